Context: an optimization exercise on an open-source flow, tuned for small area and a short achievable clock period. The choices shown serve that exercise and are no tape-out recipe. At most, simulation tests tie the RTL to the original design; equivalence was not proved. Runs are listed by start time; runs that overlapped did not see each other's results, and the first one shown may already differ from the original design. Not every run is shown, and edits may drop behaviour that the tests do not exercise. For runs 5 to 9, 14 to 16 and 18, only the layout was checked, not whether the RTL still works. The clock port is modelled as an ideal driver, which makes a skipped or thinned clock tree look cheaper than it is; a real chip needs a root buffer or a tree. Power and IR drop assume default switching activity.

==> flow/design.v <==
module cmd_check (
    input  wire        clk,
    input  wire        rst,           
    input  wire        in_valid,
    input  wire [31:0] in_data,       
    input  wire        in_last,       
    input  wire [2:0]  in_nbytes,     
    input  wire        queue_full,    
    input  wire [3:0]  mode,          
    output reg         res_valid,
    output reg         res_proto,     
    output reg  [7:0]  res_status,
    output reg  [15:0] res_opcode,
    output reg  [15:0] res_tag,
    output reg         res_prio
);
    localparam [7:0] ST_OK             = 8'h00;
    localparam [7:0] ST_BAD_OPCODE     = 8'h10;
    localparam [7:0] ST_BAD_LENGTH     = 8'h11;
    localparam [7:0] ST_LENGTH_EXCEEDS = 8'h12;
    localparam [7:0] ST_BAD_CRC        = 8'h13;
    localparam [7:0] ST_OUT_OF_RANGE   = 8'h15;
    localparam [7:0] ST_WRONG_MODE     = 8'h20;
    localparam [7:0] ST_QUEUE_FULL     = 8'h31;
    function [15:0] crc16_byte(input [15:0] crc, input [7:0] b);
        integer k;
        reg [15:0] c;
        begin
            c = crc ^ {b, 8'h00};
            for (k = 0; k < 8; k = k + 1)
                c = c[15] ? ((c << 1) ^ 16'h1021) : (c << 1);
            crc16_byte = c;
        end
    endfunction
    function [31:0] crc32_byte(input [31:0] crc, input [7:0] b);
        integer k;
        reg [31:0] c;
        begin
            c = crc ^ {24'h0, b};
            for (k = 0; k < 8; k = k + 1)
                c = c[0] ? ((c >> 1) ^ 32'hEDB88320) : (c >> 1);
            crc32_byte = c;
        end
    endfunction
    function op_known(input [15:0] op);
        case (op)
            16'h0001, 16'h0002, 16'h0003,
            16'h0101, 16'h0110, 16'h0111, 16'h0120, 16'h0130,
            16'h0201, 16'h0202, 16'h0203,
            16'h0301, 16'h0310, 16'h0311, 16'h0312, 16'h0313, 16'h0320,
            16'h0401, 16'h0402, 16'h0410, 16'h0411,
            16'h0501, 16'h0502, 16'h0510,
            16'h0601, 16'h0602, 16'h0603, 16'h0604, 16'h0605, 16'h0606, 16'h0607,
            16'h0701, 16'h0702, 16'h0703,
            16'h0801, 16'h0802,
            16'h0901, 16'h0902: op_known = 1'b1;
            default:            op_known = 1'b0;
        endcase
    endfunction
    function len_ok(input [15:0] op, input [15:0] len);
        case (op)
            16'h0001, 16'h0002, 16'h0120, 16'h0130, 16'h0311, 16'h0501,
            16'h0603, 16'h0604, 16'h0702, 16'h0801:
                len_ok = (len == 16'd0);
            16'h0101, 16'h0110, 16'h0111, 16'h0313, 16'h0401, 16'h0605,
            16'h0606, 16'h0607, 16'h0703, 16'h0902:
                len_ok = (len == 16'd4);
            16'h0203, 16'h0402, 16'h0411, 16'h0502, 16'h0510, 16'h0701,
            16'h0802:
                len_ok = (len == 16'd8);
            16'h0312: len_ok = (len == 16'd12);
            16'h0901: len_ok = (len == 16'd20);
            16'h0410: len_ok = (len == 16'd44);
            16'h0601: len_ok = (len == 16'd260);
            16'h0003: len_ok = (len <= 16'd4092);
            16'h0201: len_ok = (len >= 16'd8)  && (len <= 16'd4084);
            16'h0202: len_ok = (len >= 16'd8)  && (len <= 16'd1032);
            16'h0301: len_ok = (len >= 16'd6)  && (len <= 16'd2050);
            16'h0310: len_ok = (len >= 16'd4)  && (len <= 16'd4096);
            16'h0320: len_ok = (len >= 16'd14) && (len <= 16'd24);
            16'h0602: len_ok = (len >= 16'd13) && (len <= 16'd4096);
            default:  len_ok = 1'b0;
        endcase
    endfunction
    function mode_ok(input [15:0] op, input [3:0] md);
        reg [7:0] allowed;    
        reg       all_kind;   
        begin
            all_kind = 1'b0;
            case (op)
                16'h0001, 16'h0002, 16'h0003, 16'h0130, 16'h0501, 16'h0502,
                16'h0510, 16'h0601, 16'h0602, 16'h0603, 16'h0604, 16'h0606,
                16'h0607: begin
                    allowed = 8'b1111_1111; all_kind = 1'b1;
                end
                16'h0201, 16'h0202, 16'h0203, 16'h0301, 16'h0310, 16'h0311,
                16'h0312, 16'h0313, 16'h0801, 16'h0802: begin
                    allowed = 8'b1111_1101; all_kind = 1'b1;
                end
                16'h0101, 16'h0111, 16'h0702: allowed = 8'b0111_1100;
                16'h0110:                     allowed = 8'b0000_1000;
                16'h0120:                     allowed = 8'b0100_0000;
                16'h0320, 16'h0701, 16'h0901: allowed = 8'b0001_0000;
                16'h0401, 16'h0402, 16'h0410, 16'h0411, 16'h0902:
                                              allowed = 8'b0011_1100;
                16'h0605, 16'h0703:           allowed = 8'b0001_1100;
                default:                      allowed = 8'b0000_0000;
            endcase
            if (md > 4'd7)
                mode_ok = 1'b0;
            else if (md == 4'd0)
                mode_ok = all_kind && (op[15:8] == 8'h00);
            else if (md == 4'd1)
                mode_ok = allowed[1] && (op[15:8] == 8'h00 || op[15:8] == 8'h05 ||
                                         op[15:8] == 8'h06);
            else
                mode_ok = allowed[md[2:0]];
        end
    endfunction
    reg [11:0] wcnt;         
    reg [15:0] opcode, tag, length, reserved, hcrc_rx;
    reg [7:0]  flags, version;
    reg [15:0] crc16;
    reg [31:0] crc32;
    reg [31:0] pcrc_rx;
    reg [15:0] n_opcode, n_tag, n_length, n_reserved, n_hcrc_rx;
    reg [7:0]  n_flags, n_version;
    reg [15:0] n_crc16;
    reg [31:0] n_crc32;
    reg [31:0] n_pcrc_rx;
    reg [13:0] total;        
    reg [2:0]  nb;
    reg [13:0] idx;
    reg [13:0] pay_end;      
    reg [7:0]  b;
    integer    i;
    always @(*) begin
        n_opcode   = opcode;
        n_tag      = tag;
        n_flags    = flags;
        n_version  = version;
        n_length   = length;
        n_reserved = reserved;
        n_hcrc_rx  = hcrc_rx;
        n_crc16    = crc16;
        n_crc32    = crc32;
        n_pcrc_rx  = pcrc_rx;
        nb = in_last ? in_nbytes : 3'd4;
        if (wcnt == 12'd0) begin
            n_opcode = in_data[15:0];
            n_tag    = in_data[31:16];
        end
        if (wcnt == 12'd1) begin
            n_flags   = in_data[7:0];
            n_version = in_data[15:8];
            n_length  = in_data[31:16];
        end
        if (wcnt == 12'd2) begin
            n_reserved = in_data[15:0];
            n_hcrc_rx  = in_data[31:16];
        end
        pay_end = 14'd12 + n_length[12:0];
        for (i = 0; i < 4; i = i + 1) begin
            idx = {wcnt, 2'b00} + i[13:0];
            b   = in_data[8*i +: 8];
            if (i < nb) begin
                if (idx < 14'd10) begin
                    n_crc16 = crc16_byte(n_crc16, b);
                end else if (idx >= 14'd12 && n_length <= 16'd4096) begin
                    if (idx < pay_end)
                        n_crc32 = crc32_byte(n_crc32, b);
                    else if (idx < pay_end + 14'd4)
                        n_pcrc_rx[8*(idx - pay_end) +: 8] = b;
                end
            end
        end
        total = {wcnt, 2'b00} + {11'd0, nb};
    end
    reg [7:0] status;
    reg       hdr_complete;
    reg [31:0] pcrc_calc;
    always @(*) begin
        hdr_complete = (total >= 14'd12);
        pcrc_calc    = (n_length == 16'd0) ? 32'h0 : ~n_crc32;
        if (n_crc16 != n_hcrc_rx)
            status = ST_BAD_CRC;
        else if (n_length > 16'd4096)
            status = ST_LENGTH_EXCEEDS;
        else if (queue_full)
            status = ST_QUEUE_FULL;
        else if (n_version != 8'h01 || n_reserved != 16'h0000 || n_flags[7:1] != 7'h00)
            status = ST_OUT_OF_RANGE;
        else if (total < {1'b0, n_length[12:0]} + 14'd16)
            status = ST_BAD_LENGTH;
        else if (pcrc_calc != n_pcrc_rx)
            status = ST_BAD_CRC;
        else if (!op_known(n_opcode))
            status = ST_BAD_OPCODE;
        else if (!len_ok(n_opcode, n_length))
            status = ST_BAD_LENGTH;
        else if (!mode_ok(n_opcode, mode))
            status = ST_WRONG_MODE;
        else
            status = ST_OK;
    end
    always @(posedge clk) begin
        if (rst) begin
            wcnt      <= 12'd0;
            crc16     <= 16'hFFFF;
            crc32     <= 32'hFFFF_FFFF;
            pcrc_rx   <= 32'h0;
            res_valid <= 1'b0;
        end else begin
            res_valid <= 1'b0;
            if (in_valid) begin
                if (in_last) begin
                    wcnt    <= 12'd0;
                    crc16   <= 16'hFFFF;
                    crc32   <= 32'hFFFF_FFFF;
                    pcrc_rx <= 32'h0;
                    res_valid <= 1'b1;
                    if (!hdr_complete) begin
                        res_proto  <= 1'b1;
                        res_status <= 8'h00;
                        res_opcode <= 16'h0000;
                        res_tag    <= 16'h0000;
                        res_prio   <= 1'b0;
                    end else if (n_crc16 != n_hcrc_rx) begin
                        res_proto  <= 1'b0;
                        res_status <= status;
                        res_opcode <= 16'h0000;
                        res_tag    <= 16'h0000;
                        res_prio   <= 1'b0;
                    end else begin
                        res_proto  <= 1'b0;
                        res_status <= status;
                        res_opcode <= n_opcode;
                        res_tag    <= n_tag;
                        res_prio   <= n_flags[0];
                    end
                end else begin
                    if (wcnt != 12'hFFF)
                        wcnt <= wcnt + 12'd1;
                    crc16   <= n_crc16;
                    crc32   <= n_crc32;
                    pcrc_rx <= n_pcrc_rx;
                end
                opcode   <= n_opcode;
                tag      <= n_tag;
                flags    <= n_flags;
                version  <= n_version;
                length   <= n_length;
                reserved <= n_reserved;
                hcrc_rx  <= n_hcrc_rx;
            end
        end
    end
endmodule
==> flow/run.sh <==
#!/bin/bash
# synth_recipe.tcl (not shown) runs the flow's synth.tcl, then flattens the netlist and writes it again
# the make line also repeats each setting of config.mk as NAME=value (left out here)
make -C /OpenROAD-flow-scripts/flow DESIGN_CONFIG=/design/flow/config.mk WORK_HOME=/design/flow/orfs CLKGATE_MAP_FILE= SYNTH_SCRIPT=/design/flow/synth_recipe.tcl finish
==> flow/config.mk <==
export PLATFORM = sky130hd
export DESIGN_NAME = cmd_check
export DESIGN_NICKNAME = cmd_check
export VERILOG_FILES = /design/flow/design.v
export SDC_FILE = /design/flow/constraint.sdc
export NUM_CORES = 4
export LEC_CHECK = 0
export CAP_MARGIN = 20
export CORE_MARGIN = 2
export CORE_UTILIZATION = 40
export SLEW_MARGIN = 20
==> flow/constraint.sdc <==
create_clock -name core_clock -period 12.0 [get_ports {clk}]
set_input_delay 2.4000 -clock core_clock [delete_from_list [all_inputs] [get_ports {clk}]]
set_output_delay 2.4000 -clock core_clock [all_outputs]
set_load 0.01 [all_outputs]
==> impl_metrics.json, run 1 <==
{
  "run_status": "complete, no violations",
  "initialDrtViolationCount": 3220,
  "dr.pass1.iters": 7,
  "post_synth_inst_count": 3097,
  "die_area_um2": 64180,
  "port-buffer-count": 83,
  "synth-main-ff-cell": "sky130_fd_sc_hd__edfxtp_1",
  "number_of_enable_flip_flop_cells_after_synthesis": 135,
  "die_w_um": 253.3,
  "slew_violations": 0,
  "ir_drop_worst_vdd_mv": 0.2807,
  "rsz0062_at_grt": "no",
  "io_pins": 87,
  "dp_hpwl_um": 84110,
  "yosys.area.top_type_share_pct": 16.30,
  "cts_inserted_buffers": 28,
  "holdCritPathClass": "flip-flop to flip-flop",
  "crit_fanout": 16,
  "reg2regPathDepth": 36,
  "grt_first_pass_wirelength_um": 158900,
  "post-route-worst-setup-slack_ps": 680.0,
  "ys_seq_area_share_pct": 23.79,
  "design.core.area_um2": 61600,
  "rows": 91,
  "internal_power_uw": 2514,
  "cts-htree-levels": 1,
  "power_per_cell_area_nw_per_um2": 159.4,
  "numClockSinks": 228,
  "post_cts_resize_count": 0,
  "synth.area.top_cells": "sky130_fd_sc_hd__edfxtp_1 16%, sky130_fd_sc_hd__xnor2_1 11%, sky130_fd_sc_hd__dfxtp_1 7.5%",
  "die-height_um": 253.3,
  "clock_skew_ps": 34.11,
  "worstHoldStart": "pcrc_rx[16]",
  "area_delta_synth_final_pct": 13.81,
  "warnings_from_yosys": 1,
  "final_layout_size_suffix_gt1_share_pct": 10.67,
  "timing.final.hold_violations": 0,
  "synth_cell_type_count": 105,
  "grt_usage_pct": 33.13,
  "number_of_flip_flops_and_latches_in_the_synthesized_netlist": 228,
  "insertion_delay_ps": 590,
  "worstMarginPinSlew_ps": 1092,
  "power_uw": 4511,
  "proportion_of_register_bits_with_asynchronous_set_or_reset_after_synthesis_pct": 0,
  "worst-endpoint-required_ps": 12300,
  "grt_max_degree": 72,
  "timing.final.setup_violations": 0,
  "power.static_leakage_uw": 0.01082,
  "overall_via_count_from_detail_route": 25294,
  "viasPerCell": 6.252,
  "critical_path_class": "primary input to flip-flop",
  "yosys.cell_count.top_type": "sky130_fd_sc_hd__nand2_1",
  "post_cts_setup_inserts": 0,
  "synth_area_um2": 24870,
  "timing.rr.end": "res_status[0]",
  "clk_root_buffer_cell": "sky130_fd_sc_hd__clkbuf_16",
  "post-route-period-util_pct": 94.33,
  "wire_length_reported_by_the_detailed_router_um": 109000,
  "arrival_ps": 11620,
  "clock_tree_from_tritoncts": "done",
  "worst_hold_path.num_cells": 2,
  "place.detailed.instances": 3992,
  "netSwitchingFraction_pct": 44.27,
  "cpMaxStageDelayCell": "sky130_fd_sc_hd__a311oi_1",
  "effective_utilization_at_floorplan_pct": 40.37,
  "num-nets-final": 3280,
  "synth.largest_area_cell": "sky130_fd_sc_hd__edfxtp_1",
  "antenna_found_initial": 3,
  "timing.fmax_mhz": 88.34,
  "post-route-drc-count": 0,
  "grt_pass1_vias": 23827,
  "post_drt_wl_per_cell_um": 26.95,
  "gr-total-overflow": 0,
  "setup.worst_path.end_class": "flip-flop",
  "timing.critical_path.from_type": "primary input",
  "setup_tns_ps": 0,
  "slowest_delay_ps": 680,
  "cts_hold_buffers": 0,
  "synth_common_cells": "334 x sky130_fd_sc_hd__nand2_1, 309 x sky130_fd_sc_hd__xnor2_1, 299 x sky130_fd_sc_hd__nor2_1, 186 x sky130_fd_sc_hd__a21oi_1, 173 x sky130_fd_sc_hd__o21ai_0",
  "combinationalPowerShare_pct": 60.4,
  "core_util_final_pct": 45.95,
  "instances_no_fill": 4046,
  "regToRegStartpoint": "wcnt[1]",
  "relSlewSlack_pct": 26.50,
  "ant_nets": 0,
  "final.min_clock_period_ps": 11320,
  "power.share.clock_pct": 20.1,
  "place_congestion": 1.055,
  "dp_slack_ps": 318.6,
  "post_synth.cell_area_avg_um2": 8.030,
  "slack_of_the_worst_reg_to_reg_path_ps": 1270,
  "clk_pin_slew_ps": 60,
  "power_switching_uw": 1997,
  "worst_hold_path.endpoint": "pcrc_rx[16]",
  "maxCapViolations": 0,
  "cts-root-to-sink-buffers": 3,
  "seq_power_share_pct": 19.6
}
[layer usage]
metal	vias up	wire length [um]	track usage, %	part of all wire (%)
li1	11314	-	-	-
met1	12170	45010	45.27	41
met2	1514	47050	51.06	43
met3	294	11520	5.777	11
met4	2	5456	14.42	5.0
met5	-	11	0	0.010
[flip-flops by register name, summed over array words and instances, names as in the netlist]
| register | cells |
|---|---|
| pcrc_rx | 32 |
| res_prio | 1 |
| flags | 8 |
| wcnt | 12 |
| res_status | 5 |
| crc16 | 16 |
| version | 8 |
| res_tag | 16 |
| res_proto | 1 |
| hcrc_rx | 16 |
| length | 16 |
| res_valid | 1 |
| res_opcode | 16 |
| reserved | 16 |
| opcode | 16 |
| tag | 16 |
| crc32 | 32 |
[stage by stage]
stage	cell area, um^2	hold WS, ps
4_1_cts	28290	497.5
5_1_grt	28290	518.2
2_1_floorplan	24880	451.1
3_3_place_gp	27330	464.0
6_report	28300	503.4
3_5_place_dp	27330	482.6
[worst max-delay path by stage]
stage	startpoint	end	cells past startpoint
floorplan	in_data[20]	res_status[1]	35
global placement	in_data[20]	res_status[0]	36
detailed placement	in_data[24]	res_status[0]	33
CTS	in_data[24]	res_status[5]	34
global route	in_data[20]	res_status[0]	35
finish	in_data[24]	res_status[0]	33
[cell families after synthesis]
family	count (synthesis)	synth area share, %
simple gates	1127	21.99
compound gates	711	18.39
xor+xnor	505	20.46
buf+inv	269	4.141
flops	228	23.79
mux	203	8.508
fa+ha+maj	53	2.707
other cells	1	0.01508
[power by group through the flow]
stage               registers (uW)  clock network [uW]  logic [uW]
floorplan                      895                   0        2010
global placement               898                   0        2640
detailed placement             898                   0        2680
CTS                            882                 916        2690
global route                   884                 945        2920
finish                         882                 905        2720
[cells in the final DEF, fill, tap and decap left out, types with 40 or more instances in the layout]
master	count
sky130_fd_sc_hd__a211oi_1	40
sky130_fd_sc_hd__a21oi_1	185
sky130_fd_sc_hd__buf_4	171
sky130_fd_sc_hd__clkdlybuf4s50_1	81
sky130_fd_sc_hd__dfxtp_1	93
sky130_fd_sc_hd__edfxtp_1	135
sky130_fd_sc_hd__ha_1	49
sky130_fd_sc_hd__inv_1	64
sky130_fd_sc_hd__mux2_2	63
sky130_fd_sc_hd__mux2i_1	138
sky130_fd_sc_hd__nand2_1	333
sky130_fd_sc_hd__nand3_1	79
sky130_fd_sc_hd__nor2_1	297
sky130_fd_sc_hd__nor2b_1	42
sky130_fd_sc_hd__nor3_1	78
sky130_fd_sc_hd__o21ai_0	173
sky130_fd_sc_hd__xnor2_1	309
sky130_fd_sc_hd__xor2_1	147
[layout make-up]
| cell class | instances | area (um^2) |
|---|---|---|
| well taps | 837 | 1047 |
| clock inverters | 16 | 235.2 |
| clock buffers | 35 | 726.9 |
| inverters | 70 | 262.8 |
| diodes | 3 | 7.507 |
| flip-flops and latches | 228 | 5916 |
| multi-input cells | 2602 | 17980 |
| repair buffers | 255 | 2125 |
| fillers | 6051 | 33300 |
[worst max-delay path, delay by kind of cell]
family,cells,cell delay [ps]
adders and majority gates,1,330
muxes,1,410
buffers and inverters,5,1340
and+or+nand+nor,10,2650
xor gates and xnor gates,4,1410
AOI/OAI and AO/OA,12,3060
==> run 2, diff against run 1 <==
==> flow/design.v (replaced) <==
module cmd_check (
    input  wire        clk,
    input  wire        rst,           
    input  wire        in_valid,
    input  wire [31:0] in_data,       
    input  wire        in_last,       
    input  wire [2:0]  in_nbytes,     
    input  wire        queue_full,    
    input  wire [3:0]  mode,          
    output reg         res_valid,
    output reg         res_proto,     
    output wire [7:0]  res_status,
    output wire [15:0] res_opcode,
    output wire [15:0] res_tag,
    output wire        res_prio
);
    localparam [7:0] ST_OK             = 8'h00;
    localparam [7:0] ST_BAD_OPCODE     = 8'h10;
    localparam [7:0] ST_BAD_LENGTH     = 8'h11;
    localparam [7:0] ST_LENGTH_EXCEEDS = 8'h12;
    localparam [7:0] ST_BAD_CRC        = 8'h13;
    localparam [7:0] ST_OUT_OF_RANGE   = 8'h15;
    localparam [7:0] ST_WRONG_MODE     = 8'h20;
    localparam [7:0] ST_QUEUE_FULL     = 8'h31;
    function [15:0] crc16_byte(input [15:0] crc, input [7:0] b);
        integer k;
        reg [15:0] c;
        begin
            c = crc ^ {b, 8'h00};
            for (k = 0; k < 8; k = k + 1)
                c = c[15] ? ((c << 1) ^ 16'h1021) : (c << 1);
            crc16_byte = c;
        end
    endfunction
    function [31:0] crc32_byte(input [31:0] crc, input [7:0] b);
        integer k;
        reg [31:0] c;
        begin
            c = crc ^ {24'h0, b};
            for (k = 0; k < 8; k = k + 1)
                c = c[0] ? ((c >> 1) ^ 32'hEDB88320) : (c >> 1);
            crc32_byte = c;
        end
    endfunction
    function op_known(input [15:0] op);
        case (op)
            16'h0001, 16'h0002, 16'h0003,
            16'h0101, 16'h0110, 16'h0111, 16'h0120, 16'h0130,
            16'h0201, 16'h0202, 16'h0203,
            16'h0301, 16'h0310, 16'h0311, 16'h0312, 16'h0313, 16'h0320,
            16'h0401, 16'h0402, 16'h0410, 16'h0411,
            16'h0501, 16'h0502, 16'h0510,
            16'h0601, 16'h0602, 16'h0603, 16'h0604, 16'h0605, 16'h0606, 16'h0607,
            16'h0701, 16'h0702, 16'h0703,
            16'h0801, 16'h0802,
            16'h0901, 16'h0902: op_known = 1'b1;
            default:            op_known = 1'b0;
        endcase
    endfunction
    function len_ok(input [15:0] op, input [15:0] len);
        case (op)
            16'h0001, 16'h0002, 16'h0120, 16'h0130, 16'h0311, 16'h0501,
            16'h0603, 16'h0604, 16'h0702, 16'h0801:
                len_ok = (len == 16'd0);
            16'h0101, 16'h0110, 16'h0111, 16'h0313, 16'h0401, 16'h0605,
            16'h0606, 16'h0607, 16'h0703, 16'h0902:
                len_ok = (len == 16'd4);
            16'h0203, 16'h0402, 16'h0411, 16'h0502, 16'h0510, 16'h0701,
            16'h0802:
                len_ok = (len == 16'd8);
            16'h0312: len_ok = (len == 16'd12);
            16'h0901: len_ok = (len == 16'd20);
            16'h0410: len_ok = (len == 16'd44);
            16'h0601: len_ok = (len == 16'd260);
            16'h0003: len_ok = (len <= 16'd4092);
            16'h0201: len_ok = (len >= 16'd8)  && (len <= 16'd4084);
            16'h0202: len_ok = (len >= 16'd8)  && (len <= 16'd1032);
            16'h0301: len_ok = (len >= 16'd6)  && (len <= 16'd2050);
            16'h0310: len_ok = (len >= 16'd4)  && (len <= 16'd4096);
            16'h0320: len_ok = (len >= 16'd14) && (len <= 16'd24);
            16'h0602: len_ok = (len >= 16'd13) && (len <= 16'd4096);
            default:  len_ok = 1'b0;
        endcase
    endfunction
    function mode_ok(input [15:0] op, input [3:0] md);
        reg [7:0] allowed;    
        reg       all_kind;   
        begin
            all_kind = 1'b0;
            case (op)
                16'h0001, 16'h0002, 16'h0003, 16'h0130, 16'h0501, 16'h0502,
                16'h0510, 16'h0601, 16'h0602, 16'h0603, 16'h0604, 16'h0606,
                16'h0607: begin
                    allowed = 8'b1111_1111; all_kind = 1'b1;
                end
                16'h0201, 16'h0202, 16'h0203, 16'h0301, 16'h0310, 16'h0311,
                16'h0312, 16'h0313, 16'h0801, 16'h0802: begin
                    allowed = 8'b1111_1101; all_kind = 1'b1;
                end
                16'h0101, 16'h0111, 16'h0702: allowed = 8'b0111_1100;
                16'h0110:                     allowed = 8'b0000_1000;
                16'h0120:                     allowed = 8'b0100_0000;
                16'h0320, 16'h0701, 16'h0901: allowed = 8'b0001_0000;
                16'h0401, 16'h0402, 16'h0410, 16'h0411, 16'h0902:
                                              allowed = 8'b0011_1100;
                16'h0605, 16'h0703:           allowed = 8'b0001_1100;
                default:                      allowed = 8'b0000_0000;
            endcase
            if (md > 4'd7)
                mode_ok = 1'b0;
            else if (md == 4'd0)
                mode_ok = all_kind && (op[15:8] == 8'h00);
            else if (md == 4'd1)
                mode_ok = allowed[1] && (op[15:8] == 8'h00 || op[15:8] == 8'h05 ||
                                         op[15:8] == 8'h06);
            else
                mode_ok = allowed[md[2:0]];
        end
    endfunction
    reg        v1, l1, q1, rst1;
    reg [2:0]  nb1;
    reg [3:0]  m1;
    reg [31:0] d1;
    always @(posedge clk) begin
        rst1 <= rst;
        v1   <= in_valid;
        l1   <= in_last;
        nb1  <= in_nbytes;
        q1   <= queue_full;
        m1   <= mode;
        d1   <= in_data;
    end
    wire v = v1 & ~rst1;      
    localparam [2:0] S_H0 = 3'd0, S_H1 = 3'd1, S_H2 = 3'd2,
                     S_FULL = 3'd4, S_PART = 3'd5, S_DONE = 3'd6;
    reg [2:0]  st;
    reg [10:0] cnt;           
    reg [1:0]  r;             
    reg [15:0] op_r, tag_r;   
    reg        prio_r;
    reg        over_r;        
    reg        vrf_r;         
    reg        lenok_r;       
    reg        hok_r;         
    reg        cok_r;         
    reg [15:0] c16;           
    reg [31:0] c32;           
    reg [4:0]  stat_r;        
    wire in_pay  = st[2];
    wire h0      = (st == S_H0);
    wire h1      = (st == S_H1);
    wire h2      = (st == S_H2);
    wire full    = (st == S_FULL);
    wire part    = (st == S_PART);
    wire done    = (st == S_DONE);
    wire cnt0    = (cnt == 11'd0);
    wire [15:0] c16_in = h0 ? 16'hFFFF : c16;
    wire [15:0] c16_y  = crc16_byte(crc16_byte(c16_in, d1[7:0]), d1[15:8]);
    wire [15:0] c16_z  = crc16_byte(crc16_byte(c16_y, d1[23:16]), d1[31:24]);
    wire        hok_now = (c16_y == d1[31:16]);
    wire [3:0]  lanes  = !part ? 4'b1111 :
                         (r == 2'd1) ? 4'b0001 :
                         (r == 2'd2) ? 4'b0011 : 4'b0111;
    wire [31:0] c32_x  = c32 ^ (d1 & {{8{lanes[3]}}, {8{lanes[2]}},
                                      {8{lanes[1]}}, {8{lanes[0]}}});
    wire [31:0] c32_n  = crc32_byte(crc32_byte(crc32_byte(crc32_byte(
                             c32_x, 8'h00), 8'h00), 8'h00), 8'h00);
    wire [31:0] c32_k  = (r == 2'd0) ? 32'hFFFFFFFF :
                         (r == 2'd1) ? 32'h00BE26ED :
                         (r == 2'd2) ? 32'hBE26ED00 : 32'h2DFD1072;
    wire        cok_now   = (c32_x == c32_k);
    wire        last_full = full & cnt0 & (r == 2'd0);
    wire        crc_end   = last_full | part;    
    wire [15:0] len_in  = d1[31:16];
    wire        hdr_cpl = in_pay | (h2 & nb1[2]);
    wire        hok     = h2 ? hok_now : hok_r;
    wire        vrf     = h2 ? (vrf_r & (d1[15:0] == 16'h0000)) : vrf_r;
    wire        len6    = done | (last_full & nb1[2]) |
                          (part & (nb1[2] | (nb1[1:0] >= r)));
    wire        cok     = done ? cok_r : cok_now;
    wire        good    = hdr_cpl & hok;
    reg [7:0] status;
    always @(*) begin
        if (!hok)                       status = ST_BAD_CRC;
        else if (over_r)                status = ST_LENGTH_EXCEEDS;
        else if (q1)                    status = ST_QUEUE_FULL;
        else if (!vrf)                  status = ST_OUT_OF_RANGE;
        else if (!in_pay || !len6)      status = ST_BAD_LENGTH;
        else if (!cok)                  status = ST_BAD_CRC;
        else if (!op_known(op_r))       status = ST_BAD_OPCODE;
        else if (!lenok_r)              status = ST_BAD_LENGTH;
        else if (!mode_ok(op_r, m1))    status = ST_WRONG_MODE;
        else                            status = ST_OK;
    end
    always @(posedge clk) begin
        if (rst1)
            st <= S_H0;
        else if (v) begin
            if (l1)
                st <= S_H0;
            else case (st)
                S_H0:    st <= S_H1;
                S_H1:    st <= S_H2;
                S_H2:    st <= S_FULL;
                S_FULL:  st <= !cnt0 ? S_FULL : (r == 2'd0) ? S_DONE : S_PART;
                default: st <= S_DONE;
            endcase
        end
        if (v & h1) begin
            cnt     <= len_in[12:2];
            r       <= len_in[1:0];
            over_r  <= (len_in > 16'd4096);
            lenok_r <= len_ok(op_r, len_in);
            prio_r  <= d1[0];
            vrf_r   <= (d1[15:8] == 8'h01) && (d1[7:1] == 7'h00);
        end else if (v & full)
            cnt <= cnt - 11'd1;
        if (v & h2) begin
            vrf_r <= vrf;
            hok_r <= hok_now;
        end
        if (v & (h0 | h1))
            c16 <= c16_z;
        if (!in_pay)
            c32 <= 32'hFFFFFFFF;
        else if (v & (full | part))
            c32 <= c32_n;
        if (v & crc_end)
            cok_r <= cok_now;
        if (v & l1 & !good) begin
            op_r   <= 16'h0000;
            tag_r  <= 16'h0000;
            prio_r <= 1'b0;
        end else if (v & h0) begin
            op_r  <= d1[15:0];
            tag_r <= d1[31:16];
        end
        res_valid <= v & l1 & ~rst;
        res_proto <= !hdr_cpl;
        stat_r    <= hdr_cpl ? {status[5], status[4], status[2:0]} : 5'd0;
    end
    assign res_status = {2'b00, stat_r[4], stat_r[3], 1'b0, stat_r[2:0]};
    assign res_opcode = op_r;
    assign res_tag    = tag_r;
    assign res_prio   = prio_r;
endmodule
==> impl_metrics.json, run 2 <==
{
  "cell_with_the_most_instances_on_the_worst_path": "sky130_fd_sc_hd__xnor2_1",
  "post_cts_setup_inserts": 0,
  "cts-root-to-sink-buffers": 2,
  "setup_tns_ps": 0,
  "slowest_delay_ps": 920,
  "reg2regPathDepth": 11,
  "synth_common_cells": "192 x sky130_fd_sc_hd__xnor2_1, 127 x sky130_fd_sc_hd__nand2_1, 118 x sky130_fd_sc_hd__dfxtp_1, 89 x sky130_fd_sc_hd__a21oi_1, 86 x sky130_fd_sc_hd__xor2_1",
  "ant_nets": 0,
  "layout.area.seq_um2": 3383,
  "worst_hold_path.num_cells": 2,
  "post_synth_inst_count": 1194,
  "grt_usage_pct": 24.11,
  "worst_hold_path.endpoint": "tag_r[10]",
  "synth_cell_type_count": 74,
  "critical_path_class": "flip-flop to flip-flop",
  "worst-endpoint-required_ps": 12180,
  "crit_fanout": 51,
  "io_pins": 87,
  "maxCapViolations": 0,
  "yosys.cell_count.top_type": "sky130_fd_sc_hd__xnor2_1",
  "post_drt_wl_per_cell_um": 21.91,
  "post-route-worst-setup-slack_ps": 7109,
  "overall_via_count_from_detail_route": 9040,
  "setup.worst_path.end_class": "flip-flop",
  "post-route-period-util_pct": 40.76,
  "relSlewSlack_pct": 29.49,
  "timing.final.hold_violations": 0,
  "placement.cell_area_um2": 12780,
  "clk_pin_slew_ps": 70,
  "holdCritPathClass": "flip-flop to flip-flop",
  "layout_commonest_cell": "sky130_fd_sc_hd__xnor2_1",
  "post_synth.cell_area_avg_um2": 9.672,
  "num-nets-final": 1310,
  "cts_inserted_buffers": 17,
  "post-route-drc-count": 0,
  "top_regs": "c32 (32), d1 (32)",
  "yosys.area.top_type_share_pct": 20.46,
  "post_cts_resize_count": 0,
  "slew_violations": 0,
  "crit_path_cell_trace": "buf_4 > nor3_2 > nor2_1 > xnor2_1 > xnor3_1 > xnor2_1 > xnor2_1 > xnor2_1 > xor2_1 > xnor2_1 > xnor3_1",
  "cpMaxStageDelayCell": "sky130_fd_sc_hd__nor3_2",
  "critical-path-top-delay-family": "XOR/XNOR gates",
  "timing.fmax_mhz": 204.5,
  "slack_of_the_worst_reg_to_reg_path_ps": 7110,
  "worstHoldStart": "tag_r[10]",
  "run_status": "complete, no violations",
  "dr.pass1.iters": 5,
  "clock_tree_from_tritoncts": "done",
  "design.core.area_um2": 28550,
  "area_delta_synth_final_pct": 15.83,
  "worstMarginPinSlew_ps": 1052,
  "warnings_from_yosys": 1,
  "synth-main-ff-cell": "sky130_fd_sc_hd__dfxtp_1",
  "rsz0062_at_grt": "no",
  "effective_utilization_at_floorplan_pct": 40.45,
  "gr-total-overflow": 0,
  "die_w_um": 173.9,
  "cts_hold_buffers": 0,
  "proportion_of_register_bits_with_asynchronous_set_or_reset_after_synthesis_pct": 0,
  "post_layout_instance_area_um2": 13380,
  "final_layout_size_suffix_gt1_share_pct": 8.504,
  "synth.area.top_cells": "sky130_fd_sc_hd__dfxtp_1 20%, sky130_fd_sc_hd__xnor2_1 15%, sky130_fd_sc_hd__edfxtp_1 8.8%",
  "clk_root_buffer_cell": "sky130_fd_sc_hd__clkbuf_16",
  "arrival_ps": 5070,
  "initialDrtViolationCount": 877,
  "place_congestion": 0.9319,
  "crit_buf_inv": 1,
  "insertion_delay_ps": 440,
  "final.min_clock_period_ps": 4891,
  "timing.final.setup_violations": 0,
  "rows": 62,
  "commonest_non_fill_non_tap_cells_in_the_layout": "192 x sky130_fd_sc_hd__xnor2_1, 126 x sky130_fd_sc_hd__nand2_1, 118 x sky130_fd_sc_hd__dfxtp_1, 88 x sky130_fd_sc_hd__a21oi_1, 86 x sky130_fd_sc_hd__xor2_1",
  "numClockSinks": 152,
  "antennaDiodeCount": 0,
  "die-height_um": 173.9,
  "clock_skew_ps": 15.07,
  "grt_first_pass_wirelength_um": 55420,
  "dp_slack_ps": 7223,
  "port-buffer-count": 83,
  "number_of_enable_flip_flop_cells_after_synthesis": 34,
  "synth_area_um2": 11550,
  "timing.rr.end": "c16[5]",
  "grt_max_degree": 52,
  "fill_cells": 2789,
  "number_of_flip_flops_and_latches_in_the_synthesized_netlist": 152,
  "die_area_um2": 30250,
  "synth.largest_area_cell": "sky130_fd_sc_hd__dfxtp_1",
  "ys_seq_area_share_pct": 29.30,
  "wire_length_reported_by_the_detailed_router_um": 36230,
  "cts-htree-levels": 4,
  "antenna_found_initial": 0,
  "dp_hpwl_um": 27100,
  "multi_input_gate_area_in_the_final_layout_um2": 7848,
  "viasPerCell": 5.466,
  "timing.critical_path.from_type": "flip-flop",
  "regToRegStartpoint": "st[2]",
  "core_util_final_pct": 46.86,
  "grt_pass1_vias": 8992
}
## run 2: changes by cell type in the layout (fill, tap and decap cells not counted), sizes merged, moves of 64 or more
cell    change
xnor2     -104
nand3      -64
mux2i     -136
edfxtp    -101
nand2     -208
a21oi      -98
buf       -155
nor2      -240
o21ai     -168
## run 2: routing by layer
metal / vias to the layer above / track usage, % / wire length, um / part of all wire [%]
li1: 4279 / - / - / -
met3: 54 / 3.762 / 2042 / 5.6
met4: 0 / 7.458 / 813 / 2.2
met1: 4368 / 33.71 / 16700 / 46
met5: - / 0 / 0 / 0
met2: 339 / 38.43 / 16680 / 46
## run 2: cell families (layout without fill, tap and decap cells)
kind of cell | count (synthesis) | in the layout | synth area share (%)
buf+inv | 85 | 159 | 3.012
compound gates | 175 | 175 | 9.188
flops | 152 | 152 | 29.30
other cells | 1 | 3 | 0.03247
xor+xnor | 373 | 373 | 39.18
mux | 4 | 4 | 0.3575
fa+ha+maj | 9 | 9 | 0.9751
simple gates | 395 | 395 | 17.96
## run 2: layout make-up
class	instances	area share, %
Multi-Input combinational cell	959	58.67
Sequential cell	152	25.29
Timing Repair Buffer	102	7.277
Clock buffer	22	3.704
Tap cell	384	3.592
Clock inverter	10	0.7670
Inverter	25	0.7015
## run 2: worst max path at each step
stage / from / to / slack [ps] / cells past startpoint
floorplan: r[1] / c32[18] / 7920 / 13
global placement: r[1] / c32[18] / 7230 / 12
detailed placement: st[2] / c16[5] / 7220 / 11
CTS: st[2] / c16[5] / 7150 / 11
global route: st[2] / c16[5] / 6850 / 11
finish: st[2] / c16[5] / 7110 / 11
## run 2: worst register-to-register path, cell delays in order, from the launching register on
cell                      delay [ps]
sky130_fd_sc_hd__dfxtp_1         300
sky130_fd_sc_hd__buf_4           280
sky130_fd_sc_hd__nor3_2          940
sky130_fd_sc_hd__nor2_1          130
sky130_fd_sc_hd__xnor2_1         540
sky130_fd_sc_hd__xnor3_1         350
sky130_fd_sc_hd__xnor2_1         490
sky130_fd_sc_hd__xnor2_1         220
sky130_fd_sc_hd__xnor2_1         400
sky130_fd_sc_hd__xor2_1          330
sky130_fd_sc_hd__xnor2_1         270
sky130_fd_sc_hd__xnor3_1         390
## run 2: per-stage QoR
stage / instances / hold WS [ps]
after detailed placement: 1622 / 446.4
after global routing: 1654 / 476.7
after floorplan: 1196 / 406.4
after global placement: 1622 / 444.8
after CTS: 1654 / 455.4
final: 1654 / 453.2
Power of run 2 is not shown: the default activity estimate is doubtful for this run.
==> run 3, diff against run 2 <==
--- a/flow/config.mk
+++ b/flow/config.mk
@@ -5,7 +5,7 @@
 export SDC_FILE = /design/flow/constraint.sdc
 export NUM_CORES = 4
 export LEC_CHECK = 0
-export CAP_MARGIN = 20
+export CAP_MARGIN = 80
 export CORE_MARGIN = 2
 export CORE_UTILIZATION = 40
-export SLEW_MARGIN = 20
+export SLEW_MARGIN = 80
==> impl_metrics.json, run 3 <==
{
  "run_status": "complete, no violations",
  "slew_violations": 0,
  "clk_pin_slew_ps": 70,
  "post_cts_setup_inserts": 0,
  "setup_tns_ps": 0,
  "wire_length_reported_by_the_detailed_router_um": 38720,
  "crit_start": "r[1]",
  "setup.worst_path.end_class": "flip-flop",
  "synth.area.top_cells": "sky130_fd_sc_hd__dfxtp_1 20%, sky130_fd_sc_hd__xnor2_1 15%, sky130_fd_sc_hd__edfxtp_1 8.8%",
  "die-height_um": 173.9,
  "rsz0062_at_grt": "no",
  "cts-root-to-sink-buffers": 2,
  "port-buffer-count": 83,
  "synth_area_um2": 11550,
  "holdCritPathClass": "flip-flop to flip-flop",
  "post_synth_inst_count": 1194,
  "post-route-drc-count": 0,
  "ant_nets": 0,
  "yosys.cell_count.top_type": "sky130_fd_sc_hd__xnor2_1",
  "antenna_found_initial": 0,
  "post-route-period-util_pct": 40.40,
  "ys_seq_area_share_pct": 29.30,
  "clk_root_buffer_cell": "sky130_fd_sc_hd__clkbuf_16",
  "grt_max_degree": 52,
  "synth.largest_area_cell": "sky130_fd_sc_hd__dfxtp_1",
  "multi_input_gate_area_in_the_final_layout_um2": 9831,
  "top_regs": "c32 (32), d1 (32)",
  "final.min_clock_period_ps": 4847,
  "layout.area.seq_um2": 3472,
  "reg2regPathDepth": 12,
  "warnings_from_yosys": 1,
  "worst-endpoint-required_ps": 12360,
  "commonest_non_fill_non_tap_cells_in_the_layout": "124 x sky130_fd_sc_hd__nand2_1, 101 x sky130_fd_sc_hd__xnor2_1, 101 x sky130_fd_sc_hd__clkdlybuf4s50_1, 86 x sky130_fd_sc_hd__a21oi_1, 81 x sky130_fd_sc_hd__xnor2_2",
  "timing.fmax_mhz": 206.3,
  "synth-main-ff-cell": "sky130_fd_sc_hd__dfxtp_1",
  "regToRegStartpoint": "r[1]",
  "final_layout_size_suffix_gt1_share_pct": 29.35,
  "area_delta_synth_final_pct": 40.32,
  "dr.pass1.iters": 5,
  "number_of_flip_flops_and_latches_in_the_synthesized_netlist": 152,
  "gr-total-overflow": 0,
  "dp_hpwl_um": 29320,
  "grt_pass1_vias": 9676,
  "place_congestion": 0.9319,
  "cts_hold_buffers": 0,
  "timing.final.setup_violations": 0,
  "timing.critical_path.from_type": "flip-flop",
  "yosys.area.top_type_share_pct": 20.46,
  "clock_tree_from_tritoncts": "done",
  "die_area_um2": 30250,
  "rows": 62,
  "numClockSinks": 152,
  "effective_utilization_at_floorplan_pct": 40.45,
  "grt_first_pass_wirelength_um": 58100,
  "synth_cell_type_count": 74,
  "grt_usage_pct": 25.41,
  "initialDrtViolationCount": 934,
  "proportion_of_register_bits_with_asynchronous_set_or_reset_after_synthesis_pct": 0,
  "critical_path_class": "flip-flop to flip-flop",
  "layout_commonest_cell": "sky130_fd_sc_hd__nand2_1",
  "die_w_um": 173.9,
  "post_synth.cell_area_avg_um2": 9.672,
  "post_drt_wl_per_cell_um": 21.74,
  "critical_path_destination": "c32[18]",
  "viasPerCell": 5.437,
  "arrival_ps": 5200,
  "design.core.area_um2": 28550,
  "post_cts_resize_count": 0,
  "antennaDiodeCount": 0,
  "slack_of_the_worst_reg_to_reg_path_ps": 7150,
  "insertion_delay_ps": 430,
  "timing.rr.end": "c32[18]",
  "fill_cells": 2472,
  "timing.final.hold_violations": 0,
  "synth_common_cells": "192 x sky130_fd_sc_hd__xnor2_1, 127 x sky130_fd_sc_hd__nand2_1, 118 x sky130_fd_sc_hd__dfxtp_1, 89 x sky130_fd_sc_hd__a21oi_1, 86 x sky130_fd_sc_hd__xor2_1",
  "overall_via_count_from_detail_route": 9684,
  "io_pins": 87,
  "crit_fanout": 8,
  "number_of_enable_flip_flop_cells_after_synthesis": 34,
  "clock_skew_ps": 13.44,
  "cts_inserted_buffers": 17,
  "cts-htree-levels": 4,
  "num-nets-final": 1437,
  "maxCapViolations": 0
}
==> run 3: how the worst min path moves through the flow <==
stage	start	end	slack (ps)	cells past startpoint
floorplan	d1[17]	r[1]	410	0
global placement	tag_r[15]	tag_r[15]	440	2
detailed placement	tag_r[11]	tag_r[11]	450	2
CTS	tag_r[11]	tag_r[11]	450	2
global route	tag_r[0]	tag_r[0]	480	2
finish	tag_r[10]	tag_r[10]	450	2
==> run 3: kinds of logic (layout without fill, tap and decap cells) <==
family	count (synthesis)	after routing	synth area share (%)
multiplexers	4	4	0.3575
adder cells (fa/ha/maj)	9	9	0.9751
flip-flops	152	152	29.30
XOR/XNOR	373	373	39.18
AND/OR/NAND/NOR	395	395	17.96
other	1	3	0.03247
AO/OA/AOI/OAI	175	175	9.188
buffers and inverters	85	286	3.012
==> run 3: per-stage QoR <==
| stage | hold slack [ps] | utilization, % | worst slack, ps | instances | area [um^2] |
|---|---|---|---|---|---|
| after floorplan | 406.4 | - | 7917 | 1196 | 11560 |
| after global placement | 444.8 | 44.75 | 7230 | 1622 | 12780 |
| after detailed placement | 446.1 | 52.34 | 7304 | 1741 | 14940 |
| after CTS | 454.6 | 54.39 | 7250 | 1773 | 15530 |
| after global routing | 476.9 | 56.77 | 6992 | 1781 | 16210 |
| final | 454.0 | 56.77 | 7153 | 1781 | 16210 |
==> run 3: final cells by class <==
class                   instances  area share (%)
multi-input cells             959           60.66
inverters                      25          0.5791
repair buffers                229           10.77
clock inverters                12          0.7721
flip-flops and latches        152           21.43
clock buffers                  20           2.826
well taps                     384           2.965
==> run 3: critical path: stages, from the launching register on <==
cell                       delay [ps]
sky130_fd_sc_hd__edfxtp_1         440
sky130_fd_sc_hd__inv_1            160
sky130_fd_sc_hd__ha_1             310
sky130_fd_sc_hd__nand4b_4         200
sky130_fd_sc_hd__nand2_1          240
sky130_fd_sc_hd__xor3_2           450
sky130_fd_sc_hd__xnor2_4          320
sky130_fd_sc_hd__xor3_4           690
sky130_fd_sc_hd__xnor3_2          500
sky130_fd_sc_hd__xor3_2           550
sky130_fd_sc_hd__xnor2_2          250
sky130_fd_sc_hd__xnor3_1          460
sky130_fd_sc_hd__a21oi_1          190
==> run 3: metal layers <==
layer	routed length, um	global-route usage [%]
met5	0	0
met3	2651	5.009
met4	1230	9.734
met2	18180	40.09
met1	16660	34.55
Power of run 3 is not shown: the default activity estimate is doubtful for this run.
==> run 4, diff against run 3 <==
--- a/flow/config.mk
+++ b/flow/config.mk
@@ -5,7 +5,7 @@
 export SDC_FILE = /design/flow/constraint.sdc
 export NUM_CORES = 4
 export LEC_CHECK = 0
-export CAP_MARGIN = 80
+export CAP_MARGIN = 90
 export CORE_MARGIN = 2
 export CORE_UTILIZATION = 40
-export SLEW_MARGIN = 80
+export SLEW_MARGIN = 90
==> impl_metrics.json, run 4 <==
{
  "run_status": "stopped before the end",
  "lastStage": "5_1_grt",
  "run.stop_error": "[ERROR DPL-0038] Utilization greater than 100%, impossible to legalize",
  "yosys.area.top_type_share_pct": 20.46,
  "place_congestion": 0.9319,
  "cts_inserted_buffers": 17,
  "synth_common_cells": "192 x sky130_fd_sc_hd__xnor2_1, 127 x sky130_fd_sc_hd__nand2_1, 118 x sky130_fd_sc_hd__dfxtp_1, 89 x sky130_fd_sc_hd__a21oi_1, 86 x sky130_fd_sc_hd__xor2_1",
  "synth.area.top_cells": "sky130_fd_sc_hd__dfxtp_1 20%, sky130_fd_sc_hd__xnor2_1 15%, sky130_fd_sc_hd__edfxtp_1 8.8%",
  "post_cts_setup_inserts": 0,
  "synth_area_um2": 11550,
  "numClockSinks": 152,
  "synth-main-ff-cell": "sky130_fd_sc_hd__dfxtp_1",
  "synth.largest_area_cell": "sky130_fd_sc_hd__dfxtp_1",
  "grt_max_degree": 21,
  "cts-htree-levels": 4,
  "synth_cell_type_count": 74,
  "ys_seq_area_share_pct": 29.30,
  "effective_utilization_at_floorplan_pct": 40.45,
  "port-buffer-count": 83,
  "die-height_um": 173.9,
  "die_w_um": 173.9,
  "clk_root_buffer_cell": "sky130_fd_sc_hd__clkbuf_16",
  "post_synth_inst_count": 1194,
  "yosys.cell_count.top_type": "sky130_fd_sc_hd__xnor2_1",
  "rows": 62,
  "post_cts_resize_count": 0,
  "cts-root-to-sink-buffers": 2,
  "cts_hold_buffers": 0,
  "number_of_flip_flops_and_latches_in_the_synthesized_netlist": 152,
  "dp_hpwl_um": 60170,
  "warnings_from_yosys": 1,
  "proportion_of_register_bits_with_asynchronous_set_or_reset_after_synthesis_pct": 0,
  "number_of_enable_flip_flop_cells_after_synthesis": 34,
  "io_pins": 87,
  "post_synth.cell_area_avg_um2": 9.672
}
run 4: cells by family after synthesis:
logic type | synth area share [%]
flip-flops | 29.30
AO/OA/AOI/OAI | 9.188
XOR/XNOR | 39.18
buffers and inverters | 3.012
adder cells (fa/ha/maj) | 0.9751
other | 0.03247
multiplexers | 0.3575
AND/OR/NAND/NOR | 17.96
run 4: worst min-delay path by stage:
| stage | endpoint | depth (start not counted) | from |
|---|---|---|---|
| 2_1_floorplan | r[1] | 0 | d1[17] |
| 3_3_place_gp | tag_r[15] | 2 | tag_r[15] |
| 3_5_place_dp | tag_r[13] | 2 | tag_r[13] |
| 4_1_cts | tag_r[2] | 2 | tag_r[2] |
run 4: metrics by stage:
stage	util, %	worst slack [ps]	instances	area [um^2]	hold slack [ps]
after floorplan	-	7917	1196	11560	406.4
after detailed placement	87.24	840.3	2543	24910	473.4
after global placement	44.75	7230	1622	12780	444.8
after CTS	89.27	607.3	2575	25480	490.0
==> run 5, diff against run 4 <==
--- a/flow/design.v
+++ b/flow/design.v
@@ -22,26 +22,6 @@
     localparam [7:0] ST_OUT_OF_RANGE   = 8'h15;
     localparam [7:0] ST_WRONG_MODE     = 8'h20;
     localparam [7:0] ST_QUEUE_FULL     = 8'h31;
-    function [15:0] crc16_byte(input [15:0] crc, input [7:0] b);
-        integer k;
-        reg [15:0] c;
-        begin
-            c = crc ^ {b, 8'h00};
-            for (k = 0; k < 8; k = k + 1)
-                c = c[15] ? ((c << 1) ^ 16'h1021) : (c << 1);
-            crc16_byte = c;
-        end
-    endfunction
-    function [31:0] crc32_byte(input [31:0] crc, input [7:0] b);
-        integer k;
-        reg [31:0] c;
-        begin
-            c = crc ^ {24'h0, b};
-            for (k = 0; k < 8; k = k + 1)
-                c = c[0] ? ((c >> 1) ^ 32'hEDB88320) : (c >> 1);
-            crc32_byte = c;
-        end
-    endfunction
     function op_known(input [15:0] op);
         case (op)
             16'h0001, 16'h0002, 16'h0003,
@@ -135,7 +115,9 @@
                      S_FULL = 3'd4, S_PART = 3'd5, S_DONE = 3'd6;
     reg [2:0]  st;
     reg [10:0] cnt;           
+    reg        cnt0;          
     reg [1:0]  r;             
+    reg [3:1]  lanes;         
     reg [15:0] op_r, tag_r;   
     reg        prio_r;
     reg        over_r;        
@@ -153,18 +135,362 @@
     wire full    = (st == S_FULL);
     wire part    = (st == S_PART);
     wire done    = (st == S_DONE);
-    wire cnt0    = (cnt == 11'd0);
-    wire [15:0] c16_in = h0 ? 16'hFFFF : c16;
-    wire [15:0] c16_y  = crc16_byte(crc16_byte(c16_in, d1[7:0]), d1[15:8]);
-    wire [15:0] c16_z  = crc16_byte(crc16_byte(c16_y, d1[23:16]), d1[31:24]);
+    wire [15:0] c16_a = c16 ^ {d1[7:0], d1[15:8]};
+    wire [15:0] c16_y;
+    wire [15:0] c16_b = c16_y ^ {d1[23:16], d1[31:24]};
+    wire [15:0] c16_z;
+    wire m16a_t16 = c16_a[9] ^ c16_a[13];
+    wire m16a_t17 = c16_a[10] ^ c16_a[14];
+    wire m16a_t18 = c16_a[4] ^ c16_a[8];
+    wire m16a_t19 = c16_a[7] ^ c16_a[15];
+    wire m16a_t20 = c16_a[6] ^ m16a_t17;
+    wire m16a_t21 = c16_a[5] ^ m16a_t16;
+    wire m16a_t22 = c16_a[12] ^ m16a_t18;
+    wire m16a_t23 = c16_a[3] ^ c16_a[11];
+    wire m16a_t24 = c16_a[1] ^ c16_a[12];
+    wire m16a_t25 = c16_a[0] ^ c16_a[11];
+    wire m16a_t26 = c16_a[2] ^ c16_a[13];
+    wire m16a_t27 = c16_a[14] ^ m16a_t23;
+    wire m16a_t28 = m16a_t21 ^ m16a_t24;
+    wire m16a_t29 = m16a_t22 ^ m16a_t25;
+    wire m16a_t30 = c16_a[15] ^ m16a_t22;
+    wire m16a_t31 = c16_a[11] ^ m16a_t20;
+    wire m16a_t32 = m16a_t19 ^ m16a_t27;
+    wire m16a_t33 = m16a_t26 ^ m16a_t20;
+    wire m16a_t34 = m16a_t21 ^ m16a_t29;
+    wire m16a_t35 = m16a_t20 ^ m16a_t28;
+    wire m16a_t36 = m16a_t19 ^ m16a_t26;
+    wire m16a_t37 = m16a_t36 ^ m16a_t31;
+    wire m16a_t38 = c16_a[8] ^ c16_a[12];
+    wire m16a_t39 = m16a_t38 ^ m16a_t32;
+    wire m16a_t40 = m16a_t16 ^ m16a_t30;
+    wire m16a_t41 = m16a_t17 ^ m16a_t21;
+    wire m16a_t42 = c16_a[15] ^ m16a_t31;
+    wire m16a_t43 = c16_a[0] ^ m16a_t18;
+    wire m16a_t44 = m16a_t19 ^ m16a_t43;
+    wire m16a_t45 = c16_a[8] ^ c16_a[1];
+    wire m16a_t46 = c16_a[5] ^ c16_a[9];
+    wire m16a_t47 = m16a_t45 ^ m16a_t46;
+    wire m16a_t48 = c16_a[9] ^ c16_a[2];
+    wire m16a_t49 = c16_a[10] ^ c16_a[6];
+    wire m16a_t50 = m16a_t48 ^ m16a_t49;
+    wire m16a_t51 = c16_a[7] ^ c16_a[10];
+    wire m16a_t52 = m16a_t23 ^ m16a_t51;
+    assign c16_y[0] = m16a_t29;
+    assign c16_y[1] = m16a_t28;
+    assign c16_y[2] = m16a_t33;
+    assign c16_y[3] = m16a_t32;
+    assign c16_y[4] = m16a_t30;
+    assign c16_y[5] = m16a_t34;
+    assign c16_y[6] = m16a_t35;
+    assign c16_y[7] = m16a_t37;
+    assign c16_y[8] = m16a_t39;
+    assign c16_y[9] = m16a_t40;
+    assign c16_y[10] = m16a_t41;
+    assign c16_y[11] = m16a_t42;
+    assign c16_y[12] = m16a_t44;
+    assign c16_y[13] = m16a_t47;
+    assign c16_y[14] = m16a_t50;
+    assign c16_y[15] = m16a_t52;
+    wire m16b_t16 = c16_b[9] ^ c16_b[13];
+    wire m16b_t17 = c16_b[10] ^ c16_b[14];
+    wire m16b_t18 = c16_b[4] ^ c16_b[8];
+    wire m16b_t19 = c16_b[7] ^ c16_b[15];
+    wire m16b_t20 = c16_b[6] ^ m16b_t17;
+    wire m16b_t21 = c16_b[5] ^ m16b_t16;
+    wire m16b_t22 = c16_b[12] ^ m16b_t18;
+    wire m16b_t23 = c16_b[3] ^ c16_b[11];
+    wire m16b_t24 = c16_b[1] ^ c16_b[12];
+    wire m16b_t25 = c16_b[0] ^ c16_b[11];
+    wire m16b_t26 = c16_b[2] ^ c16_b[13];
+    wire m16b_t27 = c16_b[14] ^ m16b_t23;
+    wire m16b_t28 = m16b_t21 ^ m16b_t24;
+    wire m16b_t29 = m16b_t22 ^ m16b_t25;
+    wire m16b_t30 = c16_b[15] ^ m16b_t22;
+    wire m16b_t31 = c16_b[11] ^ m16b_t20;
+    wire m16b_t32 = m16b_t19 ^ m16b_t27;
+    wire m16b_t33 = m16b_t26 ^ m16b_t20;
+    wire m16b_t34 = m16b_t21 ^ m16b_t29;
+    wire m16b_t35 = m16b_t20 ^ m16b_t28;
+    wire m16b_t36 = m16b_t19 ^ m16b_t26;
+    wire m16b_t37 = m16b_t36 ^ m16b_t31;
+    wire m16b_t38 = c16_b[8] ^ c16_b[12];
+    wire m16b_t39 = m16b_t38 ^ m16b_t32;
+    wire m16b_t40 = m16b_t16 ^ m16b_t30;
+    wire m16b_t41 = m16b_t17 ^ m16b_t21;
+    wire m16b_t42 = c16_b[15] ^ m16b_t31;
+    wire m16b_t43 = c16_b[0] ^ m16b_t18;
+    wire m16b_t44 = m16b_t19 ^ m16b_t43;
+    wire m16b_t45 = c16_b[8] ^ c16_b[1];
+    wire m16b_t46 = c16_b[5] ^ c16_b[9];
+    wire m16b_t47 = m16b_t45 ^ m16b_t46;
+    wire m16b_t48 = c16_b[9] ^ c16_b[2];
+    wire m16b_t49 = c16_b[10] ^ c16_b[6];
+    wire m16b_t50 = m16b_t48 ^ m16b_t49;
+    wire m16b_t51 = c16_b[7] ^ c16_b[10];
+    wire m16b_t52 = m16b_t23 ^ m16b_t51;
+    assign c16_z[0] = m16b_t29;
+    assign c16_z[1] = m16b_t28;
+    assign c16_z[2] = m16b_t33;
+    assign c16_z[3] = m16b_t32;
+    assign c16_z[4] = m16b_t30;
+    assign c16_z[5] = m16b_t34;
+    assign c16_z[6] = m16b_t35;
+    assign c16_z[7] = m16b_t37;
+    assign c16_z[8] = m16b_t39;
+    assign c16_z[9] = m16b_t40;
+    assign c16_z[10] = m16b_t41;
+    assign c16_z[11] = m16b_t42;
+    assign c16_z[12] = m16b_t44;
+    assign c16_z[13] = m16b_t47;
+    assign c16_z[14] = m16b_t50;
+    assign c16_z[15] = m16b_t52;
     wire        hok_now = (c16_y == d1[31:16]);
-    wire [3:0]  lanes  = !part ? 4'b1111 :
-                         (r == 2'd1) ? 4'b0001 :
-                         (r == 2'd2) ? 4'b0011 : 4'b0111;
-    wire [31:0] c32_x  = c32 ^ (d1 & {{8{lanes[3]}}, {8{lanes[2]}},
-                                      {8{lanes[1]}}, {8{lanes[0]}}});
-    wire [31:0] c32_n  = crc32_byte(crc32_byte(crc32_byte(crc32_byte(
-                             c32_x, 8'h00), 8'h00), 8'h00), 8'h00);
+    wire [31:0] c32_x = c32 ^ (d1 & {{8{lanes[3]}}, {8{lanes[2]}},
+                                     {8{lanes[1]}}, 8'hFF});
+    wire [31:0] c32_n;
+    wire m32_t32 = c32_x[0] ^ c32_x[22];
+    wire m32_t33 = c32_x[2] ^ c32_x[7];
+    wire m32_t34 = c32_x[3] ^ c32_x[21];
+    wire m32_t35 = c32_x[1] ^ c32_x[23];
+    wire m32_t36 = c32_x[4] ^ m32_t32;
+    wire m32_t37 = c32_x[5] ^ c32_x[12];
+    wire m32_t38 = c32_x[13] ^ c32_x[29];
+    wire m32_t39 = c32_x[6] ^ c32_x[11];
+    wire m32_t40 = c32_x[10] ^ c32_x[26];
+    wire m32_t41 = c32_x[17] ^ c32_x[24];
+    wire m32_t42 = c32_x[19] ^ c32_x[27];
+    wire m32_t43 = c32_x[14] ^ c32_x[30];
+    wire m32_t44 = c32_x[16] ^ c32_x[28];
+    wire m32_t45 = c32_x[18] ^ c32_x[25];
+    wire m32_t46 = c32_x[15] ^ c32_x[31];
+    wire m32_t47 = c32_x[8] ^ c32_x[9];
+    wire m32_t48 = c32_x[20] ^ m32_t33;
+    wire m32_t49 = c32_x[23] ^ m32_t44;
+    wire m32_t50 = c32_x[3] ^ c32_x[5];
+    wire m32_t51 = c32_x[4] ^ c32_x[24];
+    wire m32_t52 = c32_x[25] ^ c32_x[29];
+    wire m32_t53 = c32_x[28] ^ m32_t34;
+    wire m32_t54 = m32_t38 ^ m32_t43;
+    wire m32_t55 = m32_t35 ^ m32_t42;
+    wire m32_t56 = c32_x[8] ^ m32_t37;
+    wire m32_t57 = m32_t36 ^ m32_t45;
+    wire m32_t58 = c32_x[18] ^ c32_x[26];
+    wire m32_t59 = c32_x[0] ^ c32_x[12];
+    wire m32_t60 = c32_x[9] ^ c32_x[14];
+    wire m32_t61 = c32_x[2] ^ c32_x[20];
+    wire m32_t62 = c32_x[27] ^ c32_x[30];
+    wire m32_t63 = c32_x[31] ^ m32_t40;
+    wire m32_t64 = c32_x[7] ^ m32_t46;
+    wire m32_t65 = m32_t35 ^ m32_t41;
+    wire m32_t66 = m32_t39 ^ m32_t40;
+    wire m32_t67 = m32_t38 ^ m32_t59;
+    wire m32_t68 = m32_t33 ^ m32_t34;
+    wire m32_t69 = c32_x[6] ^ c32_x[26];
+    wire m32_t70 = c32_x[13] ^ c32_x[17];
+    wire m32_t71 = c32_x[2] ^ c32_x[28];
+    wire m32_t72 = c32_x[0] ^ c32_x[31];
+    wire m32_t73 = c32_x[7] ^ c32_x[13];
+    wire m32_t74 = c32_x[11] ^ c32_x[15];
+    wire m32_t75 = c32_x[8] ^ c32_x[22];
+    wire m32_t76 = c32_x[9] ^ c32_x[15];
+    wire m32_t77 = c32_x[6] ^ c32_x[10];
+    wire m32_t78 = c32_x[7] ^ c32_x[16];
+    wire m32_t79 = c32_x[6] ^ m32_t46;
+    wire m32_t80 = c32_x[20] ^ m32_t43;
+    wire m32_t81 = m32_t52 ^ m32_t61;
+    wire m32_t82 = c32_x[10] ^ m32_t34;
+    wire m32_t83 = m32_t33 ^ m32_t60;
+    wire m32_t84 = c32_x[24] ^ m32_t47;
+    wire m32_t85 = m32_t37 ^ m32_t46;
+    wire m32_t86 = c32_x[25] ^ m32_t39;
+    wire m32_t87 = m32_t50 ^ m32_t77;
+    wire m32_t88 = c32_x[5] ^ m32_t32;
+    wire m32_t89 = c32_x[27] ^ m32_t47;
+    wire m32_t90 = c32_x[22] ^ m32_t51;
+    wire m32_t91 = c32_x[9] ^ m32_t66;
+    wire m32_t92 = c32_x[21] ^ m32_t36;
+    wire m32_t93 = c32_x[1] ^ m32_t54;
+    wire m32_t94 = m32_t68 ^ m32_t79;
+    wire m32_t95 = m32_t48 ^ m32_t51;
+    wire m32_t96 = m32_t53 ^ m32_t72;
+    wire m32_t97 = m32_t41 ^ m32_t82;
+    wire m32_t98 = m32_t45 ^ m32_t53;
+    wire m32_t99 = m32_t41 ^ m32_t49;
+    wire m32_t100 = m32_t45 ^ m32_t64;
+    wire m32_t101 = m32_t36 ^ m32_t48;
+    wire m32_t102 = m32_t44 ^ m32_t55;
+    wire m32_t103 = c32_x[3] ^ c32_x[8];
+    wire m32_t104 = c32_x[16] ^ m32_t35;
+    wire m32_t105 = m32_t69 ^ m32_t103;
+    wire m32_t106 = m32_t104 ^ m32_t105;
+    wire m32_t107 = m32_t101 ^ m32_t106;
+    wire m32_t108 = c32_x[4] ^ c32_x[5];
+    wire m32_t109 = m32_t108 ^ m32_t68;
+    wire m32_t110 = m32_t65 ^ m32_t89;
+    wire m32_t111 = m32_t109 ^ m32_t110;
+    wire m32_t112 = m32_t71 ^ m32_t84;
+    wire m32_t113 = m32_t87 ^ m32_t57;
+    wire m32_t114 = m32_t112 ^ m32_t113;
+    wire m32_t115 = c32_x[4] ^ c32_x[7];
+    wire m32_t116 = c32_x[19] ^ m32_t35;
+    wire m32_t117 = m32_t50 ^ m32_t52;
+    wire m32_t118 = m32_t115 ^ m32_t116;
+    wire m32_t119 = m32_t117 ^ m32_t91;
+    wire m32_t120 = m32_t118 ^ m32_t119;
+    wire m32_t121 = m32_t62 ^ m32_t66;
+    wire m32_t122 = m32_t56 ^ m32_t95;
+    wire m32_t123 = m32_t121 ^ m32_t122;
+    wire m32_t124 = m32_t37 ^ m32_t73;
+    wire m32_t125 = m32_t86 ^ m32_t89;
+    wire m32_t126 = m32_t124 ^ m32_t96;
+    wire m32_t127 = m32_t125 ^ m32_t126;
+    wire m32_t128 = c32_x[3] ^ c32_x[10];
+    wire m32_t129 = m32_t60 ^ m32_t61;
+    wire m32_t130 = m32_t128 ^ m32_t67;
+    wire m32_t131 = m32_t49 ^ m32_t129;
+    wire m32_t132 = m32_t130 ^ m32_t131;
+    wire m32_t133 = c32_x[4] ^ m32_t74;
+    wire m32_t134 = m32_t133 ^ m32_t97;
+    wire m32_t135 = m32_t93 ^ m32_t134;
+    wire m32_t136 = c32_x[2] ^ c32_x[11];
+    wire m32_t137 = c32_x[16] ^ m32_t43;
+    wire m32_t138 = m32_t136 ^ m32_t85;
+    wire m32_t139 = m32_t137 ^ m32_t57;
+    wire m32_t140 = m32_t138 ^ m32_t139;
+    wire m32_t141 = c32_x[19] ^ m32_t70;
+    wire m32_t142 = m32_t46 ^ m32_t56;
+    wire m32_t143 = m32_t141 ^ m32_t101;
+    wire m32_t144 = m32_t142 ^ m32_t143;
+    wire m32_t145 = c32_x[5] ^ c32_x[13];
+    wire m32_t146 = m32_t58 ^ m32_t145;
+    wire m32_t147 = m32_t83 ^ m32_t146;
+    wire m32_t148 = m32_t92 ^ m32_t147;
+    wire m32_t149 = c32_x[14] ^ c32_x[15];
+    wire m32_t150 = m32_t75 ^ m32_t149;
+    wire m32_t151 = m32_t87 ^ m32_t55;
+    wire m32_t152 = m32_t150 ^ m32_t151;
+    wire m32_t153 = m32_t39 ^ m32_t76;
+    wire m32_t154 = m32_t49 ^ m32_t153;
+    wire m32_t155 = m32_t95 ^ m32_t154;
+    wire m32_t156 = c32_x[0] ^ m32_t78;
+    wire m32_t157 = m32_t52 ^ m32_t56;
+    wire m32_t158 = m32_t156 ^ m32_t97;
+    wire m32_t159 = m32_t157 ^ m32_t158;
+    wire m32_t160 = c32_x[1] ^ c32_x[26];
+    wire m32_t161 = c32_x[30] ^ m32_t39;
+    wire m32_t162 = m32_t70 ^ m32_t47;
+    wire m32_t163 = m32_t160 ^ m32_t161;
+    wire m32_t164 = m32_t162 ^ m32_t57;
+    wire m32_t165 = m32_t163 ^ m32_t164;
+    wire m32_t166 = c32_x[18] ^ m32_t37;
+    wire m32_t167 = m32_t83 ^ m32_t55;
+    wire m32_t168 = m32_t63 ^ m32_t166;
+    wire m32_t169 = m32_t167 ^ m32_t168;
+    wire m32_t170 = m32_t73 ^ m32_t74;
+    wire m32_t171 = m32_t40 ^ m32_t90;
+    wire m32_t172 = m32_t170 ^ m32_t102;
+    wire m32_t173 = m32_t171 ^ m32_t172;
+    wire m32_t174 = c32_x[11] ^ c32_x[14];
+    wire m32_t175 = c32_x[27] ^ m32_t174;
+    wire m32_t176 = m32_t81 ^ m32_t56;
+    wire m32_t177 = m32_t175 ^ m32_t99;
+    wire m32_t178 = m32_t176 ^ m32_t177;
+    wire m32_t179 = c32_x[30] ^ m32_t69;
+    wire m32_t180 = m32_t76 ^ m32_t41;
+    wire m32_t181 = m32_t67 ^ m32_t179;
+    wire m32_t182 = m32_t180 ^ m32_t98;
+    wire m32_t183 = m32_t181 ^ m32_t182;
+    wire m32_t184 = m32_t78 ^ m32_t42;
+    wire m32_t185 = m32_t63 ^ m32_t184;
+    wire m32_t186 = m32_t93 ^ m32_t57;
+    wire m32_t187 = m32_t185 ^ m32_t186;
+    wire m32_t188 = c32_x[17] ^ m32_t39;
+    wire m32_t189 = m32_t42 ^ m32_t43;
+    wire m32_t190 = m32_t44 ^ m32_t50;
+    wire m32_t191 = m32_t64 ^ m32_t36;
+    wire m32_t192 = m32_t188 ^ m32_t189;
+    wire m32_t193 = m32_t190 ^ m32_t191;
+    wire m32_t194 = m32_t192 ^ m32_t193;
+    wire m32_t195 = c32_x[3] ^ c32_x[17];
+    wire m32_t196 = c32_x[29] ^ m32_t32;
+    wire m32_t197 = m32_t71 ^ m32_t58;
+    wire m32_t198 = m32_t195 ^ m32_t85;
+    wire m32_t199 = m32_t196 ^ m32_t197;
+    wire m32_t200 = m32_t198 ^ m32_t199;
+    wire m32_t201 = c32_x[30] ^ m32_t38;
+    wire m32_t202 = m32_t42 ^ m32_t75;
+    wire m32_t203 = m32_t58 ^ m32_t48;
+    wire m32_t204 = m32_t201 ^ m32_t202;
+    wire m32_t205 = m32_t203 ^ m32_t204;
+    wire m32_t206 = c32_x[23] ^ m32_t42;
+    wire m32_t207 = m32_t47 ^ m32_t80;
+    wire m32_t208 = m32_t206 ^ m32_t96;
+    wire m32_t209 = m32_t207 ^ m32_t208;
+    wire m32_t210 = c32_x[29] ^ m32_t40;
+    wire m32_t211 = m32_t84 ^ m32_t49;
+    wire m32_t212 = m32_t210 ^ m32_t94;
+    wire m32_t213 = m32_t211 ^ m32_t212;
+    wire m32_t214 = m32_t62 ^ m32_t65;
+    wire m32_t215 = m32_t81 ^ m32_t91;
+    wire m32_t216 = m32_t214 ^ m32_t215;
+    wire m32_t217 = c32_x[11] ^ c32_x[12];
+    wire m32_t218 = c32_x[24] ^ m32_t33;
+    wire m32_t219 = m32_t62 ^ m32_t217;
+    wire m32_t220 = m32_t63 ^ m32_t218;
+    wire m32_t221 = m32_t219 ^ m32_t98;
+    wire m32_t222 = m32_t220 ^ m32_t221;
+    wire m32_t223 = c32_x[31] ^ m32_t67;
+    wire m32_t224 = m32_t86 ^ m32_t48;
+    wire m32_t225 = m32_t102 ^ m32_t223;
+    wire m32_t226 = m32_t224 ^ m32_t225;
+    wire m32_t227 = c32_x[6] ^ c32_x[12];
+    wire m32_t228 = m32_t227 ^ m32_t54;
+    wire m32_t229 = m32_t99 ^ m32_t92;
+    wire m32_t230 = m32_t228 ^ m32_t229;
+    wire m32_t231 = m32_t65 ^ m32_t88;
+    wire m32_t232 = m32_t54 ^ m32_t100;
+    wire m32_t233 = m32_t231 ^ m32_t232;
+    wire m32_t234 = c32_x[3] ^ c32_x[19];
+    wire m32_t235 = m32_t234 ^ m32_t80;
+    wire m32_t236 = m32_t90 ^ m32_t100;
+    wire m32_t237 = m32_t235 ^ m32_t236;
+    wire m32_t238 = c32_x[1] ^ c32_x[19];
+    wire m32_t239 = c32_x[25] ^ m32_t238;
+    wire m32_t240 = m32_t88 ^ m32_t239;
+    wire m32_t241 = m32_t94 ^ m32_t240;
+    assign c32_n[0] = m32_t107;
+    assign c32_n[1] = m32_t111;
+    assign c32_n[2] = m32_t114;
+    assign c32_n[3] = m32_t120;
+    assign c32_n[4] = m32_t123;
+    assign c32_n[5] = m32_t127;
+    assign c32_n[6] = m32_t132;
+    assign c32_n[7] = m32_t135;
+    assign c32_n[8] = m32_t140;
+    assign c32_n[9] = m32_t144;
+    assign c32_n[10] = m32_t148;
+    assign c32_n[11] = m32_t152;
+    assign c32_n[12] = m32_t155;
+    assign c32_n[13] = m32_t159;
+    assign c32_n[14] = m32_t165;
+    assign c32_n[15] = m32_t169;
+    assign c32_n[16] = m32_t173;
+    assign c32_n[17] = m32_t178;
+    assign c32_n[18] = m32_t183;
+    assign c32_n[19] = m32_t187;
+    assign c32_n[20] = m32_t194;
+    assign c32_n[21] = m32_t200;
+    assign c32_n[22] = m32_t205;
+    assign c32_n[23] = m32_t209;
+    assign c32_n[24] = m32_t213;
+    assign c32_n[25] = m32_t216;
+    assign c32_n[26] = m32_t222;
+    assign c32_n[27] = m32_t226;
+    assign c32_n[28] = m32_t230;
+    assign c32_n[29] = m32_t233;
+    assign c32_n[30] = m32_t237;
+    assign c32_n[31] = m32_t241;
     wire [31:0] c32_k  = (r == 2'd0) ? 32'hFFFFFFFF :
                          (r == 2'd1) ? 32'h00BE26ED :
                          (r == 2'd2) ? 32'hBE26ED00 : 32'h2DFD1072;
@@ -192,34 +518,46 @@
         else if (!mode_ok(op_r, m1))    status = ST_WRONG_MODE;
         else                            status = ST_OK;
     end
-    always @(posedge clk) begin
+    reg [2:0] st_n;
+    always @(*) begin
+        st_n = st;
         if (rst1)
-            st <= S_H0;
+            st_n = S_H0;
         else if (v) begin
             if (l1)
-                st <= S_H0;
+                st_n = S_H0;
             else case (st)
-                S_H0:    st <= S_H1;
-                S_H1:    st <= S_H2;
-                S_H2:    st <= S_FULL;
-                S_FULL:  st <= !cnt0 ? S_FULL : (r == 2'd0) ? S_DONE : S_PART;
-                default: st <= S_DONE;
+                S_H0:    st_n = S_H1;
+                S_H1:    st_n = S_H2;
+                S_H2:    st_n = S_FULL;
+                S_FULL:  st_n = !cnt0 ? S_FULL : (r == 2'd0) ? S_DONE : S_PART;
+                default: st_n = S_DONE;
             endcase
         end
+    end
+    always @(posedge clk) begin
+        st <= st_n;
+        lanes <= (st_n != S_PART) ? 3'b111 :
+                 (r == 2'd1) ? 3'b000 : (r == 2'd2) ? 3'b001 : 3'b011;
         if (v & h1) begin
             cnt     <= len_in[12:2];
+            cnt0    <= (len_in[12:2] == 11'd0);
             r       <= len_in[1:0];
             over_r  <= (len_in > 16'd4096);
             lenok_r <= len_ok(op_r, len_in);
             prio_r  <= d1[0];
             vrf_r   <= (d1[15:8] == 8'h01) && (d1[7:1] == 7'h00);
-        end else if (v & full)
-            cnt <= cnt - 11'd1;
+        end else if (v & full) begin
+            cnt  <= cnt - 11'd1;
+            cnt0 <= (cnt == 11'd1);
+        end
         if (v & h2) begin
             vrf_r <= vrf;
             hok_r <= hok_now;
         end
-        if (v & (h0 | h1))
+        if (rst1 | (v & l1))
+            c16 <= 16'hFFFF;
+        else if (v & (h0 | h1))
             c16 <= c16_z;
         if (!in_pay)
             c32 <= 32'hFFFFFFFF;
--- a/flow/config.mk
+++ b/flow/config.mk
@@ -5,7 +5,7 @@
 export SDC_FILE = /design/flow/constraint.sdc
 export NUM_CORES = 4
 export LEC_CHECK = 0
-export CAP_MARGIN = 90
+export CAP_MARGIN = 20
 export CORE_MARGIN = 2
 export CORE_UTILIZATION = 40
-export SLEW_MARGIN = 90
+export SLEW_MARGIN = 20
==> impl_metrics.json, run 5 <==
{
  "grt_usage_pct": 23.99,
  "proportion_of_register_bits_with_asynchronous_set_or_reset_after_synthesis_pct": 0,
  "wl_met3_um": 1888,
  "power.static_leakage_uw": 0.004611,
  "worst-endpoint-required_ps": 9600,
  "ys_seq_area_share_pct": 30.76,
  "final.min_clock_period_ps": 4243,
  "post_cts_setup_inserts": 0,
  "crit_path_cell_trace": "clkdlybuf4s50_1",
  "fill_cells": 2608,
  "worst_hold_path.endpoint": "stat_r[2]",
  "ant_nets": 0,
  "place.detailed.instances": 1557,
  "setup.worst_path.end_class": "output pin",
  "arrival_ps": 1840,
  "clk_pin_slew_ps": 70,
  "io_pins": 87,
  "die_w_um": 168.1,
  "slack_of_the_worst_reg_to_reg_path_ps": 8340,
  "synth_cell_type_count": 71,
  "wire_length_reported_by_the_detailed_router_um": 33590,
  "synth-main-ff-cell": "sky130_fd_sc_hd__dfxtp_1",
  "design.core.area_um2": 26730,
  "worst_hold_path.num_cells": 1,
  "antenna_found_initial": 0,
  "clock_skew_ps": 15.44,
  "layout_commonest_cell": "sky130_fd_sc_hd__xnor2_1",
  "dp_hpwl_um": 25280,
  "cts_inserted_buffers": 17,
  "ir_drop_worst_vdd_mv": 0.2275,
  "cts-htree-levels": 4,
  "insertion_delay_ps": 450,
  "dr.pass1.iters": 5,
  "final_layout_size_suffix_gt1_share_pct": 8.093,
  "holdCritPathClass": "flip-flop to flip-flop",
  "antennaDiodeCount": 0,
  "post_drt_wl_per_cell_um": 21.14,
  "dp_slack_ps": 8243,
  "power_per_cell_area_nw_per_um2": 244.2,
  "reg2regPathDepth": 8,
  "highest-signal-layer": "met4",
  "number_of_enable_flip_flop_cells_after_synthesis": 19,
  "internal_power_uw": 1783,
  "cpMaxStageDelayCell": "sky130_fd_sc_hd__dfxtp_1",
  "effective_utilization_at_floorplan_pct": 40.30,
  "slew_violations": 0,
  "route.met2.wl_um": 15170,
  "die_area_um2": 28250,
  "timing.final.setup_violations": 0,
  "gr-total-overflow": 0,
  "seq_power_share_pct": 20.6,
  "post-route-drc-count": 0,
  "top_regs": "c32 (32), d1 (32)",
  "initialDrtViolationCount": 875,
  "post_cts_resize_count": 0,
  "wl_met1_um": 15450,
  "multi_input_gate_area_in_the_final_layout_um2": 7127,
  "layout.area.seq_um2": 3313,
  "maxCapViolations": 0,
  "slowest_delay_ps": 740,
  "warnings_from_yosys": 1,
  "cts-root-to-sink-buffers": 2,
  "post_synth_inst_count": 1183,
  "timing.critical_path.from_type": "flip-flop",
  "run_status": "complete, no violations",
  "post-route-period-util_pct": 35.36,
  "yosys.area.top_type_share_pct": 25.46,
  "cts_hold_buffers": 0,
  "timing.fmax_mhz": 235.7,
  "instances_no_fill": 1589,
  "netSwitchingFraction_pct": 41.64,
  "post_synth.cell_area_avg_um2": 9.104,
  "regToRegStartpoint": "d1[19]",
  "grt_max_degree": 70,
  "critical-path-top-delay-family": "flip-flops",
  "area_delta_synth_final_pct": 16.16,
  "rows": 60,
  "power.share.clock_pct": 18.8,
  "worstMarginPinSlew_ps": 1085,
  "worstHoldStart": "q1",
  "numClockSinks": 156,
  "post-route-worst-setup-slack_ps": 7757,
  "synth_common_cells": "234 x sky130_fd_sc_hd__xnor2_1, 137 x sky130_fd_sc_hd__dfxtp_1, 120 x sky130_fd_sc_hd__nand2_1, 96 x sky130_fd_sc_hd__xor2_1, 60 x sky130_fd_sc_hd__clkbuf_1",
  "num-nets-final": 1288,
  "timing.rr.end": "stat_r[4]",
  "synth_area_um2": 10770,
  "port-buffer-count": 83,
  "grt_pass1_vias": 8655,
  "clk_root_buffer_cell": "sky130_fd_sc_hd__clkbuf_16",
  "crit_fanout": 19,
  "clock_tree_from_tritoncts": "done",
  "setup_tns_ps": 0,
  "rsz0062_at_grt": "no",
  "overall_via_count_from_detail_route": 8892,
  "relSlewSlack_pct": 27.44,
  "power_switching_uw": 1272,
  "number_of_flip_flops_and_latches_in_the_synthesized_netlist": 156,
  "die-height_um": 168.1,
  "timing.final.hold_violations": 0,
  "yosys.cell_count.top_type": "sky130_fd_sc_hd__xnor2_1",
  "viasPerCell": 5.596,
  "combinationalPowerShare_pct": 60.6,
  "grt_first_pass_wirelength_um": 51790,
  "synth.area.top_cells": "sky130_fd_sc_hd__dfxtp_1 25%, sky130_fd_sc_hd__xnor2_1 19%, sky130_fd_sc_hd__xor2_1 7.8%",
  "critical_path_class": "flip-flop to output pin",
  "place_congestion": 0.9266,
  "synth.largest_area_cell": "sky130_fd_sc_hd__dfxtp_1",
  "commonest_non_fill_non_tap_cells_in_the_layout": "234 x sky130_fd_sc_hd__xnor2_1, 137 x sky130_fd_sc_hd__dfxtp_1, 120 x sky130_fd_sc_hd__nand2_1, 96 x sky130_fd_sc_hd__xor2_1, 83 x sky130_fd_sc_hd__clkdlybuf4s50_1",
  "crit_buf_inv": 1
}
==> run 5: cell types whose count changed after synthesis, moves of 10 or more <==
cell and change:
sky130_fd_sc_hd__o211ai_1 +39, sky130_fd_sc_hd__a21oi_1 -50, sky130_fd_sc_hd__nor3b_1 -20, sky130_fd_sc_hd__xnor2_1 +42, sky130_fd_sc_hd__a21oi_2 +31, sky130_fd_sc_hd__xor2_1 +10
sky130_fd_sc_hd__xnor3_2 -11, sky130_fd_sc_hd__edfxtp_1 -15, sky130_fd_sc_hd__clkbuf_1 +13, sky130_fd_sc_hd__dfxtp_1 +19, sky130_fd_sc_hd__o21ai_0 +27, sky130_fd_sc_hd__xnor3_1 -18
==> run 5: final cells by class <==
cell class | count | area share [%]
Multi-Input combinational cell | 944 | 56.97
Tap cell | 341 | 3.410
Sequential cell | 156 | 26.48
Clock inverter | 15 | 1.630
Inverter | 17 | 0.5101
Timing Repair Buffer | 99 | 7.601
Clock buffer | 17 | 3.400
==> run 5: power by group through the flow <==
stage                     Combinational (uW)  Clock (uW)  Sequential, uW
after floorplan                         1490           0             613
after global placement                  1830           0             638
after detailed placement                1830           0             639
after CTS                               1850         580             627
after global routing                    1980         601             634
final                                   1850         574             628
==> run 5: metrics by stage <==
stage / hold slack (ps) / total power, uW / area (um^2) / util (%)
global route: 513.6 / 3211 / 12510 / 46.81
CTS: 480.9 / 3057 / 12510 / 46.80
floorplan: 406.4 / 2105 / 10780 / -
global placement: 464.1 / 2468 / 11880 / 44.44
finish: 492.0 / 3055 / 12510 / 46.81
detailed placement: 468.8 / 2467 / 11880 / 44.44
==> run 5: worst max-delay path by stage <==
stage | startpoint | endpoint | cells past startpoint
4_1_cts | op_r[10] | res_opcode[10] | 1
3_3_place_gp | op_r[10] | res_opcode[10] | 1
3_5_place_dp | op_r[10] | res_opcode[10] | 1
2_1_floorplan | op_r[11] | lenok_r | 9
5_1_grt | op_r[10] | res_opcode[10] | 1
6_report | op_r[8] | res_opcode[8] | 1
==> run 5: cell families (layout without fill, tap and decap cells) <==
group | after synthesis | in the layout | synth area share, %
flops | 156 | 156 | 30.76
xor+xnor | 366 | 366 | 34.21
buf+inv | 85 | 148 | 3.299
other cells | 1 | 3 | 0.03482
mux | 2 | 2 | 0.1859
compound gates | 225 | 225 | 14.45
fa+ha+maj | 9 | 9 | 1.046
simple gates | 339 | 339 | 16.01
==> run 5: metal layers <==
metal / vias to the layer above / track usage (%)
met5: - / 0
met2: 345 / 37.57
met4: 0 / 9.670
met3: 71 / 3.456
li1: 4221 / -
met1: 4255 / 33.38
==> run 6, diff against run 5 <==
==> flow/flow/run.sh (new file) <==
#!/bin/bash
# Own layout flow: the standard layout, with ORFS's timing repair (after
# clock tree synthesis and after global routing) aiming for setup slack well
# above zero, so that the layout's achieved period comes out short. The SDC,
# clock period and every other setting are the standard flow's.
set -euo pipefail
here=$(pwd)
margin=$(cat "$here/flow/setup_margin.txt")
export SETUP_SLACK_MARGIN="$margin"
bash standard.sh > "$here/standard_sh.log" 2>&1
==> flow/flow/setup_margin.txt (new file) <==
8.5
==> flow/standard.sh (new file) <==
#!/bin/bash
# synth_recipe.tcl (not shown) runs the flow's synth.tcl, then flattens the netlist and writes it again
# the make line also repeats each setting of config.mk as NAME=value (left out here)
make -C /OpenROAD-flow-scripts/flow DESIGN_CONFIG=/design/flow/config.mk WORK_HOME=/design/flow/orfs CLKGATE_MAP_FILE= SYNTH_SCRIPT=/design/flow/synth_recipe.tcl "${@:-finish}"
removed: flow/run.sh
==> impl_metrics.json, run 6 <==
{
  "run_status": "complete, no violations",
  "setup_tns_ps": 0,
  "effective_utilization_at_floorplan_pct": 40.30,
  "synth-main-ff-cell": "sky130_fd_sc_hd__dfxtp_1",
  "cts-htree-levels": 4,
  "place_congestion": 0.9266,
  "rsz0062_at_grt": "no",
  "rows": 60,
  "initialDrtViolationCount": 877,
  "ant_nets": 0,
  "post_synth_inst_count": 1183,
  "wire_length_reported_by_the_detailed_router_um": 34080,
  "timing.critical_path.from_type": "flip-flop",
  "slowest_delay_ps": 360,
  "clk_pin_slew_ps": 80,
  "clock_tree_from_tritoncts": "done",
  "hold_ws_ps": 491.0,
  "crit_buf_inv": 1,
  "crit_path_cell_trace": "dlygate4sd2_1",
  "post-route-period-util_pct": 28.99,
  "die_area_um2": 28250,
  "critical_path_class": "flip-flop to output pin",
  "design.core.area_um2": 26730,
  "core_util_final_pct": 47.31,
  "antennaDiodeCount": 0,
  "critical-path-top-delay-family": "flip-flops",
  "final_layout_size_suffix_gt1_share_pct": 11.21,
  "synth_cell_type_count": 71,
  "worstSetupPathDepth": 1,
  "timing.final.setup_violations": 0,
  "yosys.cell_count.top_type": "sky130_fd_sc_hd__xnor2_1",
  "final.min_clock_period_ps": 3479,
  "post_drt_wl_per_cell_um": 21.31,
  "reg2regPathDepth": 9,
  "number_of_enable_flip_flop_cells_after_synthesis": 19,
  "dp_hpwl_um": 25280,
  "clock_skew_ps": 13.95,
  "port-buffer-count": 83,
  "overall_via_count_from_detail_route": 8894,
  "viasPerCell": 5.562,
  "holdCritPathClass": "flip-flop to flip-flop",
  "worst_hold_path.num_cells": 1,
  "cpMaxStageDelayCell": "sky130_fd_sc_hd__dfxtp_4",
  "worstMarginPinSlew_ps": 1095,
  "maxCapViolations": 0,
  "worst-endpoint-required_ps": 9600,
  "gr-total-overflow": 0,
  "power_uw": 3071,
  "post_synth.cell_area_avg_um2": 9.104,
  "synth.largest_area_cell": "sky130_fd_sc_hd__dfxtp_1",
  "clk_root_buffer_cell": "sky130_fd_sc_hd__clkbuf_16",
  "numClockSinks": 156,
  "grt_max_degree": 70,
  "area_delta_synth_final_pct": 17.40,
  "num-nets-final": 1298,
  "die_w_um": 168.1,
  "commonest_non_fill_non_tap_cells_in_the_layout": "233 x sky130_fd_sc_hd__xnor2_1, 120 x sky130_fd_sc_hd__nand2_1, 119 x sky130_fd_sc_hd__dfxtp_1, 91 x sky130_fd_sc_hd__xor2_1, 54 x sky130_fd_sc_hd__nor2_1",
  "power_per_cell_area_nw_per_um2": 242.9,
  "slew_violations": 0,
  "dr.pass1.iters": 5,
  "layout_commonest_cell": "sky130_fd_sc_hd__xnor2_1",
  "timing.final.hold_violations": 0,
  "post_layout_instance_area_um2": 12640,
  "proportion_of_register_bits_with_asynchronous_set_or_reset_after_synthesis_pct": 0,
  "io_pins": 87,
  "setup.worst_path.end_class": "output pin",
  "power.static_leakage_uw": 0.004805,
  "grt_pass1_vias": 8670,
  "cts-root-to-sink-buffers": 2,
  "die-height_um": 168.1,
  "placement.cell_area_um2": 11880,
  "fill_cells": 2602,
  "post-route-drc-count": 0,
  "cts_inserted_buffers": 17,
  "number_of_flip_flops_and_latches_in_the_synthesized_netlist": 156,
  "grt_usage_pct": 24.27,
  "yosys.area.top_type_share_pct": 25.46,
  "ir_drop_worst_vdd_mv": 0.2305,
  "synth_common_cells": "234 x sky130_fd_sc_hd__xnor2_1, 137 x sky130_fd_sc_hd__dfxtp_1, 120 x sky130_fd_sc_hd__nand2_1, 96 x sky130_fd_sc_hd__xor2_1, 60 x sky130_fd_sc_hd__clkbuf_1",
  "ys_seq_area_share_pct": 30.76,
  "crit_fanout": 2,
  "grt_first_pass_wirelength_um": 52230,
  "top_regs": "c32 (32), d1 (32)",
  "cts_hold_buffers": 0,
  "insertion_delay_ps": 450,
  "arrival_ps": 1080,
  "antenna_found_initial": 0,
  "synth.area.top_cells": "sky130_fd_sc_hd__dfxtp_1 25%, sky130_fd_sc_hd__xnor2_1 19%, sky130_fd_sc_hd__xor2_1 7.8%",
  "timing.fmax_mhz": 287.4,
  "warnings_from_yosys": 1,
  "relSlewSlack_pct": 26.74,
  "synth_area_um2": 10770
}
[run 6: kinds of logic after synthesis]
family | count (synthesis) | synth area share [%]
other | 1 | 0.03482
muxes | 2 | 0.1859
AOI/OAI and AO/OA | 225 | 14.45
and+or+nand+nor | 339 | 16.01
adders and majority gates | 9 | 1.046
buffers and inverters | 85 | 3.299
DFF | 156 | 30.76
xor gates and xnor gates | 366 | 34.21
[run 6: path summary, 6_finish.rpt]
path           start            end  slack (ps)
min reg2reg     rst1          st[0]         490
max reg2reg    d1[0]      tag_r[15]        8610
min             rst1          st[0]         490
max          op_r[9]  res_opcode[9]        8520
[run 6: final cells by class]
| type | instances | area, um^2 | share of cell area, % |
|---|---|---|---|
| clock inverter | 15 | 203.9 | 1.613 |
| clock buffer | 17 | 425.4 | 3.364 |
| timing repair buffer | 109 | 973.4 | 7.698 |
| multi-input combinational | 944 | 7188 | 56.85 |
| sequential | 156 | 3363 | 26.60 |
| tap | 341 | 426.7 | 3.374 |
| inverter | 17 | 63.81 | 0.5047 |
[run 6: report_power, final]
group / internal (uW) / switching (uW)
Clock: 302 / 270
Sequential: 570 / 47.9
Combinational: 916 / 965
[run 6: per-stage QoR]
step,setup slack (ps),std cells
after CTS,8276,1598
after detailed placement,8243,1557
after floorplan,8987,1185
after global placement,8252,1557
final,8521,1599
after global routing,8502,1599
[run 6: timing repair]
item / in CTS / in global routing
setup buffers: 9 / 1
endpoints found under the hold margin: 0 / 0
gates resized for setup: 74 / 20
endpoints found under the setup margin: 47 / 48
pin swaps: 0 / 2
[run 6: routing by layer]
layer	track usage, %	up-vias	share of wire (%)
li1	-	4242	-
met1	33.77	4271	46
met2	38.30	307	45
met3	3.409	74	5.6
met4	9.333	0	3.1
met5	0	-	0
==> run 7, diff against run 6 <==
==> flow/flow/run.sh (replaced) <==
#!/bin/bash
# Own layout flow: the standard layout (standard.sh), with ORFS's timing
# repair after clock tree synthesis and after global routing aiming for setup
# slack well above zero, so that the layout's achieved period comes out
# short. Repair may resize a cell to any footprint, and the ports are
# buffered with buf_2 cells. The SDC, clock period and every other setting
# are the standard flow's.
set -euo pipefail
here=$(pwd)
margin=$(cat "$here/flow/setup_margin.txt")
bash standard.sh "SETUP_SLACK_MARGIN=$margin" "MATCH_CELL_FOOTPRINT=0" \
    "BUFFER_PORTS_ARGS=-buffer_cell sky130_fd_sc_hd__buf_2" finish \
    > "$here/standard_sh.log" 2>&1
==> flow/flow/setup_margin.txt (replaced) <==
8.7
==> impl_metrics.json, run 7 <==
{
  "setup.worst_path.end_class": "output pin",
  "rsz0062_at_grt": "yes",
  "ys_seq_area_share_pct": 30.76,
  "cts-htree-levels": 4,
  "xor_xnor_share_of_the_synthesized_area_pct": 34.21,
  "design.core.area_um2": 26730,
  "post_drt_wl_per_cell_um": 21.67,
  "number_of_flip_flops_and_latches_in_the_synthesized_netlist": 156,
  "num-nets-final": 1306,
  "power_per_cell_area_nw_per_um2": 246.2,
  "worstMarginPinSlew_ps": 1118,
  "overall_via_count_from_detail_route": 9162,
  "worst_hold_path.endpoint": "stat_r[2]",
  "synth.area.top_cells": "sky130_fd_sc_hd__dfxtp_1 25%, sky130_fd_sc_hd__xnor2_1 19%, sky130_fd_sc_hd__xor2_1 7.8%",
  "initialDrtViolationCount": 975,
  "area_delta_synth_final_pct": 17.90,
  "synth_compound_area_share_pct": 14.45,
  "placement.cell_area_um2": 11450,
  "crit_fanout": 2,
  "synth_common_cells": "234 x sky130_fd_sc_hd__xnor2_1, 137 x sky130_fd_sc_hd__dfxtp_1, 120 x sky130_fd_sc_hd__nand2_1, 96 x sky130_fd_sc_hd__xor2_1, 60 x sky130_fd_sc_hd__clkbuf_1",
  "worst-endpoint-required_ps": 9600,
  "place_congestion": 0.9927,
  "cpMaxStageDelayCell": "sky130_fd_sc_hd__dfxtp_4",
  "wire_length_reported_by_the_detailed_router_um": 34820,
  "slowest_delay_ps": 370,
  "relSlewSlack_pct": 24.92,
  "layout_commonest_cell": "sky130_fd_sc_hd__xnor2_1",
  "synthMuxAreaShare_pct": 0.1859,
  "holdCritPathClass": "flip-flop to flip-flop",
  "crit_buf_inv": 1,
  "arrival_ps": 920,
  "reg2regPathDepth": 7,
  "yosys.area.top_type_share_pct": 25.46,
  "ant_nets": 0,
  "post_synth.cell_area_avg_um2": 9.104,
  "die-height_um": 168.1,
  "antenna_found_initial": 0,
  "grt_usage_pct": 24.37,
  "insertion_delay_ps": 440,
  "post-route-period-util_pct": 27.68,
  "synth_simple_gate_area_share_pct": 16.01,
  "die_w_um": 168.1,
  "port-buffer-count": 83,
  "rows": 60,
  "setup_tns_ps": 0,
  "worst_hold_path.num_cells": 1,
  "grt_max_degree": 70,
  "top_regs": "c32 (32), d1 (32)",
  "maxCapViolations": 0,
  "post_layout_instance_area_um2": 12700,
  "timing.final.hold_violations": 0,
  "crit_path_cell_trace": "buf_6",
  "grt_pass1_vias": 8671,
  "run_status": "complete, no violations",
  "synth-main-ff-cell": "sky130_fd_sc_hd__dfxtp_1",
  "cts_inserted_buffers": 17,
  "viasPerCell": 5.701,
  "proportion_of_register_bits_with_asynchronous_set_or_reset_after_synthesis_pct": 0,
  "timing.rr.end": "c32[12]",
  "post-route-drc-count": 0,
  "clock_skew_ps": 15.72,
  "die_area_um2": 28250,
  "synth_cell_type_count": 71,
  "power.static_leakage_uw": 0.004864,
  "final.min_clock_period_ps": 3322,
  "clk_pin_slew_ps": 70,
  "synth.largest_area_cell": "sky130_fd_sc_hd__dfxtp_1",
  "warnings_from_yosys": 1,
  "synth_comb_area_leader": "XOR/XNOR gates",
  "cts_hold_buffers": 0,
  "slew_violations": 0,
  "numClockSinks": 156,
  "dr.pass1.iters": 7,
  "io_pins": 87,
  "timing.critical_path.from_type": "flip-flop",
  "antennaDiodeCount": 0,
  "effective_utilization_at_floorplan_pct": 40.30,
  "synth_area_um2": 10770,
  "crit_start": "op_r[1]",
  "commonest_non_fill_non_tap_cells_in_the_layout": "230 x sky130_fd_sc_hd__xnor2_1, 119 x sky130_fd_sc_hd__nand2_1, 95 x sky130_fd_sc_hd__dfxtp_1, 88 x sky130_fd_sc_hd__xor2_1, 53 x sky130_fd_sc_hd__nor2_1",
  "timing.fmax_mhz": 301.1,
  "grt_first_pass_wirelength_um": 52200,
  "post_synth_inst_count": 1183,
  "core_util_final_pct": 47.51,
  "synth_fa_ha_area_share_pct": 1.046,
  "place.detailed.instances": 1556,
  "yosys.cell_count.top_type": "sky130_fd_sc_hd__xnor2_1",
  "timing.final.setup_violations": 0,
  "ir_drop_worst_vdd_mv": 0.2559,
  "number_of_enable_flip_flop_cells_after_synthesis": 19,
  "critical-path-top-delay-family": "flip-flops",
  "clk_root_buffer_cell": "sky130_fd_sc_hd__clkbuf_16",
  "worstHoldStart": "q1",
  "final_layout_size_suffix_gt1_share_pct": 20.77,
  "slack_of_the_worst_reg_to_reg_path_ps": 8730,
  "dp_hpwl_um": 25510,
  "regToRegStartpoint": "d1[6]",
  "clock_tree_from_tritoncts": "done",
  "cts-root-to-sink-buffers": 2,
  "gr-total-overflow": 0,
  "critical_path_class": "flip-flop to output pin",
  "instances_no_fill": 1607
}
[run 7: cell counts after synthesis]
Identical to the previous run, type by type.
[run 7: through the flow]
stage | setup slack [ps] | power (uW) | hold WS, ps
3_3_place_gp | 8545 | 2452 | 467.7
5_1_grt | 8655 | 3294 | 493.5
4_1_cts | 8672 | 3084 | 476.7
6_report | 8678 | 3126 | 474.5
3_5_place_dp | 8405 | 2452 | 458.7
2_1_floorplan | 8987 | 2105 | 406.4
[run 7: worst max path at each step]
stage | end | slack [ps] | cells past startpoint
final | res_opcode[1] | 8680 | 1
after global routing | res_opcode[1] | 8660 | 1
after CTS | res_opcode[1] | 8670 | 1
after detailed placement | stat_r[4] | 8410 | 8
after global placement | stat_r[4] | 8540 | 8
after floorplan | lenok_r | 8990 | 9
[run 7: worst reg2reg max path, stage by stage, from the launching register on]
cell and delay (ps):
sky130_fd_sc_hd__dfxtp_1 440, sky130_fd_sc_hd__xnor2_1 930, sky130_fd_sc_hd__xor2_1 640, sky130_fd_sc_hd__xor2_1 470, sky130_fd_sc_hd__xnor2_1 160, sky130_fd_sc_hd__xnor2_1 170
sky130_fd_sc_hd__xnor2_1 210, sky130_fd_sc_hd__o211ai_1 110
[run 7: cell families after synthesis]
group,Yosys count
AO/OA/AOI/OAI,225
flip-flops,156
other,1
multiplexers,2
buffers and inverters,85
XOR/XNOR,366
AND/OR/NAND/NOR,339
adder cells (fa/ha/maj),9
[run 7: power breakdown]
group          switching [uW]  internal [uW]  total, uW
Combinational             981            940       1920
Sequential               53.4            572        625
Clock                     261            318        580
[run 7: what timing repair did]
item / in CTS / in global routing
hold endpoints to repair: 0 / 0
gates resized for setup: 84 / 35
endpoints found under the setup margin: 78 / 91
setup buffers: 17 / 2
pin swaps: 2 / 1
[run 7: layout make-up]
cell class,instances,area (um^2)
sequential,156,3401
inverter,17,63.81
clock inverter,15,193.9
clock buffer,17,425.4
fill,2537,14030
tap,341,426.7
timing repair buffer,117,918.4
multi-input combinational,944,7269
[run 7: layer usage]
metal | vias up | global-route usage (%) | share of wire, %
met4 | 0 | 7.309 | 3.0
met2 | 397 | 38.72 | 45
met5 | - | 0 | 0
li1 | 4243 | - | -
met3 | 74 | 5.031 | 7.5
met1 | 4448 | 33.50 | 44
==> run 8, diff against run 7 <==
--- a/flow/design.v
+++ b/flow/design.v
@@ -23,109 +23,64 @@
     localparam [7:0] ST_WRONG_MODE     = 8'h20;
     localparam [7:0] ST_QUEUE_FULL     = 8'h31;
     function op_known(input [15:0] op);
-        case (op)
-            16'h0001, 16'h0002, 16'h0003,
-            16'h0101, 16'h0110, 16'h0111, 16'h0120, 16'h0130,
-            16'h0201, 16'h0202, 16'h0203,
-            16'h0301, 16'h0310, 16'h0311, 16'h0312, 16'h0313, 16'h0320,
-            16'h0401, 16'h0402, 16'h0410, 16'h0411,
-            16'h0501, 16'h0502, 16'h0510,
-            16'h0601, 16'h0602, 16'h0603, 16'h0604, 16'h0605, 16'h0606, 16'h0607,
-            16'h0701, 16'h0702, 16'h0703,
-            16'h0801, 16'h0802,
-            16'h0901, 16'h0902: op_known = 1'b1;
-            default:            op_known = 1'b0;
-        endcase
+        op_known = (op[15:12] == 4'h0) & (op[7:6] == 2'b00) & ((op[0] & !op[1] & !op[2] & !op[3] & !op[4] & !op[5] & !op[11]) | (op[1] & !op[2] & !op[3] & !op[4] & !op[5] & op[9] & op[10] & !op[11]) | (!op[1] & !op[2] & !op[3] & op[4] & !op[5] & op[8] & !op[10] & !op[11]) | (op[2] & !op[3] & !op[4] & !op[5] & !op[8] & op[9] & op[10] & !op[11]) | (op[1] & !op[2] & !op[3] & !op[4] & !op[5] & !op[8] & !op[10] & !op[11]) | (!op[0] & op[1] & !op[2] & !op[3] & !op[4] & !op[5] & op[10] & !op[11]) | (!op[2] & !op[3] & op[4] & !op[5] & op[8] & op[9] & !op[10] & !op[11]) | (op[0] & !op[1] & !op[2] & !op[3] & !op[4] & !op[5] & !op[9] & !op[10]) | (!op[0] & !op[1] & !op[2] & !op[3] & !op[4] & op[5] & op[8] & !op[10] & !op[11]) | (!op[0] & !op[1] & !op[2] & !op[3] & op[4] & !op[5] & !op[9] & op[10] & !op[11]) | (!op[0] & op[1] & !op[2] & !op[3] & !op[4] & !op[5] & !op[9] & !op[10] & op[11]) | (op[0] & !op[1] & !op[2] & !op[3] & !op[5] & !op[8] & !op[9] & op[10] & !op[11]) | (!op[0] & !op[1] & !op[2] & !op[3] & op[4] & op[8] & !op[9] & !op[10] & !op[11]));
     endfunction
-    function len_ok(input [15:0] op, input [15:0] len);
-        case (op)
-            16'h0001, 16'h0002, 16'h0120, 16'h0130, 16'h0311, 16'h0501,
-            16'h0603, 16'h0604, 16'h0702, 16'h0801:
-                len_ok = (len == 16'd0);
-            16'h0101, 16'h0110, 16'h0111, 16'h0313, 16'h0401, 16'h0605,
-            16'h0606, 16'h0607, 16'h0703, 16'h0902:
-                len_ok = (len == 16'd4);
-            16'h0203, 16'h0402, 16'h0411, 16'h0502, 16'h0510, 16'h0701,
-            16'h0802:
-                len_ok = (len == 16'd8);
-            16'h0312: len_ok = (len == 16'd12);
-            16'h0901: len_ok = (len == 16'd20);
-            16'h0410: len_ok = (len == 16'd44);
-            16'h0601: len_ok = (len == 16'd260);
-            16'h0003: len_ok = (len <= 16'd4092);
-            16'h0201: len_ok = (len >= 16'd8)  && (len <= 16'd4084);
-            16'h0202: len_ok = (len >= 16'd8)  && (len <= 16'd1032);
-            16'h0301: len_ok = (len >= 16'd6)  && (len <= 16'd2050);
-            16'h0310: len_ok = (len >= 16'd4)  && (len <= 16'd4096);
-            16'h0320: len_ok = (len >= 16'd14) && (len <= 16'd24);
-            16'h0602: len_ok = (len >= 16'd13) && (len <= 16'd4096);
-            default:  len_ok = 1'b0;
-        endcase
+    function len_ok(input [15:0] op, input [12:0] L);
+        len_ok =
+            (((op[5] & !op[9]) | (!op[1] & !op[8] & !op[9] & !op[10]) | (!op[0] & !op[1] & op[2]) | (!op[0] & op[8] & op[9] & op[10]) | (op[0] & !op[1] & op[4] & op[9]) | (op[0] & op[8] & !op[9] & op[10]) | (!op[0] & !op[8] & !op[9] & !op[10] & !op[11]) | (op[0] & op[1] & !op[2] & !op[8] & op[10])) && (L == 13'd0)) |
+            (((op[0] & op[1] & !op[9])) && (L <= 13'd4092)) |
+            (((!op[5] & op[8] & !op[9] & !op[10] & !op[11]) | (op[1] & op[2]) | (op[0] & op[1] & op[8]) | (op[0] & op[2]) | (!op[0] & op[8] & op[11]) | (op[0] & !op[4] & !op[8] & !op[9] & op[10])) && (L == 13'd4)) |
+            (((!op[1] & !op[8] & op[9] & !op[10])) && (L >= 13'd8 && L <= 13'd4084)) |
+            (((!op[0] & !op[8] & op[9] & !op[10])) && (L >= 13'd8 && L <= 13'd1032)) |
+            (((op[1] & !op[9] & op[10]) | (op[1] & !op[8] & op[11]) | (op[0] & op[4] & !op[8]) | (op[4] & op[8] & op[10]) | (!op[1] & op[8] & op[9] & op[10]) | (op[0] & op[1] & !op[8] & op[9] & !op[10])) && (L == 13'd8)) |
+            (((op[0] & !op[4] & op[8] & op[9] & !op[10])) && (L >= 13'd6 && L <= 13'd2050)) |
+            (((!op[0] & !op[1] & op[4] & op[9])) && (L >= 13'd4)) |
+            (((!op[0] & op[1] & op[4])) && (L == 13'd12)) |
+            (((op[5] & op[9])) && (L >= 13'd14 && L <= 13'd24)) |
+            (((!op[0] & op[4] & !op[8])) && (L == 13'd44)) |
+            (((!op[1] & !op[2] & !op[8] & op[9] & op[10])) && (L == 13'd260)) |
+            (((!op[0] & !op[2] & !op[8] & op[9] & op[10])) && (L >= 13'd13)) |
+            (((!op[1] & op[8] & op[11])) && (L == 13'd20));
     endfunction
     function mode_ok(input [15:0] op, input [3:0] md);
-        reg [7:0] allowed;    
-        reg       all_kind;   
+        reg [7:0] allowed;
         begin
-            all_kind = 1'b0;
-            case (op)
-                16'h0001, 16'h0002, 16'h0003, 16'h0130, 16'h0501, 16'h0502,
-                16'h0510, 16'h0601, 16'h0602, 16'h0603, 16'h0604, 16'h0606,
-                16'h0607: begin
-                    allowed = 8'b1111_1111; all_kind = 1'b1;
-                end
-                16'h0201, 16'h0202, 16'h0203, 16'h0301, 16'h0310, 16'h0311,
-                16'h0312, 16'h0313, 16'h0801, 16'h0802: begin
-                    allowed = 8'b1111_1101; all_kind = 1'b1;
-                end
-                16'h0101, 16'h0111, 16'h0702: allowed = 8'b0111_1100;
-                16'h0110:                     allowed = 8'b0000_1000;
-                16'h0120:                     allowed = 8'b0100_0000;
-                16'h0320, 16'h0701, 16'h0901: allowed = 8'b0001_0000;
-                16'h0401, 16'h0402, 16'h0410, 16'h0411, 16'h0902:
-                                              allowed = 8'b0011_1100;
-                16'h0605, 16'h0703:           allowed = 8'b0001_1100;
-                default:                      allowed = 8'b0000_0000;
-            endcase
-            if (md > 4'd7)
-                mode_ok = 1'b0;
-            else if (md == 4'd0)
-                mode_ok = all_kind && (op[15:8] == 8'h00);
-            else if (md == 4'd1)
-                mode_ok = allowed[1] && (op[15:8] == 8'h00 || op[15:8] == 8'h05 ||
-                                         op[15:8] == 8'h06);
-            else
-                mode_ok = allowed[md[2:0]];
+            allowed[0] = (!op[8] & !op[9] & !op[10] & !op[11]);
+            allowed[1] = (op[1] & !op[8] & op[9] & op[10]) | (op[8] & !op[9] & op[10]) | (!op[8] & !op[9] & !op[10] & !op[11]) | (!op[0] & op[2]) | (!op[2] & !op[8] & op[9] & op[10]);
+            allowed[2] = (!op[8]) | (op[1]) | (op[0] & !op[10] & !op[11]) | (!op[9] & op[10]) | (op[4] & op[9]) | (op[4] & op[5]);
+            allowed[3] = (!op[8]) | (op[4]) | (op[1]) | (op[0] & !op[10] & !op[11]) | (!op[9] & op[10]);
+            allowed[4] = (!op[4] & !op[5]) | (op[9]) | (op[10]) | (op[0]) | (op[4] & op[5]);
+            allowed[5] = (!op[2] & !op[8]) | (!op[0] & op[1]) | (op[0] & !op[10] & !op[11]) | (!op[9] & op[10]) | (!op[0] & !op[5] & op[9]) | (op[4] & op[5]) | (op[1] & op[2]);
+            allowed[6] = (op[0] & !op[10] & !op[11]) | (!op[0] & !op[5] & op[9]) | (!op[8] & !op[10]) | (op[8] & !op[9] & op[10]) | (op[5] & !op[9]) | (op[0] & op[1] & !op[8]) | (!op[2] & !op[8] & op[9]);
+            allowed[7] = (!op[8] & !op[10]) | (!op[5] & op[9] & !op[10]) | (op[1] & !op[8] & op[9]) | (op[8] & !op[9] & op[10]) | (!op[0] & op[2]) | (op[4] & op[5]) | (!op[2] & !op[8] & op[9]);
+            mode_ok = !md[3] && allowed[md[2:0]];
         end
     endfunction
-    reg        v1, l1, q1, rst1;
-    reg [2:0]  nb1;
-    reg [3:0]  m1;
-    reg [31:0] d1;
-    always @(posedge clk) begin
-        rst1 <= rst;
-        v1   <= in_valid;
-        l1   <= in_last;
-        nb1  <= in_nbytes;
-        q1   <= queue_full;
-        m1   <= mode;
-        d1   <= in_data;
-    end
-    wire v = v1 & ~rst1;      
     localparam [2:0] S_H0 = 3'd0, S_H1 = 3'd1, S_H2 = 3'd2,
                      S_FULL = 3'd4, S_PART = 3'd5, S_DONE = 3'd6;
-    reg [2:0]  st;
+    reg        v;             
+    reg        l1, q1;
+    reg        mok1;          
+    reg        nbok1;         
+    reg [31:0] d1;
+    reg [2:0]  st, st_n;
     reg [10:0] cnt;           
-    reg        cnt0;          
     reg [1:0]  r;             
-    reg [3:1]  lanes;         
     reg [15:0] op_r, tag_r;   
+    always @(posedge clk) begin
+        v     <= in_valid & ~rst;
+        l1    <= in_last;
+        q1    <= queue_full;
+        mok1  <= mode_ok(op_r, mode);
+        nbok1 <= in_nbytes[2] | ((st_n == S_PART) && (in_nbytes[1:0] >= r));
+        d1    <= in_data;
+    end
     reg        prio_r;
     reg        over_r;        
     reg        vrf_r;         
     reg        lenok_r;       
     reg        hok_r;         
     reg        cok_r;         
-    reg [15:0] c16;           
     reg [31:0] c32;           
     reg [4:0]  stat_r;        
     wire in_pay  = st[2];
@@ -135,7 +90,8 @@
     wire full    = (st == S_FULL);
     wire part    = (st == S_PART);
     wire done    = (st == S_DONE);
-    wire [15:0] c16_a = c16 ^ {d1[7:0], d1[15:8]};
+    wire cnt0    = (cnt == 11'd0);
+    wire [15:0] c16_a = c32[15:0] ^ {d1[7:0], d1[15:8]};
     wire [15:0] c16_y;
     wire [15:0] c16_b = c16_y ^ {d1[23:16], d1[31:24]};
     wire [15:0] c16_z;
@@ -246,6 +202,7 @@
     assign c16_z[14] = m16b_t50;
     assign c16_z[15] = m16b_t52;
     wire        hok_now = (c16_y == d1[31:16]);
+    wire [3:1]  lanes = {!part, !part | (r == 2'd3), !part | r[1]};
     wire [31:0] c32_x = c32 ^ (d1 & {{8{lanes[3]}}, {8{lanes[2]}},
                                      {8{lanes[1]}}, 8'hFF});
     wire [31:0] c32_n;
@@ -498,11 +455,10 @@
     wire        last_full = full & cnt0 & (r == 2'd0);
     wire        crc_end   = last_full | part;    
     wire [15:0] len_in  = d1[31:16];
-    wire        hdr_cpl = in_pay | (h2 & nb1[2]);
+    wire        hdr_cpl = in_pay | (h2 & nbok1);
     wire        hok     = h2 ? hok_now : hok_r;
     wire        vrf     = h2 ? (vrf_r & (d1[15:0] == 16'h0000)) : vrf_r;
-    wire        len6    = done | (last_full & nb1[2]) |
-                          (part & (nb1[2] | (nb1[1:0] >= r)));
+    wire        len6    = done | ((last_full | part) & nbok1);
     wire        cok     = done ? cok_r : cok_now;
     wire        good    = hdr_cpl & hok;
     reg [7:0] status;
@@ -515,13 +471,12 @@
         else if (!cok)                  status = ST_BAD_CRC;
         else if (!op_known(op_r))       status = ST_BAD_OPCODE;
         else if (!lenok_r)              status = ST_BAD_LENGTH;
-        else if (!mode_ok(op_r, m1))    status = ST_WRONG_MODE;
+        else if (!mok1)                 status = ST_WRONG_MODE;
         else                            status = ST_OK;
     end
-    reg [2:0] st_n;
     always @(*) begin
         st_n = st;
-        if (rst1)
+        if (rst)
             st_n = S_H0;
         else if (v) begin
             if (l1)
@@ -537,30 +492,23 @@
     end
     always @(posedge clk) begin
         st <= st_n;
-        lanes <= (st_n != S_PART) ? 3'b111 :
-                 (r == 2'd1) ? 3'b000 : (r == 2'd2) ? 3'b001 : 3'b011;
         if (v & h1) begin
             cnt     <= len_in[12:2];
-            cnt0    <= (len_in[12:2] == 11'd0);
             r       <= len_in[1:0];
             over_r  <= (len_in > 16'd4096);
-            lenok_r <= len_ok(op_r, len_in);
+            lenok_r <= len_ok(op_r, len_in[12:0]);
             prio_r  <= d1[0];
             vrf_r   <= (d1[15:8] == 8'h01) && (d1[7:1] == 7'h00);
-        end else if (v & full) begin
-            cnt  <= cnt - 11'd1;
-            cnt0 <= (cnt == 11'd1);
-        end
+        end else if (v & full)
+            cnt <= cnt - 11'd1;
         if (v & h2) begin
             vrf_r <= vrf;
             hok_r <= hok_now;
         end
-        if (rst1 | (v & l1))
-            c16 <= 16'hFFFF;
-        else if (v & (h0 | h1))
-            c16 <= c16_z;
-        if (!in_pay)
+        if (rst | (v & (l1 | h2)))
             c32 <= 32'hFFFFFFFF;
+        else if (v & (h0 | h1))
+            c32[15:0] <= c16_z;
         else if (v & (full | part))
             c32 <= c32_n;
         if (v & crc_end)
==> flow/flow/setup_margin.txt (replaced) <==
8.8
==> impl_metrics.json, run 8 <==
{
  "viasPerCell": 5.729,
  "io_pins": 87,
  "slowest_delay_ps": 360,
  "insertion_delay_ps": 440,
  "clk_root_buffer_cell": "sky130_fd_sc_hd__clkbuf_16",
  "crit_path_cell_trace": "buf_6",
  "yosys.area.top_type_share_pct": 21.53,
  "cts_hold_buffers": 0,
  "cts-htree-levels": 4,
  "dp_hpwl_um": 24840,
  "number_of_enable_flip_flop_cells_after_synthesis": 18,
  "design.core.area_um2": 25840,
  "cts_inserted_buffers": 17,
  "numClockSinks": 130,
  "ys_seq_area_share_pct": 26.72,
  "worstHoldStart": "tag_r[13]",
  "timing.final.setup_violations": 0,
  "grt_max_degree": 34,
  "rsz0062_at_grt": "yes",
  "die_area_um2": 27340,
  "worst-endpoint-required_ps": 9600,
  "grt_usage_pct": 25.18,
  "timing.fmax_mhz": 301.9,
  "port-buffer-count": 83,
  "gr-total-overflow": 0,
  "final_layout_size_suffix_gt1_share_pct": 26.40,
  "rows": 59,
  "synth.largest_area_cell": "sky130_fd_sc_hd__dfxtp_1",
  "timing.rr.end": "tag_r[14]",
  "worst_hold_path.num_cells": 2,
  "setup.worst_path.end_class": "output pin",
  "worstMarginPinSlew_ps": 1085,
  "critical_path_class": "flip-flop to output pin",
  "crit_buf_inv": 1,
  "synth.area.top_cells": "sky130_fd_sc_hd__dfxtp_1 22%, sky130_fd_sc_hd__xnor2_1 16%, sky130_fd_sc_hd__xnor3_1 10%",
  "arrival_ps": 910,
  "effective_utilization_at_floorplan_pct": 40.31,
  "synth_cell_type_count": 84,
  "grt_pass1_vias": 8325,
  "regToRegStartpoint": "d1[13]",
  "synth_common_cells": "192 x sky130_fd_sc_hd__xnor2_1, 123 x sky130_fd_sc_hd__nand2_1, 112 x sky130_fd_sc_hd__dfxtp_1, 82 x sky130_fd_sc_hd__a21oi_1, 71 x sky130_fd_sc_hd__xor2_1",
  "worstSetupPathDepth": 1,
  "die_w_um": 165.4,
  "post-route-period-util_pct": 27.60,
  "reg2regPathDepth": 8,
  "wire_length_reported_by_the_detailed_router_um": 35420,
  "area_delta_synth_final_pct": 24.17,
  "ant_nets": 0,
  "warnings_from_yosys": 1,
  "post_synth_inst_count": 1121,
  "overall_via_count_from_detail_route": 8971,
  "antennaDiodeCount": 0,
  "timing.final.hold_violations": 0,
  "grt_first_pass_wirelength_um": 50690,
  "maxCapViolations": 0,
  "run_status": "complete, no violations",
  "number_of_flip_flops_and_latches_in_the_synthesized_netlist": 130,
  "layout_commonest_cell": "sky130_fd_sc_hd__xnor2_1",
  "timing.critical_path.from_type": "flip-flop",
  "relSlewSlack_pct": 27.66,
  "cpMaxStageDelayCell": "sky130_fd_sc_hd__dfxtp_4",
  "clock_skew_ps": 17.27,
  "dr.pass1.iters": 5,
  "proportion_of_register_bits_with_asynchronous_set_or_reset_after_synthesis_pct": 0,
  "num-nets-final": 1271,
  "slew_violations": 0,
  "die-height_um": 165.4,
  "initialDrtViolationCount": 1015,
  "synth_area_um2": 10410,
  "place_congestion": 0.9536,
  "synth-main-ff-cell": "sky130_fd_sc_hd__dfxtp_1",
  "post_synth.cell_area_avg_um2": 9.290,
  "commonest_non_fill_non_tap_cells_in_the_layout": "174 x sky130_fd_sc_hd__xnor2_1, 119 x sky130_fd_sc_hd__nand2_1, 81 x sky130_fd_sc_hd__a21oi_1, 60 x sky130_fd_sc_hd__dfxtp_1, 54 x sky130_fd_sc_hd__xor2_1",
  "clk_pin_slew_ps": 70,
  "clock_tree_from_tritoncts": "done",
  "critical-path-top-delay-family": "flip-flops",
  "post_drt_wl_per_cell_um": 22.62,
  "crit_fanout": 2,
  "holdCritPathClass": "flip-flop to flip-flop",
  "cts-root-to-sink-buffers": 2,
  "worst_hold_path.endpoint": "tag_r[13]",
  "antenna_found_initial": 0,
  "slack_of_the_worst_reg_to_reg_path_ps": 8840,
  "setup_tns_ps": 0,
  "post-route-drc-count": 0,
  "top_regs": "c32 (32), d1 (32)",
  "yosys.cell_count.top_type": "sky130_fd_sc_hd__xnor2_1",
  "final.min_clock_period_ps": 3312
}
[run 8: worst max-delay path by stage]
stage / from / to
finish: op_r[3] / res_opcode[3]
global route: st[1] / stat_r[3]
CTS: op_r[1] / res_opcode[1]
detailed placement: rst / c32[5]
global placement: rst / c32[5]
floorplan: in_nbytes[0] / nbok1
[run 8: layer usage]
| metal | wire [um] | part of all wire [%] | up-vias | global-route usage, % |
|---|---|---|---|---|
| met5 | 0 | 0 | - | 0 |
| met4 | 1059 | 3.0 | 0 | 8.973 |
| met3 | 2772 | 7.8 | 70 | 4.146 |
| met2 | 16110 | 45 | 430 | 39.36 |
| met1 | 15470 | 44 | 4383 | 35.20 |
| li1 | - | - | 4088 | - |
[run 8: final cells by class]
type                            instances  area (um^2)
Clock inverter                         15        137.6
Tap cell                              335        419.2
Clock buffer                           17        425.4
Fill cell                            2382        12910
Inverter                               26        97.59
Timing Repair Buffer                  139         1067
Sequential cell                       130         2880
Multi-Input combinational cell        904         7904
[run 8: timing repair]
| item | CTS | global route |
|---|---|---|
| endpoints found under the setup margin | 108 | 101 |
| setup buffers | 26 | 14 |
| pin swaps | 4 | 11 |
| resized for setup | 135 | 55 |
| cloned | 0 | 4 |
[run 8: cells by family (layout without fill, tap and decap cells)]
family,count (synthesis),after routing,synth area share [%]
AO/OA/AOI/OAI,217,220,13.54
XOR/XNOR,341,341,38.93
adder cells (fa/ha/maj),9,9,1.081
buffers and inverters,93,197,3.785
flip-flops,130,130,26.72
multiplexers,5,5,0.4926
other,1,3,0.03601
AND/OR/NAND/NOR,325,326,15.42
[run 8: stage by stage]
stage / hold slack, ps / worst slack (ps) / cells / utilization (%) / instance area, um^2
2_1_floorplan: 406.4 / 8795 / 1123 / - / 10430
3_3_place_gp: 444.3 / 8124 / 1490 / 42.90 / 11080
3_5_place_dp: 448.6 / 8074 / 1490 / 42.90 / 11080
4_1_cts: 463.5 / 8683 / 1548 / 48.19 / 12450
5_1_grt: 476.3 / 8663 / 1566 / 50.05 / 12930
6_report: 463.2 / 8688 / 1566 / 50.05 / 12930
Power of run 8 is not shown: the default activity estimate is doubtful for this run.
==> run 9, diff against run 8 <==
--- a/flow/config.mk
+++ b/flow/config.mk
@@ -8,4 +8,6 @@
 export CAP_MARGIN = 20
 export CORE_MARGIN = 2
 export CORE_UTILIZATION = 40
+export CTS_CLUSTER_DIAMETER = 300
+export CTS_CLUSTER_SIZE = 50
 export SLEW_MARGIN = 20
==> impl_metrics.json, run 9 <==
{
  "timing.critical_path.from_type": "flip-flop",
  "rows": 59,
  "xor_xnor_share_of_the_synthesized_area_pct": 38.93,
  "num-nets-final": 1271,
  "number_of_flip_flops_and_latches_in_the_synthesized_netlist": 130,
  "placement.cell_area_um2": 11080,
  "post-route-period-util_pct": 27.60,
  "post_drt_wl_per_cell_um": 22.62,
  "crit_buf_inv": 1,
  "initialDrtViolationCount": 1015,
  "top_regs": "c32 (32), d1 (32)",
  "relSlewSlack_pct": 27.66,
  "ant_nets": 0,
  "synth_compound_area_share_pct": 13.54,
  "synth_comb_area_leader": "XOR/XNOR gates",
  "synth_area_um2": 10410,
  "viasPerCell": 5.729,
  "clock_tree_from_tritoncts": "done",
  "clk_pin_slew_ps": 70,
  "cpMaxStageDelayCell": "sky130_fd_sc_hd__dfxtp_4",
  "post-route-drc-count": 0,
  "worstMarginPinSlew_ps": 1085,
  "core_util_final_pct": 50.05,
  "slew_violations": 0,
  "synth_common_cells": "192 x sky130_fd_sc_hd__xnor2_1, 123 x sky130_fd_sc_hd__nand2_1, 112 x sky130_fd_sc_hd__dfxtp_1, 82 x sky130_fd_sc_hd__a21oi_1, 71 x sky130_fd_sc_hd__xor2_1",
  "insertion_delay_ps": 440,
  "yosys.cell_count.top_type": "sky130_fd_sc_hd__xnor2_1",
  "port-buffer-count": 83,
  "holdCritPathClass": "flip-flop to flip-flop",
  "post_synth.cell_area_avg_um2": 9.290,
  "post_synth_inst_count": 1121,
  "synth_fa_ha_area_share_pct": 1.081,
  "maxCapViolations": 0,
  "fill_cells": 2382,
  "synth.area.top_cells": "sky130_fd_sc_hd__dfxtp_1 22%, sky130_fd_sc_hd__xnor2_1 16%, sky130_fd_sc_hd__xnor3_1 10%",
  "synthMuxAreaShare_pct": 0.4926,
  "dr.pass1.iters": 5,
  "run_status": "complete, no violations",
  "cts-htree-levels": 4,
  "io_pins": 87,
  "grt_max_degree": 34,
  "proportion_of_register_bits_with_asynchronous_set_or_reset_after_synthesis_pct": 0,
  "die-height_um": 165.4,
  "antenna_found_initial": 0,
  "critical_path_class": "flip-flop to output pin",
  "commonest_non_fill_non_tap_cells_in_the_layout": "174 x sky130_fd_sc_hd__xnor2_1, 119 x sky130_fd_sc_hd__nand2_1, 81 x sky130_fd_sc_hd__a21oi_1, 60 x sky130_fd_sc_hd__dfxtp_1, 54 x sky130_fd_sc_hd__xor2_1",
  "final_layout_size_suffix_gt1_share_pct": 26.40,
  "grt_first_pass_wirelength_um": 50690,
  "cts-root-to-sink-buffers": 2,
  "dp_hpwl_um": 24840,
  "timing.fmax_mhz": 301.9,
  "timing.final.hold_violations": 0,
  "multi_input_gate_area_in_the_final_layout_um2": 7904,
  "synth_simple_gate_area_share_pct": 15.42,
  "setup_tns_ps": 0,
  "number_of_enable_flip_flop_cells_after_synthesis": 18,
  "layout.area.seq_um2": 2880,
  "worst-endpoint-required_ps": 9600,
  "antennaDiodeCount": 0,
  "grt_pass1_vias": 8325,
  "setup.worst_path.end_class": "output pin",
  "clk_root_buffer_cell": "sky130_fd_sc_hd__clkbuf_16",
  "synth.largest_area_cell": "sky130_fd_sc_hd__dfxtp_1",
  "crit_path_cell_trace": "buf_6",
  "critical-path-top-delay-family": "flip-flops",
  "area_delta_synth_final_pct": 24.17,
  "post_layout_instance_area_um2": 12930,
  "place_congestion": 0.9536,
  "die_w_um": 165.4,
  "design.core.area_um2": 25840,
  "crit_fanout": 2,
  "layout_commonest_cell": "sky130_fd_sc_hd__xnor2_1",
  "arrival_ps": 910,
  "effective_utilization_at_floorplan_pct": 40.31,
  "hold_ws_ps": 463.2,
  "die_area_um2": 27340,
  "synth-main-ff-cell": "sky130_fd_sc_hd__dfxtp_1",
  "rsz0062_at_grt": "yes",
  "ys_seq_area_share_pct": 26.72,
  "gr-total-overflow": 0,
  "cts_inserted_buffers": 17,
  "numClockSinks": 130,
  "overall_via_count_from_detail_route": 8971,
  "slowest_delay_ps": 360,
  "grt_usage_pct": 25.18,
  "final.min_clock_period_ps": 3312,
  "wire_length_reported_by_the_detailed_router_um": 35420,
  "clock_skew_ps": 17.27,
  "yosys.area.top_type_share_pct": 21.53,
  "timing.final.setup_violations": 0,
  "synth_cell_type_count": 84,
  "warnings_from_yosys": 1
}
[run 9: cell counts in the layout (fill, tap and decap cells not counted)]
No cell type changed its count.
[run 9: metal layers]
metal	track usage [%]	up-vias	wire length, um
met5	0	-	0
met4	8.973	0	1059
met3	4.146	70	2772
met2	39.36	430	16110
met1	35.20	4383	15470
li1	-	4088	-
[run 9: timing repair]
item / 4_1_cts / 5_1_grt
cloned: 0 / 4
resized for setup: 135 / 55
setup endpoints to repair: 108 / 101
pin swaps: 4 / 11
hold buffers: 0 / 0
setup buffers: 26 / 14
[run 9: path summary, 6_finish.rpt]
| kind | startpoint | endpoint | slack [ps] | cells past startpoint |
|---|---|---|---|---|
| worst max-delay path | op_r[3] | res_opcode[3] | 8690 | 1 |
| worst min-delay path | tag_r[13] | tag_r[13] | 460 | 2 |
| worst max register to register | d1[13] | tag_r[14] | 8840 | 8 |
| worst min register to register | tag_r[13] | tag_r[13] | 460 | 2 |
[run 9: final cells by class]
type                    count  share of cell area (%)
well taps                 335                   3.241
flip-flops and latches    130                   22.27
multi-input cells         904                   61.12
inverters                  26                  0.7547
clock inverters            15                   1.064
clock buffers              17                   3.290
repair buffers            139                   8.253
[run 9: cells by family after synthesis]
| kind of cell | Yosys count |
|---|---|
| flip-flops | 130 |
| AND/OR/NAND/NOR | 325 |
| adder cells (fa/ha/maj) | 9 |
| multiplexers | 5 |
| AO/OA/AOI/OAI | 217 |
| other | 1 |
| XOR/XNOR | 341 |
| buffers and inverters | 93 |
[run 9: metrics by stage]
stage | setup WS [ps] | instances
finish | 8688 | 1566
global placement | 8124 | 1490
floorplan | 8795 | 1123
detailed placement | 8074 | 1490
CTS | 8683 | 1548
global route | 8663 | 1566
Power of run 9 is not shown: the default activity estimate is doubtful for this run.
==> run 10, diff against run 9 <==
--- a/flow/design.v
+++ b/flow/design.v
@@ -58,42 +58,43 @@
     endfunction
     localparam [2:0] S_H0 = 3'd0, S_H1 = 3'd1, S_H2 = 3'd2,
                      S_FULL = 3'd4, S_PART = 3'd5, S_DONE = 3'd6;
-    reg        v;             
-    reg        l1, q1;
-    reg        mok1;          
-    reg        nbok1;         
-    reg [31:0] d1;
-    reg [2:0]  st, st_n;
-    reg [10:0] cnt;           
-    reg [1:0]  r;             
-    reg [15:0] op_r, tag_r;   
-    always @(posedge clk) begin
-        v     <= in_valid & ~rst;
-        l1    <= in_last;
-        q1    <= queue_full;
-        mok1  <= mode_ok(op_r, mode);
-        nbok1 <= in_nbytes[2] | ((st_n == S_PART) && (in_nbytes[1:0] >= r));
-        d1    <= in_data;
+    reg  [2:0]  nxt;           
+    reg  [2:0]  cur;           
+    reg         v;             
+    reg         l1, q1;        
+    reg         mok1;          
+    reg         nbok1;         
+    reg         fin1;          
+    reg  [31:0] x;
+    reg  [10:0] cnt;           
+    reg  [1:0]  r;             
+    reg  [15:0] op_r, tag_r;   
+    reg         prio_r;
+    reg         over_r;        
+    reg         vrf_r;         
+    reg         lenok_r;       
+    reg         hok_r;         
+    reg         cok_r;         
+    reg  [4:0]  stat_r;        
+    wire take  = in_valid & ~rst;
+    wire cnt0  = (cnt == 11'd0);
+    wire n_hdr = !nxt[2];
+    wire n_part = (nxt == S_PART);
+    reg [2:0] nxt_n;
+    always @(*) begin
+        if (in_last)
+            nxt_n = S_H0;
+        else case (nxt)
+            S_H0:    nxt_n = S_H1;
+            S_H1:    nxt_n = S_H2;
+            S_H2:    nxt_n = S_FULL;
+            S_FULL:  nxt_n = !cnt0 ? S_FULL : (r == 2'd0) ? S_DONE : S_PART;
+            default: nxt_n = S_DONE;
+        endcase
     end
-    reg        prio_r;
-    reg        over_r;        
-    reg        vrf_r;         
-    reg        lenok_r;       
-    reg        hok_r;         
-    reg        cok_r;         
-    reg [31:0] c32;           
-    reg [4:0]  stat_r;        
-    wire in_pay  = st[2];
-    wire h0      = (st == S_H0);
-    wire h1      = (st == S_H1);
-    wire h2      = (st == S_H2);
-    wire full    = (st == S_FULL);
-    wire part    = (st == S_PART);
-    wire done    = (st == S_DONE);
-    wire cnt0    = (cnt == 11'd0);
-    wire [15:0] c16_a = c32[15:0] ^ {d1[7:0], d1[15:8]};
+    wire [15:0] c16_a = {x[7:0], x[15:8]};       
     wire [15:0] c16_y;
-    wire [15:0] c16_b = c16_y ^ {d1[23:16], d1[31:24]};
+    wire [15:0] c16_b = c16_y ^ {x[23:16], x[31:24]};
     wire [15:0] c16_z;
     wire m16a_t16 = c16_a[9] ^ c16_a[13];
     wire m16a_t17 = c16_a[10] ^ c16_a[14];
@@ -201,10 +202,7 @@
     assign c16_z[13] = m16b_t47;
     assign c16_z[14] = m16b_t50;
     assign c16_z[15] = m16b_t52;
-    wire        hok_now = (c16_y == d1[31:16]);
-    wire [3:1]  lanes = {!part, !part | (r == 2'd3), !part | r[1]};
-    wire [31:0] c32_x = c32 ^ (d1 & {{8{lanes[3]}}, {8{lanes[2]}},
-                                     {8{lanes[1]}}, 8'hFF});
+    wire [31:0] c32_x = x;
     wire [31:0] c32_n;
     wire m32_t32 = c32_x[0] ^ c32_x[22];
     wire m32_t33 = c32_x[2] ^ c32_x[7];
@@ -448,78 +446,84 @@
     assign c32_n[29] = m32_t233;
     assign c32_n[30] = m32_t237;
     assign c32_n[31] = m32_t241;
-    wire [31:0] c32_k  = (r == 2'd0) ? 32'hFFFFFFFF :
-                         (r == 2'd1) ? 32'h00BE26ED :
-                         (r == 2'd2) ? 32'hBE26ED00 : 32'h2DFD1072;
-    wire        cok_now   = (c32_x == c32_k);
-    wire        last_full = full & cnt0 & (r == 2'd0);
-    wire        crc_end   = last_full | part;    
-    wire [15:0] len_in  = d1[31:16];
-    wire        hdr_cpl = in_pay | (h2 & nbok1);
-    wire        hok     = h2 ? hok_now : hok_r;
-    wire        vrf     = h2 ? (vrf_r & (d1[15:0] == 16'h0000)) : vrf_r;
-    wire        len6    = done | ((last_full | part) & nbok1);
-    wire        cok     = done ? cok_r : cok_now;
-    wire        good    = hdr_cpl & hok;
+    wire        c_hdr = !cur[2];                  
+    wire [31:0] base  = (nxt == S_H0) ? 32'h0000FFFF :
+                        n_hdr         ? {16'h0000, c16_z[7:0], c16_z[15:8]} :
+                        c_hdr         ? 32'hFFFFFFFF : c32_n;
+    wire [3:1]  lanes = {!n_part, !n_part | (r == 2'd3), !n_part | r[1]};
+    wire [31:0] x_n   = base ^ (in_data & {{8{lanes[3]}}, {8{lanes[2]}},
+                                           {8{lanes[1]}}, 8'hFF});
+    wire [15:0] len_in = in_data[31:16];
+    always @(posedge clk) begin
+        v     <= take;
+        l1    <= in_last;
+        q1    <= queue_full;
+        mok1  <= mode_ok(op_r, mode);
+        nbok1 <= in_nbytes[2] | (n_part && (in_nbytes[1:0] >= r));
+        if (rst)
+            nxt <= S_H0;
+        else if (take)
+            nxt <= nxt_n;
+        if (in_valid) begin
+            x    <= x_n;
+            cur  <= nxt;
+            fin1 <= n_part | ((nxt == S_FULL) & cnt0 & (r == 2'd0));
+        end
+        if (in_valid & (nxt == S_H1)) begin
+            cnt    <= len_in[12:2];
+            r      <= len_in[1:0];
+            over_r <= (len_in > 16'd4096);
+            vrf_r  <= (in_data[15:8] == 8'h01) && (in_data[7:1] == 7'h00);
+        end else if (in_valid & (nxt == S_FULL) & !cnt0)
+            cnt <= cnt - 11'd1;
+        if (in_valid & (nxt == S_H2))
+            vrf_r <= vrf_r & (in_data[15:0] == 16'h0000);
+    end
+    wire h0   = (cur == S_H0);
+    wire h1   = (cur == S_H1);
+    wire h2   = (cur == S_H2);
+    wire pay  = cur[2];
+    wire done = (cur == S_DONE);
+    wire hok_now = (c16_y == {x[31:24], x[23:16]});
+    wire cok_now = (r == 2'd0) ? (x == 32'hFFFFFFFF) :
+                   (r == 2'd1) ? (x == 32'h00BE26ED) :
+                   (r == 2'd2) ? (x == 32'hBE26ED00) : (x == 32'h2DFD1072);
+    wire hdr_cpl = pay | (h2 & nbok1);
+    wire hok     = h2 ? hok_now : hok_r;
+    wire len6    = done | (fin1 & nbok1);
+    wire cok     = done ? cok_r : cok_now;
+    wire good    = hdr_cpl & hok;
     reg [7:0] status;
     always @(*) begin
         if (!hok)                       status = ST_BAD_CRC;
         else if (over_r)                status = ST_LENGTH_EXCEEDS;
         else if (q1)                    status = ST_QUEUE_FULL;
-        else if (!vrf)                  status = ST_OUT_OF_RANGE;
-        else if (!in_pay || !len6)      status = ST_BAD_LENGTH;
+        else if (!vrf_r)                status = ST_OUT_OF_RANGE;
+        else if (!pay || !len6)         status = ST_BAD_LENGTH;
         else if (!cok)                  status = ST_BAD_CRC;
         else if (!op_known(op_r))       status = ST_BAD_OPCODE;
         else if (!lenok_r)              status = ST_BAD_LENGTH;
         else if (!mok1)                 status = ST_WRONG_MODE;
         else                            status = ST_OK;
     end
-    always @(*) begin
-        st_n = st;
-        if (rst)
-            st_n = S_H0;
-        else if (v) begin
-            if (l1)
-                st_n = S_H0;
-            else case (st)
-                S_H0:    st_n = S_H1;
-                S_H1:    st_n = S_H2;
-                S_H2:    st_n = S_FULL;
-                S_FULL:  st_n = !cnt0 ? S_FULL : (r == 2'd0) ? S_DONE : S_PART;
-                default: st_n = S_DONE;
-            endcase
-        end
-    end
     always @(posedge clk) begin
-        st <= st_n;
-        if (v & h1) begin
-            cnt     <= len_in[12:2];
-            r       <= len_in[1:0];
-            over_r  <= (len_in > 16'd4096);
-            lenok_r <= len_ok(op_r, len_in[12:0]);
-            prio_r  <= d1[0];
-            vrf_r   <= (d1[15:8] == 8'h01) && (d1[7:1] == 7'h00);
-        end else if (v & full)
-            cnt <= cnt - 11'd1;
-        if (v & h2) begin
-            vrf_r <= vrf;
+        if (v & h1)
+            lenok_r <= len_ok(op_r, {cnt, r});
+        if (v & h2)
             hok_r <= hok_now;
-        end
-        if (rst | (v & (l1 | h2)))
-            c32 <= 32'hFFFFFFFF;
-        else if (v & (h0 | h1))
-            c32[15:0] <= c16_z;
-        else if (v & (full | part))
-            c32 <= c32_n;
-        if (v & crc_end)
+        if (v & fin1)
             cok_r <= cok_now;
         if (v & l1 & !good) begin
             op_r   <= 16'h0000;
             tag_r  <= 16'h0000;
             prio_r <= 1'b0;
-        end else if (v & h0) begin
-            op_r  <= d1[15:0];
-            tag_r <= d1[31:16];
+        end else begin
+            if (v & h0) begin
+                op_r  <= ~x[15:0];
+                tag_r <= x[31:16];
+            end
+            if (in_valid & (nxt == S_H1))
+                prio_r <= in_data[0];
         end
         res_valid <= v & l1 & ~rst;
         res_proto <= !hdr_cpl;
--- a/flow/config.mk
+++ b/flow/config.mk
@@ -8,6 +8,4 @@
 export CAP_MARGIN = 20
 export CORE_MARGIN = 2
 export CORE_UTILIZATION = 40
-export CTS_CLUSTER_DIAMETER = 300
-export CTS_CLUSTER_SIZE = 50
 export SLEW_MARGIN = 20
==> impl_metrics.json, run 10 <==
{
  "setup.worst_path.end_class": "output pin",
  "commonest_non_fill_non_tap_cells_in_the_layout": "225 x sky130_fd_sc_hd__xnor2_1, 73 x sky130_fd_sc_hd__nor2_1, 71 x sky130_fd_sc_hd__buf_4, 69 x sky130_fd_sc_hd__nand2_1, 59 x sky130_fd_sc_hd__xor2_1",
  "flip_flop_count_of_the_largest_register_after_layout": 32,
  "rsz0062_at_grt": "yes",
  "clk_pin_slew_ps": 90,
  "post_synth_inst_count": 1004,
  "fill_cells": 2168,
  "relSlewSlack_pct": 39.23,
  "io_pins": 87,
  "number_of_enable_flip_flop_cells_after_synthesis": 54,
  "post_drt_wl_per_cell_um": 22.74,
  "clk_root_buffer_cell": "sky130_fd_sc_hd__clkbuf_16",
  "post_synth.cell_area_avg_um2": 9.454,
  "synth.area.top_cells": "sky130_fd_sc_hd__xnor2_1 22%, sky130_fd_sc_hd__edfxtp_1 17%, sky130_fd_sc_hd__dfxtp_1 10%",
  "grt_usage_pct": 25.92,
  "clock_skew_ps": 9.859,
  "warnings_from_yosys": 1,
  "rows": 56,
  "post-route-period-util_pct": 27.22,
  "number_of_flip_flops_and_latches_in_the_synthesized_netlist": 102,
  "synth.largest_area_cell": "sky130_fd_sc_hd__xnor2_1",
  "timing.final.setup_violations": 0,
  "proportion_of_register_bits_with_asynchronous_set_or_reset_after_synthesis_pct": 0,
  "critical_path_class": "flip-flop to output pin",
  "place_congestion": 0.9334,
  "yosys.cell_count.top_type": "sky130_fd_sc_hd__xnor2_1",
  "timing.fmax_mhz": 306.2,
  "overall_via_count_from_detail_route": 8088,
  "viasPerCell": 5.668,
  "ys_seq_area_share_pct": 27.21,
  "worst-endpoint-required_ps": 9600,
  "clock_tree_from_tritoncts": "done",
  "crit_path_cell_trace": "buf_6",
  "numClockSinks": 102,
  "gr-total-overflow": 0,
  "num-nets-final": 1159,
  "yosys.area.top_type_share_pct": 21.96,
  "dp_hpwl_um": 21550,
  "synth-main-ff-cell": "sky130_fd_sc_hd__edfxtp_1",
  "design.core.area_um2": 23400,
  "synth_common_cells": "238 x sky130_fd_sc_hd__xnor2_1, 73 x sky130_fd_sc_hd__nor2_1, 69 x sky130_fd_sc_hd__nand2_1, 60 x sky130_fd_sc_hd__xor2_1, 54 x sky130_fd_sc_hd__edfxtp_1",
  "top_regs": "x (32), op_r (16), tag_r (16)",
  "arrival_ps": 870,
  "slowest_delay_ps": 370,
  "run_status": "complete, no violations",
  "effective_utilization_at_floorplan_pct": 40.56,
  "critical-path-top-delay-family": "flip-flops",
  "initialDrtViolationCount": 937,
  "grt_max_degree": 51,
  "final_layout_size_suffix_gt1_share_pct": 25.27,
  "area_delta_synth_final_pct": 22.00,
  "layout_commonest_cell": "sky130_fd_sc_hd__xnor2_1",
  "core_util_final_pct": 49.48,
  "holdCritPathClass": "flip-flop to flip-flop",
  "slew_violations": 0,
  "grt_pass1_vias": 7548,
  "synth_area_um2": 9492,
  "die-height_um": 158.0,
  "ant_nets": 0,
  "post-route-drc-count": 0,
  "antennaDiodeCount": 0,
  "grt_first_pass_wirelength_um": 47710,
  "worstMarginPinSlew_ps": 910.5,
  "place.detailed.instances": 1338,
  "cpMaxStageDelayCell": "sky130_fd_sc_hd__dfxtp_4",
  "cts_inserted_buffers": 9,
  "maxCapViolations": 0,
  "timing.critical_path.from_type": "flip-flop",
  "insertion_delay_ps": 370,
  "timing.final.hold_violations": 0,
  "instances_no_fill": 1427,
  "final.min_clock_period_ps": 3266,
  "crit_buf_inv": 1,
  "synth_cell_type_count": 78,
  "wire_length_reported_by_the_detailed_router_um": 32460,
  "dr.pass1.iters": 6,
  "port-buffer-count": 83,
  "die_w_um": 158.0,
  "setup_tns_ps": 0,
  "registers.top_by_ff_count": "x",
  "die_area_um2": 24980,
  "antenna_found_initial": 0,
  "cts-htree-levels": 3,
  "cts-root-to-sink-buffers": 2,
  "crit_fanout": 2
}
-- run 10: changes by cell type in the layout (fill, tap and decap cells not counted), moves of 10 or more --
cell                       delta
sky130_fd_sc_hd__xnor2_1     +51
sky130_fd_sc_hd__nand2_1     -50
sky130_fd_sc_hd__dfxtp_1     -46
sky130_fd_sc_hd__edfxtp_1    +36
sky130_fd_sc_hd__a21oi_1     -33
sky130_fd_sc_hd__nor2_1      +21
sky130_fd_sc_hd__nor3_1      -19
sky130_fd_sc_hd__xnor3_1     -19
sky130_fd_sc_hd__buf_4       +18
sky130_fd_sc_hd__mux2i_1     +16
sky130_fd_sc_hd__a211oi_2    +15
sky130_fd_sc_hd__dfxtp_2     -15
sky130_fd_sc_hd__o211ai_1    -14
sky130_fd_sc_hd__xor2_4      -10
-- run 10: worst paths after layout --
| kind | from | end | cells past startpoint | slack, ps |
|---|---|---|---|---|
| min | tag_r[2] | tag_r[2] | 2 | 500 |
| max reg2reg | x[15] | stat_r[2] | 9 | 8900 |
| max | prio_r | res_prio | 1 | 8730 |
| min reg2reg | tag_r[2] | tag_r[2] | 2 | 500 |
-- run 10: cells by family after synthesis --
logic type,count (synthesis),synth area share [%]
buf+inv,101,4.772
fa+ha+maj,12,1.582
other cells,1,0.03951
simple gates,254,13.38
compound gates,166,12.25
flops,102,27.21
xor+xnor,343,38.07
mux,25,2.702
-- run 10: worst register-to-register path, stage by stage (launching register included) --
cell	delay (ps)
sky130_fd_sc_hd__edfxtp_1	350
sky130_fd_sc_hd__buf_4	280
sky130_fd_sc_hd__xor3_2	590
sky130_fd_sc_hd__xnor2_1	160
sky130_fd_sc_hd__nor4_1	320
sky130_fd_sc_hd__o2111ai_2	240
sky130_fd_sc_hd__o41ai_4	360
sky130_fd_sc_hd__buf_4	210
sky130_fd_sc_hd__and2_1	200
sky130_fd_sc_hd__nor4b_2	280
-- run 10: metrics by stage --
step	instance area (um^2)	setup WS (ps)	hold slack (ps)
3_5_place_dp	10080	7989	478.4
3_3_place_gp	10080	8005	469.5
6_report	11580	8734	501.6
5_1_grt	11580	8726	518.5
4_1_cts	11270	8730	504.9
2_1_floorplan	9570	8661	406.4
-- run 10: area by class of cell --
cell class | count | area (um^2) | area share, %
clock buffers | 9 | 225.2 | 1.945
clock inverters | 7 | 90.09 | 0.7780
flip-flops and latches | 102 | 2650 | 22.88
inverters | 21 | 78.83 | 0.6807
repair buffers | 163 | 1378 | 11.90
multi-input cells | 806 | 6759 | 58.37
well taps | 319 | 399.1 | 3.447
-- run 10: layer usage --
| layer | GRT usage (%) | part of all wire [%] | up-vias | wire length (um) |
|---|---|---|---|---|
| li1 | - | - | 3690 | - |
| met1 | 36.04 | 43 | 3890 | 13800 |
| met2 | 41.18 | 47 | 436 | 15140 |
| met3 | 3.915 | 8.0 | 72 | 2609 |
| met4 | 8.795 | 2.8 | 0 | 906 |
| met5 | 0 | 0 | - | 0 |
-- run 10: what timing repair did --
item,4_1_cts,5_1_grt
resized for setup,90,34
pin swaps,3,10
cloned,2,3
endpoints found under the setup margin,116,94
hold buffers,0,0
setup buffers,59,9
Power of run 10 is not shown: default switching activity piles up to over one toggle a cycle in this logic, so the estimate is an artifact.
==> run 11, diff against run 10 <==
==> flow/flow/setup_margin.txt (replaced) <==
8.5
==> impl_metrics.json, run 11 <==
{
  "run_status": "complete, no violations",
  "timing.final.hold_violations": 0,
  "dr.pass1.iters": 5,
  "slowest_delay_ps": 940,
  "crit_path_cell_trace": "xnor2_1 > xnor2_1 > xnor2_1 > mux2i_1 > o41ai_4 > a21oi_4 > buf_4 > a211oi_1",
  "yosys.area.top_type_share_pct": 21.96,
  "design.core.area_um2": 23400,
  "clk_pin_slew_ps": 80,
  "final.min_clock_period_ps": 3476,
  "clock_tree_from_tritoncts": "done",
  "wire_length_reported_by_the_detailed_router_um": 29390,
  "post_synth_inst_count": 1004,
  "commonest_non_fill_non_tap_cells_in_the_layout": "236 x sky130_fd_sc_hd__xnor2_1, 83 x sky130_fd_sc_hd__buf_2, 73 x sky130_fd_sc_hd__nor2_1, 69 x sky130_fd_sc_hd__nand2_1, 60 x sky130_fd_sc_hd__xor2_1",
  "number_of_flip_flops_and_latches_in_the_synthesized_netlist": 102,
  "global_route.usage.met3_pct": 4.270,
  "ys_seq_area_share_pct": 27.21,
  "die_w_um": 158.0,
  "cts-htree-levels": 3,
  "port-buffer-count": 83,
  "overall_via_count_from_detail_route": 7748,
  "grt_pass1_vias": 7249,
  "registers.top_by_ff_count": "x",
  "cpMaxStageDelayCell": "sky130_fd_sc_hd__edfxtp_1",
  "die_area_um2": 24980,
  "synth_common_cells": "238 x sky130_fd_sc_hd__xnor2_1, 73 x sky130_fd_sc_hd__nor2_1, 69 x sky130_fd_sc_hd__nand2_1, 60 x sky130_fd_sc_hd__xor2_1, 54 x sky130_fd_sc_hd__edfxtp_1",
  "top_regs": "x (32), op_r (16), tag_r (16)",
  "effective_utilization_at_floorplan_pct": 40.56,
  "clock_skew_ps": 17.35,
  "gr-total-overflow": 0,
  "timing.critical_path.from_type": "flip-flop",
  "yosys.cell_count.top_type": "sky130_fd_sc_hd__xnor2_1",
  "cts-root-to-sink-buffers": 2,
  "numClockSinks": 102,
  "num-nets-final": 1120,
  "initialDrtViolationCount": 752,
  "post-route-drc-count": 0,
  "maxCapViolations": 0,
  "dp_hpwl_um": 20760,
  "final_layout_size_suffix_gt1_share_pct": 17.87,
  "post_drt_wl_per_cell_um": 21.17,
  "critical_path_class": "flip-flop to flip-flop",
  "cell_with_the_most_instances_on_the_worst_path": "sky130_fd_sc_hd__xnor2_1",
  "timing.fmax_mhz": 287.7,
  "synth.area.top_cells": "sky130_fd_sc_hd__xnor2_1 22%, sky130_fd_sc_hd__edfxtp_1 17%, sky130_fd_sc_hd__dfxtp_1 10%",
  "place_congestion": 0.9610,
  "setup_tns_ps": 0,
  "globalRoute.busiestLayer": "met2",
  "synth_cell_type_count": 78,
  "grt_max_degree": 51,
  "synth-main-ff-cell": "sky130_fd_sc_hd__edfxtp_1",
  "area_delta_synth_final_pct": 13.17,
  "antenna_found_initial": 0,
  "io_pins": 87,
  "synth.largest_area_cell": "sky130_fd_sc_hd__xnor2_1",
  "antennaDiodeCount": 0,
  "proportion_of_register_bits_with_asynchronous_set_or_reset_after_synthesis_pct": 0,
  "gr-usage-met1_pct": 31.69,
  "synth_area_um2": 9492,
  "holdCritPathClass": "flip-flop to flip-flop",
  "arrival_ps": 3670,
  "layout_commonest_cell": "sky130_fd_sc_hd__xnor2_1",
  "post_synth.cell_area_avg_um2": 9.454,
  "worst-endpoint-required_ps": 12200,
  "grt_usage_pct": 23.65,
  "cts_hold_buffers": 0,
  "flip_flop_count_of_the_largest_register_after_layout": 32,
  "setup.worst_path.end_class": "flip-flop",
  "relSlewSlack_pct": 36.27,
  "ant_nets": 0,
  "timing.final.setup_violations": 0,
  "regToRegStartpoint": "x[12]",
  "crit_fanout": 32,
  "post-route-period-util_pct": 28.97,
  "rsz0062_at_grt": "no",
  "grt_first_pass_wirelength_um": 43680,
  "warnings_from_yosys": 1,
  "clk_root_buffer_cell": "sky130_fd_sc_hd__clkbuf_16",
  "die-height_um": 158.0,
  "global_route.usage.met2_pct": 37.78,
  "number_of_enable_flip_flop_cells_after_synthesis": 54,
  "worstHoldStart": "tag_r[0]",
  "viasPerCell": 5.582,
  "cts_inserted_buffers": 9,
  "crit_start": "x[12]",
  "slew_violations": 0,
  "worstMarginPinSlew_ps": 949.1,
  "rows": 56,
  "insertion_delay_ps": 370
}
## run 11: cell counts after synthesis
Identical to the previous run, type by type.
## run 11: metrics by stage
step	instances	cell area, um^2	hold slack [ps]	utilization [%]	setup slack (ps)
after global routing	1388	10740	527.3	45.90	8486
after global placement	1338	10030	474.5	42.85	7304
after CTS	1376	10570	499.5	45.18	8449
final	1388	10740	494.4	45.90	8524
after floorplan	1006	9499	406.4	-	8534
after detailed placement	1338	10030	479.4	42.85	7204
## run 11: kinds of logic after synthesis
logic type,after synthesis,synth area share (%)
other,1,0.03951
AND/OR/NAND/NOR,254,13.38
flip-flops,102,27.21
buffers and inverters,101,4.772
multiplexers,25,2.702
adder cells (fa/ha/maj),12,1.582
XOR/XNOR,343,38.07
AO/OA/AOI/OAI,166,12.25
## run 11: cell type report
| type | instances | area [um^2] |
|---|---|---|
| Sequential cell | 102 | 2594 |
| Tap cell | 319 | 399.1 |
| Multi-Input combinational cell | 804 | 6574 |
| Timing Repair Buffer | 126 | 798.3 |
| Inverter | 21 | 78.83 |
| Clock inverter | 6 | 68.82 |
| Fill cell | 2335 | 12660 |
| Clock buffer | 10 | 229.0 |
## run 11: timing repair
action	CTS	global route
cloned	1	0
setup buffers	21	12
resized for setup	16	11
endpoints found under the setup margin	67	54
pin swaps	1	2
## run 11: metal layers
metal  up-vias  share of wire [%]
met4         0                3.2
met1      3750                 43
met2       342                 46
met3        59                7.7
li1       3597                  -
met5         -                  0
## run 11: worst max-delay path: cells and delay by family, from the launching register on
kind | cells | cell delay [ps]
flip-flops | 1 | 940
XOR/XNOR | 3 | 930
multiplexers | 1 | 500
AO/OA/AOI/OAI | 3 | 480
buffers and inverters | 1 | 440
## run 11: final timing paths
check | endpoint | slack, ps | depth (start not counted)
setup / recovery | op_r[0] | 8520 | 8
hold / removal | tag_r[0] | 490 | 2
setup reg to reg | op_r[0] | 8520 | 8
hold reg to reg | tag_r[0] | 490 | 2
Power of run 11 is left out for the same reason.
==> run 12, diff against run 11 <==
==> flow/flow/setup_margin.txt (replaced) <==
8.65
--- a/flow/config.mk
+++ b/flow/config.mk
@@ -7,5 +7,5 @@
 export LEC_CHECK = 0
 export CAP_MARGIN = 20
 export CORE_MARGIN = 2
-export CORE_UTILIZATION = 40
+export CORE_UTILIZATION = 65
 export SLEW_MARGIN = 20
==> impl_metrics.json, run 12 <==
{
  "run_status": "complete, no violations",
  "regToRegStartpoint": "x[10]",
  "synth.largest_area_cell": "sky130_fd_sc_hd__xnor2_1",
  "post_drt_wl_per_cell_um": 22.76,
  "crit_start": "op_r[1]",
  "timing.final.setup_violations": 0,
  "cts-root-to-sink-buffers": 2,
  "slowest_delay_ps": 360,
  "final_layout_size_suffix_gt1_share_pct": 20.82,
  "fill_cells": 1071,
  "timing.critical_path.from_type": "flip-flop",
  "port-buffer-count": 83,
  "clk_pin_slew_ps": 80,
  "num-nets-final": 1146,
  "flip_flop_count_of_the_largest_register_after_layout": 32,
  "placement.cell_area_um2": 9894,
  "instances_no_fill": 1279,
  "clock_skew_ps": 19.15,
  "registers.top_by_ff_count": "x",
  "timing.final.hold_violations": 0,
  "post_layout_instance_area_um2": 10870,
  "cts_inserted_buffers": 9,
  "commonest_non_fill_non_tap_cells_in_the_layout": "233 x sky130_fd_sc_hd__xnor2_1, 82 x sky130_fd_sc_hd__buf_2, 73 x sky130_fd_sc_hd__nor2_1, 69 x sky130_fd_sc_hd__nand2_1",
  "viasPerCell": 6.342,
  "crit_fanout": 2,
  "cts-htree-levels": 3,
  "proportion_of_register_bits_with_asynchronous_set_or_reset_after_synthesis_pct": 0,
  "relSlewSlack_pct": 31.70,
  "effective_utilization_at_floorplan_pct": 65.80,
  "rsz0062_at_grt": "yes",
  "initialDrtViolationCount": 999,
  "final.min_clock_period_ps": 3350,
  "post-route-period-util_pct": 27.92,
  "clk_root_buffer_cell": "sky130_fd_sc_hd__clkbuf_16",
  "synth.area.top_cells": "sky130_fd_sc_hd__xnor2_1 22%, sky130_fd_sc_hd__edfxtp_1 17%, sky130_fd_sc_hd__dfxtp_1 10%",
  "number_of_enable_flip_flop_cells_after_synthesis": 54,
  "warnings_from_yosys": 1,
  "io_pins": 87,
  "holdCritPathClass": "flip-flop to flip-flop",
  "antennaDiodeCount": 0,
  "critical_path_class": "flip-flop to output pin",
  "dr.pass1.iters": 5,
  "setup.worst_path.end_class": "output pin",
  "arrival_ps": 950,
  "post-route-drc-count": 0,
  "yosys.area.top_type_share_pct": 21.96,
  "post_synth.cell_area_avg_um2": 9.454,
  "synth-main-ff-cell": "sky130_fd_sc_hd__edfxtp_1",
  "slew_violations": 0,
  "global_route.usage.met3_pct": 5.885,
  "grt_first_pass_wirelength_um": 44280,
  "globalRoute.busiestLayer": "met1",
  "synth_common_cells": "238 x sky130_fd_sc_hd__xnor2_1, 73 x sky130_fd_sc_hd__nor2_1, 69 x sky130_fd_sc_hd__nand2_1, 60 x sky130_fd_sc_hd__xor2_1, 54 x sky130_fd_sc_hd__edfxtp_1",
  "dp_hpwl_um": 19830,
  "worstHoldStart": "tag_r[7]",
  "grt_usage_pct": 37.15,
  "number_of_flip_flops_and_latches_in_the_synthesized_netlist": 102,
  "global_route.usage.met2_pct": 55.77,
  "die-height_um": 124.8,
  "place.detailed.instances": 1205,
  "gr-usage-met1_pct": 56.08,
  "top_regs": "x (32), op_r (16), tag_r (16)",
  "gr-total-overflow": 0,
  "timing.fmax_mhz": 298.5,
  "maxCapViolations": 0,
  "rows": 44,
  "place_congestion": 0.9564,
  "wire_length_reported_by_the_detailed_router_um": 29110,
  "clock_tree_from_tritoncts": "done",
  "area_delta_synth_final_pct": 14.55,
  "grt_pass1_vias": 7285,
  "crit_path_cell_trace": "buf_12 > buf_6",
  "critical-path-top-delay-family": "flip-flops",
  "grt_max_degree": 51,
  "antenna_found_initial": 0,
  "worstMarginPinSlew_ps": 1017,
  "post_synth_inst_count": 1004,
  "layout_commonest_cell": "sky130_fd_sc_hd__xnor2_1",
  "insertion_delay_ps": 370,
  "die_w_um": 124.8,
  "crit_buf_inv": 2,
  "ys_seq_area_share_pct": 27.21,
  "overall_via_count_from_detail_route": 8112,
  "design.core.area_um2": 14420,
  "numClockSinks": 102,
  "yosys.cell_count.top_type": "sky130_fd_sc_hd__xnor2_1",
  "worst-endpoint-required_ps": 9600,
  "synth_cell_type_count": 78,
  "ant_nets": 0,
  "setup_tns_ps": 0,
  "cpMaxStageDelayCell": "sky130_fd_sc_hd__dfxtp_4",
  "synth_area_um2": 9492,
  "die_area_um2": 15590
}
==> run 12: cell counts after synthesis <==
No cell type changed its count.
==> run 12: path summary, 6_finish.rpt <==
| kind | endpoint | slack, ps | depth (start not counted) |
|---|---|---|---|
| setup reg to reg | x[0] | 8780 | 7 |
| hold / removal | tag_r[7] | 490 | 2 |
| hold reg to reg | tag_r[7] | 490 | 2 |
| setup / recovery | res_opcode[1] | 8650 | 2 |
==> run 12: per-stage QoR <==
stage          hold slack, ps  util, %  worst slack (ps)
3_5_place_dp            472.6    68.60              7450
5_1_grt                 522.6    75.38              8638
3_3_place_gp            466.7    68.60              7473
6_report                489.6    75.38              8650
4_1_cts                 492.2    73.90              8648
2_1_floorplan           406.4        -              8651
==> run 12: repair_timing <==
action                     in CTS  in global routing
gates cloned                    3                  0
resized for setup              35                  6
pin swaps                       3                  2
hold buffers                    0                  0
setup endpoints to repair      77                 61
setup buffers                  35                 20
==> run 12: logic make-up (layout without fill, tap and decap cells) <==
group	Yosys count	in the layout	synth area share [%]
xor+xnor	343	343	38.07
simple gates	254	255	13.38
compound gates	166	167	12.25
flops	102	102	27.21
buf+inv	101	188	4.772
mux	25	25	2.702
fa+ha+maj	12	12	1.582
other cells	1	3	0.03951
==> run 12: metal layers <==
| layer | vias up | routed length [um] |
|---|---|---|
| li1 | 3666 | - |
| met1 | 3838 | 12490 |
| met2 | 537 | 12750 |
| met3 | 71 | 3141 |
| met4 | 0 | 729 |
| met5 | - | 0 |
==> run 12: area by class of cell <==
type	instances	area, um^2	area share [%]
clock buffer	9	225.2	2.071
multi-input combinational	805	6630	60.98
timing repair buffer	151	1025	9.425
sequential	102	2614	24.04
inverter	21	78.83	0.7250
clock inverter	7	70.07	0.6444
tap	184	230.2	2.117
==> run 12: worst register-to-register path: cells and delay by family, from the launching register on <==
kind | cells | cell delay [ps]
compound gates | 1 | 280
xor+xnor | 6 | 2010
flops | 1 | 660
Power of run 12 is left out for the same reason.
==> run 13, diff against run 12 <==
--- a/flow/config.mk
+++ b/flow/config.mk
@@ -7,5 +7,5 @@
 export LEC_CHECK = 0
 export CAP_MARGIN = 20
 export CORE_MARGIN = 2
-export CORE_UTILIZATION = 65
+export CORE_UTILIZATION = 40
 export SLEW_MARGIN = 20
==> impl_metrics.json, run 13 <==
{
  "run_status": "complete, no violations",
  "maxCapViolations": 0,
  "design.core.area_um2": 23400,
  "slew_violations": 0,
  "yosys.area.top_type_share_pct": 21.96,
  "numClockSinks": 102,
  "wire_length_reported_by_the_detailed_router_um": 30770,
  "antenna_found_initial": 0,
  "crit_fanout": 2,
  "synth.largest_area_cell": "sky130_fd_sc_hd__xnor2_1",
  "port-buffer-count": 83,
  "setup.worst_path.end_class": "output pin",
  "fill_cells": 2220,
  "commonest_non_fill_non_tap_cells_in_the_layout": "234 x sky130_fd_sc_hd__xnor2_1, 81 x sky130_fd_sc_hd__buf_2, 73 x sky130_fd_sc_hd__nor2_1, 69 x sky130_fd_sc_hd__nand2_1, 60 x sky130_fd_sc_hd__xor2_1",
  "setup_tns_ps": 0,
  "antennaDiodeCount": 0,
  "post-route-drc-count": 0,
  "viasPerCell": 5.554,
  "gr-total-overflow": 0,
  "crit_path_cell_trace": "buf_12 > buf_6",
  "synth-main-ff-cell": "sky130_fd_sc_hd__edfxtp_1",
  "effective_utilization_at_floorplan_pct": 40.56,
  "timing.fmax_mhz": 297.8,
  "synth_common_cells": "238 x sky130_fd_sc_hd__xnor2_1, 73 x sky130_fd_sc_hd__nor2_1, 69 x sky130_fd_sc_hd__nand2_1, 60 x sky130_fd_sc_hd__xor2_1, 54 x sky130_fd_sc_hd__edfxtp_1",
  "grt_pass1_vias": 7417,
  "rows": 56,
  "final_layout_size_suffix_gt1_share_pct": 20.48,
  "timing.final.setup_violations": 0,
  "registers.top_by_ff_count": "x",
  "yosys.cell_count.top_type": "sky130_fd_sc_hd__xnor2_1",
  "grt_usage_pct": 25.07,
  "clock_skew_ps": 8.689,
  "proportion_of_register_bits_with_asynchronous_set_or_reset_after_synthesis_pct": 0,
  "area_delta_synth_final_pct": 15.96,
  "overall_via_count_from_detail_route": 7820,
  "num-nets-final": 1140,
  "die-height_um": 158.0,
  "cts-htree-levels": 3,
  "synth_cell_type_count": 78,
  "post_drt_wl_per_cell_um": 21.85,
  "number_of_enable_flip_flop_cells_after_synthesis": 54,
  "layout_commonest_cell": "sky130_fd_sc_hd__xnor2_1",
  "final.min_clock_period_ps": 3358,
  "insertion_delay_ps": 370,
  "arrival_ps": 960,
  "dr.pass1.iters": 5,
  "worstMarginPinSlew_ps": 983.3,
  "cts-root-to-sink-buffers": 2,
  "synth_area_um2": 9492,
  "cts_inserted_buffers": 9,
  "ys_seq_area_share_pct": 27.21,
  "initialDrtViolationCount": 880,
  "ant_nets": 0,
  "rsz0062_at_grt": "yes",
  "die_w_um": 158.0,
  "timing.critical_path.from_type": "flip-flop",
  "warnings_from_yosys": 1,
  "dp_hpwl_um": 21200,
  "cpMaxStageDelayCell": "sky130_fd_sc_hd__dfxtp_4",
  "die_area_um2": 24980,
  "grt_max_degree": 51,
  "post_synth.cell_area_avg_um2": 9.454,
  "grt_first_pass_wirelength_um": 46220,
  "synth.area.top_cells": "sky130_fd_sc_hd__xnor2_1 22%, sky130_fd_sc_hd__edfxtp_1 17%, sky130_fd_sc_hd__dfxtp_1 10%",
  "top_regs": "x (32), op_r (16), tag_r (16)",
  "critical_path_class": "flip-flop to output pin",
  "place_congestion": 0.9554,
  "flip_flop_count_of_the_largest_register_after_layout": 32,
  "slowest_delay_ps": 360,
  "clock_tree_from_tritoncts": "done",
  "post_synth_inst_count": 1004,
  "relSlewSlack_pct": 33.98,
  "post-route-period-util_pct": 27.99,
  "clk_root_buffer_cell": "sky130_fd_sc_hd__clkbuf_16",
  "clk_pin_slew_ps": 70,
  "io_pins": 87,
  "number_of_flip_flops_and_latches_in_the_synthesized_netlist": 102,
  "worst-endpoint-required_ps": 9600,
  "timing.final.hold_violations": 0,
  "holdCritPathClass": "flip-flop to flip-flop"
}
[run 13: changes by cell type in the layout (fill, tap and decap cells not counted), sizes merged]
cell	change
clkinv	+1
a21oi	-1
inv	-1
buf	-5
[run 13: cells by family (layout without fill, tap and decap cells)]
group / after synthesis / after routing / share of synthesized area, %
mux: 25 / 25 / 2.702
xor+xnor: 343 / 343 / 38.07
simple gates: 254 / 255 / 13.38
flops: 102 / 102 / 27.21
fa+ha+maj: 12 / 12 / 1.582
buf+inv: 101 / 183 / 4.772
other cells: 1 / 3 / 0.03951
compound gates: 166 / 166 / 12.25
[run 13: final timing paths]
path	from	endpoint	slack [ps]	cells past startpoint
min	tag_r[6]	tag_r[6]	490	2
max reg2reg	x[3]	x[12]	8790	8
max	op_r[1]	res_opcode[1]	8640	2
min reg2reg	tag_r[6]	tag_r[6]	490	2
[run 13: per-layer routing]
| metal | GRT usage [%] | part of all wire (%) |
|---|---|---|
| met5 | 0 | 0 |
| met3 | 5.338 | 7.6 |
| met1 | 34.89 | 45 |
| met2 | 38.28 | 45 |
| met4 | 9.224 | 3.2 |
[run 13: repair_timing]
action                     4_1_cts  5_1_grt
cloned                           3        0
setup endpoints to repair       83       53
setup buffers                   40        7
gates resized for setup         39        5
pin swaps                        1        1
hold buffers                     0        0
[run 13: area by class of cell]
class                           instances  area, um^2  share of cell area, %
Tap cell                              319       399.1                  3.626
Sequential cell                       102        2619                  23.79
Inverter                               21       78.83                 0.7162
Multi-Input combinational cell        804        6594                  59.91
Timing Repair Buffer                  146        1018                  9.253
Clock inverter                          7       72.57                 0.6593
Clock buffer                            9       225.2                  2.046
[run 13: worst max-delay path: cells and delay by family, from the launching register on]
family	cells	cell delay (ps)
flops	1	360
buf+inv	2	240
[run 13: per-stage QoR]
stage / hold WS [ps] / cell area [um^2] / setup WS [ps] / utilization [%] / std cells
3_3_place_gp: 470.8 / 10080 / 7503 / 43.07 / 1342
3_5_place_dp: 480.4 / 10080 / 7475 / 43.07 / 1342
6_report: 493.8 / 11010 / 8642 / 47.03 / 1408
2_1_floorplan: 406.4 / 9522 / 8651 / - / 1006
4_1_cts: 500.7 / 10920 / 8637 / 46.68 / 1401
5_1_grt: 521.4 / 11010 / 8544 / 47.03 / 1408
Power of run 13 is left out for the same reason.
==> run 14, diff against run 13 <==
--- a/flow/design.v
+++ b/flow/design.v
@@ -71,13 +71,16 @@
     reg  [15:0] op_r, tag_r;   
     reg         prio_r;
     reg         over_r;        
-    reg         vrf_r;         
+    reg         p1;            
+    reg         vf_r;          
+    reg         rz_r;          
     reg         lenok_r;       
     reg         hok_r;         
     reg         cok_r;         
     reg  [4:0]  stat_r;        
     wire take  = in_valid & ~rst;
-    wire cnt0  = (cnt == 11'd0);
+    wire dec   = v & (cur == S_FULL);
+    wire cnt0  = dec ? (cnt == 11'd1) : (cnt == 11'd0);
     wire n_hdr = !nxt[2];
     wire n_part = (nxt == S_PART);
     reg [2:0] nxt_n;
@@ -453,7 +456,6 @@
     wire [3:1]  lanes = {!n_part, !n_part | (r == 2'd3), !n_part | r[1]};
     wire [31:0] x_n   = base ^ (in_data & {{8{lanes[3]}}, {8{lanes[2]}},
                                            {8{lanes[1]}}, 8'hFF});
-    wire [15:0] len_in = in_data[31:16];
     always @(posedge clk) begin
         v     <= take;
         l1    <= in_last;
@@ -470,14 +472,11 @@
             fin1 <= n_part | ((nxt == S_FULL) & cnt0 & (r == 2'd0));
         end
         if (in_valid & (nxt == S_H1)) begin
-            cnt    <= len_in[12:2];
-            r      <= len_in[1:0];
-            over_r <= (len_in > 16'd4096);
-            vrf_r  <= (in_data[15:8] == 8'h01) && (in_data[7:1] == 7'h00);
-        end else if (in_valid & (nxt == S_FULL) & !cnt0)
-            cnt <= cnt - 11'd1;
+            p1   <= in_data[0];
+            vf_r <= (in_data[15:8] == 8'h01) && (in_data[7:1] == 7'h00);
+        end
         if (in_valid & (nxt == S_H2))
-            vrf_r <= vrf_r & (in_data[15:0] == 16'h0000);
+            rz_r <= (in_data[15:0] == 16'h0000);
     end
     wire h0   = (cur == S_H0);
     wire h1   = (cur == S_H1);
@@ -498,7 +497,7 @@
         if (!hok)                       status = ST_BAD_CRC;
         else if (over_r)                status = ST_LENGTH_EXCEEDS;
         else if (q1)                    status = ST_QUEUE_FULL;
-        else if (!vrf_r)                status = ST_OUT_OF_RANGE;
+        else if (!(vf_r & rz_r))        status = ST_OUT_OF_RANGE;
         else if (!pay || !len6)         status = ST_BAD_LENGTH;
         else if (!cok)                  status = ST_BAD_CRC;
         else if (!op_known(op_r))       status = ST_BAD_OPCODE;
@@ -507,8 +506,13 @@
         else                            status = ST_OK;
     end
     always @(posedge clk) begin
-        if (v & h1)
-            lenok_r <= len_ok(op_r, {cnt, r});
+        if (v & h1) begin
+            cnt     <= x[28:18];
+            r       <= x[17:16];
+            over_r  <= (x[31:16] > 16'd4096);
+            lenok_r <= len_ok(op_r, x[28:16]);
+        end else if (dec)
+            cnt <= cnt - 11'd1;
         if (v & h2)
             hok_r <= hok_now;
         if (v & fin1)
@@ -522,8 +526,8 @@
                 op_r  <= ~x[15:0];
                 tag_r <= x[31:16];
             end
-            if (in_valid & (nxt == S_H1))
-                prio_r <= in_data[0];
+            if (v & h1)
+                prio_r <= p1;
         end
         res_valid <= v & l1 & ~rst;
         res_proto <= !hdr_cpl;
==> flow/flow/run.sh (replaced) <==
#!/bin/bash
# Own layout flow: the standard layout (standard.sh), with
# - the clock tree rebuilt after clock tree synthesis as one level of
#   clkbuf_16 buffers, each driving a group of nearby flip-flops, all four
#   driven from the clock port (flow/clock_tree.tcl, run as ORFS's
#   POST_CTS_TCL hook);
# - ORFS's timing repair after global routing (and after clock tree
#   synthesis) aiming for setup slack well above zero, so that the achieved
#   period comes out short; repair may resize a cell to any footprint;
# - the ports buffered with buf_2 cells.
# The SDC, clock period and every other setting are the standard flow's.
set -euo pipefail
here=$(pwd)
margin=$(cat "$here/flow/setup_margin.txt")
export POST_CTS_TCL="$here/flow/post_cts.tcl"
bash standard.sh "SETUP_SLACK_MARGIN=$margin" "MATCH_CELL_FOOTPRINT=0" \
    "BUFFER_PORTS_ARGS=-buffer_cell sky130_fd_sc_hd__buf_2" \
    "POST_CTS_TCL=$here/flow/post_cts.tcl" finish \
    > "$here/standard_sh.log" 2>&1
==> flow/flow/clock_tree.tcl (new file) <==
proc my_one_level_clock_tree { nbuf } {
  set db [ord::get_db]
  set block [ord::get_db_block]
  set master [$db findMaster sky130_fd_sc_hd__clkbuf_16]
  set clk [$block findNet clk]

  # Walk the tree from the port: buffers and dummy loads are dropped, the
  # rest are sinks.
  set sinks {}
  set drop_insts {}
  set drop_nets {}
  set todo [list $clk]
  while { [llength $todo] } {
    set net [lindex $todo 0]
    set todo [lrange $todo 1 end]
    foreach it [$net getITerms] {
      if { [$it isOutputSignal] } { continue }
      set inst [$it getInst]
      set name [$inst getName]
      if { [string match "clkbuf_*" $name] || [string match "clkload*" $name] } {
        lappend drop_insts $inst
        foreach ot [$inst getITerms] {
          if { [$ot isOutputSignal] && [$ot getNet] ne "NULL" } {
            lappend drop_nets [$ot getNet]
            lappend todo [$ot getNet]
          }
        }
      } else {
        lappend sinks $it
      }
    }
  }
  puts "clock tree: [llength $sinks] sinks, dropping [llength $drop_insts] cells"

  # Sink locations.
  set pts {}
  foreach it $sinks {
    set bb [[$it getInst] getBBox]
    lappend pts [list [expr {([$bb xMin] + [$bb xMax]) / 2.0}] [expr {([$bb yMin] + [$bb yMax]) / 2.0}]]
  }
  # k-means, started from points spread along x then y order.
  set n [llength $pts]
  set sorted [lsort -real -index 0 $pts]
  set cent {}
  for { set k 0 } { $k < $nbuf } { incr k } {
    lappend cent [lindex $sorted [expr {int(($k + 0.5) * $n / $nbuf)}]]
  }
  for { set iter 0 } { $iter < 50 } { incr iter } {
    set asg {}
    foreach p $pts {
      set best 0
      set bd 1e30
      for { set k 0 } { $k < $nbuf } { incr k } {
        set c [lindex $cent $k]
        set d [expr {abs([lindex $p 0] - [lindex $c 0]) + abs([lindex $p 1] - [lindex $c 1])}]
        if { $d < $bd } { set bd $d; set best $k }
      }
      lappend asg $best
    }
    set newc {}
    for { set k 0 } { $k < $nbuf } { incr k } {
      set sx 0.0; set sy 0.0; set cnt 0
      foreach p $pts a $asg {
        if { $a == $k } { set sx [expr {$sx + [lindex $p 0]}]; set sy [expr {$sy + [lindex $p 1]}]; incr cnt }
      }
      if { $cnt } { lappend newc [list [expr {$sx / $cnt}] [expr {$sy / $cnt}]] } else { lappend newc [lindex $cent $k] }
    }
    set cent $newc
  }

  # Remove the old tree.
  foreach it $sinks { $it disconnect }
  foreach inst $drop_insts { odb::dbInst_destroy $inst }
  foreach net $drop_nets { odb::dbNet_destroy $net }

  # Build the new one.
  for { set k 0 } { $k < $nbuf } { incr k } {
    set inst [odb::dbInst_create $block $master "clkbuf_leaf_${k}_clk"]
    set net [odb::dbNet_create $block "clknet_leaf_${k}_clk"]
    $net setSigType CLOCK
    foreach it [$inst getITerms] {
      set mt [[$it getMTerm] getName]
      if { $mt eq "A" } { $it connect $clk }
      if { $mt eq "X" } { $it connect $net }
    }
    set c [lindex $cent $k]
    $inst setLocation [expr {int([lindex $c 0])}] [expr {int([lindex $c 1])}]
    $inst setPlacementStatus PLACED
    $inst setSourceType TIMING
    set cnt 0
    foreach it $sinks a $asg {
      if { $a == $k } { $it connect $net; incr cnt }
    }
    puts "clock buffer $k: $cnt sinks at $c"
  }
  $clk setSigType CLOCK
}
==> flow/flow/post_cts.tcl (new file) <==
# POST_CTS hook: one level of clock buffers instead of TritonCTS's tree.
source [file join [file dirname [info script]] clock_tree.tcl]
my_one_level_clock_tree 4
detailed_placement
check_placement -verbose
estimate_parasitics -placement
report_clock_latency
==> flow/flow/setup_margin.txt (replaced) <==
9.0
==> impl_metrics.json, run 14 <==
{
  "grt_pass1_vias": 8116,
  "crit_fanout": 8,
  "grt_max_degree": 49,
  "clk_pin_slew_ps": 110,
  "synth_cell_type_count": 67,
  "num-nets-final": 1250,
  "post_synth.cell_area_avg_um2": 8.972,
  "area_delta_synth_final_pct": 29.91,
  "die_area_um2": 24730,
  "yosys.cell_count.top_type": "sky130_fd_sc_hd__xnor2_1",
  "ant_nets": 0,
  "synth_common_cells": "244 x sky130_fd_sc_hd__xnor2_1, 118 x sky130_fd_sc_hd__nand2_1, 65 x sky130_fd_sc_hd__nor2_1, 62 x sky130_fd_sc_hd__a21oi_1, 59 x sky130_fd_sc_hd__xor2_1",
  "wire_length_reported_by_the_detailed_router_um": 33320,
  "synth_area_um2": 9394,
  "yosys.area.top_type_share_pct": 22.75,
  "antennaDiodeCount": 0,
  "dr.pass1.iters": 5,
  "worst-endpoint-required_ps": 12080,
  "die_w_um": 157.3,
  "rows": 56,
  "slew_violations": 0,
  "run_status": "complete, no violations",
  "effective_utilization_at_floorplan_pct": 40.38,
  "timing.fmax_mhz": 300.9,
  "rsz0062_at_grt": "yes",
  "flip_flop_count_of_the_largest_register_after_layout": 32,
  "initialDrtViolationCount": 660,
  "viasPerCell": 5.553,
  "synth-main-ff-cell": "sky130_fd_sc_hd__edfxtp_1",
  "warnings_from_yosys": 1,
  "post-route-drc-count": 0,
  "dp_hpwl_um": 20880,
  "top_regs": "x (32), op_r (16), tag_r (16)",
  "proportion_of_register_bits_with_asynchronous_set_or_reset_after_synthesis_pct": 0,
  "die-height_um": 157.3,
  "setup.worst_path.end_class": "flip-flop",
  "registers.top_by_ff_count": "x",
  "overall_via_count_from_detail_route": 8396,
  "holdCritPathClass": "flip-flop to flip-flop",
  "place_congestion": 0.9485,
  "clock_skew_ps": 31.03,
  "synth.area.top_cells": "sky130_fd_sc_hd__xnor2_1 23%, sky130_fd_sc_hd__edfxtp_1 18%, sky130_fd_sc_hd__dfxtp_1 10%",
  "commonest_non_fill_non_tap_cells_in_the_layout": "219 x sky130_fd_sc_hd__xnor2_1, 123 x sky130_fd_sc_hd__buf_4, 118 x sky130_fd_sc_hd__nand2_1, 64 x sky130_fd_sc_hd__nor2_1, 56 x sky130_fd_sc_hd__edfxtp_1",
  "layout_commonest_cell": "sky130_fd_sc_hd__xnor2_1",
  "final_layout_size_suffix_gt1_share_pct": 31.77,
  "critical_path_class": "flip-flop to flip-flop",
  "maxCapViolations": 0,
  "number_of_enable_flip_flop_cells_after_synthesis": 56,
  "relSlewSlack_pct": 33.15,
  "timing.final.setup_violations": 0,
  "synth.largest_area_cell": "sky130_fd_sc_hd__xnor2_1",
  "worstMarginPinSlew_ps": 999.1,
  "numClockSinks": 104,
  "gr-total-overflow": 0,
  "final.min_clock_period_ps": 3323,
  "grt_usage_pct": 26.60,
  "insertion_delay_ps": 180,
  "design.core.area_um2": 23260,
  "antenna_found_initial": 0,
  "post_drt_wl_per_cell_um": 22.04,
  "number_of_flip_flops_and_latches_in_the_synthesized_netlist": 104,
  "arrival_ps": 3400,
  "post_synth_inst_count": 1047,
  "port-buffer-count": 83,
  "timing.final.hold_violations": 0,
  "grt_first_pass_wirelength_um": 48690,
  "post-route-period-util_pct": 27.69,
  "setup_tns_ps": 0,
  "timing.critical_path.from_type": "flip-flop",
  "io_pins": 87,
  "ys_seq_area_share_pct": 28.13
}
run 14: cell count changes in the layout (fill, tap and decap cells not counted), sizes merged, moves of 5 or more:
cell | before | now
nor3 | 9 | 25
buf | 144 | 213
nor4b | 3 | 8
inv | 24 | 16
mux2i | 20 | 5
a31oi | 4 | 14
nand2 | 69 | 118
nor4 | 22 | 11
a21oi | 49 | 63
nor2 | 73 | 65
nand2b | 9 | 14
run 14: kinds of logic (layout without fill, tap and decap cells):
logic type      Yosys count  after routing  synth area share, %
compound gates          175            175                12.25
buf+inv                  99            243                4.355
simple gates            312            312                16.18
xor+xnor                338            338                36.80
mux                       7              7               0.7725
fa+ha+maj                11             11                1.465
other cells               1              3              0.03992
flops                   104            104                28.13
run 14: layout make-up, clock buffers not listed:
| class | instances | area [um^2] |
|---|---|---|
| inverter | 21 | 97.59 |
| timing repair buffer | 218 | 1873 |
| multi-input combinational | 846 | 7022 |
| tap | 319 | 399.1 |
| sequential | 104 | 2713 |
| fill | 2136 | 11060 |
run 14: critical path, cell delays in order, from the launching register on:
cell	delay, ps
sky130_fd_sc_hd__edfxtp_1	550
sky130_fd_sc_hd__xnor2_4	200
sky130_fd_sc_hd__xor3_2	440
sky130_fd_sc_hd__xor3_1	190
sky130_fd_sc_hd__or4_1	540
sky130_fd_sc_hd__or4_4	590
sky130_fd_sc_hd__nor3_4	190
sky130_fd_sc_hd__a21oi_4	150
sky130_fd_sc_hd__clkbuf_16	200
sky130_fd_sc_hd__a211oi_2	190
run 14: per-layer routing:
| layer | wire (um) | share of wire [%] | up-vias | GRT usage [%] |
|---|---|---|---|---|
| met2 | 15650 | 47 | 394 | 43.19 |
| met3 | 2674 | 8.0 | 89 | 4.818 |
| met4 | 1529 | 4.6 | 0 | 12.21 |
| met5 | 0 | 0 | - | 0 |
| li1 | - | - | 3867 | - |
| met1 | 13470 | 40 | 4046 | 34.44 |
run 14: path summary, 6_finish.rpt:
kind | start | end | slack, ps | cells after the start
min reg2reg | tag_r[5] | tag_r[5] | 480 | 2
max | x[10] | op_r[12] | 8680 | 9
max reg2reg | x[10] | op_r[12] | 8680 | 9
min | tag_r[5] | tag_r[5] | 480 | 2
run 14: per-stage QoR:
| step | setup slack, ps | hold slack (ps) | instance area (um^2) | cells | utilization [%] |
|---|---|---|---|---|---|
| floorplan | 8948 | 406.4 | 9513 | 1049 | - |
| global placement | 8108 | 442.8 | 10080 | 1383 | 43.33 |
| detailed placement | 8074 | 443.9 | 10080 | 1383 | 43.33 |
| global route | 8587 | 496.6 | 12200 | 1512 | 52.46 |
| finish | 8677 | 478.1 | 12200 | 1512 | 52.46 |
Power of run 14 is left out for the same reason.
==> run 15, diff against run 14 <==
--- a/flow/design.v
+++ b/flow/design.v
@@ -60,6 +60,7 @@
                      S_FULL = 3'd4, S_PART = 3'd5, S_DONE = 3'd6;
     reg  [2:0]  nxt;           
     reg  [2:0]  cur;           
+    reg         xh;            
     reg         v;             
     reg         l1, q1;        
     reg         mok1;          
@@ -449,10 +450,9 @@
     assign c32_n[29] = m32_t233;
     assign c32_n[30] = m32_t237;
     assign c32_n[31] = m32_t241;
-    wire        c_hdr = !cur[2];                  
     wire [31:0] base  = (nxt == S_H0) ? 32'h0000FFFF :
                         n_hdr         ? {16'h0000, c16_z[7:0], c16_z[15:8]} :
-                        c_hdr         ? 32'hFFFFFFFF : c32_n;
+                        xh            ? 32'hFFFFFFFF : c32_n;
     wire [3:1]  lanes = {!n_part, !n_part | (r == 2'd3), !n_part | r[1]};
     wire [31:0] x_n   = base ^ (in_data & {{8{lanes[3]}}, {8{lanes[2]}},
                                            {8{lanes[1]}}, 8'hFF});
@@ -466,15 +466,15 @@
             nxt <= S_H0;
         else if (take)
             nxt <= nxt_n;
+        cur  <= nxt;
+        fin1 <= n_part | ((nxt == S_FULL) & cnt0 & (r == 2'd0));
+        p1   <= in_data[0];
         if (in_valid) begin
-            x    <= x_n;
-            cur  <= nxt;
-            fin1 <= n_part | ((nxt == S_FULL) & cnt0 & (r == 2'd0));
+            x  <= x_n;
+            xh <= n_hdr;
         end
-        if (in_valid & (nxt == S_H1)) begin
-            p1   <= in_data[0];
+        if (in_valid & (nxt == S_H1))
             vf_r <= (in_data[15:8] == 8'h01) && (in_data[7:1] == 7'h00);
-        end
         if (in_valid & (nxt == S_H2))
             rz_r <= (in_data[15:0] == 16'h0000);
     end
--- a/flow/flow/clock_tree.tcl
+++ b/flow/flow/clock_tree.tcl
@@ -45,17 +45,25 @@
   for { set k 0 } { $k < $nbuf } { incr k } {
     lappend cent [lindex $sorted [expr {int(($k + 0.5) * $n / $nbuf)}]]
   }
-  for { set iter 0 } { $iter < 50 } { incr iter } {
-    set asg {}
+  # Balanced k-means: each group takes at most cap sinks, nearest first.
+  set cap [expr {($n + $nbuf - 1) / $nbuf + 1}]
+  for { set iter 0 } { $iter < 30 } { incr iter } {
+    set pairs {}
+    set i 0
     foreach p $pts {
-      set best 0
-      set bd 1e30
       for { set k 0 } { $k < $nbuf } { incr k } {
         set c [lindex $cent $k]
-        set d [expr {abs([lindex $p 0] - [lindex $c 0]) + abs([lindex $p 1] - [lindex $c 1])}]
-        if { $d < $bd } { set bd $d; set best $k }
+        lappend pairs [list [expr {abs([lindex $p 0] - [lindex $c 0]) + abs([lindex $p 1] - [lindex $c 1])}] $i $k]
       }
-      lappend asg $best
+      incr i
+    }
+    set asg [lrepeat $n -1]
+    set used [lrepeat $nbuf 0]
+    foreach pr [lsort -real -index 0 $pairs] {
+      lassign $pr d i k
+      if { [lindex $asg $i] >= 0 || [lindex $used $k] >= $cap } { continue }
+      lset asg $i $k
+      lset used $k [expr {[lindex $used $k] + 1}]
     }
     set newc {}
     for { set k 0 } { $k < $nbuf } { incr k } {
==> flow/flow/setup_margin.txt (replaced) <==
8.9
==> impl_metrics.json, run 15 <==
{
  "place.detailed.instances": 1339,
  "global_route.usage.met3_pct": 3.711,
  "commonest_non_fill_non_tap_cells_in_the_layout": "226 x sky130_fd_sc_hd__xnor2_1, 110 x sky130_fd_sc_hd__nand2_1, 106 x sky130_fd_sc_hd__buf_4, 84 x sky130_fd_sc_hd__xor2_1, 61 x sky130_fd_sc_hd__nor2_1",
  "io_pins": 87,
  "flip_flop_count_of_the_largest_register_after_layout": 32,
  "antennaDiodeCount": 0,
  "dp_slack_ps": 8115,
  "post_drt_wl_per_cell_um": 20.72,
  "area_delta_synth_final_pct": 24.09,
  "initialDrtViolationCount": 789,
  "synth.largest_area_cell": "sky130_fd_sc_hd__xnor2_1",
  "grt_usage_pct": 24.42,
  "post-route-drc-count": 0,
  "top_regs": "x (32), op_r (16), tag_r (16)",
  "warnings_from_yosys": 1,
  "synth_common_cells": "235 x sky130_fd_sc_hd__xnor2_1, 110 x sky130_fd_sc_hd__nand2_1, 92 x sky130_fd_sc_hd__xor2_1, 62 x sky130_fd_sc_hd__nor2_1, 53 x sky130_fd_sc_hd__dfxtp_1",
  "global_route.usage.met2_pct": 39.17,
  "gr-usage-met1_pct": 33.45,
  "crit_fanout": 4,
  "synth_cell_type_count": 67,
  "slowest_delay_ps": 300,
  "final.min_clock_period_ps": 3250,
  "post-route-period-util_pct": 27.08,
  "crit_path_cell_trace": "buf_2 > nand2_1 > or3_1 > a21oi_1 > o32ai_2 > nor2b_1",
  "die_w_um": 156.3,
  "insertion_delay_ps": 170,
  "viasPerCell": 5.500,
  "num-nets-final": 1226,
  "timing.fmax_mhz": 307.7,
  "synth_area_um2": 9283,
  "effective_utilization_at_floorplan_pct": 40.88,
  "place_congestion": 0.9224,
  "die_area_um2": 24440,
  "design.core.area_um2": 22710,
  "post-route-worst-setup-slack_ps": 8750,
  "instances_no_fill": 1455,
  "critical_path_class": "primary input to flip-flop",
  "rsz0062_at_grt": "yes",
  "cpMaxStageDelayCell": "sky130_fd_sc_hd__or3_1",
  "clk_pin_slew_ps": 90,
  "final_layout_size_suffix_gt1_share_pct": 27.09,
  "post_synth_inst_count": 1035,
  "grt_pass1_vias": 7614,
  "globalRoute.busiestLayer": "met2",
  "slew_violations": 0,
  "timing.final.setup_violations": 0,
  "proportion_of_register_bits_with_asynchronous_set_or_reset_after_synthesis_pct": 0,
  "clock_skew_ps": 14.85,
  "die-height_um": 156.3,
  "dr.pass1.iters": 5,
  "numClockSinks": 105,
  "rows": 55,
  "timing.final.hold_violations": 0,
  "overall_via_count_from_detail_route": 8003,
  "maxCapViolations": 0,
  "number_of_enable_flip_flop_cells_after_synthesis": 52,
  "yosys.area.top_type_share_pct": 22.17,
  "layout_commonest_cell": "sky130_fd_sc_hd__xnor2_1",
  "number_of_flip_flops_and_latches_in_the_synthesized_netlist": 105,
  "port-buffer-count": 83,
  "synth.area.top_cells": "sky130_fd_sc_hd__xnor2_1 22%, sky130_fd_sc_hd__edfxtp_1 17%, sky130_fd_sc_hd__dfxtp_1 11%",
  "setup_tns_ps": 0,
  "holdCritPathClass": "flip-flop to flip-flop",
  "grt_first_pass_wirelength_um": 45170,
  "ant_nets": 0,
  "yosys.cell_count.top_type": "sky130_fd_sc_hd__xnor2_1",
  "grt_max_degree": 41,
  "arrival_ps": 3320,
  "post_synth.cell_area_avg_um2": 8.969,
  "dp_hpwl_um": 19950,
  "registers.top_by_ff_count": "x",
  "relSlewSlack_pct": 35.80,
  "run_status": "complete, no violations",
  "worst-endpoint-required_ps": 12070,
  "synth-main-ff-cell": "sky130_fd_sc_hd__dfxtp_1",
  "ys_seq_area_share_pct": 28.25,
  "gr-total-overflow": 0,
  "timing.critical_path.from_type": "primary input",
  "wire_length_reported_by_the_detailed_router_um": 30150,
  "worstMarginPinSlew_ps": 959.5,
  "setup.worst_path.end_class": "flip-flop",
  "antenna_found_initial": 0
}
-- run 15: cell count changes in the layout (fill, tap and decap cells not counted), moves of 8 or more --
cell / before / now
sky130_fd_sc_hd__xor2_1: 52 / 84
sky130_fd_sc_hd__nand2_1: 118 / 110
sky130_fd_sc_hd__o21ai_0: 29 / 48
sky130_fd_sc_hd__a21oi_2: 23 / 3
sky130_fd_sc_hd__buf_4: 123 / 106
-- run 15: path summary, 6_finish.rpt --
| kind | start | end | slack (ps) | cells after the start |
|---|---|---|---|---|
| hold reg to reg | tag_r[12] | tag_r[12] | 460 | 2 |
| hold / removal | tag_r[12] | tag_r[12] | 460 | 2 |
| setup reg to reg | x[29] | x[14] | 8970 | 8 |
| setup / recovery | mode[1] | mok1 | 8750 | 6 |
-- run 15: final cells by class, clock buffers not listed --
cell class / instances / area, um^2
repair buffers: 204 / 1702
flip-flops and latches: 105 / 2691
well taps: 285 / 356.6
inverters: 20 / 75.07
fillers: 2116 / 11190
multi-input cells: 837 / 6594
-- run 15: routing by layer --
metal	vias up	wire [um]	part of all wire [%]
li1	3788	-	-
met1	3777	12870	43
met2	369	13890	46
met3	69	2277	7.6
met4	0	1111	3.7
met5	-	0	0
-- run 15: kinds of logic after synthesis --
group / count (synthesis) / share of synthesized area, %
AO/OA/AOI/OAI: 172 / 12.58
XOR/XNOR: 357 / 37.67
adder cells (fa/ha/maj): 10 / 1.348
buffers and inverters: 97 / 4.731
flip-flops: 105 / 28.25
multiplexers: 7 / 0.7683
other: 1 / 0.04040
AND/OR/NAND/NOR: 286 / 14.61
-- run 15: per-stage QoR --
step           hold slack, ps  instance area, um^2  utilization, %
5_1_grt                 486.6                11520           50.72
3_5_place_dp            443.5                 9789           43.11
6_report                463.0                11520           50.72
2_1_floorplan           329.0                 9294               -
3_3_place_gp            440.3                 9789           43.11
-- run 15: worst max-delay path, delay by kind of cell --
| kind | cells | cell delay, ps |
|---|---|---|
| AOI/OAI and AO/OA | 2 | 290 |
| and+or+nand+nor | 3 | 500 |
| buffers and inverters | 1 | 120 |
Power of run 15 is left out for the same reason.
==> run 16, diff against run 15 <==
==> flow/flow/setup_margin.txt (replaced) <==
8.75
==> impl_metrics.json, run 16 <==
{
  "antennaDiodeCount": 0,
  "synth-main-ff-cell": "sky130_fd_sc_hd__dfxtp_1",
  "die_area_um2": 24440,
  "highest-signal-layer": "met4",
  "arrival_ps": 3280,
  "antenna_found_initial": 0,
  "synth_common_cells": "235 x sky130_fd_sc_hd__xnor2_1, 110 x sky130_fd_sc_hd__nand2_1, 92 x sky130_fd_sc_hd__xor2_1, 62 x sky130_fd_sc_hd__nor2_1, 53 x sky130_fd_sc_hd__dfxtp_1",
  "run_status": "complete, no violations",
  "fill_cells": 2200,
  "yosys.cell_count.top_type": "sky130_fd_sc_hd__xnor2_1",
  "wl_met1_um": 12680,
  "number_of_flip_flops_and_latches_in_the_synthesized_netlist": 105,
  "die_w_um": 156.3,
  "commonest_non_fill_non_tap_cells_in_the_layout": "228 x sky130_fd_sc_hd__xnor2_1, 109 x sky130_fd_sc_hd__nand2_1, 94 x sky130_fd_sc_hd__buf_4, 87 x sky130_fd_sc_hd__xor2_1, 77 x sky130_fd_sc_hd__buf_2",
  "maxCapViolations": 0,
  "ys_seq_area_share_pct": 28.25,
  "synth.largest_area_cell": "sky130_fd_sc_hd__xnor2_1",
  "timing.rr.end": "x[14]",
  "grt_usage_pct": 24.21,
  "synth.area.top_cells": "sky130_fd_sc_hd__xnor2_1 22%, sky130_fd_sc_hd__edfxtp_1 17%, sky130_fd_sc_hd__dfxtp_1 11%",
  "clk_pin_slew_ps": 110,
  "final.min_clock_period_ps": 3269,
  "yosys.area.top_type_share_pct": 22.17,
  "slew_violations": 0,
  "critical_path_class": "primary input to flip-flop",
  "setup.worst_path.end_class": "flip-flop",
  "overall_via_count_from_detail_route": 8039,
  "registers.top_by_ff_count": "x",
  "slack_of_the_worst_reg_to_reg_path_ps": 8800,
  "timing.critical_path.from_type": "primary input",
  "grt_max_degree": 41,
  "clock_skew_ps": 24.67,
  "final_layout_size_suffix_gt1_share_pct": 23.39,
  "synth_cell_type_count": 67,
  "insertion_delay_ps": 180,
  "io_pins": 87,
  "place_congestion": 0.9592,
  "worst_hold_path.num_cells": 2,
  "crit_fanout": 2,
  "holdCritPathClass": "flip-flop to flip-flop",
  "place.detailed.instances": 1342,
  "reg2regPathDepth": 9,
  "post-route-period-util_pct": 27.24,
  "worstHoldStart": "p1",
  "post-route-drc-count": 0,
  "grt_first_pass_wirelength_um": 44900,
  "timing.final.setup_violations": 0,
  "port-buffer-count": 83,
  "num-nets-final": 1206,
  "flip_flop_count_of_the_largest_register_after_layout": 32,
  "wl_met3_um": 2713,
  "dp_hpwl_um": 20170,
  "worst_hold_path.endpoint": "prio_r",
  "rsz0062_at_grt": "yes",
  "timing.final.hold_violations": 0,
  "regToRegStartpoint": "x[12]",
  "viasPerCell": 5.602,
  "top_regs": "x (32), op_r (16), tag_r (16)",
  "design.core.area_um2": 22710,
  "route.met2.wl_um": 13580,
  "synth_area_um2": 9283,
  "proportion_of_register_bits_with_asynchronous_set_or_reset_after_synthesis_pct": 0,
  "effective_utilization_at_floorplan_pct": 40.88,
  "hold_ws_ps": 436.7,
  "initialDrtViolationCount": 693,
  "dr.pass1.iters": 5,
  "area_delta_synth_final_pct": 17.51,
  "numClockSinks": 105,
  "rows": 55,
  "post_synth_inst_count": 1035,
  "worst-endpoint-required_ps": 12010,
  "setup_tns_ps": 0,
  "gr-total-overflow": 0,
  "worstMarginPinSlew_ps": 923.6,
  "die-height_um": 156.3,
  "timing.fmax_mhz": 306.0,
  "post_drt_wl_per_cell_um": 20.85,
  "wire_length_reported_by_the_detailed_router_um": 29920,
  "relSlewSlack_pct": 38.20,
  "number_of_enable_flip_flop_cells_after_synthesis": 52,
  "ant_nets": 0,
  "instances_no_fill": 1435,
  "grt_pass1_vias": 7619,
  "layout_commonest_cell": "sky130_fd_sc_hd__xnor2_1",
  "warnings_from_yosys": 1,
  "post_synth.cell_area_avg_um2": 8.969
}
## run 16: worst max-delay path: stages
cell and delay (ps):
sky130_fd_sc_hd__buf_2 120, sky130_fd_sc_hd__nor4_1 300, sky130_fd_sc_hd__nand4_1 130, sky130_fd_sc_hd__buf_4 180, sky130_fd_sc_hd__nor3_1 150
## run 16: worst max path at each step
stage / slack [ps] / to / start / cells past startpoint
finish: 8730 / rz_r / in_data[5] / 5
global route: 8720 / rz_r / in_valid / 3
detailed placement: 8120 / rz_r / in_valid / 3
global placement: 8150 / rz_r / in_valid / 3
floorplan: 8760 / mok1 / mode[1] / 5
## run 16: kinds of logic (layout without fill, tap and decap cells)
kind of cell	count (synthesis)	count (layout)	share of synthesized area (%)
muxes	7	7	0.7683
adders and majority gates	10	10	1.348
and+or+nand+nor	286	286	14.61
other	1	3	0.04040
AOI/OAI and AO/OA	172	173	12.58
DFF	105	105	28.25
xor gates and xnor gates	357	357	37.67
buffers and inverters	97	209	4.731
## run 16: metal layers
metal	global-route usage [%]	up-vias
met5	0	-
met4	7.907	0
met3	4.292	64
met2	37.93	410
met1	33.81	3820
li1	-	3745
## run 16: cell type report, clock buffers not listed
cell class                 count  area [um^2]  area share [%]
timing repair buffer         185         1290           11.83
tap                          285        356.6           3.269
multi-input combinational    836         6410           58.76
sequential                   105         2676           24.54
inverter                      20        75.07          0.6882
## run 16: per-stage QoR
stage	utilization, %	cell area, um^2	setup WS (ps)
after floorplan	-	9290	8762
after global placement	43.19	9808	8153
after detailed placement	43.19	9808	8125
after global routing	48.03	10910	8723
final	48.03	10910	8731
Power of run 16 is left out for the same reason.
==> run 17, diff against run 16 <==
--- a/flow/design.v
+++ b/flow/design.v
@@ -73,8 +73,8 @@
     reg         prio_r;
     reg         over_r;        
     reg         p1;            
-    reg         vf_r;          
-    reg         rz_r;          
+    reg         hz1;           
+    reg         vrf_r;         
     reg         lenok_r;       
     reg         hok_r;         
     reg         cok_r;         
@@ -473,10 +473,8 @@
             x  <= x_n;
             xh <= n_hdr;
         end
-        if (in_valid & (nxt == S_H1))
-            vf_r <= (in_data[15:8] == 8'h01) && (in_data[7:1] == 7'h00);
-        if (in_valid & (nxt == S_H2))
-            rz_r <= (in_data[15:0] == 16'h0000);
+        hz1  <= (nxt == S_H1) ? (in_data[15:8] == 8'h01) && (in_data[7:1] == 7'h00) :
+                                (in_data[15:0] == 16'h0000);
     end
     wire h0   = (cur == S_H0);
     wire h1   = (cur == S_H1);
@@ -489,6 +487,7 @@
                    (r == 2'd2) ? (x == 32'hBE26ED00) : (x == 32'h2DFD1072);
     wire hdr_cpl = pay | (h2 & nbok1);
     wire hok     = h2 ? hok_now : hok_r;
+    wire vrf     = h2 ? (vrf_r & hz1) : vrf_r;
     wire len6    = done | (fin1 & nbok1);
     wire cok     = done ? cok_r : cok_now;
     wire good    = hdr_cpl & hok;
@@ -497,7 +496,7 @@
         if (!hok)                       status = ST_BAD_CRC;
         else if (over_r)                status = ST_LENGTH_EXCEEDS;
         else if (q1)                    status = ST_QUEUE_FULL;
-        else if (!(vf_r & rz_r))        status = ST_OUT_OF_RANGE;
+        else if (!vrf)                  status = ST_OUT_OF_RANGE;
         else if (!pay || !len6)         status = ST_BAD_LENGTH;
         else if (!cok)                  status = ST_BAD_CRC;
         else if (!op_known(op_r))       status = ST_BAD_OPCODE;
@@ -507,14 +506,17 @@
     end
     always @(posedge clk) begin
         if (v & h1) begin
+            vrf_r   <= hz1;
             cnt     <= x[28:18];
             r       <= x[17:16];
             over_r  <= (x[31:16] > 16'd4096);
             lenok_r <= len_ok(op_r, x[28:16]);
         end else if (dec)
             cnt <= cnt - 11'd1;
-        if (v & h2)
+        if (v & h2) begin
+            vrf_r <= vrf;
             hok_r <= hok_now;
+        end
         if (v & fin1)
             cok_r <= cok_now;
         if (v & l1 & !good) begin
==> flow/flow/setup_margin.txt (replaced) <==
8.7
==> impl_metrics.json, run 17 <==
{
  "run_status": "complete, no violations",
  "die_area_um2": 24880,
  "hold_ws_ps": 458.1,
  "design.core.area_um2": 23330,
  "crit_fanout": 8,
  "number_of_flip_flops_and_latches_in_the_synthesized_netlist": 105,
  "io_pins": 87,
  "place_congestion": 0.9610,
  "layout_commonest_cell": "sky130_fd_sc_hd__xnor2_1",
  "die_w_um": 157.7,
  "number_of_enable_flip_flop_cells_after_synthesis": 51,
  "post_drt_wl_per_cell_um": 21.12,
  "fill_cells": 2278,
  "post_synth_inst_count": 1024,
  "timing.fmax_mhz": 310.9,
  "area_delta_synth_final_pct": 15.17,
  "antennaDiodeCount": 0,
  "yosys.area.top_type_share_pct": 20.20,
  "num-nets-final": 1181,
  "commonest_non_fill_non_tap_cells_in_the_layout": "216 x sky130_fd_sc_hd__xnor2_1, 104 x sky130_fd_sc_hd__nand2_1, 84 x sky130_fd_sc_hd__xor2_1, 84 x sky130_fd_sc_hd__buf_4, 82 x sky130_fd_sc_hd__buf_2",
  "overall_via_count_from_detail_route": 8009,
  "clock_skew_ps": 12.90,
  "flip_flop_count_of_the_largest_register_after_layout": 32,
  "warnings_from_yosys": 1,
  "setup.worst_path.end_class": "flip-flop",
  "arrival_ps": 3150,
  "post_synth.cell_area_avg_um2": 9.231,
  "grt_first_pass_wirelength_um": 45790,
  "layout.area.seq_um2": 2653,
  "holdCritPathClass": "flip-flop to flip-flop",
  "proportion_of_register_bits_with_asynchronous_set_or_reset_after_synthesis_pct": 0,
  "global_route.usage.met3_pct": 2.765,
  "final.min_clock_period_ps": 3216,
  "worst_hold_path.num_cells": 2,
  "initialDrtViolationCount": 893,
  "grt_usage_pct": 24.52,
  "rsz0062_at_grt": "yes",
  "synth_common_cells": "218 x sky130_fd_sc_hd__xnor2_1, 104 x sky130_fd_sc_hd__nand2_1, 84 x sky130_fd_sc_hd__xor2_1, 54 x sky130_fd_sc_hd__dfxtp_1, 54 x sky130_fd_sc_hd__nor2_1",
  "clk_pin_slew_ps": 120,
  "maxCapViolations": 0,
  "synth_cell_type_count": 75,
  "timing.critical_path.from_type": "flip-flop",
  "grt_pass1_vias": 7539,
  "die-height_um": 157.7,
  "gr-usage-met1_pct": 33.66,
  "synth_area_um2": 9453,
  "global_route.usage.met2_pct": 40.19,
  "place.detailed.instances": 1356,
  "globalRoute.busiestLayer": "met2",
  "ys_seq_area_share_pct": 27.64,
  "synth.area.top_cells": "sky130_fd_sc_hd__xnor2_1 20%, sky130_fd_sc_hd__edfxtp_1 16%, sky130_fd_sc_hd__dfxtp_1 11%",
  "synth-main-ff-cell": "sky130_fd_sc_hd__dfxtp_1",
  "timing.final.hold_violations": 0,
  "final_layout_size_suffix_gt1_share_pct": 20.89,
  "grt_max_degree": 49,
  "post-route-drc-count": 0,
  "antenna_found_initial": 1,
  "registers.top_by_ff_count": "x",
  "worstMarginPinSlew_ps": 951.8,
  "yosys.cell_count.top_type": "sky130_fd_sc_hd__xnor2_1",
  "relSlewSlack_pct": 36.31,
  "multi_input_gate_area_in_the_final_layout_um2": 6445,
  "effective_utilization_at_floorplan_pct": 40.51,
  "worst-endpoint-required_ps": 11940,
  "rows": 56,
  "ant_nets": 0,
  "wire_length_reported_by_the_detailed_router_um": 30490,
  "critical_path_class": "flip-flop to flip-flop",
  "synth.largest_area_cell": "sky130_fd_sc_hd__xnor2_1",
  "slew_violations": 0,
  "gr-total-overflow": 0,
  "instances_no_fill": 1444,
  "dp_hpwl_um": 20430,
  "timing.final.setup_violations": 0,
  "port-buffer-count": 83,
  "viasPerCell": 5.546,
  "top_regs": "x (32), op_r (16), tag_r (16)",
  "insertion_delay_ps": 180,
  "post-route-period-util_pct": 26.80,
  "dr.pass1.iters": 5,
  "setup_tns_ps": 0,
  "reg2regPathDepth": 8,
  "numClockSinks": 105
}
-- run 17: cell count changes in the layout (fill, tap and decap cells not counted), moves of 6 or more --
cell                      previous run  this run
sky130_fd_sc_hd__xnor2_2            13         3
sky130_fd_sc_hd__a21oi_1            36        44
sky130_fd_sc_hd__buf_4              94        84
sky130_fd_sc_hd__xnor3_1            14        27
sky130_fd_sc_hd__inv_1              18        24
sky130_fd_sc_hd__xnor2_1           228       216
sky130_fd_sc_hd__dfxtp_1            30        40
sky130_fd_sc_hd__dfxtp_2            13         5
sky130_fd_sc_hd__nor2_1             62        54
-- run 17: worst paths after layout --
path,start,end,slack [ps]
setup reg to reg,x[7],x[0],8780
hold reg to reg,tag_r[11],tag_r[11],460
hold / removal,tag_r[11],tag_r[11],460
setup / recovery,x[7],x[0],8780
-- run 17: per-layer routing --
metal	routed length, um	vias up
li1	-	3713
met5	0	-
met3	2246	71
met1	12960	3860
met4	956	0
met2	14320	365
-- run 17: area by class of cell, clock buffers not listed --
type	instances	area share, %
multi-input cells	816	59.20
flip-flops and latches	105	24.36
repair buffers	175	10.99
well taps	319	3.666
inverters	25	0.8620
-- run 17: cells by family after synthesis --
family | synth area share, %
XOR/XNOR | 38.33
AO/OA/AOI/OAI | 13.46
AND/OR/NAND/NOR | 13.58
buffers and inverters | 4.964
multiplexers | 0.6618
flip-flops | 27.64
adder cells (fa/ha/maj) | 1.324
other | 0.03967
-- run 17: stage by stage --
step                worst slack (ps)  cell area (um^2)  util, %
finish                          8784             10890    46.66
global route                    8605             10890    46.66
detailed placement              8299              9980    42.77
global placement                8328              9980    42.77
floorplan                       8876              9460        -
-- run 17: critical path, cell delays in order, from the launching register on --
cell,delay [ps]
sky130_fd_sc_hd__edfxtp_1,550
sky130_fd_sc_hd__buf_12,200
sky130_fd_sc_hd__xnor2_4,370
sky130_fd_sc_hd__xnor3_1,520
sky130_fd_sc_hd__xnor3_2,500
sky130_fd_sc_hd__xor2_2,240
sky130_fd_sc_hd__xnor3_1,330
sky130_fd_sc_hd__o21ai_1,170
sky130_fd_sc_hd__xor2_1,90
Power of run 17 is left out for the same reason.
==> run 18, diff against run 17 <==
--- a/flow/design.v
+++ b/flow/design.v
@@ -63,7 +63,7 @@
     reg         xh;            
     reg         v;             
     reg         l1, q1;        
-    reg         mok1;          
+    reg  [3:0]  m1;            
     reg         nbok1;         
     reg         fin1;          
     reg  [31:0] x;
@@ -460,7 +460,7 @@
         v     <= take;
         l1    <= in_last;
         q1    <= queue_full;
-        mok1  <= mode_ok(op_r, mode);
+        m1    <= mode;
         nbok1 <= in_nbytes[2] | (n_part && (in_nbytes[1:0] >= r));
         if (rst)
             nxt <= S_H0;
@@ -501,7 +501,7 @@
         else if (!cok)                  status = ST_BAD_CRC;
         else if (!op_known(op_r))       status = ST_BAD_OPCODE;
         else if (!lenok_r)              status = ST_BAD_LENGTH;
-        else if (!mok1)                 status = ST_WRONG_MODE;
+        else if (!mode_ok(op_r, m1))    status = ST_WRONG_MODE;
         else                            status = ST_OK;
     end
     always @(posedge clk) begin
--- a/flow/config.mk
+++ b/flow/config.mk
@@ -7,5 +7,5 @@
 export LEC_CHECK = 0
 export CAP_MARGIN = 20
 export CORE_MARGIN = 2
-export CORE_UTILIZATION = 40
+export CORE_UTILIZATION = 60
 export SLEW_MARGIN = 20
==> impl_metrics.json, run 18 <==
{
  "cpMaxStageDelayCell": "sky130_fd_sc_hd__clkbuf_4",
  "top_regs": "x (32), op_r (16), tag_r (16)",
  "timing.rr.end": "x[14]",
  "die_w_um": 132.8,
  "io_pins": 87,
  "port-buffer-count": 83,
  "post_drt_wl_per_cell_um": 22.49,
  "number_of_enable_flip_flop_cells_after_synthesis": 51,
  "antennaDiodeCount": 0,
  "crit_path_cell_trace": "clkbuf_4 > a22oi_1 > o221a_2",
  "registers.top_by_ff_count": "x",
  "flip_flop_count_of_the_largest_register_after_layout": 32,
  "warnings_from_yosys": 1,
  "synth_cell_type_count": 82,
  "crit_fanout": 40,
  "synth-main-ff-cell": "sky130_fd_sc_hd__dfxtp_1",
  "clock_skew_ps": 11.81,
  "holdCritPathClass": "flip-flop to flip-flop",
  "worst-endpoint-required_ps": 12080,
  "rsz0062_at_grt": "no",
  "grt_first_pass_wirelength_um": 45760,
  "setup_tns_ps": 0,
  "place_congestion": 0.9604,
  "layout_commonest_cell": "sky130_fd_sc_hd__xnor2_1",
  "rows": 47,
  "grt_usage_pct": 34.32,
  "wire_length_reported_by_the_detailed_router_um": 30270,
  "worstMarginPinSlew_ps": 1102,
  "commonest_non_fill_non_tap_cells_in_the_layout": "190 x sky130_fd_sc_hd__xnor2_1, 90 x sky130_fd_sc_hd__xor2_1, 82 x sky130_fd_sc_hd__buf_2, 76 x sky130_fd_sc_hd__nand2_1, 74 x sky130_fd_sc_hd__buf_4",
  "maxCapViolations": 0,
  "post-route-period-util_pct": 26.89,
  "reg2regPathDepth": 9,
  "timing.final.hold_violations": 0,
  "post-route-drc-count": 0,
  "viasPerCell": 6.077,
  "synth_common_cells": "194 x sky130_fd_sc_hd__xnor2_1, 92 x sky130_fd_sc_hd__xor2_1, 76 x sky130_fd_sc_hd__nand2_1, 67 x sky130_fd_sc_hd__o21ai_0, 57 x sky130_fd_sc_hd__dfxtp_1",
  "yosys.area.top_type_share_pct": 17.06,
  "effective_utilization_at_floorplan_pct": 60.70,
  "yosys.cell_count.top_type": "sky130_fd_sc_hd__xnor2_1",
  "critical_path_destination": "nxt[1]",
  "initialDrtViolationCount": 751,
  "antenna_found_initial": 0,
  "slew_violations": 0,
  "crit_start": "in_valid",
  "ant_nets": 0,
  "die_area_um2": 17640,
  "dp_hpwl_um": 20200,
  "ys_seq_area_share_pct": 26.84,
  "dr.pass1.iters": 5,
  "num-nets-final": 1182,
  "numClockSinks": 108,
  "gr-total-overflow": 0,
  "timing.fmax_mhz": 309.9,
  "final.min_clock_period_ps": 3227,
  "area_delta_synth_final_pct": 11.51,
  "synth.largest_area_cell": "sky130_fd_sc_hd__xnor2_1",
  "run_status": "complete, no violations",
  "grt_pass1_vias": 7701,
  "setup.worst_path.end_class": "flip-flop",
  "slowest_delay_ps": 460,
  "slack_of_the_worst_reg_to_reg_path_ps": 8800,
  "number_of_flip_flops_and_latches_in_the_synthesized_netlist": 108,
  "overall_via_count_from_detail_route": 8180,
  "worst_hold_path.num_cells": 2,
  "clk_pin_slew_ps": 110,
  "proportion_of_register_bits_with_asynchronous_set_or_reset_after_synthesis_pct": 0,
  "grt_max_degree": 50,
  "final_layout_size_suffix_gt1_share_pct": 21.94,
  "critical_path_class": "primary input to flip-flop",
  "design.core.area_um2": 16410,
  "timing.final.setup_violations": 0,
  "synth_area_um2": 9958,
  "post_synth.cell_area_avg_um2": 9.548,
  "post_synth_inst_count": 1043,
  "die-height_um": 132.8,
  "synth.area.top_cells": "sky130_fd_sc_hd__xnor2_1 17%, sky130_fd_sc_hd__edfxtp_1 15%, sky130_fd_sc_hd__dfxtp_1 11%",
  "relSlewSlack_pct": 26.55,
  "arrival_ps": 3310,
  "regToRegStartpoint": "x[5]",
  "timing.critical_path.from_type": "primary input",
  "insertion_delay_ps": 170
}
-- run 18: metal layers --
| metal | GRT usage, % | share of wire [%] | vias up |
|---|---|---|---|
| li1 | - | - | 3787 |
| met1 | 45.86 | 40 | 3894 |
| met2 | 55.90 | 47 | 406 |
| met3 | 3.831 | 7.4 | 93 |
| met5 | 0 | 0 | - |
| met4 | 16.43 | 5.1 | 0 |
-- run 18: area by class of cell, clock buffers not listed --
class | count | area (um^2)
multi-input combinational | 827 | 6860
fill | 1374 | 5303
sequential | 108 | 2710
timing repair buffer | 163 | 1069
tap | 220 | 275.3
inverter | 24 | 90.09
-- run 18: worst max-delay path: cells and delay by family --
family / cells / cell delay [ps]
AOI/OAI and AO/OA: 2 / 430
buffers and inverters: 1 / 460
-- run 18: worst min-delay path by stage --
stage / slack [ps] / endpoint / from
global route: 560 / tag_r[2] / tag_r[2]
floorplan: 330 / cur[0] / nxt[0]
finish: 530 / tag_r[7] / tag_r[7]
global placement: 510 / tag_r[6] / tag_r[6]
detailed placement: 510 / tag_r[11] / tag_r[11]
-- run 18: stage by stage --
| stage | cell area [um^2] | instances | worst slack (ps) | util [%] | hold slack [ps] |
|---|---|---|---|---|---|
| final | 11100 | 1346 | 8773 | 67.68 | 532.5 |
| after global routing | 11100 | 1346 | 8697 | 67.68 | 560.9 |
| after detailed placement | 10360 | 1276 | 8326 | 63.12 | 514.4 |
| after floorplan | 9966 | 1045 | 8874 | - | 329.0 |
| after global placement | 10360 | 1276 | 8332 | 63.12 | 506.6 |
-- run 18: logic make-up after synthesis --
logic type | synth area share, %
flops | 26.84
compound gates | 11.18
buf+inv | 5.038
mux | 1.922
simple gates | 15.89
fa+ha+maj | 1.256
xor+xnor | 37.83
other cells | 0.03766
Power of run 18 is left out for the same reason.
==> run 19, diff against run 18 <==
--- a/flow/design.v
+++ b/flow/design.v
@@ -63,7 +63,7 @@
     reg         xh;            
     reg         v;             
     reg         l1, q1;        
-    reg  [3:0]  m1;            
+    reg         mok1;          
     reg         nbok1;         
     reg         fin1;          
     reg  [31:0] x;
@@ -460,7 +460,7 @@
         v     <= take;
         l1    <= in_last;
         q1    <= queue_full;
-        m1    <= mode;
+        mok1  <= mode_ok(op_r, mode);
         nbok1 <= in_nbytes[2] | (n_part && (in_nbytes[1:0] >= r));
         if (rst)
             nxt <= S_H0;
@@ -501,7 +501,7 @@
         else if (!cok)                  status = ST_BAD_CRC;
         else if (!op_known(op_r))       status = ST_BAD_OPCODE;
         else if (!lenok_r)              status = ST_BAD_LENGTH;
-        else if (!mode_ok(op_r, m1))    status = ST_WRONG_MODE;
+        else if (!mok1)                 status = ST_WRONG_MODE;
         else                            status = ST_OK;
     end
     always @(posedge clk) begin
==> impl_metrics.json, run 19 <==
{
  "yosys.cell_count.top_type": "sky130_fd_sc_hd__xnor2_1",
  "post_synth.cell_area_avg_um2": 9.231,
  "port-buffer-count": 83,
  "timing.fmax_mhz": 310.4,
  "synth_common_cells": "218 x sky130_fd_sc_hd__xnor2_1, 104 x sky130_fd_sc_hd__nand2_1, 84 x sky130_fd_sc_hd__xor2_1, 54 x sky130_fd_sc_hd__dfxtp_1, 54 x sky130_fd_sc_hd__nor2_1",
  "worstHoldStart": "p1",
  "commonest_non_fill_non_tap_cells_in_the_layout": "216 x sky130_fd_sc_hd__xnor2_1, 104 x sky130_fd_sc_hd__nand2_1, 84 x sky130_fd_sc_hd__xor2_1, 82 x sky130_fd_sc_hd__buf_2, 79 x sky130_fd_sc_hd__buf_4",
  "grt_usage_pct": 34.90,
  "rows": 45,
  "clock_skew_ps": 20.40,
  "synth_cell_type_count": 75,
  "timing.rr.end": "x[0]",
  "layout_commonest_cell": "sky130_fd_sc_hd__xnor2_1",
  "registers.top_by_ff_count": "x",
  "flip_flop_count_of_the_largest_register_after_layout": 32,
  "fill_cells": 1299,
  "slack_of_the_worst_reg_to_reg_path_ps": 8780,
  "holdCritPathClass": "flip-flop to flip-flop",
  "dp_hpwl_um": 19130,
  "top_regs": "x (32), op_r (16), tag_r (16)",
  "place_congestion": 0.9752,
  "number_of_enable_flip_flop_cells_after_synthesis": 51,
  "worst-endpoint-required_ps": 12060,
  "grt_max_degree": 49,
  "final_layout_size_suffix_gt1_share_pct": 20.32,
  "dr.pass1.iters": 6,
  "design.core.area_um2": 15310,
  "wire_length_reported_by_the_detailed_router_um": 29330,
  "yosys.area.top_type_share_pct": 20.20,
  "initialDrtViolationCount": 1030,
  "num-nets-final": 1173,
  "grt_pass1_vias": 7526,
  "synth-main-ff-cell": "sky130_fd_sc_hd__dfxtp_1",
  "antenna_found_initial": 0,
  "die-height_um": 129.5,
  "io_pins": 87,
  "worst_hold_path.endpoint": "prio_r",
  "critical_path_class": "primary input to flip-flop",
  "slew_violations": 0,
  "timing.final.hold_violations": 0,
  "warnings_from_yosys": 1,
  "setup_tns_ps": 0,
  "ys_seq_area_share_pct": 27.64,
  "post-route-period-util_pct": 26.85,
  "post-route-drc-count": 0,
  "numClockSinks": 105,
  "timing.critical_path.from_type": "primary input",
  "post_drt_wl_per_cell_um": 22.07,
  "arrival_ps": 3280,
  "synth.area.top_cells": "sky130_fd_sc_hd__xnor2_1 20%, sky130_fd_sc_hd__edfxtp_1 16%, sky130_fd_sc_hd__dfxtp_1 11%",
  "post_synth_inst_count": 1024,
  "worst_hold_path.num_cells": 2,
  "relSlewSlack_pct": 38.77,
  "crit_fanout": 38,
  "final.min_clock_period_ps": 3222,
  "rsz0062_at_grt": "yes",
  "setup.worst_path.end_class": "flip-flop",
  "die_w_um": 129.5,
  "effective_utilization_at_floorplan_pct": 61.72,
  "grt_first_pass_wirelength_um": 43680,
  "multi_input_gate_area_in_the_final_layout_um2": 6451,
  "number_of_flip_flops_and_latches_in_the_synthesized_netlist": 105,
  "area_delta_synth_final_pct": 12.64,
  "overall_via_count_from_detail_route": 8047,
  "synth.largest_area_cell": "sky130_fd_sc_hd__xnor2_1",
  "synth_area_um2": 9453,
  "worstMarginPinSlew_ps": 918.4,
  "gr-total-overflow": 0,
  "maxCapViolations": 0,
  "clk_pin_slew_ps": 110,
  "reg2regPathDepth": 7,
  "run_status": "complete, no violations",
  "ant_nets": 0,
  "regToRegStartpoint": "x[7]",
  "insertion_delay_ps": 180,
  "die_area_um2": 16770,
  "layout.area.seq_um2": 2650,
  "viasPerCell": 6.055,
  "proportion_of_register_bits_with_asynchronous_set_or_reset_after_synthesis_pct": 0,
  "timing.final.setup_violations": 0
}
run 19: through the flow:
| step | worst slack (ps) | hold WS, ps | area [um^2] | util (%) | cells |
|---|---|---|---|---|---|
| after floorplan | 8876 | 329.0 | 9460 | - | 1026 |
| after global placement | 8360 | 441.3 | 9837 | 64.23 | 1247 |
| after detailed placement | 8348 | 441.1 | 9837 | 64.23 | 1247 |
| after global routing | 8671 | 472.8 | 10650 | 69.51 | 1328 |
| final | 8778 | 443.9 | 10650 | 69.53 | 1329 |
run 19: worst max-delay path, cell delays in order:
cell                       delay [ps]
sky130_fd_sc_hd__clkbuf_4         460
sky130_fd_sc_hd__inv_1            140
sky130_fd_sc_hd__o22ai_1          190
sky130_fd_sc_hd__a21oi_1           80
run 19: worst max-delay path by stage:
stage,end,cells past startpoint,slack [ps],from
3_5_place_dp,nxt[1],4,8350,in_valid
6_report,nxt[1],4,8780,in_valid
2_1_floorplan,nbok1,5,8880,in_nbytes[0]
5_1_grt,nxt[1],4,8670,in_valid
3_3_place_gp,nxt[1],4,8360,in_valid
run 19: final cells by class, clock buffers not listed:
class                           instances  area share, %
Antenna cell                            1        0.02350
Inverter                               25         0.8813
Multi-Input combinational cell        816          60.59
Sequential cell                       105          24.89
Tap cell                              211          2.479
Timing Repair Buffer                  167          10.20
run 19: kinds of logic (layout without fill, tap and decap cells):
| kind of cell | count (synthesis) | count (layout) | share of synthesized area [%] |
|---|---|---|---|
| AO/OA/AOI/OAI | 187 | 188 | 13.46 |
| adder cells (fa/ha/maj) | 10 | 10 | 1.324 |
| buffers and inverters | 106 | 196 | 4.964 |
| AND/OR/NAND/NOR | 263 | 263 | 13.58 |
| XOR/XNOR | 346 | 346 | 38.33 |
| multiplexers | 6 | 6 | 0.6618 |
| other | 1 | 4 | 0.03967 |
| flip-flops | 105 | 105 | 27.64 |
run 19: routing by layer:
layer  vias to the layer above  global-route usage (%)  routed length, um
met5                         -                       0                  0
met4                         0                   15.12               1326
met3                        85                   5.904               2391
met2                       448                   57.96              13780
met1                      3823                   45.11              11830
li1                       3691                       -                  -
Power of run 19 is left out for the same reason.
==> run 20, diff against run 19 <==
==> flow/flow/setup_margin.txt (replaced) <==
8.6
==> impl_metrics.json, run 20 <==
{
  "run_status": "complete, no violations",
  "insertion_delay_ps": 180,
  "worst-endpoint-required_ps": 11910,
  "clock_skew_ps": 19.72,
  "initialDrtViolationCount": 913,
  "relSlewSlack_pct": 35.78,
  "gr-total-overflow": 0,
  "flip_flop_count_of_the_largest_register_after_layout": 32,
  "rsz0062_at_grt": "no",
  "antennaDiodeCount": 0,
  "io_pins": 87,
  "registers.top_by_ff_count": "x",
  "dp_hpwl_um": 19130,
  "die-height_um": 129.5,
  "wire_length_reported_by_the_detailed_router_um": 28660,
  "xor_xnor_share_of_the_synthesized_area_pct": 38.33,
  "crit_fanout": 16,
  "synth_simple_gate_area_share_pct": 13.58,
  "ys_seq_area_share_pct": 27.64,
  "final.min_clock_period_ps": 3307,
  "yosys.area.top_type_share_pct": 20.20,
  "grt_usage_pct": 34.34,
  "holdCritPathClass": "flip-flop to flip-flop",
  "design.core.area_um2": 15310,
  "layout.area.seq_um2": 2646,
  "layout_commonest_cell": "sky130_fd_sc_hd__xnor2_1",
  "grt_pass1_vias": 7424,
  "timing.final.setup_violations": 0,
  "synth_cell_type_count": 75,
  "commonest_non_fill_non_tap_cells_in_the_layout": "217 x sky130_fd_sc_hd__xnor2_1, 104 x sky130_fd_sc_hd__nand2_1, 84 x sky130_fd_sc_hd__xor2_1, 82 x sky130_fd_sc_hd__buf_2, 56 x sky130_fd_sc_hd__buf_4",
  "worstMarginPinSlew_ps": 963.4,
  "setup_tns_ps": 0,
  "effective_utilization_at_floorplan_pct": 61.72,
  "numClockSinks": 105,
  "post_drt_wl_per_cell_um": 21.98,
  "critical_path_class": "flip-flop to flip-flop",
  "rows": 45,
  "maxCapViolations": 0,
  "die_w_um": 129.5,
  "multi_input_gate_area_in_the_final_layout_um2": 6437,
  "number_of_flip_flops_and_latches_in_the_synthesized_netlist": 105,
  "antenna_found_initial": 0,
  "proportion_of_register_bits_with_asynchronous_set_or_reset_after_synthesis_pct": 0,
  "setup.worst_path.end_class": "flip-flop",
  "overall_via_count_from_detail_route": 7909,
  "crit_buf_inv": 0,
  "post_synth_inst_count": 1024,
  "port-buffer-count": 83,
  "arrival_ps": 3220,
  "synth_area_um2": 9453,
  "cpMaxStageDelayCell": "sky130_fd_sc_hd__edfxtp_1",
  "area_delta_synth_final_pct": 10.39,
  "synth_compound_area_share_pct": 13.46,
  "timing.final.hold_violations": 0,
  "synth_comb_area_leader": "XOR/XNOR gates",
  "dr.pass1.iters": 7,
  "synth.area.top_cells": "sky130_fd_sc_hd__xnor2_1 20%, sky130_fd_sc_hd__edfxtp_1 16%, sky130_fd_sc_hd__dfxtp_1 11%",
  "crit_path_cell_trace": "xor2_1 > xnor2_1 > xnor3_1 > xnor3_1 > o21ai_1 > xor2_1",
  "place_congestion": 0.9752,
  "post-route-drc-count": 0,
  "grt_max_degree": 49,
  "final_layout_size_suffix_gt1_share_pct": 18.02,
  "post_synth.cell_area_avg_um2": 9.231,
  "synthMuxAreaShare_pct": 0.6618,
  "post-route-period-util_pct": 27.55,
  "viasPerCell": 6.065,
  "top_regs": "x (32), op_r (16), tag_r (16)",
  "yosys.cell_count.top_type": "sky130_fd_sc_hd__xnor2_1",
  "number_of_enable_flip_flop_cells_after_synthesis": 51,
  "critical-path-top-delay-family": "XOR/XNOR gates",
  "die_area_um2": 16770,
  "clk_pin_slew_ps": 110,
  "synth-main-ff-cell": "sky130_fd_sc_hd__dfxtp_1",
  "slew_violations": 0,
  "synth_common_cells": "218 x sky130_fd_sc_hd__xnor2_1, 104 x sky130_fd_sc_hd__nand2_1, 84 x sky130_fd_sc_hd__xor2_1, 54 x sky130_fd_sc_hd__dfxtp_1, 54 x sky130_fd_sc_hd__nor2_1",
  "num-nets-final": 1149,
  "warnings_from_yosys": 1,
  "timing.fmax_mhz": 302.4,
  "timing.critical_path.from_type": "flip-flop",
  "synth_fa_ha_area_share_pct": 1.324,
  "ant_nets": 0,
  "synth.largest_area_cell": "sky130_fd_sc_hd__xnor2_1",
  "fill_cells": 1318,
  "slowest_delay_ps": 1000,
  "grt_first_pass_wirelength_um": 43040
}
==> run 20: final timing paths <==
path,slack [ps],cells past startpoint,endpoint,from
worst min-delay path,440,2,prio_r,p1
worst min register to register,440,2,prio_r,p1
worst max-delay path,8690,6,x[0],x[19]
worst max register to register,8690,6,x[0],x[19]
==> run 20: area by class of cell, clock buffers not listed <==
type / count / area share [%]
Multi-Input combinational cell: 816 / 61.69
Tap cell: 211 / 2.530
Sequential cell: 105 / 25.36
Timing Repair Buffer: 143 / 8.561
Inverter: 25 / 0.8993
==> run 20: routing by layer <==
layer	global-route usage (%)	wire length, um
met1	44.90	11530
met2	57.62	13680
met3	4.913	2319
met4	13.79	1122
met5	0	0
==> run 20: cell families (layout without fill, tap and decap cells) <==
family          after synthesis  after routing
other cells                   1              3
simple gates                263            263
xor+xnor                    346            346
fa+ha+maj                    10             10
compound gates              187            188
flops                       105            105
buf+inv                     106            172
mux                           6              6
==> run 20: worst register-to-register path, cell delays in order, from the launching register on <==
cell and delay [ps]:
sky130_fd_sc_hd__edfxtp_1 1000, sky130_fd_sc_hd__xor2_1 390, sky130_fd_sc_hd__xnor2_1 550, sky130_fd_sc_hd__xnor3_1 360
sky130_fd_sc_hd__xnor3_1 380, sky130_fd_sc_hd__o21ai_1 270, sky130_fd_sc_hd__xor2_1 100
==> run 20: stage by stage <==
stage / hold slack (ps) / setup slack (ps) / std cells / area, um^2 / util (%)
floorplan: 329.0 / 8876 / 1026 / 9460 / -
global placement: 441.3 / 8360 / 1247 / 9837 / 64.23
detailed placement: 441.1 / 8348 / 1247 / 9837 / 64.23
global route: 472.8 / 8594 / 1304 / 10440 / 68.14
finish: 443.4 / 8693 / 1304 / 10440 / 68.14
Power of run 20 is left out for the same reason.
==> run 21, diff against run 20 <==
==> flow/design.v (replaced) <==
module cmd_check (
    input  wire        clk,
    input  wire        rst,           
    input  wire        in_valid,
    input  wire [31:0] in_data,       
    input  wire        in_last,       
    input  wire [2:0]  in_nbytes,     
    input  wire        queue_full,    
    input  wire [3:0]  mode,          
    output reg         res_valid,
    output reg         res_proto,     
    output wire [7:0]  res_status,
    output wire [15:0] res_opcode,
    output wire [15:0] res_tag,
    output wire        res_prio
);
    localparam [7:0] ST_OK             = 8'h00;
    localparam [7:0] ST_BAD_OPCODE     = 8'h10;
    localparam [7:0] ST_BAD_LENGTH     = 8'h11;
    localparam [7:0] ST_LENGTH_EXCEEDS = 8'h12;
    localparam [7:0] ST_BAD_CRC        = 8'h13;
    localparam [7:0] ST_OUT_OF_RANGE   = 8'h15;
    localparam [7:0] ST_WRONG_MODE     = 8'h20;
    localparam [7:0] ST_QUEUE_FULL     = 8'h31;
    function op_known(input [15:0] op);
        op_known = (op[15:12] == 4'h0) & (op[7:6] == 2'b00) & ((op[0] & !op[1] & !op[2] & !op[3] & !op[4] & !op[5] & !op[11]) | (op[1] & !op[2] & !op[3] & !op[4] & !op[5] & op[9] & op[10] & !op[11]) | (!op[1] & !op[2] & !op[3] & op[4] & !op[5] & op[8] & !op[10] & !op[11]) | (op[2] & !op[3] & !op[4] & !op[5] & !op[8] & op[9] & op[10] & !op[11]) | (op[1] & !op[2] & !op[3] & !op[4] & !op[5] & !op[8] & !op[10] & !op[11]) | (!op[0] & op[1] & !op[2] & !op[3] & !op[4] & !op[5] & op[10] & !op[11]) | (!op[2] & !op[3] & op[4] & !op[5] & op[8] & op[9] & !op[10] & !op[11]) | (op[0] & !op[1] & !op[2] & !op[3] & !op[4] & !op[5] & !op[9] & !op[10]) | (!op[0] & !op[1] & !op[2] & !op[3] & !op[4] & op[5] & op[8] & !op[10] & !op[11]) | (!op[0] & !op[1] & !op[2] & !op[3] & op[4] & !op[5] & !op[9] & op[10] & !op[11]) | (!op[0] & op[1] & !op[2] & !op[3] & !op[4] & !op[5] & !op[9] & !op[10] & op[11]) | (op[0] & !op[1] & !op[2] & !op[3] & !op[5] & !op[8] & !op[9] & op[10] & !op[11]) | (!op[0] & !op[1] & !op[2] & !op[3] & op[4] & op[8] & !op[9] & !op[10] & !op[11]));
    endfunction
    function len_ok(input [15:0] op, input [12:0] L);
        len_ok =
            (((op[5] & !op[9]) | (!op[1] & !op[8] & !op[9] & !op[10]) | (!op[0] & !op[1] & op[2]) | (!op[0] & op[8] & op[9] & op[10]) | (op[0] & !op[1] & op[4] & op[9]) | (op[0] & op[8] & !op[9] & op[10]) | (!op[0] & !op[8] & !op[9] & !op[10] & !op[11]) | (op[0] & op[1] & !op[2] & !op[8] & op[10])) && (L == 13'd0)) |
            (((op[0] & op[1] & !op[9])) && (L <= 13'd4092)) |
            (((!op[5] & op[8] & !op[9] & !op[10] & !op[11]) | (op[1] & op[2]) | (op[0] & op[1] & op[8]) | (op[0] & op[2]) | (!op[0] & op[8] & op[11]) | (op[0] & !op[4] & !op[8] & !op[9] & op[10])) && (L == 13'd4)) |
            (((!op[1] & !op[8] & op[9] & !op[10])) && (L >= 13'd8 && L <= 13'd4084)) |
            (((!op[0] & !op[8] & op[9] & !op[10])) && (L >= 13'd8 && L <= 13'd1032)) |
            (((op[1] & !op[9] & op[10]) | (op[1] & !op[8] & op[11]) | (op[0] & op[4] & !op[8]) | (op[4] & op[8] & op[10]) | (!op[1] & op[8] & op[9] & op[10]) | (op[0] & op[1] & !op[8] & op[9] & !op[10])) && (L == 13'd8)) |
            (((op[0] & !op[4] & op[8] & op[9] & !op[10])) && (L >= 13'd6 && L <= 13'd2050)) |
            (((!op[0] & !op[1] & op[4] & op[9])) && (L >= 13'd4)) |
            (((!op[0] & op[1] & op[4])) && (L == 13'd12)) |
            (((op[5] & op[9])) && (L >= 13'd14 && L <= 13'd24)) |
            (((!op[0] & op[4] & !op[8])) && (L == 13'd44)) |
            (((!op[1] & !op[2] & !op[8] & op[9] & op[10])) && (L == 13'd260)) |
            (((!op[0] & !op[2] & !op[8] & op[9] & op[10])) && (L >= 13'd13)) |
            (((!op[1] & op[8] & op[11])) && (L == 13'd20));
    endfunction
    function mode_ok(input [15:0] op, input [3:0] md);
        reg [7:0] allowed;
        begin
            allowed[0] = (!op[8] & !op[9] & !op[10] & !op[11]);
            allowed[1] = (op[1] & !op[8] & op[9] & op[10]) | (op[8] & !op[9] & op[10]) | (!op[8] & !op[9] & !op[10] & !op[11]) | (!op[0] & op[2]) | (!op[2] & !op[8] & op[9] & op[10]);
            allowed[2] = (!op[8]) | (op[1]) | (op[0] & !op[10] & !op[11]) | (!op[9] & op[10]) | (op[4] & op[9]) | (op[4] & op[5]);
            allowed[3] = (!op[8]) | (op[4]) | (op[1]) | (op[0] & !op[10] & !op[11]) | (!op[9] & op[10]);
            allowed[4] = (!op[4] & !op[5]) | (op[9]) | (op[10]) | (op[0]) | (op[4] & op[5]);
            allowed[5] = (!op[2] & !op[8]) | (!op[0] & op[1]) | (op[0] & !op[10] & !op[11]) | (!op[9] & op[10]) | (!op[0] & !op[5] & op[9]) | (op[4] & op[5]) | (op[1] & op[2]);
            allowed[6] = (op[0] & !op[10] & !op[11]) | (!op[0] & !op[5] & op[9]) | (!op[8] & !op[10]) | (op[8] & !op[9] & op[10]) | (op[5] & !op[9]) | (op[0] & op[1] & !op[8]) | (!op[2] & !op[8] & op[9]);
            allowed[7] = (!op[8] & !op[10]) | (!op[5] & op[9] & !op[10]) | (op[1] & !op[8] & op[9]) | (op[8] & !op[9] & op[10]) | (!op[0] & op[2]) | (op[4] & op[5]) | (!op[2] & !op[8] & op[9]);
            mode_ok = !md[3] && allowed[md[2:0]];
        end
    endfunction
    localparam [2:0] S_H0 = 3'd0, S_H1 = 3'd1, S_H2 = 3'd2,
                     S_FULL = 3'd4, S_PART = 3'd5, S_DONE = 3'd6;
    reg  [2:0]  nxt;           
    reg  [2:0]  cur;           
    reg         xh;            
    reg         v;             
    reg         l1, q1;        
    reg         mok1;          
    reg         nbok1;         
    reg         fin1;          
    reg  [31:0] x;
    reg  [10:0] cnt;           
    reg  [1:0]  r;             
    reg  [15:0] op_r, tag_r;   
    reg         prio_r;
    reg         over_r;        
    reg         p1;            
    reg         hz1;           
    reg         vrf_r;         
    reg         lenok_r;       
    reg         hok_r;         
    reg         cok_r;         
    reg  [4:0]  stat_r;        
    wire take  = in_valid & ~rst;
    wire dec   = v & (cur == S_FULL);
    wire cnt0  = dec ? (cnt == 11'd1) : (cnt == 11'd0);
    wire n_hdr = !nxt[2];
    wire n_part = (nxt == S_PART);
    reg [2:0] nxt_n;
    always @(*) begin
        if (in_last)
            nxt_n = S_H0;
        else case (nxt)
            S_H0:    nxt_n = S_H1;
            S_H1:    nxt_n = S_H2;
            S_H2:    nxt_n = S_FULL;
            S_FULL:  nxt_n = !cnt0 ? S_FULL : (r == 2'd0) ? S_DONE : S_PART;
            default: nxt_n = S_DONE;
        endcase
    end
    wire [15:0] c16_y;                            
    wire [15:0] c16_b = c16_y ^ {x[23:16], x[31:24]};
    wire [15:0] c16_z;
    wire m16b_t16 = c16_b[9] ^ c16_b[13];
    wire m16b_t17 = c16_b[10] ^ c16_b[14];
    wire m16b_t18 = c16_b[4] ^ c16_b[8];
    wire m16b_t19 = c16_b[7] ^ c16_b[15];
    wire m16b_t20 = c16_b[6] ^ m16b_t17;
    wire m16b_t21 = c16_b[5] ^ m16b_t16;
    wire m16b_t22 = c16_b[12] ^ m16b_t18;
    wire m16b_t23 = c16_b[3] ^ c16_b[11];
    wire m16b_t24 = c16_b[1] ^ c16_b[12];
    wire m16b_t25 = c16_b[0] ^ c16_b[11];
    wire m16b_t26 = c16_b[2] ^ c16_b[13];
    wire m16b_t27 = c16_b[14] ^ m16b_t23;
    wire m16b_t28 = m16b_t21 ^ m16b_t24;
    wire m16b_t29 = m16b_t22 ^ m16b_t25;
    wire m16b_t30 = c16_b[15] ^ m16b_t22;
    wire m16b_t31 = c16_b[11] ^ m16b_t20;
    wire m16b_t32 = m16b_t19 ^ m16b_t27;
    wire m16b_t33 = m16b_t26 ^ m16b_t20;
    wire m16b_t34 = m16b_t21 ^ m16b_t29;
    wire m16b_t35 = m16b_t20 ^ m16b_t28;
    wire m16b_t36 = m16b_t19 ^ m16b_t26;
    wire m16b_t37 = m16b_t36 ^ m16b_t31;
    wire m16b_t38 = c16_b[8] ^ c16_b[12];
    wire m16b_t39 = m16b_t38 ^ m16b_t32;
    wire m16b_t40 = m16b_t16 ^ m16b_t30;
    wire m16b_t41 = m16b_t17 ^ m16b_t21;
    wire m16b_t42 = c16_b[15] ^ m16b_t31;
    wire m16b_t43 = c16_b[0] ^ m16b_t18;
    wire m16b_t44 = m16b_t19 ^ m16b_t43;
    wire m16b_t45 = c16_b[8] ^ c16_b[1];
    wire m16b_t46 = c16_b[5] ^ c16_b[9];
    wire m16b_t47 = m16b_t45 ^ m16b_t46;
    wire m16b_t48 = c16_b[9] ^ c16_b[2];
    wire m16b_t49 = c16_b[10] ^ c16_b[6];
    wire m16b_t50 = m16b_t48 ^ m16b_t49;
    wire m16b_t51 = c16_b[7] ^ c16_b[10];
    wire m16b_t52 = m16b_t23 ^ m16b_t51;
    assign c16_z[0] = m16b_t29;
    assign c16_z[1] = m16b_t28;
    assign c16_z[2] = m16b_t33;
    assign c16_z[3] = m16b_t32;
    assign c16_z[4] = m16b_t30;
    assign c16_z[5] = m16b_t34;
    assign c16_z[6] = m16b_t35;
    assign c16_z[7] = m16b_t37;
    assign c16_z[8] = m16b_t39;
    assign c16_z[9] = m16b_t40;
    assign c16_z[10] = m16b_t41;
    assign c16_z[11] = m16b_t42;
    assign c16_z[12] = m16b_t44;
    assign c16_z[13] = m16b_t47;
    assign c16_z[14] = m16b_t50;
    assign c16_z[15] = m16b_t52;
    wire [31:0] c32_n;
    wire mx_t32 = x[0] ^ x[12];
    wire mx_t33 = x[4] ^ x[7];
    wire mx_t34 = x[2] ^ x[5];
    wire mx_t35 = x[3] ^ x[6];
    wire mx_t36 = x[1] ^ x[13];
    wire mx_t37 = x[15] ^ x[22];
    wire mx_t38 = x[18] ^ x[26];
    wire mx_t39 = x[16] ^ x[28];
    wire mx_t40 = x[10] ^ x[24];
    wire mx_t41 = x[11] ^ x[25];
    wire mx_t42 = x[14] ^ x[30];
    wire mx_t43 = x[9] ^ x[23];
    wire mx_t44 = x[19] ^ x[27];
    wire mx_t45 = x[17] ^ x[29];
    wire mx_t46 = x[7] ^ x[31];
    wire mx_t47 = x[8] ^ x[20];
    wire mx_t48 = x[10] ^ x[14];
    wire mx_t49 = x[3] ^ x[21];
    wire mx_t50 = x[0] ^ x[22];
    wire mx_t51 = x[11] ^ x[15];
    wire mx_t52 = x[13] ^ mx_t32;
    wire mx_t53 = x[31] ^ mx_t37;
    wire mx_t54 = x[4] ^ mx_t36;
    wire mx_t55 = x[5] ^ x[8];
    wire mx_t56 = x[2] ^ x[29];
    wire mx_t57 = x[26] ^ mx_t40;
    wire mx_t58 = x[6] ^ mx_t34;
    wire mx_t59 = mx_t33 ^ mx_t35;
    wire mx_t60 = x[1] ^ mx_t43;
    wire mx_t61 = x[21] ^ mx_t35;
    wire mx_t62 = x[27] ^ mx_t41;
    wire mx_t63 = x[30] ^ mx_t38;
    wire mx_t64 = x[23] ^ mx_t39;
    wire mx_t65 = x[24] ^ mx_t45;
    wire mx_t66 = x[6] ^ x[20];
    wire mx_t67 = x[18] ^ x[25];
    wire mx_t68 = x[9] ^ x[28];
    wire mx_t69 = x[3] ^ mx_t32;
    wire mx_t70 = x[7] ^ mx_t35;
    wire mx_t71 = x[24] ^ mx_t33;
    wire mx_t72 = x[0] ^ mx_t42;
    wire mx_t73 = mx_t36 ^ mx_t44;
    wire mx_t74 = mx_t39 ^ mx_t43;
    wire mx_t75 = mx_t40 ^ mx_t49;
    wire mx_t76 = mx_t34 ^ mx_t38;
    wire mx_t77 = x[9] ^ mx_t54;
    wire mx_t78 = mx_t46 ^ mx_t61;
    wire mx_t79 = x[4] ^ x[8];
    wire mx_t80 = x[8] ^ x[15];
    wire mx_t81 = x[3] ^ x[20];
    wire mx_t82 = x[8] ^ x[17];
    wire mx_t83 = x[1] ^ x[2];
    wire mx_t84 = x[10] ^ x[29];
    wire mx_t85 = x[16] ^ x[25];
    wire mx_t86 = x[12] ^ mx_t47;
    wire mx_t87 = x[2] ^ mx_t51;
    wire mx_t88 = mx_t44 ^ mx_t47;
    wire mx_t89 = mx_t33 ^ mx_t50;
    wire mx_t90 = mx_t32 ^ mx_t41;
    wire mx_t91 = x[4] ^ mx_t42;
    wire mx_t92 = x[19] ^ mx_t34;
    wire mx_t93 = x[7] ^ mx_t32;
    wire mx_t94 = x[23] ^ mx_t37;
    wire mx_t95 = mx_t44 ^ mx_t48;
    wire mx_t96 = x[12] ^ mx_t46;
    wire mx_t97 = mx_t32 ^ mx_t33;
    wire mx_t98 = x[11] ^ mx_t33;
    wire mx_t99 = x[5] ^ mx_t59;
    wire mx_t100 = mx_t57 ^ mx_t98;
    wire mx_t101 = mx_t64 ^ mx_t65;
    wire mx_t102 = mx_t45 ^ mx_t75;
    wire mx_t103 = mx_t56 ^ mx_t74;
    wire mx_t104 = x[2] ^ mx_t62;
    wire mx_t105 = mx_t64 ^ mx_t73;
    wire mx_t106 = mx_t52 ^ mx_t68;
    wire mx_t107 = x[17] ^ mx_t53;
    wire mx_t108 = x[16] ^ x[23];
    wire mx_t109 = x[26] ^ mx_t47;
    wire mx_t110 = mx_t50 ^ mx_t83;
    wire mx_t111 = mx_t108 ^ mx_t59;
    wire mx_t112 = mx_t109 ^ mx_t110;
    wire mx_t113 = mx_t111 ^ mx_t112;
    wire mx_t114 = x[27] ^ mx_t34;
    wire mx_t115 = mx_t49 ^ mx_t82;
    wire mx_t116 = mx_t71 ^ mx_t60;
    wire mx_t117 = mx_t114 ^ mx_t115;
    wire mx_t118 = mx_t116 ^ mx_t117;
    wire mx_t119 = mx_t67 ^ mx_t34;
    wire mx_t120 = mx_t35 ^ mx_t68;
    wire mx_t121 = mx_t40 ^ mx_t79;
    wire mx_t122 = mx_t50 ^ mx_t119;
    wire mx_t123 = mx_t120 ^ mx_t121;
    wire mx_t124 = mx_t122 ^ mx_t123;
    wire mx_t125 = x[19] ^ x[26];
    wire mx_t126 = mx_t41 ^ mx_t84;
    wire mx_t127 = mx_t125 ^ mx_t60;
    wire mx_t128 = mx_t126 ^ mx_t99;
    wire mx_t129 = mx_t127 ^ mx_t128;
    wire mx_t130 = x[27] ^ x[30];
    wire mx_t131 = mx_t130 ^ mx_t86;
    wire mx_t132 = mx_t58 ^ mx_t100;
    wire mx_t133 = mx_t131 ^ mx_t132;
    wire mx_t134 = mx_t55 ^ mx_t62;
    wire mx_t135 = mx_t78 ^ mx_t106;
    wire mx_t136 = mx_t134 ^ mx_t135;
    wire mx_t137 = mx_t48 ^ mx_t81;
    wire mx_t138 = mx_t52 ^ mx_t137;
    wire mx_t139 = mx_t103 ^ mx_t138;
    wire mx_t140 = mx_t42 ^ mx_t51;
    wire mx_t141 = mx_t54 ^ mx_t140;
    wire mx_t142 = mx_t102 ^ mx_t141;
    wire mx_t143 = x[16] ^ x[18];
    wire mx_t144 = mx_t34 ^ mx_t143;
    wire mx_t145 = mx_t53 ^ mx_t90;
    wire mx_t146 = mx_t91 ^ mx_t144;
    wire mx_t147 = mx_t145 ^ mx_t146;
    wire mx_t148 = mx_t33 ^ mx_t47;
    wire mx_t149 = mx_t52 ^ mx_t92;
    wire mx_t150 = mx_t148 ^ mx_t107;
    wire mx_t151 = mx_t149 ^ mx_t150;
    wire mx_t152 = x[9] ^ x[13];
    wire mx_t153 = x[14] ^ x[21];
    wire mx_t154 = mx_t152 ^ mx_t153;
    wire mx_t155 = mx_t76 ^ mx_t89;
    wire mx_t156 = mx_t154 ^ mx_t155;
    wire mx_t157 = x[1] ^ mx_t35;
    wire mx_t158 = mx_t55 ^ mx_t94;
    wire mx_t159 = mx_t95 ^ mx_t157;
    wire mx_t160 = mx_t158 ^ mx_t159;
    wire mx_t161 = mx_t66 ^ mx_t71;
    wire mx_t162 = mx_t74 ^ mx_t87;
    wire mx_t163 = mx_t161 ^ mx_t162;
    wire mx_t164 = mx_t85 ^ mx_t55;
    wire mx_t165 = mx_t93 ^ mx_t164;
    wire mx_t166 = mx_t102 ^ mx_t165;
    wire mx_t167 = x[6] ^ mx_t41;
    wire mx_t168 = mx_t50 ^ mx_t82;
    wire mx_t169 = mx_t63 ^ mx_t167;
    wire mx_t170 = mx_t168 ^ mx_t77;
    wire mx_t171 = mx_t169 ^ mx_t170;
    wire mx_t172 = mx_t76 ^ mx_t95;
    wire mx_t173 = mx_t96 ^ mx_t60;
    wire mx_t174 = mx_t172 ^ mx_t173;
    wire mx_t175 = mx_t37 ^ mx_t100;
    wire mx_t176 = mx_t105 ^ mx_t175;
    wire mx_t177 = x[14] ^ mx_t34;
    wire mx_t178 = mx_t86 ^ mx_t62;
    wire mx_t179 = mx_t177 ^ mx_t101;
    wire mx_t180 = mx_t178 ^ mx_t179;
    wire mx_t181 = x[15] ^ x[25];
    wire mx_t182 = mx_t181 ^ mx_t65;
    wire mx_t183 = mx_t61 ^ mx_t63;
    wire mx_t184 = mx_t106 ^ mx_t182;
    wire mx_t185 = mx_t183 ^ mx_t184;
    wire mx_t186 = x[31] ^ mx_t84;
    wire mx_t187 = mx_t85 ^ mx_t38;
    wire mx_t188 = mx_t42 ^ mx_t73;
    wire mx_t189 = mx_t89 ^ mx_t186;
    wire mx_t190 = mx_t187 ^ mx_t188;
    wire mx_t191 = mx_t189 ^ mx_t190;
    wire mx_t192 = x[11] ^ mx_t39;
    wire mx_t193 = mx_t44 ^ mx_t72;
    wire mx_t194 = mx_t192 ^ mx_t99;
    wire mx_t195 = mx_t107 ^ mx_t193;
    wire mx_t196 = mx_t194 ^ mx_t195;
    wire mx_t197 = x[28] ^ mx_t45;
    wire mx_t198 = mx_t69 ^ mx_t76;
    wire mx_t199 = mx_t53 ^ mx_t197;
    wire mx_t200 = mx_t198 ^ mx_t199;
    wire mx_t201 = x[7] ^ x[13];
    wire mx_t202 = x[22] ^ mx_t56;
    wire mx_t203 = mx_t201 ^ mx_t88;
    wire mx_t204 = mx_t63 ^ mx_t202;
    wire mx_t205 = mx_t203 ^ mx_t204;
    wire mx_t206 = x[28] ^ x[31];
    wire mx_t207 = mx_t43 ^ mx_t49;
    wire mx_t208 = mx_t206 ^ mx_t72;
    wire mx_t209 = mx_t88 ^ mx_t207;
    wire mx_t210 = mx_t208 ^ mx_t209;
    wire mx_t211 = mx_t80 ^ mx_t57;
    wire mx_t212 = mx_t78 ^ mx_t103;
    wire mx_t213 = mx_t211 ^ mx_t212;
    wire mx_t214 = x[30] ^ mx_t66;
    wire mx_t215 = mx_t45 ^ mx_t57;
    wire mx_t216 = mx_t60 ^ mx_t214;
    wire mx_t217 = mx_t104 ^ mx_t215;
    wire mx_t218 = mx_t216 ^ mx_t217;
    wire mx_t219 = x[28] ^ mx_t75;
    wire mx_t220 = mx_t96 ^ mx_t63;
    wire mx_t221 = mx_t104 ^ mx_t219;
    wire mx_t222 = mx_t220 ^ mx_t221;
    wire mx_t223 = mx_t66 ^ mx_t46;
    wire mx_t224 = mx_t56 ^ mx_t90;
    wire mx_t225 = mx_t223 ^ mx_t105;
    wire mx_t226 = mx_t224 ^ mx_t225;
    wire mx_t227 = x[6] ^ x[21];
    wire mx_t228 = x[22] ^ mx_t227;
    wire mx_t229 = mx_t91 ^ mx_t52;
    wire mx_t230 = mx_t228 ^ mx_t101;
    wire mx_t231 = mx_t229 ^ mx_t230;
    wire mx_t232 = x[5] ^ mx_t67;
    wire mx_t233 = mx_t36 ^ mx_t46;
    wire mx_t234 = mx_t65 ^ mx_t72;
    wire mx_t235 = mx_t94 ^ mx_t232;
    wire mx_t236 = mx_t233 ^ mx_t234;
    wire mx_t237 = mx_t235 ^ mx_t236;
    wire mx_t238 = x[19] ^ mx_t67;
    wire mx_t239 = mx_t42 ^ mx_t81;
    wire mx_t240 = mx_t71 ^ mx_t53;
    wire mx_t241 = mx_t238 ^ mx_t239;
    wire mx_t242 = mx_t240 ^ mx_t241;
    wire mx_t243 = x[0] ^ x[1];
    wire mx_t244 = x[25] ^ mx_t37;
    wire mx_t245 = mx_t243 ^ mx_t92;
    wire mx_t246 = mx_t244 ^ mx_t78;
    wire mx_t247 = mx_t245 ^ mx_t246;
    wire mx_t248 = mx_t79 ^ mx_t69;
    wire mx_t249 = x[5] ^ mx_t77;
    wire mx_t250 = mx_t48 ^ mx_t58;
    wire mx_t251 = mx_t51 ^ mx_t70;
    wire mx_t252 = mx_t55 ^ mx_t69;
    wire mx_t253 = mx_t54 ^ mx_t252;
    wire mx_t254 = x[14] ^ mx_t58;
    wire mx_t255 = mx_t77 ^ mx_t254;
    wire mx_t256 = x[15] ^ mx_t34;
    wire mx_t257 = mx_t48 ^ mx_t70;
    wire mx_t258 = mx_t256 ^ mx_t257;
    wire mx_t259 = x[0] ^ mx_t51;
    wire mx_t260 = mx_t59 ^ mx_t259;
    wire mx_t261 = x[1] ^ x[5];
    wire mx_t262 = mx_t261 ^ mx_t97;
    wire mx_t263 = mx_t36 ^ mx_t58;
    wire mx_t264 = x[2] ^ x[14];
    wire mx_t265 = mx_t264 ^ mx_t70;
    wire mx_t266 = mx_t80 ^ mx_t93;
    wire mx_t267 = x[0] ^ x[9];
    wire mx_t268 = mx_t36 ^ mx_t267;
    wire mx_t269 = mx_t48 ^ mx_t83;
    wire mx_t270 = x[3] ^ mx_t87;
    assign c32_n[0] = mx_t113;
    assign c32_n[1] = mx_t118;
    assign c32_n[2] = mx_t124;
    assign c32_n[3] = mx_t129;
    assign c32_n[4] = mx_t133;
    assign c32_n[5] = mx_t136;
    assign c32_n[6] = mx_t139;
    assign c32_n[7] = mx_t142;
    assign c32_n[8] = mx_t147;
    assign c32_n[9] = mx_t151;
    assign c32_n[10] = mx_t156;
    assign c32_n[11] = mx_t160;
    assign c32_n[12] = mx_t163;
    assign c32_n[13] = mx_t166;
    assign c32_n[14] = mx_t171;
    assign c32_n[15] = mx_t174;
    assign c32_n[16] = mx_t176;
    assign c32_n[17] = mx_t180;
    assign c32_n[18] = mx_t185;
    assign c32_n[19] = mx_t191;
    assign c32_n[20] = mx_t196;
    assign c32_n[21] = mx_t200;
    assign c32_n[22] = mx_t205;
    assign c32_n[23] = mx_t210;
    assign c32_n[24] = mx_t213;
    assign c32_n[25] = mx_t218;
    assign c32_n[26] = mx_t222;
    assign c32_n[27] = mx_t226;
    assign c32_n[28] = mx_t231;
    assign c32_n[29] = mx_t237;
    assign c32_n[30] = mx_t242;
    assign c32_n[31] = mx_t247;
    assign c16_y[0] = mx_t248;
    assign c16_y[1] = mx_t249;
    assign c16_y[2] = mx_t250;
    assign c16_y[3] = mx_t251;
    assign c16_y[4] = mx_t97;
    assign c16_y[5] = mx_t253;
    assign c16_y[6] = mx_t255;
    assign c16_y[7] = mx_t258;
    assign c16_y[8] = mx_t260;
    assign c16_y[9] = mx_t262;
    assign c16_y[10] = mx_t263;
    assign c16_y[11] = mx_t265;
    assign c16_y[12] = mx_t266;
    assign c16_y[13] = mx_t268;
    assign c16_y[14] = mx_t269;
    assign c16_y[15] = mx_t270;
    wire [31:0] base  = (nxt == S_H0) ? 32'h0000FFFF :
                        n_hdr         ? {16'h0000, c16_z[7:0], c16_z[15:8]} :
                        xh            ? 32'hFFFFFFFF : c32_n;
    wire [3:1]  lanes = {!n_part, !n_part | (r == 2'd3), !n_part | r[1]};
    wire [31:0] x_n   = base ^ (in_data & {{8{lanes[3]}}, {8{lanes[2]}},
                                           {8{lanes[1]}}, 8'hFF});
    always @(posedge clk) begin
        v     <= take;
        l1    <= in_last;
        q1    <= queue_full;
        mok1  <= mode_ok(op_r, mode);
        nbok1 <= in_nbytes[2] | (n_part && (in_nbytes[1:0] >= r));
        if (rst)
            nxt <= S_H0;
        else if (take)
            nxt <= nxt_n;
        cur  <= nxt;
        fin1 <= n_part | ((nxt == S_FULL) & cnt0 & (r == 2'd0));
        p1   <= in_data[0];
        if (in_valid) begin
            x  <= x_n;
            xh <= n_hdr;
        end
        hz1  <= (nxt == S_H1) ? (in_data[15:8] == 8'h01) && (in_data[7:1] == 7'h00) :
                                (in_data[15:0] == 16'h0000);
    end
    wire h0   = (cur == S_H0);
    wire h1   = (cur == S_H1);
    wire h2   = (cur == S_H2);
    wire pay  = cur[2];
    wire done = (cur == S_DONE);
    wire hok_now = (c16_y == {x[31:24], x[23:16]});
    wire cok_now = (r == 2'd0) ? (x == 32'hFFFFFFFF) :
                   (r == 2'd1) ? (x == 32'h00BE26ED) :
                   (r == 2'd2) ? (x == 32'hBE26ED00) : (x == 32'h2DFD1072);
    wire hdr_cpl = pay | (h2 & nbok1);
    wire hok     = h2 ? hok_now : hok_r;
    wire vrf     = h2 ? (vrf_r & hz1) : vrf_r;
    wire len6    = done | (fin1 & nbok1);
    wire cok     = done ? cok_r : cok_now;
    wire good    = hdr_cpl & hok;
    reg [7:0] status;
    always @(*) begin
        if (!hok)                       status = ST_BAD_CRC;
        else if (over_r)                status = ST_LENGTH_EXCEEDS;
        else if (q1)                    status = ST_QUEUE_FULL;
        else if (!vrf)                  status = ST_OUT_OF_RANGE;
        else if (!pay || !len6)         status = ST_BAD_LENGTH;
        else if (!cok)                  status = ST_BAD_CRC;
        else if (!op_known(op_r))       status = ST_BAD_OPCODE;
        else if (!lenok_r)              status = ST_BAD_LENGTH;
        else if (!mok1)                 status = ST_WRONG_MODE;
        else                            status = ST_OK;
    end
    always @(posedge clk) begin
        if (v & h1) begin
            vrf_r   <= hz1;
            cnt     <= x[28:18];
            r       <= x[17:16];
            over_r  <= (x[31:16] > 16'd4096);
            lenok_r <= len_ok(op_r, x[28:16]);
        end else if (dec)
            cnt <= cnt - 11'd1;
        if (v & h2) begin
            vrf_r <= vrf;
            hok_r <= hok_now;
        end
        if (v & fin1)
            cok_r <= cok_now;
        if (v & l1 & !good) begin
            op_r   <= 16'h0000;
            tag_r  <= 16'h0000;
            prio_r <= 1'b0;
        end else begin
            if (v & h0) begin
                op_r  <= ~x[15:0];
                tag_r <= x[31:16];
            end
            if (v & h1)
                prio_r <= p1;
        end
        res_valid <= v & l1 & ~rst;
        res_proto <= !hdr_cpl;
        stat_r    <= hdr_cpl ? {status[5], status[4], status[2:0]} : 5'd0;
    end
    assign res_status = {2'b00, stat_r[4], stat_r[3], 1'b0, stat_r[2:0]};
    assign res_opcode = op_r;
    assign res_tag    = tag_r;
    assign res_prio   = prio_r;
endmodule
==> flow/flow/setup_margin.txt (replaced) <==
8.7
--- a/flow/config.mk
+++ b/flow/config.mk
@@ -7,5 +7,5 @@
 export LEC_CHECK = 0
 export CAP_MARGIN = 20
 export CORE_MARGIN = 2
-export CORE_UTILIZATION = 60
+export CORE_UTILIZATION = 70
 export SLEW_MARGIN = 20
==> impl_metrics.json, run 21 <==
{
  "arrival_ps": 3130,
  "run_status": "complete, no violations",
  "synth_common_cells": "215 x sky130_fd_sc_hd__xnor2_1, 97 x sky130_fd_sc_hd__xor2_1, 89 x sky130_fd_sc_hd__nand2_1, 55 x sky130_fd_sc_hd__nor2_1, 54 x sky130_fd_sc_hd__dfxtp_1",
  "global_route.usage.met3_pct": 9.030,
  "final.min_clock_period_ps": 3237,
  "synth.largest_area_cell": "sky130_fd_sc_hd__xnor2_1",
  "slew_violations": 0,
  "die-height_um": 119.7,
  "registers.top_by_ff_count": "x",
  "post_drt_wl_per_cell_um": 21.87,
  "synth_fa_ha_area_share_pct": 1.335,
  "global_route.usage.met2_pct": 59.64,
  "dr.pass1.iters": 5,
  "antenna_found_initial": 1,
  "clock_skew_ps": 8.480,
  "synth_comb_area_leader": "XOR/XNOR gates",
  "final_layout_size_suffix_gt1_share_pct": 18.39,
  "synth_area_um2": 9373,
  "place_congestion": 0.9804,
  "proportion_of_register_bits_with_asynchronous_set_or_reset_after_synthesis_pct": 0,
  "synthMuxAreaShare_pct": 0.4272,
  "timing.critical_path.from_type": "flip-flop",
  "post-route-drc-count": 0,
  "num-nets-final": 1149,
  "place.detailed.instances": 1202,
  "number_of_flip_flops_and_latches_in_the_synthesized_netlist": 105,
  "post-route-period-util_pct": 26.97,
  "timing.final.setup_violations": 0,
  "holdCritPathClass": "flip-flop to flip-flop",
  "worstMarginPinSlew_ps": 1112,
  "design.core.area_um2": 13140,
  "instances_no_fill": 1269,
  "synth-main-ff-cell": "sky130_fd_sc_hd__dfxtp_1",
  "flip_flop_count_of_the_largest_register_after_layout": 32,
  "grt_first_pass_wirelength_um": 42150,
  "critical_path_class": "flip-flop to flip-flop",
  "insertion_delay_ps": 170,
  "grt_usage_pct": 38.66,
  "synth_cell_type_count": 71,
  "grt_max_degree": 49,
  "effective_utilization_at_floorplan_pct": 71.34,
  "viasPerCell": 6.354,
  "maxCapViolations": 0,
  "antennaDiodeCount": 0,
  "post_synth_inst_count": 1013,
  "globalRoute.busiestLayer": "met2",
  "grt_pass1_vias": 7535,
  "top_regs": "x (32), op_r (16), tag_r (16)",
  "timing.final.hold_violations": 0,
  "relSlewSlack_pct": 25.88,
  "yosys.cell_count.top_type": "sky130_fd_sc_hd__xnor2_1",
  "setup.worst_path.end_class": "flip-flop",
  "area_delta_synth_final_pct": 10.65,
  "initialDrtViolationCount": 1210,
  "xor_xnor_share_of_the_synthesized_area_pct": 39.05,
  "layout_commonest_cell": "sky130_fd_sc_hd__xnor2_1",
  "post_synth.cell_area_avg_um2": 9.252,
  "clk_pin_slew_ps": 100,
  "timing.fmax_mhz": 309.0,
  "ys_seq_area_share_pct": 27.87,
  "rows": 42,
  "synth_compound_area_share_pct": 12.52,
  "crit_fanout": 15,
  "synth.area.top_cells": "sky130_fd_sc_hd__xnor2_1 20%, sky130_fd_sc_hd__edfxtp_1 16%, sky130_fd_sc_hd__dfxtp_1 12%",
  "ant_nets": 0,
  "commonest_non_fill_non_tap_cells_in_the_layout": "213 x sky130_fd_sc_hd__xnor2_1, 96 x sky130_fd_sc_hd__xor2_1, 89 x sky130_fd_sc_hd__nand2_1, 81 x sky130_fd_sc_hd__buf_2, 67 x sky130_fd_sc_hd__buf_4",
  "port-buffer-count": 83,
  "synth_simple_gate_area_share_pct": 13.92,
  "rsz0062_at_grt": "no",
  "numClockSinks": 105,
  "overall_via_count_from_detail_route": 8063,
  "gr-usage-met1_pct": 53.29,
  "setup_tns_ps": 0,
  "gr-total-overflow": 0,
  "die_area_um2": 14330,
  "yosys.area.top_type_share_pct": 20.09,
  "io_pins": 87,
  "dp_hpwl_um": 17870,
  "number_of_enable_flip_flop_cells_after_synthesis": 51,
  "worst-endpoint-required_ps": 11900,
  "wire_length_reported_by_the_detailed_router_um": 27750,
  "die_w_um": 119.7,
  "warnings_from_yosys": 1
}
[run 21: cell type report, clock buffers not listed]
class                   count  area [um^2]
multi-input cells         812         6370
well taps                 176        220.2
repair buffers            152        958.4
flip-flops and latches    105         2648
inverters                  20        75.07
fillers                   926         2766
[run 21: cells by family (layout without fill, tap and decap cells)]
family / Yosys count / count (layout)
XOR/XNOR: 353 / 353
AND/OR/NAND/NOR: 264 / 264
AO/OA/AOI/OAI: 177 / 178
flip-flops: 105 / 105
buffers and inverters: 99 / 176
adder cells (fa/ha/maj): 10 / 10
multiplexers: 4 / 4
other: 1 / 3
[run 21: final timing paths]
path	from	to	slack [ps]	cells after the start
worst max-delay path	x[27]	x[0]	8760	7
worst min-delay path	nxt[0]	cur[0]	440	0
worst min register to register	nxt[0]	cur[0]	440	0
worst max register to register	x[27]	x[0]	8760	7
[run 21: per-stage QoR]
| step | util [%] | setup WS [ps] | area (um^2) | hold WS, ps |
|---|---|---|---|---|
| 6_report | 78.94 | 8763 | 10370 | 444.0 |
| 5_1_grt | 78.94 | 8673 | 10370 | 465.7 |
| 3_5_place_dp | 73.86 | 8203 | 9703 | 413.3 |
| 3_3_place_gp | 73.86 | 8301 | 9703 | 417.8 |
| 2_1_floorplan | - | 8792 | 9380 | 329.0 |
[run 21: worst max-delay path: stages (launching register included)]
cell,delay [ps]
sky130_fd_sc_hd__edfxtp_1,950
sky130_fd_sc_hd__xnor3_1,620
sky130_fd_sc_hd__xnor2_1,210
sky130_fd_sc_hd__xnor2_1,340
sky130_fd_sc_hd__xnor2_1,180
sky130_fd_sc_hd__xor2_1,180
sky130_fd_sc_hd__o21ai_0,340
sky130_fd_sc_hd__xor2_1,140
[run 21: routing by layer]
layer,wire length (um),share of wire [%],vias to the layer above
met1,10770,39,3787
met2,12360,45,533
li1,-,-,3618
met5,13,0.047,-
met4,1114,4.0,2
met3,3498,13,123
Power of run 21 is left out for the same reason.
==> run 22, diff against run 21 <==
--- a/flow/config.mk
+++ b/flow/config.mk
@@ -7,5 +7,5 @@
 export LEC_CHECK = 0
 export CAP_MARGIN = 20
 export CORE_MARGIN = 2
-export CORE_UTILIZATION = 70
+export CORE_UTILIZATION = 60
 export SLEW_MARGIN = 20
==> impl_metrics.json, run 22 <==
{
  "timing.fmax_mhz": 312.7,
  "worst-endpoint-required_ps": 12070,
  "gr-total-overflow": 0,
  "slack_of_the_worst_reg_to_reg_path_ps": 8810,
  "warnings_from_yosys": 1,
  "port-buffer-count": 83,
  "yosys.area.top_type_share_pct": 20.09,
  "post_synth_inst_count": 1013,
  "synth.area.top_cells": "sky130_fd_sc_hd__xnor2_1 20%, sky130_fd_sc_hd__edfxtp_1 16%, sky130_fd_sc_hd__dfxtp_1 12%",
  "die-height_um": 129.0,
  "worstHoldStart": "nxt[0]",
  "arrival_ps": 3260,
  "area_delta_synth_final_pct": 11.25,
  "timing.critical_path.from_type": "primary input",
  "die_area_um2": 16640,
  "layout_commonest_cell": "sky130_fd_sc_hd__xnor2_1",
  "flip_flop_count_of_the_largest_register_after_layout": 32,
  "antennaDiodeCount": 0,
  "top_regs": "x (32), op_r (16), tag_r (16)",
  "wire_length_reported_by_the_detailed_router_um": 28240,
  "timing.final.setup_violations": 0,
  "clk_pin_slew_ps": 110,
  "setup.worst_path.end_class": "flip-flop",
  "worstMarginPinSlew_ps": 957.1,
  "dr.pass1.iters": 5,
  "synth-main-ff-cell": "sky130_fd_sc_hd__dfxtp_1",
  "relSlewSlack_pct": 36.19,
  "effective_utilization_at_floorplan_pct": 61.43,
  "final.min_clock_period_ps": 3198,
  "viasPerCell": 5.966,
  "initialDrtViolationCount": 710,
  "final_layout_size_suffix_gt1_share_pct": 18.72,
  "timing.final.hold_violations": 0,
  "synth_common_cells": "215 x sky130_fd_sc_hd__xnor2_1, 97 x sky130_fd_sc_hd__xor2_1, 89 x sky130_fd_sc_hd__nand2_1, 55 x sky130_fd_sc_hd__nor2_1, 54 x sky130_fd_sc_hd__dfxtp_1",
  "run_status": "complete, no violations",
  "post_synth.cell_area_avg_um2": 9.252,
  "holdCritPathClass": "flip-flop to flip-flop",
  "grt_first_pass_wirelength_um": 42710,
  "synth_cell_type_count": 71,
  "die_w_um": 129.0,
  "rsz0062_at_grt": "no",
  "post-route-period-util_pct": 26.65,
  "overall_via_count_from_detail_route": 7792,
  "insertion_delay_ps": 170,
  "synth.largest_area_cell": "sky130_fd_sc_hd__xnor2_1",
  "regToRegStartpoint": "x[27]",
  "crit_start": "mode[0]",
  "synth_area_um2": 9373,
  "grt_usage_pct": 34.43,
  "post_drt_wl_per_cell_um": 21.62,
  "ys_seq_area_share_pct": 27.87,
  "crit_fanout": 5,
  "proportion_of_register_bits_with_asynchronous_set_or_reset_after_synthesis_pct": 0,
  "yosys.cell_count.top_type": "sky130_fd_sc_hd__xnor2_1",
  "registers.top_by_ff_count": "x",
  "grt_max_degree": 49,
  "rows": 45,
  "commonest_non_fill_non_tap_cells_in_the_layout": "213 x sky130_fd_sc_hd__xnor2_1, 97 x sky130_fd_sc_hd__xor2_1, 89 x sky130_fd_sc_hd__nand2_1, 81 x sky130_fd_sc_hd__buf_2, 71 x sky130_fd_sc_hd__buf_4",
  "fill_cells": 1329,
  "antenna_found_initial": 0,
  "number_of_enable_flip_flop_cells_after_synthesis": 51,
  "numClockSinks": 105,
  "clock_skew_ps": 10.33,
  "reg2regPathDepth": 6,
  "io_pins": 87,
  "worst_hold_path.num_cells": 0,
  "critical_path_class": "primary input to flip-flop",
  "worst_hold_path.endpoint": "cur[0]",
  "setup_tns_ps": 0,
  "grt_pass1_vias": 7305,
  "slew_violations": 0,
  "ant_nets": 0,
  "design.core.area_um2": 15260,
  "place_congestion": 0.9320,
  "number_of_flip_flops_and_latches_in_the_synthesized_netlist": 105,
  "maxCapViolations": 0,
  "post-route-drc-count": 0,
  "timing.rr.end": "lenok_r",
  "num-nets-final": 1151,
  "dp_hpwl_um": 18660
}
run 22: layout make-up, clock buffers not listed:
cell class	count	area, um^2	area share [%]
sequential	105	2650	25.41
inverter	20	75.07	0.7199
tap	211	264.0	2.532
multi-input combinational	812	6369	61.08
timing repair buffer	154	969.7	9.299
run 22: cell families after synthesis:
logic type	Yosys count	share of synthesized area (%)
mux	4	0.4272
xor+xnor	353	39.05
other cells	1	0.04001
buf+inv	99	4.832
fa+ha+maj	10	1.335
compound gates	177	12.52
flops	105	27.87
simple gates	264	13.92
run 22: metal layers:
| metal | vias to the layer above | track usage (%) | wire length (um) |
|---|---|---|---|
| met1 | 3704 | 49.24 | 12120 |
| li1 | 3624 | - | - |
| met2 | 408 | 54.06 | 12670 |
| met3 | 56 | 6.279 | 2774 |
| met4 | 0 | 9.143 | 683 |
| met5 | - | 0 | 0 |
run 22: how the worst max path moves through the flow:
| stage | end | cells after the start | slack [ps] |
|---|---|---|---|
| finish | mok1 | 7 | 8800 |
| global route | lenok_r | 6 | 8700 |
| detailed placement | nxt[0] | 5 | 8260 |
| global placement | nxt[0] | 5 | 8270 |
| floorplan | mok1 | 6 | 8790 |
run 22: per-stage QoR:
stage	cell area [um^2]	std cells	setup slack (ps)	hold slack (ps)	utilization, %
floorplan	9380	1015	8792	329.0	-
global placement	9777	1241	8275	415.3	64.08
detailed placement	9777	1241	8257	421.7	64.08
global route	10430	1306	8698	464.1	68.34
finish	10430	1306	8802	435.0	68.34
run 22: worst max-delay path, cell delays in order:
cell and delay [ps]:
sky130_fd_sc_hd__buf_4 110, sky130_fd_sc_hd__o21ai_0 80, sky130_fd_sc_hd__nor2_1 100, sky130_fd_sc_hd__nand3_1 80, sky130_fd_sc_hd__a221o_1 330, sky130_fd_sc_hd__o311ai_1 70
sky130_fd_sc_hd__a21oi_1 100
Power of run 22 is left out for the same reason.
==> run 23, diff against run 22 <==
==> flow/flow/run.sh (replaced) <==
#!/bin/bash
# Own layout flow: the standard layout (standard.sh), with
# - each three-input XOR/XNOR cell of the standard synthesis's netlist
#   replaced by two two-input cells after floorplanning (smaller area;
#   flow/split_xor3.tcl, run as ORFS's POST_FLOORPLAN_TCL hook);
# - the clock tree rebuilt after clock tree synthesis as one level of
#   clkbuf_16 buffers, each driving a group of nearby flip-flops, all four
#   driven from the clock port (flow/clock_tree.tcl, run as ORFS's
#   POST_CTS_TCL hook);
# - ORFS's timing repair after global routing (and after clock tree
#   synthesis) aiming for setup slack well above zero, so that the achieved
#   period comes out short; repair may resize a cell to any footprint;
# - the ports buffered with buf_2 cells.
# The synthesis, SDC, clock period and every other setting are the standard flow's.
set -euo pipefail
here=$(pwd)
margin=$(cat "$here/flow/setup_margin.txt")
export POST_FLOORPLAN_TCL="$here/flow/split_xor3.tcl"
export POST_CTS_TCL="$here/flow/post_cts.tcl"
bash standard.sh "SETUP_SLACK_MARGIN=$margin" "MATCH_CELL_FOOTPRINT=0" \
    "BUFFER_PORTS_ARGS=-buffer_cell sky130_fd_sc_hd__buf_2" \
    "POST_FLOORPLAN_TCL=$here/flow/split_xor3.tcl" \
    "POST_CTS_TCL=$here/flow/post_cts.tcl" finish \
    > "$here/standard_sh.log" 2>&1
==> flow/flow/split_xor3.tcl (new file) <==
# Replaces each three-input XOR/XNOR cell of the synthesized netlist with two
# two-input cells (xor2 then xor2 or xnor2), which take less area.
proc my_split_xor3 {} {
  set db [ord::get_db]
  set block [ord::get_db_block]
  set xor2 [$db findMaster sky130_fd_sc_hd__xor2_1]
  set xnor2 [$db findMaster sky130_fd_sc_hd__xnor2_1]
  set n 0
  foreach inst [$block getInsts] {
    set m [[$inst getMaster] getName]
    if { ![regexp {^sky130_fd_sc_hd__(xor3|xnor3)_\d+$} $m -> kind] } { continue }
    array unset pin
    foreach it [$inst getITerms] { set pin([[$it getMTerm] getName]) [$it getNet] }
    if { $pin(A) eq "NULL" || $pin(B) eq "NULL" || $pin(C) eq "NULL" || $pin(X) eq "NULL" } { continue }
    set name [$inst getName]
    set mid [odb::dbNet_create $block "${name}_x3"]
    set g1 [odb::dbInst_create $block $xor2 "${name}_x3a"]
    set g2 [odb::dbInst_create $block [expr {$kind eq "xnor3" ? $xnor2 : $xor2}] "${name}_x3b"]
    set a $pin(A); set b $pin(B); set c $pin(C); set x $pin(X)
    odb::dbInst_destroy $inst
    foreach it [$g1 getITerms] {
      switch [[$it getMTerm] getName] { A { $it connect $a } B { $it connect $b } X { $it connect $mid } }
    }
    foreach it [$g2 getITerms] {
      switch [[$it getMTerm] getName] { A { $it connect $mid } B { $it connect $c } X - Y { $it connect $x } }
    }
    incr n
  }
  puts "split $n three-input XOR cells"
}
my_split_xor3
==> impl_metrics.json, run 23 <==
{
  "dp_hpwl_um": 18390,
  "fill_cells": 1314,
  "crit_start": "x[12]",
  "commonest_non_fill_non_tap_cells_in_the_layout": "242 x sky130_fd_sc_hd__xnor2_1, 138 x sky130_fd_sc_hd__xor2_1, 89 x sky130_fd_sc_hd__nand2_1, 82 x sky130_fd_sc_hd__buf_2, 64 x sky130_fd_sc_hd__buf_4",
  "grt_pass1_vias": 7287,
  "clock_skew_ps": 21.76,
  "timing.final.hold_violations": 0,
  "synth.area.top_cells": "sky130_fd_sc_hd__xnor2_1 20%, sky130_fd_sc_hd__edfxtp_1 16%, sky130_fd_sc_hd__dfxtp_1 12%",
  "timing.fmax_mhz": 306.5,
  "die_w_um": 129.0,
  "slew_violations": 0,
  "grt_max_degree": 49,
  "synth_comb_area_leader": "XOR/XNOR gates",
  "crit_fanout": 4,
  "ant_nets": 0,
  "registers.top_by_ff_count": "x",
  "post-route-period-util_pct": 27.19,
  "crit_path_cell_trace": "xor2_1 > xnor2_2 > xor2_1 > xnor2_1 > xor2_1 > xnor2_1 > xor2_1 > xnor2_1 > xor2_1 > o22ai_1 > xor2_1",
  "post-route-worst-setup-slack_ps": 8738,
  "synth_area_um2": 9373,
  "synth_common_cells": "215 x sky130_fd_sc_hd__xnor2_1, 97 x sky130_fd_sc_hd__xor2_1, 89 x sky130_fd_sc_hd__nand2_1, 55 x sky130_fd_sc_hd__nor2_1, 54 x sky130_fd_sc_hd__dfxtp_1",
  "grt_first_pass_wirelength_um": 42530,
  "dr.pass1.iters": 5,
  "holdCritPathClass": "flip-flop to flip-flop",
  "worstMarginPinSlew_ps": 1083,
  "xor_xnor_share_of_the_synthesized_area_pct": 39.05,
  "yosys.area.top_type_share_pct": 20.09,
  "layout_commonest_cell": "sky130_fd_sc_hd__xnor2_1",
  "arrival_ps": 3180,
  "post_drt_wl_per_cell_um": 21.29,
  "place_congestion": 0.9897,
  "run_status": "complete, no violations",
  "overall_via_count_from_detail_route": 7764,
  "regToRegStartpoint": "x[12]",
  "post_synth_inst_count": 1013,
  "die_area_um2": 16640,
  "flip_flop_count_of_the_largest_register_after_layout": 32,
  "die-height_um": 129.0,
  "rows": 45,
  "rsz0062_at_grt": "no",
  "worstSetupPathDepth": 11,
  "yosys.cell_count.top_type": "sky130_fd_sc_hd__xnor2_1",
  "cell_with_the_most_instances_on_the_worst_path": "sky130_fd_sc_hd__xor2_1",
  "viasPerCell": 5.811,
  "io_pins": 87,
  "wl_met3_um": 2426,
  "synth.largest_area_cell": "sky130_fd_sc_hd__xnor2_1",
  "antennaDiodeCount": 0,
  "dp_slack_ps": 8248,
  "critical_path_class": "flip-flop to flip-flop",
  "setup.worst_path.end_class": "flip-flop",
  "wire_length_reported_by_the_detailed_router_um": 28440,
  "gr-total-overflow": 0,
  "relSlewSlack_pct": 27.80,
  "number_of_enable_flip_flop_cells_after_synthesis": 51,
  "setup_tns_ps": 0,
  "crit_buf_inv": 0,
  "critical-path-top-delay-family": "XOR/XNOR gates",
  "maxCapViolations": 0,
  "synth_compound_area_share_pct": 12.52,
  "insertion_delay_ps": 180,
  "clk_pin_slew_ps": 110,
  "initialDrtViolationCount": 750,
  "timing.final.setup_violations": 0,
  "wl_met1_um": 12690,
  "worst-endpoint-required_ps": 11920,
  "timing.critical_path.from_type": "flip-flop",
  "warnings_from_yosys": 1,
  "reg2regPathDepth": 11,
  "design.core.area_um2": 15260,
  "ys_seq_area_share_pct": 27.87,
  "final.min_clock_period_ps": 3262,
  "effective_utilization_at_floorplan_pct": 61.43,
  "numClockSinks": 105,
  "grt_usage_pct": 34.01,
  "critical_path_destination": "x[13]",
  "synth-main-ff-cell": "sky130_fd_sc_hd__dfxtp_1",
  "antenna_found_initial": 0,
  "slack_of_the_worst_reg_to_reg_path_ps": 8740,
  "final_layout_size_suffix_gt1_share_pct": 17.33,
  "timing.rr.end": "x[13]",
  "proportion_of_register_bits_with_asynchronous_set_or_reset_after_synthesis_pct": 0,
  "route.met2.wl_um": 12630,
  "top_regs": "x (32), op_r (16), tag_r (16)",
  "number_of_flip_flops_and_latches_in_the_synthesized_netlist": 105,
  "area_delta_synth_final_pct": 8.877,
  "synthMuxAreaShare_pct": 0.4272,
  "worst_hold_path.num_cells": 0,
  "post_synth.cell_area_avg_um2": 9.252,
  "cpMaxStageDelayCell": "sky130_fd_sc_hd__edfxtp_1",
  "port-buffer-count": 83,
  "post-route-drc-count": 0,
  "highest-signal-layer": "met4",
  "num-nets-final": 1181,
  "synth_fa_ha_area_share_pct": 1.335,
  "synth_simple_gate_area_share_pct": 13.92,
  "synth_cell_type_count": 71,
  "slowest_delay_ps": 510
}
## run 23: cell counts after synthesis
No cell type changed its count.
## run 23: worst register-to-register path, delay by kind of cell (launching register included)
family	cells	cell delay (ps)
AOI/OAI and AO/OA	1	150
xor gates and xnor gates	10	2350
DFF	1	510
## run 23: cells by family (layout without fill, tap and decap cells)
family,after synthesis,in the layout
xor+xnor,353,389
flops,105,105
fa+ha+maj,10,10
simple gates,264,264
compound gates,177,178
other cells,1,3
buf+inv,99,172
mux,4,4
## run 23: routing by layer
layer  track usage [%]  vias up
li1                  -     3678
met4             8.632        0
met1             47.75     3639
met3             6.736       62
met5                 0        -
met2             53.94      385
## run 23: final cells by class, clock buffers not listed
type | count | area, um^2 | area share (%)
multi-input cells | 848 | 6196 | 60.72
flip-flops and latches | 105 | 2648 | 25.94
repair buffers | 148 | 922.1 | 9.036
well taps | 211 | 264.0 | 2.587
inverters | 20 | 75.07 | 0.7357
## run 23: worst min path at each step
stage,start,endpoint,slack [ps]
after global routing,nxt[0],cur[0],460
final,nxt[0],cur[0],450
after floorplan,nxt[1],cur[1],330
after detailed placement,nxt[0],cur[0],430
after global placement,nxt[0],cur[0],420
## run 23: through the flow
stage / instances / hold WS, ps / utilization, % / instance area [um^2]
after global routing: 1336 / 457.4 / 66.88 / 10200
after floorplan: 1015 / 329.0 / - / 9380
final: 1336 / 447.4 / 66.88 / 10200
after global placement: 1276 / 420.6 / 62.76 / 9577
after detailed placement: 1276 / 427.4 / 62.76 / 9577
Power of run 23 is left out for the same reason.
==> run 24, diff against run 23 <==
--- a/flow/config.mk
+++ b/flow/config.mk
@@ -7,5 +7,5 @@
 export LEC_CHECK = 0
 export CAP_MARGIN = 20
 export CORE_MARGIN = 2
-export CORE_UTILIZATION = 60
+export CORE_UTILIZATION = 70
 export SLEW_MARGIN = 20
==> impl_metrics.json, run 24 <==
{
  "num-nets-final": 1186,
  "slack_of_the_worst_reg_to_reg_path_ps": 8780,
  "worst_hold_path.num_cells": 0,
  "final.min_clock_period_ps": 3246,
  "synth.largest_area_cell": "sky130_fd_sc_hd__xnor2_1",
  "viasPerCell": 6.211,
  "final_layout_size_suffix_gt1_share_pct": 17.96,
  "synth_compound_area_share_pct": 12.52,
  "reg2regPathDepth": 11,
  "rsz0062_at_grt": "yes",
  "timing.rr.end": "x[13]",
  "rows": 42,
  "synth-main-ff-cell": "sky130_fd_sc_hd__dfxtp_1",
  "yosys.area.top_type_share_pct": 20.09,
  "overall_via_count_from_detail_route": 8112,
  "gr-total-overflow": 0,
  "worstMarginPinSlew_ps": 948.6,
  "number_of_flip_flops_and_latches_in_the_synthesized_netlist": 105,
  "run_status": "complete, no violations",
  "holdCritPathClass": "flip-flop to flip-flop",
  "number_of_enable_flip_flop_cells_after_synthesis": 51,
  "area_delta_synth_final_pct": 9.265,
  "grt_first_pass_wirelength_um": 41950,
  "clock_skew_ps": 15.83,
  "registers.top_by_ff_count": "x",
  "dr.pass1.iters": 6,
  "core_util_final_pct": 77.95,
  "relSlewSlack_pct": 36.76,
  "worst-endpoint-required_ps": 12110,
  "die-height_um": 119.7,
  "warnings_from_yosys": 1,
  "dp_hpwl_um": 18110,
  "synth_comb_area_leader": "XOR/XNOR gates",
  "synth_simple_gate_area_share_pct": 13.92,
  "timing.critical_path.from_type": "primary input",
  "flip_flop_count_of_the_largest_register_after_layout": 32,
  "grt_pass1_vias": 7488,
  "setup.worst_path.end_class": "flip-flop",
  "synth_cell_type_count": 71,
  "worstHoldStart": "nxt[0]",
  "design.core.area_um2": 13140,
  "post_synth.cell_area_avg_um2": 9.252,
  "layout_commonest_cell": "sky130_fd_sc_hd__xnor2_1",
  "place_congestion": 1.009,
  "regToRegStartpoint": "x[12]",
  "post-route-period-util_pct": 27.05,
  "slew_violations": 0,
  "worst_hold_path.endpoint": "cur[0]",
  "synth.area.top_cells": "sky130_fd_sc_hd__xnor2_1 20%, sky130_fd_sc_hd__edfxtp_1 16%, sky130_fd_sc_hd__dfxtp_1 12%",
  "grt_usage_pct": 38.25,
  "port-buffer-count": 83,
  "effective_utilization_at_floorplan_pct": 71.34,
  "insertion_delay_ps": 170,
  "top_regs": "x (32), op_r (16), tag_r (16)",
  "post_drt_wl_per_cell_um": 21.40,
  "commonest_non_fill_non_tap_cells_in_the_layout": "238 x sky130_fd_sc_hd__xnor2_1, 139 x sky130_fd_sc_hd__xor2_1, 89 x sky130_fd_sc_hd__nand2_1, 82 x sky130_fd_sc_hd__buf_2, 66 x sky130_fd_sc_hd__buf_4",
  "ys_seq_area_share_pct": 27.87,
  "ant_nets": 0,
  "synth_common_cells": "215 x sky130_fd_sc_hd__xnor2_1, 97 x sky130_fd_sc_hd__xor2_1, 89 x sky130_fd_sc_hd__nand2_1, 55 x sky130_fd_sc_hd__nor2_1, 54 x sky130_fd_sc_hd__dfxtp_1",
  "wire_length_reported_by_the_detailed_router_um": 27950,
  "synthMuxAreaShare_pct": 0.4272,
  "yosys.cell_count.top_type": "sky130_fd_sc_hd__xnor2_1",
  "die_area_um2": 14330,
  "synth_fa_ha_area_share_pct": 1.335,
  "post_synth_inst_count": 1013,
  "clk_pin_slew_ps": 110,
  "xor_xnor_share_of_the_synthesized_area_pct": 39.05,
  "critical_path_class": "primary input to flip-flop",
  "antenna_found_initial": 0,
  "timing.final.setup_violations": 0,
  "timing.fmax_mhz": 308.1,
  "setup_tns_ps": 0,
  "synth_area_um2": 9373,
  "proportion_of_register_bits_with_asynchronous_set_or_reset_after_synthesis_pct": 0,
  "io_pins": 87,
  "arrival_ps": 3350,
  "initialDrtViolationCount": 1141,
  "timing.final.hold_violations": 0,
  "numClockSinks": 105,
  "post-route-drc-count": 0,
  "die_w_um": 119.7,
  "grt_max_degree": 49,
  "antennaDiodeCount": 0,
  "crit_fanout": 2,
  "maxCapViolations": 0
}
[run 24: cell types whose count changed in the layout (fill, tap and decap cells not counted)]
| cell | delta |
|---|---|
| sky130_fd_sc_hd__buf_12 | +2 |
| sky130_fd_sc_hd__buf_4 | +2 |
| sky130_fd_sc_hd__nor4_4 | -1 |
| sky130_fd_sc_hd__xor2_1 | +1 |
| sky130_fd_sc_hd__nor4_2 | +1 |
| sky130_fd_sc_hd__xor2_2 | -1 |
| sky130_fd_sc_hd__buf_6 | +1 |
| sky130_fd_sc_hd__xnor2_2 | +4 |
| sky130_fd_sc_hd__xnor2_1 | -4 |
[run 24: logic make-up (layout without fill, tap and decap cells)]
group / count (synthesis) / after routing
XOR/XNOR: 353 / 389
AND/OR/NAND/NOR: 264 / 264
AO/OA/AOI/OAI: 177 / 178
flip-flops: 105 / 105
buffers and inverters: 99 / 177
adder cells (fa/ha/maj): 10 / 10
multiplexers: 4 / 4
other: 1 / 3
[run 24: cell type report, clock buffers not listed]
| cell class | count | area (um^2) |
|---|---|---|
| inverters | 20 | 75.07 |
| multi-input cells | 848 | 6210 |
| well taps | 176 | 220.2 |
| fillers | 984 | 2897 |
| flip-flops and latches | 105 | 2648 |
| repair buffers | 153 | 988.4 |
[run 24: layer usage]
metal,track usage (%),vias up,part of all wire [%]
li1,-,3691,-
met1,52.26,3830,41
met2,59.00,516,45
met3,9.696,75,11
met4,13.38,0,3.5
met5,0,-,0
[run 24: worst max-delay path by stage]
stage | from | to | cells after the start
finish | in_data[15] | hz1 | 4
floorplan | mode[0] | mok1 | 6
detailed placement | in_valid | nxt[0] | 5
global placement | in_valid | nxt[0] | 5
global route | x[12] | x[13] | 11
[run 24: critical path, stage by stage]
cell	delay, ps
sky130_fd_sc_hd__buf_2	110
sky130_fd_sc_hd__nor4_1	350
sky130_fd_sc_hd__nand4_1	300
sky130_fd_sc_hd__a21oi_1	190
[run 24: per-stage QoR]
stage	setup WS, ps	cell area [um^2]	hold slack [ps]	std cells
floorplan	8792	9380	329.0	1015
global placement	8282	9540	422.4	1242
detailed placement	8245	9540	418.1	1242
global route	8657	10240	449.5	1306
finish	8754	10240	440.7	1306
Power of run 24 is left out for the same reason.
==> run 25, diff against run 24 <==
==> flow/flow/setup_margin.txt (replaced) <==
8.75
==> impl_metrics.json, run 25 <==
{
  "initialDrtViolationCount": 1096,
  "arrival_ps": 3330,
  "post_drt_wl_per_cell_um": 21.61,
  "registers.top_by_ff_count": "x",
  "grt_first_pass_wirelength_um": 42170,
  "post-route-worst-setup-slack_ps": 8774,
  "timing.final.setup_violations": 0,
  "number_of_flip_flops_and_latches_in_the_synthesized_netlist": 105,
  "xor_xnor_share_of_the_synthesized_area_pct": 39.05,
  "flip_flop_count_of_the_largest_register_after_layout": 32,
  "dp_hpwl_um": 18110,
  "instances_no_fill": 1314,
  "timing.fmax_mhz": 310.0,
  "effective_utilization_at_floorplan_pct": 71.34,
  "fill_cells": 956,
  "design.core.area_um2": 13140,
  "final_layout_size_suffix_gt1_share_pct": 19.77,
  "maxCapViolations": 0,
  "run_status": "complete, no violations",
  "antennaDiodeCount": 0,
  "critical_path_class": "primary input to flip-flop",
  "relSlewSlack_pct": 43.78,
  "yosys.cell_count.top_type": "sky130_fd_sc_hd__xnor2_1",
  "synth_comb_area_leader": "XOR/XNOR gates",
  "timing.critical_path.from_type": "primary input",
  "synth_compound_area_share_pct": 12.52,
  "slew_violations": 0,
  "place.detailed.instances": 1242,
  "final.min_clock_period_ps": 3226,
  "worst-endpoint-required_ps": 12100,
  "post_synth.cell_area_avg_um2": 9.252,
  "setup_tns_ps": 0,
  "post-route-period-util_pct": 26.88,
  "synth_fa_ha_area_share_pct": 1.335,
  "place_congestion": 1.009,
  "overall_via_count_from_detail_route": 8164,
  "grt_max_degree": 49,
  "synth_simple_gate_area_share_pct": 13.92,
  "multi_input_gate_area_in_the_final_layout_um2": 6242,
  "synthMuxAreaShare_pct": 0.4272,
  "grt_usage_pct": 38.48,
  "gr-total-overflow": 0,
  "warnings_from_yosys": 1,
  "layout_commonest_cell": "sky130_fd_sc_hd__xnor2_1",
  "post_synth_inst_count": 1013,
  "setup.worst_path.end_class": "flip-flop",
  "synth-main-ff-cell": "sky130_fd_sc_hd__dfxtp_1",
  "die_area_um2": 14330,
  "clk_pin_slew_ps": 110,
  "proportion_of_register_bits_with_asynchronous_set_or_reset_after_synthesis_pct": 0,
  "rsz0062_at_grt": "no",
  "insertion_delay_ps": 170,
  "num-nets-final": 1194,
  "synth.largest_area_cell": "sky130_fd_sc_hd__xnor2_1",
  "synth_cell_type_count": 71,
  "layout.area.seq_um2": 2661,
  "number_of_enable_flip_flop_cells_after_synthesis": 51,
  "wire_length_reported_by_the_detailed_router_um": 28390,
  "synth_area_um2": 9373,
  "synth_common_cells": "215 x sky130_fd_sc_hd__xnor2_1, 97 x sky130_fd_sc_hd__xor2_1, 89 x sky130_fd_sc_hd__nand2_1, 55 x sky130_fd_sc_hd__nor2_1, 54 x sky130_fd_sc_hd__dfxtp_1",
  "io_pins": 87,
  "worstMarginPinSlew_ps": 840.2,
  "numClockSinks": 105,
  "port-buffer-count": 83,
  "post-route-drc-count": 0,
  "die-height_um": 119.7,
  "hold_ws_ps": 434.0,
  "synth.area.top_cells": "sky130_fd_sc_hd__xnor2_1 20%, sky130_fd_sc_hd__edfxtp_1 16%, sky130_fd_sc_hd__dfxtp_1 12%",
  "yosys.area.top_type_share_pct": 20.09,
  "dp_slack_ps": 8245,
  "ant_nets": 0,
  "top_regs": "x (32), op_r (16), tag_r (16)",
  "antenna_found_initial": 0,
  "dr.pass1.iters": 6,
  "ys_seq_area_share_pct": 27.87,
  "holdCritPathClass": "flip-flop to flip-flop",
  "rows": 42,
  "crit_fanout": 2,
  "viasPerCell": 6.213,
  "commonest_non_fill_non_tap_cells_in_the_layout": "237 x sky130_fd_sc_hd__xnor2_1, 138 x sky130_fd_sc_hd__xor2_1, 89 x sky130_fd_sc_hd__nand2_1, 79 x sky130_fd_sc_hd__buf_2, 74 x sky130_fd_sc_hd__buf_4",
  "die_w_um": 119.7,
  "clock_skew_ps": 9.923,
  "grt_pass1_vias": 7563,
  "area_delta_synth_final_pct": 10.60,
  "timing.final.hold_violations": 0
}
-- run 25: cell counts after synthesis --
Identical to the previous run, type by type.
-- run 25: cell families (layout without fill, tap and decap cells) --
| family | Yosys count | after routing |
|---|---|---|
| xor+xnor | 353 | 389 |
| simple gates | 264 | 264 |
| mux | 4 | 4 |
| compound gates | 177 | 178 |
| buf+inv | 99 | 185 |
| fa+ha+maj | 10 | 10 |
| flops | 105 | 105 |
| other cells | 1 | 3 |
-- run 25: final timing paths --
| kind | from | to | slack, ps | cells past startpoint |
|---|---|---|---|---|
| worst max-delay path | in_data[14] | hz1 | 8770 | 4 |
| worst min-delay path | nxt[0] | cur[0] | 430 | 0 |
| worst max register to register | x[23] | lenok_r | 8900 | 6 |
| worst min register to register | nxt[0] | cur[0] | 430 | 0 |
-- run 25: metal layers --
| layer | vias to the layer above | wire (um) | GRT usage, % | part of all wire (%) |
|---|---|---|---|---|
| met5 | - | 0 | 0 | 0 |
| met4 | 0 | 966 | 15.22 | 3.4 |
| met3 | 86 | 3211 | 10.41 | 11 |
| met2 | 526 | 12690 | 59.43 | 45 |
| met1 | 3845 | 11530 | 51.38 | 41 |
| li1 | 3707 | - | - | - |
-- run 25: final cells by class, clock buffers not listed --
cell class | count | area share (%)
Sequential cell | 105 | 25.67
Inverter | 20 | 0.7242
Timing Repair Buffer | 161 | 10.30
Tap cell | 176 | 2.124
Multi-Input combinational cell | 848 | 60.22
-- run 25: worst max-delay path, cell delays in order --
cell and delay [ps]:
sky130_fd_sc_hd__buf_2 110, sky130_fd_sc_hd__nor4_1 310, sky130_fd_sc_hd__nand4_1 310, sky130_fd_sc_hd__a21oi_1 200
-- run 25: per-stage QoR --
| step | cell area (um^2) | util (%) |
|---|---|---|
| 2_1_floorplan | 9380 | - |
| 3_3_place_gp | 9540 | 72.62 |
| 3_5_place_dp | 9540 | 72.62 |
| 5_1_grt | 10370 | 78.90 |
| 6_report | 10370 | 78.90 |
Power of run 25 is left out for the same reason.
==> run 26, diff against run 25 <==
--- a/flow/flow/run.sh
+++ b/flow/flow/run.sh
@@ -17,7 +17,7 @@
 margin=$(cat "$here/flow/setup_margin.txt")
 export POST_FLOORPLAN_TCL="$here/flow/split_xor3.tcl"
 export POST_CTS_TCL="$here/flow/post_cts.tcl"
-bash standard.sh "SETUP_SLACK_MARGIN=$margin" "MATCH_CELL_FOOTPRINT=0" \
+bash standard.sh "SETUP_SLACK_MARGIN=$margin" "MATCH_CELL_FOOTPRINT=0" "SKIP_CTS_REPAIR_TIMING=1" \
     "BUFFER_PORTS_ARGS=-buffer_cell sky130_fd_sc_hd__buf_2" \
     "POST_FLOORPLAN_TCL=$here/flow/split_xor3.tcl" \
     "POST_CTS_TCL=$here/flow/post_cts.tcl" finish \
==> impl_metrics.json, run 26 <==
{
  "run_status": "complete, no violations",
  "dr.pass1.iters": 6,
  "cpMaxStageDelayCell": "sky130_fd_sc_hd__edfxtp_1",
  "insertion_delay_ps": 170,
  "registers.top_by_ff_count": "x",
  "critical_path_class": "flip-flop to flip-flop",
  "critical-path-top-delay-family": "XOR/XNOR gates",
  "number_of_flip_flops_and_latches_in_the_synthesized_netlist": 105,
  "clock_skew_ps": 10.39,
  "post-route-drc-count": 0,
  "post-route-worst-setup-slack_ps": 8717,
  "hold_ws_ps": 443.0,
  "synth.largest_area_cell": "sky130_fd_sc_hd__xnor2_1",
  "timing.fmax_mhz": 304.6,
  "crit_path_cell_trace": "xor2_1 > xnor2_1 > xor2_1 > xnor2_2 > xor2_1 > xnor2_1 > xor2_1 > o22ai_1 > xor2_1",
  "rsz0062_at_grt": "no",
  "rows": 42,
  "port-buffer-count": 83,
  "number_of_enable_flip_flop_cells_after_synthesis": 51,
  "core_util_final_pct": 79.13,
  "top_regs": "x (32), op_r (16), tag_r (16)",
  "numClockSinks": 105,
  "setup_tns_ps": 0,
  "grt_usage_pct": 36.47,
  "place_congestion": 1.009,
  "die_w_um": 119.7,
  "synth-main-ff-cell": "sky130_fd_sc_hd__dfxtp_1",
  "synth.area.top_cells": "sky130_fd_sc_hd__xnor2_1 20%, sky130_fd_sc_hd__edfxtp_1 16%, sky130_fd_sc_hd__dfxtp_1 12%",
  "reg2regPathDepth": 9,
  "timing.rr.end": "x[13]",
  "crit_fanout": 13,
  "design.core.area_um2": 13140,
  "maxCapViolations": 0,
  "multi_input_gate_area_in_the_final_layout_um2": 6216,
  "yosys.area.top_type_share_pct": 20.09,
  "antenna_found_initial": 0,
  "proportion_of_register_bits_with_asynchronous_set_or_reset_after_synthesis_pct": 0,
  "cell_with_the_most_instances_on_the_worst_path": "sky130_fd_sc_hd__xor2_1",
  "worstHoldStart": "nxt[0]",
  "die-height_um": 119.7,
  "grt_first_pass_wirelength_um": 40210,
  "worst_hold_path.endpoint": "cur[0]",
  "worst_hold_path.num_cells": 0,
  "slack_of_the_worst_reg_to_reg_path_ps": 8720,
  "effective_utilization_at_floorplan_pct": 71.34,
  "fill_cells": 948,
  "slowest_delay_ps": 850,
  "initialDrtViolationCount": 1174,
  "crit_buf_inv": 0,
  "gr-total-overflow": 0,
  "arrival_ps": 3210,
  "final_layout_size_suffix_gt1_share_pct": 19.39,
  "warnings_from_yosys": 1,
  "timing.critical_path.from_type": "flip-flop",
  "num-nets-final": 1206,
  "timing.final.hold_violations": 0,
  "dp_hpwl_um": 18110,
  "regToRegStartpoint": "x[20]",
  "final.min_clock_period_ps": 3283,
  "viasPerCell": 6.159,
  "worst-endpoint-required_ps": 11930,
  "layout_commonest_cell": "sky130_fd_sc_hd__xnor2_1",
  "yosys.cell_count.top_type": "sky130_fd_sc_hd__xnor2_1",
  "grt_max_degree": 49,
  "flip_flop_count_of_the_largest_register_after_layout": 32,
  "overall_via_count_from_detail_route": 8167,
  "antennaDiodeCount": 0,
  "area_delta_synth_final_pct": 10.92,
  "setup.worst_path.end_class": "flip-flop",
  "post_synth_inst_count": 1013,
  "worstMarginPinSlew_ps": 860.1,
  "ant_nets": 0,
  "crit_start": "x[20]",
  "holdCritPathClass": "flip-flop to flip-flop",
  "post-route-period-util_pct": 27.36,
  "commonest_non_fill_non_tap_cells_in_the_layout": "240 x sky130_fd_sc_hd__xnor2_1, 137 x sky130_fd_sc_hd__xor2_1, 89 x sky130_fd_sc_hd__nand2_1, 87 x sky130_fd_sc_hd__buf_4, 81 x sky130_fd_sc_hd__buf_2",
  "die_area_um2": 14330,
  "layout.area.seq_um2": 2644,
  "dp_slack_ps": 8245,
  "ys_seq_area_share_pct": 27.87,
  "synth_cell_type_count": 71,
  "post_drt_wl_per_cell_um": 21.31,
  "synth_area_um2": 9373,
  "clk_pin_slew_ps": 110,
  "relSlewSlack_pct": 42.66,
  "post_synth.cell_area_avg_um2": 9.252,
  "io_pins": 87,
  "synth_common_cells": "215 x sky130_fd_sc_hd__xnor2_1, 97 x sky130_fd_sc_hd__xor2_1, 89 x sky130_fd_sc_hd__nand2_1, 55 x sky130_fd_sc_hd__nor2_1, 54 x sky130_fd_sc_hd__dfxtp_1",
  "grt_pass1_vias": 7188,
  "wire_length_reported_by_the_detailed_router_um": 28250,
  "slew_violations": 0,
  "timing.final.setup_violations": 0
}
## run 26: metal layers
| layer | track usage, % | vias to the layer above | part of all wire, % | routed length [um] |
|---|---|---|---|---|
| met5 | 0 | - | 0 | 0 |
| met4 | 13.68 | 0 | 3.8 | 1077 |
| met3 | 7.510 | 91 | 10 | 2958 |
| met2 | 55.89 | 525 | 45 | 12670 |
| met1 | 50.88 | 3817 | 41 | 11550 |
| li1 | - | 3734 | - | - |
## run 26: cell families (layout without fill, tap and decap cells)
logic type / Yosys count / in the layout / share of synthesized area, %
buf+inv: 99 / 197 / 4.832
fa+ha+maj: 10 / 10 / 1.335
mux: 4 / 4 / 0.4272
xor+xnor: 353 / 389 / 39.05
compound gates: 177 / 178 / 12.52
flops: 105 / 105 / 27.87
other cells: 1 / 3 / 0.04001
simple gates: 264 / 264 / 13.92
## run 26: how the worst max path moves through the flow
stage	to	slack [ps]	depth (start not counted)
global route	x[13]	8660	9
finish	x[13]	8720	9
global placement	nxt[0]	8280	5
floorplan	mok1	8790	6
detailed placement	nxt[0]	8240	5
## run 26: worst reg2reg max path: stages (launching register included)
cell                       delay, ps
sky130_fd_sc_hd__edfxtp_1        850
sky130_fd_sc_hd__xor2_1          520
sky130_fd_sc_hd__xnor2_1         280
sky130_fd_sc_hd__xor2_1          300
sky130_fd_sc_hd__xnor2_2         170
sky130_fd_sc_hd__xor2_1          200
sky130_fd_sc_hd__xnor2_1         280
sky130_fd_sc_hd__xor2_1          170
sky130_fd_sc_hd__o22ai_1         110
sky130_fd_sc_hd__xor2_1          160
## run 26: cell type report, clock buffers not listed
class	count	area share, %
multi-input combinational	848	59.79
sequential	105	25.43
tap	176	2.118
inverter	20	0.7221
timing repair buffer	173	10.98
## run 26: through the flow
step                      instances  instance area [um^2]
after floorplan                1015                  9380
after global routing           1326                 10400
after global placement         1242                  9540
after detailed placement       1242                  9540
final                          1326                 10400
Power of run 26 is left out for the same reason.
==> run 27, diff against run 26 <==
--- a/flow/flow/run.sh
+++ b/flow/flow/run.sh
@@ -17,7 +17,7 @@
 margin=$(cat "$here/flow/setup_margin.txt")
 export POST_FLOORPLAN_TCL="$here/flow/split_xor3.tcl"
 export POST_CTS_TCL="$here/flow/post_cts.tcl"
-bash standard.sh "SETUP_SLACK_MARGIN=$margin" "MATCH_CELL_FOOTPRINT=0" "SKIP_CTS_REPAIR_TIMING=1" \
+bash standard.sh "SETUP_SLACK_MARGIN=$margin" "MATCH_CELL_FOOTPRINT=0" "SETUP_MOVE_SEQUENCE=unbuffer,sizeup,swap" \
     "BUFFER_PORTS_ARGS=-buffer_cell sky130_fd_sc_hd__buf_2" \
     "POST_FLOORPLAN_TCL=$here/flow/split_xor3.tcl" \
     "POST_CTS_TCL=$here/flow/post_cts.tcl" finish \
==> impl_metrics.json, run 27 <==
{
  "run_status": "complete, no violations",
  "wire_length_reported_by_the_detailed_router_um": 26470,
  "worstMarginPinSlew_ps": 1100,
  "post-route-drc-count": 0,
  "insertion_delay_ps": 170,
  "setup_tns_ps": 0,
  "instances_no_fill": 1247,
  "post_synth_inst_count": 1013,
  "gr-total-overflow": 0,
  "die_w_um": 119.7,
  "layout_commonest_cell": "sky130_fd_sc_hd__xnor2_1",
  "synth.area.top_cells": "sky130_fd_sc_hd__xnor2_1 20%, sky130_fd_sc_hd__edfxtp_1 16%, sky130_fd_sc_hd__dfxtp_1 12%",
  "worst_hold_path.endpoint": "cur[0]",
  "arrival_ps": 3370,
  "slack_of_the_worst_reg_to_reg_path_ps": 8710,
  "yosys.cell_count.top_type": "sky130_fd_sc_hd__xnor2_1",
  "timing.rr.end": "op_r[14]",
  "fill_cells": 1001,
  "worstHoldStart": "nxt[0]",
  "synth_comb_area_leader": "XOR/XNOR gates",
  "worst_hold_path.num_cells": 0,
  "worst-endpoint-required_ps": 12090,
  "synth_fa_ha_area_share_pct": 1.335,
  "die_area_um2": 14330,
  "setup.worst_path.end_class": "flip-flop",
  "regToRegStartpoint": "x[2]",
  "clock_skew_ps": 11.22,
  "layout.area.seq_um2": 2661,
  "slew_violations": 0,
  "antenna_found_initial": 0,
  "final.min_clock_period_ps": 3288,
  "proportion_of_register_bits_with_asynchronous_set_or_reset_after_synthesis_pct": 0,
  "synth-main-ff-cell": "sky130_fd_sc_hd__dfxtp_1",
  "number_of_flip_flops_and_latches_in_the_synthesized_netlist": 105,
  "die-height_um": 119.7,
  "synth_simple_gate_area_share_pct": 13.92,
  "area_delta_synth_final_pct": 6.848,
  "warnings_from_yosys": 1,
  "grt_usage_pct": 36.98,
  "synth.largest_area_cell": "sky130_fd_sc_hd__xnor2_1",
  "grt_pass1_vias": 7265,
  "ys_seq_area_share_pct": 27.87,
  "xor_xnor_share_of_the_synthesized_area_pct": 39.05,
  "synthMuxAreaShare_pct": 0.4272,
  "place_congestion": 1.009,
  "final_layout_size_suffix_gt1_share_pct": 16.43,
  "commonest_non_fill_non_tap_cells_in_the_layout": "234 x sky130_fd_sc_hd__xnor2_1, 131 x sky130_fd_sc_hd__xor2_1, 89 x sky130_fd_sc_hd__nand2_1, 71 x sky130_fd_sc_hd__buf_2, 55 x sky130_fd_sc_hd__nor2_1",
  "rsz0062_at_grt": "yes",
  "clk_pin_slew_ps": 100,
  "synth_compound_area_share_pct": 12.52,
  "effective_utilization_at_floorplan_pct": 71.34,
  "number_of_enable_flip_flop_cells_after_synthesis": 51,
  "grt_first_pass_wirelength_um": 40680,
  "critical_path_class": "flip-flop to flip-flop",
  "hold_ws_ps": 441.5,
  "holdCritPathClass": "flip-flop to flip-flop",
  "yosys.area.top_type_share_pct": 20.09,
  "antennaDiodeCount": 0,
  "timing.critical_path.from_type": "flip-flop",
  "overall_via_count_from_detail_route": 7698,
  "numClockSinks": 105,
  "post_synth.cell_area_avg_um2": 9.252,
  "place.detailed.instances": 1242,
  "dp_hpwl_um": 18110,
  "relSlewSlack_pct": 26.68,
  "num-nets-final": 1127,
  "dp_slack_ps": 8245,
  "registers.top_by_ff_count": "x",
  "design.core.area_um2": 13140,
  "synth_cell_type_count": 71,
  "grt_max_degree": 49,
  "timing.final.setup_violations": 0,
  "flip_flop_count_of_the_largest_register_after_layout": 32,
  "ant_nets": 0,
  "timing.fmax_mhz": 304.2,
  "multi_input_gate_area_in_the_final_layout_um2": 6361,
  "rows": 42,
  "maxCapViolations": 0,
  "post-route-period-util_pct": 27.40,
  "port-buffer-count": 83,
  "post-route-worst-setup-slack_ps": 8712,
  "dr.pass1.iters": 5,
  "viasPerCell": 6.173,
  "post_drt_wl_per_cell_um": 21.23,
  "initialDrtViolationCount": 952,
  "top_regs": "x (32), op_r (16), tag_r (16)",
  "crit_fanout": 20,
  "synth_area_um2": 9373,
  "io_pins": 87,
  "timing.final.hold_violations": 0,
  "synth_common_cells": "215 x sky130_fd_sc_hd__xnor2_1, 97 x sky130_fd_sc_hd__xor2_1, 89 x sky130_fd_sc_hd__nand2_1, 55 x sky130_fd_sc_hd__nor2_1, 54 x sky130_fd_sc_hd__dfxtp_1",
  "reg2regPathDepth": 9
}
-- run 27: cell count changes in the layout (fill, tap and decap cells not counted), moves of 5 or more --
cell | previous run | this run
sky130_fd_sc_hd__buf_2 | 81 | 71
sky130_fd_sc_hd__xnor2_2 | 7 | 13
sky130_fd_sc_hd__dfxtp_1 | 45 | 35
sky130_fd_sc_hd__dfxtp_2 | 1 | 9
sky130_fd_sc_hd__xor2_1 | 137 | 131
sky130_fd_sc_hd__xnor2_1 | 240 | 234
sky130_fd_sc_hd__buf_4 | 87 | 12
sky130_fd_sc_hd__buf_6 | 2 | 11
sky130_fd_sc_hd__xor2_2 | 3 | 8
-- run 27: logic make-up (layout without fill, tap and decap cells) --
kind of cell             after synthesis  in the layout
adder cells (fa/ha/maj)               10             10
XOR/XNOR                             353            389
AND/OR/NAND/NOR                      264            264
flip-flops                           105            105
multiplexers                           4              4
AO/OA/AOI/OAI                        177            177
other                                  1              3
buffers and inverters                 99            119
-- run 27: final cells by class, clock buffers not listed --
cell class | count | area share, %
Timing Repair Buffer | 95 | 5.960
Inverter | 20 | 0.7496
Multi-Input combinational cell | 847 | 63.52
Sequential cell | 105 | 26.57
Tap cell | 176 | 2.199
-- run 27: worst max path at each step --
stage	startpoint	end	slack, ps	cells past startpoint
after global routing	x[5]	op_r[3]	8580	9
final	x[2]	op_r[14]	8710	9
after global placement	in_valid	nxt[0]	8280	5
after floorplan	mode[0]	mok1	8790	6
after detailed placement	in_valid	nxt[0]	8240	5
-- run 27: stage by stage --
step / utilization (%) / area (um^2)
finish: 76.23 / 10010
global route: 76.23 / 10010
detailed placement: 72.62 / 9540
global placement: 72.62 / 9540
floorplan: - / 9380
-- run 27: layer usage --
metal / up-vias / GRT usage [%] / share of wire, %
met1: 3609 / 51.17 / 41
met2: 439 / 57.64 / 46
li1: 3566 / - / -
met4: 0 / 13.60 / 3.2
met3: 84 / 7.177 / 9.7
met5: - / 0 / 0
-- run 27: critical path, stage by stage (launching register included) --
cell                       delay [ps]
sky130_fd_sc_hd__edfxtp_1         990
sky130_fd_sc_hd__xnor2_2          320
sky130_fd_sc_hd__xor2_1           250
sky130_fd_sc_hd__xnor2_1          170
sky130_fd_sc_hd__a211oi_1         240
sky130_fd_sc_hd__o211ai_1         200
sky130_fd_sc_hd__o41ai_4          430
sky130_fd_sc_hd__a21oi_4          210
sky130_fd_sc_hd__buf_16           210
sky130_fd_sc_hd__a211oi_2         150
Power of run 27 is left out for the same reason.
==> run 28, diff against run 27 <==
==> flow/flow/setup_margin.txt (replaced) <==
8.9
==> impl_metrics.json, run 28 <==
{
  "run_status": "complete, no violations",
  "place_congestion": 0.9873,
  "synth-main-ff-cell": "sky130_fd_sc_hd__dfxtp_1",
  "insertion_delay_ps": 180,
  "clk_pin_slew_ps": 100,
  "slack_of_the_worst_reg_to_reg_path_ps": 8630,
  "multi_input_gate_area_in_the_final_layout_um2": 6442,
  "yosys.area.top_type_share_pct": 20.09,
  "synth.largest_area_cell": "sky130_fd_sc_hd__xnor2_1",
  "timing.rr.end": "op_r[13]",
  "numClockSinks": 105,
  "rows": 42,
  "reg2regPathDepth": 9,
  "overall_via_count_from_detail_route": 7904,
  "port-buffer-count": 83,
  "worst_hold_path.endpoint": "prio_r",
  "registers.top_by_ff_count": "x",
  "post_synth_inst_count": 1013,
  "final.min_clock_period_ps": 3374,
  "rsz0062_at_grt": "yes",
  "grt_max_degree": 49,
  "maxCapViolations": 0,
  "flip_flop_count_of_the_largest_register_after_layout": 32,
  "worstHoldStart": "p1",
  "initialDrtViolationCount": 1175,
  "dr.pass1.iters": 5,
  "ys_seq_area_share_pct": 27.87,
  "post_synth.cell_area_avg_um2": 9.252,
  "area_delta_synth_final_pct": 10.11,
  "synth_common_cells": "215 x sky130_fd_sc_hd__xnor2_1, 97 x sky130_fd_sc_hd__xor2_1, 89 x sky130_fd_sc_hd__nand2_1, 55 x sky130_fd_sc_hd__nor2_1, 54 x sky130_fd_sc_hd__dfxtp_1",
  "ant_nets": 0,
  "warnings_from_yosys": 1,
  "fill_cells": 935,
  "yosys.cell_count.top_type": "sky130_fd_sc_hd__xnor2_1",
  "worstMarginPinSlew_ps": 1164,
  "die-height_um": 119.7,
  "worst_hold_path.num_cells": 2,
  "relSlewSlack_pct": 22.37,
  "final_layout_size_suffix_gt1_share_pct": 18.86,
  "setup.worst_path.end_class": "flip-flop",
  "worst-endpoint-required_ps": 12090,
  "die_area_um2": 14330,
  "design.core.area_um2": 13140,
  "synth_cell_type_count": 71,
  "crit_fanout": 19,
  "commonest_non_fill_non_tap_cells_in_the_layout": "228 x sky130_fd_sc_hd__xnor2_1, 132 x sky130_fd_sc_hd__xor2_1, 89 x sky130_fd_sc_hd__nand2_1, 55 x sky130_fd_sc_hd__nor2_1",
  "grt_usage_pct": 38.07,
  "grt_first_pass_wirelength_um": 42060,
  "timing.fmax_mhz": 296.3,
  "viasPerCell": 6.338,
  "synth.area.top_cells": "sky130_fd_sc_hd__xnor2_1 20%, sky130_fd_sc_hd__edfxtp_1 16%, sky130_fd_sc_hd__dfxtp_1 12%",
  "regToRegStartpoint": "x[4]",
  "clock_skew_ps": 26.55,
  "layout_commonest_cell": "sky130_fd_sc_hd__xnor2_1",
  "critical_path_class": "flip-flop to flip-flop",
  "arrival_ps": 3460,
  "effective_utilization_at_floorplan_pct": 71.34,
  "number_of_flip_flops_and_latches_in_the_synthesized_netlist": 105,
  "post-route-drc-count": 0,
  "antenna_found_initial": 0,
  "wire_length_reported_by_the_detailed_router_um": 27390,
  "slew_violations": 0,
  "layout.area.seq_um2": 2681,
  "die_w_um": 119.7,
  "timing.critical_path.from_type": "flip-flop",
  "grt_pass1_vias": 7488,
  "timing.final.hold_violations": 0,
  "antennaDiodeCount": 0,
  "synth_area_um2": 9373,
  "timing.final.setup_violations": 0,
  "num-nets-final": 1127,
  "proportion_of_register_bits_with_asynchronous_set_or_reset_after_synthesis_pct": 0,
  "post-route-period-util_pct": 28.12,
  "number_of_enable_flip_flop_cells_after_synthesis": 51,
  "setup_tns_ps": 0,
  "io_pins": 87,
  "top_regs": "x (32), op_r (16), tag_r (16)",
  "post_drt_wl_per_cell_um": 21.97,
  "holdCritPathClass": "flip-flop to flip-flop",
  "dp_hpwl_um": 18040,
  "gr-total-overflow": 0
}
[run 28: cell families (layout without fill, tap and decap cells)]
| kind of cell | count (synthesis) | in the layout | synth area share [%] |
|---|---|---|---|
| AO/OA/AOI/OAI | 177 | 177 | 12.52 |
| XOR/XNOR | 353 | 389 | 39.05 |
| adder cells (fa/ha/maj) | 10 | 10 | 1.335 |
| buffers and inverters | 99 | 119 | 4.832 |
| flip-flops | 105 | 105 | 27.87 |
| multiplexers | 4 | 4 | 0.4272 |
| other | 1 | 3 | 0.04001 |
| AND/OR/NAND/NOR | 264 | 264 | 13.92 |
[run 28: worst max path at each step]
stage               startpoint       end  slack [ps]  depth (start not counted)
floorplan              mode[0]      mok1        8810                          6
global placement      in_valid    nxt[0]        8280                          5
detailed placement    in_valid    nxt[0]        8260                          5
global route              x[4]  op_r[11]        8470                          9
finish                    x[4]  op_r[13]        8630                          9
[run 28: metal layers]
| layer | GRT usage (%) | up-vias | routed length (um) |
|---|---|---|---|
| li1 | - | 3572 | - |
| met4 | 14.04 | 0 | 1045 |
| met2 | 58.93 | 501 | 12470 |
| met3 | 7.034 | 93 | 3057 |
| met1 | 53.27 | 3738 | 10820 |
| met5 | 0 | - | 0 |
[run 28: per-stage QoR]
step,instances,hold WS [ps],instance area (um^2),setup WS (ps),util (%)
floorplan,1015,329.0,9384,8811,-
global placement,1242,419.5,9544,8279,72.65
global route,1247,476.1,10320,8466,78.55
finish,1247,440.0,10320,8626,78.55
detailed placement,1242,425.9,9544,8265,72.65
[run 28: cell type report, clock buffers not listed]
class                      count  share of cell area [%]
tap                          176                   2.134
sequential                   105                   25.98
multi-input combinational    847                   62.43
inverter                      20                  0.7274
timing repair buffer          95                   7.759
[run 28: critical path: stages (launching register included)]
cell	delay [ps]
sky130_fd_sc_hd__edfxtp_1	940
sky130_fd_sc_hd__xor2_1	260
sky130_fd_sc_hd__xor2_1	340
sky130_fd_sc_hd__xnor2_2	180
sky130_fd_sc_hd__xnor2_1	220
sky130_fd_sc_hd__nand4_1	240
sky130_fd_sc_hd__o41ai_4	450
sky130_fd_sc_hd__a21oi_4	260
sky130_fd_sc_hd__buf_16	230
sky130_fd_sc_hd__a211oi_2	150
Power of run 28 is left out for the same reason.
==> run 29, diff against run 28 <==
--- a/flow/flow/run.sh
+++ b/flow/flow/run.sh
@@ -17,7 +17,7 @@
 margin=$(cat "$here/flow/setup_margin.txt")
 export POST_FLOORPLAN_TCL="$here/flow/split_xor3.tcl"
 export POST_CTS_TCL="$here/flow/post_cts.tcl"
-bash standard.sh "SETUP_SLACK_MARGIN=$margin" "MATCH_CELL_FOOTPRINT=0" "SETUP_MOVE_SEQUENCE=unbuffer,sizeup,swap" \
+bash standard.sh "SETUP_SLACK_MARGIN=$margin" "MATCH_CELL_FOOTPRINT=0" \
     "BUFFER_PORTS_ARGS=-buffer_cell sky130_fd_sc_hd__buf_2" \
     "POST_FLOORPLAN_TCL=$here/flow/split_xor3.tcl" \
     "POST_CTS_TCL=$here/flow/post_cts.tcl" finish \
==> flow/flow/setup_margin.txt (replaced) <==
8.75
--- a/flow/config.mk
+++ b/flow/config.mk
@@ -7,5 +7,5 @@
 export LEC_CHECK = 0
 export CAP_MARGIN = 20
 export CORE_MARGIN = 2
-export CORE_UTILIZATION = 70
+export CORE_UTILIZATION = 80
 export SLEW_MARGIN = 20
==> impl_metrics.json, run 29 <==
{
  "worst-endpoint-required_ps": 11900,
  "proportion_of_register_bits_with_asynchronous_set_or_reset_after_synthesis_pct": 0,
  "synth_area_um2": 9373,
  "die-height_um": 112.2,
  "worst_hold_path.num_cells": 0,
  "dr.pass1.iters": 12,
  "place_congestion": 0.9905,
  "gr-total-overflow": 0,
  "synth.largest_area_cell": "sky130_fd_sc_hd__xnor2_1",
  "fill_cells": 476,
  "yosys.cell_count.top_type": "sky130_fd_sc_hd__xnor2_1",
  "registers.top_by_ff_count": "x",
  "cpMaxStageDelayCell": "sky130_fd_sc_hd__xor2_1",
  "timing.final.setup_violations": 0,
  "relSlewSlack_pct": 26.35,
  "post_synth_inst_count": 1013,
  "holdCritPathClass": "flip-flop to flip-flop",
  "ys_seq_area_share_pct": 27.87,
  "setup.worst_path.end_class": "flip-flop",
  "grt_usage_pct": 48.55,
  "insertion_delay_ps": 170,
  "layout.area.seq_um2": 2660,
  "rsz0062_at_grt": "yes",
  "cell_with_the_most_instances_on_the_worst_path": "sky130_fd_sc_hd__xor2_1",
  "post_synth.cell_area_avg_um2": 9.252,
  "number_of_flip_flops_and_latches_in_the_synthesized_netlist": 105,
  "numClockSinks": 105,
  "run_status": "complete, no violations",
  "antenna_found_initial": 1,
  "layout_commonest_cell": "sky130_fd_sc_hd__xnor2_1",
  "clk_pin_slew_ps": 100,
  "multi_input_gate_area_in_the_final_layout_um2": 6324,
  "timing.fmax_mhz": 249.5,
  "crit_path_cell_trace": "buf_4 > xnor2_4 > xor2_1 > xor2_1 > xor2_1 > xnor2_1 > xnor2_1 > o21ai_0 > xor2_1",
  "die_area_um2": 12600,
  "grt_pass1_vias": 8439,
  "viasPerCell": 7.143,
  "synth.area.top_cells": "sky130_fd_sc_hd__xnor2_1 20%, sky130_fd_sc_hd__edfxtp_1 16%, sky130_fd_sc_hd__dfxtp_1 12%",
  "top_regs": "x (32), op_r (16), tag_r (16)",
  "clock_skew_ps": 11.95,
  "design.core.area_um2": 11420,
  "grt_first_pass_wirelength_um": 47220,
  "warnings_from_yosys": 1,
  "maxCapViolations": 0,
  "timing.critical_path.from_type": "flip-flop",
  "die_w_um": 112.2,
  "effective_utilization_at_floorplan_pct": 82.08,
  "post-route-period-util_pct": 33.40,
  "worstMarginPinSlew_ps": 1101,
  "grt_max_degree": 49,
  "post_drt_wl_per_cell_um": 26.97,
  "synth_cell_type_count": 71,
  "rows": 39,
  "ant_nets": 0,
  "yosys.area.top_type_share_pct": 20.09,
  "commonest_non_fill_non_tap_cells_in_the_layout": "234 x sky130_fd_sc_hd__xnor2_1, 136 x sky130_fd_sc_hd__xor2_1, 89 x sky130_fd_sc_hd__nand2_1, 78 x sky130_fd_sc_hd__buf_2, 70 x sky130_fd_sc_hd__buf_4",
  "final.min_clock_period_ps": 4008,
  "crit_fanout": 8,
  "arrival_ps": 3900,
  "flip_flop_count_of_the_largest_register_after_layout": 32,
  "initialDrtViolationCount": 2166,
  "synth_common_cells": "215 x sky130_fd_sc_hd__xnor2_1, 97 x sky130_fd_sc_hd__xor2_1, 89 x sky130_fd_sc_hd__nand2_1, 55 x sky130_fd_sc_hd__nor2_1, 54 x sky130_fd_sc_hd__dfxtp_1",
  "slowest_delay_ps": 890,
  "area_delta_synth_final_pct": 11.28,
  "num-nets-final": 1193,
  "synth-main-ff-cell": "sky130_fd_sc_hd__dfxtp_1",
  "dp_hpwl_um": 18360,
  "overall_via_count_from_detail_route": 9150,
  "timing.final.hold_violations": 0,
  "number_of_enable_flip_flop_cells_after_synthesis": 51,
  "io_pins": 87,
  "post-route-drc-count": 0,
  "reg2regPathDepth": 9,
  "wire_length_reported_by_the_detailed_router_um": 34550,
  "port-buffer-count": 83,
  "final_layout_size_suffix_gt1_share_pct": 20.32,
  "setup_tns_ps": 0,
  "slew_violations": 0,
  "critical_path_class": "flip-flop to flip-flop"
}
run 29: cell counts after synthesis:
Identical to the previous run, type by type.
run 29: cell type report, clock buffers not listed:
| cell class | count | area share, % |
|---|---|---|
| multi-input combinational | 848 | 60.63 |
| sequential | 105 | 25.50 |
| timing repair buffer | 160 | 10.45 |
| tap | 143 | 1.715 |
| inverter | 20 | 0.7198 |
| antenna | 1 | 0.02399 |
run 29: worst max-delay path: cells and delay by family (launching register included):
family	cells	cell delay [ps]
xor+xnor	7	2410
flops	1	590
compound gates	1	430
buf+inv	1	300
run 29: final timing paths:
check             startpoint      to  slack (ps)
setup / recovery       x[13]   x[15]        7990
hold / removal        nxt[0]  cur[0]         440
setup reg to reg       x[13]   x[15]        7990
hold reg to reg       nxt[0]  cur[0]         440
run 29: per-layer routing:
| layer | up-vias | track usage (%) | wire, um | share of wire (%) |
|---|---|---|---|---|
| met5 | - | 0 | 0 | 0 |
| met2 | 935 | 74.42 | 14430 | 42 |
| met1 | 4163 | 62.64 | 11150 | 32 |
| met3 | 361 | 12.04 | 5626 | 16 |
| li1 | 3691 | - | - | - |
| met4 | 0 | 28.21 | 3335 | 9.7 |
run 29: kinds of logic (layout without fill, tap and decap cells):
group / Yosys count / in the layout / share of synthesized area (%)
xor+xnor: 353 / 389 / 39.05
simple gates: 264 / 264 / 13.92
compound gates: 177 / 178 / 12.52
flops: 105 / 105 / 27.87
buf+inv: 99 / 184 / 4.832
fa+ha+maj: 10 / 10 / 1.335
mux: 4 / 4 / 0.4272
other cells: 1 / 4 / 0.04001
run 29: per-stage QoR:
stage | setup WS, ps | util [%] | hold slack, ps | instance area [um^2] | instances
after detailed placement | 8254 | 82.93 | 422.4 | 9469 | 1205
after floorplan | 8792 | - | 329.0 | 9380 | 1015
after global routing | 8093 | 91.32 | 455.4 | 10430 | 1280
final | 7992 | 91.34 | 439.0 | 10430 | 1281
after global placement | 8288 | 82.86 | 421.0 | 9462 | 1204
Power of run 29 is left out for the same reason.
==> run 30, diff against run 29 <==
==> flow/flow/setup_margin.txt (replaced) <==
8.8
--- a/flow/config.mk
+++ b/flow/config.mk
@@ -7,5 +7,5 @@
 export LEC_CHECK = 0
 export CAP_MARGIN = 20
 export CORE_MARGIN = 2
-export CORE_UTILIZATION = 80
+export CORE_UTILIZATION = 70
 export SLEW_MARGIN = 20
==> impl_metrics.json, run 30 <==
{
  "run_status": "complete, no violations",
  "worst-endpoint-required_ps": 11910,
  "regToRegStartpoint": "x[21]",
  "port-buffer-count": 83,
  "timing.critical_path.from_type": "flip-flop",
  "yosys.cell_count.top_type": "sky130_fd_sc_hd__xnor2_1",
  "maxCapViolations": 0,
  "area_delta_synth_final_pct": 13.87,
  "critical_path_class": "flip-flop to flip-flop",
  "timing.final.setup_violations": 0,
  "reg2regPathDepth": 6,
  "synth_area_um2": 9373,
  "timing.fmax_mhz": 315.9,
  "holdCritPathClass": "flip-flop to flip-flop",
  "setup_tns_ps": 0,
  "number_of_enable_flip_flop_cells_after_synthesis": 51,
  "worstMarginPinSlew_ps": 899.8,
  "post_drt_wl_per_cell_um": 21.98,
  "registers.top_by_ff_count": "x",
  "warnings_from_yosys": 1,
  "wire_length_reported_by_the_detailed_router_um": 29040,
  "ys_seq_area_share_pct": 27.87,
  "post-route-drc-count": 0,
  "yosys.area.top_type_share_pct": 20.09,
  "synth-main-ff-cell": "sky130_fd_sc_hd__dfxtp_1",
  "dp_hpwl_um": 17970,
  "setup.worst_path.end_class": "flip-flop",
  "worst_hold_path.num_cells": 0,
  "proportion_of_register_bits_with_asynchronous_set_or_reset_after_synthesis_pct": 0,
  "synth_simple_gate_area_share_pct": 13.92,
  "clk_pin_slew_ps": 120,
  "fill_cells": 864,
  "synth_common_cells": "215 x sky130_fd_sc_hd__xnor2_1, 97 x sky130_fd_sc_hd__xor2_1, 89 x sky130_fd_sc_hd__nand2_1, 55 x sky130_fd_sc_hd__nor2_1, 54 x sky130_fd_sc_hd__dfxtp_1",
  "final.min_clock_period_ps": 3166,
  "layout_commonest_cell": "sky130_fd_sc_hd__xnor2_1",
  "ant_nets": 0,
  "design.core.area_um2": 13140,
  "effective_utilization_at_floorplan_pct": 71.34,
  "slew_violations": 0,
  "synth.area.top_cells": "sky130_fd_sc_hd__xnor2_1 20%, sky130_fd_sc_hd__edfxtp_1 16%, sky130_fd_sc_hd__dfxtp_1 12%",
  "timing.final.hold_violations": 0,
  "synth_comb_area_leader": "XOR/XNOR gates",
  "xor_xnor_share_of_the_synthesized_area_pct": 39.05,
  "overall_via_count_from_detail_route": 8189,
  "worst_hold_path.endpoint": "cur[0]",
  "grt_usage_pct": 39.52,
  "antennaDiodeCount": 0,
  "synth_compound_area_share_pct": 12.52,
  "gr-total-overflow": 0,
  "post_synth.cell_area_avg_um2": 9.252,
  "initialDrtViolationCount": 1153,
  "relSlewSlack_pct": 39.93,
  "io_pins": 87,
  "clock_skew_ps": 20.08,
  "arrival_ps": 3080,
  "rows": 42,
  "synthMuxAreaShare_pct": 0.4272,
  "placement.cell_area_um2": 9514,
  "synth_cell_type_count": 71,
  "synth_fa_ha_area_share_pct": 1.335,
  "grt_pass1_vias": 7749,
  "commonest_non_fill_non_tap_cells_in_the_layout": "237 x sky130_fd_sc_hd__xnor2_1, 136 x sky130_fd_sc_hd__xor2_1, 89 x sky130_fd_sc_hd__nand2_1, 82 x sky130_fd_sc_hd__buf_4, 55 x sky130_fd_sc_hd__nor2_1",
  "synth.largest_area_cell": "sky130_fd_sc_hd__xnor2_1",
  "viasPerCell": 6.199,
  "rsz0062_at_grt": "no",
  "worstHoldStart": "nxt[0]",
  "post-route-period-util_pct": 26.38,
  "place_congestion": 1.005,
  "flip_flop_count_of_the_largest_register_after_layout": 32,
  "numClockSinks": 105,
  "final_layout_size_suffix_gt1_share_pct": 22.10,
  "insertion_delay_ps": 180,
  "timing.rr.end": "lenok_r",
  "die_area_um2": 14330,
  "post_synth_inst_count": 1013,
  "post_layout_instance_area_um2": 10670,
  "num-nets-final": 1201,
  "antenna_found_initial": 0,
  "number_of_flip_flops_and_latches_in_the_synthesized_netlist": 105,
  "slack_of_the_worst_reg_to_reg_path_ps": 8830,
  "top_regs": "x (32), op_r (16), tag_r (16)",
  "crit_fanout": 13,
  "hold_ws_ps": 446.3,
  "grt_max_degree": 49,
  "grt_first_pass_wirelength_um": 43010,
  "dr.pass1.iters": 7,
  "die-height_um": 119.7,
  "die_w_um": 119.7
}
run 30: cell counts after synthesis:
Identical to the previous run, type by type.
run 30: layout make-up, clock buffers not listed:
type | count | area, um^2 | area share, %
multi-input cells | 848 | 6272 | 58.77
flip-flops and latches | 105 | 2683 | 25.13
repair buffers | 168 | 1323 | 12.39
well taps | 176 | 220.2 | 2.063
inverters | 20 | 75.07 | 0.7034
run 30: cells by family (layout without fill, tap and decap cells):
logic type      after synthesis  count (layout)
other cells                   1               3
fa+ha+maj                    10              10
flops                       105             105
compound gates              177             178
simple gates                264             264
buf+inv                      99             192
mux                           4               4
xor+xnor                    353             389
run 30: stage by stage:
stage          std cells  setup WS [ps]  utilization (%)
2_1_floorplan       1015           8804                -
3_3_place_gp        1238           8306            72.39
3_5_place_dp        1238           8259            72.42
5_1_grt             1321           8772            81.24
6_report            1321           8834            81.24
run 30: worst max-delay path by stage:
stage / start / to
finish: x[21] / lenok_r
global route: x[21] / lenok_r
detailed placement: in_valid / nxt[0]
global placement: in_valid / nxt[0]
floorplan: mode[0] / mok1
run 30: critical path: stages (launching register included):
cell and delay [ps]:
sky130_fd_sc_hd__edfxtp_1 760, sky130_fd_sc_hd__nor4_1 740, sky130_fd_sc_hd__nand3_1 260, sky130_fd_sc_hd__nor2_1 230, sky130_fd_sc_hd__a21oi_1 100, sky130_fd_sc_hd__o21ai_0 190, sky130_fd_sc_hd__or4b_2 630
run 30: routing by layer:
metal / wire length, um / vias up / part of all wire, % / GRT usage (%)
met5: 0 / - / 0 / 0
li1: - / 3718 / - / -
met4: 1133 / 0 / 3.9 / 15.15
met3: 3368 / 98 / 12 / 9.791
met2: 13120 / 580 / 45 / 62.14
met1: 11420 / 3793 / 39 / 52.58
Power of run 30 is left out for the same reason.

## what the ideal ports hide
No port has a modelled driver above. Below, the same layouts with a new extraction and two added sets of constraints. Step 1 (the two cells are an assumption about what drives the block):
set clk [get_ports {clk}]
set_driving_cell -lib_cell sky130_fd_sc_hd__clkbuf_16 $clk
set_driving_cell -lib_cell sky130_fd_sc_hd__buf_2 [delete_from_list [all_inputs] $clk]
Step 2 adds t to the input delays and takes it off the output delays; t is the mean of the earliest and latest rising clock arrival at the registers after step 1. Input paths then give back, and output paths get back, about the clock's delay inside the block. Slacks: ideal ports / drivers / drivers and shift; pairs: ideal ports / drivers.
| run | t (ns) | slack for setup (ns) | hold WS [ns] |
|---|---|---|---|
| run 1 | 0.637 | 0.680 / 0.725 / 0.088 | 0.503 / 0.503 / 0.503 |
| run 2 | 0.480 | 7.109 / 7.109 / 7.109 | 0.453 / 0.453 / 0.453 |
| run 3 | 0.479 | 7.153 / 7.153 / 7.153 | 0.454 / 0.454 / 0.454 |
| run 5 | 0.494 | 7.757 / 7.708 / 8.202 | 0.492 / 0.492 / 0.492 |
| run 6 | 0.491 | 8.521 / 8.472 / 8.605 | 0.491 / 0.491 / 0.491 |
| run 7 | 0.483 | 8.678 / 8.629 / 8.729 | 0.474 / 0.474 / 0.474 |
| run 8 | 0.484 | 8.688 / 8.639 / 8.512 | 0.463 / 0.463 / 0.463 |
| run 9 | 0.484 | 8.688 / 8.639 / 8.512 | 0.463 / 0.463 / 0.463 |
| run 10 | 0.416 | 8.734 / 8.685 / 8.414 | 0.502 / 0.502 / 0.502 |
| run 11 | 0.405 | 8.524 / 8.493 / 8.261 | 0.494 / 0.494 / 0.494 |
| run 12 | 0.407 | 8.650 / 8.606 / 8.343 | 0.490 / 0.490 / 0.490 |
| run 13 | 0.408 | 8.642 / 8.598 / 8.354 | 0.494 / 0.494 / 0.494 |
| run 14 | 0.269 | 8.677 / 8.676 / 8.592 | 0.478 / 0.478 / 0.478 |
| run 15 | 0.267 | 8.750 / 8.828 / 8.561 | 0.463 / 0.463 / 0.463 |
| run 16 | 0.259 | 8.731 / 8.712 / 8.542 | 0.437 / 0.437 / 0.437 |
| run 17 | 0.270 | 8.784 / 8.774 / 8.605 | 0.458 / 0.458 / 0.458 |
| run 18 | 0.270 | 8.773 / 8.720 / 8.579 | 0.533 / 0.533 / 0.533 |
| run 19 | 0.263 | 8.778 / 8.712 / 8.586 | 0.444 / 0.444 / 0.444 |
| run 20 | 0.265 | 8.693 / 8.609 / 8.578 | 0.443 / 0.443 / 0.443 |
| run 21 | 0.249 | 8.763 / 8.751 / 8.616 | 0.444 / 0.444 / 0.444 |
| run 22 | 0.255 | 8.802 / 8.748 / 8.615 | 0.435 / 0.435 / 0.435 |
| run 23 | 0.270 | 8.738 / 8.730 / 8.565 | 0.447 / 0.447 / 0.447 |
| run 24 | 0.255 | 8.754 / 8.739 / 8.571 | 0.441 / 0.441 / 0.441 |
| run 25 | 0.252 | 8.774 / 8.734 / 8.588 | 0.434 / 0.434 / 0.434 |
| run 26 | 0.252 | 8.717 / 8.691 / 8.623 | 0.443 / 0.443 / 0.443 |
| run 27 | 0.252 | 8.712 / 8.685 / 8.587 | 0.441 / 0.441 / 0.441 |
| run 28 | 0.261 | 8.626 / 8.626 / 8.626 | 0.440 / 0.440 / 0.440 |
| run 29 | 0.258 | 7.992 / 7.992 / 7.992 | 0.439 / 0.439 / 0.439 |
| run 30 | 0.258 | 8.834 / 8.827 / 8.638 | 0.446 / 0.446 / 0.446 |
After both steps every run listed still meets setup and hold. For run 1, which loses most, drivers alone change the setup slack by +0.045 ns; drivers and shift together by -0.592 ns.
